This design comes from an exercise in tuning for small area, a short achievable clock period and few clock cycles per item on the open sky130 flow, not from production work. Where RTL was checked, it was by simulation tests only, not by an equivalence proof against the original. Runs are listed by start time; runs that overlapped did not see each other's results, and the first one shown may already differ from the original design. Not every run is shown, and edits may drop behaviour that the tests do not exercise. No functional check of the RTL was part of runs 4 to 14 and 17. Power and IR drop assume default switching activity.

File: design.v
module zlc_tilechk (
    input  wire         clk,
    input  wire         rst,          
    input  wire [15:0]  cfg_lenm1,    
    input  wire         in_valid,
    output wire         in_ready,
    input  wire [255:0] in_data,      
    input  wire         in_first,
    input  wire         in_last,
    output reg          res_valid,
    output reg  [2:0]   res_check,    
    output reg  [31:0]  res_crc       
);
    reg         in_tile;              
    reg  [2:0]  hdr_fail;             
    reg  [6:0]  pum1_q;
    reg  [31:0] crc_field_q;
    reg  [31:0] crc_q;
    reg  [7:0]  count_q;              
    wire        hdr_valid, hdr_bounds_ok, hdr_poison;
    wire [6:0]  hdr_pum1;
    wire [31:0] crc_hdr, crc_pay;
    wire [223:0] hdr_bytes = {in_data[223:11], 1'b0, in_data[9:0]};
    tc_header u_hdr (
        .hdr       (in_data),
        .lenm1     (cfg_lenm1),
        .valid     (hdr_valid),
        .bounds_ok (hdr_bounds_ok),
        .poison    (hdr_poison),
        .pum1      (hdr_pum1)
    );
    tc_crc #(.NBITS(224)) u_crc_hdr (
        .crc_in  (32'hFFFF_FFFF),
        .data    (hdr_bytes),
        .crc_out (crc_hdr)
    );
    tc_crc #(.NBITS(256)) u_crc_pay (
        .crc_in  (crc_q),
        .data    (in_data),
        .crc_out (crc_pay)
    );
    wire        take   = in_valid && in_ready;
    wire        is_hdr = !in_tile;
    reg  [2:0]  first_fail;
    always @(*) begin
        if (!in_first)           first_fail = 3'd1;
        else if (!hdr_valid)     first_fail = 3'd2;
        else if (!hdr_bounds_ok) first_fail = 3'd3;
        else if (hdr_poison)     first_fail = 3'd4;
        else                     first_fail = 3'd0;
    end
    wire [2:0]  fail_n  = is_hdr ? first_fail : hdr_fail;
    wire [6:0]  pum1_n  = is_hdr ? hdr_pum1 : pum1_q;
    wire [31:0] field_n = is_hdr ? in_data[255:224] : crc_field_q;
    wire [31:0] crc_n   = is_hdr ? crc_hdr : crc_pay;
    wire [7:0]  count_n = is_hdr ? 8'd0 : ((count_q == 8'hFF) ? count_q : count_q + 8'd1);
    wire [31:0] crc_fin = ~crc_n;
    always @(posedge clk) begin
        if (rst) begin
            in_tile   <= 1'b0;
            res_valid <= 1'b0;
        end else begin
            res_valid <= 1'b0;
            if (take) begin
                hdr_fail    <= fail_n;
                pum1_q      <= pum1_n;
                crc_field_q <= field_n;
                crc_q       <= crc_n;
                count_q     <= count_n;
                in_tile     <= !in_last;
                if (in_last) begin
                    res_valid <= 1'b1;
                    res_crc   <= crc_fin;
                    if (fail_n != 3'd0)
                        res_check <= fail_n;
                    else if (count_n != {1'b0, pum1_n} + 8'd1)
                        res_check <= 3'd5;
                    else if (crc_fin != field_n)
                        res_check <= 3'd6;
                    else
                        res_check <= 3'd0;
                end
            end
        end
    end
    assign in_ready = 1'b1;
endmodule
module tc_header (
    input  wire [255:0] hdr,        
    input  wire [15:0]  lenm1,      
    output wire         valid,      
    output wire         bounds_ok,  
    output wire         poison,     
    output wire [6:0]   pum1
);
    wire [31:0] w0 = hdr[31:0];
    wire [31:0] w1 = hdr[63:32];
    wire [31:0] w2 = hdr[95:64];
    wire [31:0] w4 = hdr[159:128];
    wire [31:0] w6 = hdr[223:192];
    wire [3:0]  fmt      = w0[3:0];
    wire [1:0]  bs       = w0[5:4];
    wire [1:0]  rnd      = w0[7:6];
    wire        c_bit    = w0[8];
    wire        d_bit    = w0[9];
    wire [3:0]  hver     = w0[15:12];
    wire [12:0] rowsm1   = w1[12:0];
    wire [12:0] colsm1   = w1[28:16];
    wire [13:0] nnz      = w2[13:0];
    wire [19:0] src_id   = w4[19:0];
    wire [3:0]  src_kind = w4[23:20];
    assign pum1   = w0[22:16];
    assign poison = w0[10];
    wire wide16  = (fmt == 4'd0) || (fmt == 4'd1);             
    wire narrow4 = (fmt == 4'd5) || (fmt == 4'd7);             
    wire short_f = (fmt >= 4'd2) && (fmt <= 4'd7);
    wire [26:0] n = ({14'd0, rowsm1} + 27'd1) * ({14'd0, colsm1} + 27'd1);
    reg  [27:0] vb;
    always @(*) begin
        if (wide16)
            vb = {n, 1'b0};
        else if (narrow4)
            vb = {1'b0, n[26:1]} + {27'd0, n[0]};
        else
            vb = {1'b0, n};
    end
    wire [3:0]  bsl     = 4'd4 + {2'd0, bs};                   
    wire [26:0] nb      = (n >> bsl) + {26'd0, ((n & ((27'd1 << bsl) - 27'd1)) != 27'd0)};
    wire [27:0] vunits  = (vb >> 5) + {27'd0, (vb[4:0] != 5'd0)};
    wire [26:0] sunits  = (nb >> 5) + {26'd0, (nb[4:0] != 5'd0)};
    wire [28:0] du      = short_f ? ({1'b0, vunits} + {2'd0, sunits}) : {1'b0, vunits};
    wire [7:0]  units   = {1'b0, pum1} + 8'd1;
    wire c1 = (hver == 4'd1);
    wire c2 = (rnd != 2'd3) && !(wide16 && (bs != 2'd0 || rnd != 2'd0)) && (fmt <= 4'd7);
    wire c3 = !(c_bit && d_bit);
    wire c4 = (src_kind <= 4'd2) &&
              !(src_kind == 4'd1 && src_id[19:6] != 14'd0) &&
              !(src_kind == 4'd2 && src_id != 20'd0);
    wire c5 = (w0[31:23] == 9'd0) && (w1[15:13] == 3'd0) && (w1[31:29] == 3'd0) &&
              (w2[31:14] == 18'd0) && (w4[31:24] == 8'd0) && (w6 == 32'd0);
    wire c6 = !short_f || ((n & ((27'd1 << bsl) - 27'd1)) == 27'd0);
    wire c7 = (du <= 29'd128);
    wire c8 = ({13'd0, nnz} <= n);
    wire c9 = c_bit ? ({21'd0, units} <= du) : ({21'd0, units} == du);
    assign valid     = c1 & c2 & c3 & c4 & c5 & c6 & c7 & c8 & c9;
    assign bounds_ok = ({4'd0, units, 5'd0} <= ({1'b0, lenm1} + 17'd1));
endmodule
module tc_crc #(
    parameter integer NBITS = 256
) (
    input  wire [31:0]      crc_in,
    input  wire [NBITS-1:0] data,
    output reg  [31:0]      crc_out
);
    integer i;
    always @(*) begin
        crc_out = crc_in;
        for (i = 0; i < NBITS; i = i + 1) begin
            if (crc_out[0] ^ data[i])
                crc_out = (crc_out >> 1) ^ 32'h82F6_3B78;
            else
                crc_out = crc_out >> 1;
        end
    end
endmodule
File: run.sh
#!/bin/bash
# synth_recipe.tcl (not shown) runs the flow's synth.tcl, then flattens the netlist and writes it again
# the make line also repeats each setting of config.mk as NAME=value (left out here)
make -C /OpenROAD-flow-scripts/flow DESIGN_CONFIG=/design/flow/config.mk WORK_HOME=/design/flow/orfs CLKGATE_MAP_FILE= SYNTH_SCRIPT=/design/flow/synth_recipe.tcl finish
File: config.mk
export PLATFORM = sky130hd
export DESIGN_NAME = zlc_tilechk
export DESIGN_NICKNAME = zlc_tilechk
export VERILOG_FILES = /design/flow/design.v
export SDC_FILE = /design/flow/constraint.sdc
export NUM_CORES = 4
export LEC_CHECK = 0
export ABC_CLOCK_PERIOD_IN_PS = 30000
export CAP_MARGIN = 20
export CORE_MARGIN = 2
export CORE_UTILIZATION = 40
export SLEW_MARGIN = 20
File: constraint.sdc
create_clock -name core_clock -period 50.0 [get_ports {clk}]
set_input_delay 10.0000 -clock core_clock [delete_from_list [all_inputs] [get_ports {clk}]]
set_output_delay 10.0000 -clock core_clock [all_outputs]
set_load 0.01 [all_outputs]
==> impl_metrics.yaml, run 1 <==
min_path:
  hold_start: "crc_field_q[25]"
  hp-class: "flop to flop"
  whs_path_depth: 1
  worstHoldEndpoint: "crc_field_q[25]"
logic_synthesis:
  synth-adder-area-share_pct: 5.08
  synthSimpleGateAreaFrac_pct: 3.24
  synth_compound_area_share_pct: 2.13
  synthTopCellsByArea: "xnor3_1 37%, xnor2_1 24%, xor2_1 8.6%"
  synth_comb_area_leader: "XOR/XNOR gates"
  post_synth_instance_area_um2: 95400
  synthCells: 7616
  yosys_warnings: 4
  ys_seq_area_share_pct: 3.72
  synth_ff_type: "edfxtp_1"
  synth.top_cell.area_share_pct: 37.3
  yosys_register_bits: 119
  postSynth.asyncResetShare_pct: 0
  synthMuxAreaShare_pct: 0.888
  syn_area_per_cell_um2: 12.5
  synth_largest_area_cell: "xnor3_1"
  yosysUniqueCellTypes: 74
  synthXorXnorAreaFrac_pct: 83.1
  synth_edf_count: 117
layout:
  stdcell_area_um2: 103000
  layout-area-overhead-vs-synth_pct: 8.15
  nets: 8483
  drive_gt1_share_pct: 7.45
  num-fill-cells: 21800
  seq_area_um2: 3560
  multi_input_area_um2: 90200
sta:
  fin_setup_tns_ps: 0
  max_freq_ghz: 0.0206
  finalHoldViolations: 0
  period_share_pct: 96.9
  period_minus_slack_ps: 48460
  clock_skew_ps: 8.17
  relSlewSlack_pct: 24.7
  rsz0062_at_grt: "no"
  setup_violations: 0
  worst_pin_slew_ps: 1120
  slew_viol_final: 0
outcome:
  status: "complete, no violations"
route:
  first_iter_violations: 4993
  drt_pass1_iterations: 5
  drcViolationCount: 0
  vias_per_cell: 5.22
  ant_nets: 0
  vias: 57900
  routedWlPerCell_um: 27.1
  wl_um: 300000
setup_path:
  r2r_setup_slack_ps: 11530
  required_ps: 50150
  crit_path_top_delay_cell: "clkdlybuf4s50_1"
  rr_worst_depth: 74
  critPathMaxFanout: 11
  end_kind: "flop"
  r2r-start: "crc_q[5]"
  cp_common_cell: "xnor3_1"
  r2r-end: "res_check[1]"
  worst_path_largest_cell_delay_ps: 900
  crit_arrival_ps: 48610
  critical_path_class: "input port to flop"
  crit_path_start_kind: "input port"
floorplan:
  start_util_pct: 40.2
  coreArea_um2: 238000
  die_h_um: 492
  io_pins: 314
  rows: 179
  die_w_um: 492
  die_area_um2: 243000
global_route:
  antenna_found_initial: 16
  grtUsageTotal_pct: 24.3
  grt_pass1_vias: 60000
  grt_max_degree: 85
  overflow: 0
  grt_pass1_wl_um: 434000
placed_design:
  dpl_cell_area_um2: 103000
  portBuffers: 312
  place_congestion: 0.952
  dp_hpwl_um: 258000
run:
  cap_violations: 0
clock_network:
  ctsLongestPathBuffers: 2
  path_clk_slew_ps: 60
  cts_max_level: 4
  cts_buffers: 17
  insertion_delay_ps: 420
  hold_buffers: 0
  cts_tree: "built"
  cts.sinks: 119
  cts-root-buf: "clkbuf_16"
-- layout make-up --
type | instances | share of cell area, %
antenna | 9 | 0.0218
sequential | 119 | 3.45
multi-input combinational | 7080 | 87.4
tap | 3167 | 3.84
clock buffer | 18 | 0.416
inverter | 278 | 1.01
timing repair buffer | 407 | 3.71
clock inverter | 13 | 0.128
-- cell usage in the layout (no fill, tap or decap), types with 117 or more instances in the layout --
cell type and instances:
clkdlybuf4s50_1 310, xor3_1 210, ha_1 162, xor2_1 932, xnor3_1 1581, xnor2_1 2616
xnor2_2 148, nor2_1 275, edfxtp_1 117, inv_1 276, fa_1 141
-- kinds of logic after synthesis --
family,after synthesis
simple gates,658
compound gates,323
xor+xnor,5727
flops,119
mux,67
other cells,2
fa+ha+maj,303
buf+inv,417
-- stage by stage --
| stage | setup WS, ps | hold WS [ps] | std cells | utilization (%) |
|---|---|---|---|---|
| 3_3_place_gp | 1640 | 567 | 11000 | 43.2 |
| 2_1_floorplan | 8680 | 534 | 7616 | - |
| 5_1_grt | 6.85 | 607 | 11100 | 43.4 |
| 4_1_cts | 1290 | 581 | 11100 | 43.4 |
| 3_5_place_dp | 1110 | 568 | 11000 | 43.2 |
| 6_report | 1540 | 585 | 11100 | 43.4 |
-- state kept, by name, summed over array words and instances, names as in the netlist --
register     count
crc_field_q     32
crc_q           32
res_crc         32
count_q          8
pum1_q           7
hdr_fail         3
res_check        3
in_tile          1
res_valid        1
-- worst max path at each step --
stage | slack (ps) | depth (start not counted) | start | end
5_1_grt | 7 | 75 | in_data[3] | res_check[1]
4_1_cts | 1290 | 75 | in_data[3] | res_check[1]
6_report | 1540 | 75 | in_data[3] | res_check[1]
3_5_place_dp | 1110 | 75 | in_data[3] | res_check[1]
3_3_place_gp | 1640 | 75 | in_data[3] | res_check[1]
2_1_floorplan | 8680 | 80 | in_data[9] | res_check[1]
-- metal layers --
layer,vias up,global-route usage (%),routed length [µm]
li1,26100,-,-
met4,8,4.37,6170
met2,1906,40.0,141000
met5,-,0,54
met3,220,1.88,16500
met1,29600,35.2,136000
-- worst max-delay path, delay by kind of cell --
kind / cells / cell delay (ps)
xor gates and xnor gates: 70 / 36440
buffers and inverters: 1 / 900
AOI/OAI and AO/OA: 3 / 600
and+or+nand+nor: 1 / 540
-- what timing repair did --
action / 4_1_cts / 5_1_grt
resized for setup: 0 / 1
setup buffers: 0 / 0
setup endpoints to repair: 0 / 2
endpoints found under the hold margin: 0 / 0
-- synth_stat cells, types with 13 or more instances --
library cell,instances
xnor2_1,2616
xnor3_1,1582
xor2_1,939
inv_1,276
nor2_1,275
xor3_1,210
ha_1,162
xnor2_2,148
fa_1,141
edfxtp_1,117
nand2_1,112
xnor3_2,103
a21oi_1,87
o21ai_0,80
clkbuf_1,78
xor2_2,69
nand3_1,46
mux2_2,41
nor3_1,32
xnor2_4,31
nand4_1,30
nor4_1,29
and3_1,28
o21a_1,28
nand2b_1,25
o21bai_1,25
buf_2,21
buf_4,20
or2_2,18
xor3_2,18
mux2i_1,16
nor2b_1,15
a31oi_1,14
buf_1,13
Testbench counts, summed over its fixed seeds: cycles 66,901, entries 66,893.
Power of run 1 is left out: the tool's default activity adds up to more than one toggle a clock period on the data nets, which glitch-free logic cannot reach.
--- run 2: outline of the changes from run 1 ---
design.v: 165 -> 2102 lines; modules unchanged: 0
  zlc_tilechk: edited, 87 -> 98 lines
  tc_header_a: new, 83 lines
  tc_header_b: new, 35 lines
  tc_crc_step: new, 1613 lines, shown in part
  tc_crc_unstep: new, 263 lines
  tc_crc_hdr: new, 10 lines
  removed: tc_header, tc_crc
==> module zlc_tilechk as of run 2 <==
module zlc_tilechk (
    input  wire         clk,
    input  wire         rst,          
    input  wire [15:0]  cfg_lenm1,    
    input  wire         in_valid,
    output wire         in_ready,
    input  wire [255:0] in_data,      
    input  wire         in_first,
    input  wire         in_last,
    output wire         res_valid,
    output wire [2:0]   res_check,    
    output wire [31:0]  res_crc       
);
    assign in_ready = 1'b1;
    reg         v_q;                  
    reg         last_q, first_q;
    reg         hdr_q;                
    reg         hold_q;               
    reg  [31:0] y_q;                  
    reg  [31:0] field_q;              
    reg         poison_q;             
    reg         ok_a_q, bounds_q, ovf_q, c_bit_q;
    reg  [12:0] n_q;
    reg  [13:0] nnz_q;
    reg  [6:0]  pum1_q;
    reg  [1:0]  cls_q, bs_q;
    reg  [2:0]  hfail_q;              
    reg  [7:0]  rem_q;                
    wire        hdr_now = v_q ? last_q : hold_q;
    wire        take    = in_valid && !rst;
    wire [31:0] t_hdr;
    tc_crc_hdr u_hdrcrc (.x(y_q), .f(field_q), .p(poison_q), .t(t_hdr));
    wire [31:0] state = hdr_q ? t_hdr : y_q;
    wire [31:0] y_n;
    tc_crc_step u_crc (
        .s (hdr_now ? 32'hFFFF_FFFF : state),
        .d (in_data),
        .y (y_n)
    );
    wire        ok_a, bounds_ok, ovf, c_bit;
    wire [12:0] n;
    wire [13:0] nnz;
    wire [6:0]  pum1;
    wire [1:0]  cls, bs;
    tc_header_a u_hdr_a (
        .hdr (in_data), .lenm1 (cfg_lenm1),
        .ok_a (ok_a), .bounds_ok (bounds_ok), .n (n), .ovf (ovf),
        .nnz (nnz), .pum1 (pum1), .c_bit (c_bit), .cls (cls), .bs (bs)
    );
    always @(posedge clk) begin
        v_q      <= take;
        last_q   <= in_last;
        first_q  <= in_first;
        ok_a_q   <= ok_a;
        bounds_q <= bounds_ok;
        ovf_q    <= ovf;
        n_q      <= n;
        nnz_q    <= nnz;
        pum1_q   <= pum1;
        c_bit_q  <= c_bit;
        cls_q    <= cls;
        bs_q     <= bs;
        hold_q   <= rst || hdr_now;
        if (take) begin
            y_q   <= y_n;
            hdr_q <= hdr_now;
            if (hdr_now) begin
                field_q  <= in_data[255:224];
                poison_q <= in_data[10];
            end
        end
    end
    wire hvalid;
    tc_header_b u_hdr_b (
        .ok_a (ok_a_q), .n (n_q), .ovf (ovf_q), .nnz (nnz_q), .pum1 (pum1_q),
        .c_bit (c_bit_q), .cls (cls_q), .bs (bs_q), .valid (hvalid)
    );
    wire [2:0] hcode = !first_q  ? 3'd1 :
                       !hvalid   ? 3'd2 :
                       !bounds_q ? 3'd3 :
                       poison_q  ? 3'd4 : 3'd0;
    always @(posedge clk) begin
        if (v_q) begin
            if (hdr_q) begin
                hfail_q <= hcode;
                rem_q   <= {1'b0, pum1_q} + 8'd1;
            end else if (rem_q != 8'hFF) begin
                rem_q   <= rem_q - 8'd1;
            end
        end
    end
    assign res_valid = v_q && last_q;
    assign res_check = hdr_q               ? ((hcode != 3'd0) ? hcode : 3'd5) :
                       (hfail_q != 3'd0)   ? hfail_q :
                       (rem_q != 8'd1)     ? 3'd5 :
                       (y_q != ~field_q)   ? 3'd6 : 3'd0;
    assign res_crc   = ~state;
endmodule
==> module tc_header_a as of run 2 <==
module tc_header_a (
    input  wire [255:0] hdr,        
    input  wire [15:0]  lenm1,      
    output wire         ok_a,       
    output wire         bounds_ok,  
    output wire [12:0]  n,          
    output wire         ovf,        
    output wire [13:0]  nnz,
    output wire [6:0]   pum1,
    output wire         c_bit,
    output wire [1:0]   cls,        
    output wire [1:0]   bs
);
    wire [31:0] w0 = hdr[31:0];
    wire [31:0] w1 = hdr[63:32];
    wire [31:0] w2 = hdr[95:64];
    wire [31:0] w4 = hdr[159:128];
    wire [31:0] w6 = hdr[223:192];
    wire [3:0]  fmt      = w0[3:0];
    wire [1:0]  rnd      = w0[7:6];
    wire        d_bit    = w0[9];
    wire [3:0]  hver     = w0[15:12];
    wire [12:0] rowsm1   = w1[12:0];
    wire [12:0] colsm1   = w1[28:16];
    wire [19:0] src_id   = w4[19:0];
    wire [3:0]  src_kind = w4[23:20];
    assign bs    = w0[5:4];
    assign c_bit = w0[8];
    assign pum1  = w0[22:16];
    assign nnz   = w2[13:0];
    wire wide16  = (fmt[2:1] == 2'd0);                     
    wire narrow4 = fmt[2] & fmt[0];                        
    assign cls = {narrow4, !wide16 && !narrow4};
    wire c1 = (hver == 4'd1);
    wire c2 = (rnd != 2'd3) && !(wide16 && (bs != 2'd0 || rnd != 2'd0)) && !fmt[3];
    wire c3 = !(c_bit && d_bit);
    wire c4 = (src_kind <= 4'd2) &&
              !(src_kind == 4'd1 && src_id[19:6] != 14'd0) &&
              !(src_kind == 4'd2 && src_id != 20'd0);
    wire c5 = (w0[31:23] == 9'd0) && (w1[15:13] == 3'd0) && (w1[31:29] == 3'd0) &&
              (w2[31:14] == 18'd0) && (w4[31:24] == 8'd0) && (w6 == 32'd0);
    wire [7:0] r_div, c_div;            
    genvar k;
    generate
        for (k = 0; k < 8; k = k + 1) begin : g_div
            if (k == 0) begin : g0
                assign r_div[k] = 1'b1;
                assign c_div[k] = 1'b1;
            end else begin : gk
                assign r_div[k] = &rowsm1[k-1:0];
                assign c_div[k] = &colsm1[k-1:0];
            end
        end
    endgenerate
    wire [7:0] n_div;                   
    generate
        for (k = 0; k < 8; k = k + 1) begin : g_ndiv
            if (k < 4) begin : glo
                assign n_div[k] = 1'b1;
            end else begin : ghi
                wire [k:0] t;
                genvar i;
                for (i = 0; i <= k; i = i + 1) begin : g_t
                    assign t[i] = r_div[i] & c_div[k-i];
                end
                assign n_div[k] = |t;
            end
        end
    endgenerate
    wire c6 = wide16 || n_div[4 + bs];
    assign ok_a = c1 & c2 & c3 & c4 & c5 & c6;
    wire [13:0] n14 = rowsm1 * colsm1 + rowsm1 + colsm1 + 14'd1;
    wire [13:0] big;
    generate
        for (k = 0; k < 14; k = k + 1) begin : g_big
            assign big[k] = ({1'b0, rowsm1} >= (14'd1 << k) - 14'd1) &&
                            ({1'b0, colsm1} >= (14'd1 << (13 - k)) - 14'd1);
        end
    endgenerate
    assign ovf = n14[13] | (|big);
    assign n   = n14[12:0];
    assign bounds_ok = ({4'd0, pum1, 5'h1F} <= lenm1);
endmodule
==> module tc_header_b as of run 2 <==
module tc_header_b (
    input  wire         ok_a,
    input  wire [12:0]  n,
    input  wire         ovf,
    input  wire [13:0]  nnz,
    input  wire [6:0]   pum1,
    input  wire         c_bit,
    input  wire [1:0]   cls,
    input  wire [1:0]   bs,
    output wire         valid
);
    reg  [9:0] vu;
    always @(*) begin
        case (cls)
            2'd0:    vu = {1'b0, n[12:4]} + {9'd0, n[3:0] != 4'd0};
            2'd1:    vu = {2'd0, n[12:5]} + {9'd0, n[4:0] != 5'd0};
            default: vu = {3'd0, n[12:6]} + {9'd0, n[5:0] != 6'd0};
        endcase
    end
    reg  [4:0] su;
    always @(*) begin
        case (bs)
            2'd0:    su = {1'b0, n[12:9]}  + {4'd0, n[8:0]  != 9'd0};
            2'd1:    su = {2'd0, n[12:10]} + {4'd0, n[9:0]  != 10'd0};
            2'd2:    su = {3'd0, n[12:11]} + {4'd0, n[10:0] != 11'd0};
            default: su = {4'd0, n[12]}    + {4'd0, n[11:0] != 12'd0};
        endcase
    end
    wire [10:0] du    = {1'b0, vu} + ((cls == 2'd0) ? 11'd0 : {6'd0, su});
    wire [10:0] units = {4'd0, pum1} + 11'd1;
    wire c7 = (du <= 11'd128);
    wire c8 = ({1'b0, nnz} <= {2'd0, n});
    wire c9 = c_bit ? (units <= du) : (units == du);
    assign valid = ok_a & !ovf & c7 & c8 & c9;
endmodule
==> module tc_crc_step as of run 2, first 58 of 1613 lines <==
module tc_crc_step (
    input  wire [31:0]  s,
    input  wire [255:0] d,
    output wire [31:0]  y
);
    wire u_t0 = s[22] ^ d[22];
    wire u_t1 = s[23] ^ d[23];
    wire u_t2 = s[27] ^ d[27];
    wire u_t3 = s[24] ^ d[24];
    wire u_t4 = s[5] ^ d[5];
    wire u_t5 = s[11] ^ d[11];
    wire u_t6 = s[6] ^ d[6];
    wire u_t7 = d[102] ^ d[247];
    wire u_t8 = s[26] ^ d[26];
    wire u_t9 = s[7] ^ d[7];
    wire u_t10 = s[10] ^ d[10];
    wire u_t11 = s[25] ^ d[25];
    wire u_t12 = u_t2 ^ u_t4;
    wire u_t13 = d[105] ^ u_t3;
    wire u_t14 = s[15] ^ d[15];
    wire u_t15 = s[4] ^ d[4];
    wire u_t16 = d[106] ^ d[120];
    wire u_t17 = s[2] ^ d[2];
    wire u_t18 = s[14] ^ d[14];
    wire u_t19 = d[66] ^ d[97];
    wire u_t20 = s[13] ^ d[13];
    wire u_t21 = s[0] ^ d[0];
    wire u_t22 = s[1] ^ d[1];
    wire u_t23 = d[99] ^ d[142];
    wire u_t24 = d[98] ^ u_t1;
    wire u_t25 = d[65] ^ d[96];
    wire u_t26 = s[3] ^ d[3];
    wire u_t27 = d[168] ^ u_t10;
    wire u_t28 = d[169] ^ u_t5;
    wire u_t29 = d[125] ^ u_t0;
    wire u_t30 = d[55] ^ d[207];
    wire u_t31 = d[121] ^ d[204];
    wire u_t32 = d[230] ^ d[239];
    wire u_t33 = s[9] ^ d[9];
    wire u_t34 = s[28] ^ d[28];
    wire u_t35 = s[12] ^ d[12];
    wire u_t36 = d[104] ^ d[249];
    wire u_t37 = u_t11 ^ u_t26;
    wire u_t38 = s[20] ^ d[20];
    wire u_t39 = d[54] ^ d[206];
    wire u_t40 = s[29] ^ d[29];
    wire u_t41 = u_t8 ^ u_t15;
    wire u_t42 = s[8] ^ d[8];
    wire u_t43 = d[188] ^ d[205];
    wire u_t44 = s[21] ^ d[21];
    wire u_t45 = d[82] ^ u_t13;
    wire u_t46 = d[44] ^ d[210];
    wire u_t47 = d[203] ^ u_t16;
    wire u_t48 = d[56] ^ d[62];
    wire u_t49 = d[85] ^ d[108];
    wire u_t50 = d[138] ^ d[186];
    wire u_t51 = d[122] ^ d[189];
    wire u_t52 = d[57] ^ d[103];
==> module tc_crc_unstep as of run 2 <==
module tc_crc_unstep (
    input  wire [31:0] x,
    output wire [31:0] t
);
    wire m_t0 = x[10] ^ x[26];
    wire m_t1 = x[22] ^ x[23];
    wire m_t2 = x[13] ^ x[21];
    wire m_t3 = x[11] ^ x[27];
    wire m_t4 = x[15] ^ x[31];
    wire m_t5 = x[8] ^ x[25];
    wire m_t6 = x[14] ^ x[30];
    wire m_t7 = x[6] ^ x[9];
    wire m_t8 = x[29] ^ m_t2;
    wire m_t9 = x[19] ^ m_t1;
    wire m_t10 = x[2] ^ x[18];
    wire m_t11 = x[5] ^ x[7];
    wire m_t12 = x[12] ^ x[28];
    wire m_t13 = x[1] ^ m_t0;
    wire m_t14 = x[3] ^ x[4];
    wire m_t15 = x[17] ^ m_t4;
    wire m_t16 = x[0] ^ m_t8;
    wire m_t17 = x[16] ^ m_t5;
    wire m_t18 = x[24] ^ m_t11;
    wire m_t19 = m_t3 ^ m_t9;
    wire m_t20 = x[20] ^ m_t12;
    wire m_t21 = m_t7 ^ m_t13;
    wire m_t22 = m_t6 ^ m_t10;
    wire m_t23 = m_t7 ^ m_t17;
    wire m_t24 = m_t6 ^ m_t19;
    wire m_t25 = x[6] ^ m_t14;
    wire m_t26 = x[19] ^ m_t6;
    wire m_t27 = x[18] ^ m_t3;
    wire m_t28 = m_t15 ^ m_t20;
    wire m_t29 = x[0] ^ x[4];
    wire m_t30 = x[23] ^ m_t18;
    wire m_t31 = x[1] ^ m_t16;
    wire m_t32 = m_t5 ^ m_t11;
    wire m_t33 = x[10] ^ x[24];
    wire m_t34 = x[5] ^ x[16];
    wire m_t35 = x[25] ^ m_t13;
    wire m_t36 = m_t10 ^ m_t21;
    wire m_t37 = m_t4 ^ m_t16;
    wire m_t38 = m_t0 ^ m_t23;
    wire m_t39 = x[9] ^ x[11];
    wire m_t40 = x[15] ^ m_t18;
    wire m_t41 = x[22] ^ m_t26;
    wire m_t42 = x[8] ^ m_t0;
    wire m_t43 = x[21] ^ m_t3;
    wire m_t44 = x[3] ^ m_t15;
    wire m_t45 = x[2] ^ x[29];
    wire m_t46 = x[19] ^ x[25];
    wire m_t47 = x[26] ^ x[28];
    wire m_t48 = x[12] ^ x[14];
    wire m_t49 = m_t5 ^ m_t45;
    wire m_t50 = x[17] ^ x[30];
    wire m_t51 = m_t25 ^ m_t33;
    wire m_t52 = x[7] ^ m_t12;
    wire m_t53 = m_t2 ^ m_t12;
    wire m_t54 = x[2] ^ m_t21;
    wire m_t55 = x[7] ^ x[15];
    wire m_t56 = x[21] ^ m_t29;
    wire m_t57 = x[20] ^ m_t54;
    wire m_t58 = x[22] ^ m_t40;
    wire m_t59 = x[23] ^ m_t7;
    wire m_t60 = m_t22 ^ m_t34;
    wire m_t61 = x[17] ^ m_t39;
    wire m_t62 = x[9] ^ m_t31;
    wire m_t63 = m_t44 ^ m_t53;
    wire m_t64 = m_t15 ^ m_t19;
    wire m_t65 = x[7] ^ m_t35;
    wire m_t66 = x[5] ^ m_t17;
    wire m_t67 = x[13] ^ x[29];
    wire m_t68 = x[4] ^ m_t38;
    wire m_t69 = m_t10 ^ m_t17;
    wire m_t70 = m_t10 ^ m_t37;
    wire m_t71 = m_t14 ^ m_t32;
    wire m_t72 = m_t28 ^ m_t30;
    wire m_t73 = m_t20 ^ m_t27;
    wire m_t74 = x[20] ^ m_t22;
    wire m_t75 = x[25] ^ m_t36;
    wire m_t76 = x[0] ^ m_t1;
    wire m_t77 = x[14] ^ m_t55;
    wire m_t78 = x[31] ^ m_t24;
    wire m_o0_5 = m_t33 ^ m_t26;
    wire m_o0_6 = m_t16 ^ m_t23;
    wire m_o0_7 = m_t73 ^ m_o0_5;
    wire m_o0_8 = m_o0_6 ^ m_o0_7;
    wire m_o1_5 = m_t39 ^ m_t8;
    wire m_o1_6 = m_t28 ^ m_t41;
    wire m_o1_7 = m_o1_5 ^ m_t65;
    wire m_o1_8 = m_o1_6 ^ m_o1_7;
    wire m_o2_8 = x[12] ^ x[16];
    wire m_o2_9 = m_t1 ^ m_t3;
    wire m_o2_10 = m_t4 ^ m_o2_8;
    wire m_o2_11 = m_t42 ^ m_t8;
    wire m_o2_12 = m_o2_9 ^ m_o2_10;
    wire m_o2_13 = m_t74 ^ m_o2_11;
    wire m_o2_14 = m_o2_12 ^ m_o2_13;
    wire m_o3_5 = x[16] ^ x[24];
    wire m_o3_6 = x[9] ^ m_o3_5;
    wire m_o3_7 = m_o3_6 ^ m_t24;
    wire m_o3_8 = m_t63 ^ m_o3_7;
    wire m_o4_5 = x[30] ^ x[8];
    wire m_o4_6 = m_t7 ^ m_o4_5;
    wire m_o4_7 = m_t56 ^ m_o4_6;
    wire m_o4_8 = m_o4_7 ^ m_t64;
    wire m_o5_4 = x[6] ^ m_t32;
    wire m_o5_5 = m_o5_4 ^ m_t31;
    wire m_o5_6 = m_t78 ^ m_o5_5;
    wire m_o6_4 = x[16] ^ m_t19;
    wire m_o6_5 = m_t65 ^ m_o6_4;
    wire m_o6_6 = m_t70 ^ m_o6_5;
    wire m_o7_5 = x[17] ^ x[3];
    wire m_o7_6 = m_t1 ^ m_o7_5;
    wire m_o7_7 = m_o7_6 ^ m_t16;
    wire m_o7_8 = m_o7_7 ^ m_t75;
    wire m_o8_6 = x[24] ^ x[7];
    wire m_o8_7 = m_t14 ^ m_o8_6;
    wire m_o8_8 = m_t13 ^ m_t22;
    wire m_o8_9 = m_o8_7 ^ m_t19;
    wire m_o8_10 = m_o8_8 ^ m_o8_9;
    wire m_o9_5 = x[10] ^ m_t14;
    wire m_o9_6 = m_t59 ^ m_o9_5;
    wire m_o9_7 = m_t60 ^ m_o9_6;
    wire m_o9_8 = m_t37 ^ m_o9_7;
    wire m_o10_6 = x[18] ^ x[22];
    wire m_o10_7 = x[27] ^ m_o10_6;
    wire m_o10_8 = m_o10_7 ^ m_t28;
    wire m_o10_9 = m_t71 ^ m_o10_8;
    wire m_o10_10 = m_t62 ^ m_o10_9;
    wire m_o11_7 = x[28] ^ x[4];
    wire m_o11_8 = x[8] ^ m_o11_7;
    wire m_o11_9 = m_t8 ^ m_t9;
    wire m_o11_10 = m_o11_8 ^ m_t21;
    wire m_o11_11 = m_t60 ^ m_o11_9;
    wire m_o11_12 = m_o11_10 ^ m_o11_11;
    wire m_o12_4 = m_t11 ^ m_t76;
    wire m_o12_5 = m_t69 ^ m_o12_4;
    wire m_o12_6 = m_t63 ^ m_o12_5;
    wire m_o13_6 = m_t14 ^ m_t50;
    wire m_o13_7 = m_t20 ^ m_t43;
    wire m_o13_8 = m_t76 ^ m_o13_6;
    wire m_o13_9 = m_t35 ^ m_o13_7;
    wire m_o13_10 = m_o13_8 ^ m_o13_9;
    wire m_o14_6 = x[31] ^ m_t29;
    wire m_o14_7 = m_t6 ^ m_t9;
    wire m_o14_8 = m_o14_6 ^ m_t66;
    wire m_o14_9 = m_o14_7 ^ m_o14_8;
    wire m_o14_10 = m_t57 ^ m_o14_9;
    wire m_o15_4 = m_t43 ^ m_t30;
    wire m_o15_5 = m_t44 ^ m_o15_4;
    wire m_o15_6 = m_t57 ^ m_o15_5;
    wire m_o16_5 = x[22] ^ m_t43;
    wire m_o16_6 = m_t52 ^ m_t51;
    wire m_o16_7 = m_t69 ^ m_o16_5;
    wire m_o16_8 = m_o16_6 ^ m_o16_7;
    wire m_o17_6 = x[26] ^ m_t12;
    wire m_o17_7 = m_t67 ^ m_t61;
    wire m_o17_8 = m_t9 ^ m_o17_6;
    wire m_o17_9 = m_t71 ^ m_o17_7;
    wire m_o17_10 = m_o17_8 ^ m_o17_9;
    wire m_o18_6 = x[11] ^ x[23];
    wire m_o18_7 = m_t34 ^ m_t46;
    wire m_o18_8 = m_t47 ^ m_o18_6;
    wire m_o18_9 = m_t56 ^ m_o18_7;
    wire m_o18_10 = m_o18_8 ^ m_o18_9;
    wire m_o19_8 = x[0] ^ x[18];
    wire m_o19_9 = x[28] ^ m_t2;
    wire m_o19_10 = m_o19_8 ^ m_t13;
    wire m_o19_11 = m_t61 ^ m_o19_9;
    wire m_o19_12 = m_t41 ^ m_t66;
    wire m_o19_13 = m_o19_10 ^ m_o19_11;
    wire m_o19_14 = m_o19_12 ^ m_o19_13;
    wire m_o20_5 = x[20] ^ x[29];
    wire m_o20_6 = m_t48 ^ m_o20_5;
    wire m_o20_7 = m_o20_6 ^ m_t36;
    wire m_o20_8 = m_t64 ^ m_o20_7;
    wire m_o21_5 = x[0] ^ x[3];
    wire m_o21_6 = m_o21_5 ^ m_t49;
    wire m_o21_7 = m_t59 ^ m_t77;
    wire m_o21_8 = m_o21_6 ^ m_o21_7;
    wire m_o22_6 = x[26] ^ m_t46;
    wire m_o22_7 = m_t25 ^ m_t77;
    wire m_o22_8 = m_o22_6 ^ m_t73;
    wire m_o22_9 = m_o22_7 ^ m_t31;
    wire m_o22_10 = m_o22_8 ^ m_o22_9;
    wire m_o23_4 = x[11] ^ m_t29;
    wire m_o23_5 = m_o23_4 ^ m_t58;
    wire m_o23_6 = m_t75 ^ m_o23_5;
    wire m_o24_5 = x[3] ^ m_t47;
    wire m_o24_6 = m_o24_5 ^ m_t30;
    wire m_o24_7 = m_t74 ^ m_o24_6;
    wire m_o24_8 = m_t62 ^ m_o24_7;
    wire m_o25_7 = x[1] ^ x[21];
    wire m_o25_8 = x[27] ^ m_t4;
    wire m_o25_9 = m_o25_7 ^ m_t49;
    wire m_o25_10 = m_o25_8 ^ m_t41;
    wire m_o25_11 = m_t51 ^ m_o25_9;
    wire m_o25_12 = m_o25_10 ^ m_o25_11;
    wire m_o26_7 = x[27] ^ m_t48;
    wire m_o26_8 = m_t18 ^ m_t25;
    wire m_o26_9 = m_t42 ^ m_t9;
    wire m_o26_10 = m_o26_7 ^ m_o26_8;
    wire m_o26_11 = m_o26_9 ^ m_o26_10;
    wire m_o26_12 = m_t70 ^ m_o26_11;
    wire m_o27_8 = x[13] ^ x[1];
    wire m_o27_9 = x[20] ^ x[28];
    wire m_o27_10 = m_t14 ^ m_o27_8;
    wire m_o27_11 = m_o27_9 ^ m_o27_10;
    wire m_o27_12 = m_t23 ^ m_t40;
    wire m_o27_13 = m_o27_11 ^ m_t24;
    wire m_o27_14 = m_o27_12 ^ m_o27_13;
    wire m_o28_5 = x[14] ^ x[21];
    wire m_o28_6 = m_t45 ^ m_o28_5;
    wire m_o28_7 = m_o28_6 ^ m_t72;
    wire m_o28_8 = m_t68 ^ m_o28_7;
    wire m_o29_6 = x[3] ^ m_t50;
    wire m_o29_7 = m_t27 ^ m_t8;
    wire m_o29_8 = m_o29_6 ^ m_o29_7;
    wire m_o29_9 = m_t38 ^ m_t58;
    wire m_o29_10 = m_o29_8 ^ m_o29_9;
    wire m_o30_5 = x[17] ^ x[18];
    wire m_o30_6 = m_o30_5 ^ m_t52;
    wire m_o30_7 = m_o30_6 ^ m_t68;
    wire m_o30_8 = m_t78 ^ m_o30_7;
    wire m_o31_6 = x[19] ^ x[9];
    wire m_o31_7 = m_t67 ^ m_o31_6;
    wire m_o31_8 = m_t27 ^ m_t42;
    wire m_o31_9 = m_o31_7 ^ m_o31_8;
    wire m_o31_10 = m_t72 ^ m_o31_9;
    assign t[0] = m_o0_8;
    assign t[1] = m_o1_8;
    assign t[2] = m_o2_14;
    assign t[3] = m_o3_8;
    assign t[4] = m_o4_8;
    assign t[5] = m_o5_6;
    assign t[6] = m_o6_6;
    assign t[7] = m_o7_8;
    assign t[8] = m_o8_10;
    assign t[9] = m_o9_8;
    assign t[10] = m_o10_10;
    assign t[11] = m_o11_12;
    assign t[12] = m_o12_6;
    assign t[13] = m_o13_10;
    assign t[14] = m_o14_10;
    assign t[15] = m_o15_6;
    assign t[16] = m_o16_8;
    assign t[17] = m_o17_10;
    assign t[18] = m_o18_10;
    assign t[19] = m_o19_14;
    assign t[20] = m_o20_8;
    assign t[21] = m_o21_8;
    assign t[22] = m_o22_10;
    assign t[23] = m_o23_6;
    assign t[24] = m_o24_8;
    assign t[25] = m_o25_12;
    assign t[26] = m_o26_12;
    assign t[27] = m_o27_14;
    assign t[28] = m_o28_8;
    assign t[29] = m_o29_10;
    assign t[30] = m_o30_8;
    assign t[31] = m_o31_10;
endmodule
==> module tc_crc_hdr as of run 2 <==
module tc_crc_hdr (
    input  wire [31:0] x,
    input  wire [31:0] f,
    input  wire        p,
    output wire [31:0] t
);
    wire [31:0] u;
    tc_crc_unstep us (.x(x), .t(u));
    assign t = u ^ f ^ ({32{p}} & 32'h7D163C71);
endmodule
==> run 2 against run 1 <==
  * Design area is 67% lower
  * Global-route usage up 18 points
  * Fmax grew to 2.8 times the previous value
  * Die area is 69% lower
  * Flip-flop and latch count grew 4
  * Critical path depth down 49
  * Worst hold slack worse by 68 ps
  * Register-to-register slack better by 32000 ps
  * Sequential share of layout area is 6.0 points higher
  * Still clean on timing, DRC and antenna
  * Synthesized cell count fell by 60%
  * Clock skew grew 14 ps
==> impl_metrics.yaml, run 2 <==
placed_design:
  place_congestion: 1.10
  dp_hpwl_um: 139000
  dp_cells: 4217
  portBuffers: 312
logic_synthesis:
  ys_seq_area_share_pct: 11.1
  yosys_register_bits: 123
  synth_largest_area_cell: "xnor2_1"
  post_synth_instance_area_um2: 29200
  yosysUniqueCellTypes: 73
  synth_compound_area_share_pct: 4.52
  synth_ff_type: "edfxtp_1"
  syn_area_per_cell_um2: 9.67
  synthCells: 3016
  synth_comb_area_leader: "XOR/XNOR gates"
  synthMuxAreaShare_pct: 0.429
  synth.most_common_cell: "xnor2_1"
  synthSimpleGateAreaFrac_pct: 6.99
  yosys_warnings: 2
  synth_edf_count: 77
  ys_top_cells_by_count: "1,257 x xnor2_1, 367 x xor2_1, 153 x xnor3_1, 149 x inv_1, 122 x clkbuf_1"
  synthXorXnorAreaFrac_pct: 63.6
  postSynth.asyncResetShare_pct: 0
  synthTopCellsByArea: "xnor2_1 38%, xnor3_1 12%, xor2_1 11%"
  synth-adder-area-share_pct: 9.29
  synth.top_cell.area_share_pct: 37.8
clock_network:
  path_clk_slew_ps: 80
  cts_buffers: 17
  cts_max_level: 4
  insertion_delay_ps: 440
  cts_tree: "built"
  cts-root-buf: "clkbuf_16"
  ctsLongestPathBuffers: 2
  hold_buffers: 0
  post-cts-setup-buffers: 0
  post_cts_resized: 0
  cts.sinks: 123
sta:
  setup_violations: 0
  worst_pin_slew_ps: 1290
  rsz0062_at_grt: "no"
  relSlewSlack_pct: 13.1
  clock_skew_ps: 22.6
  period_share_pct: 34.6
  period_minus_slack_ps: 17320
  slew_viol_final: 0
  max_freq_ghz: 0.0577
  finalHoldViolations: 0
  fin_setup_tns_ps: 0
floorplan:
  io_pins: 314
  die_h_um: 274
  die_w_um: 274
  coreArea_um2: 72600
  start_util_pct: 40.2
  rows: 99
  die_area_um2: 75100
setup_path:
  end_kind: "primary output"
  timing.critical_path.max_delay_family: "simple AND/OR/NAND/NOR gates"
  crit_buf_inv: 2
  crit_path_top_delay_cell: "clkdlybuf4s50_1"
  crit_path_start_kind: "flop"
  critPathMaxFanout: 5
  critical_path_class: "flop to primary output"
  required_ps: 40000
  worst_path_largest_cell_delay_ps: 560
  crit_arrival_ps: 7320
route:
  ant_nets: 0
  first_iter_violations: 2820
  wl_um: 161000
  wl_met3_um: 12900
  wl_met1_um: 66000
  wl_met2_um: 69000
  highest-signal-layer: "met5"
  drcViolationCount: 0
  vias_per_cell: 5.54
  routedWlPerCell_um: 38.0
  vias: 23500
  drt_pass1_iterations: 12
layout:
  largestRegisters: "field_q (32), y_q (32), nnz_q (14)"
  fin_cells: 4250
  layout_common_cells: "1,255 x xnor2_1, 365 x xor2_1, 311 x clkdlybuf4s50_1, 153 x xnor3_1, 149 x inv_1"
  drive_gt1_share_pct: 5.02
  utilization_pct: 47.0
  layout-area-overhead-vs-synth_pct: 17.1
  nets: 3727
  layout_commonest_cell: "xnor2_1"
run:
  cap_violations: 0
global_route:
  overflow: 0
  grt_max_degree: 90
  grt_pass1_wl_um: 210000
  antenna_found_initial: 8
  grt_pass1_vias: 22900
  grtUsageTotal_pct: 42.5
min_path:
  hp-class: "flop to flop"
outcome:
  status: "complete, no violations"
[run 2: kinds of logic after synthesis]
kind of cell | Yosys count
compound gates | 206
flops | 123
xor+xnor | 1820
fa+ha+maj | 175
simple gates | 373
other cells | 1
mux | 11
buf+inv | 307
[run 2: path summary, 6_finish.rpt]
kind | startpoint | endpoint | slack [ps] | cells past startpoint
setup / recovery | n_q[1] | res_check[2] | 32680 | 26
hold / removal | first_q | hfail_q[0] | 520 | 1
setup reg to reg | n_q[1] | hfail_q[1] | 43590 | 24
hold reg to reg | first_q | hfail_q[0] | 520 | 1
[run 2: through the flow]
step | worst slack [ps] | cell area, µm² | hold slack [ps]
4_1_cts | 32640 | 34100 | 511
6_report | 32680 | 34100 | 517
2_1_floorplan | 34280 | 29200 | 471
3_5_place_dp | 33180 | 33500 | 491
3_3_place_gp | 33290 | 33500 | 501
5_1_grt | 32150 | 34100 | 550
[run 2: worst register-to-register path, cell delays in order, from the launching register on]
cell and delay [ps]:
dfxtp_1 310, or4_1 550, inv_1 100, nand3_1 100
or4_1 460, or3_1 360, nand2b_1 160, ha_1 260
mux4_2 470, nor2b_1 150, ha_1 210, a21o_1 180
a21oi_1 210, o21bai_1 90, a21oi_1 340, nor2_1 140
and3_1 210, or2_2 280, ha_1 310, nand4_1 100
o2111ai_1 120, o21ai_0 100, nor4bb_1 250, o311ai_0 370
o31a_1 370
[run 2: layout make-up]
type | count | area [µm²]
fill | 7143 | 38400
multi-input combinational | 2586 | 24800
timing repair buffer | 398 | 3760
sequential | 123 | 3230
tap | 959 | 1200
inverter | 151 | 567
clock buffer | 19 | 475
clock inverter | 13 | 135
antenna | 1 | 2.50
[run 2: routing by layer]
layer	GRT usage (%)	up-vias
li1	-	10200
met1	55.0	11500
met2	64.9	1454
met3	6.85	388
met4	29.3	2
met5	0	-
Testbench counts for the RTL of run 2, summed over its fixed seeds: cycles 66,901, entries 66,893.
Power of run 2 is left out for the same reason.
==> inputs of run 3 (changes only) <==
--- a/design.v
+++ b/design.v
@@ -20,9 +20,7 @@
     reg  [31:0] field_q;              
     reg         poison_q;             
-    reg         ok_a_q, bounds_q, ovf_q, c_bit_q;
-    reg  [12:0] n_q;
-    reg  [13:0] nnz_q;
+    reg         ok_a_q, bounds_q, big_q, nnz0_q;
+    reg  [13:0] nm1_q, lo_q, hi_q, nnzm1_q;
     reg  [6:0]  pum1_q;
-    reg  [1:0]  cls_q, bs_q;
     reg  [2:0]  hfail_q;              
     reg  [7:0]  rem_q;                
@@ -38,13 +36,10 @@
         .y (y_n)
     );
-    wire        ok_a, bounds_ok, ovf, c_bit;
-    wire [12:0] n;
-    wire [13:0] nnz;
-    wire [6:0]  pum1;
-    wire [1:0]  cls, bs;
+    wire        ok_a, bounds_ok, big, nnz0;
+    wire [13:0] nm1, lo, hi, nnzm1;
     tc_header_a u_hdr_a (
         .hdr (in_data), .lenm1 (cfg_lenm1),
-        .ok_a (ok_a), .bounds_ok (bounds_ok), .n (n), .ovf (ovf),
-        .nnz (nnz), .pum1 (pum1), .c_bit (c_bit), .cls (cls), .bs (bs)
+        .ok_a (ok_a), .bounds_ok (bounds_ok), .nm1 (nm1), .big (big),
+        .lo (lo), .hi (hi), .nnzm1 (nnzm1), .nnz0 (nnz0)
     );
     always @(posedge clk) begin
@@ -54,11 +49,11 @@
         ok_a_q   <= ok_a;
         bounds_q <= bounds_ok;
-        ovf_q    <= ovf;
-        n_q      <= n;
-        nnz_q    <= nnz;
-        pum1_q   <= pum1;
-        c_bit_q  <= c_bit;
-        cls_q    <= cls;
-        bs_q     <= bs;
+        big_q    <= big;
+        nm1_q    <= nm1;
+        lo_q     <= lo;
+        hi_q     <= hi;
+        nnzm1_q  <= nnzm1;
+        nnz0_q   <= nnz0;
+        pum1_q   <= in_data[22:16];
         hold_q   <= rst || hdr_now;
         if (take) begin
@@ -73,6 +68,6 @@
     wire hvalid;
     tc_header_b u_hdr_b (
-        .ok_a (ok_a_q), .n (n_q), .ovf (ovf_q), .nnz (nnz_q), .pum1 (pum1_q),
-        .c_bit (c_bit_q), .cls (cls_q), .bs (bs_q), .valid (hvalid)
+        .ok_a (ok_a_q), .nm1 (nm1_q), .big (big_q), .lo (lo_q), .hi (hi_q),
+        .nnzm1 (nnzm1_q), .nnz0 (nnz0_q), .valid (hvalid)
     );
     wire [2:0] hcode = !first_q  ? 3'd1 :
@@ -95,5 +90,5 @@
                        (rem_q != 8'd1)     ? 3'd5 :
                        (y_q != ~field_q)   ? 3'd6 : 3'd0;
-    assign res_crc   = ~state;
+    assign res_crc   = ~y_q;
 endmodule
 module tc_header_a (
@@ -102,11 +97,10 @@
     output wire         ok_a,       
     output wire         bounds_ok,  
-    output wire [12:0]  n,          
-    output wire         ovf,        
-    output wire [13:0]  nnz,
-    output wire [6:0]   pum1,
-    output wire         c_bit,
-    output wire [1:0]   cls,        
-    output wire [1:0]   bs
+    output wire [13:0]  nm1,        
+    output wire         big,        
+    output wire [13:0]  lo,         
+    output wire [13:0]  hi,
+    output wire [13:0]  nnzm1,      
+    output wire         nnz0        
 );
     wire [31:0] w0 = hdr[31:0];
@@ -116,18 +110,17 @@
     wire [31:0] w6 = hdr[223:192];
     wire [3:0]  fmt      = w0[3:0];
+    wire [1:0]  bs       = w0[5:4];
     wire [1:0]  rnd      = w0[7:6];
+    wire        c_bit    = w0[8];
     wire        d_bit    = w0[9];
     wire [3:0]  hver     = w0[15:12];
+    wire [6:0]  pum1     = w0[22:16];
     wire [12:0] rowsm1   = w1[12:0];
     wire [12:0] colsm1   = w1[28:16];
+    wire [13:0] nnz      = w2[13:0];
     wire [19:0] src_id   = w4[19:0];
     wire [3:0]  src_kind = w4[23:20];
-    assign bs    = w0[5:4];
-    assign c_bit = w0[8];
-    assign pum1  = w0[22:16];
-    assign nnz   = w2[13:0];
     wire wide16  = (fmt[2:1] == 2'd0);                     
     wire narrow4 = fmt[2] & fmt[0];                        
-    assign cls = {narrow4, !wide16 && !narrow4};
     wire c1 = (hver == 4'd1);
     wire c2 = (rnd != 2'd3) && !(wide16 && (bs != 2'd0 || rnd != 2'd0)) && !fmt[3];
@@ -167,51 +160,82 @@
     endgenerate
     wire c6 = wide16 || n_div[4 + bs];
-    assign ok_a = c1 & c2 & c3 & c4 & c5 & c6;
-    wire [13:0] n14 = rowsm1 * colsm1 + rowsm1 + colsm1 + 14'd1;
-    wire [13:0] big;
+    wire        r_small = (rowsm1[12:7] == 6'd0);
+    wire        c_small = (colsm1[12:7] == 6'd0);
+    wire [6:0]  m_lo    = r_small ? rowsm1[6:0] : colsm1[6:0];
+    wire [12:0] m_hi    = r_small ? colsm1 : rowsm1;
+    assign nm1 = m_lo * m_hi + rowsm1 + colsm1;
+    wire [13:0] lead;
     generate
-        for (k = 0; k < 14; k = k + 1) begin : g_big
-            assign big[k] = ({1'b0, rowsm1} >= (14'd1 << k) - 14'd1) &&
-                            ({1'b0, colsm1} >= (14'd1 << (13 - k)) - 14'd1);
+        for (k = 0; k < 14; k = k + 1) begin : g_lead
+            assign lead[k] = ({1'b0, rowsm1} >= (14'd1 << k) - 14'd1) &&
+                             ({1'b0, colsm1} >= (14'd1 << (13 - k)) - 14'd1);
         end
     endgenerate
-    assign ovf = n14[13] | (|big);
-    assign n   = n14[12:0];
+    assign big = (|lead) | (!r_small && !c_small);
+    wire [6:0] t = pum1 - 7'd1;
+    wire [6:0] xmin_j [3:7];
+    wire [7:3] exact_j;
+    generate
+        for (k = 3; k <= 7; k = k + 1) begin : g_j
+            wire [6:0] qq = t >> k;
+            wire [6:0] rr = t & ((7'd1 << k) - 7'd1);
+            wire [6:0] q;
+            if (k == 3) begin : g3
+                assign q = qq - {6'd0, qq > rr} - {6'd0, qq > rr + 7'd9};
+            end else begin : g4
+                assign q = qq - {6'd0, qq > rr};
+            end
+            assign xmin_j[k]  = t - q;
+            assign exact_j[k] = ((xmin_j[k] >> k) == q);
+        end
+    endgenerate
+    reg [13:0] lo_r, hi_r;
+    reg        exact;
+    always @(*) begin
+        if (wide16) begin
+            lo_r  = {3'd0, pum1, 4'd0};
+            hi_r  = c_bit ? 14'd2047 : {3'd0, pum1, 4'hF};
+            exact = 1'b1;
+        end else if (!narrow4) begin                       
+            case (bs)
+                2'd0: begin lo_r = {2'd0, xmin_j[4], 5'd0}; exact = exact_j[4]; hi_r = c_bit ? {2'd0, 7'd119, 5'h1F} : {2'd0, xmin_j[4], 5'h1F}; end
+                2'd1: begin lo_r = {2'd0, xmin_j[5], 5'd0}; exact = exact_j[5]; hi_r = c_bit ? {2'd0, 7'd123, 5'h1F} : {2'd0, xmin_j[5], 5'h1F}; end
+                2'd2: begin lo_r = {2'd0, xmin_j[6], 5'd0}; exact = exact_j[6]; hi_r = c_bit ? {2'd0, 7'd125, 5'h1F} : {2'd0, xmin_j[6], 5'h1F}; end
+                default: begin lo_r = {2'd0, xmin_j[7], 5'd0}; exact = exact_j[7]; hi_r = c_bit ? {2'd0, 7'd126, 5'h1F} : {2'd0, xmin_j[7], 5'h1F}; end
+            endcase
+        end else begin                                     
+            case (bs)
+                2'd0: begin lo_r = {1'b0, xmin_j[3], 6'd0}; exact = exact_j[3]; hi_r = c_bit ? {1'b0, 7'd112, 6'h3F} : {1'b0, xmin_j[3], 6'h3F}; end
+                2'd1: begin lo_r = {1'b0, xmin_j[4], 6'd0}; exact = exact_j[4]; hi_r = c_bit ? {1'b0, 7'd119, 6'h3F} : {1'b0, xmin_j[4], 6'h3F}; end
+                2'd2: begin lo_r = {1'b0, xmin_j[5], 6'd0}; exact = exact_j[5]; hi_r = c_bit ? {1'b0, 7'd123, 6'h3F} : {1'b0, xmin_j[5], 6'h3F}; end
+                default: begin lo_r = {1'b0, xmin_j[6], 6'd0}; exact = exact_j[6]; hi_r = c_bit ? {1'b0, 7'd125, 6'h3F} : {1'b0, xmin_j[6], 6'h3F}; end
+            endcase
+        end
+        if (pum1 == 7'd0 && !wide16) begin                  
+            lo_r  = 14'd0;
+            exact = c_bit;
+            if (!c_bit) hi_r = 14'd0;
+        end
+    end
+    assign lo = lo_r;
+    assign hi = hi_r;
+    assign ok_a  = c1 & c2 & c3 & c4 & c5 & c6 & (c_bit | exact);
+    assign nnzm1 = nnz - 14'd1;
+    assign nnz0  = (nnz == 14'd0);
     assign bounds_ok = ({4'd0, pum1, 5'h1F} <= lenm1);
 endmodule
 module tc_header_b (
     input  wire         ok_a,
-    input  wire [12:0]  n,
-    input  wire         ovf,
-    input  wire [13:0]  nnz,
-    input  wire [6:0]   pum1,
-    input  wire         c_bit,
-    input  wire [1:0]   cls,
-    input  wire [1:0]   bs,
+    input  wire [13:0]  nm1,
+    input  wire         big,
+    input  wire [13:0]  lo,
+    input  wire [13:0]  hi,
+    input  wire [13:0]  nnzm1,
+    input  wire         nnz0,
     output wire         valid
 );
-    reg  [9:0] vu;
-    always @(*) begin
-        case (cls)
-            2'd0:    vu = {1'b0, n[12:4]} + {9'd0, n[3:0] != 4'd0};
-            2'd1:    vu = {2'd0, n[12:5]} + {9'd0, n[4:0] != 5'd0};
-            default: vu = {3'd0, n[12:6]} + {9'd0, n[5:0] != 6'd0};
-        endcase
-    end
-    reg  [4:0] su;
-    always @(*) begin
-        case (bs)
-            2'd0:    su = {1'b0, n[12:9]}  + {4'd0, n[8:0]  != 9'd0};
-            2'd1:    su = {2'd0, n[12:10]} + {4'd0, n[9:0]  != 10'd0};
-            2'd2:    su = {3'd0, n[12:11]} + {4'd0, n[10:0] != 11'd0};
-            default: su = {4'd0, n[12]}    + {4'd0, n[11:0] != 12'd0};
-        endcase
-    end
-    wire [10:0] du    = {1'b0, vu} + ((cls == 2'd0) ? 11'd0 : {6'd0, su});
-    wire [10:0] units = {4'd0, pum1} + 11'd1;
-    wire c7 = (du <= 11'd128);
-    wire c8 = ({1'b0, nnz} <= {2'd0, n});
-    wire c9 = c_bit ? (units <= du) : (units == du);
-    assign valid = ok_a & !ovf & c7 & c8 & c9;
+    wire c79 = (nm1 >= lo) && (nm1 <= hi);
+    wire c8  = nnz0 || (nm1 >= nnzm1);
+    assign valid = ok_a & !big & c79 & c8;
 endmodule
 module tc_crc_step (
==> run 3 against run 2 <==
  * Non-clock buffer count up 23
  * Flip-flop and latch count up 16
  * Count of clock-buffer cells in the layout unchanged
  * Wire length up 4.0%
  * Clock skew up 1.8 ps
  * First-iteration DRC count up 25%
  * Worst hold slack better by 24 ps
  * Fmax up 2.2%
  * Setup slack better by 370 ps
  * Global-route usage down 0.31 points
  * Critical path depth up 2
  * Sequential share of layout area up 0.48 points
  * Critical path type is now input port to flop
==> impl_metrics.yaml, run 3 <==
setup_path:
  critical_path_class: "input port to flop"
  cp_common_cell: "ha_1"
  critPathCapture: "ok_a_q"
  crit_path_start: "in_data[16]"
  r2r-end: "y_q[20]"
  crit_path_top_delay_cell: "clkdlybuf4s50_1"
  critPathMaxFanout: 15
  r2r-start: "y_q[28]"
  end_kind: "flop"
  required_ps: 50400
  timing.critical_path.max_delay_family: "adder cells"
  crit_path_start_kind: "input port"
  rr_worst_depth: 12
  crit_buf_inv: 3
  worst_path_largest_cell_delay_ps: 990
  crit_cells: 28
  r2r_setup_slack_ps: 44000
  crit_arrival_ps: 17360
logic_synthesis:
  synth.top_cell.area_share_pct: 39.7
  synth.most_common_cell: "xnor2_1"
  synth_ff_type: "edfxtp_1"
  postSynth.asyncResetShare_pct: 0
  ys_seq_area_share_pct: 11.6
  ys_top_cells_by_count: "1,385 x xnor2_1, 361 x xor2_1, 161 x inv_1, 131 x nor2_1"
  synthTopCellsByArea: "xnor2_1 40%, xor2_1 10%, edfxtp_1 7.6%"
  yosys_warnings: 2
  synthCells: 3305
  yosysUniqueCellTypes: 80
  yosys_register_bits: 139
  synth_edf_count: 77
  post_synth_instance_area_um2: 30600
  syn_area_per_cell_um2: 9.25
  synth_largest_area_cell: "xnor2_1"
floorplan:
  die_h_um: 280
  io_pins: 314
  die_w_um: 280
  die_area_um2: 78700
  start_util_pct: 40.3
  rows: 101
  coreArea_um2: 75800
global_route:
  antenna_found_initial: 5
  grt_pass1_wl_um: 221000
  grt_pass1_vias: 25200
  grtUsageTotal_pct: 42.2
  overflow: 0
  grt_max_degree: 53
placed_design:
  portBuffers: 312
  dp_cells: 4536
  place_congestion: 1.07
  dp_hpwl_um: 144000
layout:
  fin_cells: 4573
  drive_gt1_share_pct: 6.91
  nets: 4046
  layout_commonest_cell: "xnor2_1"
  num-fill-cells: 7418
  largestRegisters: "field_q (32), y_q (32)"
  layout_common_cells: "1,377 x xnor2_1, 361 x xor2_1, 310 x clkdlybuf4s50_1, 161 x inv_1, 131 x nor2_1"
  layout-area-overhead-vs-synth_pct: 16.9
clock_network:
  post-cts-setup-buffers: 0
  cts_buffers: 17
  cts_max_level: 4
  insertion_delay_ps: 480
  hold_buffers: 0
  cts_tree: "built"
  cts.sinks: 139
  cts-root-buf: "clkbuf_16"
  path_clk_slew_ps: 80
  post_cts_resized: 0
  ctsLongestPathBuffers: 2
run:
  cap_violations: 0
sta:
  finalHoldViolations: 0
  rsz0062_at_grt: "no"
  relSlewSlack_pct: 13.9
  max_freq_ghz: 0.0590
  setup_violations: 0
  worst_pin_slew_ps: 1280
  fin_setup_tns_ps: 0
  period_share_pct: 33.9
  clock_skew_ps: 24.4
  timing.hold.ws_ps: 541
  period_minus_slack_ps: 16960
  slew_viol_final: 0
route:
  drcViolationCount: 0
  vias_per_cell: 5.67
  first_iter_violations: 3521
  vias: 25900
  ant_nets: 0
  wl_um: 168000
  drt_pass1_iterations: 5
  routedWlPerCell_um: 36.7
min_path:
  hp-class: "flop to flop"
outcome:
  status: "complete, no violations"
-- run 3: how the worst min path moves through the flow --
stage               startpoint         end  slack (ps)  cells after the start
floorplan              first_q  hfail_q[0]         470                      1
global placement       first_q  hfail_q[0]         540                      1
detailed placement     first_q  hfail_q[0]         520                      1
CTS                    first_q  hfail_q[0]         530                      1
global route           first_q  hfail_q[0]         560                      1
finish                 first_q  hfail_q[0]         540                      1
-- run 3: cells by family (layout without fill, tap and decap cells) --
logic type               after synthesis  in the layout  synth area share (%)
multiplexers                          35             35                  1.33
AO/OA/AOI/OAI                        302            302                  6.35
flip-flops                           139            139                  11.6
XOR/XNOR                            1891           1891                  60.0
buffers and inverters                333            618                  4.36
AND/OR/NAND/NOR                      408            408                  6.61
adder cells (fa/ha/maj)              196            196                  9.68
other                                  1              6                0.0123
-- run 3: stage by stage --
| stage | utilization, % | setup slack [ps] | cell area (µm²) |
|---|---|---|---|
| 2_1_floorplan | - | 33420 | 30600 |
| 3_3_place_gp | 46.3 | 32580 | 35100 |
| 3_5_place_dp | 46.3 | 32590 | 35100 |
| 4_1_cts | 47.1 | 33050 | 35700 |
| 5_1_grt | 47.1 | 32450 | 35700 |
| 6_report | 47.1 | 33040 | 35700 |
-- run 3: layout make-up --
cell class                      count  area [µm²]  area share (%)
Inverter                          165         619            1.73
Clock inverter                     13         160           0.448
Clock buffer                       19         464            1.30
Tap cell                          978        1220            3.42
Timing Repair Buffer              421        3930            11.0
Sequential cell                   139        3550            9.95
Multi-Input combinational cell   2833       25800            72.1
Antenna cell                        5        12.5          0.0350
-- run 3: layer usage --
metal,global-route usage [%],part of all wire [%]
met1,55.4,41
met2,64.1,42
met3,9.54,9.9
met4,22.9,6.5
met5,0,0
Testbench counts for the RTL of run 3, summed over its fixed seeds: cycles 66,901, entries 66,893.
Power of run 3 is left out for the same reason.
==> inputs of run 4 (changes only) <==
==> design.v (replaced) <==
module zlc_tilechk (
    input  wire         clk,
    input  wire         rst,          
    input  wire [15:0]  cfg_lenm1,    
    input  wire         in_valid,
    output wire         in_ready,
    input  wire [255:0] in_data,      
    input  wire         in_first,
    input  wire         in_last,
    output wire         res_valid,
    output wire [2:0]   res_check,    
    output wire [31:0]  res_crc       
);
    assign in_ready = 1'b1;
    reg         v_q;                  
    reg         last_q, first_q;
    reg         hdr_q;                
    reg         hold_q;               
    reg  [31:0] y_q;                  
    reg  [31:0] field_q;              
    reg         poison_q;             
    reg         ok_a_q, bounds_q, big_q, nnz0_q;
    reg  [13:0] nm1_q, lo_q, hi_q, nnzm1_q;
    reg  [6:0]  pum1_q;
    reg  [2:0]  hfail_q;              
    reg  [7:0]  rem_q;                
    wire        hdr_now = v_q ? last_q : hold_q;
    wire        take    = in_valid && !rst;
    localparam [31:0] P_FIX = 32'h7D16_3C71;
    wire        after_hdr = hdr_q && !hdr_now;
    wire [31:0] s_in = hdr_now ? 32'hFFFF_FFFF :
                       hdr_q   ? (field_q ^ (poison_q ? P_FIX : 32'd0)) : y_q;
    wire [31:0] u_in = after_hdr ? y_q : 32'd0;
    wire [31:0] y_n;
    tc_crc_step u_crc (
        .s (s_in),
        .d (in_data),
        .u (u_in),
        .y (y_n)
    );
    wire        ok_a, bounds_ok, big, nnz0;
    wire [13:0] nm1, lo, hi, nnzm1;
    tc_header_a u_hdr_a (
        .hdr (in_data), .lenm1 (cfg_lenm1),
        .ok_a (ok_a), .bounds_ok (bounds_ok), .nm1 (nm1), .big (big),
        .lo (lo), .hi (hi), .nnzm1 (nnzm1), .nnz0 (nnz0)
    );
    always @(posedge clk) begin
        v_q      <= take;
        last_q   <= in_last;
        first_q  <= in_first;
        ok_a_q   <= ok_a;
        bounds_q <= bounds_ok;
        big_q    <= big;
        nm1_q    <= nm1;
        lo_q     <= lo;
        hi_q     <= hi;
        nnzm1_q  <= nnzm1;
        nnz0_q   <= nnz0;
        pum1_q   <= in_data[22:16];
        hold_q   <= rst || hdr_now;
        if (take) begin
            y_q   <= y_n;
            hdr_q <= hdr_now;
            if (hdr_now) begin
                field_q  <= in_data[255:224];
                poison_q <= in_data[10];
            end
        end
    end
    wire hvalid;
    tc_header_b u_hdr_b (
        .ok_a (ok_a_q), .nm1 (nm1_q), .big (big_q), .lo (lo_q), .hi (hi_q),
        .nnzm1 (nnzm1_q), .nnz0 (nnz0_q), .valid (hvalid)
    );
    wire [2:0] hcode = !first_q  ? 3'd1 :
                       !hvalid   ? 3'd2 :
                       !bounds_q ? 3'd3 :
                       poison_q  ? 3'd4 : 3'd0;
    always @(posedge clk) begin
        if (v_q) begin
            if (hdr_q) begin
                hfail_q <= hcode;
                rem_q   <= {1'b0, pum1_q} + 8'd1;
            end else if (rem_q != 8'hFF) begin
                rem_q   <= rem_q - 8'd1;
            end
        end
    end
    assign res_valid = v_q && last_q;
    assign res_check = hdr_q               ? ((hcode != 3'd0) ? hcode : 3'd5) :
                       (hfail_q != 3'd0)   ? hfail_q :
                       (rem_q != 8'd1)     ? 3'd5 :
                       (y_q != ~field_q)   ? 3'd6 : 3'd0;
    assign res_crc   = ~y_q;
endmodule
module tc_header_a (
    input  wire [255:0] hdr,        
    input  wire [15:0]  lenm1,      
    output wire         ok_a,       
    output wire         bounds_ok,  
    output wire [13:0]  nm1,        
    output wire         big,        
    output wire [13:0]  lo,         
    output wire [13:0]  hi,
    output wire [13:0]  nnzm1,      
    output wire         nnz0        
);
    wire [31:0] w0 = hdr[31:0];
    wire [31:0] w1 = hdr[63:32];
    wire [31:0] w2 = hdr[95:64];
    wire [31:0] w4 = hdr[159:128];
    wire [31:0] w6 = hdr[223:192];
    wire [3:0]  fmt      = w0[3:0];
    wire [1:0]  bs       = w0[5:4];
    wire [1:0]  rnd      = w0[7:6];
    wire        c_bit    = w0[8];
    wire        d_bit    = w0[9];
    wire [3:0]  hver     = w0[15:12];
    wire [6:0]  pum1     = w0[22:16];
    wire [12:0] rowsm1   = w1[12:0];
    wire [12:0] colsm1   = w1[28:16];
    wire [13:0] nnz      = w2[13:0];
    wire [19:0] src_id   = w4[19:0];
    wire [3:0]  src_kind = w4[23:20];
    wire wide16  = (fmt[2:1] == 2'd0);                     
    wire narrow4 = fmt[2] & fmt[0];                        
    wire c1 = (hver == 4'd1);
    wire c2 = (rnd != 2'd3) && !(wide16 && (bs != 2'd0 || rnd != 2'd0)) && !fmt[3];
    wire c3 = !(c_bit && d_bit);
    wire c4 = (src_kind <= 4'd2) &&
              !(src_kind == 4'd1 && src_id[19:6] != 14'd0) &&
              !(src_kind == 4'd2 && src_id != 20'd0);
    wire c5 = (w0[31:23] == 9'd0) && (w1[15:13] == 3'd0) && (w1[31:29] == 3'd0) &&
              (w2[31:14] == 18'd0) && (w4[31:24] == 8'd0) && (w6 == 32'd0);
    wire [7:0] r_div, c_div;            
    genvar k;
    generate
        for (k = 0; k < 8; k = k + 1) begin : g_div
            if (k == 0) begin : g0
                assign r_div[k] = 1'b1;
                assign c_div[k] = 1'b1;
            end else begin : gk
                assign r_div[k] = &rowsm1[k-1:0];
                assign c_div[k] = &colsm1[k-1:0];
            end
        end
    endgenerate
    wire [7:0] n_div;                   
    generate
        for (k = 0; k < 8; k = k + 1) begin : g_ndiv
            if (k < 4) begin : glo
                assign n_div[k] = 1'b1;
            end else begin : ghi
                wire [k:0] t;
                genvar i;
                for (i = 0; i <= k; i = i + 1) begin : g_t
                    assign t[i] = r_div[i] & c_div[k-i];
                end
                assign n_div[k] = |t;
            end
        end
    endgenerate
    wire c6 = wide16 || n_div[4 + bs];
    wire        r_small = (rowsm1[12:7] == 6'd0);
    wire        c_small = (colsm1[12:7] == 6'd0);
    wire [6:0]  m_lo    = r_small ? rowsm1[6:0] : colsm1[6:0];
    wire [12:0] m_hi    = r_small ? colsm1 : rowsm1;
    assign nm1 = m_lo * m_hi + rowsm1 + colsm1;
    wire [13:0] lead;
    generate
        for (k = 0; k < 14; k = k + 1) begin : g_lead
            assign lead[k] = ({1'b0, rowsm1} >= (14'd1 << k) - 14'd1) &&
                             ({1'b0, colsm1} >= (14'd1 << (13 - k)) - 14'd1);
        end
    endgenerate
    assign big = (|lead) | (!r_small && !c_small);
    wire [6:0] t = pum1 - 7'd1;
    wire [6:0] xmin_j [3:7];
    wire [7:3] exact_j;
    generate
        for (k = 3; k <= 7; k = k + 1) begin : g_j
            wire [6:0] qq = t >> k;
            wire [6:0] rr = t & ((7'd1 << k) - 7'd1);
            wire [6:0] q;
            if (k == 3) begin : g3
                assign q = qq - {6'd0, qq > rr} - {6'd0, qq > rr + 7'd9};
            end else begin : g4
                assign q = qq - {6'd0, qq > rr};
            end
            assign xmin_j[k]  = t - q;
            assign exact_j[k] = ((xmin_j[k] >> k) == q);
        end
    endgenerate
    reg [13:0] lo_r, hi_r;
    reg        exact;
    always @(*) begin
        if (wide16) begin
            lo_r  = {3'd0, pum1, 4'd0};
            hi_r  = c_bit ? 14'd2047 : {3'd0, pum1, 4'hF};
            exact = 1'b1;
        end else if (!narrow4) begin                       
            case (bs)
                2'd0: begin lo_r = {2'd0, xmin_j[4], 5'd0}; exact = exact_j[4]; hi_r = c_bit ? {2'd0, 7'd119, 5'h1F} : {2'd0, xmin_j[4], 5'h1F}; end
                2'd1: begin lo_r = {2'd0, xmin_j[5], 5'd0}; exact = exact_j[5]; hi_r = c_bit ? {2'd0, 7'd123, 5'h1F} : {2'd0, xmin_j[5], 5'h1F}; end
                2'd2: begin lo_r = {2'd0, xmin_j[6], 5'd0}; exact = exact_j[6]; hi_r = c_bit ? {2'd0, 7'd125, 5'h1F} : {2'd0, xmin_j[6], 5'h1F}; end
                default: begin lo_r = {2'd0, xmin_j[7], 5'd0}; exact = exact_j[7]; hi_r = c_bit ? {2'd0, 7'd126, 5'h1F} : {2'd0, xmin_j[7], 5'h1F}; end
            endcase
        end else begin                                     
            case (bs)
                2'd0: begin lo_r = {1'b0, xmin_j[3], 6'd0}; exact = exact_j[3]; hi_r = c_bit ? {1'b0, 7'd112, 6'h3F} : {1'b0, xmin_j[3], 6'h3F}; end
                2'd1: begin lo_r = {1'b0, xmin_j[4], 6'd0}; exact = exact_j[4]; hi_r = c_bit ? {1'b0, 7'd119, 6'h3F} : {1'b0, xmin_j[4], 6'h3F}; end
                2'd2: begin lo_r = {1'b0, xmin_j[5], 6'd0}; exact = exact_j[5]; hi_r = c_bit ? {1'b0, 7'd123, 6'h3F} : {1'b0, xmin_j[5], 6'h3F}; end
                default: begin lo_r = {1'b0, xmin_j[6], 6'd0}; exact = exact_j[6]; hi_r = c_bit ? {1'b0, 7'd125, 6'h3F} : {1'b0, xmin_j[6], 6'h3F}; end
            endcase
        end
        if (pum1 == 7'd0 && !wide16) begin                  
            lo_r  = 14'd0;
            exact = c_bit;
            if (!c_bit) hi_r = 14'd0;
        end
    end
    assign lo = lo_r;
    assign hi = hi_r;
    assign ok_a  = c1 & c2 & c3 & c4 & c5 & c6 & (c_bit | exact);
    assign nnzm1 = nnz - 14'd1;
    assign nnz0  = (nnz == 14'd0);
    assign bounds_ok = ({4'd0, pum1, 5'h1F} <= lenm1);
endmodule
module tc_header_b (
    input  wire         ok_a,
    input  wire [13:0]  nm1,
    input  wire         big,
    input  wire [13:0]  lo,
    input  wire [13:0]  hi,
    input  wire [13:0]  nnzm1,
    input  wire         nnz0,
    output wire         valid
);
    wire c79 = (nm1 >= lo) && (nm1 <= hi);
    wire c8  = nnz0 || (nm1 >= nnzm1);
    assign valid = ok_a & !big & c79 & c8;
endmodule
module tc_crc_step (
    input  wire [31:0]  s,
    input  wire [255:0] d,
    input  wire [31:0]  u,
    output wire [31:0]  y
);
    wire x_t0 = s[22] ^ d[22];
    wire x_t1 = s[23] ^ d[23];
    wire x_t2 = s[27] ^ d[27];
    wire x_t3 = s[24] ^ d[24];
    wire x_t4 = s[5] ^ d[5];
    wire x_t5 = s[11] ^ d[11];
    wire x_t6 = s[7] ^ d[7];
    wire x_t7 = d[62] ^ u[30];
    wire x_t8 = d[102] ^ d[247];
    wire x_t9 = s[10] ^ d[10];
    wire x_t10 = s[25] ^ d[25];
    wire x_t11 = d[55] ^ u[23];
    wire x_t12 = s[26] ^ d[26];
    wire x_t13 = s[6] ^ d[6];
    wire x_t14 = d[54] ^ u[22];
    wire x_t15 = x_t2 ^ x_t4;
    wire x_t16 = d[105] ^ x_t3;
    wire x_t17 = s[15] ^ d[15];
    wire x_t18 = d[46] ^ u[14];
    wire x_t19 = d[65] ^ d[96];
    wire x_t20 = d[57] ^ u[25];
    wire x_t21 = s[2] ^ d[2];
    wire x_t22 = s[0] ^ d[0];
    wire x_t23 = d[99] ^ d[142];
    wire x_t24 = d[97] ^ x_t0;
    wire x_t25 = d[98] ^ x_t1;
    wire x_t26 = d[47] ^ u[15];
    wire x_t27 = d[63] ^ u[31];
    wire x_t28 = s[14] ^ d[14];
    wire x_t29 = d[44] ^ u[12];
    wire x_t30 = d[61] ^ u[29];
    wire x_t31 = s[3] ^ d[3];
    wire x_t32 = d[42] ^ u[10];
    wire x_t33 = s[4] ^ d[4];
    wire x_t34 = d[53] ^ u[21];
    wire x_t35 = d[106] ^ x_t5;
    wire x_t36 = s[1] ^ d[1];
    wire x_t37 = d[43] ^ u[11];
    wire x_t38 = d[45] ^ u[13];
    wire x_t39 = d[58] ^ u[26];
    wire x_t40 = s[13] ^ d[13];
    wire x_t41 = d[56] ^ u[24];
    wire x_t42 = d[168] ^ x_t9;
    wire x_t43 = d[66] ^ d[108];
    wire x_t44 = d[38] ^ u[6];
    wire x_t45 = s[8] ^ d[8];
    wire x_t46 = d[189] ^ d[206];
    wire x_t47 = s[20] ^ d[20];
    wire x_t48 = d[40] ^ u[8];
    wire x_t49 = d[104] ^ d[249];
    wire x_t50 = d[120] ^ d[125];
    wire x_t51 = s[28] ^ d[28];
    wire x_t52 = x_t12 ^ x_t33;
    wire x_t53 = d[188] ^ d[205];
    wire x_t54 = x_t10 ^ x_t31;
    wire x_t55 = s[12] ^ d[12];
    wire x_t56 = d[147] ^ d[230];
    wire x_t57 = d[36] ^ u[4];
    wire x_t58 = d[49] ^ u[17];
    wire x_t59 = d[187] ^ d[204];
    wire x_t60 = d[35] ^ u[3];
    wire x_t61 = d[50] ^ u[18];
    wire x_t62 = s[21] ^ d[21];
    wire x_t63 = d[37] ^ u[5];
    wire x_t64 = d[207] ^ x_t11;
    wire x_t65 = d[39] ^ u[7];
    wire x_t66 = d[48] ^ u[16];
    wire x_t67 = s[29] ^ d[29];
    wire x_t68 = s[9] ^ d[9];
    wire x_t69 = d[71] ^ d[121];
    wire x_t70 = d[41] ^ u[9];
    wire x_t71 = d[210] ^ x_t14;
    wire x_t72 = d[138] ^ d[186];
    wire x_t73 = x_t7 ^ x_t41;
    wire x_t74 = d[103] ^ d[203];
    wire x_t75 = d[250] ^ x_t13;
    wire x_t76 = x_t6 ^ x_t67;
    wire x_t77 = x_t16 ^ x_t21;
    wire x_t78 = d[73] ^ x_t8;
    wire x_t79 = d[155] ^ x_t42;
    wire x_t80 = s[18] ^ d[18];
    wire x_t81 = d[123] ^ d[184];
    wire x_t82 = d[85] ^ x_t43;
    wire x_t83 = d[176] ^ d[192];
    wire x_t84 = d[80] ^ x_t24;
    wire x_t85 = d[78] ^ d[222];
    wire x_t86 = s[19] ^ d[19];
    wire x_t87 = d[81] ^ x_t25;
    wire x_t88 = d[122] ^ d[225];
    wire x_t89 = d[173] ^ x_t37;
    wire x_t90 = d[181] ^ x_t22;
    wire x_t91 = d[32] ^ u[0];
    wire x_t92 = d[107] ^ d[246];
    wire x_t93 = d[174] ^ x_t29;
    wire x_t94 = d[33] ^ u[1];
    wire x_t95 = d[52] ^ u[20];
    wire x_t96 = d[182] ^ x_t36;
    wire x_t97 = d[79] ^ x_t40;
    wire x_t98 = d[60] ^ u[28];
    wire x_t99 = d[150] ^ d[233];
    wire x_t100 = d[59] ^ u[27];
    wire x_t101 = x_t23 ^ x_t55;
    wire x_t102 = d[151] ^ d[234];
    wire x_t103 = s[16] ^ d[16];
    wire x_t104 = s[30] ^ d[30];
    wire x_t105 = d[51] ^ u[19];
    wire x_t106 = d[172] ^ x_t32;
    wire x_t107 = s[17] ^ d[17];
    wire x_t108 = d[92] ^ x_t30;
    wire x_t109 = d[254] ^ x_t15;
    wire x_t110 = d[34] ^ u[2];
    wire x_t111 = s[31] ^ d[31];
    wire x_t112 = d[224] ^ x_t35;
    wire x_t113 = d[89] ^ d[193];
    wire x_t114 = d[163] ^ d[239];
    wire x_t115 = d[217] ^ d[223];
    wire x_t116 = d[100] ^ d[245];
    wire x_t117 = d[83] ^ d[137];
    wire x_t118 = d[129] ^ d[208];
    wire x_t119 = d[70] ^ d[126];
    wire x_t120 = d[90] ^ x_t19;
    wire x_t121 = d[221] ^ d[226];
    wire x_t122 = d[170] ^ x_t48;
    wire x_t123 = d[228] ^ d[237];
    wire x_t124 = d[183] ^ d[216];
    wire x_t125 = d[235] ^ x_t39;
    wire x_t126 = d[88] ^ d[171];
    wire x_t127 = d[127] ^ d[128];
    wire x_t128 = d[136] ^ d[244];
    wire x_t129 = d[72] ^ d[82];
    wire x_t130 = x_t34 ^ x_t38;
    wire x_t131 = d[64] ^ d[95];
    wire x_t132 = d[253] ^ x_t28;
    wire x_t133 = d[169] ^ x_t65;
    wire x_t134 = d[94] ^ x_t27;
    wire x_t135 = d[180] ^ d[213];
    wire x_t136 = d[69] ^ d[179];
    wire x_t137 = d[131] ^ x_t18;
    wire x_t138 = x_t17 ^ x_t20;
    wire x_t139 = x_t68 ^ x_t111;
    wire x_t140 = d[111] ^ d[232];
    wire x_t141 = d[175] ^ d[191];
    wire x_t142 = d[93] ^ d[202];
    wire x_t143 = d[231] ^ d[240];
    wire x_t144 = d[220] ^ x_t56;
    wire x_t145 = d[255] ^ x_t71;
    wire x_t146 = d[248] ^ x_t52;
    wire x_t147 = x_t60 ^ x_t79;
    wire x_t148 = x_t59 ^ x_t131;
    wire x_t149 = d[252] ^ x_t51;
    wire x_t150 = d[91] ^ x_t46;
    wire x_t151 = d[101] ^ d[227];
    wire x_t152 = d[178] ^ d[241];
    wire x_t153 = d[166] ^ x_t45;
    wire x_t154 = d[242] ^ x_t126;
    wire x_t155 = d[219] ^ d[238];
    wire x_t156 = d[132] ^ x_t26;
    wire x_t157 = d[185] ^ x_t78;
    wire x_t158 = d[119] ^ d[133];
    wire x_t159 = d[146] ^ x_t103;
    wire x_t160 = x_t50 ^ x_t66;
    wire x_t161 = d[67] ^ d[148];
    wire x_t162 = d[141] ^ x_t87;
    wire x_t163 = d[214] ^ d[251];
    wire x_t164 = d[135] ^ d[160];
    wire x_t165 = x_t62 ^ x_t89;
    wire x_t166 = x_t63 ^ x_t72;
    wire x_t167 = d[218] ^ x_t108;
    wire x_t168 = d[130] ^ d[229];
    wire x_t169 = x_t47 ^ x_t106;
    wire x_t170 = d[68] ^ x_t49;
    wire x_t171 = d[167] ^ x_t54;
    wire x_t172 = d[77] ^ x_t64;
    wire x_t173 = d[84] ^ x_t92;
    wire x_t174 = d[243] ^ x_t73;
    wire x_t175 = x_t58 ^ x_t69;
    wire x_t176 = x_t61 ^ x_t77;
    wire x_t177 = d[134] ^ d[215];
    wire x_t178 = d[190] ^ d[236];
    wire x_t179 = d[140] ^ x_t84;
    wire x_t180 = x_t44 ^ x_t102;
    wire x_t181 = d[109] ^ x_t74;
    wire x_t182 = d[75] ^ d[117];
    wire x_t183 = x_t53 ^ x_t75;
    wire x_t184 = x_t57 ^ x_t82;
    wire x_t185 = d[139] ^ x_t88;
    wire x_t186 = d[87] ^ d[110];
    wire x_t187 = d[86] ^ d[195];
    wire x_t188 = d[152] ^ d[165];
    wire x_t189 = x_t70 ^ x_t81;
    wire x_t190 = d[149] ^ x_t120;
    wire x_t191 = d[76] ^ d[118];
    wire x_t192 = d[209] ^ x_t96;
    wire x_t193 = x_t76 ^ x_t143;
    wire x_t194 = d[154] ^ x_t123;
    wire x_t195 = d[196] ^ x_t109;
    wire x_t196 = d[162] ^ x_t94;
    wire x_t197 = x_t124 ^ x_t125;
    wire x_t198 = d[157] ^ x_t136;
    wire x_t199 = d[74] ^ d[116];
    wire x_t200 = x_t83 ^ x_t118;
    wire x_t201 = d[144] ^ x_t158;
    wire x_t202 = d[194] ^ x_t91;
    wire x_t203 = d[158] ^ x_t149;
    wire x_t204 = x_t97 ^ x_t113;
    wire x_t205 = d[115] ^ x_t121;
    wire x_t206 = d[153] ^ x_t153;
    wire x_t207 = x_t104 ^ x_t105;
    wire x_t208 = x_t114 ^ x_t144;
    wire x_t209 = d[156] ^ x_t117;
    wire x_t210 = d[112] ^ x_t99;
    wire x_t211 = x_t110 ^ x_t139;
    wire x_t212 = d[159] ^ d[164];
    wire x_t213 = x_t116 ^ x_t134;
    wire x_t214 = d[114] ^ x_t85;
    wire x_t215 = x_t107 ^ x_t166;
    wire x_t216 = x_t129 ^ x_t157;
    wire x_t217 = x_t127 ^ x_t132;
    wire x_t218 = d[143] ^ d[145];
    wire x_t219 = x_t93 ^ x_t95;
    wire x_t220 = d[124] ^ d[200];
    wire x_t221 = x_t128 ^ x_t142;
    wire x_t222 = d[199] ^ x_t140;
    wire x_t223 = d[201] ^ x_t178;
    wire x_t224 = x_t146 ^ x_t181;
    wire x_t225 = x_t90 ^ x_t160;
    wire x_t226 = x_t135 ^ x_t172;
    wire x_t227 = d[161] ^ x_t101;
    wire x_t228 = x_t112 ^ x_t167;
    wire x_t229 = x_t148 ^ x_t171;
    wire x_t230 = d[113] ^ x_t86;
    wire x_t231 = d[197] ^ x_t174;
    wire x_t232 = d[177] ^ x_t141;
    wire x_t233 = d[212] ^ x_t98;
    wire x_t234 = x_t80 ^ x_t176;
    wire x_t235 = d[211] ^ x_t100;
    wire x_t236 = x_t130 ^ x_t155;
    wire x_t237 = x_t119 ^ x_t156;
    wire x_t238 = x_t115 ^ x_t150;
    wire x_t239 = x_t163 ^ x_t165;
    wire x_t240 = x_t152 ^ x_t209;
    wire x_t241 = d[198] ^ x_t193;
    wire x_t242 = x_t151 ^ x_t201;
    wire x_t243 = x_t154 ^ x_t231;
    wire x_t244 = d[74] ^ x_t147;
    wire x_t245 = x_t133 ^ x_t175;
    wire x_t246 = x_t137 ^ x_t226;
    wire x_t247 = x_t177 ^ x_t192;
    wire x_t248 = d[146] ^ d[227];
    wire x_t249 = x_t159 ^ x_t164;
    wire x_t250 = x_t161 ^ x_t194;
    wire x_t251 = x_t173 ^ x_t199;
    wire x_t252 = x_t168 ^ x_t232;
    wire x_t253 = x_t138 ^ x_t190;
    wire x_t254 = d[210] ^ x_t188;
    wire x_t255 = x_t169 ^ x_t179;
    wire x_t256 = x_t122 ^ x_t234;
    wire x_t257 = x_t196 ^ x_t216;
    wire x_t258 = x_t184 ^ x_t206;
    wire x_t259 = x_t186 ^ x_t203;
    wire x_t260 = x_t170 ^ x_t187;
    wire x_t261 = x_t145 ^ x_t191;
    wire x_t262 = d[250] ^ x_t182;
    wire x_t263 = x_t183 ^ x_t211;
    wire x_t264 = x_t197 ^ x_t218;
    wire x_t265 = d[177] ^ x_t219;
    wire x_t266 = d[171] ^ x_t189;
    wire x_t267 = x_t162 ^ x_t212;
    wire x_t268 = x_t198 ^ x_t237;
    wire x_t269 = d[75] ^ x_t260;
    wire x_t270 = d[123] ^ x_t137;
    wire x_t271 = d[184] ^ x_t115;
    wire x_t272 = d[139] ^ x_t204;
    wire x_t273 = d[122] ^ x_t259;
    wire x_t274 = d[175] ^ x_t202;
    wire x_t275 = x_t159 ^ x_t225;
    wire x_t276 = d[170] ^ x_t104;
    wire x_t277 = x_t215 ^ x_t229;
    wire x_t278 = x_t26 ^ x_t208;
    wire x_t279 = d[113] ^ x_t217;
    wire x_t280 = x_t235 ^ x_t238;
    wire x_t281 = x_t207 ^ x_t221;
    wire x_t282 = x_t128 ^ x_t240;
    wire x_t283 = d[117] ^ x_t70;
    wire x_t284 = x_t179 ^ x_t228;
    wire x_t285 = x_t90 ^ x_t223;
    wire x_t286 = x_t100 ^ x_t210;
    wire x_t287 = x_t53 ^ x_t185;
    wire x_t288 = d[244] ^ x_t13;
    wire x_t289 = d[131] ^ x_t57;
    wire x_t290 = x_t220 ^ x_t264;
    wire x_t291 = x_t263 ^ x_t265;
    wire x_t292 = d[252] ^ x_t222;
    wire x_t293 = d[124] ^ x_t101;
    wire x_t294 = d[163] ^ d[234];
    wire x_t295 = d[183] ^ x_t180;
    wire x_t296 = d[82] ^ d[178];
    wire x_t297 = d[85] ^ d[88];
    wire x_t298 = d[180] ^ x_t213;
    wire x_t299 = d[193] ^ d[251];
    wire x_t300 = d[110] ^ d[203];
    wire x_t301 = d[121] ^ x_t44;
    wire x_t302 = d[91] ^ d[130];
    wire x_t303 = x_t214 ^ x_t301;
    wire x_t304 = d[229] ^ x_t249;
    wire x_t305 = d[128] ^ x_t91;
    wire x_t306 = x_t22 ^ x_t107;
    wire x_t307 = x_t99 ^ x_t122;
    wire x_t308 = d[106] ^ x_t49;
    wire x_t309 = x_t17 ^ x_t195;
    wire x_t310 = d[230] ^ x_t83;
    wire x_t311 = d[155] ^ x_t138;
    wire x_t312 = d[69] ^ x_t244;
    wire x_t313 = d[204] ^ x_t64;
    wire x_t314 = x_t161 ^ x_t297;
    wire x_t315 = d[104] ^ x_t74;
    wire x_t316 = d[84] ^ x_t162;
    wire x_t317 = x_t208 ^ x_t227;
    wire x_t318 = d[190] ^ x_t170;
    wire x_t319 = d[161] ^ x_t202;
    wire x_t320 = x_t28 ^ x_t255;
    wire x_t321 = d[137] ^ d[186];
    wire x_t322 = d[248] ^ x_t66;
    wire x_t323 = x_t98 ^ x_t281;
    wire x_t324 = x_t75 ^ x_t95;
    wire x_t325 = d[96] ^ d[208];
    wire x_t326 = x_t233 ^ x_t236;
    wire x_t327 = x_t20 ^ x_t191;
    wire x_t328 = x_t6 ^ x_t150;
    wire x_t329 = d[109] ^ x_t54;
    wire x_t330 = x_t178 ^ x_t258;
    wire x_t331 = d[153] ^ x_t63;
    wire x_t332 = x_t200 ^ x_t250;
    wire x_t333 = d[118] ^ d[176];
    wire x_t334 = d[79] ^ x_t205;
    wire x_t335 = x_t93 ^ x_t246;
    wire x_t336 = d[218] ^ x_t152;
    wire x_t337 = d[154] ^ x_t47;
    wire x_t338 = x_t242 ^ x_t243;
    wire x_t339 = x_t239 ^ x_t267;
    wire x_t340 = d[64] ^ x_t116;
    wire x_t341 = d[228] ^ x_t112;
    wire x_t342 = x_t58 ^ x_t192;
    wire x_t343 = d[255] ^ x_t39;
    wire x_t344 = d[214] ^ x_t76;
    wire x_t345 = d[192] ^ d[236];
    wire x_t346 = d[194] ^ x_t86;
    wire x_t347 = d[136] ^ x_t97;
    wire x_t348 = d[97] ^ d[112];
    wire x_t349 = d[157] ^ x_t88;
    wire x_t350 = x_t7 ^ x_t269;
    wire x_t351 = x_t184 ^ x_t277;
    wire x_t352 = x_t204 ^ x_t292;
    wire x_t353 = d[114] ^ d[253];
    wire x_t354 = d[68] ^ x_t135;
    wire x_t355 = x_t252 ^ x_t348;
    wire x_t356 = d[246] ^ x_t141;
    wire x_t357 = x_t32 ^ x_t133;
    wire x_t358 = x_t80 ^ x_t168;
    wire x_t359 = d[149] ^ x_t230;
    wire x_t360 = x_t127 ^ x_t254;
    wire x_t361 = d[226] ^ x_t280;
    wire x_t362 = d[231] ^ x_t38;
    wire x_t363 = d[156] ^ x_t5;
    wire x_t364 = d[144] ^ d[200];
    wire x_t365 = d[159] ^ x_t59;
    wire x_t366 = x_t14 ^ x_t81;
    wire x_t367 = d[187] ^ x_t73;
    wire x_t368 = d[72] ^ d[105];
    wire x_t369 = d[67] ^ x_t186;
    wire x_t370 = d[116] ^ x_t303;
    wire x_t371 = d[196] ^ x_t266;
    wire x_t372 = d[222] ^ x_t1;
    wire x_t373 = x_t215 ^ x_t284;
    wire x_t374 = x_t52 ^ x_t105;
    wire x_t375 = d[135] ^ x_t278;
    wire x_t376 = d[198] ^ x_t77;
    wire x_t377 = x_t34 ^ x_t154;
    wire x_t378 = x_t147 ^ x_t187;
    wire x_t379 = d[172] ^ d[179];
    wire x_t380 = x_t16 ^ x_t200;
    wire x_t381 = d[115] ^ x_t171;
    wire x_t382 = d[181] ^ d[247];
    wire x_t383 = x_t153 ^ x_t173;
    wire x_t384 = d[152] ^ d[209];
    wire x_t385 = d[66] ^ x_t358;
    wire x_t386 = x_t82 ^ x_t251;
    wire x_t387 = d[143] ^ d[164];
    wire x_t388 = d[182] ^ d[215];
    wire x_t389 = x_t296 ^ x_t312;
    wire x_t390 = d[165] ^ x_t241;
    wire x_t391 = d[126] ^ x_t15;
    wire x_t392 = d[119] ^ x_t318;
    wire x_t393 = x_t130 ^ x_t145;
    wire x_t394 = d[103] ^ x_t175;
    wire x_t395 = d[232] ^ x_t10;
    wire x_t396 = d[125] ^ x_t248;
    wire x_t397 = x_t84 ^ x_t245;
    wire x_t398 = x_t19 ^ x_t140;
    wire x_t399 = d[224] ^ x_t288;
    wire x_t400 = d[169] ^ x_t253;
    wire x_t401 = d[148] ^ x_t205;
    wire x_t402 = x_t198 ^ x_t295;
    wire x_t403 = x_t45 ^ x_t247;
    wire x_t404 = d[158] ^ x_t119;
    wire x_t405 = d[76] ^ d[140];
    wire x_t406 = d[90] ^ x_t189;
    wire x_t407 = d[191] ^ x_t261;
    wire x_t408 = d[201] ^ x_t326;
    wire x_t409 = d[185] ^ x_t113;
    wire x_t410 = x_t275 ^ x_t354;
    wire x_t411 = d[207] ^ x_t361;
    wire x_t412 = x_t87 ^ x_t285;
    wire x_t413 = d[93] ^ d[219];
    wire x_t414 = d[174] ^ x_t402;
    wire x_t415 = d[108] ^ x_t72;
    wire x_t416 = d[95] ^ d[243];
    wire x_t417 = d[235] ^ x_t8;
    wire x_t418 = d[89] ^ d[99];
    wire x_t419 = d[188] ^ x_t233;
    wire x_t420 = x_t61 ^ x_t118;
    wire x_t421 = x_t94 ^ x_t368;
    wire x_t422 = d[238] ^ x_t2;
    wire x_t423 = d[239] ^ x_t342;
    wire x_t424 = d[132] ^ x_t196;
    wire x_t425 = x_t180 ^ x_t330;
    wire x_t426 = d[101] ^ x_t132;
    wire x_t427 = x_t30 ^ x_t183;
    wire x_t428 = d[80] ^ x_t197;
    wire x_t429 = d[240] ^ x_t331;
    wire x_t430 = d[141] ^ d[145];
    wire x_t431 = d[129] ^ d[221];
    wire x_t432 = d[205] ^ x_t195;
    wire x_t433 = x_t185 ^ x_t363;
    wire x_t434 = x_t151 ^ x_t165;
    wire x_t435 = d[120] ^ d[233];
    wire x_t436 = x_t18 ^ x_t218;
    wire x_t437 = d[77] ^ x_t102;
    wire x_t438 = x_t216 ^ x_t319;
    wire x_t439 = x_t224 ^ x_t387;
    wire x_t440 = d[199] ^ x_t287;
    wire x_t441 = d[211] ^ x_t310;
    wire x_t442 = x_t27 ^ x_t120;
    wire x_t443 = x_t92 ^ x_t225;
    wire x_t444 = d[83] ^ d[92];
    wire x_t445 = x_t207 ^ x_t243;
    wire x_t446 = d[127] ^ x_t210;
    wire x_t447 = x_t227 ^ x_t270;
    wire x_t448 = x_t71 ^ x_t121;
    wire x_t449 = x_t50 ^ x_t177;
    wire x_t450 = d[76] ^ x_t203;
    wire x_t451 = x_t306 ^ x_t367;
    wire x_t452 = d[138] ^ x_t144;
    wire x_t453 = d[218] ^ x_t328;
    wire x_t454 = x_t114 ^ x_t314;
    wire x_t455 = x_t12 ^ x_t268;
    wire x_t456 = x_t60 ^ x_t234;
    wire x_t457 = x_t68 ^ x_t145;
    wire x_t458 = d[133] ^ x_t37;
    wire x_t459 = d[68] ^ x_t164;
    wire x_t460 = x_t335 ^ x_t344;
    wire x_t461 = x_t213 ^ x_t419;
    wire x_t462 = d[125] ^ x_t375;
    wire x_t463 = x_t117 ^ x_t157;
    wire x_t464 = x_t35 ^ x_t160;
    wire x_t465 = x_t158 ^ x_t182;
    wire x_t466 = d[118] ^ x_t441;
    wire x_t467 = x_t139 ^ x_t251;
    wire x_t468 = x_t148 ^ x_t214;
    wire x_t469 = x_t431 ^ x_t456;
    wire x_t470 = d[178] ^ x_t124;
    wire x_t471 = d[251] ^ x_t274;
    wire x_t472 = d[111] ^ x_t380;
    wire x_t473 = d[70] ^ d[195];
    wire x_t474 = d[85] ^ x_t245;
    wire x_t475 = x_t8 ^ x_t398;
    wire x_t476 = d[142] ^ x_t255;
    wire x_t477 = x_t167 ^ x_t417;
    wire x_t478 = d[150] ^ x_t221;
    wire x_t479 = x_t93 ^ x_t353;
    wire x_t480 = x_t46 ^ x_t355;
    wire x_t481 = d[213] ^ x_t399;
    wire x_t482 = x_t11 ^ x_t69;
    wire x_t483 = x_t439 ^ x_t448;
    wire x_t484 = x_t346 ^ x_t381;
    wire x_t485 = d[189] ^ d[225];
    wire x_t486 = x_t339 ^ x_t397;
    wire x_t487 = d[159] ^ x_t425;
    wire x_t488 = x_t217 ^ x_t300;
    wire x_t489 = d[220] ^ x_t156;
    wire x_t490 = x_t123 ^ x_t466;
    wire x_t491 = x_t109 ^ x_t282;
    wire x_t492 = x_t257 ^ x_t362;
    wire x_t493 = d[241] ^ x_t23;
    wire x_t494 = x_t325 ^ x_t401;
    wire x_t495 = x_t289 ^ x_t304;
    wire x_t496 = d[72] ^ d[160];
    wire x_t497 = d[102] ^ x_t238;
    wire x_t498 = d[110] ^ x_t25;
    wire x_t499 = x_t110 ^ x_t343;
    wire x_t500 = d[223] ^ x_t410;
    wire x_t501 = d[134] ^ x_t58;
    wire x_t502 = d[100] ^ x_t220;
    wire x_t503 = x_t313 ^ x_t321;
    wire x_t504 = x_t86 ^ x_t95;
    wire x_t505 = d[78] ^ x_t334;
    wire x_t506 = d[185] ^ x_t427;
    wire x_t507 = x_t134 ^ x_t384;
    wire x_t508 = d[195] ^ x_t78;
    wire x_t509 = x_t205 ^ x_t429;
    wire x_t510 = d[206] ^ x_t169;
    wire x_t511 = x_t117 ^ x_t224;
    wire x_t512 = d[107] ^ x_t163;
    wire x_t513 = x_t256 ^ x_t286;
    wire x_t514 = x_t188 ^ x_t351;
    wire x_t515 = x_t51 ^ x_t155;
    wire x_t516 = x_t122 ^ x_t378;
    wire x_t517 = d[87] ^ x_t338;
    wire x_t518 = x_t85 ^ x_t396;
    wire x_t519 = x_t23 ^ x_t352;
    wire x_t520 = d[81] ^ d[254];
    wire x_t521 = d[73] ^ x_t371;
    wire x_t522 = x_t17 ^ x_t142;
    wire x_t523 = x_t188 ^ x_t365;
    wire x_t524 = x_t161 ^ x_t444;
    wire x_t525 = d[151] ^ d[173];
    wire x_t526 = d[145] ^ x_t262;
    wire x_t527 = d[197] ^ x_t476;
    wire x_t528 = x_t3 ^ x_t162;
    wire x_t529 = d[135] ^ x_t445;
    wire x_t530 = d[70] ^ x_t298;
    wire x_t531 = d[249] ^ x_t199;
    wire x_t532 = d[109] ^ x_t309;
    wire x_t533 = d[167] ^ x_t291;
    wire x_t534 = d[179] ^ x_t50;
    wire x_t535 = x_t14 ^ x_t315;
    wire x_t536 = x_t28 ^ x_t470;
    wire x_t537 = d[94] ^ x_t474;
    wire x_t538 = x_t42 ^ x_t65;
    wire x_t539 = x_t329 ^ x_t360;
    wire x_t540 = x_t308 ^ x_t428;
    wire x_t541 = d[141] ^ d[175];
    wire x_t542 = d[236] ^ x_t164;
    wire x_t543 = x_t148 ^ x_t395;
    wire x_t544 = d[77] ^ x_t379;
    wire x_t545 = x_t89 ^ x_t393;
    wire x_t546 = x_t276 ^ x_t377;
    wire x_t547 = x_t244 ^ x_t426;
    wire x_t548 = d[98] ^ x_t294;
    wire x_t549 = d[212] ^ x_t311;
    wire x_t550 = d[120] ^ d[255];
    wire x_t551 = x_t56 ^ x_t479;
    wire x_t552 = x_t391 ^ x_t434;
    wire x_t553 = x_t258 ^ x_t435;
    wire x_t554 = x_t228 ^ x_t504;
    wire x_t555 = x_t229 ^ x_t252;
    wire x_t556 = d[245] ^ x_t133;
    wire x_t557 = x_t406 ^ x_t513;
    wire x_t558 = d[138] ^ x_t546;
    wire x_t559 = d[147] ^ x_t194;
    wire x_t560 = x_t20 ^ x_t394;
    wire x_t561 = x_t40 ^ x_t370;
    wire x_t562 = d[245] ^ x_t500;
    wire x_t563 = x_t46 ^ x_t408;
    wire x_t564 = x_t308 ^ x_t542;
    wire x_t565 = x_t43 ^ x_t239;
    wire x_t566 = x_t29 ^ x_t293;
    wire x_t567 = x_t149 ^ x_t483;
    wire x_t568 = d[111] ^ x_t154;
    wire x_t569 = x_t324 ^ x_t464;
    wire x_t570 = x_t359 ^ x_t432;
    wire x_t571 = d[71] ^ x_t553;
    wire x_t572 = x_t137 ^ x_t169;
    wire x_t573 = x_t502 ^ x_t565;
    wire x_t574 = d[124] ^ x_t222;
    wire x_t575 = d[148] ^ x_t337;
    wire x_t576 = d[123] ^ x_t235;
    wire x_t577 = x_t357 ^ x_t411;
    wire x_t578 = x_t36 ^ x_t534;
    wire x_t579 = x_t392 ^ x_t446;
    wire x_t580 = d[114] ^ x_t404;
    wire x_t581 = x_t176 ^ x_t372;
    wire x_t582 = x_t136 ^ x_t200;
    wire x_t583 = x_t69 ^ x_t336;
    wire x_t584 = x_t125 ^ x_t316;
    wire x_t585 = d[134] ^ x_t156;
    wire x_t586 = d[81] ^ x_t24;
    wire x_t587 = x_t143 ^ x_t415;
    wire x_t588 = x_t274 ^ x_t460;
    wire x_t589 = x_t341 ^ x_t585;
    wire x_t590 = x_t271 ^ x_t400;
    wire x_t591 = x_t36 ^ x_t41;
    wire x_t592 = x_t349 ^ x_t521;
    wire x_t593 = d[84] ^ x_t489;
    wire x_t594 = x_t174 ^ x_t588;
    wire x_t595 = x_t62 ^ x_t562;
    wire x_t596 = x_t195 ^ x_t418;
    wire x_t597 = x_t311 ^ x_t596;
    wire x_t598 = d[158] ^ d[224];
    wire x_t599 = x_t266 ^ x_t581;
    wire x_t600 = d[75] ^ x_t413;
    wire x_t601 = x_t35 ^ x_t201;
    wire x_t602 = d[103] ^ x_t369;
    wire x_t603 = d[202] ^ x_t34;
    wire x_t604 = x_t409 ^ x_t550;
    wire x_t605 = x_t7 ^ x_t333;
    wire x_t606 = x_t168 ^ x_t236;
    wire x_t607 = x_t405 ^ x_t469;
    wire x_t608 = x_t376 ^ x_t536;
    wire x_t609 = d[116] ^ x_t599;
    wire x_t610 = d[230] ^ x_t472;
    wire x_t611 = x_t506 ^ x_t606;
    wire x_t612 = x_t242 ^ x_t430;
    wire x_t613 = x_t11 ^ x_t211;
    wire x_t614 = d[98] ^ x_t612;
    wire x_t615 = x_t146 ^ x_t299;
    wire x_t616 = d[150] ^ x_t561;
    wire x_t617 = x_t345 ^ x_t389;
    wire x_t618 = d[209] ^ x_t305;
    wire x_t619 = x_t24 ^ x_t230;
    wire x_t620 = x_t80 ^ x_t155;
    wire x_t621 = x_t48 ^ x_t443;
    wire x_t622 = x_t96 ^ x_t440;
    wire x_t623 = x_t273 ^ x_t540;
    wire x_t624 = x_t44 ^ x_t547;
    wire x_t625 = d[217] ^ x_t146;
    wire x_t626 = x_t6 ^ x_t586;
    wire x_t627 = x_t273 ^ x_t473;
    wire x_t628 = x_t103 ^ x_t347;
    wire x_t629 = x_t25 ^ x_t452;
    wire x_t630 = x_t438 ^ x_t539;
    wire x_t631 = d[173] ^ x_t533;
    wire x_t632 = x_t21 ^ x_t420;
    wire x_t633 = x_t414 ^ x_t628;
    wire x_t634 = x_t290 ^ x_t535;
    wire x_t635 = x_t79 ^ x_t522;
    wire x_t636 = d[86] ^ x_t177;
    wire x_t637 = x_t90 ^ x_t271;
    wire x_t638 = d[239] ^ x_t276;
    wire x_t639 = x_t442 ^ x_t468;
    wire x_t640 = x_t96 ^ x_t597;
    wire x_t641 = x_t106 ^ x_t491;
    wire x_t642 = x_t135 ^ x_t374;
    wire x_t643 = d[242] ^ x_t494;
    wire x_t644 = d[168] ^ x_t625;
    wire x_t645 = x_t57 ^ x_t517;
    wire x_t646 = d[249] ^ x_t307;
    wire x_t647 = x_t283 ^ x_t332;
    wire x_t648 = x_t390 ^ x_t480;
    wire x_t649 = x_t15 ^ x_t327;
    wire x_t650 = x_t172 ^ x_t481;
    wire x_t651 = d[146] ^ x_t151;
    wire x_t652 = x_t108 ^ x_t323;
    wire x_t653 = d[127] ^ d[176];
    wire x_t654 = d[90] ^ x_t115;
    wire x_t655 = d[151] ^ x_t407;
    wire x_t656 = d[89] ^ x_t424;
    wire x_t657 = x_t291 ^ x_t478;
    wire x_t658 = d[161] ^ x_t18;
    wire x_t659 = x_t373 ^ x_t563;
    wire x_t660 = d[133] ^ x_t475;
    wire x_t661 = x_t190 ^ x_t564;
    wire x_t662 = x_t503 ^ x_t557;
    wire x_t663 = d[121] ^ d[149];
    wire x_t664 = d[65] ^ x_t219;
    wire x_t665 = d[216] ^ x_t111;
    wire x_t666 = x_t0 ^ x_t40;
    wire x_t667 = x_t62 ^ x_t98;
    wire x_t668 = d[113] ^ x_t256;
    wire x_t669 = d[117] ^ x_t206;
    wire x_t670 = x_t212 ^ x_t654;
    wire x_t671 = d[129] ^ x_t457;
    wire x_t672 = d[105] ^ x_t569;
    wire x_t673 = x_t27 ^ x_t423;
    wire x_t674 = d[136] ^ x_t223;
    wire x_t675 = d[162] ^ x_t635;
    wire x_t676 = d[139] ^ x_t61;
    wire x_t677 = x_t70 ^ x_t350;
    wire x_t678 = d[221] ^ x_t267;
    wire x_t679 = x_t322 ^ x_t451;
    wire x_t680 = x_t129 ^ x_t412;
    wire x_t681 = d[254] ^ x_t385;
    wire x_t682 = x_t272 ^ x_t613;
    wire x_t683 = d[194] ^ x_t507;
    wire x_t684 = d[215] ^ x_t270;
    wire x_t685 = d[164] ^ x_t641;
    wire x_t686 = d[223] ^ x_t591;
    wire x_t687 = x_t55 ^ x_t279;
    wire x_t688 = x_t290 ^ x_t583;
    wire x_t689 = x_t31 ^ x_t262;
    wire x_t690 = x_t253 ^ x_t525;
    wire x_t691 = x_t382 ^ x_t386;
    wire x_t692 = d[144] ^ x_t467;
    wire x_t693 = x_t246 ^ x_t617;
    wire x_t694 = x_t272 ^ x_t421;
    wire x_t695 = x_t4 ^ x_t580;
    wire x_t696 = x_t279 ^ x_t459;
    wire x_t697 = x_t257 ^ x_t495;
    wire x_t698 = d[169] ^ x_t567;
    wire x_t699 = d[162] ^ x_t388;
    wire x_t700 = x_t142 ^ x_t670;
    wire x_t701 = x_t37 ^ x_t669;
    wire x_t702 = d[189] ^ x_t152;
    wire x_t703 = x_t515 ^ x_t541;
    wire x_t704 = d[202] ^ x_t650;
    wire x_t705 = d[156] ^ x_t584;
    wire x_t706 = x_t68 ^ x_t552;
    wire x_t707 = x_t19 ^ x_t433;
    wire x_t708 = x_t97 ^ x_t465;
    wire x_t709 = d[220] ^ x_t598;
    wire x_t710 = x_t76 ^ x_t632;
    wire x_t711 = x_t66 ^ x_t299;
    wire x_t712 = x_t119 ^ x_t570;
    wire x_t713 = x_t482 ^ x_t689;
    wire x_t714 = d[186] ^ x_t461;
    wire x_t715 = x_t47 ^ x_t286;
    wire x_t716 = x_t247 ^ x_t678;
    wire x_t717 = x_t484 ^ x_t549;
    wire x_t718 = d[206] ^ x_t193;
    wire x_t719 = x_t486 ^ x_t634;
    wire x_t720 = x_t383 ^ x_t532;
    wire x_t721 = d[137] ^ x_t518;
    wire x_t722 = x_t56 ^ x_t114;
    wire x_t723 = x_t217 ^ x_t529;
    wire x_t724 = d[197] ^ x_t579;
    wire x_t725 = d[122] ^ x_t105;
    wire x_t726 = d[106] ^ x_t134;
    wire x_t727 = x_t64 ^ x_t241;
    wire x_t728 = x_t33 ^ x_t320;
    wire x_t729 = x_t237 ^ x_t304;
    wire x_t730 = d[212] ^ x_t455;
    wire x_t731 = x_t110 ^ x_t282;
    wire x_t732 = x_t213 ^ x_t568;
    wire x_t733 = x_t268 ^ x_t649;
    wire x_t734 = d[210] ^ x_t528;
    wire x_t735 = d[83] ^ d[115];
    wire x_t736 = d[66] ^ x_t640;
    wire x_t737 = x_t112 ^ x_t697;
    wire x_t738 = x_t450 ^ x_t575;
    wire x_t739 = d[226] ^ x_t616;
    wire x_t740 = d[102] ^ x_t574;
    wire x_t741 = d[126] ^ x_t85;
    wire x_t742 = x_t605 ^ x_t615;
    wire x_t743 = x_t240 ^ x_t543;
    wire x_o0_33 = d[100] ^ d[177];
    wire x_o0_34 = d[191] ^ d[213];
    wire x_o0_35 = d[228] ^ d[78];
    wire x_o0_36 = d[86] ^ x_t182;
    wire x_o0_37 = x_t191 ^ x_t45;
    wire x_o0_38 = x_t94 ^ x_o0_33;
    wire x_o0_39 = x_o0_34 ^ x_o0_35;
    wire x_o0_40 = x_t235 ^ x_t417;
    wire x_o0_41 = x_t512 ^ x_t54;
    wire x_o0_42 = x_t666 ^ x_t93;
    wire x_o0_43 = x_o0_36 ^ x_o0_37;
    wire x_o0_44 = x_o0_38 ^ x_o0_39;
    wire x_o0_45 = x_t281 ^ x_t293;
    wire x_o0_46 = x_t367 ^ x_t391;
    wire x_o0_47 = x_t454 ^ x_t587;
    wire x_o0_48 = x_o0_40 ^ x_o0_41;
    wire x_o0_49 = x_o0_42 ^ x_o0_43;
    wire x_o0_50 = x_o0_44 ^ x_t275;
    wire x_o0_51 = x_t572 ^ x_t593;
    wire x_o0_52 = x_t683 ^ x_t707;
    wire x_o0_53 = x_o0_45 ^ x_o0_46;
    wire x_o0_54 = x_o0_47 ^ x_o0_48;
    wire x_o0_55 = x_o0_49 ^ x_t610;
    wire x_o0_56 = x_o0_50 ^ x_o0_51;
    wire x_o0_57 = x_o0_52 ^ x_o0_53;
    wire x_o0_58 = x_o0_54 ^ x_t611;
    wire x_o0_59 = x_t724 ^ x_o0_55;
    wire x_o0_60 = x_o0_56 ^ x_o0_57;
    wire x_o0_61 = x_t389 ^ x_o0_58;
    wire x_o0_62 = x_o0_59 ^ x_o0_60;
    wire x_o0_63 = x_t698 ^ x_o0_61;
    wire x_o0_64 = x_o0_62 ^ x_o0_63;
    wire x_o1_26 = d[140] ^ d[153];
    wire x_o1_27 = d[170] ^ d[211];
    wire x_o1_28 = x_t186 ^ x_t345;
    wire x_o1_29 = x_t38 ^ x_t663;
    wire x_o1_30 = x_o1_26 ^ x_o1_27;
    wire x_o1_31 = x_t144 ^ x_t306;
    wire x_o1_32 = x_t372 ^ x_t437;
    wire x_o1_33 = x_o1_28 ^ x_o1_29;
    wire x_o1_34 = x_o1_30 ^ x_t184;
    wire x_o1_35 = x_t242 ^ x_o1_31;
    wire x_o1_36 = x_o1_32 ^ x_o1_33;
    wire x_o1_37 = x_t239 ^ x_t684;
    wire x_o1_38 = x_t743 ^ x_o1_34;
    wire x_o1_39 = x_o1_35 ^ x_o1_36;
    wire x_o1_40 = x_t350 ^ x_t423;
    wire x_o1_41 = x_t672 ^ x_t682;
    wire x_o1_42 = x_t687 ^ x_t714;
    wire x_o1_43 = x_t733 ^ x_o1_37;
    wire x_o1_44 = x_o1_38 ^ x_o1_39;
    wire x_o1_45 = x_t648 ^ x_o1_40;
    wire x_o1_46 = x_o1_41 ^ x_o1_42;
    wire x_o1_47 = x_o1_43 ^ x_o1_44;
    wire x_o1_48 = x_o1_45 ^ x_o1_46;
    wire x_o1_49 = x_o1_47 ^ x_t698;
    wire x_o1_50 = x_o1_48 ^ x_o1_49;
    wire x_o2_27 = d[120] ^ d[190];
    wire x_o2_28 = x_t63 ^ x_t9;
    wire x_o2_29 = x_t99 ^ x_o2_27;
    wire x_o2_30 = x_t175 ^ x_t202;
    wire x_o2_31 = x_t254 ^ x_t636;
    wire x_o2_32 = x_t666 ^ x_t702;
    wire x_o2_33 = x_t711 ^ x_o2_28;
    wire x_o2_34 = x_o2_29 ^ x_t193;
    wire x_o2_35 = x_t250 ^ x_t441;
    wire x_o2_36 = x_t686 ^ x_o2_30;
    wire x_o2_37 = x_o2_31 ^ x_o2_32;
    wire x_o2_38 = x_o2_33 ^ x_t427;
    wire x_o2_39 = x_t639 ^ x_t740;
    wire x_o2_40 = x_o2_34 ^ x_o2_35;
    wire x_o2_41 = x_o2_36 ^ x_o2_37;
    wire x_o2_42 = x_t558 ^ x_t614;
    wire x_o2_43 = x_t687 ^ x_o2_38;
    wire x_o2_44 = x_o2_39 ^ x_o2_40;
    wire x_o2_45 = x_o2_41 ^ x_t335;
    wire x_o2_46 = x_t623 ^ x_t730;
    wire x_o2_47 = x_o2_42 ^ x_o2_43;
    wire x_o2_48 = x_o2_44 ^ x_t720;
    wire x_o2_49 = x_o2_45 ^ x_o2_46;
    wire x_o2_50 = x_o2_47 ^ x_t607;
    wire x_o2_51 = x_o2_48 ^ x_o2_49;
    wire x_o2_52 = x_o2_50 ^ x_o2_51;
    wire x_o3_30 = d[149] ^ d[200];
    wire x_o3_31 = d[216] ^ d[233];
    wire x_o3_32 = d[255] ^ d[64];
    wire x_o3_33 = x_t1 ^ x_t430;
    wire x_o3_34 = x_t520 ^ x_o3_30;
    wire x_o3_35 = x_o3_31 ^ x_o3_32;
    wire x_o3_36 = x_t139 ^ x_t214;
    wire x_o3_37 = x_t362 ^ x_t366;
    wire x_o3_38 = x_t422 ^ x_t493;
    wire x_o3_39 = x_t512 ^ x_t544;
    wire x_o3_40 = x_o3_33 ^ x_o3_34;
    wire x_o3_41 = x_o3_35 ^ x_t183;
    wire x_o3_42 = x_t394 ^ x_o3_36;
    wire x_o3_43 = x_o3_37 ^ x_o3_38;
    wire x_o3_44 = x_o3_39 ^ x_o3_40;
    wire x_o3_45 = x_t280 ^ x_t355;
    wire x_o3_46 = x_t660 ^ x_t710;
    wire x_o3_47 = x_o3_41 ^ x_o3_42;
    wire x_o3_48 = x_o3_43 ^ x_o3_44;
    wire x_o3_49 = x_t410 ^ x_t589;
    wire x_o3_50 = x_t694 ^ x_o3_45;
    wire x_o3_51 = x_o3_46 ^ x_o3_47;
    wire x_o3_52 = x_o3_48 ^ x_t627;
    wire x_o3_53 = x_t717 ^ x_o3_49;
    wire x_o3_54 = x_o3_50 ^ x_o3_51;
    wire x_o3_55 = x_t487 ^ x_o3_52;
    wire x_o3_56 = x_o3_53 ^ x_o3_54;
    wire x_o3_57 = x_t723 ^ x_o3_55;
    wire x_o3_58 = x_o3_56 ^ x_o3_57;
    wire x_o4_28 = d[180] ^ d[187];
    wire x_o4_29 = d[203] ^ x_t32;
    wire x_o4_30 = x_t39 ^ x_t60;
    wire x_o4_31 = x_t91 ^ x_o4_28;
    wire x_o4_32 = x_t395 ^ x_t421;
    wire x_o4_33 = x_t449 ^ x_t531;
    wire x_o4_34 = x_t548 ^ x_t676;
    wire x_o4_35 = x_o4_29 ^ x_o4_30;
    wire x_o4_36 = x_o4_31 ^ x_t508;
    wire x_o4_37 = x_t559 ^ x_t576;
    wire x_o4_38 = x_t708 ^ x_o4_32;
    wire x_o4_39 = x_o4_33 ^ x_o4_34;
    wire x_o4_40 = x_o4_35 ^ x_t231;
    wire x_o4_41 = x_t261 ^ x_t593;
    wire x_o4_42 = x_t700 ^ x_o4_36;
    wire x_o4_43 = x_o4_37 ^ x_o4_38;
    wire x_o4_44 = x_o4_39 ^ x_t537;
    wire x_o4_45 = x_t643 ^ x_t696;
    wire x_o4_46 = x_t727 ^ x_o4_40;
    wire x_o4_47 = x_o4_41 ^ x_o4_42;
    wire x_o4_48 = x_o4_43 ^ x_o4_44;
    wire x_o4_49 = x_o4_45 ^ x_o4_46;
    wire x_o4_50 = x_o4_47 ^ x_t631;
    wire x_o4_51 = x_t659 ^ x_o4_48;
    wire x_o4_52 = x_o4_49 ^ x_t736;
    wire x_o4_53 = x_o4_50 ^ x_o4_51;
    wire x_o4_54 = x_o4_52 ^ x_o4_53;
    wire x_o5_34 = d[112] ^ d[130];
    wire x_o5_35 = d[142] ^ d[143];
    wire x_o5_36 = d[163] ^ d[198];
    wire x_o5_37 = d[204] ^ d[214];
    wire x_o5_38 = d[241] ^ d[88];
    wire x_o5_39 = x_t124 ^ x_t164;
    wire x_o5_40 = x_t29 ^ x_t416;
    wire x_o5_41 = x_o5_34 ^ x_o5_35;
    wire x_o5_42 = x_o5_36 ^ x_o5_37;
    wire x_o5_43 = x_o5_38 ^ x_t170;
    wire x_o5_44 = x_t232 ^ x_t233;
    wire x_o5_45 = x_t289 ^ x_t310;
    wire x_o5_46 = x_t396 ^ x_t458;
    wire x_o5_47 = x_o5_39 ^ x_o5_40;
    wire x_o5_48 = x_o5_41 ^ x_o5_42;
    wire x_o5_49 = x_t172 ^ x_t292;
    wire x_o5_50 = x_t499 ^ x_t587;
    wire x_o5_51 = x_o5_43 ^ x_o5_44;
    wire x_o5_52 = x_o5_45 ^ x_o5_46;
    wire x_o5_53 = x_o5_47 ^ x_o5_48;
    wire x_o5_54 = x_t453 ^ x_o5_49;
    wire x_o5_55 = x_o5_50 ^ x_o5_51;
    wire x_o5_56 = x_o5_52 ^ x_o5_53;
    wire x_o5_57 = x_t316 ^ x_t400;
    wire x_o5_58 = x_t432 ^ x_t589;
    wire x_o5_59 = x_o5_54 ^ x_o5_55;
    wire x_o5_60 = x_o5_56 ^ x_t256;
    wire x_o5_61 = x_t630 ^ x_o5_57;
    wire x_o5_62 = x_o5_58 ^ x_o5_59;
    wire x_o5_63 = x_t728 ^ x_t739;
    wire x_o5_64 = x_o5_60 ^ x_o5_61;
    wire x_o5_65 = x_o5_62 ^ x_o5_63;
    wire x_o5_66 = x_o5_64 ^ x_o5_65;
    wire x_o6_29 = d[166] ^ d[174];
    wire x_o6_30 = d[188] ^ d[207];
    wire x_o6_31 = d[241] ^ d[65];
    wire x_o6_32 = x_t248 ^ x_t302;
    wire x_o6_33 = x_o6_29 ^ x_o6_30;
    wire x_o6_34 = x_o6_31 ^ x_t133;
    wire x_o6_35 = x_t422 ^ x_t449;
    wire x_o6_36 = x_t524 ^ x_t658;
    wire x_o6_37 = x_o6_32 ^ x_o6_33;
    wire x_o6_38 = x_t157 ^ x_t601;
    wire x_o6_39 = x_t619 ^ x_t637;
    wire x_o6_40 = x_o6_34 ^ x_o6_35;
    wire x_o6_41 = x_o6_36 ^ x_o6_37;
    wire x_o6_42 = x_t352 ^ x_t488;
    wire x_o6_43 = x_t509 ^ x_t510;
    wire x_o6_44 = x_t683 ^ x_o6_38;
    wire x_o6_45 = x_o6_39 ^ x_o6_40;
    wire x_o6_46 = x_o6_41 ^ x_t375;
    wire x_o6_47 = x_t558 ^ x_t675;
    wire x_o6_48 = x_o6_42 ^ x_o6_43;
    wire x_o6_49 = x_o6_44 ^ x_o6_45;
    wire x_o6_50 = x_t573 ^ x_t655;
    wire x_o6_51 = x_t677 ^ x_o6_46;
    wire x_o6_52 = x_o6_47 ^ x_o6_48;
    wire x_o6_53 = x_o6_49 ^ x_t705;
    wire x_o6_54 = x_o6_50 ^ x_o6_51;
    wire x_o6_55 = x_o6_52 ^ x_o6_53;
    wire x_o6_56 = x_o6_54 ^ x_o6_55;
    wire x_o7_28 = d[153] ^ d[154];
    wire x_o7_29 = d[80] ^ d[87];
    wire x_o7_30 = x_t182 ^ x_t333;
    wire x_o7_31 = x_t49 ^ x_t53;
    wire x_o7_32 = x_o7_28 ^ x_o7_29;
    wire x_o7_33 = x_t349 ^ x_t436;
    wire x_o7_34 = x_t52 ^ x_t651;
    wire x_o7_35 = x_t665 ^ x_t702;
    wire x_o7_36 = x_o7_30 ^ x_o7_31;
    wire x_o7_37 = x_o7_32 ^ x_t190;
    wire x_o7_38 = x_t236 ^ x_t285;
    wire x_o7_39 = x_o7_33 ^ x_o7_34;
    wire x_o7_40 = x_o7_35 ^ x_o7_36;
    wire x_o7_41 = x_t477 ^ x_t629;
    wire x_o7_42 = x_t656 ^ x_o7_37;
    wire x_o7_43 = x_o7_38 ^ x_o7_39;
    wire x_o7_44 = x_o7_40 ^ x_t309;
    wire x_o7_45 = x_t403 ^ x_t555;
    wire x_o7_46 = x_o7_41 ^ x_o7_42;
    wire x_o7_47 = x_o7_43 ^ x_t516;
    wire x_o7_48 = x_t573 ^ x_t704;
    wire x_o7_49 = x_o7_44 ^ x_o7_45;
    wire x_o7_50 = x_o7_46 ^ x_t739;
    wire x_o7_51 = x_o7_47 ^ x_o7_48;
    wire x_o7_52 = x_o7_49 ^ x_t723;
    wire x_o7_53 = x_o7_50 ^ x_o7_51;
    wire x_o7_54 = x_o7_52 ^ x_o7_53;
    wire x_o8_24 = d[168] ^ d[214];
    wire x_o8_25 = d[219] ^ d[231];
    wire x_o8_26 = x_t379 ^ x_o8_24;
    wire x_o8_27 = x_o8_25 ^ x_t159;
    wire x_o8_28 = x_t223 ^ x_t305;
    wire x_o8_29 = x_o8_26 ^ x_t203;
    wire x_o8_30 = x_t433 ^ x_t442;
    wire x_o8_31 = x_t556 ^ x_o8_27;
    wire x_o8_32 = x_o8_28 ^ x_t224;
    wire x_o8_33 = x_t497 ^ x_t505;
    wire x_o8_34 = x_t626 ^ x_t684;
    wire x_o8_35 = x_o8_29 ^ x_o8_30;
    wire x_o8_36 = x_o8_31 ^ x_t608;
    wire x_o8_37 = x_t647 ^ x_o8_32;
    wire x_o8_38 = x_o8_33 ^ x_o8_34;
    wire x_o8_39 = x_o8_35 ^ x_t462;
    wire x_o8_40 = x_t655 ^ x_t657;
    wire x_o8_41 = x_o8_36 ^ x_o8_37;
    wire x_o8_42 = x_o8_38 ^ x_o8_39;
    wire x_o8_43 = x_o8_40 ^ x_o8_41;
    wire x_o8_44 = x_t645 ^ x_t736;
    wire x_o8_45 = x_o8_42 ^ x_o8_43;
    wire x_o8_46 = x_o8_44 ^ x_o8_45;
    wire x_o9_32 = d[109] ^ d[185];
    wire x_o9_33 = d[208] ^ d[237];
    wire x_o9_34 = d[245] ^ d[253];
    wire x_o9_35 = d[64] ^ d[76];
    wire x_o9_36 = x_t413 ^ x_t653;
    wire x_o9_37 = x_t81 ^ x_o9_32;
    wire x_o9_38 = x_o9_33 ^ x_o9_34;
    wire x_o9_39 = x_o9_35 ^ x_t122;
    wire x_o9_40 = x_t150 ^ x_t198;
    wire x_o9_41 = x_t207 ^ x_t262;
    wire x_o9_42 = x_t365 ^ x_t636;
    wire x_o9_43 = x_t722 ^ x_o9_36;
    wire x_o9_44 = x_o9_37 ^ x_o9_38;
    wire x_o9_45 = x_t145 ^ x_t287;
    wire x_o9_46 = x_t498 ^ x_o9_39;
    wire x_o9_47 = x_o9_40 ^ x_o9_41;
    wire x_o9_48 = x_o9_42 ^ x_o9_43;
    wire x_o9_49 = x_o9_44 ^ x_t264;
    wire x_o9_50 = x_t376 ^ x_t715;
    wire x_o9_51 = x_t721 ^ x_o9_45;
    wire x_o9_52 = x_o9_46 ^ x_o9_47;
    wire x_o9_53 = x_o9_48 ^ x_t519;
    wire x_o9_54 = x_t644 ^ x_t690;
    wire x_o9_55 = x_t691 ^ x_o9_49;
    wire x_o9_56 = x_o9_50 ^ x_o9_51;
    wire x_o9_57 = x_o9_52 ^ x_t373;
    wire x_o9_58 = x_o9_53 ^ x_o9_54;
    wire x_o9_59 = x_o9_55 ^ x_o9_56;
    wire x_o9_60 = x_o9_57 ^ x_o9_58;
    wire x_o9_61 = x_o9_59 ^ x_o9_60;
    wire x_o9_62 = x_t594 ^ x_o9_61;
    wire x_o10_29 = d[119] ^ d[199];
    wire x_o10_30 = d[96] ^ x_t126;
    wire x_o10_31 = x_t20 ^ x_t29;
    wire x_o10_32 = x_t364 ^ x_t388;
    wire x_o10_33 = x_t431 ^ x_o10_29;
    wire x_o10_34 = x_t180 ^ x_t315;
    wire x_o10_35 = x_t356 ^ x_t603;
    wire x_o10_36 = x_t665 ^ x_t667;
    wire x_o10_37 = x_t71 ^ x_t722;
    wire x_o10_38 = x_o10_30 ^ x_o10_31;
    wire x_o10_39 = x_o10_32 ^ x_o10_33;
    wire x_o10_40 = x_t167 ^ x_t347;
    wire x_o10_41 = x_t374 ^ x_t406;
    wire x_o10_42 = x_o10_34 ^ x_o10_35;
    wire x_o10_43 = x_o10_36 ^ x_o10_37;
    wire x_o10_44 = x_o10_38 ^ x_o10_39;
    wire x_o10_45 = x_t497 ^ x_t681;
    wire x_o10_46 = x_o10_40 ^ x_o10_41;
    wire x_o10_47 = x_o10_42 ^ x_o10_43;
    wire x_o10_48 = x_o10_44 ^ x_t672;
    wire x_o10_49 = x_t696 ^ x_o10_45;
    wire x_o10_50 = x_o10_46 ^ x_o10_47;
    wire x_o10_51 = x_t627 ^ x_o10_48;
    wire x_o10_52 = x_o10_49 ^ x_o10_50;
    wire x_o10_53 = x_t527 ^ x_t705;
    wire x_o10_54 = x_o10_51 ^ x_o10_52;
    wire x_o10_55 = x_o10_53 ^ x_o10_54;
    wire x_o10_56 = x_t693 ^ x_o10_55;
    wire x_o11_28 = d[107] ^ d[152];
    wire x_o11_29 = d[217] ^ d[237];
    wire x_o11_30 = d[82] ^ x_t302;
    wire x_o11_31 = x_t382 ^ x_o11_28;
    wire x_o11_32 = x_o11_29 ^ x_t106;
    wire x_o11_33 = x_t130 ^ x_t132;
    wire x_o11_34 = x_t209 ^ x_t214;
    wire x_o11_35 = x_t289 ^ x_t305;
    wire x_o11_36 = x_t314 ^ x_t600;
    wire x_o11_37 = x_t73 ^ x_o11_30;
    wire x_o11_38 = x_o11_31 ^ x_t227;
    wire x_o11_39 = x_t313 ^ x_t576;
    wire x_o11_40 = x_t604 ^ x_t674;
    wire x_o11_41 = x_o11_32 ^ x_o11_33;
    wire x_o11_42 = x_o11_34 ^ x_o11_35;
    wire x_o11_43 = x_o11_36 ^ x_o11_37;
    wire x_o11_44 = x_t241 ^ x_t268;
    wire x_o11_45 = x_o11_38 ^ x_o11_39;
    wire x_o11_46 = x_o11_40 ^ x_o11_41;
    wire x_o11_47 = x_o11_42 ^ x_o11_43;
    wire x_o11_48 = x_t309 ^ x_t554;
    wire x_o11_49 = x_t610 ^ x_o11_44;
    wire x_o11_50 = x_o11_45 ^ x_o11_46;
    wire x_o11_51 = x_o11_47 ^ x_o11_48;
    wire x_o11_52 = x_o11_49 ^ x_o11_50;
    wire x_o11_53 = x_o11_51 ^ x_o11_52;
    wire x_o11_54 = x_t719 ^ x_o11_53;
    wire x_o12_29 = d[157] ^ d[229];
    wire x_o12_30 = x_t163 ^ x_t26;
    wire x_o12_31 = x_t38 ^ x_t496;
    wire x_o12_32 = x_t59 ^ x_o12_29;
    wire x_o12_33 = x_t181 ^ x_t222;
    wire x_o12_34 = x_t254 ^ x_t404;
    wire x_o12_35 = x_t676 ^ x_t699;
    wire x_o12_36 = x_t89 ^ x_o12_30;
    wire x_o12_37 = x_o12_31 ^ x_o12_32;
    wire x_o12_38 = x_t419 ^ x_t429;
    wire x_o12_39 = x_t454 ^ x_t601;
    wire x_o12_40 = x_t604 ^ x_o12_33;
    wire x_o12_41 = x_o12_34 ^ x_o12_35;
    wire x_o12_42 = x_o12_36 ^ x_o12_37;
    wire x_o12_43 = x_t412 ^ x_t477;
    wire x_o12_44 = x_t505 ^ x_t642;
    wire x_o12_45 = x_t646 ^ x_t713;
    wire x_o12_46 = x_o12_38 ^ x_o12_39;
    wire x_o12_47 = x_o12_40 ^ x_o12_41;
    wire x_o12_48 = x_o12_42 ^ x_t490;
    wire x_o12_49 = x_o12_43 ^ x_o12_44;
    wire x_o12_50 = x_o12_45 ^ x_o12_46;
    wire x_o12_51 = x_o12_47 ^ x_t312;
    wire x_o12_52 = x_t590 ^ x_o12_48;
    wire x_o12_53 = x_o12_49 ^ x_o12_50;
    wire x_o12_54 = x_t685 ^ x_o12_51;
    wire x_o12_55 = x_o12_52 ^ x_o12_53;
    wire x_o12_56 = x_o12_54 ^ x_o12_55;
    wire x_o13_27 = d[131] ^ d[161];
    wire x_o13_28 = x_t100 ^ x_t121;
    wire x_o13_29 = x_t128 ^ x_t300;
    wire x_o13_30 = x_t302 ^ x_t485;
    wire x_o13_31 = x_t95 ^ x_o13_27;
    wire x_o13_32 = x_t531 ^ x_t709;
    wire x_o13_33 = x_t78 ^ x_o13_28;
    wire x_o13_34 = x_o13_29 ^ x_o13_30;
    wire x_o13_35 = x_o13_31 ^ x_t190;
    wire x_o13_36 = x_t329 ^ x_t523;
    wire x_o13_37 = x_t638 ^ x_o13_32;
    wire x_o13_38 = x_o13_33 ^ x_o13_34;
    wire x_o13_39 = x_t147 ^ x_t247;
    wire x_o13_40 = x_t721 ^ x_t732;
    wire x_o13_41 = x_o13_35 ^ x_o13_36;
    wire x_o13_42 = x_o13_37 ^ x_o13_38;
    wire x_o13_43 = x_t545 ^ x_t647;
    wire x_o13_44 = x_t694 ^ x_o13_39;
    wire x_o13_45 = x_o13_40 ^ x_o13_41;
    wire x_o13_46 = x_o13_42 ^ x_t425;
    wire x_o13_47 = x_t688 ^ x_t730;
    wire x_o13_48 = x_o13_43 ^ x_o13_44;
    wire x_o13_49 = x_o13_45 ^ x_t527;
    wire x_o13_50 = x_o13_46 ^ x_o13_47;
    wire x_o13_51 = x_o13_48 ^ x_o13_49;
    wire x_o13_52 = x_o13_50 ^ x_o13_51;
    wire x_o14_29 = d[201] ^ d[237];
    wire x_o14_30 = d[91] ^ x_t103;
    wire x_o14_31 = x_t13 ^ x_t300;
    wire x_o14_32 = x_t321 ^ x_t4;
    wire x_o14_33 = x_t60 ^ x_t63;
    wire x_o14_34 = x_t85 ^ x_o14_29;
    wire x_o14_35 = x_t173 ^ x_o14_30;
    wire x_o14_36 = x_o14_31 ^ x_o14_32;
    wire x_o14_37 = x_o14_33 ^ x_o14_34;
    wire x_o14_38 = x_t293 ^ x_t538;
    wire x_o14_39 = x_t582 ^ x_t637;
    wire x_o14_40 = x_o14_35 ^ x_o14_36;
    wire x_o14_41 = x_o14_37 ^ x_t179;
    wire x_o14_42 = x_t229 ^ x_t278;
    wire x_o14_43 = x_t661 ^ x_o14_38;
    wire x_o14_44 = x_o14_39 ^ x_o14_40;
    wire x_o14_45 = x_t530 ^ x_t608;
    wire x_o14_46 = x_t652 ^ x_t682;
    wire x_o14_47 = x_t738 ^ x_o14_41;
    wire x_o14_48 = x_o14_42 ^ x_o14_43;
    wire x_o14_49 = x_o14_44 ^ x_t338;
    wire x_o14_50 = x_t339 ^ x_t492;
    wire x_o14_51 = x_t571 ^ x_o14_45;
    wire x_o14_52 = x_o14_46 ^ x_o14_47;
    wire x_o14_53 = x_o14_48 ^ x_o14_49;
    wire x_o14_54 = x_o14_50 ^ x_o14_51;
    wire x_o14_55 = x_o14_52 ^ x_o14_53;
    wire x_o14_56 = x_o14_54 ^ x_o14_55;
    wire x_o15_24 = d[160] ^ d[238];
    wire x_o15_25 = d[86] ^ x_t294;
    wire x_o15_26 = x_t302 ^ x_t62;
    wire x_o15_27 = x_t69 ^ x_o15_24;
    wire x_o15_28 = x_t16 ^ x_t436;
    wire x_o15_29 = x_t544 ^ x_o15_25;
    wire x_o15_30 = x_o15_26 ^ x_o15_27;
    wire x_o15_31 = x_t174 ^ x_t250;
    wire x_o15_32 = x_o15_28 ^ x_o15_29;
    wire x_o15_33 = x_o15_30 ^ x_o15_31;
    wire x_o15_34 = x_o15_32 ^ x_t284;
    wire x_o15_35 = x_t390 ^ x_t438;
    wire x_o15_36 = x_t511 ^ x_t519;
    wire x_o15_37 = x_t530 ^ x_t621;
    wire x_o15_38 = x_o15_33 ^ x_t351;
    wire x_o15_39 = x_t590 ^ x_t657;
    wire x_o15_40 = x_o15_34 ^ x_o15_35;
    wire x_o15_41 = x_o15_36 ^ x_o15_37;
    wire x_o15_42 = x_t624 ^ x_t716;
    wire x_o15_43 = x_o15_38 ^ x_o15_39;
    wire x_o15_44 = x_o15_40 ^ x_o15_41;
    wire x_o15_45 = x_o15_42 ^ x_o15_43;
    wire x_o15_46 = x_o15_44 ^ x_o15_45;
    wire x_o16_32 = d[165] ^ d[181];
    wire x_o16_33 = d[244] ^ d[92];
    wire x_o16_34 = d[93] ^ x_t21;
    wire x_o16_35 = x_t26 ^ x_t364;
    wire x_o16_36 = x_t43 ^ x_t80;
    wire x_o16_37 = x_o16_32 ^ x_o16_33;
    wire x_o16_38 = x_t166 ^ x_t210;
    wire x_o16_39 = x_t369 ^ x_t741;
    wire x_o16_40 = x_o16_34 ^ x_o16_35;
    wire x_o16_41 = x_o16_36 ^ x_o16_37;
    wire x_o16_42 = x_t109 ^ x_t197;
    wire x_o16_43 = x_t227 ^ x_t236;
    wire x_o16_44 = x_t383 ^ x_t638;
    wire x_o16_45 = x_o16_38 ^ x_o16_39;
    wire x_o16_46 = x_o16_40 ^ x_o16_41;
    wire x_o16_47 = x_t298 ^ x_t397;
    wire x_o16_48 = x_t453 ^ x_t471;
    wire x_o16_49 = x_t743 ^ x_o16_42;
    wire x_o16_50 = x_o16_43 ^ x_o16_44;
    wire x_o16_51 = x_o16_45 ^ x_o16_46;
    wire x_o16_52 = x_t439 ^ x_t622;
    wire x_o16_53 = x_t690 ^ x_o16_47;
    wire x_o16_54 = x_o16_48 ^ x_o16_49;
    wire x_o16_55 = x_o16_50 ^ x_o16_51;
    wire x_o16_56 = x_t677 ^ x_t734;
    wire x_o16_57 = x_o16_52 ^ x_o16_53;
    wire x_o16_58 = x_o16_54 ^ x_o16_55;
    wire x_o16_59 = x_t624 ^ x_t737;
    wire x_o16_60 = x_o16_56 ^ x_o16_57;
    wire x_o16_61 = x_o16_58 ^ x_o16_59;
    wire x_o16_62 = x_o16_60 ^ x_o16_61;
    wire x_o17_32 = d[101] ^ d[182];
    wire x_o17_33 = d[240] ^ d[74];
    wire x_o17_34 = d[97] ^ x_t12;
    wire x_o17_35 = x_t364 ^ x_t405;
    wire x_o17_36 = x_t444 ^ x_t653;
    wire x_o17_37 = x_o17_32 ^ x_o17_33;
    wire x_o17_38 = x_t149 ^ x_t170;
    wire x_o17_39 = x_t230 ^ x_t322;
    wire x_o17_40 = x_t343 ^ x_t366;
    wire x_o17_41 = x_t436 ^ x_t600;
    wire x_o17_42 = x_o17_34 ^ x_o17_35;
    wire x_o17_43 = x_o17_36 ^ x_o17_37;
    wire x_o17_44 = x_t307 ^ x_t424;
    wire x_o17_45 = x_t508 ^ x_t602;
    wire x_o17_46 = x_o17_38 ^ x_o17_39;
    wire x_o17_47 = x_o17_40 ^ x_o17_41;
    wire x_o17_48 = x_o17_42 ^ x_o17_43;
    wire x_o17_49 = x_t176 ^ x_t263;
    wire x_o17_50 = x_t317 ^ x_t707;
    wire x_o17_51 = x_t732 ^ x_o17_44;
    wire x_o17_52 = x_o17_45 ^ x_o17_46;
    wire x_o17_53 = x_o17_47 ^ x_o17_48;
    wire x_o17_54 = x_t680 ^ x_o17_49;
    wire x_o17_55 = x_o17_50 ^ x_o17_51;
    wire x_o17_56 = x_o17_52 ^ x_o17_53;
    wire x_o17_57 = x_t633 ^ x_o17_54;
    wire x_o17_58 = x_o17_55 ^ x_o17_56;
    wire x_o17_59 = x_t514 ^ x_t577;
    wire x_o17_60 = x_t720 ^ x_o17_57;
    wire x_o17_61 = x_o17_58 ^ x_o17_59;
    wire x_o17_62 = x_o17_60 ^ x_o17_61;
    wire x_o18_24 = d[142] ^ d[155];
    wire x_o18_25 = d[167] ^ d[252];
    wire x_o18_26 = d[78] ^ x_t104;
    wire x_o18_27 = x_t131 ^ x_o18_24;
    wire x_o18_28 = x_o18_25 ^ x_o18_26;
    wire x_o18_29 = x_o18_27 ^ x_t295;
    wire x_o18_30 = x_t307 ^ x_t357;
    wire x_o18_31 = x_t385 ^ x_o18_28;
    wire x_o18_32 = x_t443 ^ x_t488;
    wire x_o18_33 = x_t656 ^ x_t695;
    wire x_o18_34 = x_o18_29 ^ x_o18_30;
    wire x_o18_35 = x_o18_31 ^ x_t490;
    wire x_o18_36 = x_t614 ^ x_t671;
    wire x_o18_37 = x_t701 ^ x_t731;
    wire x_o18_38 = x_o18_32 ^ x_o18_33;
    wire x_o18_39 = x_o18_34 ^ x_t592;
    wire x_o18_40 = x_t673 ^ x_o18_35;
    wire x_o18_41 = x_o18_36 ^ x_o18_37;
    wire x_o18_42 = x_o18_38 ^ x_t659;
    wire x_o18_43 = x_o18_39 ^ x_o18_40;
    wire x_o18_44 = x_o18_41 ^ x_o18_42;
    wire x_o18_45 = x_o18_43 ^ x_t594;
    wire x_o18_46 = x_o18_44 ^ x_o18_45;
    wire x_o19_25 = d[125] ^ d[128];
    wire x_o19_26 = d[192] ^ d[253];
    wire x_o19_27 = x_t0 ^ x_t141;
    wire x_o19_28 = x_t296 ^ x_t5;
    wire x_o19_29 = x_t53 ^ x_o19_25;
    wire x_o19_30 = x_o19_26 ^ x_t340;
    wire x_o19_31 = x_t458 ^ x_t711;
    wire x_o19_32 = x_t725 ^ x_o19_27;
    wire x_o19_33 = x_o19_28 ^ x_o19_29;
    wire x_o19_34 = x_t109 ^ x_t211;
    wire x_o19_35 = x_t260 ^ x_t377;
    wire x_o19_36 = x_t526 ^ x_o19_30;
    wire x_o19_37 = x_o19_31 ^ x_o19_32;
    wire x_o19_38 = x_o19_33 ^ x_t224;
    wire x_o19_39 = x_o19_34 ^ x_o19_35;
    wire x_o19_40 = x_o19_36 ^ x_o19_37;
    wire x_o19_41 = x_t537 ^ x_t738;
    wire x_o19_42 = x_o19_38 ^ x_o19_39;
    wire x_o19_43 = x_o19_40 ^ x_t633;
    wire x_o19_44 = x_t717 ^ x_o19_41;
    wire x_o19_45 = x_o19_42 ^ x_t716;
    wire x_o19_46 = x_o19_43 ^ x_o19_44;
    wire x_o19_47 = x_o19_45 ^ x_o19_46;
    wire x_o19_48 = x_t662 ^ x_o19_47;
    wire x_o20_30 = d[138] ^ d[246];
    wire x_o20_31 = d[65] ^ x_t107;
    wire x_o20_32 = x_t129 ^ x_t41;
    wire x_o20_33 = x_t416 ^ x_t65;
    wire x_o20_34 = x_t67 ^ x_o20_30;
    wire x_o20_35 = x_t150 ^ x_t209;
    wire x_o20_36 = x_t409 ^ x_t437;
    wire x_o20_37 = x_t501 ^ x_t54;
    wire x_o20_38 = x_t667 ^ x_o20_31;
    wire x_o20_39 = x_o20_32 ^ x_o20_33;
    wire x_o20_40 = x_o20_34 ^ x_t169;
    wire x_o20_41 = x_t249 ^ x_t324;
    wire x_o20_42 = x_t426 ^ x_t523;
    wire x_o20_43 = x_t582 ^ x_o20_35;
    wire x_o20_44 = x_o20_36 ^ x_o20_37;
    wire x_o20_45 = x_o20_38 ^ x_o20_39;
    wire x_o20_46 = x_t261 ^ x_t471;
    wire x_o20_47 = x_t566 ^ x_t642;
    wire x_o20_48 = x_o20_40 ^ x_o20_41;
    wire x_o20_49 = x_o20_42 ^ x_o20_43;
    wire x_o20_50 = x_o20_44 ^ x_o20_45;
    wire x_o20_51 = x_o20_46 ^ x_o20_47;
    wire x_o20_52 = x_o20_48 ^ x_o20_49;
    wire x_o20_53 = x_o20_50 ^ x_t516;
    wire x_o20_54 = x_t623 ^ x_o20_51;
    wire x_o20_55 = x_o20_52 ^ x_t609;
    wire x_o20_56 = x_t712 ^ x_o20_53;
    wire x_o20_57 = x_o20_54 ^ x_o20_55;
    wire x_o20_58 = x_o20_56 ^ x_o20_57;
    wire x_o21_26 = d[112] ^ d[193];
    wire x_o21_27 = d[228] ^ d[87];
    wire x_o21_28 = x_t121 ^ x_t353;
    wire x_o21_29 = x_t48 ^ x_t520;
    wire x_o21_30 = x_o21_26 ^ x_o21_27;
    wire x_o21_31 = x_t138 ^ x_t181;
    wire x_o21_32 = x_t420 ^ x_t524;
    wire x_o21_33 = x_t620 ^ x_o21_28;
    wire x_o21_34 = x_o21_29 ^ x_o21_30;
    wire x_o21_35 = x_t165 ^ x_t726;
    wire x_o21_36 = x_o21_31 ^ x_o21_32;
    wire x_o21_37 = x_o21_33 ^ x_o21_34;
    wire x_o21_38 = x_t269 ^ x_t317;
    wire x_o21_39 = x_t664 ^ x_t700;
    wire x_o21_40 = x_t718 ^ x_o21_35;
    wire x_o21_41 = x_o21_36 ^ x_o21_37;
    wire x_o21_42 = x_t407 ^ x_t679;
    wire x_o21_43 = x_t729 ^ x_o21_38;
    wire x_o21_44 = x_o21_39 ^ x_o21_40;
    wire x_o21_45 = x_o21_41 ^ x_t571;
    wire x_o21_46 = x_t592 ^ x_o21_42;
    wire x_o21_47 = x_o21_43 ^ x_o21_44;
    wire x_o21_48 = x_o21_45 ^ x_o21_46;
    wire x_o21_49 = x_o21_47 ^ x_o21_48;
    wire x_o21_50 = x_t693 ^ x_o21_49;
    wire x_o22_29 = d[190] ^ d[222];
    wire x_o22_30 = d[91] ^ x_t248;
    wire x_o22_31 = x_t294 ^ x_t3;
    wire x_o22_32 = x_t30 ^ x_t496;
    wire x_o22_33 = x_t735 ^ x_o22_29;
    wire x_o22_34 = x_t125 ^ x_t185;
    wire x_o22_35 = x_t196 ^ x_t232;
    wire x_o22_36 = x_t283 ^ x_t336;
    wire x_o22_37 = x_t620 ^ x_o22_30;
    wire x_o22_38 = x_o22_31 ^ x_o22_32;
    wire x_o22_39 = x_o22_33 ^ x_t559;
    wire x_o22_40 = x_t578 ^ x_o22_34;
    wire x_o22_41 = x_o22_35 ^ x_o22_36;
    wire x_o22_42 = x_o22_37 ^ x_o22_38;
    wire x_o22_43 = x_t147 ^ x_t259;
    wire x_o22_44 = x_t447 ^ x_t560;
    wire x_o22_45 = x_t660 ^ x_t715;
    wire x_o22_46 = x_o22_39 ^ x_o22_40;
    wire x_o22_47 = x_o22_41 ^ x_o22_42;
    wire x_o22_48 = x_t671 ^ x_t742;
    wire x_o22_49 = x_o22_43 ^ x_o22_44;
    wire x_o22_50 = x_o22_45 ^ x_o22_46;
    wire x_o22_51 = x_o22_47 ^ x_t704;
    wire x_o22_52 = x_o22_48 ^ x_o22_49;
    wire x_o22_53 = x_o22_50 ^ x_t514;
    wire x_o22_54 = x_t712 ^ x_o22_51;
    wire x_o22_55 = x_o22_52 ^ x_o22_53;
    wire x_o22_56 = x_o22_54 ^ x_o22_55;
    wire x_o23_23 = d[107] ^ d[134];
    wire x_o23_24 = d[172] ^ d[242];
    wire x_o23_25 = d[251] ^ d[94];
    wire x_o23_26 = x_t110 ^ x_t136;
    wire x_o23_27 = x_t199 ^ x_t384;
    wire x_o23_28 = x_t39 ^ x_o23_23;
    wire x_o23_29 = x_o23_24 ^ x_o23_25;
    wire x_o23_30 = x_t166 ^ x_o23_26;
    wire x_o23_31 = x_o23_27 ^ x_o23_28;
    wire x_o23_32 = x_o23_29 ^ x_t619;
    wire x_o23_33 = x_o23_30 ^ x_o23_31;
    wire x_o23_34 = x_t393 ^ x_t447;
    wire x_o23_35 = x_t551 ^ x_t713;
    wire x_o23_36 = x_t718 ^ x_o23_32;
    wire x_o23_37 = x_o23_33 ^ x_t257;
    wire x_o23_38 = x_t652 ^ x_o23_34;
    wire x_o23_39 = x_o23_35 ^ x_o23_36;
    wire x_o23_40 = x_o23_37 ^ x_o23_38;
    wire x_o23_41 = x_o23_39 ^ x_t487;
    wire x_o23_42 = x_o23_40 ^ x_t595;
    wire x_o23_43 = x_t607 ^ x_o23_41;
    wire x_o23_44 = x_o23_42 ^ x_o23_43;
    wire x_o24_26 = d[225] ^ d[70];
    wire x_o24_27 = x_t12 ^ x_t297;
    wire x_o24_28 = x_t416 ^ x_o24_26;
    wire x_o24_29 = x_t101 ^ x_t160;
    wire x_o24_30 = x_t173 ^ x_t194;
    wire x_o24_31 = x_t306 ^ x_t346;
    wire x_o24_32 = x_t398 ^ x_t603;
    wire x_o24_33 = x_o24_27 ^ x_o24_28;
    wire x_o24_34 = x_t303 ^ x_t380;
    wire x_o24_35 = x_t556 ^ x_t703;
    wire x_o24_36 = x_t79 ^ x_o24_29;
    wire x_o24_37 = x_o24_30 ^ x_o24_31;
    wire x_o24_38 = x_o24_32 ^ x_o24_33;
    wire x_o24_39 = x_t226 ^ x_t509;
    wire x_o24_40 = x_t629 ^ x_o24_34;
    wire x_o24_41 = x_o24_35 ^ x_o24_36;
    wire x_o24_42 = x_o24_37 ^ x_o24_38;
    wire x_o24_43 = x_o24_39 ^ x_o24_40;
    wire x_o24_44 = x_o24_41 ^ x_o24_42;
    wire x_o24_45 = x_t673 ^ x_t724;
    wire x_o24_46 = x_o24_43 ^ x_o24_44;
    wire x_o24_47 = x_t631 ^ x_t685;
    wire x_o24_48 = x_t737 ^ x_o24_45;
    wire x_o24_49 = x_o24_46 ^ x_o24_47;
    wire x_o24_50 = x_o24_48 ^ x_o24_49;
    wire x_o25_32 = d[132] ^ d[143];
    wire x_o25_33 = d[176] ^ d[227];
    wire x_o25_34 = d[248] ^ d[73];
    wire x_o25_35 = x_t10 ^ x_t163;
    wire x_o25_36 = x_t435 ^ x_t51;
    wire x_o25_37 = x_t74 ^ x_o25_32;
    wire x_o25_38 = x_o25_33 ^ x_o25_34;
    wire x_o25_39 = x_t185 ^ x_t337;
    wire x_o25_40 = x_t340 ^ x_t35;
    wire x_o25_41 = x_t422 ^ x_t741;
    wire x_o25_42 = x_t75 ^ x_o25_35;
    wire x_o25_43 = x_o25_36 ^ x_o25_37;
    wire x_o25_44 = x_o25_38 ^ x_t204;
    wire x_o25_45 = x_t215 ^ x_t245;
    wire x_o25_46 = x_t618 ^ x_t686;
    wire x_o25_47 = x_o25_39 ^ x_o25_40;
    wire x_o25_48 = x_o25_41 ^ x_o25_42;
    wire x_o25_49 = x_o25_43 ^ x_t317;
    wire x_o25_50 = x_o25_44 ^ x_o25_45;
    wire x_o25_51 = x_o25_46 ^ x_o25_47;
    wire x_o25_52 = x_o25_48 ^ x_t378;
    wire x_o25_53 = x_t414 ^ x_t545;
    wire x_o25_54 = x_t643 ^ x_t691;
    wire x_o25_55 = x_t731 ^ x_o25_49;
    wire x_o25_56 = x_o25_50 ^ x_o25_51;
    wire x_o25_57 = x_t648 ^ x_o25_52;
    wire x_o25_58 = x_o25_53 ^ x_o25_54;
    wire x_o25_59 = x_o25_55 ^ x_o25_56;
    wire x_o25_60 = x_t668 ^ x_o25_57;
    wire x_o25_61 = x_o25_58 ^ x_o25_59;
    wire x_o25_62 = x_o25_60 ^ x_o25_61;
    wire x_o26_25 = d[166] ^ d[196];
    wire x_o26_26 = d[225] ^ d[79];
    wire x_o26_27 = x_t129 ^ x_t325;
    wire x_o26_28 = x_t74 ^ x_o26_25;
    wire x_o26_29 = x_o26_26 ^ x_t221;
    wire x_o26_30 = x_t356 ^ x_t493;
    wire x_o26_31 = x_t548 ^ x_t699;
    wire x_o26_32 = x_t709 ^ x_o26_27;
    wire x_o26_33 = x_o26_28 ^ x_t344;
    wire x_o26_34 = x_t359 ^ x_t538;
    wire x_o26_35 = x_t726 ^ x_o26_29;
    wire x_o26_36 = x_o26_30 ^ x_o26_31;
    wire x_o26_37 = x_o26_32 ^ x_t370;
    wire x_o26_38 = x_t740 ^ x_o26_33;
    wire x_o26_39 = x_o26_34 ^ x_o26_35;
    wire x_o26_40 = x_o26_36 ^ x_t733;
    wire x_o26_41 = x_o26_37 ^ x_o26_38;
    wire x_o26_42 = x_o26_39 ^ x_t611;
    wire x_o26_43 = x_o26_40 ^ x_o26_41;
    wire x_o26_44 = x_t728 ^ x_o26_42;
    wire x_o26_45 = x_o26_43 ^ x_t595;
    wire x_o26_46 = x_t645 ^ x_o26_44;
    wire x_o26_47 = x_t662 ^ x_o26_45;
    wire x_o26_48 = x_o26_46 ^ x_o26_47;
    wire x_o27_30 = d[198] ^ d[205];
    wire x_o27_31 = d[208] ^ d[223];
    wire x_o27_32 = d[69] ^ x_t158;
    wire x_o27_33 = x_t418 ^ x_t51;
    wire x_o27_34 = x_t83 ^ x_t88;
    wire x_o27_35 = x_t98 ^ x_o27_30;
    wire x_o27_36 = x_o27_31 ^ x_t138;
    wire x_o27_37 = x_t230 ^ x_t283;
    wire x_o27_38 = x_t288 ^ x_t437;
    wire x_o27_39 = x_o27_32 ^ x_o27_33;
    wire x_o27_40 = x_o27_34 ^ x_o27_35;
    wire x_o27_41 = x_t208 ^ x_t328;
    wire x_o27_42 = x_t334 ^ x_t446;
    wire x_o27_43 = x_o27_36 ^ x_o27_37;
    wire x_o27_44 = x_o27_38 ^ x_o27_39;
    wire x_o27_45 = x_o27_40 ^ x_t298;
    wire x_o27_46 = x_t341 ^ x_t463;
    wire x_o27_47 = x_t572 ^ x_t695;
    wire x_o27_48 = x_o27_41 ^ x_o27_42;
    wire x_o27_49 = x_o27_43 ^ x_o27_44;
    wire x_o27_50 = x_t277 ^ x_t403;
    wire x_o27_51 = x_t621 ^ x_o27_45;
    wire x_o27_52 = x_o27_46 ^ x_o27_47;
    wire x_o27_53 = x_o27_48 ^ x_o27_49;
    wire x_o27_54 = x_t445 ^ x_o27_50;
    wire x_o27_55 = x_o27_51 ^ x_o27_52;
    wire x_o27_56 = x_o27_53 ^ x_o27_54;
    wire x_o27_57 = x_o27_55 ^ x_t719;
    wire x_o27_58 = x_o27_56 ^ x_o27_57;
    wire x_o28_33 = d[104] ^ d[118];
    wire x_o28_34 = d[243] ^ d[247];
    wire x_o28_35 = d[252] ^ x_t0;
    wire x_o28_36 = x_t100 ^ x_t113;
    wire x_o28_37 = x_t116 ^ x_t212;
    wire x_o28_38 = x_t50 ^ x_o28_33;
    wire x_o28_39 = x_o28_34 ^ x_t101;
    wire x_o28_40 = x_t108 ^ x_t180;
    wire x_o28_41 = x_t189 ^ x_t415;
    wire x_o28_42 = x_o28_35 ^ x_o28_36;
    wire x_o28_43 = x_o28_37 ^ x_o28_38;
    wire x_o28_44 = x_t360 ^ x_t399;
    wire x_o28_45 = x_t401 ^ x_o28_39;
    wire x_o28_46 = x_o28_40 ^ x_o28_41;
    wire x_o28_47 = x_o28_42 ^ x_o28_43;
    wire x_o28_48 = x_t265 ^ x_t428;
    wire x_o28_49 = x_t434 ^ x_t440;
    wire x_o28_50 = x_t510 ^ x_t560;
    wire x_o28_51 = x_t639 ^ x_o28_44;
    wire x_o28_52 = x_o28_45 ^ x_o28_46;
    wire x_o28_53 = x_o28_47 ^ x_t403;
    wire x_o28_54 = x_t644 ^ x_t680;
    wire x_o28_55 = x_t692 ^ x_t727;
    wire x_o28_56 = x_t729 ^ x_o28_48;
    wire x_o28_57 = x_o28_49 ^ x_o28_50;
    wire x_o28_58 = x_o28_51 ^ x_o28_52;
    wire x_o28_59 = x_o28_53 ^ x_o28_54;
    wire x_o28_60 = x_o28_55 ^ x_o28_56;
    wire x_o28_61 = x_o28_57 ^ x_o28_58;
    wire x_o28_62 = x_t668 ^ x_o28_59;
    wire x_o28_63 = x_o28_60 ^ x_o28_61;
    wire x_o28_64 = x_o28_62 ^ x_o28_63;
    wire x_o29_25 = d[140] ^ d[232];
    wire x_o29_26 = d[99] ^ x_t118;
    wire x_o29_27 = x_t123 ^ x_t735;
    wire x_o29_28 = x_t86 ^ x_t9;
    wire x_o29_29 = x_o29_25 ^ x_t130;
    wire x_o29_30 = x_t340 ^ x_t356;
    wire x_o29_31 = x_t82 ^ x_o29_26;
    wire x_o29_32 = x_o29_27 ^ x_o29_28;
    wire x_o29_33 = x_t206 ^ x_t708;
    wire x_o29_34 = x_o29_29 ^ x_o29_30;
    wire x_o29_35 = x_o29_31 ^ x_o29_32;
    wire x_o29_36 = x_t323 ^ x_t551;
    wire x_o29_37 = x_t626 ^ x_t661;
    wire x_o29_38 = x_o29_33 ^ x_o29_34;
    wire x_o29_39 = x_o29_35 ^ x_t622;
    wire x_o29_40 = x_t679 ^ x_o29_36;
    wire x_o29_41 = x_o29_37 ^ x_o29_38;
    wire x_o29_42 = x_t630 ^ x_t688;
    wire x_o29_43 = x_t706 ^ x_o29_39;
    wire x_o29_44 = x_o29_40 ^ x_o29_41;
    wire x_o29_45 = x_t577 ^ x_t609;
    wire x_o29_46 = x_o29_42 ^ x_o29_43;
    wire x_o29_47 = x_o29_44 ^ x_o29_45;
    wire x_o29_48 = x_o29_46 ^ x_o29_47;
    wire x_o30_32 = d[183] ^ d[209];
    wire x_o30_33 = d[242] ^ x_t127;
    wire x_o30_34 = x_t187 ^ x_t220;
    wire x_o30_35 = x_t9 ^ x_o30_32;
    wire x_o30_36 = x_t327 ^ x_t366;
    wire x_o30_37 = x_t501 ^ x_t651;
    wire x_o30_38 = x_t658 ^ x_t725;
    wire x_o30_39 = x_t75 ^ x_o30_33;
    wire x_o30_40 = x_o30_34 ^ x_o30_35;
    wire x_o30_41 = x_t498 ^ x_t578;
    wire x_o30_42 = x_t674 ^ x_t703;
    wire x_o30_43 = x_t77 ^ x_o30_36;
    wire x_o30_44 = x_o30_37 ^ x_o30_38;
    wire x_o30_45 = x_o30_39 ^ x_o30_40;
    wire x_o30_46 = x_t228 ^ x_t332;
    wire x_o30_47 = x_t381 ^ x_t646;
    wire x_o30_48 = x_t664 ^ x_t681;
    wire x_o30_49 = x_o30_41 ^ x_o30_42;
    wire x_o30_50 = x_o30_43 ^ x_o30_44;
    wire x_o30_51 = x_o30_45 ^ x_t511;
    wire x_o30_52 = x_t692 ^ x_t701;
    wire x_o30_53 = x_t714 ^ x_o30_46;
    wire x_o30_54 = x_o30_47 ^ x_o30_48;
    wire x_o30_55 = x_o30_49 ^ x_o30_50;
    wire x_o30_56 = x_t320 ^ x_t411;
    wire x_o30_57 = x_t492 ^ x_o30_51;
    wire x_o30_58 = x_o30_52 ^ x_o30_53;
    wire x_o30_59 = x_o30_54 ^ x_o30_55;
    wire x_o30_60 = x_o30_56 ^ x_o30_57;
    wire x_o30_61 = x_o30_58 ^ x_o30_59;
    wire x_o30_62 = x_o30_60 ^ x_o30_61;
    wire x_o31_26 = d[243] ^ x_t102;
    wire x_o31_27 = x_t140 ^ x_t485;
    wire x_o31_28 = x_t663 ^ x_t72;
    wire x_o31_29 = x_t194 ^ x_o31_26;
    wire x_o31_30 = x_o31_27 ^ x_o31_28;
    wire x_o31_31 = x_t499 ^ x_t526;
    wire x_o31_32 = x_t602 ^ x_t618;
    wire x_o31_33 = x_o31_29 ^ x_o31_30;
    wire x_o31_34 = x_t371 ^ x_t386;
    wire x_o31_35 = x_t392 ^ x_t463;
    wire x_o31_36 = x_t566 ^ x_t710;
    wire x_o31_37 = x_o31_31 ^ x_o31_32;
    wire x_o31_38 = x_o31_33 ^ x_t246;
    wire x_o31_39 = x_t408 ^ x_t554;
    wire x_o31_40 = x_t555 ^ x_t675;
    wire x_o31_41 = x_t742 ^ x_o31_34;
    wire x_o31_42 = x_o31_35 ^ x_o31_36;
    wire x_o31_43 = x_o31_37 ^ x_t462;
    wire x_o31_44 = x_t706 ^ x_t734;
    wire x_o31_45 = x_o31_38 ^ x_o31_39;
    wire x_o31_46 = x_o31_40 ^ x_o31_41;
    wire x_o31_47 = x_o31_42 ^ x_o31_43;
    wire x_o31_48 = x_o31_44 ^ x_o31_45;
    wire x_o31_49 = x_o31_46 ^ x_o31_47;
    wire x_o31_50 = x_o31_48 ^ x_o31_49;
    assign y[0] = x_o0_64;
    assign y[1] = x_o1_50;
    assign y[2] = x_o2_52;
    assign y[3] = x_o3_58;
    assign y[4] = x_o4_54;
    assign y[5] = x_o5_66;
    assign y[6] = x_o6_56;
    assign y[7] = x_o7_54;
    assign y[8] = x_o8_46;
    assign y[9] = x_o9_62;
    assign y[10] = x_o10_56;
    assign y[11] = x_o11_54;
    assign y[12] = x_o12_56;
    assign y[13] = x_o13_52;
    assign y[14] = x_o14_56;
    assign y[15] = x_o15_46;
    assign y[16] = x_o16_62;
    assign y[17] = x_o17_62;
    assign y[18] = x_o18_46;
    assign y[19] = x_o19_48;
    assign y[20] = x_o20_58;
    assign y[21] = x_o21_50;
    assign y[22] = x_o22_56;
    assign y[23] = x_o23_44;
    assign y[24] = x_o24_50;
    assign y[25] = x_o25_62;
    assign y[26] = x_o26_48;
    assign y[27] = x_o27_58;
    assign y[28] = x_o28_64;
    assign y[29] = x_o29_48;
    assign y[30] = x_o30_62;
    assign y[31] = x_o31_50;
endmodule
==> flow/run.sh (new file) <==
#!/bin/bash
# Standard layout, with the ports buffered by sky130_fd_sc_hd__buf_2
# instead of the buffer that buffer_ports picks by default.
set -e
export BUFFER_PORTS_ARGS="-buffer_cell sky130_fd_sc_hd__buf_2"
bash standard.sh > standard.log 2>&1
==> standard.sh (new file) <==
#!/bin/bash
# synth_recipe.tcl (not shown) runs the flow's synth.tcl, then flattens the netlist and writes it again
# the make line also repeats each setting of config.mk as NAME=value (left out here)
make -C /OpenROAD-flow-scripts/flow DESIGN_CONFIG=/design/flow/config.mk WORK_HOME=/design/flow/orfs CLKGATE_MAP_FILE= SYNTH_SCRIPT=/design/flow/synth_recipe.tcl "${@:-finish}"
removed: run.sh
==> run 4 against run 3 <==
  * Wire length up 1.4%
  * Sequential share of layout area increased by 1.4 points
  * First-iteration DRC count is 18% higher
  * Global-route usage rose by 4.2 points
  * Die area is 8.0% lower
  * Still clean on timing, DRC and antenna
==> impl_metrics.yaml, run 4 <==
outcome:
  status: "complete, no violations"
setup_path:
  cp_common_cell: "ha_1"
  crit_arrival_ps: 16480
  end_kind: "flop"
  critPathMaxFanout: 16
  crit_path_start_kind: "input port"
  required_ps: 50390
  crit_path_top_delay_cell: "xnor2_1"
  critical_path_class: "input port to flop"
  worst_path_largest_cell_delay_ps: 570
sta:
  period_minus_slack_ps: 16100
  clock_skew_ps: 11.9
  relSlewSlack_pct: 9.23
  period_share_pct: 32.2
  worst_slack_ps: 33900
  max_freq_ghz: 0.0621
  rsz0062_at_grt: "no"
  worst_pin_slew_ps: 1350
  setup_violations: 0
  finalHoldViolations: 0
  fin_setup_tns_ps: 0
  slew_viol_final: 0
logic_synthesis:
  synth.most_common_cell: "xnor2_1"
  synth_largest_area_cell: "xnor2_1"
  synth_edf_count: 77
  syn_area_per_cell_um2: 9.01
  synthTopCellsByArea: "xnor2_1 40%, xor2_1 11%, edfxtp_1 8.2%"
  synth_ff_type: "edfxtp_1"
  synthCells: 3119
  ys_seq_area_share_pct: 12.6
  ys_top_cells_by_count: "1,298 x xnor2_1, 361 x xor2_1, 184 x inv_1, 123 x ha_1, 123 x nor2_1"
  post_synth_instance_area_um2: 28100
  synth.top_cell.area_share_pct: 40.4
  yosys_register_bits: 139
  postSynth.asyncResetShare_pct: 0
  yosysUniqueCellTypes: 78
  yosys_warnings: 2
clock_network:
  hold_buffers: 0
  post-cts-setup-buffers: 0
  cts_max_level: 4
  post_cts_resized: 0
  cts_tree: "built"
  ctsLongestPathBuffers: 2
  path_clk_slew_ps: 60
  insertion_delay_ps: 450
  cts-root-buf: "clkbuf_16"
  cts_buffers: 17
  cts.sinks: 139
global_route:
  antenna_found_initial: 3
  grt_pass1_wl_um: 217000
  overflow: 0
  grt_pass1_vias: 23200
  grtUsageTotal_pct: 46.4
  grt_max_degree: 64
floorplan:
  die_w_um: 269
  rows: 97
  die_h_um: 269
  start_util_pct: 40.3
  io_pins: 314
  die_area_um2: 72400
  coreArea_um2: 69800
layout:
  multi_input_area_um2: 23400
  stdcell_area_um2: 31400
  n_antenna_cell: 0
  nets: 3857
  layout-area-overhead-vs-synth_pct: 11.8
  layout_commonest_cell: "xnor2_1"
  seq_area_um2: 3550
  fin_cells: 4341
  largestRegisters: "field_q (32), y_q (32)"
  drive_gt1_share_pct: 15.3
  num-fill-cells: 7092
  layout_common_cells: "1,293 x xnor2_1, 360 x xor2_1, 312 x buf_2, 184 x inv_1"
placed_design:
  place_congestion: 1.15
  dp_cells: 4309
  portBuffers: 312
  dp_hpwl_um: 147000
  dp_worst_setup_slack_ps: 33510
  dpl_cell_area_um2: 30800
run:
  cap_violations: 0
route:
  drcViolationCount: 0
  routedWlPerCell_um: 39.2
  vias_per_cell: 5.78
  drt_pass1_iterations: 5
  first_iter_violations: 4153
  wl_um: 170000
  ant_nets: 0
  vias: 25100
min_path:
  hp-class: "flop to flop"
run 4: cell count changes after synthesis, moves of 18 or more:
cell and change:
xnor2_1 -87, nand2_1 +48, o211ai_1 +19, a21oi_1 -32, inv_1 +23, clkbuf_1 -37, o21a_1 -18, xnor3_1 -76
xor2_2 +26
run 4: path summary, 6_finish.rpt:
kind	slack, ps	startpoint	cells after the start	to
worst max-delay path	33900	in_data[16]	25	ok_a_q
worst min-delay path	530	first_q	1	hfail_q[0]
worst max register to register	43950	hdr_q	13	y_q[20]
worst min register to register	530	first_q	1	hfail_q[0]
run 4: kinds of logic after synthesis:
family,count (synthesis),synth area share [%]
adders and majority gates,198,10.6
other,1,0.0133
and+or+nand+nor,441,7.72
buffers and inverters,297,4.19
xor gates and xnor gates,1747,57.2
muxes,34,1.55
AOI/OAI and AO/OA,262,6.11
DFF,139,12.6
run 4: layout make-up:
cell class,instances,share of cell area (%)
sequential,139,11.3
timing repair buffer,359,6.09
tap,940,3.74
inverter,188,2.25
clock buffer,20,1.53
clock inverter,12,0.422
multi-input combinational,2683,74.6
run 4: routing by layer:
layer / GRT usage, % / vias up / wire length [µm]
met5: 2.03 / - / 216
met4: 25.3 / 4 / 11400
met3: 17.9 / 395 / 24500
met2: 63.1 / 1948 / 66000
met1: 62.0 / 12200 / 68100
li1: - / 10500 / -
run 4: per-stage QoR:
| step | hold slack, ps | util, % |
|---|---|---|
| finish | 528 | 45.0 |
| global route | 552 | 45.0 |
| CTS | 531 | 45.0 |
| detailed placement | 508 | 44.1 |
| global placement | 511 | 44.1 |
| floorplan | 473 | - |
run 4: critical path: cells and delay by family:
| family | cells | cell delay (ps) |
|---|---|---|
| mux | 2 | 530 |
| xor+xnor | 4 | 1550 |
| buf+inv | 3 | 1050 |
| compound gates | 5 | 960 |
| fa+ha+maj | 6 | 1710 |
| simple gates | 5 | 670 |
Power of run 4 is not shown: the default activity estimate is doubtful for this run.
==> inputs of run 5 (changes only) <==
==> flow/run.sh (replaced) <==
#!/bin/bash
# Standard layout, with the ports buffered by sky130_fd_sc_hd__buf_4
# instead of the buffer that buffer_ports picks by default.
set -e
export BUFFER_PORTS_ARGS="-buffer_cell sky130_fd_sc_hd__buf_4"
bash standard.sh > standard.log 2>&1
==> run 5 against run 4 <==
  * Still clean
  * Count of clock-buffer cells in the layout up 1
  * Clock skew up 1.0 ps
  * Non-clock buffer count down 1
  * Design area up 2.3%
  * Setup slack better by 270 ps
  * Critical path type unchanged
  * Critical endpoint unchanged
==> impl_metrics.yaml, run 5 <==
outcome:
  status: "complete, no violations"
global_route:
  overflow: 0
  grt_pass1_vias: 23300
  grt_pass1_wl_um: 219000
  grt_max_degree: 62
  antenna_found_initial: 3
  grtUsageTotal_pct: 46.7
clock_network:
  post-cts-setup-buffers: 0
  cts-root-buf: "clkbuf_16"
  insertion_delay_ps: 460
  cts.sinks: 139
  ctsLongestPathBuffers: 2
  cts_max_level: 4
  post_cts_resized: 0
  cts_buffers: 17
  cts_tree: "built"
  path_clk_slew_ps: 60
  hold_buffers: 0
sta:
  worst_pin_slew_ps: 1290
  period_share_pct: 31.6
  clock_skew_ps: 12.9
  slew_viol_final: 0
  fin_setup_tns_ps: 0
  rsz0062_at_grt: "no"
  max_freq_ghz: 0.0632
  period_minus_slack_ps: 15820
  setup_violations: 0
  relSlewSlack_pct: 13.2
  finalHoldViolations: 0
logic_synthesis:
  yosys_warnings: 2
  synth_ff_type: "edfxtp_1"
  post_synth_instance_area_um2: 28100
  synth_edf_count: 77
  yosysUniqueCellTypes: 78
  syn_area_per_cell_um2: 9.01
  ys_top_cells_by_count: "1,298 x xnor2_1, 361 x xor2_1, 184 x inv_1, 123 x ha_1, 123 x nor2_1"
  synth_largest_area_cell: "xnor2_1"
  synth.most_common_cell: "xnor2_1"
  yosys_register_bits: 139
  postSynth.asyncResetShare_pct: 0
  synthCells: 3119
  synth.top_cell.area_share_pct: 40.4
  synthTopCellsByArea: "xnor2_1 40%, xor2_1 11%, edfxtp_1 8.2%"
  ys_seq_area_share_pct: 12.6
floorplan:
  coreArea_um2: 69800
  die_h_um: 269
  die_area_um2: 72400
  start_util_pct: 40.3
  rows: 97
  io_pins: 314
  die_w_um: 269
setup_path:
  crit_arrival_ps: 16210
  crit_path_start_kind: "input port"
  required_ps: 50390
  crit_buf_inv: 3
  critical_path_class: "input port to flop"
  crit_path_top_delay_cell: "xnor2_1"
  timing.critical_path.max_delay_family: "adder cells"
  worst_path_largest_cell_delay_ps: 500
  cp_common_cell: "ha_1"
  end_kind: "flop"
  critPathMaxFanout: 16
placed_design:
  dp_hpwl_um: 149000
  place_congestion: 1.11
  portBuffers: 312
  dp_cells: 4308
route:
  first_iter_violations: 4047
  vias: 25100
  drcViolationCount: 0
  drt_pass1_iterations: 7
  ant_nets: 0
  routedWlPerCell_um: 39.3
  vias_per_cell: 5.78
  wl_um: 171000
layout:
  layout-area-overhead-vs-synth_pct: 14.4
  layout_common_cells: "1,294 x xnor2_1, 359 x xor2_1, 358 x buf_4, 184 x inv_1"
  fin_cells: 4341
  largestRegisters: "field_q (32), y_q (32)"
  nets: 3856
  drive_gt1_share_pct: 15.4
  layout_commonest_cell: "xnor2_1"
min_path:
  hp-class: "flop to flop"
run:
  cap_violations: 0
run 5: final cells by class:
class,instances,area [µm²]
clock buffer,21,492
multi-input combinational,2683,23500
timing repair buffer,358,2690
fill,7001,37600
inverter,188,708
tap,940,1180
clock inverter,11,78.8
sequential,139,3550
antenna,1,2.50
run 5: worst paths after layout:
path / endpoint / cells after the start / from / slack [ps]
worst min register to register: hfail_q[0] / 1 / first_q / 530
worst min-delay path: hfail_q[0] / 1 / first_q / 530
worst max-delay path: ok_a_q / 26 / in_data[16] / 34180
worst max register to register: y_q[4] / 13 / v_q / 44300
run 5: per-layer routing:
layer  vias to the layer above  global-route usage (%)  part of all wire (%)
met5                         -                   0.473                 0.025
met4                         2                    25.6                   6.7
met2                      1961                    62.8                    38
met3                       402                    19.0                    14
li1                      10500                       -                     -
met1                     12200                    62.5                    41
run 5: cell families (layout without fill, tap and decap cells):
family / Yosys count / in the layout / synth area share [%]
mux: 34 / 34 / 1.55
compound gates: 262 / 262 / 6.11
buf+inv: 297 / 578 / 4.19
other cells: 1 / 2 / 0.0133
xor+xnor: 1747 / 1747 / 57.2
simple gates: 441 / 441 / 7.72
fa+ha+maj: 198 / 198 / 10.6
flops: 139 / 139 / 12.6
run 5: per-stage QoR:
step | worst slack [ps] | hold WS [ps] | utilization, % | area [µm²]
after floorplan | 33940 | 473 | - | 28100
after global routing | 33730 | 552 | 46.1 | 32100
after CTS | 34090 | 528 | 46.0 | 32100
after detailed placement | 33660 | 513 | 45.2 | 31600
after global placement | 33730 | 512 | 45.2 | 31500
final | 34180 | 531 | 46.1 | 32100
Power of run 5 is not shown: the default activity estimate is doubtful for this run.
==> inputs of run 6 (changes only) <==
--- a/design.v
+++ b/design.v
@@ -165,7 +165,5 @@
     wire        r_small = (rowsm1[12:7] == 6'd0);
     wire        c_small = (colsm1[12:7] == 6'd0);
-    wire [6:0]  m_lo    = r_small ? rowsm1[6:0] : colsm1[6:0];
-    wire [12:0] m_hi    = r_small ? colsm1 : rowsm1;
-    assign nm1 = m_lo * m_hi + rowsm1 + colsm1;
+    tc_nm1 u_nm1 (.r (rowsm1), .c (colsm1), .r_small (r_small), .nm1 (nm1));
     wire [13:0] lead;
     generate
@@ -176,47 +174,39 @@
     endgenerate
     assign big = (|lead) | (!r_small && !c_small);
-    wire [6:0] t = pum1 - 7'd1;
-    wire [6:0] xmin_j [3:7];
-    wire [7:3] exact_j;
-    generate
-        for (k = 3; k <= 7; k = k + 1) begin : g_j
-            wire [6:0] qq = t >> k;
-            wire [6:0] rr = t & ((7'd1 << k) - 7'd1);
-            wire [6:0] q;
-            if (k == 3) begin : g3
-                assign q = qq - {6'd0, qq > rr} - {6'd0, qq > rr + 7'd9};
-            end else begin : g4
-                assign q = qq - {6'd0, qq > rr};
-            end
-            assign xmin_j[k]  = t - q;
-            assign exact_j[k] = ((xmin_j[k] >> k) == q);
-        end
-    endgenerate
+    wire [6:0] xmin;
+    wire       exact_x;
+    tc_xmin u_xmin (.pum1 (pum1), .j ({1'b0, bs} + (narrow4 ? 3'd3 : 3'd4)), .xmin (xmin), .exact (exact_x));
+    reg [6:0] xmax;
+    always @(*) begin
+        case ({narrow4, bs})
+            3'b000: xmax = 7'd119;    
+            3'b001: xmax = 7'd123;    
+            3'b010: xmax = 7'd125;    
+            3'b011: xmax = 7'd126;    
+            3'b100: xmax = 7'd112;    
+            3'b101: xmax = 7'd119;    
+            3'b110: xmax = 7'd123;    
+            default: xmax = 7'd125;   
+        endcase
+    end
     reg [13:0] lo_r, hi_r;
     reg        exact;
     always @(*) begin
-        if (wide16) begin
+        if (wide16) begin                                  
             lo_r  = {3'd0, pum1, 4'd0};
             hi_r  = c_bit ? 14'd2047 : {3'd0, pum1, 4'hF};
             exact = 1'b1;
+        end else if (pum1 == 7'd0) begin                   
+            lo_r  = 14'd0;
+            hi_r  = narrow4 ? {1'b0, xmax, 6'h3F} : {2'd0, xmax, 5'h1F};
+            exact = 1'b0;
         end else if (!narrow4) begin                       
-            case (bs)
-                2'd0: begin lo_r = {2'd0, xmin_j[4], 5'd0}; exact = exact_j[4]; hi_r = c_bit ? {2'd0, 7'd119, 5'h1F} : {2'd0, xmin_j[4], 5'h1F}; end
-                2'd1: begin lo_r = {2'd0, xmin_j[5], 5'd0}; exact = exact_j[5]; hi_r = c_bit ? {2'd0, 7'd123, 5'h1F} : {2'd0, xmin_j[5], 5'h1F}; end
-                2'd2: begin lo_r = {2'd0, xmin_j[6], 5'd0}; exact = exact_j[6]; hi_r = c_bit ? {2'd0, 7'd125, 5'h1F} : {2'd0, xmin_j[6], 5'h1F}; end
-                default: begin lo_r = {2'd0, xmin_j[7], 5'd0}; exact = exact_j[7]; hi_r = c_bit ? {2'd0, 7'd126, 5'h1F} : {2'd0, xmin_j[7], 5'h1F}; end
-            endcase
+            lo_r  = {2'd0, xmin, 5'd0};
+            hi_r  = {2'd0, c_bit ? xmax : xmin, 5'h1F};
+            exact = exact_x;
         end else begin                                     
-            case (bs)
-                2'd0: begin lo_r = {1'b0, xmin_j[3], 6'd0}; exact = exact_j[3]; hi_r = c_bit ? {1'b0, 7'd112, 6'h3F} : {1'b0, xmin_j[3], 6'h3F}; end
-                2'd1: begin lo_r = {1'b0, xmin_j[4], 6'd0}; exact = exact_j[4]; hi_r = c_bit ? {1'b0, 7'd119, 6'h3F} : {1'b0, xmin_j[4], 6'h3F}; end
-                2'd2: begin lo_r = {1'b0, xmin_j[5], 6'd0}; exact = exact_j[5]; hi_r = c_bit ? {1'b0, 7'd123, 6'h3F} : {1'b0, xmin_j[5], 6'h3F}; end
-                default: begin lo_r = {1'b0, xmin_j[6], 6'd0}; exact = exact_j[6]; hi_r = c_bit ? {1'b0, 7'd125, 6'h3F} : {1'b0, xmin_j[6], 6'h3F}; end
-            endcase
-        end
-        if (pum1 == 7'd0 && !wide16) begin                  
-            lo_r  = 14'd0;
-            exact = c_bit;
-            if (!c_bit) hi_r = 14'd0;
+            lo_r  = {1'b0, xmin, 6'd0};
+            hi_r  = {1'b0, c_bit ? xmax : xmin, 6'h3F};
+            exact = exact_x;
         end
     end
@@ -242,4 +232,197 @@
     assign valid = ok_a & !big & c79 & c8;
 endmodule
+module tc_xmin (
+    input  wire [6:0] pum1,
+    input  wire [2:0] j,         
+    output wire [6:0] xmin,      
+    output wire       exact
+);
+    wire [3:0] q3 = {(pum1 > 7'd72), ((pum1 > 7'd36) & !(pum1 > 7'd72)) | (pum1 > 7'd108), ((pum1 > 7'd18) & !(pum1 > 7'd36)) | ((pum1 > 7'd54) & !(pum1 > 7'd72)) | ((pum1 > 7'd90) & !(pum1 > 7'd108)) | (pum1 > 7'd126), ((pum1 > 7'd9) & !(pum1 > 7'd18)) | ((pum1 > 7'd27) & !(pum1 > 7'd36)) | ((pum1 > 7'd45) & !(pum1 > 7'd54)) | ((pum1 > 7'd63) & !(pum1 > 7'd72)) | ((pum1 > 7'd81) & !(pum1 > 7'd90)) | ((pum1 > 7'd99) & !(pum1 > 7'd108)) | ((pum1 > 7'd117) & !(pum1 > 7'd126))};
+    wire       ex3 = !((pum1 == 7'd0) | (pum1 == 7'd9) | (pum1 == 7'd18) | (pum1 == 7'd27) | (pum1 == 7'd36) | (pum1 == 7'd45) | (pum1 == 7'd54) | (pum1 == 7'd63) | (pum1 == 7'd72) | (pum1 == 7'd81) | (pum1 == 7'd90) | (pum1 == 7'd99) | (pum1 == 7'd108) | (pum1 == 7'd117) | (pum1 == 7'd126));
+    wire [3:0] q4 = {1'b0, (pum1 > 7'd68), ((pum1 > 7'd34) & !(pum1 > 7'd68)) | (pum1 > 7'd102), ((pum1 > 7'd17) & !(pum1 > 7'd34)) | ((pum1 > 7'd51) & !(pum1 > 7'd68)) | ((pum1 > 7'd85) & !(pum1 > 7'd102)) | (pum1 > 7'd119)};
+    wire       ex4 = !((pum1 == 7'd0) | (pum1 == 7'd17) | (pum1 == 7'd34) | (pum1 == 7'd51) | (pum1 == 7'd68) | (pum1 == 7'd85) | (pum1 == 7'd102) | (pum1 == 7'd119));
+    wire [3:0] q5 = {1'b0, 1'b0, (pum1 > 7'd66), ((pum1 > 7'd33) & !(pum1 > 7'd66)) | (pum1 > 7'd99)};
+    wire       ex5 = !((pum1 == 7'd0) | (pum1 == 7'd33) | (pum1 == 7'd66) | (pum1 == 7'd99));
+    wire [3:0] q6 = {1'b0, 1'b0, 1'b0, (pum1 > 7'd65)};
+    wire       ex6 = !((pum1 == 7'd0) | (pum1 == 7'd65));
+    wire [3:0] q7 = {1'b0, 1'b0, 1'b0, 1'b0};
+    wire       ex7 = !((pum1 == 7'd0));
+    reg [3:0] q; reg ex;
+    always @(*) begin
+        case (j)
+            3'd3: begin q = q3; ex = ex3; end
+            3'd4: begin q = q4; ex = ex4; end
+            3'd5: begin q = q5; ex = ex5; end
+            3'd6: begin q = q6; ex = ex6; end
+            default: begin q = q7; ex = ex7; end
+        endcase
+    end
+    assign xmin  = pum1 + {3'b111, ~q};    
+    assign exact = ex;
+endmodule
+module tc_nm1 (
+    input  wire [12:0] r,
+    input  wire [12:0] c,
+    input  wire        r_small,
+    output wire [13:0] nm1
+);
+    wire [6:0]  m_lo = r_small ? r[6:0] : c[6:0];
+    wire [12:0] m_hi = r_small ? c : r;
+    wire p1 = (m_lo[0] & m_hi[4]) ^ (m_lo[1] & m_hi[3]);
+    wire p2 = (m_lo[0] & m_hi[4]) & (m_lo[1] & m_hi[3]);
+    wire p3 = (m_lo[0] & m_hi[5]) ^ (m_lo[1] & m_hi[4]) ^ (m_lo[2] & m_hi[3]);
+    wire p4 = ((m_lo[0] & m_hi[5]) & (m_lo[1] & m_hi[4])) | ((m_lo[2] & m_hi[3]) & ((m_lo[0] & m_hi[5]) ^ (m_lo[1] & m_hi[4])));
+    wire p5 = (m_lo[3] & m_hi[2]) ^ (m_lo[4] & m_hi[1]);
+    wire p6 = (m_lo[3] & m_hi[2]) & (m_lo[4] & m_hi[1]);
+    wire p7 = (m_lo[0] & m_hi[6]) ^ (m_lo[1] & m_hi[5]) ^ (m_lo[2] & m_hi[4]);
+    wire p8 = ((m_lo[0] & m_hi[6]) & (m_lo[1] & m_hi[5])) | ((m_lo[2] & m_hi[4]) & ((m_lo[0] & m_hi[6]) ^ (m_lo[1] & m_hi[5])));
+    wire p9 = (m_lo[3] & m_hi[3]) ^ (m_lo[4] & m_hi[2]) ^ (m_lo[5] & m_hi[1]);
+    wire p10 = ((m_lo[3] & m_hi[3]) & (m_lo[4] & m_hi[2])) | ((m_lo[5] & m_hi[1]) & ((m_lo[3] & m_hi[3]) ^ (m_lo[4] & m_hi[2])));
+    wire p11 = (m_lo[6] & m_hi[0]) ^ r[6];
+    wire p12 = (m_lo[6] & m_hi[0]) & r[6];
+    wire p13 = (m_lo[0] & m_hi[7]) ^ (m_lo[1] & m_hi[6]) ^ (m_lo[2] & m_hi[5]);
+    wire p14 = ((m_lo[0] & m_hi[7]) & (m_lo[1] & m_hi[6])) | ((m_lo[2] & m_hi[5]) & ((m_lo[0] & m_hi[7]) ^ (m_lo[1] & m_hi[6])));
+    wire p15 = (m_lo[3] & m_hi[4]) ^ (m_lo[4] & m_hi[3]) ^ (m_lo[5] & m_hi[2]);
+    wire p16 = ((m_lo[3] & m_hi[4]) & (m_lo[4] & m_hi[3])) | ((m_lo[5] & m_hi[2]) & ((m_lo[3] & m_hi[4]) ^ (m_lo[4] & m_hi[3])));
+    wire p17 = (m_lo[6] & m_hi[1]) ^ r[7] ^ c[7];
+    wire p18 = ((m_lo[6] & m_hi[1]) & r[7]) | (c[7] & ((m_lo[6] & m_hi[1]) ^ r[7]));
+    wire p19 = (m_lo[0] & m_hi[8]) ^ (m_lo[1] & m_hi[7]) ^ (m_lo[2] & m_hi[6]);
+    wire p20 = ((m_lo[0] & m_hi[8]) & (m_lo[1] & m_hi[7])) | ((m_lo[2] & m_hi[6]) & ((m_lo[0] & m_hi[8]) ^ (m_lo[1] & m_hi[7])));
+    wire p21 = (m_lo[3] & m_hi[5]) ^ (m_lo[4] & m_hi[4]) ^ (m_lo[5] & m_hi[3]);
+    wire p22 = ((m_lo[3] & m_hi[5]) & (m_lo[4] & m_hi[4])) | ((m_lo[5] & m_hi[3]) & ((m_lo[3] & m_hi[5]) ^ (m_lo[4] & m_hi[4])));
+    wire p23 = (m_lo[6] & m_hi[2]) ^ r[8] ^ c[8];
+    wire p24 = ((m_lo[6] & m_hi[2]) & r[8]) | (c[8] & ((m_lo[6] & m_hi[2]) ^ r[8]));
+    wire p25 = (m_lo[0] & m_hi[9]) ^ (m_lo[1] & m_hi[8]) ^ (m_lo[2] & m_hi[7]);
+    wire p26 = ((m_lo[0] & m_hi[9]) & (m_lo[1] & m_hi[8])) | ((m_lo[2] & m_hi[7]) & ((m_lo[0] & m_hi[9]) ^ (m_lo[1] & m_hi[8])));
+    wire p27 = (m_lo[3] & m_hi[6]) ^ (m_lo[4] & m_hi[5]) ^ (m_lo[5] & m_hi[4]);
+    wire p28 = ((m_lo[3] & m_hi[6]) & (m_lo[4] & m_hi[5])) | ((m_lo[5] & m_hi[4]) & ((m_lo[3] & m_hi[6]) ^ (m_lo[4] & m_hi[5])));
+    wire p29 = (m_lo[6] & m_hi[3]) ^ r[9] ^ c[9];
+    wire p30 = ((m_lo[6] & m_hi[3]) & r[9]) | (c[9] & ((m_lo[6] & m_hi[3]) ^ r[9]));
+    wire p31 = (m_lo[0] & m_hi[10]) ^ (m_lo[1] & m_hi[9]) ^ (m_lo[2] & m_hi[8]);
+    wire p32 = ((m_lo[0] & m_hi[10]) & (m_lo[1] & m_hi[9])) | ((m_lo[2] & m_hi[8]) & ((m_lo[0] & m_hi[10]) ^ (m_lo[1] & m_hi[9])));
+    wire p33 = (m_lo[3] & m_hi[7]) ^ (m_lo[4] & m_hi[6]) ^ (m_lo[5] & m_hi[5]);
+    wire p34 = ((m_lo[3] & m_hi[7]) & (m_lo[4] & m_hi[6])) | ((m_lo[5] & m_hi[5]) & ((m_lo[3] & m_hi[7]) ^ (m_lo[4] & m_hi[6])));
+    wire p35 = (m_lo[6] & m_hi[4]) ^ r[10] ^ c[10];
+    wire p36 = ((m_lo[6] & m_hi[4]) & r[10]) | (c[10] & ((m_lo[6] & m_hi[4]) ^ r[10]));
+    wire p37 = (m_lo[0] & m_hi[11]) ^ (m_lo[1] & m_hi[10]) ^ (m_lo[2] & m_hi[9]);
+    wire p38 = ((m_lo[0] & m_hi[11]) & (m_lo[1] & m_hi[10])) | ((m_lo[2] & m_hi[9]) & ((m_lo[0] & m_hi[11]) ^ (m_lo[1] & m_hi[10])));
+    wire p39 = (m_lo[3] & m_hi[8]) ^ (m_lo[4] & m_hi[7]) ^ (m_lo[5] & m_hi[6]);
+    wire p40 = ((m_lo[3] & m_hi[8]) & (m_lo[4] & m_hi[7])) | ((m_lo[5] & m_hi[6]) & ((m_lo[3] & m_hi[8]) ^ (m_lo[4] & m_hi[7])));
+    wire p41 = (m_lo[6] & m_hi[5]) ^ r[11] ^ c[11];
+    wire p42 = ((m_lo[6] & m_hi[5]) & r[11]) | (c[11] & ((m_lo[6] & m_hi[5]) ^ r[11]));
+    wire p43 = (m_lo[0] & m_hi[12]) ^ (m_lo[1] & m_hi[11]) ^ (m_lo[2] & m_hi[10]);
+    wire p44 = ((m_lo[0] & m_hi[12]) & (m_lo[1] & m_hi[11])) | ((m_lo[2] & m_hi[10]) & ((m_lo[0] & m_hi[12]) ^ (m_lo[1] & m_hi[11])));
+    wire p45 = (m_lo[3] & m_hi[9]) ^ (m_lo[4] & m_hi[8]) ^ (m_lo[5] & m_hi[7]);
+    wire p46 = ((m_lo[3] & m_hi[9]) & (m_lo[4] & m_hi[8])) | ((m_lo[5] & m_hi[7]) & ((m_lo[3] & m_hi[9]) ^ (m_lo[4] & m_hi[8])));
+    wire p47 = (m_lo[6] & m_hi[6]) ^ r[12] ^ c[12];
+    wire p48 = ((m_lo[6] & m_hi[6]) & r[12]) | (c[12] & ((m_lo[6] & m_hi[6]) ^ r[12]));
+    wire p49 = (m_lo[1] & m_hi[12]) ^ (m_lo[2] & m_hi[11]) ^ (m_lo[3] & m_hi[10]);
+    wire p50 = ((m_lo[1] & m_hi[12]) & (m_lo[2] & m_hi[11])) | ((m_lo[3] & m_hi[10]) & ((m_lo[1] & m_hi[12]) ^ (m_lo[2] & m_hi[11])));
+    wire p51 = (m_lo[4] & m_hi[9]) ^ (m_lo[5] & m_hi[8]);
+    wire p52 = (m_lo[4] & m_hi[9]) & (m_lo[5] & m_hi[8]);
+    wire p53 = (m_lo[0] & m_hi[2]) ^ (m_lo[1] & m_hi[1]);
+    wire p54 = (m_lo[0] & m_hi[2]) & (m_lo[1] & m_hi[1]);
+    wire p55 = (m_lo[0] & m_hi[3]) ^ (m_lo[1] & m_hi[2]) ^ (m_lo[2] & m_hi[1]);
+    wire p56 = ((m_lo[0] & m_hi[3]) & (m_lo[1] & m_hi[2])) | ((m_lo[2] & m_hi[1]) & ((m_lo[0] & m_hi[3]) ^ (m_lo[1] & m_hi[2])));
+    wire p57 = (m_lo[3] & m_hi[0]) ^ r[3];
+    wire p58 = (m_lo[3] & m_hi[0]) & r[3];
+    wire p59 = p1 ^ (m_lo[2] & m_hi[2]) ^ (m_lo[3] & m_hi[1]);
+    wire p60 = (p1 & (m_lo[2] & m_hi[2])) | ((m_lo[3] & m_hi[1]) & (p1 ^ (m_lo[2] & m_hi[2])));
+    wire p61 = (m_lo[4] & m_hi[0]) ^ r[4] ^ c[4];
+    wire p62 = ((m_lo[4] & m_hi[0]) & r[4]) | (c[4] & ((m_lo[4] & m_hi[0]) ^ r[4]));
+    wire p63 = p2 ^ p3 ^ p5;
+    wire p64 = (p2 & p3) | (p5 & (p2 ^ p3));
+    wire p65 = (m_lo[5] & m_hi[0]) ^ r[5] ^ c[5];
+    wire p66 = ((m_lo[5] & m_hi[0]) & r[5]) | (c[5] & ((m_lo[5] & m_hi[0]) ^ r[5]));
+    wire p67 = p4 ^ p6 ^ p7;
+    wire p68 = (p4 & p6) | (p7 & (p4 ^ p6));
+    wire p69 = p9 ^ p11 ^ c[6];
+    wire p70 = (p9 & p11) | (c[6] & (p9 ^ p11));
+    wire p71 = p8 ^ p10 ^ p12;
+    wire p72 = (p8 & p10) | (p12 & (p8 ^ p10));
+    wire p73 = p13 ^ p15 ^ p17;
+    wire p74 = (p13 & p15) | (p17 & (p13 ^ p15));
+    wire p75 = p14 ^ p16 ^ p18;
+    wire p76 = (p14 & p16) | (p18 & (p14 ^ p16));
+    wire p77 = p19 ^ p21 ^ p23;
+    wire p78 = (p19 & p21) | (p23 & (p19 ^ p21));
+    wire p79 = p20 ^ p22 ^ p24;
+    wire p80 = (p20 & p22) | (p24 & (p20 ^ p22));
+    wire p81 = p25 ^ p27 ^ p29;
+    wire p82 = (p25 & p27) | (p29 & (p25 ^ p27));
+    wire p83 = p26 ^ p28 ^ p30;
+    wire p84 = (p26 & p28) | (p30 & (p26 ^ p28));
+    wire p85 = p31 ^ p33 ^ p35;
+    wire p86 = (p31 & p33) | (p35 & (p31 ^ p33));
+    wire p87 = p32 ^ p34 ^ p36;
+    wire p88 = (p32 & p34) | (p36 & (p32 ^ p34));
+    wire p89 = p37 ^ p39 ^ p41;
+    wire p90 = (p37 & p39) | (p41 & (p37 ^ p39));
+    wire p91 = p38 ^ p40 ^ p42;
+    wire p92 = (p38 & p40) | (p42 & (p38 ^ p40));
+    wire p93 = p43 ^ p45 ^ p47;
+    wire p94 = (p43 & p45) | (p47 & (p43 ^ p45));
+    wire p95 = p44 ^ p46 ^ p48;
+    wire p96 = (p44 & p46) | (p48 & (p44 ^ p46));
+    wire p97 = p49 ^ p51 ^ (m_lo[6] & m_hi[7]);
+    wire p98 = (p49 & p51) | ((m_lo[6] & m_hi[7]) & (p49 ^ p51));
+    wire p99 = (m_lo[0] & m_hi[1]) ^ (m_lo[1] & m_hi[0]);
+    wire p100 = (m_lo[0] & m_hi[1]) & (m_lo[1] & m_hi[0]);
+    wire p101 = p53 ^ (m_lo[2] & m_hi[0]) ^ r[2];
+    wire p102 = (p53 & (m_lo[2] & m_hi[0])) | (r[2] & (p53 ^ (m_lo[2] & m_hi[0])));
+    wire p103 = p54 ^ p55 ^ p57;
+    wire p104 = (p54 & p55) | (p57 & (p54 ^ p55));
+    wire p105 = p56 ^ p58 ^ p59;
+    wire p106 = (p56 & p58) | (p59 & (p56 ^ p58));
+    wire p107 = p60 ^ p62 ^ p63;
+    wire p108 = (p60 & p62) | (p63 & (p60 ^ p62));
+    wire p109 = p64 ^ p66 ^ p67;
+    wire p110 = (p64 & p66) | (p67 & (p64 ^ p66));
+    wire p111 = p68 ^ p70 ^ p71;
+    wire p112 = (p68 & p70) | (p71 & (p68 ^ p70));
+    wire p113 = p72 ^ p74 ^ p75;
+    wire p114 = (p72 & p74) | (p75 & (p72 ^ p74));
+    wire p115 = p76 ^ p78 ^ p79;
+    wire p116 = (p76 & p78) | (p79 & (p76 ^ p78));
+    wire p117 = p80 ^ p82 ^ p83;
+    wire p118 = (p80 & p82) | (p83 & (p80 ^ p82));
+    wire p119 = p84 ^ p86 ^ p87;
+    wire p120 = (p84 & p86) | (p87 & (p84 ^ p86));
+    wire p121 = p88 ^ p90 ^ p91;
+    wire p122 = (p88 & p90) | (p91 & (p88 ^ p90));
+    wire p123 = p92 ^ p94 ^ p95;
+    wire p124 = (p92 & p94) | (p95 & (p92 ^ p94));
+    wire p125 = (m_lo[0] & m_hi[0]) ^ r[0];
+    wire p126 = (m_lo[0] & m_hi[0]) & r[0];
+    wire p127 = p99 ^ r[1] ^ c[1];
+    wire p128 = (p99 & r[1]) | (c[1] & (p99 ^ r[1]));
+    wire p129 = p100 ^ p101 ^ c[2];
+    wire p130 = (p100 & p101) | (c[2] & (p100 ^ p101));
+    wire p131 = p102 ^ p103 ^ c[3];
+    wire p132 = (p102 & p103) | (c[3] & (p102 ^ p103));
+    wire p133 = p104 ^ p105 ^ p61;
+    wire p134 = (p104 & p105) | (p61 & (p104 ^ p105));
+    wire p135 = p106 ^ p107 ^ p65;
+    wire p136 = (p106 & p107) | (p65 & (p106 ^ p107));
+    wire p137 = p108 ^ p109 ^ p69;
+    wire p138 = (p108 & p109) | (p69 & (p108 ^ p109));
+    wire p139 = p110 ^ p111 ^ p73;
+    wire p140 = (p110 & p111) | (p73 & (p110 ^ p111));
+    wire p141 = p112 ^ p113 ^ p77;
+    wire p142 = (p112 & p113) | (p77 & (p112 ^ p113));
+    wire p143 = p114 ^ p115 ^ p81;
+    wire p144 = (p114 & p115) | (p81 & (p114 ^ p115));
+    wire p145 = p116 ^ p117 ^ p85;
+    wire p146 = (p116 & p117) | (p85 & (p116 ^ p117));
+    wire p147 = p118 ^ p119 ^ p89;
+    wire p148 = (p118 & p119) | (p89 & (p118 ^ p119));
+    wire p149 = p120 ^ p121 ^ p93;
+    wire p150 = (p120 & p121) | (p93 & (p120 ^ p121));
+    wire p151 = p122 ^ p123 ^ p97;
+    wire p152 = (p122 & p123) | (p97 & (p122 ^ p123));
+    wire [13:0] sa = {p150, p148, p146, p144, p142, p140, p138, p136, p134, p132, p130, p128, p126, p125};
+    wire [13:0] sb = {p151, p149, p147, p145, p143, p141, p139, p137, p135, p133, p131, p129, p127, c[0]};
+    assign nm1 = sa + sb;
+endmodule
 module tc_crc_step (
     input  wire [31:0]  s,
==> flow/run.sh (replaced) <==
#!/bin/bash
# Standard layout, with the ports buffered by sky130_fd_sc_hd__buf_2
# instead of the buffer that buffer_ports picks by default.
set -e
export BUFFER_PORTS_ARGS="-buffer_cell sky130_fd_sc_hd__buf_2"
bash standard.sh > standard.log 2>&1
==> run 6 against run 5 <==
  * Non-clock buffer count stayed put
  * Count of clock-buffer cells in the layout down 2
  * Synthesized cell count decreased by 3.7%
  * Fmax is 1.5% higher
  * Highest routed layer unchanged
==> impl_metrics.yaml, run 6 <==
setup_path:
  crit_arrival_ps: 15960
  critical_path_class: "input port to flop"
  required_ps: 50370
  end_kind: "flop"
  critPathMaxFanout: 12
  r2r-start: "hdr_q"
  crit_chain: "buf_2, nor4_1, and3_1, mux2i_1, nor2_1, fa_1, fa_1, fa_1, inv_1, fa_1, inv_1, ha_1, o21a_1, o21a_1, o21a_1, o21a_1, o21a_1, o21ai_0, a21oi_1, xnor2_1"
  crit_path_start_kind: "input port"
  crit_path_top_delay_cell: "mux2i_1"
  crit_path_start: "in_data[43]"
  cp_common_cell: "o21a_1"
  worst_path_largest_cell_delay_ps: 830
route:
  vias_per_cell: 5.75
  vias: 23800
  wl_um: 161000
  first_iter_violations: 3880
  drcViolationCount: 0
  drt_pass1_iterations: 5
  routedWlPerCell_um: 38.9
  ant_nets: 0
clock_network:
  cts_tree: "built"
  cts_buffers: 17
  post_cts_resized: 0
  insertion_delay_ps: 480
  hold_buffers: 0
  cts.sinks: 138
  post-cts-setup-buffers: 0
  cts_max_level: 4
  ctsLongestPathBuffers: 2
  cts-root-buf: "clkbuf_16"
  path_clk_slew_ps: 70
logic_synthesis:
  synth_edf_count: 77
  ys_top_cells_by_count: "1,308 x xnor2_1, 328 x xor2_1, 170 x inv_1, 123 x nor2_1, 111 x nand2_1"
  synth.most_common_cell: "xnor2_1"
  synth_largest_area_cell: "xnor2_1"
  postSynth.asyncResetShare_pct: 0
  synth_ff_type: "edfxtp_1"
  syn_area_per_cell_um2: 8.88
  synthXorXnorAreaFrac_pct: 58.9
  synthMuxAreaShare_pct: 0.844
  synth-adder-area-share_pct: 8.22
  ys_seq_area_share_pct: 13.2
  yosysUniqueCellTypes: 78
  synth_comb_area_leader: "XOR/XNOR gates"
  synthSimpleGateAreaFrac_pct: 8.17
  post_synth_instance_area_um2: 26700
  synth.top_cell.area_share_pct: 42.9
  synth_compound_area_share_pct: 6.19
  synthCells: 3005
  yosys_warnings: 3
  yosys_register_bits: 138
  synthTopCellsByArea: "xnor2_1 43%, xor2_1 11%, edfxtp_1 8.7%"
min_path:
  hold_start: "first_q"
  hp-class: "flop to flop"
layout:
  largestRegisters: "field_q (32), y_q (32)"
  multi_input_area_um2: 22000
  layout-area-overhead-vs-synth_pct: 11.7
  num-fill-cells: 6677
  layout_common_cells: "1,304 x xnor2_1, 327 x xor2_1, 312 x buf_2, 170 x inv_1, 123 x nor2_1"
  seq_area_um2: 3530
  nets: 3669
  drive_gt1_share_pct: 15.4
  layout_commonest_cell: "xnor2_1"
global_route:
  overflow: 0
  grtUsageTotal_pct: 45.5
  grt_pass1_vias: 22600
  antenna_found_initial: 4
  grt_max_degree: 72
  grt_pass1_wl_um: 208000
sta:
  max_freq_ghz: 0.0641
  rsz0062_at_grt: "no"
  setup_violations: 0
  slew_viol_final: 0
  worst_slack_ps: 34410
  clock_skew_ps: 21.3
  fin_setup_tns_ps: 0
  relSlewSlack_pct: 15.9
  worst_pin_slew_ps: 1260
  period_minus_slack_ps: 15590
  period_share_pct: 31.2
  finalHoldViolations: 0
floorplan:
  die_h_um: 262
  rows: 94
  start_util_pct: 40.5
  die_area_um2: 68800
  coreArea_um2: 65900
  die_w_um: 262
  io_pins: 314
pwr:
  ir_drop_v: 0.0000706
  p_leak_nw: 10.9
  power.density_nw_per_um2: 87.1
placed_design:
  dp_worst_setup_slack_ps: 33980
  dp_hpwl_um: 140000
  place_congestion: 1.09
  portBuffers: 312
outcome:
  status: "complete, no violations"
run:
  cap_violations: 0
-- run 6: area by class of cell --
| class | instances | area share [%] |
|---|---|---|
| multi-input cells | 2568 | 73.9 |
| flip-flops and latches | 138 | 11.9 |
| repair buffers | 358 | 6.40 |
| well taps | 864 | 3.63 |
| inverters | 174 | 2.21 |
| clock buffers | 19 | 1.45 |
| clock inverters | 13 | 0.542 |
| diodes | 4 | 0.0336 |
-- run 6: power by group --
group | internal [mW] | switching [mW]
Sequential | 0.226 | 0.0529
Clock | 0.0747 | 0.0591
Combinational | 0.877 | 1.31
-- run 6: kinds of logic after synthesis --
kind of cell | Yosys count
xor gates and xnor gates | 1716
DFF | 138
adders and majority gates | 136
AOI/OAI and AO/OA | 249
buffers and inverters | 299
other | 2
and+or+nand+nor | 444
muxes | 21
-- run 6: worst paths after layout --
check,to,slack (ps),cells past startpoint
setup / recovery,nm1_q[13],34410,20
hold / removal,hfail_q[0],500,1
setup reg to reg,y_q[8],43770,12
hold reg to reg,hfail_q[0],500,1
-- run 6: per-stage QoR --
| stage | instance area (µm²) | instances | hold slack (ps) | power, mW | utilization (%) |
|---|---|---|---|---|---|
| floorplan | 26700 | 3005 | 461 | 1.67 | - |
| global placement | 29200 | 4101 | 484 | 2.40 | 44.3 |
| detailed placement | 29200 | 4102 | 488 | 2.40 | 44.3 |
| CTS | 29800 | 4134 | 492 | 2.53 | 45.2 |
| global route | 29800 | 4135 | 542 | 2.64 | 45.2 |
| finish | 29800 | 4138 | 497 | 2.60 | 45.2 |
-- run 6: layer usage --
metal / track usage (%) / part of all wire, % / up-vias
met2: 64.1 / 40 / 1801
met4: 23.7 / 6.0 / 4
met1: 61.4 / 41 / 11600
met3: 14.8 / 13 / 349
li1: - / - / 10000
met5: 0 / 0.12 / -
-- run 6: critical path: cells and delay by family --
family / cells / cell delay, ps
XOR/XNOR: 1 / 140
AO/OA/AOI/OAI: 7 / 1280
buffers and inverters: 3 / 250
adder cells (fa/ha/maj): 5 / 2350
multiplexers: 1 / 830
AND/OR/NAND/NOR: 3 / 1110
==> inputs of run 7 (changes only) <==
==> flow/run.sh (replaced) <==
#!/bin/bash
# Standard layout, with the ports buffered by sky130_fd_sc_hd__buf_2 instead
# of the buffer that buffer_ports picks by default, and ORFS's timing repair
# aiming at a setup slack of SETUP_SLACK_MARGIN ns at the design's period.
set -e
export BUFFER_PORTS_ARGS="-buffer_cell sky130_fd_sc_hd__buf_2"
export SETUP_SLACK_MARGIN=37.5
bash standard.sh > standard.log 2>&1
==> run 7 against run 6 <==
  * Global-route usage rose by 0.40 points
  * Critical path type unchanged
  * Count of clock-buffer cells in the layout fell by 1
  * Total power rose by 15%
  * Fmax rose by 7.9%
  * Largest cell class unchanged
  * Register-to-register slack improved by 960 ps
  * Still clean
  * Via count rose by 4.6%
  * Largest power group unchanged
  * Critical endpoint is now nm1_q[11]
  * Synthesized cell count did not move
  * Core utilization rose by 9.7 points
  * Sequential power rose by 3%
  * Final cell count rose by 3.7%
  * Flip-flop and latch count did not move
  * Clock skew fell by 8.1 ps
==> impl_metrics.yaml, run 7 <==
global_route:
  grt_pass1_wl_um: 211000
  grtUsageTotal_pct: 45.9
  grt_max_degree: 72
  antenna_found_initial: 8
  overflow: 0
  grt_pass1_vias: 23500
layout:
  layout_common_cells: "1,025 x xnor2_1, 266 x buf_2, 249 x xnor2_2, 242 x xor2_1, 189 x buf_4"
  largestRegisters: "field_q (32), y_q (32)"
  layout-area-overhead-vs-synth_pct: 35.6
  layout_commonest_cell: "xnor2_1"
  drive_gt1_share_pct: 32.4
  stdcell_area_um2: 36200
  utilization_pct: 54.9
  nets: 3822
placed_design:
  place_congestion: 1.10
  dp_hpwl_um: 137000
  dpl_cell_area_um2: 29300
  portBuffers: 312
clock_network:
  ctsLongestPathBuffers: 2
  hold_buffers: 0
  insertion_delay_ps: 460
  cts_tree: "built"
  cts_buffers: 17
  cts-root-buf: "clkbuf_16"
  path_clk_slew_ps: 70
  cts.sinks: 138
  cts_max_level: 4
logic_synthesis:
  yosysUniqueCellTypes: 78
  synth.most_common_cell: "xnor2_1"
  synth.top_cell.area_share_pct: 42.9
  yosys_register_bits: 138
  ys_seq_area_share_pct: 13.2
  synth_ff_type: "edfxtp_1"
  synthCells: 3005
  synth_largest_area_cell: "xnor2_1"
  synth_edf_count: 77
  synthTopCellsByArea: "xnor2_1 43%, xor2_1 11%, edfxtp_1 8.7%"
  post_synth_instance_area_um2: 26700
  yosys_warnings: 3
  syn_area_per_cell_um2: 8.88
  postSynth.asyncResetShare_pct: 0
  ys_top_cells_by_count: "1,308 x xnor2_1, 328 x xor2_1, 170 x inv_1, 123 x nor2_1, 111 x nand2_1"
floorplan:
  coreArea_um2: 65900
  die_w_um: 262
  rows: 94
  io_pins: 314
  die_area_um2: 68800
  start_util_pct: 40.5
  die_h_um: 262
route:
  first_iter_violations: 3999
  drcViolationCount: 0
  ant_nets: 0
  wl_um: 162000
  vias: 24900
  vias_per_cell: 5.80
  drt_pass1_iterations: 7
  routedWlPerCell_um: 37.9
sta:
  setup_violations: 0
  slew_viol_final: 0
  period_minus_slack_ps: 14450
  clock_skew_ps: 13.2
  rsz0062_at_grt: "yes"
  max_freq_ghz: 0.0692
  finalHoldViolations: 0
  fin_setup_tns_ps: 0
  worst_pin_slew_ps: 1190
  period_share_pct: 28.9
  relSlewSlack_pct: 19.9
pwr:
  ir_drop_v: 0.0000608
  p_leak_nw: 13.8
  power.density_nw_per_um2: 82.5
min_path:
  hp-class: "flop to flop"
setup_path:
  end_kind: "flop"
  required_ps: 50350
  crit_arrival_ps: 14800
  critical_path_class: "input port to flop"
  critPathMaxFanout: 6
  crit_path_start_kind: "input port"
outcome:
  status: "complete, no violations"
run:
  cap_violations: 0
run 7: cell counts after synthesis:
Identical to the previous run, type by type.
run 7: per-layer routing:
metal,vias up,GRT usage [%],wire length [µm]
met4,4,27.2,12600
met3,466,15.2,21800
met1,12100,61.9,64200
met5,-,1.04,292
li1,10300,-,-
met2,1974,63.0,63400
run 7: through the flow:
stage	hold WS, ps	instances	setup slack, ps	total power, mW
5_1_grt	520	4287	35370	3.03
3_3_place_gp	482	4094	34300	2.42
3_5_place_dp	485	4094	34180	2.41
4_1_cts	501	4223	35630	2.79
6_report	504	4290	35550	2.98
2_1_floorplan	461	3005	35070	1.68
run 7: what timing repair did:
action | in CTS | in global routing
gates resized for setup | 478 | 190
pin swaps | 99 | 102
setup buffers | 94 | 64
cloned | 3 | 0
setup endpoints to repair | 62 | 57
run 7: final timing paths:
kind / cells past startpoint / endpoint / slack [ps] / startpoint
worst max-delay path: 22 / nm1_q[11] / 35550 / in_data[44]
worst min-delay path: 1 / hfail_q[0] / 500 / first_q
worst max register to register: 12 / y_q[21] / 44730 / hdr_q
worst min register to register: 1 / hfail_q[0] / 500 / first_q
run 7: logic make-up after synthesis:
group	after synthesis	synth area share, %
adder cells (fa/ha/maj)	136	8.22
XOR/XNOR	1716	58.9
AND/OR/NAND/NOR	444	8.17
multiplexers	21	0.844
AO/OA/AOI/OAI	249	6.19
buffers and inverters	299	4.43
flip-flops	138	13.2
other	2	0.0281
run 7: area by class of cell:
class	instances	area, µm²
clock buffers	18	429
fillers	6158	29700
flip-flops and latches	138	3540
well taps	864	1080
inverters	174	691
clock inverters	14	161
diodes	3	7.51
multi-input cells	2569	26700
repair buffers	510	3610
run 7: where the power goes:
group          switching [mW]  internal (mW)  total, mW
Sequential             0.0586          0.227      0.286
Clock                  0.0587         0.0748      0.134
Combinational            1.44           1.12       2.57
Total                    1.56           1.42       2.98
run 7: critical path: stages:
cell and delay [ps]:
buf_12 100, nor4_4 290, and3_4 290, buf_12 160, mux2i_4 330, nor2_1 80
ha_1 300, fa_1 500, inv_2 40, fa_1 450, fa_1 530, inv_2 40
ha_4 220, o21a_1 140, o21a_1 200, o21a_1 180, o21a_1 180, o21a_1 180
o21a_1 190, o21ai_2 180, nand2b_1 90, xor2_1 140
## Run 8: large edit since run 7, in outline
design.v: 2084 -> 2285 lines; modules unchanged: 3
  tc_header_a: edited, 123 -> 123 lines
  tc_nm1: edited, 164 -> 267 lines
  tc_crc_step: edited, 1658 -> 1756 lines, shown in part
==> module tc_header_a, changes in run 8 <==
@@ -69,5 +69,5 @@
     wire        r_small = (rowsm1[12:7] == 6'd0);
     wire        c_small = (colsm1[12:7] == 6'd0);
-    tc_nm1 u_nm1 (.r (rowsm1), .c (colsm1), .r_small (r_small), .nm1 (nm1));
+    tc_nm1 u_nm1 (.r (rowsm1), .c (colsm1), .nm1 (nm1));
     wire [13:0] lead;
     generate
==> module tc_nm1 as of run 8 <==
module tc_nm1 (
    input  wire [12:0] r,
    input  wire [12:0] c,
    output wire [13:0] nm1
);
    wire p1 = (r[5] & c[6]) ^ (r[6] & c[5]);
    wire p2 = (r[5] & c[6]) & (r[6] & c[5]);
    wire p3 = (r[6] & c[6]) ^ (r[7] & c[5]) ^ (c[7] & r[5]);
    wire p4 = ((r[6] & c[6]) & (r[7] & c[5])) | ((c[7] & r[5]) & ((r[6] & c[6]) ^ (r[7] & c[5])));
    wire p5 = (r[8] & c[4]) ^ (c[8] & r[4]);
    wire p6 = (r[8] & c[4]) & (c[8] & r[4]);
    wire p7 = (r[7] & c[6]) ^ (c[7] & r[6]);
    wire p8 = (r[7] & c[6]) & (c[7] & r[6]);
    wire p9 = (r[1] & c[6]) ^ (r[2] & c[5]);
    wire p10 = (r[1] & c[6]) & (r[2] & c[5]);
    wire p11 = (r[2] & c[6]) ^ (r[3] & c[5]) ^ (r[4] & c[4]);
    wire p12 = ((r[2] & c[6]) & (r[3] & c[5])) | ((r[4] & c[4]) & ((r[2] & c[6]) ^ (r[3] & c[5])));
    wire p13 = (r[5] & c[3]) ^ (r[6] & c[2]);
    wire p14 = (r[5] & c[3]) & (r[6] & c[2]);
    wire p15 = (r[3] & c[6]) ^ (r[4] & c[5]) ^ (r[5] & c[4]);
    wire p16 = ((r[3] & c[6]) & (r[4] & c[5])) | ((r[5] & c[4]) & ((r[3] & c[6]) ^ (r[4] & c[5])));
    wire p17 = (r[6] & c[3]) ^ (r[7] & c[2]) ^ (c[7] & r[2]);
    wire p18 = ((r[6] & c[3]) & (r[7] & c[2])) | ((c[7] & r[2]) & ((r[6] & c[3]) ^ (r[7] & c[2])));
    wire p19 = (r[8] & c[1]) ^ (c[8] & r[1]);
    wire p20 = (r[8] & c[1]) & (c[8] & r[1]);
    wire p21 = (r[4] & c[6]) ^ (r[5] & c[5]) ^ (r[6] & c[4]);
    wire p22 = ((r[4] & c[6]) & (r[5] & c[5])) | ((r[6] & c[4]) & ((r[4] & c[6]) ^ (r[5] & c[5])));
    wire p23 = (r[7] & c[3]) ^ (c[7] & r[3]) ^ (r[8] & c[2]);
    wire p24 = ((r[7] & c[3]) & (c[7] & r[3])) | ((r[8] & c[2]) & ((r[7] & c[3]) ^ (c[7] & r[3])));
    wire p25 = (c[8] & r[2]) ^ (r[9] & c[1]) ^ (c[9] & r[1]);
    wire p26 = ((c[8] & r[2]) & (r[9] & c[1])) | ((c[9] & r[1]) & ((c[8] & r[2]) ^ (r[9] & c[1])));
    wire p27 = (r[10] & c[0]) ^ (c[10] & r[0]);
    wire p28 = (r[10] & c[0]) & (c[10] & r[0]);
    wire p29 = p1 ^ (r[7] & c[4]) ^ (c[7] & r[4]);
    wire p30 = (p1 & (r[7] & c[4])) | ((c[7] & r[4]) & (p1 ^ (r[7] & c[4])));
    wire p31 = (r[8] & c[3]) ^ (c[8] & r[3]) ^ (r[9] & c[2]);
    wire p32 = ((r[8] & c[3]) & (c[8] & r[3])) | ((r[9] & c[2]) & ((r[8] & c[3]) ^ (c[8] & r[3])));
    wire p33 = (c[9] & r[2]) ^ (r[10] & c[1]) ^ (c[10] & r[1]);
    wire p34 = ((c[9] & r[2]) & (r[10] & c[1])) | ((c[10] & r[1]) & ((c[9] & r[2]) ^ (r[10] & c[1])));
    wire p35 = (r[11] & c[0]) ^ (c[11] & r[0]) ^ r[11];
    wire p36 = ((r[11] & c[0]) & (c[11] & r[0])) | (r[11] & ((r[11] & c[0]) ^ (c[11] & r[0])));
    wire p37 = p2 ^ p3 ^ p5;
    wire p38 = (p2 & p3) | (p5 & (p2 ^ p3));
    wire p39 = (r[9] & c[3]) ^ (c[9] & r[3]) ^ (r[10] & c[2]);
    wire p40 = ((r[9] & c[3]) & (c[9] & r[3])) | ((r[10] & c[2]) & ((r[9] & c[3]) ^ (c[9] & r[3])));
    wire p41 = (c[10] & r[2]) ^ (r[11] & c[1]) ^ (c[11] & r[1]);
    wire p42 = ((c[10] & r[2]) & (r[11] & c[1])) | ((c[11] & r[1]) & ((c[10] & r[2]) ^ (r[11] & c[1])));
    wire p43 = (r[12] & c[0]) ^ (c[12] & r[0]) ^ r[12];
    wire p44 = ((r[12] & c[0]) & (c[12] & r[0])) | (r[12] & ((r[12] & c[0]) ^ (c[12] & r[0])));
    wire p45 = p4 ^ p6 ^ p7;
    wire p46 = (p4 & p6) | (p7 & (p4 ^ p6));
    wire p47 = (r[8] & c[5]) ^ (c[8] & r[5]) ^ (r[9] & c[4]);
    wire p48 = ((r[8] & c[5]) & (c[8] & r[5])) | ((r[9] & c[4]) & ((r[8] & c[5]) ^ (c[8] & r[5])));
    wire p49 = (c[9] & r[4]) ^ (r[10] & c[3]) ^ (c[10] & r[3]);
    wire p50 = ((c[9] & r[4]) & (r[10] & c[3])) | ((c[10] & r[3]) & ((c[9] & r[4]) ^ (r[10] & c[3])));
    wire p51 = (r[11] & c[2]) ^ (c[11] & r[2]) ^ (r[12] & c[1]);
    wire p52 = ((r[11] & c[2]) & (c[11] & r[2])) | ((r[12] & c[1]) & ((r[11] & c[2]) ^ (c[11] & r[2])));
    wire p53 = (r[0] & c[4]) ^ (r[1] & c[3]);
    wire p54 = (r[0] & c[4]) & (r[1] & c[3]);
    wire p55 = (r[0] & c[5]) ^ (r[1] & c[4]) ^ (r[2] & c[3]);
    wire p56 = ((r[0] & c[5]) & (r[1] & c[4])) | ((r[2] & c[3]) & ((r[0] & c[5]) ^ (r[1] & c[4])));
    wire p57 = (r[3] & c[2]) ^ (r[4] & c[1]);
    wire p58 = (r[3] & c[2]) & (r[4] & c[1]);
    wire p59 = (r[0] & c[6]) ^ (r[1] & c[5]) ^ (r[2] & c[4]);
    wire p60 = ((r[0] & c[6]) & (r[1] & c[5])) | ((r[2] & c[4]) & ((r[0] & c[6]) ^ (r[1] & c[5])));
    wire p61 = (r[3] & c[3]) ^ (r[4] & c[2]) ^ (r[5] & c[1]);
    wire p62 = ((r[3] & c[3]) & (r[4] & c[2])) | ((r[5] & c[1]) & ((r[3] & c[3]) ^ (r[4] & c[2])));
    wire p63 = (r[6] & c[0]) ^ r[6];
    wire p64 = (r[6] & c[0]) & r[6];
    wire p65 = p9 ^ (r[3] & c[4]) ^ (r[4] & c[3]);
    wire p66 = (p9 & (r[3] & c[4])) | ((r[4] & c[3]) & (p9 ^ (r[3] & c[4])));
    wire p67 = (r[5] & c[2]) ^ (r[6] & c[1]) ^ (r[7] & c[0]);
    wire p68 = ((r[5] & c[2]) & (r[6] & c[1])) | ((r[7] & c[0]) & ((r[5] & c[2]) ^ (r[6] & c[1])));
    wire p69 = (c[7] & r[0]) ^ r[7] ^ c[7];
    wire p70 = ((c[7] & r[0]) & r[7]) | (c[7] & ((c[7] & r[0]) ^ r[7]));
    wire p71 = p10 ^ p11 ^ p13;
    wire p72 = (p10 & p11) | (p13 & (p10 ^ p11));
    wire p73 = (r[7] & c[1]) ^ (c[7] & r[1]) ^ (r[8] & c[0]);
    wire p74 = ((r[7] & c[1]) & (c[7] & r[1])) | ((r[8] & c[0]) & ((r[7] & c[1]) ^ (c[7] & r[1])));
    wire p75 = (c[8] & r[0]) ^ r[8] ^ c[8];
    wire p76 = ((c[8] & r[0]) & r[8]) | (c[8] & ((c[8] & r[0]) ^ r[8]));
    wire p77 = p12 ^ p14 ^ p15;
    wire p78 = (p12 & p14) | (p15 & (p12 ^ p14));
    wire p79 = p17 ^ p19 ^ (r[9] & c[0]);
    wire p80 = (p17 & p19) | ((r[9] & c[0]) & (p17 ^ p19));
    wire p81 = (c[9] & r[0]) ^ r[9] ^ c[9];
    wire p82 = ((c[9] & r[0]) & r[9]) | (c[9] & ((c[9] & r[0]) ^ r[9]));
    wire p83 = p16 ^ p18 ^ p20;
    wire p84 = (p16 & p18) | (p20 & (p16 ^ p18));
    wire p85 = p21 ^ p23 ^ p25;
    wire p86 = (p21 & p23) | (p25 & (p21 ^ p23));
    wire p87 = p27 ^ r[10] ^ c[10];
    wire p88 = (p27 & r[10]) | (c[10] & (p27 ^ r[10]));
    wire p89 = p22 ^ p24 ^ p26;
    wire p90 = (p22 & p24) | (p26 & (p22 ^ p24));
    wire p91 = p28 ^ p29 ^ p31;
    wire p92 = (p28 & p29) | (p31 & (p28 ^ p29));
    wire p93 = p33 ^ p35 ^ c[11];
    wire p94 = (p33 & p35) | (c[11] & (p33 ^ p35));
    wire p95 = p30 ^ p32 ^ p34;
    wire p96 = (p30 & p32) | (p34 & (p30 ^ p32));
    wire p97 = p36 ^ p37 ^ p39;
    wire p98 = (p36 & p37) | (p39 & (p36 ^ p37));
    wire p99 = p41 ^ p43 ^ c[12];
    wire p100 = (p41 & p43) | (c[12] & (p41 ^ p43));
    wire p101 = p38 ^ p40 ^ p42;
    wire p102 = (p38 & p40) | (p42 & (p38 ^ p40));
    wire p103 = p44 ^ p45 ^ p47;
    wire p104 = (p44 & p45) | (p47 & (p44 ^ p45));
    wire p105 = p49 ^ p51 ^ (c[12] & r[1]);
    wire p106 = (p49 & p51) | ((c[12] & r[1]) & (p49 ^ p51));
    wire p107 = (r[0] & c[2]) ^ (r[1] & c[1]);
    wire p108 = (r[0] & c[2]) & (r[1] & c[1]);
    wire p109 = (r[0] & c[3]) ^ (r[1] & c[2]) ^ (r[2] & c[1]);
    wire p110 = ((r[0] & c[3]) & (r[1] & c[2])) | ((r[2] & c[1]) & ((r[0] & c[3]) ^ (r[1] & c[2])));
    wire p111 = (r[3] & c[0]) ^ r[3];
    wire p112 = (r[3] & c[0]) & r[3];
    wire p113 = p53 ^ (r[2] & c[2]) ^ (r[3] & c[1]);
    wire p114 = (p53 & (r[2] & c[2])) | ((r[3] & c[1]) & (p53 ^ (r[2] & c[2])));
    wire p115 = (r[4] & c[0]) ^ r[4] ^ c[4];
    wire p116 = ((r[4] & c[0]) & r[4]) | (c[4] & ((r[4] & c[0]) ^ r[4]));
    wire p117 = p54 ^ p55 ^ p57;
    wire p118 = (p54 & p55) | (p57 & (p54 ^ p55));
    wire p119 = (r[5] & c[0]) ^ r[5] ^ c[5];
    wire p120 = ((r[5] & c[0]) & r[5]) | (c[5] & ((r[5] & c[0]) ^ r[5]));
    wire p121 = p56 ^ p58 ^ p59;
    wire p122 = (p56 & p58) | (p59 & (p56 ^ p58));
    wire p123 = p61 ^ p63 ^ c[6];
    wire p124 = (p61 & p63) | (c[6] & (p61 ^ p63));
    wire p125 = p60 ^ p62 ^ p64;
    wire p126 = (p60 & p62) | (p64 & (p60 ^ p62));
    wire p127 = p65 ^ p67 ^ p69;
    wire p128 = (p65 & p67) | (p69 & (p65 ^ p67));
    wire p129 = p66 ^ p68 ^ p70;
    wire p130 = (p66 & p68) | (p70 & (p66 ^ p68));
    wire p131 = p71 ^ p73 ^ p75;
    wire p132 = (p71 & p73) | (p75 & (p71 ^ p73));
    wire p133 = p72 ^ p74 ^ p76;
    wire p134 = (p72 & p74) | (p76 & (p72 ^ p74));
    wire p135 = p77 ^ p79 ^ p81;
    wire p136 = (p77 & p79) | (p81 & (p77 ^ p79));
    wire p137 = p78 ^ p80 ^ p82;
    wire p138 = (p78 & p80) | (p82 & (p78 ^ p80));
    wire p139 = p83 ^ p85 ^ p87;
    wire p140 = (p83 & p85) | (p87 & (p83 ^ p85));
    wire p141 = p84 ^ p86 ^ p88;
    wire p142 = (p84 & p86) | (p88 & (p84 ^ p86));
    wire p143 = p89 ^ p91 ^ p93;
    wire p144 = (p89 & p91) | (p93 & (p89 ^ p91));
    wire p145 = p90 ^ p92 ^ p94;
    wire p146 = (p90 & p92) | (p94 & (p90 ^ p92));
    wire p147 = p95 ^ p97 ^ p99;
    wire p148 = (p95 & p97) | (p99 & (p95 ^ p97));
    wire p149 = p96 ^ p98 ^ p100;
    wire p150 = (p96 & p98) | (p100 & (p96 ^ p98));
    wire p151 = p101 ^ p103 ^ p105;
    wire p152 = (p101 & p103) | (p105 & (p101 ^ p103));
    wire p153 = (r[0] & c[1]) ^ (r[1] & c[0]);
    wire p154 = (r[0] & c[1]) & (r[1] & c[0]);
    wire p155 = p107 ^ (r[2] & c[0]) ^ r[2];
    wire p156 = (p107 & (r[2] & c[0])) | (r[2] & (p107 ^ (r[2] & c[0])));
    wire p157 = p108 ^ p109 ^ p111;
    wire p158 = (p108 & p109) | (p111 & (p108 ^ p109));
    wire p159 = p110 ^ p112 ^ p113;
    wire p160 = (p110 & p112) | (p113 & (p110 ^ p112));
    wire p161 = p114 ^ p116 ^ p117;
    wire p162 = (p114 & p116) | (p117 & (p114 ^ p116));
    wire p163 = p118 ^ p120 ^ p121;
    wire p164 = (p118 & p120) | (p121 & (p118 ^ p120));
    wire p165 = p122 ^ p124 ^ p125;
    wire p166 = (p122 & p124) | (p125 & (p122 ^ p124));
    wire p167 = p126 ^ p128 ^ p129;
    wire p168 = (p126 & p128) | (p129 & (p126 ^ p128));
    wire p169 = p130 ^ p132 ^ p133;
    wire p170 = (p130 & p132) | (p133 & (p130 ^ p132));
    wire p171 = p134 ^ p136 ^ p137;
    wire p172 = (p134 & p136) | (p137 & (p134 ^ p136));
    wire p173 = p138 ^ p140 ^ p141;
    wire p174 = (p138 & p140) | (p141 & (p138 ^ p140));
    wire p175 = p142 ^ p144 ^ p145;
    wire p176 = (p142 & p144) | (p145 & (p142 ^ p144));
    wire p177 = p146 ^ p148 ^ p149;
    wire p178 = (p146 & p148) | (p149 & (p146 ^ p148));
    wire p179 = (r[0] & c[0]) ^ r[0];
    wire p180 = (r[0] & c[0]) & r[0];
    wire p181 = p153 ^ r[1] ^ c[1];
    wire p182 = (p153 & r[1]) | (c[1] & (p153 ^ r[1]));
    wire p183 = p154 ^ p155 ^ c[2];
    wire p184 = (p154 & p155) | (c[2] & (p154 ^ p155));
    wire p185 = p156 ^ p157 ^ c[3];
    wire p186 = (p156 & p157) | (c[3] & (p156 ^ p157));
    wire p187 = p158 ^ p159 ^ p115;
    wire p188 = (p158 & p159) | (p115 & (p158 ^ p159));
    wire p189 = p160 ^ p161 ^ p119;
    wire p190 = (p160 & p161) | (p119 & (p160 ^ p161));
    wire p191 = p162 ^ p163 ^ p123;
    wire p192 = (p162 & p163) | (p123 & (p162 ^ p163));
    wire p193 = p164 ^ p165 ^ p127;
    wire p194 = (p164 & p165) | (p127 & (p164 ^ p165));
    wire p195 = p166 ^ p167 ^ p131;
    wire p196 = (p166 & p167) | (p131 & (p166 ^ p167));
    wire p197 = p168 ^ p169 ^ p135;
    wire p198 = (p168 & p169) | (p135 & (p168 ^ p169));
    wire p199 = p170 ^ p171 ^ p139;
    wire p200 = (p170 & p171) | (p139 & (p170 ^ p171));
    wire p201 = p172 ^ p173 ^ p143;
    wire p202 = (p172 & p173) | (p143 & (p172 ^ p173));
    wire p203 = p174 ^ p175 ^ p147;
    wire p204 = (p174 & p175) | (p147 & (p174 ^ p175));
    wire p205 = p176 ^ p177 ^ p151;
    wire p206 = (p176 & p177) | (p151 & (p176 ^ p177));
    wire [13:0] sa = {p204, p202, p200, p198, p196, p194, p192, p190, p188, p186, p184, p182, p180, p179};
    wire [13:0] sb = {p205, p203, p201, p199, p197, p195, p193, p191, p189, p187, p185, p183, p181, c[0]};
    wire [13:0] g0 = sa & sb;
    wire [13:0] p0 = sa ^ sb;
    wire g1_1 = g0[1] | (p0[1] & g0[0]);
    wire p1_1 = p0[1] & p0[0];
    wire g1_3 = g0[3] | (p0[3] & g0[2]);
    wire p1_3 = p0[3] & p0[2];
    wire g1_5 = g0[5] | (p0[5] & g0[4]);
    wire p1_5 = p0[5] & p0[4];
    wire g1_7 = g0[7] | (p0[7] & g0[6]);
    wire p1_7 = p0[7] & p0[6];
    wire g1_9 = g0[9] | (p0[9] & g0[8]);
    wire p1_9 = p0[9] & p0[8];
    wire g1_11 = g0[11] | (p0[11] & g0[10]);
    wire p1_11 = p0[11] & p0[10];
    wire g1_13 = g0[13] | (p0[13] & g0[12]);
    wire p1_13 = p0[13] & p0[12];
    wire g2_2 = g0[2] | (p0[2] & g1_1);
    wire p2_2 = p0[2] & p1_1;
    wire g2_3 = g1_3 | (p1_3 & g1_1);
    wire p2_3 = p1_3 & p1_1;
    wire g2_6 = g0[6] | (p0[6] & g1_5);
    wire p2_6 = p0[6] & p1_5;
    wire g2_7 = g1_7 | (p1_7 & g1_5);
    wire p2_7 = p1_7 & p1_5;
    wire g2_10 = g0[10] | (p0[10] & g1_9);
    wire p2_10 = p0[10] & p1_9;
    wire g2_11 = g1_11 | (p1_11 & g1_9);
    wire p2_11 = p1_11 & p1_9;
    wire g3_4 = g0[4] | (p0[4] & g2_3);
    wire p3_4 = p0[4] & p2_3;
    wire g3_5 = g1_5 | (p1_5 & g2_3);
    wire p3_5 = p1_5 & p2_3;
    wire g3_6 = g2_6 | (p2_6 & g2_3);
    wire p3_6 = p2_6 & p2_3;
    wire g3_7 = g2_7 | (p2_7 & g2_3);
    wire p3_7 = p2_7 & p2_3;
    wire g3_12 = g0[12] | (p0[12] & g2_11);
    wire p3_12 = p0[12] & p2_11;
    wire g3_13 = g1_13 | (p1_13 & g2_11);
    wire p3_13 = p1_13 & p2_11;
    wire g4_8 = g0[8] | (p0[8] & g3_7);
    wire p4_8 = p0[8] & p3_7;
    wire g4_9 = g1_9 | (p1_9 & g3_7);
    wire p4_9 = p1_9 & p3_7;
    wire g4_10 = g2_10 | (p2_10 & g3_7);
    wire p4_10 = p2_10 & p3_7;
    wire g4_11 = g2_11 | (p2_11 & g3_7);
    wire p4_11 = p2_11 & p3_7;
    wire g4_12 = g3_12 | (p3_12 & g3_7);
    wire p4_12 = p3_12 & p3_7;
    wire g4_13 = g3_13 | (p3_13 & g3_7);
    wire p4_13 = p3_13 & p3_7;
    assign nm1 = p0 ^ {g4_12, g4_11, g4_10, g4_9, g4_8, g3_7, g3_6, g3_5, g3_4, g2_3, g2_2, g1_1, g0[0], 1'b0};
endmodule
==> module tc_crc_step, changes in run 8, first 56 of 3381 lines <==
@@ -6,1653 +6,1751 @@
 );
     wire x_t0 = s[22] ^ d[22];
-    wire x_t1 = s[23] ^ d[23];
+    wire x_t1 = s[24] ^ d[24];
     wire x_t2 = s[27] ^ d[27];
-    wire x_t3 = s[24] ^ d[24];
+    wire x_t3 = s[11] ^ d[11];
     wire x_t4 = s[5] ^ d[5];
-    wire x_t5 = s[11] ^ d[11];
-    wire x_t6 = s[7] ^ d[7];
-    wire x_t7 = d[62] ^ u[30];
-    wire x_t8 = d[102] ^ d[247];
-    wire x_t9 = s[10] ^ d[10];
-    wire x_t10 = s[25] ^ d[25];
-    wire x_t11 = d[55] ^ u[23];
-    wire x_t12 = s[26] ^ d[26];
+    wire x_t5 = s[23] ^ d[23];
+    wire x_t6 = d[62] ^ u[30];
+    wire x_t7 = d[55] ^ u[23];
+    wire x_t8 = s[7] ^ d[7];
+    wire x_t9 = s[26] ^ d[26];
+    wire x_t10 = d[102] ^ d[247];
+    wire x_t11 = d[54] ^ u[22];
+    wire x_t12 = s[10] ^ d[10];
     wire x_t13 = s[6] ^ d[6];
-    wire x_t14 = d[54] ^ u[22];
-    wire x_t15 = x_t2 ^ x_t4;
-    wire x_t16 = d[105] ^ x_t3;
-    wire x_t17 = s[15] ^ d[15];
+    wire x_t14 = s[25] ^ d[25];
+    wire x_t15 = d[105] ^ x_t1;
+    wire x_t16 = x_t2 ^ x_t4;
+    wire x_t17 = d[98] ^ d[106];
     wire x_t18 = d[46] ^ u[14];
-    wire x_t19 = d[65] ^ d[96];
-    wire x_t20 = d[57] ^ u[25];
-    wire x_t21 = s[2] ^ d[2];
-    wire x_t22 = s[0] ^ d[0];
-    wire x_t23 = d[99] ^ d[142];
-    wire x_t24 = d[97] ^ x_t0;
-    wire x_t25 = d[98] ^ x_t1;
-    wire x_t26 = d[47] ^ u[15];
-    wire x_t27 = d[63] ^ u[31];
+    wire x_t19 = d[61] ^ u[29];
+    wire x_t20 = d[42] ^ u[10];
+    wire x_t21 = d[43] ^ u[11];
+    wire x_t22 = s[13] ^ d[13];
+    wire x_t23 = d[44] ^ u[12];
+    wire x_t24 = d[57] ^ u[25];
+    wire x_t25 = d[56] ^ u[24];
+    wire x_t26 = s[0] ^ d[0];
+    wire x_t27 = d[66] ^ d[97];
     wire x_t28 = s[14] ^ d[14];
-    wire x_t29 = d[44] ^ u[12];
-    wire x_t30 = d[61] ^ u[29];
==> flow/run.sh (replaced) <==
#!/bin/bash
# Standard layout, with the ports buffered by sky130_fd_sc_hd__buf_2
# instead of the buffer that buffer_ports picks by default.
set -e
export BUFFER_PORTS_ARGS="-buffer_cell sky130_fd_sc_hd__buf_2"
bash standard.sh > standard.log 2>&1
==> run 8 against run 7 <==
  * Still clean
  * Sequential power grew 1%
  * Fmax grew 1.4%
  * Total power shrank 13%
  * Count of clock-buffer cells in the layout grew 2
  * Setup slack gained 200 ps
  * Critical endpoint is now hi_q[9]
  * Largest cell class unchanged
  * Largest power group unchanged
==> impl_metrics.yaml, run 8 <==
placed_design:
  dpl_cell_area_um2: 29900
  place_congestion: 1.12
  dp_hpwl_um: 134000
  portBuffers: 312
outcome:
  status: "complete, no violations"
sta:
  fin_setup_tns_ps: 0
  period_share_pct: 28.5
  finalHoldViolations: 0
  clock_skew_ps: 12.8
  slew_viol_final: 0
  worst_pin_slew_ps: 1350
  timing.hold.ws_ps: 508
  setup_violations: 0
  period_minus_slack_ps: 14250
  rsz0062_at_grt: "no"
  relSlewSlack_pct: 9.18
  max_freq_ghz: 0.0702
setup_path:
  crit_path_top_delay_cell: "nand2_1"
  crit_buf_inv: 2
  worst_path_largest_cell_delay_ps: 610
  crit_arrival_ps: 14580
  critical_path_class: "input port to flop"
  timing.critical_path.max_delay_family: "adder cells"
  end_kind: "flop"
  crit_chain: "buf_2, nand2_1, inv_1, ha_1, fa_1, xnor2_1, nand3_1, a21oi_1, a2111oi_0, ha_1, fa_1, a21o_1, a21oi_1, xnor2_1, nand2_1, o21ai_0, a31oi_1, o32a_1"
  required_ps: 50340
  crit_path_start_kind: "input port"
  critPathMaxFanout: 23
global_route:
  overflow: 0
  antenna_found_initial: 0
  met3_usage_pct: 14.2
  grt_max_degree: 52
  grt_use_met1_pct: 57.2
  grt_pass1_wl_um: 201000
  grtUsageTotal_pct: 42.8
  grt_pass1_vias: 22400
  grt_use_met2_pct: 60.0
  busiest_layer: "met2"
layout:
  layout-area-overhead-vs-synth_pct: 10.8
  stdcell_area_um2: 30400
  layout_commonest_cell: "xnor2_1"
  largestRegisters: "field_q (32), y_q (32)"
  layout_common_cells: "1,299 x xnor2_1, 360 x xor2_1, 312 x buf_2, 161 x inv_1, 154 x nand2_1"
  n_antenna_cell: 0
  drive_gt1_share_pct: 14.5
  nets: 3749
  utilization_pct: 44.5
logic_synthesis:
  synth_ff_type: "edfxtp_1"
  synth.top_cell.area_share_pct: 41.4
  synth.most_common_cell: "xnor2_1"
  syn_area_per_cell_um2: 8.90
  yosys_warnings: 3
  ys_top_cells_by_count: "1,299 x xnor2_1, 362 x xor2_1, 161 x inv_1, 154 x nand2_1, 110 x clkbuf_1"
  yosysUniqueCellTypes: 72
  post_synth_instance_area_um2: 27500
  synth_largest_area_cell: "xnor2_1"
  yosys_register_bits: 138
  synthCells: 3088
  ys_seq_area_share_pct: 12.9
  postSynth.asyncResetShare_pct: 0
  synthTopCellsByArea: "xnor2_1 41%, xor2_1 12%, edfxtp_1 8.4%"
  synth_edf_count: 77
floorplan:
  io_pins: 314
  die_area_um2: 70800
  rows: 96
  die_h_um: 266
  die_w_um: 266
  coreArea_um2: 68300
  start_util_pct: 40.2
clock_network:
  insertion_delay_ps: 450
  cts_max_level: 4
  cts-root-buf: "clkbuf_16"
  post-cts-setup-buffers: 0
  cts_buffers: 17
  cts.sinks: 138
  ctsLongestPathBuffers: 2
  hold_buffers: 0
  path_clk_slew_ps: 70
  cts_tree: "built"
  post_cts_resized: 0
route:
  first_iter_violations: 3952
  drcViolationCount: 0
  routedWlPerCell_um: 36.8
  drt_pass1_iterations: 5
  vias_per_cell: 5.76
  ant_nets: 0
  vias: 24300
  wl_um: 155000
min_path:
  hp-class: "flop to flop"
pwr:
  ir_drop_v: 0.0000613
  power_mw: 2.60
  p_leak_nw: 11.1
  power.density_nw_per_um2: 85.5
run:
  cap_violations: 0
==> run 8: final timing paths <==
check,start,to,slack [ps],cells past startpoint
max reg2reg,v_q,y_q[27],44060,13
max,in_data[2],hi_q[9],35750,18
min,first_q,hfail_q[0],510,1
min reg2reg,first_q,hfail_q[0],510,1
==> run 8: per-stage QoR <==
step / std cells / setup slack, ps
finish: 4212 / 35750
global route: 4212 / 35380
CTS: 4211 / 35830
detailed placement: 4179 / 35370
global placement: 4179 / 35410
floorplan: 3089 / 35670
==> run 8: cell type report <==
class	count	area, µm²
fill	6884	37900
multi-input combinational	2645	22800
sequential	138	3530
timing repair buffer	348	1830
tap	882	1100
inverter	167	627
clock buffer	20	478
clock inverter	12	98.8
==> run 8: layer usage <==
layer / up-vias / part of all wire (%)
met5: - / 0
met1: 11800 / 39
met3: 408 / 14
met4: 0 / 7.1
met2: 1907 / 40
li1: 10200 / -
==> run 8: report_power, final <==
group / total (mW) / switching (mW) / internal (mW)
clock network: 0.128 / 0.0573 / 0.0705
registers: 0.290 / 0.0627 / 0.227
logic: 2.18 / 1.28 / 0.900
total: 2.60 / 1.40 / 1.20
==> run 8: kinds of logic (layout without fill, tap and decap cells) <==
| kind of cell | after synthesis | in the layout | synth area share [%] |
|---|---|---|---|
| multiplexers | 7 | 7 | 0.301 |
| AO/OA/AOI/OAI | 235 | 235 | 5.66 |
| adder cells (fa/ha/maj) | 160 | 160 | 9.48 |
| XOR/XNOR | 1745 | 1745 | 58.3 |
| flip-flops | 138 | 138 | 12.9 |
| buffers and inverters | 306 | 547 | 4.42 |
| other | 1 | 2 | 0.0136 |
| AND/OR/NAND/NOR | 496 | 496 | 9.01 |
==> run 9: too many edits to list; what changed since run 8 <==
design.v: 2285 -> 2177 lines; modules unchanged: 5
  tc_crc_step: edited, 1756 -> 1648 lines, shown in part
==> module tc_crc_step, changes in run 9, first 51 of 2848 lines <==
@@ -269,1488 +269,1380 @@
     wire x_t262 = x_t111 ^ x_t207;
     wire x_t263 = x_t176 ^ x_t214;
-    wire x_t264 = x_t68 ^ x_t161;
-    wire x_t265 = x_t196 ^ x_t219;
-    wire x_t266 = d[74] ^ d[136];
-    wire x_t267 = d[106] ^ d[112];
+    wire x_t264 = d[179] ^ x_t178;
+    wire x_t265 = d[136] ^ x_t161;
+    wire x_t266 = x_t196 ^ x_t219;
+    wire x_t267 = d[82] ^ d[178];
     wire x_t268 = d[110] ^ d[203];
-    wire x_t269 = d[82] ^ d[178];
-    wire x_t270 = d[127] ^ d[141];
-    wire x_t271 = d[125] ^ d[224];
-    wire x_t272 = d[115] ^ d[139];
-    wire x_t273 = d[120] ^ d[242];
-    wire x_t274 = d[128] ^ x_t220;
-    wire x_t275 = x_t61 ^ x_t266;
-    wire x_t276 = d[122] ^ x_t96;
-    wire x_t277 = x_t64 ^ x_t139;
-    wire x_t278 = d[179] ^ x_t129;
-    wire x_t279 = x_t11 ^ x_t54;
-    wire x_t280 = d[123] ^ x_t89;
-    wire x_t281 = d[111] ^ x_t24;
-    wire x_t282 = x_t87 ^ x_t179;
-    wire x_t283 = x_t3 ^ x_t163;
+    wire x_t269 = d[106] ^ d[112];
+    wire x_t270 = d[125] ^ d[224];
+    wire x_t271 = d[120] ^ d[242];
+    wire x_t272 = d[127] ^ d[141];
+    wire x_t273 = d[115] ^ d[139];
+    wire x_t274 = d[74] ^ x_t61;
+    wire x_t275 = x_t11 ^ x_t54;
+    wire x_t276 = x_t3 ^ x_t163;
+    wire x_t277 = x_t30 ^ x_t220;
+    wire x_t278 = d[111] ^ x_t24;
+    wire x_t279 = x_t64 ^ x_t139;
+    wire x_t280 = d[122] ^ x_t96;
+    wire x_t281 = x_t87 ^ x_t179;
+    wire x_t282 = d[230] ^ x_t126;
+    wire x_t283 = d[123] ^ x_t89;
     wire x_t284 = x_t8 ^ x_t56;
-    wire x_t285 = x_t60 ^ x_t205;
-    wire x_t286 = x_t184 ^ x_t204;
-    wire x_t287 = d[103] ^ x_t201;
-    wire x_t288 = d[90] ^ x_t222;
-    wire x_t289 = x_t208 ^ x_t234;
-    wire x_t290 = x_t35 ^ x_t236;
+    wire x_t285 = d[128] ^ x_t238;
+    wire x_t286 = d[221] ^ x_t202;
==> run 9 against run 8 <==
  * Still clean on timing, DRC and antenna
  * Non-clock buffer count is 4 higher
  * Design area fell by 0.11%
  * Combinational power increased by 2%
  * Critical path depth fell by 1
  * Clock power is essentially flat
  * Synthesized cell count is 0.19% lower
  * Die area shrank 0.44%
  * Critical endpoint is now hi_q[11]
  * Highest routed layer is now met5
==> impl_metrics.yaml, run 9 <==
sta:
  period_share_pct: 28.5
  fin_setup_tns_ps: 0
  rsz0062_at_grt: "no"
  slew_viol_final: 0
  finalHoldViolations: 0
  setup_violations: 0
  relSlewSlack_pct: 7.94
  worst_pin_slew_ps: 1360
  clock_skew_ps: 18.6
  period_minus_slack_ps: 14270
  max_freq_ghz: 0.0701
setup_path:
  crit_chain: "buf_2, nand2_1, clkinv_1, ha_1, fa_1, xnor2_1, nand3_1, a41oi_1, nor3_1, ha_1, fa_1, a21o_1, a21oi_1, nand2_1, xnor2_1, mux2_2, a21oi_1"
  crit_path_top_delay_cell: "nand2_1"
  critical_path_class: "input port to flop"
  end_kind: "flop"
  crit_cells: 17
  crit_arrival_ps: 14660
  crit_path_start_kind: "input port"
  crit_buf_inv: 2
  worst_path_largest_cell_delay_ps: 500
  r2r_setup_slack_ps: 43870
  r2r-end: "y_q[17]"
  timing.critical_path.max_delay_family: "adder cells"
  r2r-start: "hdr_q"
  rr_worst_depth: 13
  critPathCapture: "hi_q[11]"
  crit_path_start: "in_data[0]"
  required_ps: 50390
  critPathMaxFanout: 20
global_route:
  grt_pass1_wl_um: 211000
  grtUsageTotal_pct: 45.6
  overflow: 0
  grt_max_degree: 76
  antenna_found_initial: 5
  grt_pass1_vias: 22700
logic_synthesis:
  synth_comb_area_leader: "XOR/XNOR gates"
  post_synth_instance_area_um2: 27400
  syn_area_per_cell_um2: 8.88
  synthTopCellsByArea: "xnor2_1 42%, xor2_1 11%, edfxtp_1 8.5%"
  synth.most_common_cell: "xnor2_1"
  postSynth.asyncResetShare_pct: 0
  yosysUniqueCellTypes: 74
  synthSimpleGateAreaFrac_pct: 8.67
  synth_ff_type: "edfxtp_1"
  synth-adder-area-share_pct: 9.37
  synth.top_cell.area_share_pct: 42.5
  synthXorXnorAreaFrac_pct: 58.7
  yosys_warnings: 3
  ys_top_cells_by_count: "1,326 x xnor2_1, 350 x xor2_1, 165 x inv_1, 150 x nand2_1, 116 x clkbuf_1"
  synth_largest_area_cell: "xnor2_1"
  yosys_register_bits: 138
  synth_compound_area_share_pct: 5.65
  synthMuxAreaShare_pct: 0.306
  ys_seq_area_share_pct: 12.9
  synth_edf_count: 77
  synthCells: 3082
route:
  wl_um: 164000
  vias_per_cell: 5.76
  ant_nets: 0
  first_iter_violations: 3800
  drcViolationCount: 0
  routedWlPerCell_um: 39.0
  vias: 24200
  drt_pass1_iterations: 7
clock_network:
  cts.sinks: 138
  path_clk_slew_ps: 70
  post-cts-setup-buffers: 0
  insertion_delay_ps: 470
  ctsLongestPathBuffers: 2
  hold_buffers: 0
  post_cts_resized: 0
  cts-root-buf: "clkbuf_16"
  cts_max_level: 4
  cts_tree: "built"
  cts_buffers: 17
pwr:
  p_leak_nw: 11.1
  power.density_nw_per_um2: 86.7
  ir_drop_v: 0.0000567
  power_mw: 2.64
min_path:
  hp-class: "flop to flop"
  whs_path_depth: 1
  hold_start: "first_q"
floorplan:
  rows: 95
  start_util_pct: 40.6
  coreArea_um2: 67400
  die_w_um: 266
  io_pins: 314
  die_h_um: 266
  die_area_um2: 70500
layout:
  layout_commonest_cell: "xnor2_1"
  nets: 3743
  utilization_pct: 45.1
  drive_gt1_share_pct: 14.6
  layout-area-overhead-vs-synth_pct: 11.1
  layout_common_cells: "1,321 x xnor2_1, 348 x xor2_1, 312 x buf_2, 165 x inv_1, 150 x nand2_1"
  largestRegisters: "field_q (32), y_q (32)"
placed_design:
  dp_hpwl_um: 142000
  portBuffers: 312
  place_congestion: 1.13
run:
  cap_violations: 0
outcome:
  status: "complete, no violations"
[run 9: cells by family after synthesis]
logic type,Yosys count
XOR/XNOR,1757
buffers and inverters,309
AO/OA/AOI/OAI,237
adder cells (fa/ha/maj),156
AND/OR/NAND/NOR,477
flip-flops,138
other,1
multiplexers,7
[run 9: layout make-up]
| class | instances | area [µm²] |
|---|---|---|
| fill | 6821 | 37000 |
| clock inverter | 15 | 155 |
| multi-input combinational | 2636 | 22700 |
| sequential | 138 | 3530 |
| inverter | 167 | 632 |
| clock buffer | 17 | 425 |
| timing repair buffer | 352 | 1870 |
| tap | 873 | 1090 |
| antenna | 1 | 2.50 |
[run 9: metrics by stage]
step                std cells  setup slack (ps)  hold WS (ps)  area, µm²
finish                   4199             35730           529      30400
global route             4198             35310           576      30400
CTS                      4198             35840           532      30400
detailed placement       4166             35360           514      29800
global placement         4165             35500           505      29800
floorplan                3083             35670           477      27400
[run 9: worst min-delay path by stage]
| stage | to | slack, ps |
|---|---|---|
| after global routing | hfail_q[0] | 580 |
| after detailed placement | hfail_q[0] | 510 |
| after floorplan | hfail_q[0] | 480 |
| final | hfail_q[0] | 530 |
| after global placement | hfail_q[0] | 500 |
| after CTS | hfail_q[0] | 530 |
[run 9: metal layers]
metal	vias up	global-route usage (%)	routed length, µm
met5	-	0	11
met4	2	23.3	10100
met3	389	14.2	20600
met2	1784	64.1	65200
met1	11800	62.1	67800
li1	10200	-	-
[run 9: power by group]
| group | leakage [nW] | total (mW) | internal (mW) | switching [mW] |
|---|---|---|---|---|
| Clock | 0.285 | 0.130 | 0.0703 | 0.0597 |
| Combinational | 9.61 | 2.22 | 0.890 | 1.33 |
| Sequential | 1.23 | 0.284 | 0.227 | 0.0564 |
| Total | 11.1 | 2.64 | 1.19 | 1.45 |
==> inputs of run 10 (changes only) <==
--- a/flow/run.sh
+++ b/flow/run.sh
@@ -4,3 +4,4 @@
 set -e
 export BUFFER_PORTS_ARGS="-buffer_cell sky130_fd_sc_hd__buf_2"
+export SETUP_SLACK_MARGIN=36.5
 bash standard.sh > standard.log 2>&1
==> run 10 against run 9 <==
  * Core utilization grew 1.2 points
  * Wire length shrank 2.4%
  * Critical endpoint is now y_q[10]
  * First-iteration DRC count shrank 6.7%
  * Die area is the same
  * Count of clock-buffer cells in the layout grew 3
  * Setup slack gained 550 ps
  * Final cell count grew 0.88%
  * Global-route usage shrank 1.2 points
  * Still clean
  * Worst hold slack gained 12 ps
  * Combinational power is essentially flat
  * Critical path type unchanged
==> impl_metrics.yaml, run 10 <==
floorplan:
  coreArea_um2: 67400
  die_h_um: 266
  io_pins: 314
  rows: 95
  die_w_um: 266
  die_area_um2: 70500
  start_util_pct: 40.6
global_route:
  grt_pass1_vias: 23000
  grt_max_degree: 76
  antenna_found_initial: 5
  grt_pass1_wl_um: 207000
  overflow: 0
  grtUsageTotal_pct: 44.4
layout:
  stdcell_area_um2: 31200
  layout-area-overhead-vs-synth_pct: 14.2
  layout_commonest_cell: "xnor2_1"
  drive_gt1_share_pct: 17.4
  largestRegisters: "field_q (32), y_q (32)"
  layout_common_cells: "1,311 x xnor2_1, 344 x xor2_1, 291 x buf_2, 153 x inv_1, 149 x nand2_1"
  nets: 3778
setup_path:
  critical_path_class: "input port to flop"
  crit_path_start_kind: "input port"
  required_ps: 50200
  cp_common_cell: "xnor2_1"
  crit_arrival_ps: 13920
  crit_chain: "buf_2, xor2_1, xnor2_1, xor2_1, xnor2_1, xnor2_1, xor2_1, xnor2_1, xnor2_1, xnor2_1"
  crit_path_top_delay_cell: "xor2_1"
  rr_worst_depth: 13
  critPathMaxFanout: 5
  worst_path_largest_cell_delay_ps: 890
  r2r_setup_slack_ps: 44100
  end_kind: "flop"
clock_network:
  path_clk_slew_ps: 70
  hold_buffers: 0
  cts.sinks: 138
  cts-root-buf: "clkbuf_16"
  cts_max_level: 4
  cts_tree: "built"
  cts_buffers: 17
  ctsLongestPathBuffers: 2
  insertion_delay_ps: 450
sta:
  setup_violations: 0
  relSlewSlack_pct: 18.7
  rsz0062_at_grt: "yes"
  period_share_pct: 27.4
  max_freq_ghz: 0.0729
  worst_pin_slew_ps: 1210
  fin_setup_tns_ps: 0
  finalHoldViolations: 0
  period_minus_slack_ps: 13710
  clock_skew_ps: 9.20
  slew_viol_final: 0
min_path:
  whs_path_depth: 1
  hp-class: "flop to flop"
logic_synthesis:
  yosys_register_bits: 138
  ys_top_cells_by_count: "1,326 x xnor2_1, 350 x xor2_1, 165 x inv_1, 150 x nand2_1, 116 x clkbuf_1"
  synthCells: 3082
  synthTopCellsByArea: "xnor2_1 42%, xor2_1 11%, edfxtp_1 8.5%"
  syn_area_per_cell_um2: 8.88
  synth_largest_area_cell: "xnor2_1"
  synth_ff_type: "edfxtp_1"
  postSynth.asyncResetShare_pct: 0
  synth.most_common_cell: "xnor2_1"
  ys_seq_area_share_pct: 12.9
  yosysUniqueCellTypes: 74
  post_synth_instance_area_um2: 27400
  synth.top_cell.area_share_pct: 42.5
  synth_edf_count: 77
  yosys_warnings: 3
pwr:
  p_leak_nw: 11.4
  switching_share_pct: 54.5
  p_comb_share_pct: 84.5
  clkPwrFrac_pct: 4.8
  power.density_nw_per_um2: 85.0
  switchingPower_mw: 1.45
  seqPwrFrac_pct: 10.7
  ir_drop_v: 0.0000618
  p_int_mw: 1.21
route:
  first_iter_violations: 3545
  drt_pass1_iterations: 5
  vias: 24300
  drcViolationCount: 0
  vias_per_cell: 5.73
  ant_nets: 0
  routedWlPerCell_um: 37.7
  wl_um: 160000
placed_design:
  portBuffers: 312
  dpl_cell_area_um2: 29800
  place_congestion: 1.11
  dp_hpwl_um: 138000
outcome:
  status: "complete, no violations"
run:
  cap_violations: 0
[run 10: cell counts after synthesis]
Identical to the previous run, type by type.
[run 10: worst max-delay path, delay by kind of cell]
kind | cells | cell delay (ps)
buffers and inverters | 1 | 340
XOR/XNOR | 9 | 3560
[run 10: layer usage]
metal	vias up	GRT usage, %	routed length, µm
met5	-	0	19
met4	2	23.4	10500
met3	394	13.4	21100
met2	1840	63.1	63800
met1	11800	60.1	64200
li1	10200	-	-
[run 10: cell type report]
class,count,area [µm²]
fill,6784,36200
sequential,138,3530
tap,873,1090
clock inverter,12,96.3
multi-input combinational,2636,23000
antenna,3,7.51
clock buffer,20,479
inverter,167,664
timing repair buffer,387,2380
[run 10: metrics by stage]
step | setup slack [ps] | instances | util (%) | hold slack, ps | power (mW)
detailed placement | 35550 | 4167 | 44.3 | 527 | 2.43
global route | 36260 | 4233 | 46.3 | 569 | 2.71
global placement | 35560 | 4167 | 44.3 | 514 | 2.43
floorplan | 35920 | 3083 | - | 477 | 1.71
finish | 36290 | 4236 | 46.4 | 541 | 2.66
CTS | 36340 | 4208 | 45.5 | 543 | 2.56
[run 10: what timing repair did]
action                                  CTS  global route
endpoints found under the setup margin   29            24
resized for setup                        44            85
pin swaps                                13            26
setup buffers                             9            22
cloned                                    0             2
[run 10: path summary, 6_finish.rpt]
kind	start	to
min reg2reg	first_q	hfail_q[0]
max	in_data[210]	y_q[10]
min	first_q	hfail_q[0]
max reg2reg	hdr_q	y_q[8]
[run 10: logic make-up (layout without fill, tap and decap cells)]
| family | after synthesis | count (layout) | share of synthesized area, % |
|---|---|---|---|
| AND/OR/NAND/NOR | 477 | 477 | 8.67 |
| buffers and inverters | 309 | 586 | 4.39 |
| adder cells (fa/ha/maj) | 156 | 156 | 9.37 |
| AO/OA/AOI/OAI | 237 | 237 | 5.65 |
| multiplexers | 7 | 7 | 0.306 |
| other | 1 | 5 | 0.0137 |
| flip-flops | 138 | 138 | 12.9 |
| XOR/XNOR | 1757 | 1757 | 58.7 |
[run 10: power groups by stage]
stage	Sequential [mW]	Combinational (mW)	Clock, mW
final	0.284	2.24	0.127
after CTS	0.281	2.15	0.129
after global placement	0.284	2.15	0
after floorplan	0.246	1.46	0
after global routing	0.283	2.29	0.133
after detailed placement	0.283	2.14	0
==> inputs of run 11 (changes only) <==
--- a/flow/run.sh
+++ b/flow/run.sh
@@ -4,4 +4,4 @@
 set -e
 export BUFFER_PORTS_ARGS="-buffer_cell sky130_fd_sc_hd__buf_2"
-export SETUP_SLACK_MARGIN=36.5
+export SETUP_SLACK_MARGIN=36.0
 bash standard.sh > standard.log 2>&1
==> run 11 against run 10 <==
  * Count of clock-buffer cells in the layout is 3 lower
  * Synthesized area unchanged
  * Clock power up 4%
  * Wire length up 2.5%
  * Design area is 1.8% lower
  * Final cell count fell by 0.31%
  * Die area is the same
  * Flip-flop and latch count unchanged
  * Sequential power barely moved
==> impl_metrics.yaml, run 11 <==
layout:
  nets: 3764
  seq_area_um2: 3530
  layout_common_cells: "1,319 x xnor2_1, 349 x xor2_1, 299 x buf_2, 160 x inv_1, 149 x nand2_1"
  multi_input_area_um2: 22800
  layout-area-overhead-vs-synth_pct: 12.1
  largestRegisters: "field_q (32), y_q (32)"
  fin_cells: 4223
  stdcell_area_um2: 30700
  drive_gt1_share_pct: 15.5
  layout_commonest_cell: "xnor2_1"
  num-fill-cells: 6817
setup_path:
  crit_path_top_delay_cell: "xnor2_1"
  crit_path_start_kind: "input port"
  crit_arrival_ps: 14100
  end_kind: "flop"
  cp_common_cell: "xnor2_1"
  timing.critical_path.max_delay_family: "XOR/XNOR gates"
  crit_chain: "buf_2, xnor2_2, buf_4, xor2_1, xnor2_1, xnor2_1, xnor2_1, xnor2_1, xnor2_1, xnor2_1, xnor2_1, xnor2_1"
  required_ps: 50180
  crit_buf_inv: 2
  r2r_setup_slack_ps: 44100
  critPathMaxFanout: 7
  critical_path_class: "input port to flop"
  worst_path_largest_cell_delay_ps: 860
clock_network:
  cts_buffers: 17
  ctsLongestPathBuffers: 2
  insertion_delay_ps: 470
  cts.sinks: 138
  path_clk_slew_ps: 70
  cts_max_level: 4
  cts-root-buf: "clkbuf_16"
  cts_tree: "built"
route:
  vias: 24300
  drt_pass1_iterations: 5
  vias_per_cell: 5.76
  routedWlPerCell_um: 38.7
  wl_um: 164000
  ant_nets: 0
  drcViolationCount: 0
  first_iter_violations: 3610
sta:
  worst_slack_ps: 36080
  clock_skew_ps: 21.1
  rsz0062_at_grt: "yes"
  slew_viol_final: 0
  fin_setup_tns_ps: 0
  worst_pin_slew_ps: 1260
  finalHoldViolations: 0
  max_freq_ghz: 0.0718
  setup_violations: 0
  period_share_pct: 27.8
  period_minus_slack_ps: 13920
  relSlewSlack_pct: 15.1
global_route:
  grt_max_degree: 76
  antenna_found_initial: 6
  grtUsageTotal_pct: 45.6
  busiest_layer: "met2"
  grt_pass1_wl_um: 211000
  grt_pass1_vias: 22800
  met3_usage_pct: 13.3
  grt_use_met1_pct: 62.2
  grt_use_met2_pct: 64.2
  overflow: 0
floorplan:
  coreArea_um2: 67400
  rows: 95
  die_w_um: 266
  die_h_um: 266
  io_pins: 314
  start_util_pct: 40.6
  die_area_um2: 70500
placed_design:
  dp_cells: 4175
  dpl_cell_area_um2: 29900
  dp_hpwl_um: 142000
  portBuffers: 312
  dp_worst_setup_slack_ps: 35300
  place_congestion: 1.14
logic_synthesis:
  ys_top_cells_by_count: "1,326 x xnor2_1, 350 x xor2_1, 165 x inv_1, 150 x nand2_1, 116 x clkbuf_1"
  synth_largest_area_cell: "xnor2_1"
  yosys_register_bits: 138
  post_synth_instance_area_um2: 27400
  synth.most_common_cell: "xnor2_1"
  ys_seq_area_share_pct: 12.9
  postSynth.asyncResetShare_pct: 0
  synthTopCellsByArea: "xnor2_1 42%, xor2_1 11%, edfxtp_1 8.5%"
  synth.top_cell.area_share_pct: 42.5
  syn_area_per_cell_um2: 8.88
  yosys_warnings: 3
  synth_edf_count: 77
  synth_ff_type: "edfxtp_1"
  yosysUniqueCellTypes: 74
  synthCells: 3082
pwr:
  power_mw: 2.67
  power.density_nw_per_um2: 87.0
  ir_drop_v: 0.0000704
  p_leak_nw: 11.2
run:
  cap_violations: 0
outcome:
  status: "complete, no violations"
min_path:
  hp-class: "flop to flop"
## run 11: logic make-up after synthesis
kind of cell    after synthesis  synth area share (%)
buf+inv                     309                  4.39
flops                       138                  12.9
xor+xnor                   1757                  58.7
fa+ha+maj                   156                  9.37
other cells                   1                0.0137
compound gates              237                  5.65
mux                           7                 0.306
simple gates                477                  8.67
## run 11: layout make-up
class,count,area share (%)
Multi-Input combinational cell,2636,74.2
Sequential cell,138,11.5
Timing Repair Buffer,373,6.70
Tap cell,873,3.56
Inverter,167,2.13
Clock buffer,17,1.39
Clock inverter,15,0.510
Antenna cell,4,0.0326
## run 11: final timing paths
kind	start	endpoint	depth (start not counted)
min reg2reg	first_q	hfail_q[0]	1
min	first_q	hfail_q[0]	1
max	in_data[70]	y_q[21]	12
max reg2reg	hdr_q	y_q[12]	13
## run 11: per-stage QoR
step / utilization (%) / hold WS (ps)
2_1_floorplan: - / 477
3_3_place_gp: 44.4 / 524
3_5_place_dp: 44.4 / 524
4_1_cts: 45.3 / 541
5_1_grt: 45.5 / 572
6_report: 45.5 / 531
## run 11: worst register-to-register path, delay by kind of cell (launching register included)
kind,cells,cell delay [ps]
xor gates and xnor gates,8,3440
DFF,1,320
buffers and inverters,3,1000
and+or+nand+nor,2,860
## run 11: layer usage
layer | up-vias | part of all wire (%) | wire length, µm
li1 | 10200 | - | -
met1 | 11900 | 41 | 67300
met2 | 1808 | 40 | 65600
met3 | 357 | 12 | 20300
met4 | 6 | 6.3 | 10300
met5 | - | 0.024 | 39
## run 11: report_power, final
part	leakage, nW	internal, mW	total (mW)	switching, mW
combinational	9.71	0.897	2.25	1.36
clock	0.283	0.0706	0.132	0.0614
sequential	1.23	0.227	0.284	0.0566
## run 11: what timing repair did
action                                  in CTS  in global routing
hold buffers                                 0                  0
endpoints found under the setup margin       9                 15
resized for setup                            2                 29
setup buffers                                1                 10
==> run 12: too many edits to list; what changed since run 11 <==
design.v: 2177 -> 2151 lines; modules unchanged: 5
  tc_crc_step: edited, 1648 -> 1622 lines, shown in part
==> module tc_crc_step as of run 12, first 58 of 1622 lines <==
module tc_crc_step (
    input  wire [31:0]  s,
    input  wire [255:0] d,
    input  wire [31:0]  u,
    output wire [31:0]  y
);
    wire x_t0 = s[11] ^ d[11];
    wire x_t1 = s[23] ^ d[23];
    wire x_t2 = s[27] ^ d[27];
    wire x_t3 = s[5] ^ d[5];
    wire x_t4 = s[22] ^ d[22];
    wire x_t5 = s[24] ^ d[24];
    wire x_t6 = d[55] ^ u[23];
    wire x_t7 = s[26] ^ d[26];
    wire x_t8 = s[10] ^ d[10];
    wire x_t9 = d[102] ^ d[247];
    wire x_t10 = s[25] ^ d[25];
    wire x_t11 = s[6] ^ d[6];
    wire x_t12 = d[62] ^ u[30];
    wire x_t13 = d[54] ^ u[22];
    wire x_t14 = s[7] ^ d[7];
    wire x_t15 = d[105] ^ x_t5;
    wire x_t16 = x_t2 ^ x_t3;
    wire x_t17 = d[53] ^ u[21];
    wire x_t18 = d[97] ^ d[106];
    wire x_t19 = d[45] ^ u[13];
    wire x_t20 = d[61] ^ u[29];
    wire x_t21 = s[2] ^ d[2];
    wire x_t22 = d[56] ^ u[24];
    wire x_t23 = d[63] ^ u[31];
    wire x_t24 = d[47] ^ u[15];
    wire x_t25 = s[4] ^ d[4];
    wire x_t26 = s[14] ^ d[14];
    wire x_t27 = s[0] ^ d[0];
    wire x_t28 = s[15] ^ d[15];
    wire x_t29 = s[13] ^ d[13];
    wire x_t30 = d[43] ^ u[11];
    wire x_t31 = s[1] ^ d[1];
    wire x_t32 = d[42] ^ u[10];
    wire x_t33 = d[99] ^ d[142];
    wire x_t34 = d[46] ^ u[14];
    wire x_t35 = d[57] ^ u[25];
    wire x_t36 = s[3] ^ d[3];
    wire x_t37 = d[65] ^ d[96];
    wire x_t38 = d[44] ^ u[12];
    wire x_t39 = d[58] ^ u[26];
    wire x_t40 = d[98] ^ x_t1;
    wire x_t41 = d[66] ^ d[108];
    wire x_t42 = d[168] ^ x_t8;
    wire x_t43 = d[169] ^ x_t0;
    wire x_t44 = d[125] ^ x_t4;
    wire x_t45 = d[49] ^ u[17];
    wire x_t46 = d[37] ^ u[5];
    wire x_t47 = d[39] ^ u[7];
    wire x_t48 = d[188] ^ d[205];
    wire x_t49 = d[50] ^ u[18];
    wire x_t50 = s[29] ^ d[29];
    wire x_t51 = d[104] ^ d[230];
==> flow/run.sh (replaced) <==
#!/bin/bash
# Standard layout, with the ports buffered by sky130_fd_sc_hd__buf_2
# instead of the buffer that buffer_ports picks by default, and ORFS's timing
# repair aiming at a setup slack of SETUP_SLACK_MARGIN ns at the design's period.
set -e
export BUFFER_PORTS_ARGS="-buffer_cell sky130_fd_sc_hd__buf_2"
export SETUP_SLACK_MARGIN=36.0
bash standard.sh > standard.log 2>&1
==> run 12 against run 11 <==
  * Still clean
  * Flip-flop and latch count is the same
  * Fmax grew 0.67%
  * Global-route usage grew 0.093 points
  * First-iteration DRC count grew 2.1%
  * Final cell count shrank 1.6%
  * Non-clock buffer count shrank 14
  * Setup slack gained 92 ps
  * Sequential share of layout area grew 0.20 points
  * Combinational power shrank 2%
  * Clock power grew 5%
  * Worst hold slack gained 49 ps
  * Largest cell class unchanged
  * Highest routed layer unchanged
==> impl_metrics.yaml, run 12 <==
outcome:
  status: "complete, no violations"
setup_path:
  r2r-start: "v_q"
  r2r_setup_slack_ps: 44270
  crit_path_start: "in_data[53]"
  crit_arrival_ps: 14240
  crit_path_start_kind: "input port"
  critical_path_class: "input port to flop"
  critPathCapture: "nm1_q[11]"
  end_kind: "flop"
  rr_worst_depth: 13
  required_ps: 50410
  critPathMaxFanout: 19
  r2r-end: "y_q[1]"
pwr:
  power.density_nw_per_um2: 86.8
  clkPwrFrac_pct: 5.3
  p_leak_nw: 11.0
  p_comb_share_pct: 83.9
  switchingPower_mw: 1.42
  switching_share_pct: 54.4
  seqPwrFrac_pct: 10.8
  ir_drop_v: 0.0000663
  p_int_mw: 1.19
clock_network:
  cts_tree: "built"
  cts_buffers: 17
  hold_buffers: 0
  path_clk_slew_ps: 80
  cts_max_level: 4
  cts-root-buf: "clkbuf_16"
  cts.sinks: 138
  ctsLongestPathBuffers: 2
  insertion_delay_ps: 500
sta:
  finalHoldViolations: 0
  max_freq_ghz: 0.0723
  relSlewSlack_pct: 16.9
  fin_setup_tns_ps: 0
  setup_violations: 0
  period_minus_slack_ps: 13830
  clock_skew_ps: 29.2
  slew_viol_final: 0
  worst_pin_slew_ps: 1240
  rsz0062_at_grt: "no"
  period_share_pct: 27.7
global_route:
  grt_pass1_wl_um: 210000
  grt_max_degree: 74
  overflow: 0
  antenna_found_initial: 4
  grt_pass1_vias: 22600
  grtUsageTotal_pct: 45.7
floorplan:
  coreArea_um2: 66900
  die_area_um2: 69500
  start_util_pct: 40.3
  io_pins: 314
  die_h_um: 264
  die_w_um: 264
  rows: 95
run:
  cap_violations: 0
placed_design:
  dp_hpwl_um: 140000
  place_congestion: 1.09
  dpl_cell_area_um2: 29500
  portBuffers: 312
layout:
  stdcell_area_um2: 30100
  nets: 3700
  layout_commonest_cell: "xnor2_1"
  drive_gt1_share_pct: 15.0
  largestRegisters: "field_q (32), y_q (32)"
  layout_common_cells: "1,279 x xnor2_1, 357 x xor2_1, 306 x buf_2, 163 x inv_1, 141 x nand2_1"
  layout-area-overhead-vs-synth_pct: 11.8
  num-fill-cells: 6782
min_path:
  hp-class: "flop to flop"
route:
  first_iter_violations: 3685
  vias: 24000
  drt_pass1_iterations: 5
  vias_per_cell: 5.77
  ant_nets: 0
  wl_um: 161000
  routedWlPerCell_um: 38.8
  drcViolationCount: 0
logic_synthesis:
  yosysUniqueCellTypes: 77
  post_synth_instance_area_um2: 27000
  synth_ff_type: "edfxtp_1"
  yosys_register_bits: 138
  synth_edf_count: 77
  ys_seq_area_share_pct: 13.1
  syn_area_per_cell_um2: 8.93
  postSynth.asyncResetShare_pct: 0
  synth.top_cell.area_share_pct: 41.7
  synthTopCellsByArea: "xnor2_1 42%, xor2_1 12%, edfxtp_1 8.6%"
  synthCells: 3020
  synth_largest_area_cell: "xnor2_1"
  synth.most_common_cell: "xnor2_1"
  ys_top_cells_by_count: "1,285 x xnor2_1, 359 x xor2_1, 164 x inv_1, 142 x nand2_1, 105 x clkbuf_1"
  yosys_warnings: 3
==> run 12: changes by cell type after synthesis, sizes merged, moves of 6 or more <==
cell / previous run / this run
xnor2: 1361 / 1316
nor2: 92 / 99
clkbuf: 116 / 105
nor3: 33 / 22
nand2: 151 / 142
o32a: 0 / 6
o21ai: 62 / 46
==> run 12: worst min-delay path by stage <==
stage / cells past startpoint / endpoint / slack, ps / start
detailed placement: 1 / rem_q[0] / 560 / pum1_q[0]
global placement: 1 / rem_q[0] / 550 / pum1_q[0]
floorplan: 1 / hfail_q[0] / 510 / first_q
CTS: 1 / rem_q[0] / 590 / pum1_q[0]
global route: 1 / rem_q[0] / 630 / pum1_q[0]
finish: 1 / rem_q[0] / 580 / pum1_q[0]
==> run 12: metrics by stage <==
step	worst slack [ps]	std cells	util, %	hold WS, ps	power (mW)
after detailed placement	35340	4122	44.1	557	2.41
after floorplan	35970	3021	-	512	1.70
after CTS	36000	4154	45.0	585	2.55
after global routing	36000	4155	45.0	625	2.67
final	36170	4157	45.1	579	2.62
after global placement	35340	4122	44.0	553	2.41
==> run 12: layout make-up <==
| cell class | instances | area (µm²) | area share [%] |
|---|---|---|---|
| clock inverters | 12 | 123 | 0.407 |
| diodes | 2 | 5.00 | 0.0166 |
| multi-input cells | 2583 | 22300 | 74.1 |
| flip-flops and latches | 138 | 3530 | 11.7 |
| inverters | 170 | 653 | 2.17 |
| repair buffers | 359 | 1930 | 6.40 |
| well taps | 873 | 1090 | 3.62 |
| clock buffers | 20 | 479 | 1.59 |
==> run 12: kinds of logic after synthesis <==
group / count (synthesis) / share of synthesized area [%]
fa+ha+maj: 158 / 9.58
other cells: 1 / 0.0139
mux: 5 / 0.237
flops: 138 / 13.1
simple gates: 471 / 8.69
xor+xnor: 1716 / 58.1
buf+inv: 300 / 4.39
compound gates: 231 / 5.88
==> run 12: worst max-delay path, cell delays in order <==
cell and delay [ps]:
buf_4 210, and2_1 210, fa_1 560, fa_1 430, fa_1 500, inv_1 50, fa_1 490, inv_1 40
ha_1 290, o21ai_1 130, a21boi_0 140, o21ai_0 270, a21boi_0 160, o21a_1 210, o21ai_2 220, nor2b_1 190
xnor2_1 120
==> run 12: per-layer routing <==
metal  global-route usage (%)  part of all wire (%)  vias to the layer above
met1                     63.2                    42                    11700
met3                     11.4                    12                      399
met5                        0                0.0093                        -
li1                         -                     -                    10100
met4                     26.7                   7.1                        2
met2                     63.9                    40                     1809
==> run 12: power by group through the flow <==
stage               Combinational (mW)  Clock (mW)  Sequential [mW]
finish                            2.20       0.138            0.284
detailed placement                2.13           0            0.281
CTS                               2.13       0.139            0.279
floorplan                         1.45           0            0.247
global placement                  2.13           0            0.282
global route                      2.24       0.143            0.281
==> run 12: what timing repair did <==
| item | CTS | global route |
|---|---|---|
| setup endpoints to repair | 3 | 13 |
| cloned | 0 | 0 |
| setup buffers | 0 | 1 |
| resized for setup | 7 | 10 |
==> inputs of run 13 (changes only) <==
--- a/config.mk
+++ b/config.mk
@@ -9,4 +9,4 @@
 export CAP_MARGIN = 20
 export CORE_MARGIN = 2
-export CORE_UTILIZATION = 40
+export CORE_UTILIZATION = 60
 export SLEW_MARGIN = 20
==> run 13 against run 12 <==
  * Still clean on timing, DRC and antenna
  * Fmax fell by 1.1%
  * Worst hold slack got worse by 0.71 ps
  * Synthesized area did not move
  * Via count rose by 6.4%
  * First-iteration DRC count rose by 36%
  * Design area fell by 1.8%
  * Register-to-register slack improved by 60 ps
  * Highest routed layer unchanged
==> impl_metrics.yaml, run 13 <==
floorplan:
  rows: 77
  die_h_um: 216
  start_util_pct: 60.8
  die_area_um2: 46600
  coreArea_um2: 44300
  io_pins: 314
  die_w_um: 216
setup_path:
  worst_path_largest_cell_delay_ps: 870
  crit_chain: "buf_2, xnor2_1, xnor2_1, xnor2_1, xnor2_1, xnor2_1, xnor2_1, xnor2_1, xnor2_1, xnor2_1"
  crit_arrival_ps: 14140
  critical_path_class: "input port to flop"
  timing.critical_path.max_delay_family: "XOR/XNOR gates"
  crit_path_top_delay_cell: "xnor2_1"
  cp_common_cell: "xnor2_1"
  required_ps: 50160
  crit_path_start_kind: "input port"
  critPathMaxFanout: 4
  end_kind: "flop"
  crit_buf_inv: 1
route:
  drt_pass1_iterations: 7
  wl_um: 139000
  ant_nets: 0
  vias_per_cell: 6.61
  vias: 25600
  drcViolationCount: 0
  routedWlPerCell_um: 36.1
  first_iter_violations: 5030
global_route:
  grtUsageTotal_pct: 58.2
  antenna_found_initial: 5
  grt_pass1_vias: 23900
  overflow: 0
  grt_max_degree: 75
  grt_pass1_wl_um: 186000
placed_design:
  dp_hpwl_um: 116000
  place_congestion: 1.26
  portBuffers: 312
layout:
  drive_gt1_share_pct: 14.4
  layout_commonest_cell: "xnor2_1"
  nets: 3686
  largestRegisters: "field_q (32), y_q (32)"
  utilization_pct: 66.8
  layout-area-overhead-vs-synth_pct: 9.83
  layout_common_cells: "1,283 x xnor2_1, 358 x xor2_1, 307 x buf_2, 164 x inv_1, 141 x nand2_1"
clock_network:
  cts.sinks: 138
  cts_buffers: 17
  insertion_delay_ps: 440
  path_clk_slew_ps: 70
  cts_max_level: 4
  cts_tree: "built"
  ctsLongestPathBuffers: 2
  cts-root-buf: "clkbuf_16"
logic_synthesis:
  synth_edf_count: 77
  yosysUniqueCellTypes: 77
  synth.top_cell.area_share_pct: 41.7
  postSynth.asyncResetShare_pct: 0
  synth_largest_area_cell: "xnor2_1"
  syn_area_per_cell_um2: 8.93
  synthTopCellsByArea: "xnor2_1 42%, xor2_1 12%, edfxtp_1 8.6%"
  synthCells: 3020
  ys_top_cells_by_count: "1,285 x xnor2_1, 359 x xor2_1, 164 x inv_1, 142 x nand2_1, 105 x clkbuf_1"
  post_synth_instance_area_um2: 27000
  yosys_warnings: 3
  synth.most_common_cell: "xnor2_1"
  synth_ff_type: "edfxtp_1"
  ys_seq_area_share_pct: 13.1
  yosys_register_bits: 138
sta:
  relSlewSlack_pct: 10.6
  period_share_pct: 28.0
  clock_skew_ps: 10.1
  rsz0062_at_grt: "yes"
  slew_viol_final: 0
  setup_violations: 0
  max_freq_ghz: 0.0716
  finalHoldViolations: 0
  worst_pin_slew_ps: 1330
  period_minus_slack_ps: 13980
  fin_setup_tns_ps: 0
run:
  cap_violations: 0
min_path:
  hp-class: "flop to flop"
outcome:
  status: "complete, no violations"
-- run 13: changes by cell type in the layout (fill, tap and decap cells not counted), sizes merged --
cell | previous run | this run
buf | 356 | 342
bufinv | 1 | 0
clkbuf | 23 | 20
diode | 2 | 5
clkinvlp | 1 | 6
clkinv | 5 | 4
-- run 13: path summary, 6_finish.rpt --
check,cells after the start,end,slack (ps),startpoint
worst min-delay path,1,hfail_q[0],580,first_q
worst max register to register,12,y_q[5],44330,hdr_q
worst min register to register,1,hfail_q[0],580,first_q
worst max-delay path,10,y_q[18],36020,in_data[214]
-- run 13: through the flow --
step / instances / instance area (µm²) / hold slack [ps] / worst slack [ps]
6_report: 3865 / 29600 / 579 / 36020
5_1_grt: 3860 / 29600 / 618 / 35910
4_1_cts: 3852 / 29500 / 577 / 36020
3_5_place_dp: 3820 / 28900 / 562 / 35530
3_3_place_gp: 3820 / 28900 / 547 / 35680
2_1_floorplan: 3021 / 27000 / 512 / 35970
-- run 13: cell type report --
cell class | count | area, µm²
Antenna cell | 5 | 12.5
Clock buffer | 17 | 425
Clock inverter | 15 | 130
Fill cell | 3650 | 14700
Inverter | 170 | 654
Multi-Input combinational cell | 2583 | 22300
Sequential cell | 138 | 3530
Tap cell | 592 | 741
Timing Repair Buffer | 345 | 1820
-- run 13: worst reg2reg max path: stages, from the launching register on --
cell	delay, ps
edfxtp_1	340
buf_4	620
clkinv_1	210
buf_4	330
nor2_8	530
nand2_1	310
xor2_1	670
xor2_1	360
xnor2_1	570
xor2_1	430
xor2_1	380
xnor2_1	140
xnor2_1	500
-- run 13: metal layers --
metal / global-route usage, % / vias up / part of all wire (%)
met4: 42.7 / 10 / 10
met3: 31.6 / 767 / 19
met2: 77.3 / 2840 / 37
met1: 70.0 / 11900 / 34
li1: - / 10000 / -
met5: 2.50 / - / 0.15
-- run 13: cells by family (layout without fill, tap and decap cells) --
| logic type | count (synthesis) | count (layout) | share of synthesized area [%] |
|---|---|---|---|
| AOI/OAI and AO/OA | 231 | 231 | 5.88 |
| xor gates and xnor gates | 1716 | 1716 | 58.1 |
| adders and majority gates | 158 | 158 | 9.58 |
| buffers and inverters | 300 | 547 | 4.39 |
| DFF | 138 | 138 | 13.1 |
| muxes | 5 | 5 | 0.237 |
| other | 1 | 7 | 0.0139 |
| and+or+nand+nor | 471 | 471 | 8.69 |
-- run 13: timing repair --
item                                    CTS  global route
hold buffers                              0             0
gates resized for setup                   1            15
endpoints found under the setup margin    3            12
setup buffers                             0             8
gates cloned                              0             0
pin swaps                                 0             1
Power of run 13 is not shown: the default activity estimate is doubtful for this run.
==> inputs of run 14 (changes only) <==
--- a/design.v
+++ b/design.v
@@ -21,5 +21,7 @@
     reg         poison_q;             
     reg         ok_a_q, bounds_q, big_q, nnz0_q;
-    reg  [13:0] nm1_q, lo_q, hi_q, nnzm1_q;
+    reg  [13:0] nm1_q, nnzm1_q;
+    reg  [6:0]  lx_q, hx_q;
+    reg  [1:0]  kv_q;
     reg  [6:0]  pum1_q;
     reg  [2:0]  hfail_q;              
@@ -27,8 +29,7 @@
     wire        hdr_now = v_q ? last_q : hold_q;
     wire        take    = in_valid && !rst;
-    localparam [31:0] P_FIX = 32'h7D16_3C71;
     wire        after_hdr = hdr_q && !hdr_now;
     wire [31:0] s_in = hdr_now ? 32'hFFFF_FFFF :
-                       hdr_q   ? (field_q ^ (poison_q ? P_FIX : 32'd0)) : y_q;
+                       hdr_q   ? field_q : y_q;
     wire [31:0] u_in = after_hdr ? y_q : 32'd0;
     wire [31:0] y_n;
@@ -40,9 +41,11 @@
     );
     wire        ok_a, bounds_ok, big, nnz0;
-    wire [13:0] nm1, lo, hi, nnzm1;
+    wire [13:0] nm1, nnzm1;
+    wire [6:0]  lx, hx;
+    wire [1:0]  kv;
     tc_header_a u_hdr_a (
         .hdr (in_data), .lenm1 (cfg_lenm1),
         .ok_a (ok_a), .bounds_ok (bounds_ok), .nm1 (nm1), .big (big),
-        .lo (lo), .hi (hi), .nnzm1 (nnzm1), .nnz0 (nnz0)
+        .kv (kv), .lx (lx), .hx (hx), .nnzm1 (nnzm1), .nnz0 (nnz0)
     );
     always @(posedge clk) begin
@@ -50,10 +53,12 @@
         last_q   <= in_last;
         first_q  <= in_first;
+        poison_q <= in_data[10];
         ok_a_q   <= ok_a;
         bounds_q <= bounds_ok;
         big_q    <= big;
         nm1_q    <= nm1;
-        lo_q     <= lo;
-        hi_q     <= hi;
+        kv_q     <= kv;
+        lx_q     <= lx;
+        hx_q     <= hx;
         nnzm1_q  <= nnzm1;
         nnz0_q   <= nnz0;
@@ -63,13 +68,11 @@
             y_q   <= y_n;
             hdr_q <= hdr_now;
-            if (hdr_now) begin
-                field_q  <= in_data[255:224];
-                poison_q <= in_data[10];
-            end
+            if (hdr_now)
+                field_q <= in_data[255:224];
         end
     end
     wire hvalid;
     tc_header_b u_hdr_b (
-        .ok_a (ok_a_q), .nm1 (nm1_q), .big (big_q), .lo (lo_q), .hi (hi_q),
+        .ok_a (ok_a_q), .nm1 (nm1_q), .big (big_q), .kv (kv_q), .lx (lx_q), .hx (hx_q),
         .nnzm1 (nnzm1_q), .nnz0 (nnz0_q), .valid (hvalid)
     );
@@ -102,6 +105,7 @@
     output wire [13:0]  nm1,        
     output wire         big,        
-    output wire [13:0]  lo,         
-    output wire [13:0]  hi,
+    output wire [1:0]   kv,         
+    output wire [6:0]   lx,         
+    output wire [6:0]   hx,         
     output wire [13:0]  nnzm1,      
     output wire         nnz0        
@@ -165,5 +169,5 @@
     wire        r_small = (rowsm1[12:7] == 6'd0);
     wire        c_small = (colsm1[12:7] == 6'd0);
-    tc_nm1 u_nm1 (.r (rowsm1), .c (colsm1), .nm1 (nm1));
+    tc_nm1 u_nm1 (.r (rowsm1), .c (colsm1), .r_small (r_small), .nm1 (nm1));
     wire [13:0] lead;
     generate
@@ -190,27 +194,24 @@
         endcase
     end
-    reg [13:0] lo_r, hi_r;
-    reg        exact;
+    reg [6:0] lx_r, hx_r;
+    reg       exact;
     always @(*) begin
         if (wide16) begin                                  
-            lo_r  = {3'd0, pum1, 4'd0};
-            hi_r  = c_bit ? 14'd2047 : {3'd0, pum1, 4'hF};
+            lx_r  = pum1;
+            hx_r  = c_bit ? 7'd127 : pum1;
             exact = 1'b1;
         end else if (pum1 == 7'd0) begin                   
-            lo_r  = 14'd0;
-            hi_r  = narrow4 ? {1'b0, xmax, 6'h3F} : {2'd0, xmax, 5'h1F};
+            lx_r  = 7'd0;
+            hx_r  = xmax;
             exact = 1'b0;
-        end else if (!narrow4) begin                       
-            lo_r  = {2'd0, xmin, 5'd0};
-            hi_r  = {2'd0, c_bit ? xmax : xmin, 5'h1F};
-            exact = exact_x;
         end else begin                                     
-            lo_r  = {1'b0, xmin, 6'd0};
-            hi_r  = {1'b0, c_bit ? xmax : xmin, 6'h3F};
+            lx_r  = xmin;
+            hx_r  = c_bit ? xmax : xmin;
             exact = exact_x;
         end
     end
-    assign lo = lo_r;
-    assign hi = hi_r;
+    assign lx = lx_r;
+    assign hx = hx_r;
+    assign kv = wide16 ? 2'd0 : narrow4 ? 2'd2 : 2'd1;
     assign ok_a  = c1 & c2 & c3 & c4 & c5 & c6 & (c_bit | exact);
     assign nnzm1 = nnz - 14'd1;
@@ -222,11 +223,14 @@
     input  wire [13:0]  nm1,
     input  wire         big,
-    input  wire [13:0]  lo,
-    input  wire [13:0]  hi,
+    input  wire [1:0]   kv,
+    input  wire [6:0]   lx,
+    input  wire [6:0]   hx,
     input  wire [13:0]  nnzm1,
     input  wire         nnz0,
     output wire         valid
 );
-    wire c79 = (nm1 >= lo) && (nm1 <= hi);
+    wire [9:0] x = (kv == 2'd0) ? nm1[13:4] :
+                   (kv == 2'd1) ? {1'b0, nm1[13:5]} : {2'b0, nm1[13:6]};
+    wire c79 = (x >= {3'd0, lx}) && (x <= {3'd0, hx});
     wire c8  = nnz0 || (nm1 >= nnzm1);
     assign valid = ok_a & !big & c79 & c8;
@@ -264,214 +268,163 @@
     input  wire [12:0] r,
     input  wire [12:0] c,
+    input  wire        r_small,    
     output wire [13:0] nm1
 );
-    wire p1 = (r[5] & c[6]) ^ (r[6] & c[5]);
-    wire p2 = (r[5] & c[6]) & (r[6] & c[5]);
-    wire p3 = (r[6] & c[6]) ^ (r[7] & c[5]) ^ (c[7] & r[5]);
-    wire p4 = ((r[6] & c[6]) & (r[7] & c[5])) | ((c[7] & r[5]) & ((r[6] & c[6]) ^ (r[7] & c[5])));
-    wire p5 = (r[8] & c[4]) ^ (c[8] & r[4]);
-    wire p6 = (r[8] & c[4]) & (c[8] & r[4]);
-    wire p7 = (r[7] & c[6]) ^ (c[7] & r[6]);
-    wire p8 = (r[7] & c[6]) & (c[7] & r[6]);
-    wire p9 = (r[1] & c[6]) ^ (r[2] & c[5]);
-    wire p10 = (r[1] & c[6]) & (r[2] & c[5]);
-    wire p11 = (r[2] & c[6]) ^ (r[3] & c[5]) ^ (r[4] & c[4]);
-    wire p12 = ((r[2] & c[6]) & (r[3] & c[5])) | ((r[4] & c[4]) & ((r[2] & c[6]) ^ (r[3] & c[5])));
-    wire p13 = (r[5] & c[3]) ^ (r[6] & c[2]);
-    wire p14 = (r[5] & c[3]) & (r[6] & c[2]);
-    wire p15 = (r[3] & c[6]) ^ (r[4] & c[5]) ^ (r[5] & c[4]);
-    wire p16 = ((r[3] & c[6]) & (r[4] & c[5])) | ((r[5] & c[4]) & ((r[3] & c[6]) ^ (r[4] & c[5])));
-    wire p17 = (r[6] & c[3]) ^ (r[7] & c[2]) ^ (c[7] & r[2]);
-    wire p18 = ((r[6] & c[3]) & (r[7] & c[2])) | ((c[7] & r[2]) & ((r[6] & c[3]) ^ (r[7] & c[2])));
-    wire p19 = (r[8] & c[1]) ^ (c[8] & r[1]);
-    wire p20 = (r[8] & c[1]) & (c[8] & r[1]);
-    wire p21 = (r[4] & c[6]) ^ (r[5] & c[5]) ^ (r[6] & c[4]);
-    wire p22 = ((r[4] & c[6]) & (r[5] & c[5])) | ((r[6] & c[4]) & ((r[4] & c[6]) ^ (r[5] & c[5])));
-    wire p23 = (r[7] & c[3]) ^ (c[7] & r[3]) ^ (r[8] & c[2]);
-    wire p24 = ((r[7] & c[3]) & (c[7] & r[3])) | ((r[8] & c[2]) & ((r[7] & c[3]) ^ (c[7] & r[3])));
-    wire p25 = (c[8] & r[2]) ^ (r[9] & c[1]) ^ (c[9] & r[1]);
-    wire p26 = ((c[8] & r[2]) & (r[9] & c[1])) | ((c[9] & r[1]) & ((c[8] & r[2]) ^ (r[9] & c[1])));
-    wire p27 = (r[10] & c[0]) ^ (c[10] & r[0]);
-    wire p28 = (r[10] & c[0]) & (c[10] & r[0]);
-    wire p29 = p1 ^ (r[7] & c[4]) ^ (c[7] & r[4]);
-    wire p30 = (p1 & (r[7] & c[4])) | ((c[7] & r[4]) & (p1 ^ (r[7] & c[4])));
-    wire p31 = (r[8] & c[3]) ^ (c[8] & r[3]) ^ (r[9] & c[2]);
-    wire p32 = ((r[8] & c[3]) & (c[8] & r[3])) | ((r[9] & c[2]) & ((r[8] & c[3]) ^ (c[8] & r[3])));
-    wire p33 = (c[9] & r[2]) ^ (r[10] & c[1]) ^ (c[10] & r[1]);
-    wire p34 = ((c[9] & r[2]) & (r[10] & c[1])) | ((c[10] & r[1]) & ((c[9] & r[2]) ^ (r[10] & c[1])));
-    wire p35 = (r[11] & c[0]) ^ (c[11] & r[0]) ^ r[11];
-    wire p36 = ((r[11] & c[0]) & (c[11] & r[0])) | (r[11] & ((r[11] & c[0]) ^ (c[11] & r[0])));
-    wire p37 = p2 ^ p3 ^ p5;
-    wire p38 = (p2 & p3) | (p5 & (p2 ^ p3));
-    wire p39 = (r[9] & c[3]) ^ (c[9] & r[3]) ^ (r[10] & c[2]);
-    wire p40 = ((r[9] & c[3]) & (c[9] & r[3])) | ((r[10] & c[2]) & ((r[9] & c[3]) ^ (c[9] & r[3])));
-    wire p41 = (c[10] & r[2]) ^ (r[11] & c[1]) ^ (c[11] & r[1]);
-    wire p42 = ((c[10] & r[2]) & (r[11] & c[1])) | ((c[11] & r[1]) & ((c[10] & r[2]) ^ (r[11] & c[1])));
-    wire p43 = (r[12] & c[0]) ^ (c[12] & r[0]) ^ r[12];
-    wire p44 = ((r[12] & c[0]) & (c[12] & r[0])) | (r[12] & ((r[12] & c[0]) ^ (c[12] & r[0])));
-    wire p45 = p4 ^ p6 ^ p7;
-    wire p46 = (p4 & p6) | (p7 & (p4 ^ p6));
-    wire p47 = (r[8] & c[5]) ^ (c[8] & r[5]) ^ (r[9] & c[4]);
-    wire p48 = ((r[8] & c[5]) & (c[8] & r[5])) | ((r[9] & c[4]) & ((r[8] & c[5]) ^ (c[8] & r[5])));
-    wire p49 = (c[9] & r[4]) ^ (r[10] & c[3]) ^ (c[10] & r[3]);
-    wire p50 = ((c[9] & r[4]) & (r[10] & c[3])) | ((c[10] & r[3]) & ((c[9] & r[4]) ^ (r[10] & c[3])));
-    wire p51 = (r[11] & c[2]) ^ (c[11] & r[2]) ^ (r[12] & c[1]);
-    wire p52 = ((r[11] & c[2]) & (c[11] & r[2])) | ((r[12] & c[1]) & ((r[11] & c[2]) ^ (c[11] & r[2])));
-    wire p53 = (r[0] & c[4]) ^ (r[1] & c[3]);
-    wire p54 = (r[0] & c[4]) & (r[1] & c[3]);
-    wire p55 = (r[0] & c[5]) ^ (r[1] & c[4]) ^ (r[2] & c[3]);
-    wire p56 = ((r[0] & c[5]) & (r[1] & c[4])) | ((r[2] & c[3]) & ((r[0] & c[5]) ^ (r[1] & c[4])));
-    wire p57 = (r[3] & c[2]) ^ (r[4] & c[1]);
-    wire p58 = (r[3] & c[2]) & (r[4] & c[1]);
-    wire p59 = (r[0] & c[6]) ^ (r[1] & c[5]) ^ (r[2] & c[4]);
-    wire p60 = ((r[0] & c[6]) & (r[1] & c[5])) | ((r[2] & c[4]) & ((r[0] & c[6]) ^ (r[1] & c[5])));
-    wire p61 = (r[3] & c[3]) ^ (r[4] & c[2]) ^ (r[5] & c[1]);
-    wire p62 = ((r[3] & c[3]) & (r[4] & c[2])) | ((r[5] & c[1]) & ((r[3] & c[3]) ^ (r[4] & c[2])));
-    wire p63 = (r[6] & c[0]) ^ r[6];
-    wire p64 = (r[6] & c[0]) & r[6];
-    wire p65 = p9 ^ (r[3] & c[4]) ^ (r[4] & c[3]);
-    wire p66 = (p9 & (r[3] & c[4])) | ((r[4] & c[3]) & (p9 ^ (r[3] & c[4])));
-    wire p67 = (r[5] & c[2]) ^ (r[6] & c[1]) ^ (r[7] & c[0]);
-    wire p68 = ((r[5] & c[2]) & (r[6] & c[1])) | ((r[7] & c[0]) & ((r[5] & c[2]) ^ (r[6] & c[1])));
-    wire p69 = (c[7] & r[0]) ^ r[7] ^ c[7];
-    wire p70 = ((c[7] & r[0]) & r[7]) | (c[7] & ((c[7] & r[0]) ^ r[7]));
-    wire p71 = p10 ^ p11 ^ p13;
-    wire p72 = (p10 & p11) | (p13 & (p10 ^ p11));
-    wire p73 = (r[7] & c[1]) ^ (c[7] & r[1]) ^ (r[8] & c[0]);
-    wire p74 = ((r[7] & c[1]) & (c[7] & r[1])) | ((r[8] & c[0]) & ((r[7] & c[1]) ^ (c[7] & r[1])));
-    wire p75 = (c[8] & r[0]) ^ r[8] ^ c[8];
-    wire p76 = ((c[8] & r[0]) & r[8]) | (c[8] & ((c[8] & r[0]) ^ r[8]));
-    wire p77 = p12 ^ p14 ^ p15;
-    wire p78 = (p12 & p14) | (p15 & (p12 ^ p14));
-    wire p79 = p17 ^ p19 ^ (r[9] & c[0]);
-    wire p80 = (p17 & p19) | ((r[9] & c[0]) & (p17 ^ p19));
-    wire p81 = (c[9] & r[0]) ^ r[9] ^ c[9];
-    wire p82 = ((c[9] & r[0]) & r[9]) | (c[9] & ((c[9] & r[0]) ^ r[9]));
-    wire p83 = p16 ^ p18 ^ p20;
-    wire p84 = (p16 & p18) | (p20 & (p16 ^ p18));
-    wire p85 = p21 ^ p23 ^ p25;
-    wire p86 = (p21 & p23) | (p25 & (p21 ^ p23));
-    wire p87 = p27 ^ r[10] ^ c[10];
-    wire p88 = (p27 & r[10]) | (c[10] & (p27 ^ r[10]));
-    wire p89 = p22 ^ p24 ^ p26;
-    wire p90 = (p22 & p24) | (p26 & (p22 ^ p24));
-    wire p91 = p28 ^ p29 ^ p31;
-    wire p92 = (p28 & p29) | (p31 & (p28 ^ p29));
-    wire p93 = p33 ^ p35 ^ c[11];
-    wire p94 = (p33 & p35) | (c[11] & (p33 ^ p35));
-    wire p95 = p30 ^ p32 ^ p34;
-    wire p96 = (p30 & p32) | (p34 & (p30 ^ p32));
-    wire p97 = p36 ^ p37 ^ p39;
-    wire p98 = (p36 & p37) | (p39 & (p36 ^ p37));
-    wire p99 = p41 ^ p43 ^ c[12];
-    wire p100 = (p41 & p43) | (c[12] & (p41 ^ p43));
-    wire p101 = p38 ^ p40 ^ p42;
-    wire p102 = (p38 & p40) | (p42 & (p38 ^ p40));
-    wire p103 = p44 ^ p45 ^ p47;
-    wire p104 = (p44 & p45) | (p47 & (p44 ^ p45));
-    wire p105 = p49 ^ p51 ^ (c[12] & r[1]);
-    wire p106 = (p49 & p51) | ((c[12] & r[1]) & (p49 ^ p51));
-    wire p107 = (r[0] & c[2]) ^ (r[1] & c[1]);
-    wire p108 = (r[0] & c[2]) & (r[1] & c[1]);
-    wire p109 = (r[0] & c[3]) ^ (r[1] & c[2]) ^ (r[2] & c[1]);
-    wire p110 = ((r[0] & c[3]) & (r[1] & c[2])) | ((r[2] & c[1]) & ((r[0] & c[3]) ^ (r[1] & c[2])));
-    wire p111 = (r[3] & c[0]) ^ r[3];
-    wire p112 = (r[3] & c[0]) & r[3];
-    wire p113 = p53 ^ (r[2] & c[2]) ^ (r[3] & c[1]);
-    wire p114 = (p53 & (r[2] & c[2])) | ((r[3] & c[1]) & (p53 ^ (r[2] & c[2])));
-    wire p115 = (r[4] & c[0]) ^ r[4] ^ c[4];
-    wire p116 = ((r[4] & c[0]) & r[4]) | (c[4] & ((r[4] & c[0]) ^ r[4]));
-    wire p117 = p54 ^ p55 ^ p57;
-    wire p118 = (p54 & p55) | (p57 & (p54 ^ p55));
-    wire p119 = (r[5] & c[0]) ^ r[5] ^ c[5];
-    wire p120 = ((r[5] & c[0]) & r[5]) | (c[5] & ((r[5] & c[0]) ^ r[5]));
-    wire p121 = p56 ^ p58 ^ p59;
-    wire p122 = (p56 & p58) | (p59 & (p56 ^ p58));
-    wire p123 = p61 ^ p63 ^ c[6];
-    wire p124 = (p61 & p63) | (c[6] & (p61 ^ p63));
-    wire p125 = p60 ^ p62 ^ p64;
-    wire p126 = (p60 & p62) | (p64 & (p60 ^ p62));
-    wire p127 = p65 ^ p67 ^ p69;
-    wire p128 = (p65 & p67) | (p69 & (p65 ^ p67));
-    wire p129 = p66 ^ p68 ^ p70;
-    wire p130 = (p66 & p68) | (p70 & (p66 ^ p68));
-    wire p131 = p71 ^ p73 ^ p75;
-    wire p132 = (p71 & p73) | (p75 & (p71 ^ p73));
-    wire p133 = p72 ^ p74 ^ p76;
-    wire p134 = (p72 & p74) | (p76 & (p72 ^ p74));
-    wire p135 = p77 ^ p79 ^ p81;
-    wire p136 = (p77 & p79) | (p81 & (p77 ^ p79));
-    wire p137 = p78 ^ p80 ^ p82;
-    wire p138 = (p78 & p80) | (p82 & (p78 ^ p80));
-    wire p139 = p83 ^ p85 ^ p87;
-    wire p140 = (p83 & p85) | (p87 & (p83 ^ p85));
-    wire p141 = p84 ^ p86 ^ p88;
-    wire p142 = (p84 & p86) | (p88 & (p84 ^ p86));
-    wire p143 = p89 ^ p91 ^ p93;
-    wire p144 = (p89 & p91) | (p93 & (p89 ^ p91));
-    wire p145 = p90 ^ p92 ^ p94;
-    wire p146 = (p90 & p92) | (p94 & (p90 ^ p92));
-    wire p147 = p95 ^ p97 ^ p99;
-    wire p148 = (p95 & p97) | (p99 & (p95 ^ p97));
-    wire p149 = p96 ^ p98 ^ p100;
-    wire p150 = (p96 & p98) | (p100 & (p96 ^ p98));
-    wire p151 = p101 ^ p103 ^ p105;
-    wire p152 = (p101 & p103) | (p105 & (p101 ^ p103));
-    wire p153 = (r[0] & c[1]) ^ (r[1] & c[0]);
-    wire p154 = (r[0] & c[1]) & (r[1] & c[0]);
-    wire p155 = p107 ^ (r[2] & c[0]) ^ r[2];
-    wire p156 = (p107 & (r[2] & c[0])) | (r[2] & (p107 ^ (r[2] & c[0])));
-    wire p157 = p108 ^ p109 ^ p111;
-    wire p158 = (p108 & p109) | (p111 & (p108 ^ p109));
-    wire p159 = p110 ^ p112 ^ p113;
-    wire p160 = (p110 & p112) | (p113 & (p110 ^ p112));
-    wire p161 = p114 ^ p116 ^ p117;
-    wire p162 = (p114 & p116) | (p117 & (p114 ^ p116));
-    wire p163 = p118 ^ p120 ^ p121;
-    wire p164 = (p118 & p120) | (p121 & (p118 ^ p120));
-    wire p165 = p122 ^ p124 ^ p125;
-    wire p166 = (p122 & p124) | (p125 & (p122 ^ p124));
-    wire p167 = p126 ^ p128 ^ p129;
-    wire p168 = (p126 & p128) | (p129 & (p126 ^ p128));
-    wire p169 = p130 ^ p132 ^ p133;
-    wire p170 = (p130 & p132) | (p133 & (p130 ^ p132));
-    wire p171 = p134 ^ p136 ^ p137;
-    wire p172 = (p134 & p136) | (p137 & (p134 ^ p136));
-    wire p173 = p138 ^ p140 ^ p141;
-    wire p174 = (p138 & p140) | (p141 & (p138 ^ p140));
-    wire p175 = p142 ^ p144 ^ p145;
-    wire p176 = (p142 & p144) | (p145 & (p142 ^ p144));
-    wire p177 = p146 ^ p148 ^ p149;
-    wire p178 = (p146 & p148) | (p149 & (p146 ^ p148));
-    wire p179 = (r[0] & c[0]) ^ r[0];
-    wire p180 = (r[0] & c[0]) & r[0];
-    wire p181 = p153 ^ r[1] ^ c[1];
-    wire p182 = (p153 & r[1]) | (c[1] & (p153 ^ r[1]));
-    wire p183 = p154 ^ p155 ^ c[2];
-    wire p184 = (p154 & p155) | (c[2] & (p154 ^ p155));
-    wire p185 = p156 ^ p157 ^ c[3];
-    wire p186 = (p156 & p157) | (c[3] & (p156 ^ p157));
-    wire p187 = p158 ^ p159 ^ p115;
-    wire p188 = (p158 & p159) | (p115 & (p158 ^ p159));
-    wire p189 = p160 ^ p161 ^ p119;
-    wire p190 = (p160 & p161) | (p119 & (p160 ^ p161));
-    wire p191 = p162 ^ p163 ^ p123;
-    wire p192 = (p162 & p163) | (p123 & (p162 ^ p163));
-    wire p193 = p164 ^ p165 ^ p127;
-    wire p194 = (p164 & p165) | (p127 & (p164 ^ p165));
-    wire p195 = p166 ^ p167 ^ p131;
-    wire p196 = (p166 & p167) | (p131 & (p166 ^ p167));
-    wire p197 = p168 ^ p169 ^ p135;
-    wire p198 = (p168 & p169) | (p135 & (p168 ^ p169));
-    wire p199 = p170 ^ p171 ^ p139;
-    wire p200 = (p170 & p171) | (p139 & (p170 ^ p171));
-    wire p201 = p172 ^ p173 ^ p143;
-    wire p202 = (p172 & p173) | (p143 & (p172 ^ p173));
-    wire p203 = p174 ^ p175 ^ p147;
-    wire p204 = (p174 & p175) | (p147 & (p174 ^ p175));
-    wire p205 = p176 ^ p177 ^ p151;
-    wire p206 = (p176 & p177) | (p151 & (p176 ^ p177));
-    wire [13:0] sa = {p204, p202, p200, p198, p196, p194, p192, p190, p188, p186, p184, p182, p180, p179};
-    wire [13:0] sb = {p205, p203, p201, p199, p197, p195, p193, p191, p189, p187, p185, p183, p181, c[0]};
+    wire [6:0]  m_lo = r_small ? r[6:0] : c[6:0];
+    wire [12:0] m_hi = r_small ? c : r;
+    wire p1 = (m_lo[0] & m_hi[4]) ^ (m_lo[1] & m_hi[3]);
+    wire p2 = (m_lo[0] & m_hi[4]) & (m_lo[1] & m_hi[3]);
+    wire p3 = (m_lo[0] & m_hi[5]) ^ (m_lo[1] & m_hi[4]) ^ (m_lo[2] & m_hi[3]);
+    wire p4 = ((m_lo[0] & m_hi[5]) & (m_lo[1] & m_hi[4])) | ((m_lo[2] & m_hi[3]) & ((m_lo[0] & m_hi[5]) ^ (m_lo[1] & m_hi[4])));
+    wire p5 = (m_lo[3] & m_hi[2]) ^ (m_lo[4] & m_hi[1]);
+    wire p6 = (m_lo[3] & m_hi[2]) & (m_lo[4] & m_hi[1]);
+    wire p7 = (m_lo[0] & m_hi[6]) ^ (m_lo[1] & m_hi[5]) ^ (m_lo[2] & m_hi[4]);
+    wire p8 = ((m_lo[0] & m_hi[6]) & (m_lo[1] & m_hi[5])) | ((m_lo[2] & m_hi[4]) & ((m_lo[0] & m_hi[6]) ^ (m_lo[1] & m_hi[5])));
+    wire p9 = (m_lo[3] & m_hi[3]) ^ (m_lo[4] & m_hi[2]) ^ (m_lo[5] & m_hi[1]);
+    wire p10 = ((m_lo[3] & m_hi[3]) & (m_lo[4] & m_hi[2])) | ((m_lo[5] & m_hi[1]) & ((m_lo[3] & m_hi[3]) ^ (m_lo[4] & m_hi[2])));
+    wire p11 = (m_lo[6] & m_hi[0]) ^ r[6];
+    wire p12 = (m_lo[6] & m_hi[0]) & r[6];
+    wire p13 = (m_lo[0] & m_hi[7]) ^ (m_lo[1] & m_hi[6]) ^ (m_lo[2] & m_hi[5]);
+    wire p14 = ((m_lo[0] & m_hi[7]) & (m_lo[1] & m_hi[6])) | ((m_lo[2] & m_hi[5]) & ((m_lo[0] & m_hi[7]) ^ (m_lo[1] & m_hi[6])));
+    wire p15 = (m_lo[3] & m_hi[4]) ^ (m_lo[4] & m_hi[3]) ^ (m_lo[5] & m_hi[2]);
+    wire p16 = ((m_lo[3] & m_hi[4]) & (m_lo[4] & m_hi[3])) | ((m_lo[5] & m_hi[2]) & ((m_lo[3] & m_hi[4]) ^ (m_lo[4] & m_hi[3])));
+    wire p17 = (m_lo[6] & m_hi[1]) ^ r[7] ^ c[7];
+    wire p18 = ((m_lo[6] & m_hi[1]) & r[7]) | (c[7] & ((m_lo[6] & m_hi[1]) ^ r[7]));
+    wire p19 = (m_lo[0] & m_hi[8]) ^ (m_lo[1] & m_hi[7]) ^ (m_lo[2] & m_hi[6]);
+    wire p20 = ((m_lo[0] & m_hi[8]) & (m_lo[1] & m_hi[7])) | ((m_lo[2] & m_hi[6]) & ((m_lo[0] & m_hi[8]) ^ (m_lo[1] & m_hi[7])));
+    wire p21 = (m_lo[3] & m_hi[5]) ^ (m_lo[4] & m_hi[4]) ^ (m_lo[5] & m_hi[3]);
+    wire p22 = ((m_lo[3] & m_hi[5]) & (m_lo[4] & m_hi[4])) | ((m_lo[5] & m_hi[3]) & ((m_lo[3] & m_hi[5]) ^ (m_lo[4] & m_hi[4])));
+    wire p23 = (m_lo[6] & m_hi[2]) ^ r[8] ^ c[8];
+    wire p24 = ((m_lo[6] & m_hi[2]) & r[8]) | (c[8] & ((m_lo[6] & m_hi[2]) ^ r[8]));
+    wire p25 = (m_lo[0] & m_hi[9]) ^ (m_lo[1] & m_hi[8]) ^ (m_lo[2] & m_hi[7]);
+    wire p26 = ((m_lo[0] & m_hi[9]) & (m_lo[1] & m_hi[8])) | ((m_lo[2] & m_hi[7]) & ((m_lo[0] & m_hi[9]) ^ (m_lo[1] & m_hi[8])));
+    wire p27 = (m_lo[3] & m_hi[6]) ^ (m_lo[4] & m_hi[5]) ^ (m_lo[5] & m_hi[4]);
+    wire p28 = ((m_lo[3] & m_hi[6]) & (m_lo[4] & m_hi[5])) | ((m_lo[5] & m_hi[4]) & ((m_lo[3] & m_hi[6]) ^ (m_lo[4] & m_hi[5])));
+    wire p29 = (m_lo[6] & m_hi[3]) ^ r[9] ^ c[9];
+    wire p30 = ((m_lo[6] & m_hi[3]) & r[9]) | (c[9] & ((m_lo[6] & m_hi[3]) ^ r[9]));
+    wire p31 = (m_lo[0] & m_hi[10]) ^ (m_lo[1] & m_hi[9]) ^ (m_lo[2] & m_hi[8]);
+    wire p32 = ((m_lo[0] & m_hi[10]) & (m_lo[1] & m_hi[9])) | ((m_lo[2] & m_hi[8]) & ((m_lo[0] & m_hi[10]) ^ (m_lo[1] & m_hi[9])));
+    wire p33 = (m_lo[3] & m_hi[7]) ^ (m_lo[4] & m_hi[6]) ^ (m_lo[5] & m_hi[5]);
+    wire p34 = ((m_lo[3] & m_hi[7]) & (m_lo[4] & m_hi[6])) | ((m_lo[5] & m_hi[5]) & ((m_lo[3] & m_hi[7]) ^ (m_lo[4] & m_hi[6])));
+    wire p35 = (m_lo[6] & m_hi[4]) ^ r[10] ^ c[10];
+    wire p36 = ((m_lo[6] & m_hi[4]) & r[10]) | (c[10] & ((m_lo[6] & m_hi[4]) ^ r[10]));
+    wire p37 = (m_lo[0] & m_hi[11]) ^ (m_lo[1] & m_hi[10]) ^ (m_lo[2] & m_hi[9]);
+    wire p38 = ((m_lo[0] & m_hi[11]) & (m_lo[1] & m_hi[10])) | ((m_lo[2] & m_hi[9]) & ((m_lo[0] & m_hi[11]) ^ (m_lo[1] & m_hi[10])));
+    wire p39 = (m_lo[3] & m_hi[8]) ^ (m_lo[4] & m_hi[7]) ^ (m_lo[5] & m_hi[6]);
+    wire p40 = ((m_lo[3] & m_hi[8]) & (m_lo[4] & m_hi[7])) | ((m_lo[5] & m_hi[6]) & ((m_lo[3] & m_hi[8]) ^ (m_lo[4] & m_hi[7])));
+    wire p41 = (m_lo[6] & m_hi[5]) ^ r[11] ^ c[11];
+    wire p42 = ((m_lo[6] & m_hi[5]) & r[11]) | (c[11] & ((m_lo[6] & m_hi[5]) ^ r[11]));
+    wire p43 = (m_lo[0] & m_hi[12]) ^ (m_lo[1] & m_hi[11]) ^ (m_lo[2] & m_hi[10]);
+    wire p44 = ((m_lo[0] & m_hi[12]) & (m_lo[1] & m_hi[11])) | ((m_lo[2] & m_hi[10]) & ((m_lo[0] & m_hi[12]) ^ (m_lo[1] & m_hi[11])));
+    wire p45 = (m_lo[3] & m_hi[9]) ^ (m_lo[4] & m_hi[8]) ^ (m_lo[5] & m_hi[7]);
+    wire p46 = ((m_lo[3] & m_hi[9]) & (m_lo[4] & m_hi[8])) | ((m_lo[5] & m_hi[7]) & ((m_lo[3] & m_hi[9]) ^ (m_lo[4] & m_hi[8])));
+    wire p47 = (m_lo[6] & m_hi[6]) ^ r[12] ^ c[12];
+    wire p48 = ((m_lo[6] & m_hi[6]) & r[12]) | (c[12] & ((m_lo[6] & m_hi[6]) ^ r[12]));
+    wire p49 = (m_lo[1] & m_hi[12]) ^ (m_lo[2] & m_hi[11]) ^ (m_lo[3] & m_hi[10]);
+    wire p50 = ((m_lo[1] & m_hi[12]) & (m_lo[2] & m_hi[11])) | ((m_lo[3] & m_hi[10]) & ((m_lo[1] & m_hi[12]) ^ (m_lo[2] & m_hi[11])));
+    wire p51 = (m_lo[4] & m_hi[9]) ^ (m_lo[5] & m_hi[8]);
+    wire p52 = (m_lo[4] & m_hi[9]) & (m_lo[5] & m_hi[8]);
+    wire p53 = (m_lo[0] & m_hi[2]) ^ (m_lo[1] & m_hi[1]);
+    wire p54 = (m_lo[0] & m_hi[2]) & (m_lo[1] & m_hi[1]);
+    wire p55 = (m_lo[0] & m_hi[3]) ^ (m_lo[1] & m_hi[2]) ^ (m_lo[2] & m_hi[1]);
+    wire p56 = ((m_lo[0] & m_hi[3]) & (m_lo[1] & m_hi[2])) | ((m_lo[2] & m_hi[1]) & ((m_lo[0] & m_hi[3]) ^ (m_lo[1] & m_hi[2])));
+    wire p57 = (m_lo[3] & m_hi[0]) ^ r[3];
+    wire p58 = (m_lo[3] & m_hi[0]) & r[3];
+    wire p59 = p1 ^ (m_lo[2] & m_hi[2]) ^ (m_lo[3] & m_hi[1]);
+    wire p60 = (p1 & (m_lo[2] & m_hi[2])) | ((m_lo[3] & m_hi[1]) & (p1 ^ (m_lo[2] & m_hi[2])));
+    wire p61 = (m_lo[4] & m_hi[0]) ^ r[4] ^ c[4];
+    wire p62 = ((m_lo[4] & m_hi[0]) & r[4]) | (c[4] & ((m_lo[4] & m_hi[0]) ^ r[4]));
+    wire p63 = p2 ^ p3 ^ p5;
+    wire p64 = (p2 & p3) | (p5 & (p2 ^ p3));
+    wire p65 = (m_lo[5] & m_hi[0]) ^ r[5] ^ c[5];
+    wire p66 = ((m_lo[5] & m_hi[0]) & r[5]) | (c[5] & ((m_lo[5] & m_hi[0]) ^ r[5]));
+    wire p67 = p4 ^ p6 ^ p7;
+    wire p68 = (p4 & p6) | (p7 & (p4 ^ p6));
+    wire p69 = p9 ^ p11 ^ c[6];
+    wire p70 = (p9 & p11) | (c[6] & (p9 ^ p11));
+    wire p71 = p8 ^ p10 ^ p12;
+    wire p72 = (p8 & p10) | (p12 & (p8 ^ p10));
+    wire p73 = p13 ^ p15 ^ p17;
+    wire p74 = (p13 & p15) | (p17 & (p13 ^ p15));
+    wire p75 = p14 ^ p16 ^ p18;
+    wire p76 = (p14 & p16) | (p18 & (p14 ^ p16));
+    wire p77 = p19 ^ p21 ^ p23;
+    wire p78 = (p19 & p21) | (p23 & (p19 ^ p21));
+    wire p79 = p20 ^ p22 ^ p24;
+    wire p80 = (p20 & p22) | (p24 & (p20 ^ p22));
+    wire p81 = p25 ^ p27 ^ p29;
+    wire p82 = (p25 & p27) | (p29 & (p25 ^ p27));
+    wire p83 = p26 ^ p28 ^ p30;
+    wire p84 = (p26 & p28) | (p30 & (p26 ^ p28));
+    wire p85 = p31 ^ p33 ^ p35;
+    wire p86 = (p31 & p33) | (p35 & (p31 ^ p33));
+    wire p87 = p32 ^ p34 ^ p36;
+    wire p88 = (p32 & p34) | (p36 & (p32 ^ p34));
+    wire p89 = p37 ^ p39 ^ p41;
+    wire p90 = (p37 & p39) | (p41 & (p37 ^ p39));
+    wire p91 = p38 ^ p40 ^ p42;
+    wire p92 = (p38 & p40) | (p42 & (p38 ^ p40));
+    wire p93 = p43 ^ p45 ^ p47;
+    wire p94 = (p43 & p45) | (p47 & (p43 ^ p45));
+    wire p95 = p44 ^ p46 ^ p48;
+    wire p96 = (p44 & p46) | (p48 & (p44 ^ p46));
+    wire p97 = p49 ^ p51 ^ (m_lo[6] & m_hi[7]);
+    wire p98 = (p49 & p51) | ((m_lo[6] & m_hi[7]) & (p49 ^ p51));
+    wire p99 = (m_lo[0] & m_hi[1]) ^ (m_lo[1] & m_hi[0]);
+    wire p100 = (m_lo[0] & m_hi[1]) & (m_lo[1] & m_hi[0]);
+    wire p101 = p53 ^ (m_lo[2] & m_hi[0]) ^ r[2];
+    wire p102 = (p53 & (m_lo[2] & m_hi[0])) | (r[2] & (p53 ^ (m_lo[2] & m_hi[0])));
+    wire p103 = p54 ^ p55 ^ p57;
+    wire p104 = (p54 & p55) | (p57 & (p54 ^ p55));
+    wire p105 = p56 ^ p58 ^ p59;
+    wire p106 = (p56 & p58) | (p59 & (p56 ^ p58));
+    wire p107 = p60 ^ p62 ^ p63;
+    wire p108 = (p60 & p62) | (p63 & (p60 ^ p62));
+    wire p109 = p64 ^ p66 ^ p67;
+    wire p110 = (p64 & p66) | (p67 & (p64 ^ p66));
+    wire p111 = p68 ^ p70 ^ p71;
+    wire p112 = (p68 & p70) | (p71 & (p68 ^ p70));
+    wire p113 = p72 ^ p74 ^ p75;
+    wire p114 = (p72 & p74) | (p75 & (p72 ^ p74));
+    wire p115 = p76 ^ p78 ^ p79;
+    wire p116 = (p76 & p78) | (p79 & (p76 ^ p78));
+    wire p117 = p80 ^ p82 ^ p83;
+    wire p118 = (p80 & p82) | (p83 & (p80 ^ p82));
+    wire p119 = p84 ^ p86 ^ p87;
+    wire p120 = (p84 & p86) | (p87 & (p84 ^ p86));
+    wire p121 = p88 ^ p90 ^ p91;
+    wire p122 = (p88 & p90) | (p91 & (p88 ^ p90));
+    wire p123 = p92 ^ p94 ^ p95;
+    wire p124 = (p92 & p94) | (p95 & (p92 ^ p94));
+    wire p125 = (m_lo[0] & m_hi[0]) ^ r[0];
+    wire p126 = (m_lo[0] & m_hi[0]) & r[0];
+    wire p127 = p99 ^ r[1] ^ c[1];
+    wire p128 = (p99 & r[1]) | (c[1] & (p99 ^ r[1]));
+    wire p129 = p100 ^ p101 ^ c[2];
+    wire p130 = (p100 & p101) | (c[2] & (p100 ^ p101));
+    wire p131 = p102 ^ p103 ^ c[3];
+    wire p132 = (p102 & p103) | (c[3] & (p102 ^ p103));
+    wire p133 = p104 ^ p105 ^ p61;
+    wire p134 = (p104 & p105) | (p61 & (p104 ^ p105));
+    wire p135 = p106 ^ p107 ^ p65;
+    wire p136 = (p106 & p107) | (p65 & (p106 ^ p107));
+    wire p137 = p108 ^ p109 ^ p69;
+    wire p138 = (p108 & p109) | (p69 & (p108 ^ p109));
+    wire p139 = p110 ^ p111 ^ p73;
+    wire p140 = (p110 & p111) | (p73 & (p110 ^ p111));
+    wire p141 = p112 ^ p113 ^ p77;
+    wire p142 = (p112 & p113) | (p77 & (p112 ^ p113));
+    wire p143 = p114 ^ p115 ^ p81;
+    wire p144 = (p114 & p115) | (p81 & (p114 ^ p115));
+    wire p145 = p116 ^ p117 ^ p85;
+    wire p146 = (p116 & p117) | (p85 & (p116 ^ p117));
+    wire p147 = p118 ^ p119 ^ p89;
+    wire p148 = (p118 & p119) | (p89 & (p118 ^ p119));
+    wire p149 = p120 ^ p121 ^ p93;
+    wire p150 = (p120 & p121) | (p93 & (p120 ^ p121));
+    wire p151 = p122 ^ p123 ^ p97;
+    wire p152 = (p122 & p123) | (p97 & (p122 ^ p123));
+    wire [13:0] sa = {p150, p148, p146, p144, p142, p140, p138, p136, p134, p132, p130, p128, p126, p125};
+    wire [13:0] sb = {p151, p149, p147, p145, p143, p141, p139, p137, p135, p133, p131, p129, p127, c[0]};
     wire [13:0] g0 = sa & sb;
     wire [13:0] p0 = sa ^ sb;
--- a/config.mk
+++ b/config.mk
@@ -9,4 +9,4 @@
 export CAP_MARGIN = 20
 export CORE_MARGIN = 2
-export CORE_UTILIZATION = 60
+export CORE_UTILIZATION = 40
 export SLEW_MARGIN = 20
==> run 14 against run 13 <==
  * Via count is 7.1% lower
  * Clock skew increased by 5.0 ps
  * Worst hold slack got worse by 31 ps
  * Setup slack worse by 730 ps
  * Wire length increased by 12%
  * Design area up 2.4%
  * Flip-flop and latch count shrank 2
  * Final cell count up 6.9%
  * First-iteration DRC count fell by 23%
  * Sequential share of layout area decreased by 0.44 points
  * Critical path type unchanged
  * Highest routed layer unchanged
==> impl_metrics.yaml, run 14 <==
sta:
  relSlewSlack_pct: 10.5
  max_freq_ghz: 0.0680
  clock_skew_ps: 15.1
  slew_viol_final: 0
  rsz0062_at_grt: "yes"
  worst_pin_slew_ps: 1330
  period_share_pct: 29.4
  worst_slack_ps: 35290
  finalHoldViolations: 0
  fin_setup_tns_ps: 0
  period_minus_slack_ps: 14710
  setup_violations: 0
setup_path:
  r2r-end: "y_q[7]"
  required_ps: 50350
  crit_arrival_ps: 15060
  crit_path_start_kind: "input port"
  critical_path_class: "input port to flop"
  rr_worst_depth: 12
  r2r_setup_slack_ps: 43860
  critPathMaxFanout: 5
  r2r-start: "v_q"
  end_kind: "flop"
logic_synthesis:
  synth_edf_count: 76
  postSynth.asyncResetShare_pct: 0
  post_synth_instance_area_um2: 26600
  synth.top_cell.area_share_pct: 40.8
  ys_seq_area_share_pct: 13.1
  yosysUniqueCellTypes: 76
  synth.most_common_cell: "xnor2_1"
  synthCells: 2961
  synthTopCellsByArea: "xnor2_1 41%, xor2_1 11%, edfxtp_1 8.6%"
  yosys_warnings: 3
  synth_largest_area_cell: "xnor2_1"
  synth_ff_type: "edfxtp_1"
  yosys_register_bits: 136
  syn_area_per_cell_um2: 8.97
  ys_top_cells_by_count: "1,239 x xnor2_1, 334 x xor2_1, 185 x inv_1, 156 x nand2_1, 91 x nor2_1"
route:
  vias_per_cell: 5.74
  drt_pass1_iterations: 6
  drcViolationCount: 0
  first_iter_violations: 3857
  routedWlPerCell_um: 37.7
  ant_nets: 0
  vias: 23700
  wl_um: 156000
global_route:
  grtUsageTotal_pct: 44.9
  grt_max_degree: 62
  antenna_found_initial: 5
  grt_pass1_vias: 22000
  overflow: 0
  grt_pass1_wl_um: 201000
clock_network:
  cts_max_level: 4
  ctsLongestPathBuffers: 2
  insertion_delay_ps: 450
  hold_buffers: 0
  cts_tree: "built"
  path_clk_slew_ps: 60
  cts_buffers: 17
  cts-root-buf: "clkbuf_16"
  cts.sinks: 136
floorplan:
  coreArea_um2: 65700
  die_w_um: 262
  die_area_um2: 68500
  rows: 94
  die_h_um: 262
  io_pins: 314
  start_util_pct: 40.4
layout:
  layout_common_cells: "1,237 x xnor2_1, 332 x xor2_1, 309 x buf_2, 179 x inv_1, 155 x nand2_1"
  multi_input_area_um2: 22300
  num-fill-cells: 6594
  layout_commonest_cell: "xnor2_1"
  drive_gt1_share_pct: 18.2
  largestRegisters: "field_q (32), y_q (32)"
  seq_area_um2: 3480
  layout-area-overhead-vs-synth_pct: 14.1
  nets: 3661
  fin_cells: 4132
placed_design:
  portBuffers: 312
  dp_cells: 4066
  place_congestion: 1.11
  dp_hpwl_um: 136000
  dp_worst_setup_slack_ps: 34080
min_path:
  hp-class: "flop to flop"
  whs_path_depth: 1
  worstHoldEndpoint: "hfail_q[0]"
  hold_start: "first_q"
run:
  cap_violations: 0
outcome:
  status: "complete, no violations"
-- run 14: cell count changes in the layout (fill, tap and decap cells not counted), sizes merged, moves of 13 or more --
cell	previous run	this run
o21ai	46	63
nand2	142	168
xnor2	1316	1283
o211ai	25	41
mux2i	4	24
and2	57	11
a211oi	21	5
fa	82	69
inv	175	191
buf	342	377
-- run 14: final cells by class --
cell class | count | share of cell area (%)
antenna | 2 | 0.0165
clock buffer | 18 | 1.42
clock inverter | 14 | 0.450
inverter | 190 | 2.35
multi-input combinational | 2530 | 73.5
sequential | 136 | 11.5
tap | 864 | 3.57
timing repair buffer | 378 | 7.21
-- run 14: kinds of logic (layout without fill, tap and decap cells) --
group / count (synthesis) / count (layout) / synth area share [%]
flops: 136 / 136 / 13.1
fa+ha+maj: 135 / 135 / 8.27
simple gates: 437 / 437 / 7.94
mux: 28 / 28 / 1.12
other cells: 1 / 4 / 0.0141
compound gates: 252 / 252 / 6.25
xor+xnor: 1676 / 1676 / 58.9
buf+inv: 296 / 600 / 4.45
-- run 14: what timing repair did --
item	CTS	global route
setup buffers	24	6
cloned	2	0
pin swaps	17	28
gates resized for setup	49	32
endpoints found under the setup margin	13	13
-- run 14: routing by layer --
| metal | up-vias | track usage [%] | share of wire [%] |
|---|---|---|---|
| li1 | 9968 | - | - |
| met1 | 11500 | 60.7 | 41 |
| met2 | 1801 | 61.7 | 39 |
| met3 | 416 | 15.7 | 13 |
| met4 | 4 | 24.6 | 6.9 |
| met5 | - | 0 | 0.020 |
-- run 14: critical path, stage by stage --
cell,delay [ps]
buf_12,100
or3_4,370
nand2b_4,160
nor3_4,210
buf_6,160
buf_16,120
buf_8,130
mux2i_4,260
nor2_2,70
fa_1,550
fa_1,520
fa_1,520
inv_1,50
fa_1,490
inv_2,50
ha_4,270
o21a_1,160
o21ai_2,70
buf_4,130
and2_4,130
fa_2,500
inv_1,30
-- run 14: worst max-delay path by stage --
| stage | startpoint | to | slack [ps] |
|---|---|---|---|
| 2_1_floorplan | in_data[42] | nm1_q[12] | 34910 |
| 3_3_place_gp | in_data[42] | nm1_q[12] | 34160 |
| 3_5_place_dp | in_data[42] | nm1_q[13] | 34080 |
| 4_1_cts | in_data[44] | nm1_q[11] | 35230 |
| 5_1_grt | in_data[44] | nm1_q[11] | 35070 |
| 6_report | in_data[44] | nm1_q[8] | 35290 |
-- run 14: through the flow --
step | hold WS, ps | cell area [µm²] | utilization, %
3_3_place_gp | 543 | 29100 | 44.2
4_1_cts | 545 | 30100 | 45.9
5_1_grt | 564 | 30300 | 46.1
6_report | 547 | 30300 | 46.1
2_1_floorplan | 478 | 26700 | -
3_5_place_dp | 534 | 29100 | 44.3
Power of run 14 is not shown: the default activity estimate is doubtful for this run.
==> inputs of run 15 (changes only) <==
--- a/design.v
+++ b/design.v
@@ -169,5 +169,5 @@
     wire        r_small = (rowsm1[12:7] == 6'd0);
     wire        c_small = (colsm1[12:7] == 6'd0);
-    tc_nm1 u_nm1 (.r (rowsm1), .c (colsm1), .r_small (r_small), .nm1 (nm1));
+    tc_nm1 u_nm1 (.r (rowsm1), .c (colsm1), .nm1 (nm1));
     wire [13:0] lead;
     generate
@@ -268,163 +268,214 @@
     input  wire [12:0] r,
     input  wire [12:0] c,
-    input  wire        r_small,    
     output wire [13:0] nm1
 );
-    wire [6:0]  m_lo = r_small ? r[6:0] : c[6:0];
-    wire [12:0] m_hi = r_small ? c : r;
-    wire p1 = (m_lo[0] & m_hi[4]) ^ (m_lo[1] & m_hi[3]);
-    wire p2 = (m_lo[0] & m_hi[4]) & (m_lo[1] & m_hi[3]);
-    wire p3 = (m_lo[0] & m_hi[5]) ^ (m_lo[1] & m_hi[4]) ^ (m_lo[2] & m_hi[3]);
-    wire p4 = ((m_lo[0] & m_hi[5]) & (m_lo[1] & m_hi[4])) | ((m_lo[2] & m_hi[3]) & ((m_lo[0] & m_hi[5]) ^ (m_lo[1] & m_hi[4])));
-    wire p5 = (m_lo[3] & m_hi[2]) ^ (m_lo[4] & m_hi[1]);
-    wire p6 = (m_lo[3] & m_hi[2]) & (m_lo[4] & m_hi[1]);
-    wire p7 = (m_lo[0] & m_hi[6]) ^ (m_lo[1] & m_hi[5]) ^ (m_lo[2] & m_hi[4]);
-    wire p8 = ((m_lo[0] & m_hi[6]) & (m_lo[1] & m_hi[5])) | ((m_lo[2] & m_hi[4]) & ((m_lo[0] & m_hi[6]) ^ (m_lo[1] & m_hi[5])));
-    wire p9 = (m_lo[3] & m_hi[3]) ^ (m_lo[4] & m_hi[2]) ^ (m_lo[5] & m_hi[1]);
-    wire p10 = ((m_lo[3] & m_hi[3]) & (m_lo[4] & m_hi[2])) | ((m_lo[5] & m_hi[1]) & ((m_lo[3] & m_hi[3]) ^ (m_lo[4] & m_hi[2])));
-    wire p11 = (m_lo[6] & m_hi[0]) ^ r[6];
-    wire p12 = (m_lo[6] & m_hi[0]) & r[6];
-    wire p13 = (m_lo[0] & m_hi[7]) ^ (m_lo[1] & m_hi[6]) ^ (m_lo[2] & m_hi[5]);
-    wire p14 = ((m_lo[0] & m_hi[7]) & (m_lo[1] & m_hi[6])) | ((m_lo[2] & m_hi[5]) & ((m_lo[0] & m_hi[7]) ^ (m_lo[1] & m_hi[6])));
-    wire p15 = (m_lo[3] & m_hi[4]) ^ (m_lo[4] & m_hi[3]) ^ (m_lo[5] & m_hi[2]);
-    wire p16 = ((m_lo[3] & m_hi[4]) & (m_lo[4] & m_hi[3])) | ((m_lo[5] & m_hi[2]) & ((m_lo[3] & m_hi[4]) ^ (m_lo[4] & m_hi[3])));
-    wire p17 = (m_lo[6] & m_hi[1]) ^ r[7] ^ c[7];
-    wire p18 = ((m_lo[6] & m_hi[1]) & r[7]) | (c[7] & ((m_lo[6] & m_hi[1]) ^ r[7]));
-    wire p19 = (m_lo[0] & m_hi[8]) ^ (m_lo[1] & m_hi[7]) ^ (m_lo[2] & m_hi[6]);
-    wire p20 = ((m_lo[0] & m_hi[8]) & (m_lo[1] & m_hi[7])) | ((m_lo[2] & m_hi[6]) & ((m_lo[0] & m_hi[8]) ^ (m_lo[1] & m_hi[7])));
-    wire p21 = (m_lo[3] & m_hi[5]) ^ (m_lo[4] & m_hi[4]) ^ (m_lo[5] & m_hi[3]);
-    wire p22 = ((m_lo[3] & m_hi[5]) & (m_lo[4] & m_hi[4])) | ((m_lo[5] & m_hi[3]) & ((m_lo[3] & m_hi[5]) ^ (m_lo[4] & m_hi[4])));
-    wire p23 = (m_lo[6] & m_hi[2]) ^ r[8] ^ c[8];
-    wire p24 = ((m_lo[6] & m_hi[2]) & r[8]) | (c[8] & ((m_lo[6] & m_hi[2]) ^ r[8]));
-    wire p25 = (m_lo[0] & m_hi[9]) ^ (m_lo[1] & m_hi[8]) ^ (m_lo[2] & m_hi[7]);
-    wire p26 = ((m_lo[0] & m_hi[9]) & (m_lo[1] & m_hi[8])) | ((m_lo[2] & m_hi[7]) & ((m_lo[0] & m_hi[9]) ^ (m_lo[1] & m_hi[8])));
-    wire p27 = (m_lo[3] & m_hi[6]) ^ (m_lo[4] & m_hi[5]) ^ (m_lo[5] & m_hi[4]);
-    wire p28 = ((m_lo[3] & m_hi[6]) & (m_lo[4] & m_hi[5])) | ((m_lo[5] & m_hi[4]) & ((m_lo[3] & m_hi[6]) ^ (m_lo[4] & m_hi[5])));
-    wire p29 = (m_lo[6] & m_hi[3]) ^ r[9] ^ c[9];
-    wire p30 = ((m_lo[6] & m_hi[3]) & r[9]) | (c[9] & ((m_lo[6] & m_hi[3]) ^ r[9]));
-    wire p31 = (m_lo[0] & m_hi[10]) ^ (m_lo[1] & m_hi[9]) ^ (m_lo[2] & m_hi[8]);
-    wire p32 = ((m_lo[0] & m_hi[10]) & (m_lo[1] & m_hi[9])) | ((m_lo[2] & m_hi[8]) & ((m_lo[0] & m_hi[10]) ^ (m_lo[1] & m_hi[9])));
-    wire p33 = (m_lo[3] & m_hi[7]) ^ (m_lo[4] & m_hi[6]) ^ (m_lo[5] & m_hi[5]);
-    wire p34 = ((m_lo[3] & m_hi[7]) & (m_lo[4] & m_hi[6])) | ((m_lo[5] & m_hi[5]) & ((m_lo[3] & m_hi[7]) ^ (m_lo[4] & m_hi[6])));
-    wire p35 = (m_lo[6] & m_hi[4]) ^ r[10] ^ c[10];
-    wire p36 = ((m_lo[6] & m_hi[4]) & r[10]) | (c[10] & ((m_lo[6] & m_hi[4]) ^ r[10]));
-    wire p37 = (m_lo[0] & m_hi[11]) ^ (m_lo[1] & m_hi[10]) ^ (m_lo[2] & m_hi[9]);
-    wire p38 = ((m_lo[0] & m_hi[11]) & (m_lo[1] & m_hi[10])) | ((m_lo[2] & m_hi[9]) & ((m_lo[0] & m_hi[11]) ^ (m_lo[1] & m_hi[10])));
-    wire p39 = (m_lo[3] & m_hi[8]) ^ (m_lo[4] & m_hi[7]) ^ (m_lo[5] & m_hi[6]);
-    wire p40 = ((m_lo[3] & m_hi[8]) & (m_lo[4] & m_hi[7])) | ((m_lo[5] & m_hi[6]) & ((m_lo[3] & m_hi[8]) ^ (m_lo[4] & m_hi[7])));
-    wire p41 = (m_lo[6] & m_hi[5]) ^ r[11] ^ c[11];
-    wire p42 = ((m_lo[6] & m_hi[5]) & r[11]) | (c[11] & ((m_lo[6] & m_hi[5]) ^ r[11]));
-    wire p43 = (m_lo[0] & m_hi[12]) ^ (m_lo[1] & m_hi[11]) ^ (m_lo[2] & m_hi[10]);
-    wire p44 = ((m_lo[0] & m_hi[12]) & (m_lo[1] & m_hi[11])) | ((m_lo[2] & m_hi[10]) & ((m_lo[0] & m_hi[12]) ^ (m_lo[1] & m_hi[11])));
-    wire p45 = (m_lo[3] & m_hi[9]) ^ (m_lo[4] & m_hi[8]) ^ (m_lo[5] & m_hi[7]);
-    wire p46 = ((m_lo[3] & m_hi[9]) & (m_lo[4] & m_hi[8])) | ((m_lo[5] & m_hi[7]) & ((m_lo[3] & m_hi[9]) ^ (m_lo[4] & m_hi[8])));
-    wire p47 = (m_lo[6] & m_hi[6]) ^ r[12] ^ c[12];
-    wire p48 = ((m_lo[6] & m_hi[6]) & r[12]) | (c[12] & ((m_lo[6] & m_hi[6]) ^ r[12]));
-    wire p49 = (m_lo[1] & m_hi[12]) ^ (m_lo[2] & m_hi[11]) ^ (m_lo[3] & m_hi[10]);
-    wire p50 = ((m_lo[1] & m_hi[12]) & (m_lo[2] & m_hi[11])) | ((m_lo[3] & m_hi[10]) & ((m_lo[1] & m_hi[12]) ^ (m_lo[2] & m_hi[11])));
-    wire p51 = (m_lo[4] & m_hi[9]) ^ (m_lo[5] & m_hi[8]);
-    wire p52 = (m_lo[4] & m_hi[9]) & (m_lo[5] & m_hi[8]);
-    wire p53 = (m_lo[0] & m_hi[2]) ^ (m_lo[1] & m_hi[1]);
-    wire p54 = (m_lo[0] & m_hi[2]) & (m_lo[1] & m_hi[1]);
-    wire p55 = (m_lo[0] & m_hi[3]) ^ (m_lo[1] & m_hi[2]) ^ (m_lo[2] & m_hi[1]);
-    wire p56 = ((m_lo[0] & m_hi[3]) & (m_lo[1] & m_hi[2])) | ((m_lo[2] & m_hi[1]) & ((m_lo[0] & m_hi[3]) ^ (m_lo[1] & m_hi[2])));
-    wire p57 = (m_lo[3] & m_hi[0]) ^ r[3];
-    wire p58 = (m_lo[3] & m_hi[0]) & r[3];
-    wire p59 = p1 ^ (m_lo[2] & m_hi[2]) ^ (m_lo[3] & m_hi[1]);
-    wire p60 = (p1 & (m_lo[2] & m_hi[2])) | ((m_lo[3] & m_hi[1]) & (p1 ^ (m_lo[2] & m_hi[2])));
-    wire p61 = (m_lo[4] & m_hi[0]) ^ r[4] ^ c[4];
-    wire p62 = ((m_lo[4] & m_hi[0]) & r[4]) | (c[4] & ((m_lo[4] & m_hi[0]) ^ r[4]));
-    wire p63 = p2 ^ p3 ^ p5;
-    wire p64 = (p2 & p3) | (p5 & (p2 ^ p3));
-    wire p65 = (m_lo[5] & m_hi[0]) ^ r[5] ^ c[5];
-    wire p66 = ((m_lo[5] & m_hi[0]) & r[5]) | (c[5] & ((m_lo[5] & m_hi[0]) ^ r[5]));
-    wire p67 = p4 ^ p6 ^ p7;
-    wire p68 = (p4 & p6) | (p7 & (p4 ^ p6));
-    wire p69 = p9 ^ p11 ^ c[6];
-    wire p70 = (p9 & p11) | (c[6] & (p9 ^ p11));
-    wire p71 = p8 ^ p10 ^ p12;
-    wire p72 = (p8 & p10) | (p12 & (p8 ^ p10));
-    wire p73 = p13 ^ p15 ^ p17;
-    wire p74 = (p13 & p15) | (p17 & (p13 ^ p15));
-    wire p75 = p14 ^ p16 ^ p18;
-    wire p76 = (p14 & p16) | (p18 & (p14 ^ p16));
-    wire p77 = p19 ^ p21 ^ p23;
-    wire p78 = (p19 & p21) | (p23 & (p19 ^ p21));
-    wire p79 = p20 ^ p22 ^ p24;
-    wire p80 = (p20 & p22) | (p24 & (p20 ^ p22));
-    wire p81 = p25 ^ p27 ^ p29;
-    wire p82 = (p25 & p27) | (p29 & (p25 ^ p27));
-    wire p83 = p26 ^ p28 ^ p30;
-    wire p84 = (p26 & p28) | (p30 & (p26 ^ p28));
-    wire p85 = p31 ^ p33 ^ p35;
-    wire p86 = (p31 & p33) | (p35 & (p31 ^ p33));
-    wire p87 = p32 ^ p34 ^ p36;
-    wire p88 = (p32 & p34) | (p36 & (p32 ^ p34));
-    wire p89 = p37 ^ p39 ^ p41;
-    wire p90 = (p37 & p39) | (p41 & (p37 ^ p39));
-    wire p91 = p38 ^ p40 ^ p42;
-    wire p92 = (p38 & p40) | (p42 & (p38 ^ p40));
-    wire p93 = p43 ^ p45 ^ p47;
-    wire p94 = (p43 & p45) | (p47 & (p43 ^ p45));
-    wire p95 = p44 ^ p46 ^ p48;
-    wire p96 = (p44 & p46) | (p48 & (p44 ^ p46));
-    wire p97 = p49 ^ p51 ^ (m_lo[6] & m_hi[7]);
-    wire p98 = (p49 & p51) | ((m_lo[6] & m_hi[7]) & (p49 ^ p51));
-    wire p99 = (m_lo[0] & m_hi[1]) ^ (m_lo[1] & m_hi[0]);
-    wire p100 = (m_lo[0] & m_hi[1]) & (m_lo[1] & m_hi[0]);
-    wire p101 = p53 ^ (m_lo[2] & m_hi[0]) ^ r[2];
-    wire p102 = (p53 & (m_lo[2] & m_hi[0])) | (r[2] & (p53 ^ (m_lo[2] & m_hi[0])));
-    wire p103 = p54 ^ p55 ^ p57;
-    wire p104 = (p54 & p55) | (p57 & (p54 ^ p55));
-    wire p105 = p56 ^ p58 ^ p59;
-    wire p106 = (p56 & p58) | (p59 & (p56 ^ p58));
-    wire p107 = p60 ^ p62 ^ p63;
-    wire p108 = (p60 & p62) | (p63 & (p60 ^ p62));
-    wire p109 = p64 ^ p66 ^ p67;
-    wire p110 = (p64 & p66) | (p67 & (p64 ^ p66));
-    wire p111 = p68 ^ p70 ^ p71;
-    wire p112 = (p68 & p70) | (p71 & (p68 ^ p70));
-    wire p113 = p72 ^ p74 ^ p75;
-    wire p114 = (p72 & p74) | (p75 & (p72 ^ p74));
-    wire p115 = p76 ^ p78 ^ p79;
-    wire p116 = (p76 & p78) | (p79 & (p76 ^ p78));
-    wire p117 = p80 ^ p82 ^ p83;
-    wire p118 = (p80 & p82) | (p83 & (p80 ^ p82));
-    wire p119 = p84 ^ p86 ^ p87;
-    wire p120 = (p84 & p86) | (p87 & (p84 ^ p86));
-    wire p121 = p88 ^ p90 ^ p91;
-    wire p122 = (p88 & p90) | (p91 & (p88 ^ p90));
-    wire p123 = p92 ^ p94 ^ p95;
-    wire p124 = (p92 & p94) | (p95 & (p92 ^ p94));
-    wire p125 = (m_lo[0] & m_hi[0]) ^ r[0];
-    wire p126 = (m_lo[0] & m_hi[0]) & r[0];
-    wire p127 = p99 ^ r[1] ^ c[1];
-    wire p128 = (p99 & r[1]) | (c[1] & (p99 ^ r[1]));
-    wire p129 = p100 ^ p101 ^ c[2];
-    wire p130 = (p100 & p101) | (c[2] & (p100 ^ p101));
-    wire p131 = p102 ^ p103 ^ c[3];
-    wire p132 = (p102 & p103) | (c[3] & (p102 ^ p103));
-    wire p133 = p104 ^ p105 ^ p61;
-    wire p134 = (p104 & p105) | (p61 & (p104 ^ p105));
-    wire p135 = p106 ^ p107 ^ p65;
-    wire p136 = (p106 & p107) | (p65 & (p106 ^ p107));
-    wire p137 = p108 ^ p109 ^ p69;
-    wire p138 = (p108 & p109) | (p69 & (p108 ^ p109));
-    wire p139 = p110 ^ p111 ^ p73;
-    wire p140 = (p110 & p111) | (p73 & (p110 ^ p111));
-    wire p141 = p112 ^ p113 ^ p77;
-    wire p142 = (p112 & p113) | (p77 & (p112 ^ p113));
-    wire p143 = p114 ^ p115 ^ p81;
-    wire p144 = (p114 & p115) | (p81 & (p114 ^ p115));
-    wire p145 = p116 ^ p117 ^ p85;
-    wire p146 = (p116 & p117) | (p85 & (p116 ^ p117));
-    wire p147 = p118 ^ p119 ^ p89;
-    wire p148 = (p118 & p119) | (p89 & (p118 ^ p119));
-    wire p149 = p120 ^ p121 ^ p93;
-    wire p150 = (p120 & p121) | (p93 & (p120 ^ p121));
-    wire p151 = p122 ^ p123 ^ p97;
-    wire p152 = (p122 & p123) | (p97 & (p122 ^ p123));
-    wire [13:0] sa = {p150, p148, p146, p144, p142, p140, p138, p136, p134, p132, p130, p128, p126, p125};
-    wire [13:0] sb = {p151, p149, p147, p145, p143, p141, p139, p137, p135, p133, p131, p129, p127, c[0]};
+    wire p1 = (r[5] & c[6]) ^ (r[6] & c[5]);
+    wire p2 = (r[5] & c[6]) & (r[6] & c[5]);
+    wire p3 = (r[6] & c[6]) ^ (r[7] & c[5]) ^ (c[7] & r[5]);
+    wire p4 = ((r[6] & c[6]) & (r[7] & c[5])) | ((c[7] & r[5]) & ((r[6] & c[6]) ^ (r[7] & c[5])));
+    wire p5 = (r[8] & c[4]) ^ (c[8] & r[4]);
+    wire p6 = (r[8] & c[4]) & (c[8] & r[4]);
+    wire p7 = (r[7] & c[6]) ^ (c[7] & r[6]);
+    wire p8 = (r[7] & c[6]) & (c[7] & r[6]);
+    wire p9 = (r[1] & c[6]) ^ (r[2] & c[5]);
+    wire p10 = (r[1] & c[6]) & (r[2] & c[5]);
+    wire p11 = (r[2] & c[6]) ^ (r[3] & c[5]) ^ (r[4] & c[4]);
+    wire p12 = ((r[2] & c[6]) & (r[3] & c[5])) | ((r[4] & c[4]) & ((r[2] & c[6]) ^ (r[3] & c[5])));
+    wire p13 = (r[5] & c[3]) ^ (r[6] & c[2]);
+    wire p14 = (r[5] & c[3]) & (r[6] & c[2]);
+    wire p15 = (r[3] & c[6]) ^ (r[4] & c[5]) ^ (r[5] & c[4]);
+    wire p16 = ((r[3] & c[6]) & (r[4] & c[5])) | ((r[5] & c[4]) & ((r[3] & c[6]) ^ (r[4] & c[5])));
+    wire p17 = (r[6] & c[3]) ^ (r[7] & c[2]) ^ (c[7] & r[2]);
+    wire p18 = ((r[6] & c[3]) & (r[7] & c[2])) | ((c[7] & r[2]) & ((r[6] & c[3]) ^ (r[7] & c[2])));
+    wire p19 = (r[8] & c[1]) ^ (c[8] & r[1]);
+    wire p20 = (r[8] & c[1]) & (c[8] & r[1]);
+    wire p21 = (r[4] & c[6]) ^ (r[5] & c[5]) ^ (r[6] & c[4]);
+    wire p22 = ((r[4] & c[6]) & (r[5] & c[5])) | ((r[6] & c[4]) & ((r[4] & c[6]) ^ (r[5] & c[5])));
+    wire p23 = (r[7] & c[3]) ^ (c[7] & r[3]) ^ (r[8] & c[2]);
+    wire p24 = ((r[7] & c[3]) & (c[7] & r[3])) | ((r[8] & c[2]) & ((r[7] & c[3]) ^ (c[7] & r[3])));
+    wire p25 = (c[8] & r[2]) ^ (r[9] & c[1]) ^ (c[9] & r[1]);
+    wire p26 = ((c[8] & r[2]) & (r[9] & c[1])) | ((c[9] & r[1]) & ((c[8] & r[2]) ^ (r[9] & c[1])));
+    wire p27 = (r[10] & c[0]) ^ (c[10] & r[0]);
+    wire p28 = (r[10] & c[0]) & (c[10] & r[0]);
+    wire p29 = p1 ^ (r[7] & c[4]) ^ (c[7] & r[4]);
+    wire p30 = (p1 & (r[7] & c[4])) | ((c[7] & r[4]) & (p1 ^ (r[7] & c[4])));
+    wire p31 = (r[8] & c[3]) ^ (c[8] & r[3]) ^ (r[9] & c[2]);
+    wire p32 = ((r[8] & c[3]) & (c[8] & r[3])) | ((r[9] & c[2]) & ((r[8] & c[3]) ^ (c[8] & r[3])));
+    wire p33 = (c[9] & r[2]) ^ (r[10] & c[1]) ^ (c[10] & r[1]);
+    wire p34 = ((c[9] & r[2]) & (r[10] & c[1])) | ((c[10] & r[1]) & ((c[9] & r[2]) ^ (r[10] & c[1])));
+    wire p35 = (r[11] & c[0]) ^ (c[11] & r[0]) ^ r[11];
+    wire p36 = ((r[11] & c[0]) & (c[11] & r[0])) | (r[11] & ((r[11] & c[0]) ^ (c[11] & r[0])));
+    wire p37 = p2 ^ p3 ^ p5;
+    wire p38 = (p2 & p3) | (p5 & (p2 ^ p3));
+    wire p39 = (r[9] & c[3]) ^ (c[9] & r[3]) ^ (r[10] & c[2]);
+    wire p40 = ((r[9] & c[3]) & (c[9] & r[3])) | ((r[10] & c[2]) & ((r[9] & c[3]) ^ (c[9] & r[3])));
+    wire p41 = (c[10] & r[2]) ^ (r[11] & c[1]) ^ (c[11] & r[1]);
+    wire p42 = ((c[10] & r[2]) & (r[11] & c[1])) | ((c[11] & r[1]) & ((c[10] & r[2]) ^ (r[11] & c[1])));
+    wire p43 = (r[12] & c[0]) ^ (c[12] & r[0]) ^ r[12];
+    wire p44 = ((r[12] & c[0]) & (c[12] & r[0])) | (r[12] & ((r[12] & c[0]) ^ (c[12] & r[0])));
+    wire p45 = p4 ^ p6 ^ p7;
+    wire p46 = (p4 & p6) | (p7 & (p4 ^ p6));
+    wire p47 = (r[8] & c[5]) ^ (c[8] & r[5]) ^ (r[9] & c[4]);
+    wire p48 = ((r[8] & c[5]) & (c[8] & r[5])) | ((r[9] & c[4]) & ((r[8] & c[5]) ^ (c[8] & r[5])));
+    wire p49 = (c[9] & r[4]) ^ (r[10] & c[3]) ^ (c[10] & r[3]);
+    wire p50 = ((c[9] & r[4]) & (r[10] & c[3])) | ((c[10] & r[3]) & ((c[9] & r[4]) ^ (r[10] & c[3])));
+    wire p51 = (r[11] & c[2]) ^ (c[11] & r[2]) ^ (r[12] & c[1]);
+    wire p52 = ((r[11] & c[2]) & (c[11] & r[2])) | ((r[12] & c[1]) & ((r[11] & c[2]) ^ (c[11] & r[2])));
+    wire p53 = (r[0] & c[4]) ^ (r[1] & c[3]);
+    wire p54 = (r[0] & c[4]) & (r[1] & c[3]);
+    wire p55 = (r[0] & c[5]) ^ (r[1] & c[4]) ^ (r[2] & c[3]);
+    wire p56 = ((r[0] & c[5]) & (r[1] & c[4])) | ((r[2] & c[3]) & ((r[0] & c[5]) ^ (r[1] & c[4])));
+    wire p57 = (r[3] & c[2]) ^ (r[4] & c[1]);
+    wire p58 = (r[3] & c[2]) & (r[4] & c[1]);
+    wire p59 = (r[0] & c[6]) ^ (r[1] & c[5]) ^ (r[2] & c[4]);
+    wire p60 = ((r[0] & c[6]) & (r[1] & c[5])) | ((r[2] & c[4]) & ((r[0] & c[6]) ^ (r[1] & c[5])));
+    wire p61 = (r[3] & c[3]) ^ (r[4] & c[2]) ^ (r[5] & c[1]);
+    wire p62 = ((r[3] & c[3]) & (r[4] & c[2])) | ((r[5] & c[1]) & ((r[3] & c[3]) ^ (r[4] & c[2])));
+    wire p63 = (r[6] & c[0]) ^ r[6];
+    wire p64 = (r[6] & c[0]) & r[6];
+    wire p65 = p9 ^ (r[3] & c[4]) ^ (r[4] & c[3]);
+    wire p66 = (p9 & (r[3] & c[4])) | ((r[4] & c[3]) & (p9 ^ (r[3] & c[4])));
+    wire p67 = (r[5] & c[2]) ^ (r[6] & c[1]) ^ (r[7] & c[0]);
+    wire p68 = ((r[5] & c[2]) & (r[6] & c[1])) | ((r[7] & c[0]) & ((r[5] & c[2]) ^ (r[6] & c[1])));
+    wire p69 = (c[7] & r[0]) ^ r[7] ^ c[7];
+    wire p70 = ((c[7] & r[0]) & r[7]) | (c[7] & ((c[7] & r[0]) ^ r[7]));
+    wire p71 = p10 ^ p11 ^ p13;
+    wire p72 = (p10 & p11) | (p13 & (p10 ^ p11));
+    wire p73 = (r[7] & c[1]) ^ (c[7] & r[1]) ^ (r[8] & c[0]);
+    wire p74 = ((r[7] & c[1]) & (c[7] & r[1])) | ((r[8] & c[0]) & ((r[7] & c[1]) ^ (c[7] & r[1])));
+    wire p75 = (c[8] & r[0]) ^ r[8] ^ c[8];
+    wire p76 = ((c[8] & r[0]) & r[8]) | (c[8] & ((c[8] & r[0]) ^ r[8]));
+    wire p77 = p12 ^ p14 ^ p15;
+    wire p78 = (p12 & p14) | (p15 & (p12 ^ p14));
+    wire p79 = p17 ^ p19 ^ (r[9] & c[0]);
+    wire p80 = (p17 & p19) | ((r[9] & c[0]) & (p17 ^ p19));
+    wire p81 = (c[9] & r[0]) ^ r[9] ^ c[9];
+    wire p82 = ((c[9] & r[0]) & r[9]) | (c[9] & ((c[9] & r[0]) ^ r[9]));
+    wire p83 = p16 ^ p18 ^ p20;
+    wire p84 = (p16 & p18) | (p20 & (p16 ^ p18));
+    wire p85 = p21 ^ p23 ^ p25;
+    wire p86 = (p21 & p23) | (p25 & (p21 ^ p23));
+    wire p87 = p27 ^ r[10] ^ c[10];
+    wire p88 = (p27 & r[10]) | (c[10] & (p27 ^ r[10]));
+    wire p89 = p22 ^ p24 ^ p26;
+    wire p90 = (p22 & p24) | (p26 & (p22 ^ p24));
+    wire p91 = p28 ^ p29 ^ p31;
+    wire p92 = (p28 & p29) | (p31 & (p28 ^ p29));
+    wire p93 = p33 ^ p35 ^ c[11];
+    wire p94 = (p33 & p35) | (c[11] & (p33 ^ p35));
+    wire p95 = p30 ^ p32 ^ p34;
+    wire p96 = (p30 & p32) | (p34 & (p30 ^ p32));
+    wire p97 = p36 ^ p37 ^ p39;
+    wire p98 = (p36 & p37) | (p39 & (p36 ^ p37));
+    wire p99 = p41 ^ p43 ^ c[12];
+    wire p100 = (p41 & p43) | (c[12] & (p41 ^ p43));
+    wire p101 = p38 ^ p40 ^ p42;
+    wire p102 = (p38 & p40) | (p42 & (p38 ^ p40));
+    wire p103 = p44 ^ p45 ^ p47;
+    wire p104 = (p44 & p45) | (p47 & (p44 ^ p45));
+    wire p105 = p49 ^ p51 ^ (c[12] & r[1]);
+    wire p106 = (p49 & p51) | ((c[12] & r[1]) & (p49 ^ p51));
+    wire p107 = (r[0] & c[2]) ^ (r[1] & c[1]);
+    wire p108 = (r[0] & c[2]) & (r[1] & c[1]);
+    wire p109 = (r[0] & c[3]) ^ (r[1] & c[2]) ^ (r[2] & c[1]);
+    wire p110 = ((r[0] & c[3]) & (r[1] & c[2])) | ((r[2] & c[1]) & ((r[0] & c[3]) ^ (r[1] & c[2])));
+    wire p111 = (r[3] & c[0]) ^ r[3];
+    wire p112 = (r[3] & c[0]) & r[3];
+    wire p113 = p53 ^ (r[2] & c[2]) ^ (r[3] & c[1]);
+    wire p114 = (p53 & (r[2] & c[2])) | ((r[3] & c[1]) & (p53 ^ (r[2] & c[2])));
+    wire p115 = (r[4] & c[0]) ^ r[4] ^ c[4];
+    wire p116 = ((r[4] & c[0]) & r[4]) | (c[4] & ((r[4] & c[0]) ^ r[4]));
+    wire p117 = p54 ^ p55 ^ p57;
+    wire p118 = (p54 & p55) | (p57 & (p54 ^ p55));
+    wire p119 = (r[5] & c[0]) ^ r[5] ^ c[5];
+    wire p120 = ((r[5] & c[0]) & r[5]) | (c[5] & ((r[5] & c[0]) ^ r[5]));
+    wire p121 = p56 ^ p58 ^ p59;
+    wire p122 = (p56 & p58) | (p59 & (p56 ^ p58));
+    wire p123 = p61 ^ p63 ^ c[6];
+    wire p124 = (p61 & p63) | (c[6] & (p61 ^ p63));
+    wire p125 = p60 ^ p62 ^ p64;
+    wire p126 = (p60 & p62) | (p64 & (p60 ^ p62));
+    wire p127 = p65 ^ p67 ^ p69;
+    wire p128 = (p65 & p67) | (p69 & (p65 ^ p67));
+    wire p129 = p66 ^ p68 ^ p70;
+    wire p130 = (p66 & p68) | (p70 & (p66 ^ p68));
+    wire p131 = p71 ^ p73 ^ p75;
+    wire p132 = (p71 & p73) | (p75 & (p71 ^ p73));
+    wire p133 = p72 ^ p74 ^ p76;
+    wire p134 = (p72 & p74) | (p76 & (p72 ^ p74));
+    wire p135 = p77 ^ p79 ^ p81;
+    wire p136 = (p77 & p79) | (p81 & (p77 ^ p79));
+    wire p137 = p78 ^ p80 ^ p82;
+    wire p138 = (p78 & p80) | (p82 & (p78 ^ p80));
+    wire p139 = p83 ^ p85 ^ p87;
+    wire p140 = (p83 & p85) | (p87 & (p83 ^ p85));
+    wire p141 = p84 ^ p86 ^ p88;
+    wire p142 = (p84 & p86) | (p88 & (p84 ^ p86));
+    wire p143 = p89 ^ p91 ^ p93;
+    wire p144 = (p89 & p91) | (p93 & (p89 ^ p91));
+    wire p145 = p90 ^ p92 ^ p94;
+    wire p146 = (p90 & p92) | (p94 & (p90 ^ p92));
+    wire p147 = p95 ^ p97 ^ p99;
+    wire p148 = (p95 & p97) | (p99 & (p95 ^ p97));
+    wire p149 = p96 ^ p98 ^ p100;
+    wire p150 = (p96 & p98) | (p100 & (p96 ^ p98));
+    wire p151 = p101 ^ p103 ^ p105;
+    wire p152 = (p101 & p103) | (p105 & (p101 ^ p103));
+    wire p153 = (r[0] & c[1]) ^ (r[1] & c[0]);
+    wire p154 = (r[0] & c[1]) & (r[1] & c[0]);
+    wire p155 = p107 ^ (r[2] & c[0]) ^ r[2];
+    wire p156 = (p107 & (r[2] & c[0])) | (r[2] & (p107 ^ (r[2] & c[0])));
+    wire p157 = p108 ^ p109 ^ p111;
+    wire p158 = (p108 & p109) | (p111 & (p108 ^ p109));
+    wire p159 = p110 ^ p112 ^ p113;
+    wire p160 = (p110 & p112) | (p113 & (p110 ^ p112));
+    wire p161 = p114 ^ p116 ^ p117;
+    wire p162 = (p114 & p116) | (p117 & (p114 ^ p116));
+    wire p163 = p118 ^ p120 ^ p121;
+    wire p164 = (p118 & p120) | (p121 & (p118 ^ p120));
+    wire p165 = p122 ^ p124 ^ p125;
+    wire p166 = (p122 & p124) | (p125 & (p122 ^ p124));
+    wire p167 = p126 ^ p128 ^ p129;
+    wire p168 = (p126 & p128) | (p129 & (p126 ^ p128));
+    wire p169 = p130 ^ p132 ^ p133;
+    wire p170 = (p130 & p132) | (p133 & (p130 ^ p132));
+    wire p171 = p134 ^ p136 ^ p137;
+    wire p172 = (p134 & p136) | (p137 & (p134 ^ p136));
+    wire p173 = p138 ^ p140 ^ p141;
+    wire p174 = (p138 & p140) | (p141 & (p138 ^ p140));
+    wire p175 = p142 ^ p144 ^ p145;
+    wire p176 = (p142 & p144) | (p145 & (p142 ^ p144));
+    wire p177 = p146 ^ p148 ^ p149;
+    wire p178 = (p146 & p148) | (p149 & (p146 ^ p148));
+    wire p179 = (r[0] & c[0]) ^ r[0];
+    wire p180 = (r[0] & c[0]) & r[0];
+    wire p181 = p153 ^ r[1] ^ c[1];
+    wire p182 = (p153 & r[1]) | (c[1] & (p153 ^ r[1]));
+    wire p183 = p154 ^ p155 ^ c[2];
+    wire p184 = (p154 & p155) | (c[2] & (p154 ^ p155));
+    wire p185 = p156 ^ p157 ^ c[3];
+    wire p186 = (p156 & p157) | (c[3] & (p156 ^ p157));
+    wire p187 = p158 ^ p159 ^ p115;
+    wire p188 = (p158 & p159) | (p115 & (p158 ^ p159));
+    wire p189 = p160 ^ p161 ^ p119;
+    wire p190 = (p160 & p161) | (p119 & (p160 ^ p161));
+    wire p191 = p162 ^ p163 ^ p123;
+    wire p192 = (p162 & p163) | (p123 & (p162 ^ p163));
+    wire p193 = p164 ^ p165 ^ p127;
+    wire p194 = (p164 & p165) | (p127 & (p164 ^ p165));
+    wire p195 = p166 ^ p167 ^ p131;
+    wire p196 = (p166 & p167) | (p131 & (p166 ^ p167));
+    wire p197 = p168 ^ p169 ^ p135;
+    wire p198 = (p168 & p169) | (p135 & (p168 ^ p169));
+    wire p199 = p170 ^ p171 ^ p139;
+    wire p200 = (p170 & p171) | (p139 & (p170 ^ p171));
+    wire p201 = p172 ^ p173 ^ p143;
+    wire p202 = (p172 & p173) | (p143 & (p172 ^ p173));
+    wire p203 = p174 ^ p175 ^ p147;
+    wire p204 = (p174 & p175) | (p147 & (p174 ^ p175));
+    wire p205 = p176 ^ p177 ^ p151;
+    wire p206 = (p176 & p177) | (p151 & (p176 ^ p177));
+    wire [13:0] sa = {p204, p202, p200, p198, p196, p194, p192, p190, p188, p186, p184, p182, p180, p179};
+    wire [13:0] sb = {p205, p203, p201, p199, p197, p195, p193, p191, p189, p187, p185, p183, p181, c[0]};
     wire [13:0] g0 = sa & sb;
     wire [13:0] p0 = sa ^ sb;
==> flow/run.sh (replaced) <==
#!/bin/bash
# Standard layout, with the ports buffered by sky130_fd_sc_hd__buf_1
# instead of the buffer that buffer_ports picks by default, and ORFS's timing
# repair aiming at a setup slack of SETUP_SLACK_MARGIN ns at the design's period.
set -e
export BUFFER_PORTS_ARGS="-buffer_cell sky130_fd_sc_hd__buf_1"
export SETUP_SLACK_MARGIN=36.0
bash standard.sh > standard.log 2>&1
==> run 15 against run 14 <==
  * Sequential share of layout area hardly changed
  * Flip-flop and latch count stayed put
  * Synthesized cell count is 2.5% higher
  * Final cell count is 2.2% higher
  * Worst hold slack worse by 4.0 ps
  * Fmax is 3.5% higher
  * Setup slack better by 490 ps
  * Wire length is 3.5% higher
  * Global-route usage is 0.36 points higher
  * Count of clock-buffer cells in the layout is 1 higher
==> impl_metrics.yaml, run 15 <==
logic_synthesis:
  postSynth.asyncResetShare_pct: 0
  yosysUniqueCellTypes: 73
  synth_edf_count: 76
  synthTopCellsByArea: "xnor2_1 41%, xor2_1 11%, edfxtp_1 8.4%"
  yosys_register_bits: 136
  syn_area_per_cell_um2: 8.93
  post_synth_instance_area_um2: 27100
  yosys_warnings: 3
  synth_ff_type: "edfxtp_1"
  synth_largest_area_cell: "xnor2_1"
  synth.top_cell.area_share_pct: 41.0
  ys_top_cells_by_count: "1,269 x xnor2_1, 342 x xor2_1, 180 x inv_1, 179 x nand2_1, 101 x clkbuf_1"
  synthCells: 3034
  synth.most_common_cell: "xnor2_1"
  ys_seq_area_share_pct: 12.9
min_path:
  hp-class: "flop to flop"
  hold_start: "first_q"
  worstHoldEndpoint: "hfail_q[0]"
  whs_path_depth: 1
pwr:
  p_int_mw: 1.19
  clkPwrFrac_pct: 4.6
  switching_share_pct: 55.1
  ir_drop_v: 0.0000537
  switchingPower_mw: 1.46
  seqPwrFrac_pct: 10.7
  p_leak_nw: 10.6
  p_comb_share_pct: 84.7
  power.density_nw_per_um2: 87.3
sta:
  setup_violations: 0
  timing.hold.ws_ps: 543
  fin_setup_tns_ps: 0
  max_freq_ghz: 0.0704
  finalHoldViolations: 0
  rsz0062_at_grt: "yes"
  period_minus_slack_ps: 14210
  clock_skew_ps: 12.5
  worst_pin_slew_ps: 1300
  relSlewSlack_pct: 12.8
  period_share_pct: 28.4
  slew_viol_final: 0
setup_path:
  end_kind: "flop"
  crit_chain: "buf_1, xor2_1, xnor2_1, xnor2_1, xnor2_1, xnor2_1, xnor2_1, xnor2_1, xnor2_1, xnor2_1, xnor2_1"
  rr_worst_depth: 12
  critPathMaxFanout: 5
  r2r-end: "y_q[17]"
  cp_common_cell: "xnor2_1"
  crit_arrival_ps: 14440
  r2r_setup_slack_ps: 44410
  crit_path_start_kind: "input port"
  worst_path_largest_cell_delay_ps: 1010
  r2r-start: "hdr_q"
  critical_path_class: "input port to flop"
  crit_path_top_delay_cell: "xnor2_1"
  required_ps: 50230
floorplan:
  coreArea_um2: 67200
  io_pins: 314
  start_util_pct: 40.4
  die_area_um2: 69900
  die_h_um: 264
  rows: 95
  die_w_um: 264
layout:
  largestRegisters: "field_q (32), y_q (32)"
  seq_area_um2: 3490
  nets: 3763
  layout-area-overhead-vs-synth_pct: 11.6
  drive_gt1_share_pct: 7.94
  layout_commonest_cell: "xnor2_1"
  layout_common_cells: "1,266 x xnor2_1, 339 x xor2_1, 305 x buf_1, 179 x inv_1, 179 x nand2_1"
  multi_input_area_um2: 22500
  num-fill-cells: 6889
placed_design:
  dp_hpwl_um: 141000
  portBuffers: 312
  place_congestion: 1.07
route:
  first_iter_violations: 3954
  ant_nets: 0
  wl_um: 161000
  drt_pass1_iterations: 6
  vias: 24300
  drcViolationCount: 0
  routedWlPerCell_um: 38.2
  vias_per_cell: 5.75
clock_network:
  insertion_delay_ps: 450
  cts_tree: "built"
  cts_max_level: 4
  cts_buffers: 17
  cts.sinks: 136
  path_clk_slew_ps: 70
  hold_buffers: 0
  cts-root-buf: "clkbuf_16"
  ctsLongestPathBuffers: 2
global_route:
  grt_pass1_wl_um: 208000
  busiest_layer: "met2"
  grt_use_met1_pct: 63.0
  grt_use_met2_pct: 63.4
  met3_usage_pct: 11.9
  grtUsageTotal_pct: 45.2
  overflow: 0
  grt_max_degree: 53
  antenna_found_initial: 8
  grt_pass1_vias: 22600
run:
  cap_violations: 0
outcome:
  status: "complete, no violations"
## run 15: cell count changes after synthesis, moves of 13 or more
cell	previous run	this run
mux2i_1	23	8
xnor2_1	1239	1269
clkbuf_1	78	101
fa_1	69	82
nand2_1	156	179
nor2_1	91	72
and2_1	10	51
## run 15: timing repair
item / 4_1_cts / 5_1_grt
resized for setup: 8 / 22
setup buffers: 0 / 10
endpoints found under the setup margin: 8 / 7
## run 15: critical path: cells and delay by family
family                 cells  cell delay, ps
buffers and inverters      1             330
XOR/XNOR                  10            4090
## run 15: layer usage
metal,routed length (µm),vias to the layer above
met2,64400,1832
met1,67500,11900
met5,44,-
met3,19400,378
met4,10100,6
li1,-,10200
## run 15: cells by family after synthesis
logic type,Yosys count,synth area share (%)
fa+ha+maj,150,9.19
other cells,1,0.0138
flops,136,12.9
mux,9,0.378
xor+xnor,1708,58.4
simple gates,473,8.60
compound gates,245,5.91
buf+inv,312,4.69
## run 15: how the worst max path moves through the flow
stage	startpoint	to	slack [ps]	cells past startpoint
2_1_floorplan	in_data[53]	nm1_q[13]	36010	16
3_3_place_gp	in_data[53]	nm1_q[13]	35230	18
3_5_place_dp	in_data[53]	nm1_q[13]	35180	18
4_1_cts	in_data[53]	nm1_q[13]	35990	18
5_1_grt	in_data[32]	nm1_q[13]	35980	19
6_report	in_data[192]	y_q[19]	35790	11
## run 15: area by class of cell
cell class	instances	share of cell area, %
multi-input combinational	2587	74.2
sequential	136	11.5
timing repair buffer	408	6.47
tap	873	3.61
inverter	186	2.34
clock buffer	19	1.43
clock inverter	13	0.401
antenna	2	0.0165
## run 15: power groups by stage
stage | combinational (mW) | clock [mW] | sequential, mW
floorplan | 1.47 | 0 | 0.244
global placement | 2.19 | 0 | 0.279
detailed placement | 2.18 | 0 | 0.277
CTS | 2.18 | 0.123 | 0.276
global route | 2.28 | 0.128 | 0.280
finish | 2.24 | 0.122 | 0.282
## run 15: through the flow
stage	utilization, %	cells	cell area (µm²)	setup WS (ps)	total power [mW]
floorplan	-	3035	27200	36010	1.71
global placement	43.9	4179	29500	35230	2.47
detailed placement	43.9	4179	29500	35180	2.46
CTS	44.8	4211	30100	35990	2.58
global route	45.0	4222	30200	35980	2.69
finish	45.0	4224	30300	35790	2.64
Testbench counts for the RTL of run 15, summed over its fixed seeds: cycles 66,901, entries 66,893.
==> inputs of run 16 (changes only) <==
==> flow/run.sh (replaced) <==
#!/bin/bash
# Standard layout, with the ports buffered by sky130_fd_sc_hd__buf_2
# instead of the buffer that buffer_ports picks by default, and ORFS's timing
# repair aiming at a setup slack of SETUP_SLACK_MARGIN ns at the design's period.
set -e
export BUFFER_PORTS_ARGS="-buffer_cell sky130_fd_sc_hd__buf_2"
export SETUP_SLACK_MARGIN=36.0
bash standard.sh > standard.log 2>&1
==> run 16 against run 15 <==
  * Still clean on timing, DRC and antenna
  * First-iteration DRC count shrank 5.4%
  * Critical path depth is the same
  * Wire length grew 0.18%
  * Via count shrank 1.1%
  * Synthesized cell count is the same
  * Critical path type unchanged
  * Critical endpoint is now y_q[3]
  * Largest cell class unchanged
==> impl_metrics.yaml, run 16 <==
floorplan:
  start_util_pct: 40.4
  die_area_um2: 69900
  rows: 95
  die_w_um: 264
  io_pins: 314
  die_h_um: 264
  coreArea_um2: 67200
logic_synthesis:
  syn_area_per_cell_um2: 8.93
  postSynth.asyncResetShare_pct: 0
  post_synth_instance_area_um2: 27100
  ys_seq_area_share_pct: 12.9
  synth.most_common_cell: "xnor2_1"
  synthTopCellsByArea: "xnor2_1 41%, xor2_1 11%, edfxtp_1 8.4%"
  yosysUniqueCellTypes: 73
  yosys_register_bits: 136
  synthCells: 3034
  synth_ff_type: "edfxtp_1"
  synth.top_cell.area_share_pct: 41.0
  synth_edf_count: 76
  ys_top_cells_by_count: "1,269 x xnor2_1, 342 x xor2_1, 180 x inv_1, 179 x nand2_1, 101 x clkbuf_1"
  synth_largest_area_cell: "xnor2_1"
  yosys_warnings: 3
route:
  ant_nets: 0
  first_iter_violations: 3740
  drt_pass1_iterations: 6
  routedWlPerCell_um: 38.9
  drcViolationCount: 0
  vias_per_cell: 5.77
  wl_um: 162000
  vias: 24000
clock_network:
  path_clk_slew_ps: 70
  ctsLongestPathBuffers: 2
  cts_max_level: 4
  cts.sinks: 136
  cts_tree: "built"
  cts-root-buf: "clkbuf_16"
  insertion_delay_ps: 460
  cts_buffers: 17
  hold_buffers: 0
setup_path:
  crit_chain: "buf_2, xor2_1, xnor2_1, xnor2_1, xnor2_1, xnor2_1, xor2_1, xnor2_1, xnor2_1, xnor2_1, xnor2_1"
  crit_buf_inv: 1
  crit_cells: 11
  r2r-start: "hdr_q"
  critPathCapture: "y_q[3]"
  rr_worst_depth: 11
  crit_arrival_ps: 14050
  crit_path_start_kind: "input port"
  r2r-end: "y_q[29]"
  critPathMaxFanout: 4
  cp_common_cell: "xnor2_1"
  required_ps: 50170
  crit_path_top_delay_cell: "xor2_1"
  crit_path_start: "in_data[206]"
  timing.critical_path.max_delay_family: "XOR/XNOR gates"
  worst_path_largest_cell_delay_ps: 1010
  critical_path_class: "input port to flop"
  end_kind: "flop"
  r2r_setup_slack_ps: 44550
layout:
  num-fill-cells: 6789
  layout_common_cells: "1,266 x xnor2_1, 340 x xor2_1, 303 x buf_2, 179 x inv_1, 179 x nand2_1"
  stdcell_area_um2: 30100
  multi_input_area_um2: 22400
  seq_area_um2: 3480
  utilization_pct: 44.9
  layout_commonest_cell: "xnor2_1"
  layout-area-overhead-vs-synth_pct: 11.1
  largestRegisters: "field_q (32), y_q (32)"
  drive_gt1_share_pct: 15.3
  nets: 3699
sta:
  worst_slack_ps: 36120
  clock_skew_ps: 15.0
  fin_setup_tns_ps: 0
  max_freq_ghz: 0.0720
  worst_pin_slew_ps: 1330
  finalHoldViolations: 0
  slew_viol_final: 0
  period_minus_slack_ps: 13880
  relSlewSlack_pct: 10.7
  rsz0062_at_grt: "yes"
  period_share_pct: 27.8
  setup_violations: 0
global_route:
  overflow: 0
  grt_pass1_vias: 22300
  grtUsageTotal_pct: 45.4
  antenna_found_initial: 4
  grt_max_degree: 60
  grt_pass1_wl_um: 209000
placed_design:
  dpl_cell_area_um2: 29500
  dp_worst_setup_slack_ps: 35460
  place_congestion: 1.09
  portBuffers: 312
  dp_hpwl_um: 141000
run:
  cap_violations: 0
outcome:
  status: "complete, no violations"
min_path:
  hp-class: "flop to flop"
-- run 16: changes by cell type in the layout (fill, tap and decap cells not counted), moves of 3 or more --
cell / before / now
buf_4: 93 / 32
buf_1: 305 / 0
buf_2: 1 / 303
clkinvlp_4: 6 / 3
clkbuf_4: 2 / 7
clkbuf_2: 3 / 0
-- run 16: cell type report --
cell class | count | share of cell area, %
Inverter | 186 | 2.35
Multi-Input combinational cell | 2587 | 74.4
Timing Repair Buffer | 344 | 6.13
Clock inverter | 10 | 0.212
Tap cell | 873 | 3.63
Sequential cell | 136 | 11.6
Clock buffer | 22 | 1.68
Antenna cell | 2 | 0.0166
-- run 16: worst min path at each step --
stage / from / end / slack, ps / cells past startpoint
3_5_place_dp: first_q / hfail_q[0] / 530 / 1
4_1_cts: first_q / hfail_q[0] / 560 / 1
2_1_floorplan: first_q / hfail_q[0] / 480 / 1
6_report: first_q / hfail_q[0] / 560 / 1
3_3_place_gp: first_q / hfail_q[0] / 540 / 1
5_1_grt: pum1_q[0] / rem_q[0] / 590 / 1
-- run 16: what timing repair did --
action                                  CTS  global route
endpoints found under the hold margin     0             0
pin swaps                                 0             0
setup buffers                             0             2
endpoints found under the setup margin    1             8
gates resized for setup                   1            17
-- run 16: cells by family after synthesis --
kind of cell	count (synthesis)	synth area share [%]
AOI/OAI and AO/OA	245	5.91
xor gates and xnor gates	1708	58.4
adders and majority gates	150	9.19
buffers and inverters	312	4.69
DFF	136	12.9
muxes	9	0.378
other	1	0.0138
and+or+nand+nor	473	8.60
-- run 16: layer usage --
layer	vias up	part of all wire [%]	track usage, %	wire length, µm
met1	11800	42	63.5	67400
met5	-	0.013	0	21
met3	346	12	12.6	20200
met2	1863	40	63.9	64600
li1	10000	-	-	-
met4	4	5.9	22.0	9460
-- run 16: worst reg2reg max path, delay by kind of cell, from the launching register on --
| kind | cells | cell delay [ps] |
|---|---|---|
| XOR/XNOR | 8 | 3480 |
| AND/OR/NAND/NOR | 2 | 1000 |
| buffers and inverters | 1 | 410 |
| flip-flops | 1 | 320 |
-- run 16: metrics by stage --
step	hold WS (ps)	cells
detailed placement	533	4123
global route	595	4158
CTS	559	4155
floorplan	478	3035
global placement	539	4123
finish	560	4160
Power of run 16 is not shown: the default activity estimate is doubtful for this run.
==> inputs of run 17 (changes only) <==
--- a/design.v
+++ b/design.v
@@ -24,5 +24,4 @@
     reg  [6:0]  lx_q, hx_q;
     reg  [1:0]  kv_q;
-    reg  [6:0]  pum1_q;
     reg  [2:0]  hfail_q;              
     reg  [7:0]  rem_q;                
@@ -63,11 +62,14 @@
         nnzm1_q  <= nnzm1;
         nnz0_q   <= nnz0;
-        pum1_q   <= in_data[22:16];
         hold_q   <= rst || hdr_now;
         if (take) begin
             y_q   <= y_n;
             hdr_q <= hdr_now;
-            if (hdr_now)
+            if (hdr_now) begin
                 field_q <= in_data[255:224];
+                rem_q   <= {1'b0, in_data[22:16]} + 8'd1;    
+            end else if (rem_q != 8'hFF) begin
+                rem_q   <= rem_q - 8'd1;
+            end
         end
     end
@@ -82,17 +84,11 @@
                        poison_q  ? 3'd4 : 3'd0;
     always @(posedge clk) begin
-        if (v_q) begin
-            if (hdr_q) begin
-                hfail_q <= hcode;
-                rem_q   <= {1'b0, pum1_q} + 8'd1;
-            end else if (rem_q != 8'hFF) begin
-                rem_q   <= rem_q - 8'd1;
-            end
-        end
+        if (v_q && hdr_q)
+            hfail_q <= hcode;
     end
     assign res_valid = v_q && last_q;
     assign res_check = hdr_q               ? ((hcode != 3'd0) ? hcode : 3'd5) :
                        (hfail_q != 3'd0)   ? hfail_q :
-                       (rem_q != 8'd1)     ? 3'd5 :
+                       (rem_q != 8'd0)     ? 3'd5 :
                        (y_q != ~field_q)   ? 3'd6 : 3'd0;
     assign res_crc   = ~y_q;
==> run 17 against run 16 <==
  * Design area grew 1.4%
  * Flip-flop and latch count is 7 lower
  * Highest routed layer unchanged
  * Non-clock buffer count fell by 3
==> impl_metrics.yaml, run 17 <==
outcome:
  status: "complete, no violations"
logic_synthesis:
  post_synth_instance_area_um2: 27600
  ys_top_cells_by_count: "1,214 x xnor2_1, 357 x xor2_1, 180 x inv_1, 163 x nand2_1, 91 x clkbuf_1"
  yosysUniqueCellTypes: 73
  syn_area_per_cell_um2: 9.14
  ys_seq_area_share_pct: 12.1
  synth_compound_area_share_pct: 5.68
  yosys_register_bits: 129
  synthXorXnorAreaFrac_pct: 58.9
  synth-adder-area-share_pct: 9.40
  synth_largest_area_cell: "xnor2_1"
  postSynth.asyncResetShare_pct: 0
  synthMuxAreaShare_pct: 0.636
  synth.top_cell.area_share_pct: 38.6
  synthTopCellsByArea: "xnor2_1 39%, xor2_1 11%, edfxtp_1 8.3%"
  synth_ff_type: "edfxtp_1"
  yosys_warnings: 3
  synthCells: 3015
  synth_comb_area_leader: "XOR/XNOR gates"
  synth_edf_count: 76
  synthSimpleGateAreaFrac_pct: 8.72
  synth.most_common_cell: "xnor2_1"
placed_design:
  dp_cells: 4112
  place_congestion: 1.13
  dp_hpwl_um: 131000
  portBuffers: 312
route:
  wl_um: 150000
  drcViolationCount: 0
  routedWlPerCell_um: 36.2
  first_iter_violations: 3728
  ant_nets: 0
  drt_pass1_iterations: 6
  vias_per_cell: 5.68
  vias: 23600
setup_path:
  end_kind: "flop"
  required_ps: 50160
  critPathMaxFanout: 4
  r2r_setup_slack_ps: 44790
  critical_path_class: "input port to flop"
  crit_arrival_ps: 14070
  crit_path_start_kind: "input port"
sta:
  max_freq_ghz: 0.0719
  finalHoldViolations: 0
  rsz0062_at_grt: "no"
  slew_viol_final: 0
  relSlewSlack_pct: 18.0
  timing.hold.ws_ps: 543
  fin_setup_tns_ps: 0
  clock_skew_ps: 10.8
  worst_pin_slew_ps: 1220
  period_share_pct: 27.8
  period_minus_slack_ps: 13910
  setup_violations: 0
run:
  cap_violations: 0
floorplan:
  io_pins: 314
  die_h_um: 266
  start_util_pct: 40.3
  die_area_um2: 71000
  rows: 96
  die_w_um: 266
  coreArea_um2: 68300
global_route:
  antenna_found_initial: 3
  busiest_layer: "met2"
  grt_pass1_vias: 22500
  met3_usage_pct: 12.4
  grt_use_met2_pct: 59.4
  overflow: 0
  grt_use_met1_pct: 56.2
  grt_pass1_wl_um: 197000
  grt_max_degree: 48
  grtUsageTotal_pct: 41.6
clock_network:
  cts_buffers: 17
  ctsLongestPathBuffers: 2
  path_clk_slew_ps: 60
  insertion_delay_ps: 450
  cts.sinks: 129
  cts_max_level: 4
  cts-root-buf: "clkbuf_16"
  hold_buffers: 0
  cts_tree: "built"
layout:
  largestRegisters: "field_q (32), y_q (32)"
  layout_commonest_cell: "xnor2_1"
  fin_cells: 4149
  multi_input_area_um2: 23000
  num-fill-cells: 6860
  layout_common_cells: "1,213 x xnor2_1, 356 x xor2_1, 302 x buf_2, 178 x inv_1, 163 x nand2_1"
  drive_gt1_share_pct: 16.9
  nets: 3683
  seq_area_um2: 3350
  layout-area-overhead-vs-synth_pct: 10.9
min_path:
  hp-class: "flop to flop"
[run 17: critical path: stages]
cell and delay (ps):
buf_2 320, xor2_1 670, xnor2_1 350, xnor2_1 580, xnor2_1 170, xnor2_1 610, xnor2_1 260, xnor2_1 200
xnor2_1 170, xnor2_1 490, xnor2_1 200
[run 17: area by class of cell]
class,instances,share of cell area [%]
clock buffers,18,1.40
flip-flops and latches,129,11.0
repair buffers,341,5.92
well taps,882,3.61
diodes,1,0.00819
multi-input cells,2580,75.3
clock inverters,14,0.475
inverters,184,2.31
[run 17: what timing repair did]
action / 4_1_cts / 5_1_grt
endpoints found under the setup margin: 1 / 6
cloned: 0 / 0
setup buffers: 1 / 3
pin swaps: 0 / 1
hold endpoints to repair: 0 / 0
resized for setup: 0 / 25
[run 17: metrics by stage]
step | area (µm²) | util (%) | worst slack (ps)
6_report | 30500 | 44.7 | 36090
5_1_grt | 30500 | 44.7 | 36010
4_1_cts | 30500 | 44.6 | 36020
3_5_place_dp | 29900 | 43.7 | 35520
3_3_place_gp | 29900 | 43.7 | 35560
2_1_floorplan | 27600 | - | 36000
[run 17: cells by family (layout without fill, tap and decap cells)]
| group | after synthesis | in the layout |
|---|---|---|
| xor+xnor | 1703 | 1703 |
| mux | 16 | 16 |
| buf+inv | 307 | 557 |
| flops | 129 | 129 |
| compound gates | 218 | 218 |
| other cells | 1 | 3 |
| fa+ha+maj | 159 | 159 |
| simple gates | 482 | 482 |
[run 17: path summary, 6_finish.rpt]
path,start,end,cells past startpoint
setup / recovery,in_data[227],y_q[2],11
hold / removal,first_q,hfail_q[0],1
setup reg to reg,hdr_q,y_q[3],13
hold reg to reg,first_q,hfail_q[0],1
[run 17: routing by layer]
layer / share of wire (%) / up-vias / wire length [µm]
li1: - / 9951 / -
met1: 40 / 11400 / 60800
met2: 41 / 1795 / 60900
met3: 13 / 367 / 19100
met4: 6.3 / 4 / 9490
met5: 0.020 / - / 30
Power of run 17 is not shown: the default activity estimate is doubtful for this run.
==> inputs of run 18 (changes only) <==
--- a/design.v
+++ b/design.v
@@ -24,4 +24,5 @@
     reg  [6:0]  lx_q, hx_q;
     reg  [1:0]  kv_q;
+    reg  [6:0]  pum1_q;
     reg  [2:0]  hfail_q;              
     reg  [7:0]  rem_q;                
@@ -62,14 +63,11 @@
         nnzm1_q  <= nnzm1;
         nnz0_q   <= nnz0;
+        pum1_q   <= in_data[22:16];
         hold_q   <= rst || hdr_now;
         if (take) begin
             y_q   <= y_n;
             hdr_q <= hdr_now;
-            if (hdr_now) begin
+            if (hdr_now)
                 field_q <= in_data[255:224];
-                rem_q   <= {1'b0, in_data[22:16]} + 8'd1;    
-            end else if (rem_q != 8'hFF) begin
-                rem_q   <= rem_q - 8'd1;
-            end
         end
     end
@@ -84,11 +82,17 @@
                        poison_q  ? 3'd4 : 3'd0;
     always @(posedge clk) begin
-        if (v_q && hdr_q)
-            hfail_q <= hcode;
+        if (v_q) begin
+            if (hdr_q) begin
+                hfail_q <= hcode;
+                rem_q   <= {1'b0, pum1_q} + 8'd1;
+            end else if (rem_q != 8'hFF) begin
+                rem_q   <= rem_q - 8'd1;
+            end
+        end
     end
     assign res_valid = v_q && last_q;
     assign res_check = hdr_q               ? ((hcode != 3'd0) ? hcode : 3'd5) :
                        (hfail_q != 3'd0)   ? hfail_q :
-                       (rem_q != 8'd0)     ? 3'd5 :
+                       (rem_q != 8'd1)     ? 3'd5 :
                        (y_q != ~field_q)   ? 3'd6 : 3'd0;
     assign res_crc   = ~y_q;
--- a/flow/run.sh
+++ b/flow/run.sh
@@ -5,4 +5,4 @@
 set -e
 export BUFFER_PORTS_ARGS="-buffer_cell sky130_fd_sc_hd__buf_2"
-export SETUP_SLACK_MARGIN=36.0
+export SETUP_SLACK_MARGIN=36.3
 bash standard.sh > standard.log 2>&1
==> run 18 against run 17 <==
  * Flip-flop and latch count up 7
  * Design area hardly changed
  * Still clean
  * Die area down 1.6%
  * Highest routed layer is now met4
==> impl_metrics.yaml, run 18 <==
route:
  drcViolationCount: 0
  first_iter_violations: 3817
  routedWlPerCell_um: 38.4
  vias_per_cell: 5.73
  drt_pass1_iterations: 8
  ant_nets: 0
  vias: 23900
  wl_um: 160000
floorplan:
  io_pins: 314
  coreArea_um2: 67200
  start_util_pct: 40.4
  die_h_um: 264
  die_area_um2: 69900
  rows: 95
  die_w_um: 264
logic_synthesis:
  synth_edf_count: 76
  synth_largest_area_cell: "xnor2_1"
  ys_top_cells_by_count: "1,269 x xnor2_1, 342 x xor2_1, 180 x inv_1, 179 x nand2_1, 101 x clkbuf_1"
  synth.top_cell.area_share_pct: 41.0
  synth.most_common_cell: "xnor2_1"
  post_synth_instance_area_um2: 27100
  postSynth.asyncResetShare_pct: 0
  yosys_warnings: 3
  synthCells: 3034
  yosys_register_bits: 136
  synth_ff_type: "edfxtp_1"
  yosysUniqueCellTypes: 73
  ys_seq_area_share_pct: 12.9
  syn_area_per_cell_um2: 8.93
  synthTopCellsByArea: "xnor2_1 41%, xor2_1 11%, edfxtp_1 8.4%"
placed_design:
  place_congestion: 1.09
  dp_hpwl_um: 139000
  portBuffers: 312
clock_network:
  cts_tree: "built"
  hold_buffers: 0
  cts-root-buf: "clkbuf_16"
  cts_max_level: 4
  cts_buffers: 17
  ctsLongestPathBuffers: 2
  insertion_delay_ps: 440
  path_clk_slew_ps: 60
  cts.sinks: 136
layout:
  layout-area-overhead-vs-synth_pct: 12.7
  largestRegisters: "field_q (32), y_q (32)"
  layout_common_cells: "1,259 x xnor2_1, 337 x xor2_1, 295 x buf_2, 174 x nand2_1, 172 x inv_1"
  drive_gt1_share_pct: 17.0
  nets: 3710
  layout_commonest_cell: "xnor2_1"
sta:
  period_minus_slack_ps: 13840
  period_share_pct: 27.7
  slew_viol_final: 0
  clock_skew_ps: 10.5
  setup_violations: 0
  max_freq_ghz: 0.0723
  relSlewSlack_pct: 15.2
  worst_pin_slew_ps: 1260
  rsz0062_at_grt: "yes"
  fin_setup_tns_ps: 0
  finalHoldViolations: 0
setup_path:
  crit_arrival_ps: 14030
  end_kind: "flop"
  r2r_setup_slack_ps: 44250
  critPathMaxFanout: 4
  crit_path_start_kind: "input port"
  rr_worst_depth: 12
  critical_path_class: "input port to flop"
  required_ps: 50190
min_path:
  hp-class: "flop to flop"
  whs_path_depth: 1
global_route:
  antenna_found_initial: 2
  grtUsageTotal_pct: 44.9
  grt_pass1_vias: 22300
  grt_max_degree: 66
  overflow: 0
  grt_pass1_wl_um: 207000
run:
  cap_violations: 0
outcome:
  status: "complete, no violations"
run 18: changes by cell type after synthesis, moves of 9 or more:
cell	before	now
xnor2_4	10	1
nand4_1	29	20
xnor2_1	1214	1269
xnor2_2	56	45
nor4_1	31	45
o211ai_2	16	1
nand2_1	163	179
o211ai_1	15	46
xor2_1	357	342
clkbuf_1	91	101
run 18: final timing paths:
| check | start | endpoint |
|---|---|---|
| min reg2reg | first_q | hfail_q[0] |
| max reg2reg | v_q | y_q[7] |
| max | in_data[229] | y_q[25] |
| min | first_q | hfail_q[0] |
run 18: layout make-up:
class                   count  area [µm²]
diodes                      2        5.00
clock buffers              18         439
well taps                 873        1090
fillers                  6764       36600
inverters                 186         723
multi-input cells        2587       22700
repair buffers            355        2020
clock inverters            14         135
flip-flops and latches    136        3490
run 18: critical path: stages:
cell and delay (ps):
buf_2 260, xor2_1 770, xor2_1 400, xor2_1 290, xnor2_1 240, xnor2_1 760
xnor2_1 180, xnor2_1 400, xnor2_1 190, xnor2_1 150, xnor2_1 380
run 18: cell families after synthesis:
logic type      Yosys count  synth area share, %
xor+xnor               1708                 58.4
simple gates            473                 8.60
buf+inv                 312                 4.69
compound gates          245                 5.91
fa+ha+maj               150                 9.19
flops                   136                 12.9
mux                       9                0.378
other cells               1               0.0138
run 18: routing by layer:
metal  wire (µm)  global-route usage [%]  up-vias
li1            -                       -    10100
met1       66900                    62.4    11700
met2       63600                    62.6     1775
met3       20300                    13.2      335
met4        9370                    22.2        0
met5           0                       0        -
run 18: what timing repair did:
item | in CTS | in global routing
gates resized for setup | 32 | 46
pin swaps | 1 | 17
setup buffers | 3 | 15
endpoints found under the setup margin | 6 | 17
run 18: per-stage QoR:
| stage | cell area (µm²) | setup slack [ps] | utilization (%) | cells | hold WS [ps] |
|---|---|---|---|---|---|
| after floorplan | 27400 | 36020 | - | 3035 | 478 |
| after global placement | 29500 | 35560 | 44.0 | 4119 | 514 |
| after detailed placement | 29500 | 35510 | 44.0 | 4119 | 510 |
| after CTS | 30200 | 36270 | 45.0 | 4154 | 527 |
| after global routing | 30600 | 36150 | 45.5 | 4169 | 562 |
| final | 30600 | 36160 | 45.5 | 4171 | 524 |
Testbench counts for the RTL of run 18, summed over its fixed seeds: cycles 66,901, entries 66,893.
Power of run 18 is not shown: the default activity estimate is doubtful for this run.
==> inputs of run 19 (changes only) <==
--- a/flow/run.sh
+++ b/flow/run.sh
@@ -5,4 +5,4 @@
 set -e
 export BUFFER_PORTS_ARGS="-buffer_cell sky130_fd_sc_hd__buf_2"
-export SETUP_SLACK_MARGIN=36.3
+export SETUP_SLACK_MARGIN=36.0
 bash standard.sh > standard.log 2>&1
--- a/config.mk
+++ b/config.mk
@@ -9,4 +9,4 @@
 export CAP_MARGIN = 20
 export CORE_MARGIN = 2
-export CORE_UTILIZATION = 40
+export CORE_UTILIZATION = 50
 export SLEW_MARGIN = 20
==> run 19 against run 18 <==
  * Synthesized area unchanged
  * Design area down 2.0%
  * Sequential share of layout area up 0.22 points
  * Clock skew up 9.2 ps
  * Worst hold slack better by 16 ps
  * Register-to-register slack better by 560 ps
  * Critical path depth up 1
  * Wire length down 5.5%
  * Synthesized cell count unchanged
  * Non-clock buffer count down 20
  * Critical path type unchanged
  * Largest cell class unchanged
==> impl_metrics.yaml, run 19 <==
pwr:
  power.density_nw_per_um2: 87.2
  ir_drop_v: 0.0000579
  p_leak_nw: 11.1
logic_synthesis:
  synthMuxAreaShare_pct: 0.378
  synthSimpleGateAreaFrac_pct: 8.60
  ys_top_cells_by_count: "1,269 x xnor2_1, 342 x xor2_1, 180 x inv_1, 179 x nand2_1, 101 x clkbuf_1"
  synth_edf_count: 76
  yosys_warnings: 3
  synth_ff_type: "edfxtp_1"
  synth_compound_area_share_pct: 5.91
  ys_seq_area_share_pct: 12.9
  synth_largest_area_cell: "xnor2_1"
  post_synth_instance_area_um2: 27100
  postSynth.asyncResetShare_pct: 0
  synth.top_cell.area_share_pct: 41.0
  yosys_register_bits: 136
  synth.most_common_cell: "xnor2_1"
  synthTopCellsByArea: "xnor2_1 41%, xor2_1 11%, edfxtp_1 8.4%"
  synthXorXnorAreaFrac_pct: 58.4
  yosysUniqueCellTypes: 73
  syn_area_per_cell_um2: 8.93
  synth-adder-area-share_pct: 9.19
  synthCells: 3034
  synth_comb_area_leader: "XOR/XNOR gates"
floorplan:
  die_h_um: 237
  coreArea_um2: 53700
  rows: 85
  die_area_um2: 56100
  start_util_pct: 50.5
  die_w_um: 237
  io_pins: 314
placed_design:
  dp_cells: 3932
  dp_hpwl_um: 129000
  dpl_cell_area_um2: 29200
  place_congestion: 1.23
  portBuffers: 312
setup_path:
  end_kind: "flop"
  crit_path_top_delay_cell: "xnor2_1"
  crit_path_start_kind: "input port"
  critical_path_class: "input port to flop"
  timing.critical_path.max_delay_family: "XOR/XNOR gates"
  r2r-start: "hdr_q"
  crit_chain: "buf_2, xnor2_1, xor2_1, xnor2_1, xor2_1, xnor2_1, xnor2_1, xnor2_1, xnor2_1, xnor2_1, xnor2_1, xnor2_1"
  critPathMaxFanout: 4
  crit_arrival_ps: 14220
  required_ps: 50200
  cp_common_cell: "xnor2_1"
  worst_path_largest_cell_delay_ps: 810
  crit_path_start: "in_data[89]"
  crit_buf_inv: 1
layout:
  largestRegisters: "field_q (32), y_q (32)"
  fin_cells: 3976
  stdcell_area_um2: 29900
  layout-area-overhead-vs-synth_pct: 10.5
  drive_gt1_share_pct: 15.3
  layout_common_cells: "1,262 x xnor2_1, 342 x xor2_1, 300 x buf_2, 179 x nand2_1, 178 x inv_1"
  nets: 3690
  num-fill-cells: 4952
  layout_commonest_cell: "xnor2_1"
sta:
  rsz0062_at_grt: "yes"
  period_minus_slack_ps: 14020
  relSlewSlack_pct: 13.1
  finalHoldViolations: 0
  period_share_pct: 28.0
  worst_pin_slew_ps: 1300
  max_freq_ghz: 0.0713
  fin_setup_tns_ps: 0
  clock_skew_ps: 19.7
  slew_viol_final: 0
  setup_violations: 0
min_path:
  hold_start: "first_q"
  hp-class: "flop to flop"
global_route:
  grtUsageTotal_pct: 52.8
  busiest_layer: "met2"
  met3_usage_pct: 23.9
  grt_pass1_wl_um: 199000
  grt_use_met2_pct: 72.2
  grt_max_degree: 66
  grt_pass1_vias: 24000
  grt_use_met1_pct: 65.9
  antenna_found_initial: 7
  overflow: 0
route:
  vias_per_cell: 6.27
  wl_um: 151000
  drcViolationCount: 0
  first_iter_violations: 4397
  routedWlPerCell_um: 38.1
  drt_pass1_iterations: 7
  ant_nets: 0
  vias: 24900
run:
  cap_violations: 0
clock_network:
  ctsLongestPathBuffers: 2
  cts.sinks: 136
  path_clk_slew_ps: 70
  insertion_delay_ps: 460
  cts_tree: "built"
  cts-root-buf: "clkbuf_16"
  cts_max_level: 4
  cts_buffers: 17
outcome:
  status: "complete, no violations"
==> run 19: cell types whose count changed in the layout (fill, tap and decap cells not counted), moves of 5 or more <==
cell	change
clkinv_4	-5
inv_1	+6
fa_1	+6
buf_4	-28
xor2_1	+5
fa_2	-6
nand2_1	+5
xor2_2	-5
buf_2	+5
==> run 19: kinds of logic (layout without fill, tap and decap cells) <==
kind of cell | count (synthesis) | count (layout)
buf+inv | 312 | 553
flops | 136 | 136
xor+xnor | 1708 | 1708
compound gates | 245 | 245
simple gates | 473 | 473
other cells | 1 | 6
fa+ha+maj | 150 | 150
mux | 9 | 9
==> run 19: per-stage QoR <==
stage	util (%)	hold WS [ps]	total power [mW]	setup WS, ps
finish	55.8	540	2.61	35980
global route	55.7	569	2.63	35990
CTS	55.4	541	2.50	36010
detailed placement	54.3	521	2.37	35570
global placement	54.2	497	2.35	35670
floorplan	-	478	1.71	36010
==> run 19: final cells by class <==
type / count / area [µm²] / share of cell area (%)
multi-input cells: 2587 / 22500 / 75.0
flip-flops and latches: 136 / 3490 / 11.6
repair buffers: 335 / 1820 / 6.06
well taps: 696 / 871 / 2.91
inverters: 186 / 712 / 2.38
clock buffers: 20 / 500 / 1.67
clock inverters: 12 / 101 / 0.338
diodes: 4 / 10.0 / 0.0334
==> run 19: timing repair <==
| action | 4_1_cts | 5_1_grt |
|---|---|---|
| resized for setup | 5 | 28 |
| pin swaps | 0 | 2 |
| setup buffers | 0 | 7 |
| hold buffers | 0 | 0 |
| cloned | 0 | 0 |
| endpoints found under the setup margin | 4 | 5 |
==> run 19: worst paths after layout <==
check / to / cells after the start / slack [ps]
max: y_q[12] / 12 / 35980
min: hfail_q[0] / 1 / 540
max reg2reg: y_q[6] / 13 / 44810
min reg2reg: hfail_q[0] / 1 / 540
==> run 19: per-layer routing <==
metal	vias up	wire length (µm)	share of wire (%)
met5	-	45	0.030
met4	6	13400	8.8
met3	588	25500	17
met2	2396	58300	39
met1	11900	54100	36
li1	10000	-	-
==> run 19: where the power goes <==
| group | total, mW | internal, mW | switching [mW] |
|---|---|---|---|
| Sequential | 0.281 | 0.225 | 0.0563 |
| Combinational | 2.19 | 0.897 | 1.30 |
| Clock | 0.135 | 0.0740 | 0.0607 |
==> inputs of run 20 (changes only) <==
--- a/flow/run.sh
+++ b/flow/run.sh
@@ -5,4 +5,4 @@
 set -e
 export BUFFER_PORTS_ARGS="-buffer_cell sky130_fd_sc_hd__buf_2"
-export SETUP_SLACK_MARGIN=36.0
+export SETUP_SLACK_MARGIN=36.5
 bash standard.sh > standard.log 2>&1
--- a/config.mk
+++ b/config.mk
@@ -9,4 +9,5 @@
 export CAP_MARGIN = 20
 export CORE_MARGIN = 2
-export CORE_UTILIZATION = 50
+export CORE_UTILIZATION = 40
 export SLEW_MARGIN = 20
+export TNS_END_PERCENT = 5
==> run 20 against run 19 <==
  * Design area grew 1.5%
  * Synthesized area unchanged
  * Fmax increased by 1.1%
  * Flip-flop and latch count is the same
  * Register-to-register slack got worse by 630 ps
  * Critical path type unchanged
  * Largest cell class unchanged
==> impl_metrics.yaml, run 20 <==
outcome:
  status: "complete, no violations"
route:
  drcViolationCount: 0
  first_iter_violations: 3617
  routedWlPerCell_um: 38.8
  vias_per_cell: 5.78
  vias: 24100
  wl_um: 162000
  drt_pass1_iterations: 5
  ant_nets: 0
floorplan:
  io_pins: 314
  die_h_um: 264
  coreArea_um2: 67200
  die_w_um: 264
  start_util_pct: 40.4
  die_area_um2: 69900
  rows: 95
clock_network:
  cts_max_level: 4
  path_clk_slew_ps: 60
  cts-root-buf: "clkbuf_16"
  hold_buffers: 0
  cts_tree: "built"
  cts_buffers: 17
  insertion_delay_ps: 450
  cts.sinks: 136
  ctsLongestPathBuffers: 2
sta:
  finalHoldViolations: 0
  period_minus_slack_ps: 13860
  setup_violations: 0
  max_freq_ghz: 0.0721
  fin_setup_tns_ps: 0
  worst_slack_ps: 36140
  slew_viol_final: 0
  clock_skew_ps: 12.5
  relSlewSlack_pct: 18.0
  rsz0062_at_grt: "yes"
  period_share_pct: 27.7
  worst_pin_slew_ps: 1220
logic_synthesis:
  synthTopCellsByArea: "xnor2_1 41%, xor2_1 11%, edfxtp_1 8.4%"
  synthCells: 3034
  yosysUniqueCellTypes: 73
  ys_top_cells_by_count: "1,269 x xnor2_1, 342 x xor2_1, 180 x inv_1, 179 x nand2_1, 101 x clkbuf_1"
  postSynth.asyncResetShare_pct: 0
  syn_area_per_cell_um2: 8.93
  synth.top_cell.area_share_pct: 41.0
  post_synth_instance_area_um2: 27100
  synth_edf_count: 76
  synth.most_common_cell: "xnor2_1"
  synth_ff_type: "edfxtp_1"
  ys_seq_area_share_pct: 12.9
  yosys_warnings: 3
  yosys_register_bits: 136
  synth_largest_area_cell: "xnor2_1"
setup_path:
  critPathMaxFanout: 4
  crit_path_start_kind: "input port"
  critical_path_class: "input port to flop"
  end_kind: "flop"
  crit_arrival_ps: 14040
  required_ps: 50180
run:
  cap_violations: 0
layout:
  layout_common_cells: "1,262 x xnor2_1, 339 x xor2_1, 295 x buf_2, 178 x nand2_1, 174 x inv_1"
  stdcell_area_um2: 30400
  utilization_pct: 45.3
  num-fill-cells: 6727
  drive_gt1_share_pct: 16.6
  layout-area-overhead-vs-synth_pct: 12.2
  nets: 3710
  largestRegisters: "field_q (32), y_q (32)"
  layout_commonest_cell: "xnor2_1"
global_route:
  antenna_found_initial: 8
  grt_max_degree: 69
  grt_pass1_vias: 22700
  busiest_layer: "met2"
  met3_usage_pct: 13.7
  grtUsageTotal_pct: 45.4
  overflow: 0
  grt_use_met1_pct: 62.9
  grt_use_met2_pct: 63.3
  grt_pass1_wl_um: 209000
placed_design:
  portBuffers: 312
  dp_hpwl_um: 141000
  place_congestion: 1.10
  dp_worst_setup_slack_ps: 35500
  dpl_cell_area_um2: 29500
min_path:
  hp-class: "flop to flop"
[run 20: per-layer routing]
| layer | wire length, µm | share of wire (%) |
|---|---|---|
| met1 | 67100 | 42 |
| met4 | 9630 | 6.0 |
| met2 | 64400 | 40 |
| met3 | 20500 | 13 |
| met5 | 60 | 0.037 |
[run 20: logic make-up after synthesis]
group | count (synthesis) | share of synthesized area (%)
buf+inv | 312 | 4.69
simple gates | 473 | 8.60
other cells | 1 | 0.0138
xor+xnor | 1708 | 58.4
flops | 136 | 12.9
compound gates | 245 | 5.91
fa+ha+maj | 150 | 9.19
mux | 9 | 0.378
[run 20: area by class of cell]
type	instances	area [µm²]	area share (%)
Inverter	186	722	2.37
Clock buffer	17	425	1.40
Sequential cell	136	3490	11.5
Timing Repair Buffer	355	1980	6.53
Antenna cell	4	10.0	0.0329
Tap cell	873	1090	3.59
Multi-Input combinational cell	2587	22600	74.2
Clock inverter	15	129	0.424
[run 20: timing repair]
action                     4_1_cts  5_1_grt
resized for setup               37       36
pin swaps                        3       17
setup buffers                    3        8
setup endpoints to repair       18       30
[run 20: path summary, 6_finish.rpt]
path,start,to,slack (ps),depth (start not counted)
setup / recovery,in_data[1],y_q[8],36140,10
hold / removal,first_q,hfail_q[0],550,1
setup reg to reg,v_q,y_q[2],44180,12
hold reg to reg,first_q,hfail_q[0],550,1
[run 20: critical path, stage by stage]
cell and delay, ps:
buf_2 120, xor2_1 440, xor2_1 800, xnor2_2 490
xor2_1 300, xnor2_1 800, xnor2_1 270, xnor2_1 260
xnor2_1 110, xnor2_1 420
[run 20: per-stage QoR]
stage                     std cells  hold WS, ps
after floorplan                3035          478
after global placement         4126          521
after detailed placement       4126          534
after CTS                      4161          549
after global routing           4169          597
final                          4173          548
Power of run 20 is not shown: the default activity estimate is doubtful for this run.
==> inputs of run 21 (changes only) <==
--- a/flow/run.sh
+++ b/flow/run.sh
@@ -5,4 +5,4 @@
 set -e
 export BUFFER_PORTS_ARGS="-buffer_cell sky130_fd_sc_hd__buf_2"
-export SETUP_SLACK_MARGIN=36.5
+export SETUP_SLACK_MARGIN=36.0
 bash standard.sh > standard.log 2>&1
==> run 21 against run 20 <==
  * Design area shrank 0.91%
  * Final cell count decreased by 0.31%
  * Register-to-register slack better by 370 ps
  * Synthesized cell count unchanged
  * Count of clock-buffer cells in the layout increased by 5
==> impl_metrics.yaml, run 21 <==
placed_design:
  portBuffers: 312
  dpl_cell_area_um2: 29500
  dp_hpwl_um: 141000
  place_congestion: 1.09
global_route:
  grtUsageTotal_pct: 45.4
  grt_max_degree: 60
  grt_pass1_vias: 22300
  overflow: 0
  antenna_found_initial: 4
  grt_pass1_wl_um: 209000
clock_network:
  ctsLongestPathBuffers: 2
  cts_max_level: 4
  insertion_delay_ps: 460
  cts_tree: "built"
  cts_buffers: 17
  cts.sinks: 136
  cts-root-buf: "clkbuf_16"
  hold_buffers: 0
  path_clk_slew_ps: 70
logic_synthesis:
  synth_largest_area_cell: "xnor2_1"
  ys_seq_area_share_pct: 12.9
  synth_ff_type: "edfxtp_1"
  synth.most_common_cell: "xnor2_1"
  synth.top_cell.area_share_pct: 41.0
  yosysUniqueCellTypes: 73
  post_synth_instance_area_um2: 27100
  syn_area_per_cell_um2: 8.93
  synthCells: 3034
  synthTopCellsByArea: "xnor2_1 41%, xor2_1 11%, edfxtp_1 8.4%"
  synth_edf_count: 76
  ys_top_cells_by_count: "1,269 x xnor2_1, 342 x xor2_1, 180 x inv_1, 179 x nand2_1, 101 x clkbuf_1"
  yosys_register_bits: 136
  yosys_warnings: 3
  postSynth.asyncResetShare_pct: 0
layout:
  utilization_pct: 44.9
  layout-area-overhead-vs-synth_pct: 11.1
  nets: 3699
  largestRegisters: "field_q (32), y_q (32)"
  num-fill-cells: 6789
  stdcell_area_um2: 30100
  layout_common_cells: "1,266 x xnor2_1, 340 x xor2_1, 303 x buf_2, 179 x inv_1, 179 x nand2_1"
  layout_commonest_cell: "xnor2_1"
  drive_gt1_share_pct: 15.3
route:
  vias_per_cell: 5.77
  vias: 24000
  ant_nets: 0
  drcViolationCount: 0
  first_iter_violations: 3740
  drt_pass1_iterations: 6
  wl_um: 162000
  routedWlPerCell_um: 38.9
min_path:
  whs_path_depth: 1
  hp-class: "flop to flop"
setup_path:
  end_kind: "flop"
  crit_buf_inv: 1
  rr_worst_depth: 11
  critPathCapture: "y_q[3]"
  critical_path_class: "input port to flop"
  worst_path_largest_cell_delay_ps: 1010
  crit_arrival_ps: 14050
  r2r-end: "y_q[29]"
  crit_path_start_kind: "input port"
  crit_path_start: "in_data[206]"
  r2r_setup_slack_ps: 44550
  r2r-start: "hdr_q"
  required_ps: 50170
  cp_common_cell: "xnor2_1"
  crit_path_top_delay_cell: "xor2_1"
  crit_cells: 11
  crit_chain: "buf_2, xor2_1, xnor2_1, xnor2_1, xnor2_1, xnor2_1, xor2_1, xnor2_1, xnor2_1, xnor2_1, xnor2_1"
  critPathMaxFanout: 4
  timing.critical_path.max_delay_family: "XOR/XNOR gates"
sta:
  relSlewSlack_pct: 10.7
  clock_skew_ps: 15.0
  worst_pin_slew_ps: 1330
  period_share_pct: 27.8
  rsz0062_at_grt: "yes"
  setup_violations: 0
  period_minus_slack_ps: 13880
  max_freq_ghz: 0.0720
  fin_setup_tns_ps: 0
  slew_viol_final: 0
  finalHoldViolations: 0
run:
  cap_violations: 0
floorplan:
  start_util_pct: 40.4
  die_h_um: 264
  die_area_um2: 69900
  coreArea_um2: 67200
  io_pins: 314
  rows: 95
  die_w_um: 264
outcome:
  status: "complete, no violations"
[run 21: cell families (layout without fill, tap and decap cells)]
| group | count (synthesis) | in the layout | share of synthesized area (%) |
|---|---|---|---|
| compound gates | 245 | 245 | 5.91 |
| xor+xnor | 1708 | 1708 | 58.4 |
| fa+ha+maj | 150 | 150 | 9.19 |
| buf+inv | 312 | 562 | 4.69 |
| flops | 136 | 136 | 12.9 |
| mux | 9 | 9 | 0.378 |
| other cells | 1 | 4 | 0.0138 |
| simple gates | 473 | 473 | 8.60 |
[run 21: layer usage]
layer	global-route usage (%)	vias to the layer above	routed length [µm]
li1	-	10000	-
met1	63.5	11800	67400
met2	63.9	1863	64600
met3	12.6	346	20200
met4	22.0	4	9460
met5	0	-	21
[run 21: worst min path at each step]
stage | startpoint | slack (ps) | end
final | first_q | 560 | hfail_q[0]
after global placement | first_q | 540 | hfail_q[0]
after global routing | pum1_q[0] | 590 | rem_q[0]
after floorplan | first_q | 480 | hfail_q[0]
after CTS | first_q | 560 | hfail_q[0]
after detailed placement | first_q | 530 | hfail_q[0]
[run 21: layout make-up]
| type | instances | area, µm² | area share [%] |
|---|---|---|---|
| clock inverters | 10 | 63.8 | 0.212 |
| well taps | 873 | 1090 | 3.63 |
| flip-flops and latches | 136 | 3480 | 11.6 |
| diodes | 2 | 5.00 | 0.0166 |
| multi-input cells | 2587 | 22400 | 74.4 |
| repair buffers | 344 | 1850 | 6.13 |
| clock buffers | 22 | 507 | 1.68 |
| inverters | 186 | 708 | 2.35 |
[run 21: repair_timing]
| item | in CTS | in global routing |
|---|---|---|
| gates resized for setup | 1 | 17 |
| setup buffers | 0 | 2 |
| endpoints found under the setup margin | 1 | 8 |
[run 21: stage by stage]
step,setup WS (ps),hold slack [ps],std cells
after floorplan,36010,478,3035
after global placement,35490,539,4123
after detailed placement,35460,533,4123
after CTS,36030,559,4155
after global routing,35990,595,4158
final,36120,560,4160
Power of run 21 is not shown: the default activity estimate is doubtful for this run.

==> re-timing with driven ports <==
How much do the figures lean on ideal ports? The routed layouts below were timed once more, with nothing changed but the port constraints.
Step 1 (the two cells are an assumption about what drives the block):
set clk [get_ports {clk}]
set_driving_cell -lib_cell sky130_fd_sc_hd__clkbuf_16 $clk
set_driving_cell -lib_cell sky130_fd_sc_hd__buf_2 [delete_from_list [all_inputs] $clk]
Step 2, shift: input delay + t, output delay - t, t = (earliest + latest rising clock arrival at the registers) / 2. This alone moves slack from input paths to output paths.
Three values: ideal, step 1, step 2; two values: the first two.
run | t (ns) | setup WS [ns] | hold WS [ns] | clock arrival spread, ns | worst data-port slew with drivers (ns)
run 1 | 0.466 | 1.536 / 1.527 / 1.061 | 0.585 / 0.585 / 0.585 | 0.008 / 0.008 | 0.28
run 2 | 0.485 | 32.676 / 32.623 / 33.108 | 0.517 / 0.517 / 0.517 | 0.024 / 0.024 | 0.10
run 3 | 0.540 | 33.042 / 33.093 / 32.553 | 0.541 / 0.541 / 0.541 | 0.031 / 0.031 | 0.11
run 4 | 0.496 | 33.905 / 33.935 / 33.439 | 0.528 / 0.528 / 0.528 | 0.014 / 0.014 | 0.07
run 5 | 0.496 | 34.179 / 34.205 / 33.709 | 0.531 / 0.531 / 0.531 | 0.016 / 0.016 | 0.07
run 6 | 0.530 | 34.408 / 34.450 / 33.919 | 0.497 / 0.497 / 0.497 | 0.022 / 0.021 | 0.08
run 7 | 0.522 | 35.549 / 35.566 / 35.044 | 0.504 / 0.504 / 0.504 | 0.014 / 0.014 | 0.08
run 8 | 0.489 | 35.754 / 35.785 / 35.296 | 0.508 / 0.508 / 0.508 | 0.016 / 0.016 | 0.07
run 9 | 0.524 | 35.734 / 35.750 / 35.226 | 0.529 / 0.529 / 0.529 | 0.019 / 0.020 | 0.08
run 10 | 0.500 | 36.285 / 36.313 / 35.813 | 0.541 / 0.541 / 0.541 | 0.013 / 0.013 | 0.18
run 11 | 0.510 | 36.081 / 36.114 / 35.603 | 0.531 / 0.531 / 0.531 | 0.021 / 0.021 | 0.07
run 12 | 0.548 | 36.173 / 36.215 / 35.667 | 0.579 / 0.579 / 0.579 | 0.030 / 0.030 | 0.07
run 13 | 0.486 | 36.024 / 36.051 / 35.565 | 0.579 / 0.579 / 0.579 | 0.011 / 0.010 | 0.06
run 14 | 0.492 | 35.291 / 35.291 / 34.798 | 0.547 / 0.547 / 0.547 | 0.015 / 0.015 | 0.07
run 15 | 0.506 | 35.786 / 35.818 / 35.312 | 0.543 / 0.543 / 0.543 | 0.012 / 0.012 | 0.06
run 16 | 0.499 | 36.119 / 36.148 / 35.649 | 0.560 / 0.560 / 0.560 | 0.019 / 0.019 | 0.04
run 17 | 0.492 | 36.089 / 36.116 / 35.624 | 0.543 / 0.543 / 0.543 | 0.014 / 0.014 | 0.07
run 18 | 0.480 | 36.160 / 36.180 / 35.700 | 0.524 / 0.524 / 0.524 | 0.013 / 0.013 | 0.08
run 19 | 0.510 | 35.983 / 36.017 / 35.508 | 0.540 / 0.540 / 0.540 | 0.021 / 0.021 | 0.11
run 20 | 0.499 | 36.138 / 36.173 / 35.674 | 0.548 / 0.548 / 0.548 | 0.014 / 0.014 | 0.06
run 21 | 0.499 | 36.119 / 36.148 / 35.649 | 0.560 / 0.560 / 0.560 | 0.019 / 0.019 | 0.04
After both steps every run listed still meets setup and hold. The setup slack of run 9, which loses most, moves by +0.016 ns with the drivers and by -0.508 ns with both steps.
